From an optimization exercise on the open Yosys and OpenROAD flow, aimed at small area, a short achievable clock period and few clock cycles; shortcuts taken in it are not production practice.
At most, simulation tests tie the RTL to the original design; equivalence was not proved.
Order is by start time. A run may have started before the one above it ended, and the first run may already hold edits.
Some runs may be left out. An edit can pass the tests and still lose a function that they never use.
Function not checked in runs 2 to 7, 12 to 15, 23 and 26 to 28: the RTL went through the layout flow alone.

### flow/run.sh
#!/bin/bash
# synth_recipe.tcl (not shown) runs the flow's synth.tcl, then flattens the netlist and writes it again
# the make line also repeats each setting of config.mk as NAME=value (left out here)
make -C /OpenROAD-flow-scripts/flow DESIGN_CONFIG=/design/flow/config.mk WORK_HOME=/design/flow/orfs CLKGATE_MAP_FILE= SYNTH_SCRIPT=/design/flow/synth_recipe.tcl finish
### flow/config.mk
export PLATFORM = sky130hd
export DESIGN_NAME = aes_core
export DESIGN_NICKNAME = aes_core
export VERILOG_FILES = /design/flow/design.v
export SDC_FILE = /design/flow/constraint.sdc
export NUM_CORES = 8
export LEC_CHECK = 0
export CAP_MARGIN = 20
export CORE_MARGIN = 2
export CORE_UTILIZATION = 30
export SLEW_MARGIN = 20
### flow/constraint.sdc
create_clock -name core_clock -period 11.5 [get_ports {clk}]
set_input_delay 2.3000 -clock core_clock [delete_from_list [all_inputs] [get_ports {clk}]]
set_output_delay 2.3000 -clock core_clock [all_outputs]
set_load 0.01 [all_outputs]
### flow/design.v
module aes_sbox (
    input  wire [7:0] in,
    output reg  [7:0] out
);
    always @(*) begin
        case (in)
            8'h00: out = 8'h63;
            8'h01: out = 8'h7c;
            8'h02: out = 8'h77;
            8'h03: out = 8'h7b;
            8'h04: out = 8'hf2;
            8'h05: out = 8'h6b;
            8'h06: out = 8'h6f;
            8'h07: out = 8'hc5;
            8'h08: out = 8'h30;
            8'h09: out = 8'h01;
            8'h0a: out = 8'h67;
            8'h0b: out = 8'h2b;
            8'h0c: out = 8'hfe;
            8'h0d: out = 8'hd7;
            8'h0e: out = 8'hab;
            8'h0f: out = 8'h76;
            8'h10: out = 8'hca;
            8'h11: out = 8'h82;
            8'h12: out = 8'hc9;
            8'h13: out = 8'h7d;
            8'h14: out = 8'hfa;
            8'h15: out = 8'h59;
            8'h16: out = 8'h47;
            8'h17: out = 8'hf0;
            8'h18: out = 8'had;
            8'h19: out = 8'hd4;
            8'h1a: out = 8'ha2;
            8'h1b: out = 8'haf;
            8'h1c: out = 8'h9c;
            8'h1d: out = 8'ha4;
            8'h1e: out = 8'h72;
            8'h1f: out = 8'hc0;
            8'h20: out = 8'hb7;
            8'h21: out = 8'hfd;
            8'h22: out = 8'h93;
            8'h23: out = 8'h26;
            8'h24: out = 8'h36;
            8'h25: out = 8'h3f;
            8'h26: out = 8'hf7;
            8'h27: out = 8'hcc;
            8'h28: out = 8'h34;
            8'h29: out = 8'ha5;
            8'h2a: out = 8'he5;
            8'h2b: out = 8'hf1;
            8'h2c: out = 8'h71;
            8'h2d: out = 8'hd8;
            8'h2e: out = 8'h31;
            8'h2f: out = 8'h15;
            8'h30: out = 8'h04;
            8'h31: out = 8'hc7;
            8'h32: out = 8'h23;
            8'h33: out = 8'hc3;
            8'h34: out = 8'h18;
            8'h35: out = 8'h96;
            8'h36: out = 8'h05;
            8'h37: out = 8'h9a;
            8'h38: out = 8'h07;
            8'h39: out = 8'h12;
            8'h3a: out = 8'h80;
            8'h3b: out = 8'he2;
            8'h3c: out = 8'heb;
            8'h3d: out = 8'h27;
            8'h3e: out = 8'hb2;
            8'h3f: out = 8'h75;
            8'h40: out = 8'h09;
            8'h41: out = 8'h83;
            8'h42: out = 8'h2c;
            8'h43: out = 8'h1a;
            8'h44: out = 8'h1b;
            8'h45: out = 8'h6e;
            8'h46: out = 8'h5a;
            8'h47: out = 8'ha0;
            8'h48: out = 8'h52;
            8'h49: out = 8'h3b;
            8'h4a: out = 8'hd6;
            8'h4b: out = 8'hb3;
            8'h4c: out = 8'h29;
            8'h4d: out = 8'he3;
            8'h4e: out = 8'h2f;
            8'h4f: out = 8'h84;
            8'h50: out = 8'h53;
            8'h51: out = 8'hd1;
            8'h52: out = 8'h00;
            8'h53: out = 8'hed;
            8'h54: out = 8'h20;
            8'h55: out = 8'hfc;
            8'h56: out = 8'hb1;
            8'h57: out = 8'h5b;
            8'h58: out = 8'h6a;
            8'h59: out = 8'hcb;
            8'h5a: out = 8'hbe;
            8'h5b: out = 8'h39;
            8'h5c: out = 8'h4a;
            8'h5d: out = 8'h4c;
            8'h5e: out = 8'h58;
            8'h5f: out = 8'hcf;
            8'h60: out = 8'hd0;
            8'h61: out = 8'hef;
            8'h62: out = 8'haa;
            8'h63: out = 8'hfb;
            8'h64: out = 8'h43;
            8'h65: out = 8'h4d;
            8'h66: out = 8'h33;
            8'h67: out = 8'h85;
            8'h68: out = 8'h45;
            8'h69: out = 8'hf9;
            8'h6a: out = 8'h02;
            8'h6b: out = 8'h7f;
            8'h6c: out = 8'h50;
            8'h6d: out = 8'h3c;
            8'h6e: out = 8'h9f;
            8'h6f: out = 8'ha8;
            8'h70: out = 8'h51;
            8'h71: out = 8'ha3;
            8'h72: out = 8'h40;
            8'h73: out = 8'h8f;
            8'h74: out = 8'h92;
            8'h75: out = 8'h9d;
            8'h76: out = 8'h38;
            8'h77: out = 8'hf5;
            8'h78: out = 8'hbc;
            8'h79: out = 8'hb6;
            8'h7a: out = 8'hda;
            8'h7b: out = 8'h21;
            8'h7c: out = 8'h10;
            8'h7d: out = 8'hff;
            8'h7e: out = 8'hf3;
            8'h7f: out = 8'hd2;
            8'h80: out = 8'hcd;
            8'h81: out = 8'h0c;
            8'h82: out = 8'h13;
            8'h83: out = 8'hec;
            8'h84: out = 8'h5f;
            8'h85: out = 8'h97;
            8'h86: out = 8'h44;
            8'h87: out = 8'h17;
            8'h88: out = 8'hc4;
            8'h89: out = 8'ha7;
            8'h8a: out = 8'h7e;
            8'h8b: out = 8'h3d;
            8'h8c: out = 8'h64;
            8'h8d: out = 8'h5d;
            8'h8e: out = 8'h19;
            8'h8f: out = 8'h73;
            8'h90: out = 8'h60;
            8'h91: out = 8'h81;
            8'h92: out = 8'h4f;
            8'h93: out = 8'hdc;
            8'h94: out = 8'h22;
            8'h95: out = 8'h2a;
            8'h96: out = 8'h90;
            8'h97: out = 8'h88;
            8'h98: out = 8'h46;
            8'h99: out = 8'hee;
            8'h9a: out = 8'hb8;
            8'h9b: out = 8'h14;
            8'h9c: out = 8'hde;
            8'h9d: out = 8'h5e;
            8'h9e: out = 8'h0b;
            8'h9f: out = 8'hdb;
            8'ha0: out = 8'he0;
            8'ha1: out = 8'h32;
            8'ha2: out = 8'h3a;
            8'ha3: out = 8'h0a;
            8'ha4: out = 8'h49;
            8'ha5: out = 8'h06;
            8'ha6: out = 8'h24;
            8'ha7: out = 8'h5c;
            8'ha8: out = 8'hc2;
            8'ha9: out = 8'hd3;
            8'haa: out = 8'hac;
            8'hab: out = 8'h62;
            8'hac: out = 8'h91;
            8'had: out = 8'h95;
            8'hae: out = 8'he4;
            8'haf: out = 8'h79;
            8'hb0: out = 8'he7;
            8'hb1: out = 8'hc8;
            8'hb2: out = 8'h37;
            8'hb3: out = 8'h6d;
            8'hb4: out = 8'h8d;
            8'hb5: out = 8'hd5;
            8'hb6: out = 8'h4e;
            8'hb7: out = 8'ha9;
            8'hb8: out = 8'h6c;
            8'hb9: out = 8'h56;
            8'hba: out = 8'hf4;
            8'hbb: out = 8'hea;
            8'hbc: out = 8'h65;
            8'hbd: out = 8'h7a;
            8'hbe: out = 8'hae;
            8'hbf: out = 8'h08;
            8'hc0: out = 8'hba;
            8'hc1: out = 8'h78;
            8'hc2: out = 8'h25;
            8'hc3: out = 8'h2e;
            8'hc4: out = 8'h1c;
            8'hc5: out = 8'ha6;
            8'hc6: out = 8'hb4;
            8'hc7: out = 8'hc6;
            8'hc8: out = 8'he8;
            8'hc9: out = 8'hdd;
            8'hca: out = 8'h74;
            8'hcb: out = 8'h1f;
            8'hcc: out = 8'h4b;
            8'hcd: out = 8'hbd;
            8'hce: out = 8'h8b;
            8'hcf: out = 8'h8a;
            8'hd0: out = 8'h70;
            8'hd1: out = 8'h3e;
            8'hd2: out = 8'hb5;
            8'hd3: out = 8'h66;
            8'hd4: out = 8'h48;
            8'hd5: out = 8'h03;
            8'hd6: out = 8'hf6;
            8'hd7: out = 8'h0e;
            8'hd8: out = 8'h61;
            8'hd9: out = 8'h35;
            8'hda: out = 8'h57;
            8'hdb: out = 8'hb9;
            8'hdc: out = 8'h86;
            8'hdd: out = 8'hc1;
            8'hde: out = 8'h1d;
            8'hdf: out = 8'h9e;
            8'he0: out = 8'he1;
            8'he1: out = 8'hf8;
            8'he2: out = 8'h98;
            8'he3: out = 8'h11;
            8'he4: out = 8'h69;
            8'he5: out = 8'hd9;
            8'he6: out = 8'h8e;
            8'he7: out = 8'h94;
            8'he8: out = 8'h9b;
            8'he9: out = 8'h1e;
            8'hea: out = 8'h87;
            8'heb: out = 8'he9;
            8'hec: out = 8'hce;
            8'hed: out = 8'h55;
            8'hee: out = 8'h28;
            8'hef: out = 8'hdf;
            8'hf0: out = 8'h8c;
            8'hf1: out = 8'ha1;
            8'hf2: out = 8'h89;
            8'hf3: out = 8'h0d;
            8'hf4: out = 8'hbf;
            8'hf5: out = 8'he6;
            8'hf6: out = 8'h42;
            8'hf7: out = 8'h68;
            8'hf8: out = 8'h41;
            8'hf9: out = 8'h99;
            8'hfa: out = 8'h2d;
            8'hfb: out = 8'h0f;
            8'hfc: out = 8'hb0;
            8'hfd: out = 8'h54;
            8'hfe: out = 8'hbb;
            8'hff: out = 8'h16;
        endcase
    end
endmodule
module aes_core (
    input  wire         clk,
    input  wire         rst,
    input  wire         in_valid,
    output wire         in_ready,
    input  wire         in_aes256,
    input  wire [255:0] in_key,
    input  wire [127:0] in_block,
    output reg          out_valid,
    output reg  [127:0] out_block
);
    reg         busy;
    reg         aes256;
    reg [3:0]   round;       
    reg [127:0] state;
    reg [127:0] key_a;       
    reg [127:0] key_b;       
    reg [7:0]   rcon;
    assign in_ready = ~busy;
    wire last_round = aes256 ? (round == 4'd14) : (round == 4'd10);
    wire        use_rot   = ~aes256 | ~round[0];
    wire [127:0] key_base = aes256 ? key_a : key_b;
    wire [31:0] last_word = key_b[31:0];
    wire [31:0] rot_word  = use_rot ? {last_word[23:0], last_word[31:24]} : last_word;
    wire [31:0] sub_word;
    aes_sbox u_ks0 (.in(rot_word[31:24]), .out(sub_word[31:24]));
    aes_sbox u_ks1 (.in(rot_word[23:16]), .out(sub_word[23:16]));
    aes_sbox u_ks2 (.in(rot_word[15:8]),  .out(sub_word[15:8]));
    aes_sbox u_ks3 (.in(rot_word[7:0]),   .out(sub_word[7:0]));
    wire [31:0] t_word = sub_word ^ (use_rot ? {rcon, 24'd0} : 32'd0);
    wire [31:0] nk0 = key_base[127:96] ^ t_word;
    wire [31:0] nk1 = key_base[95:64]  ^ nk0;
    wire [31:0] nk2 = key_base[63:32]  ^ nk1;
    wire [31:0] nk3 = key_base[31:0]   ^ nk2;
    wire        key_direct = aes256 & (round == 4'd1);
    wire [127:0] round_key = key_direct ? key_b : {nk0, nk1, nk2, nk3};
    wire [127:0] sub;
    genvar g;
    generate
        for (g = 0; g < 16; g = g + 1) begin : g_sbox
            aes_sbox u_sb (.in(state[127-8*g -: 8]), .out(sub[127-8*g -: 8]));
        end
    endgenerate
    wire [127:0] shifted;
    generate
        for (g = 0; g < 16; g = g + 1) begin : g_shift
            localparam integer R = g % 4;
            localparam integer C = g / 4;
            localparam integer SRC = R + 4 * ((C + R) % 4);
            assign shifted[127-8*g -: 8] = sub[127-8*SRC -: 8];
        end
    endgenerate
    function automatic [7:0] xtime(input [7:0] x);
        xtime = {x[6:0], 1'b0} ^ (x[7] ? 8'h1B : 8'h00);
    endfunction
    wire [127:0] mixed;
    generate
        for (g = 0; g < 4; g = g + 1) begin : g_mix
            wire [7:0] a0 = shifted[127-32*g -: 8];
            wire [7:0] a1 = shifted[119-32*g -: 8];
            wire [7:0] a2 = shifted[111-32*g -: 8];
            wire [7:0] a3 = shifted[103-32*g -: 8];
            assign mixed[127-32*g -: 8] = xtime(a0) ^ (xtime(a1) ^ a1) ^ a2 ^ a3;
            assign mixed[119-32*g -: 8] = a0 ^ xtime(a1) ^ (xtime(a2) ^ a2) ^ a3;
            assign mixed[111-32*g -: 8] = a0 ^ a1 ^ xtime(a2) ^ (xtime(a3) ^ a3);
            assign mixed[103-32*g -: 8] = (xtime(a0) ^ a0) ^ a1 ^ a2 ^ xtime(a3);
        end
    endgenerate
    wire [127:0] round_out = (last_round ? shifted : mixed) ^ round_key;
    always @(posedge clk) begin
        if (rst) begin
            busy <= 1'b0;
            out_valid <= 1'b0;
        end else begin
            out_valid <= 1'b0;
            if (!busy) begin
                if (in_valid) begin
                    busy   <= 1'b1;
                    aes256 <= in_aes256;
                    round  <= 4'd1;
                    rcon   <= 8'h01;
                    state  <= in_block ^ in_key[255:128];
                    key_a  <= in_key[255:128];
                    key_b  <= in_aes256 ? in_key[127:0] : in_key[255:128];
                end
            end else begin
                state <= round_out;
                round <= round + 4'd1;
                if (!key_direct) begin
                    key_a <= key_b;
                    key_b <= round_key;
                    if (use_rot)
                        rcon <= xtime(rcon);
                end
                if (last_round) begin
                    busy      <= 1'b0;
                    out_valid <= 1'b1;
                    out_block <= round_out;
                end
            end
        end
    end
endmodule
==> impl_metrics.tcl, run 1 <==
set metrics [dict create \
    synth_common_cells "1613 x nand2_1, 1462 x a21oi_1, 1451 x nor2_1, 1320 x o21ai_0, 895 x clkbuf_1" \
    cp_cell_sequence "and2_4 > mux2i_1 > inv_1 > ha_1 > inv_1 > nor3_1 > a21oi_1 > a21oi_1 > a21oi_1 > nor4bb_2 > buf_4 > nor2_2 > xnor3_1 > o221ai_1 > xnor2_1 > o211a_1 > inv_2 > buf_4 > nor2_2 > o21ai_0 > a31oi_1 > a211oi_1 > a311oi_1 > a211oi_1" \
    portBuffers 517 \
    cts_setup_buffers 0 \
    crit_buf_inv 5 \
    chipHeight_um 606.9 \
    dp_cells 19848 \
    drv_slew 0 \
    hold_violations 0 \
    syn2layout_area_growth_pct 12.71 \
    clkLatencyLatePin_ns 0.94 \
    busiest_layer "met2" \
    cts_tree "done" \
    cap_violations 0 \
    n_fill_cell 39069 \
    r2r-start "round[0]" \
    holdPathStages 1 \
    synth-seq-cells 655 \
    place.gp.congestion 1.093 \
    fmax_ghz 0.09797 \
    synth_warnings 2 \
    place_hpwl_um 542100 \
    cts-resized-gates 0 \
    root_buffer "clkbuf_16" \
    synth_cell_types 146 \
    cts_buffers 98 \
    synth.cell_area_um2 109000 \
    grt_max_degree 118 \
    r2r_end "g_mix[0].a3[7]" \
    outcome "finished clean" \
    dr.pass1.iters 12 \
    wl_per_cell_um 36.54 \
    num_rows 221 \
    post-route-min-period_ns 10.21 \
    endpoint_kind "flop" \
    rsz0062_at_grt "false" \
    synth_nets 16115 \
    crit_fanout 51 \
    syn_inst 15440 \
    ys_seq_area_share_pct 16.84 \
    rrSetupSlack_ns 1.29 \
    cp_slowest_cell "nor4bb_2" \
    yosys-top-cells-area "edfxtp_1 14%, a21oi_1 6.7%, o21ai_0 6.1%" \
    avgSynthCellArea_um2 7.063 \
    totalWireLength_um 732700 \
    min_path_type "reg -> reg" \
    postCtsHoldBufs 0 \
    slew_headroom_pct 12.96 \
    grt_pass1_wl_um 1015000 \
    antenna_found_initial 33 \
    gr-total-overflow 0 \
    htreeDepth 3 \
    met2_usage_pct 55.05 \
    synth_top_area_share_pct 14.46 \
    criticalPathCategory "reg -> reg" \
    arrival_ns 10.90 \
    avgViaCountPerCell 7.000 \
    gr-usage-all-layers_pct 37.65 \
    synth_flop_cell "edfxtp_1" \
    first_iter_violations 26555 \
    drc 0 \
    tightest_slew_ns 1.306 \
    cp-start-kind "flop" \
    start_util_pct 30.10 \
    cts_buffer_depth 4 \
    critical-path-top-delay-family "simple AND/OR/NAND/NOR gates" \
    timing.final.crit_share_pct 88.75 \
    critPathMostFrequentCell "a21oi_1" \
    clock-sinks 655 \
    io_pins 518 \
    yosysTopAreaCell "edfxtp_1" \
    final_util_pct 33.93 \
    synth_edf_count 525 \
    met3_usage_pct 11.11 \
    synth_most_common_cell "nand2_1" \
    r2r_cells 24 \
    setup_tns_ns 0 \
    worstHoldStart "key_b[124]" \
    core_um2 362200 \
    ant_nets 0 \
    die_area_um2 368300 \
    fin_skew_ns 0.1168 \
    stdcell_count 20054 \
    critPathMaxStageDelay_ns 0.98 \
    finalSetupViolCount 0 \
    critPathRequiredTime_ns 12.20 \
    finalNetCount 15832 \
    cts.clk_slew.worst_paths_ns 0.08 \
    num_vias 140383 \
    worstHoldEndpoint "key_a[124]" \
    grt_pass1_vias 127995 \
    async_flop_share_pct 0 \
    use_met1_pct 46.33 \
    die_w_um 606.9 \
    drive_above_1_share_pct 9.373 \
]
-- registers in the layout, summed over array words and instances, names as in the netlist --
name       flops
g_mix.a1      32
g_mix.a3      32
key_a        128
g_mix.a2      32
round          4
out_valid      1
state        128
out_block    128
aes256         1
g_mix.a0      32
key_b        128
rcon           8
busy           1
-- metal layers --
| layer | share of wire, % | up-vias |
|---|---|---|
| li1 | - | 58194 |
| met1 | 37 | 67296 |
| met2 | 41 | 11945 |
| met3 | 13 | 2932 |
| met4 | 9.8 | 16 |
| met5 | 0.024 | - |
-- metrics by stage --
step                      hold WS, ns  worst slack, ns  cell area (um2)
final                          0.6043            1.293           122900
after global placement         0.5600            1.807           119300
after detailed placement       0.5929            1.905           119300
after global routing           0.6321            1.229           122900
after CTS                      0.5870            1.796           122700
after floorplan                0.5651            1.866           109100
-- kinds of logic (layout without fill, tap and decap cells) --
group	after synthesis	after routing	synth area share, %
adder cells (fa/ha/maj)	287	287	3.293
other	0	25	0
buffers and inverters	1750	1545	7.061
flip-flops	655	655	16.84
XOR/XNOR	1008	1008	8.884
AND/OR/NAND/NOR	5178	5178	21.98
multiplexers	463	463	4.580
AO/OA/AOI/OAI	6099	6099	37.36
-- cell usage in the layout (no fill, tap or decap), drive strengths merged, types with 287 or more instances in the layout --
cell           synthesis  routed
a31oi                339     339
o21ai               1398    1398
a211oi               425     425
buf                  679     676
edfxtp               525     525
clkdlybuf4s50          0     516
xnor2                653     653
a21oi               1478    1478
nand3                514     514
nand2               1625    1625
nor3                 551     551
ha                   287     287
o211ai               346     346
xor2                 295     295
nor2                1481    1481
-- cell type report --
cell class                      instances  area (um2)  area share, %
Inverter                              175       670.6         0.5456
Timing Repair Buffer                 1192       10440          8.493
Tap cell                             4794        5998          4.880
Clock inverter                         57       768.2         0.6251
Antenna cell                           25       62.56        0.05090
Multi-Input combinational cell      13035       83930          68.29
Clock buffer                          121        2669          2.171
Sequential cell                       655       18370          14.95
-- worst max path at each step --
stage	slack, ns	start	cells after the start	to
3_5_place_dp	1.91	round[0]	25	g_mix[3].a3[7]
4_1_cts	1.80	round[0]	24	g_mix[3].a3[4]
3_3_place_gp	1.81	round[0]	25	g_mix[3].a3[7]
2_1_floorplan	1.87	in_valid	12	g_mix[1].a0[5]
6_report	1.29	round[0]	24	g_mix[0].a3[7]
5_1_grt	1.23	round[0]	24	g_mix[0].a3[7]
Testbench counts, summed over its fixed seeds: cycles 62,008.
Power of run 1 is not shown: the default activity estimate is doubtful for this run.
==> run 2, diff against run 1 <==
==> flow/design.v (replaced) <==
module sbox_a (
    input  wire [7:0]  x,
    output wire [11:0] y      
);
    wire [7:0] e;
    assign e[0] = x[0] ^ x[2] ^ x[5] ^ x[7];
    assign e[1] = x[2] ^ x[5] ^ x[6] ^ x[7];
    assign e[2] = x[2];
    assign e[3] = x[3] ^ x[4];
    assign e[4] = x[1] ^ x[5] ^ x[7];
    assign e[5] = x[2] ^ x[3];
    assign e[6] = x[1] ^ x[4] ^ x[6] ^ x[7];
    assign e[7] = x[5] ^ x[7];
    wire [3:0] h = e[7:4], l = e[3:0];
    wire [3:0] p;
    wire [6:0] q;
    assign q[0] = (h[0] & l[0]);
    assign q[1] = (h[0] & l[1]) ^ (h[1] & l[0]);
    assign q[2] = (h[0] & l[2]) ^ (h[1] & l[1]) ^ (h[2] & l[0]);
    assign q[3] = (h[0] & l[3]) ^ (h[1] & l[2]) ^ (h[2] & l[1]) ^ (h[3] & l[0]);
    assign q[4] = (h[1] & l[3]) ^ (h[2] & l[2]) ^ (h[3] & l[1]);
    assign q[5] = (h[2] & l[3]) ^ (h[3] & l[2]);
    assign q[6] = (h[3] & l[3]);
    assign p[0] = q[0] ^ q[4];
    assign p[1] = q[1] ^ q[4] ^ q[5];
    assign p[2] = q[2] ^ q[5] ^ q[6];
    assign p[3] = q[3] ^ q[6];
    wire [3:0] d;
    assign d[0] = p[0] ^ h[2] ^ h[3] ^ l[0] ^ l[2];
    assign d[1] = p[1] ^ h[0] ^ h[1] ^ l[2];
    assign d[2] = p[2] ^ h[1] ^ h[2] ^ l[1] ^ l[3];
    assign d[3] = p[3] ^ h[0] ^ h[1] ^ h[2] ^ l[3];
    assign y = {h, h ^ l, d};
endmodule
module sbox_b (
    input  wire [11:0] x,     
    output wire [7:0]  y      
);
    wire [3:0] h = x[11:8], hl = x[7:4], d = x[3:0];
    reg  [3:0] di;
    always @(*) begin
        case (d)
            4'd0: di = 4'd0;
            4'd1: di = 4'd1;
            4'd2: di = 4'd9;
            4'd3: di = 4'd14;
            4'd4: di = 4'd13;
            4'd5: di = 4'd11;
            4'd6: di = 4'd7;
            4'd7: di = 4'd6;
            4'd8: di = 4'd15;
            4'd9: di = 4'd2;
            4'd10: di = 4'd12;
            4'd11: di = 4'd5;
            4'd12: di = 4'd10;
            4'd13: di = 4'd4;
            4'd14: di = 4'd3;
            4'd15: di = 4'd8;
            default: di = 4'd0;
        endcase
    end
    function automatic [3:0] gmul(input [3:0] a, input [3:0] b);
        reg [6:0] q;
        integer i;
        begin
            q = 7'd0;
            for (i = 0; i < 4; i = i + 1)
                if (b[i]) q = q ^ ({3'd0, a} << i);
            gmul = {q[3] ^ q[6], q[2] ^ q[5] ^ q[6], q[1] ^ q[4] ^ q[5], q[0] ^ q[4]};
        end
    endfunction
    assign y = {gmul(h, di), gmul(hl, di)};
endmodule
module sbox_c (
    input  wire [7:0] x,      
    output wire [7:0] y       
);
    assign y[0] = ~(x[0] ^ x[1] ^ x[2] ^ x[3] ^ x[5] ^ x[7]);
    assign y[1] = ~(x[0] ^ x[1] ^ x[4]);
    assign y[2] = (x[0] ^ x[2] ^ x[3] ^ x[5] ^ x[6] ^ x[7]);
    assign y[3] = (x[0] ^ x[1] ^ x[2] ^ x[3] ^ x[6]);
    assign y[4] = (x[0] ^ x[3] ^ x[4]);
    assign y[5] = ~(x[1] ^ x[2] ^ x[5] ^ x[6]);
    assign y[6] = ~(x[4] ^ x[5] ^ x[6]);
    assign y[7] = (x[1] ^ x[2] ^ x[3]);
endmodule
module aes_sbox (
    input  wire [7:0] in,
    output wire [7:0] out
);
    wire [11:0] a;
    wire [7:0]  b;
    sbox_a u_a (.x(in), .y(a));
    sbox_b u_b (.x(a), .y(b));
    sbox_c u_c (.x(b), .y(out));
endmodule
module aes_core (
    input  wire         clk,
    input  wire         rst,
    input  wire         in_valid,
    output reg          in_ready,
    input  wire         in_aes256,
    input  wire [255:0] in_key,
    input  wire [127:0] in_block,
    output reg          out_valid,
    output reg  [127:0] out_block
);
    localparam integer W = 12;    
    reg          a_v, b_v;
    reg          a_256, b_256;
    reg  [3:0]   a_c, b_c;           
    reg  [127:0] s0;                 
    reg  [255:0] ka, kb;
    reg  [16*W-1:0] s1;              
    reg  [4*W-1:0]  ks;              
    wire b_last = b_c == (b_256 ? 4'd13 : 4'd9);
    wire a_last = a_c == (a_256 ? 4'd13 : 4'd9);
    wire [127:0] x = s0 ^ ka[255:128];
    wire [16*W-1:0] s1_d;
    genvar g;
    generate
        for (g = 0; g < 16; g = g + 1) begin : g_s1
            wire [7:0] ib = x[127-8*g -: 8];
            wire [W-1:0] m;
            sbox_a u_a (.x(ib), .y(m));
            assign s1_d[16*W-1-W*g -: W] = m;
        end
    endgenerate
    wire [31:0] kw  = a_256 ? ka[31:0] : ka[159:128];
    wire        rot = ~a_256 | ~a_c[0];
    wire [31:0] rw  = rot ? {kw[23:0], kw[31:24]} : kw;
    wire [4*W-1:0] ks_d;
    generate
        for (g = 0; g < 4; g = g + 1) begin : g_k1
            wire [7:0] ib = rw[31-8*g -: 8];
            wire [W-1:0] m;
            sbox_a u_a (.x(ib), .y(m));
            assign ks_d[4*W-1-W*g -: W] = m;
        end
    endgenerate
    wire [127:0] sb;
    generate
        for (g = 0; g < 16; g = g + 1) begin : g_s2
            wire [W-1:0] m = s1[16*W-1-W*g -: W];
            wire [7:0] ob;
            wire [7:0] q; sbox_b u_b (.x(m), .y(q)); sbox_c u_c (.x(q), .y(ob));
            assign sb[127-8*g -: 8] = ob;
        end
    endgenerate
    wire [127:0] shifted;
    generate
        for (g = 0; g < 16; g = g + 1) begin : g_shift
            localparam integer R = g % 4;
            localparam integer C = g / 4;
            localparam integer SRC = R + 4 * ((C + R) % 4);
            assign shifted[127-8*g -: 8] = sb[127-8*SRC -: 8];
        end
    endgenerate
    function automatic [7:0] xtime(input [7:0] v);
        xtime = {v[6:0], 1'b0} ^ (v[7] ? 8'h1B : 8'h00);
    endfunction
    wire [127:0] mixed;
    generate
        for (g = 0; g < 4; g = g + 1) begin : g_mix
            wire [7:0] a0 = shifted[127-32*g -: 8];
            wire [7:0] a1 = shifted[119-32*g -: 8];
            wire [7:0] a2 = shifted[111-32*g -: 8];
            wire [7:0] a3 = shifted[103-32*g -: 8];
            assign mixed[127-32*g -: 8] = xtime(a0) ^ (xtime(a1) ^ a1) ^ a2 ^ a3;
            assign mixed[119-32*g -: 8] = a0 ^ xtime(a1) ^ (xtime(a2) ^ a2) ^ a3;
            assign mixed[111-32*g -: 8] = a0 ^ a1 ^ xtime(a2) ^ (xtime(a3) ^ a3);
            assign mixed[103-32*g -: 8] = (xtime(a0) ^ a0) ^ a1 ^ a2 ^ xtime(a3);
        end
    endgenerate
    wire [31:0] ksub;
    generate
        for (g = 0; g < 4; g = g + 1) begin : g_k2
            wire [W-1:0] m = ks[4*W-1-W*g -: W];
            wire [7:0] ob;
            wire [7:0] q; sbox_b u_b (.x(m), .y(q)); sbox_c u_c (.x(q), .y(ob));
            assign ksub[31-8*g -: 8] = ob;
        end
    endgenerate
    reg [7:0] rcon;
    always @(*) begin
        case (b_256 ? {1'b0, b_c[3:1]} : b_c)
            4'd0: rcon = 8'h01;
            4'd1: rcon = 8'h02;
            4'd2: rcon = 8'h04;
            4'd3: rcon = 8'h08;
            4'd4: rcon = 8'h10;
            4'd5: rcon = 8'h20;
            4'd6: rcon = 8'h40;
            4'd7: rcon = 8'h80;
            4'd8: rcon = 8'h1b;
            4'd9: rcon = 8'h36;
            default: rcon = 8'h00;
        endcase
    end
    wire        use_rcon = ~b_256 | ~b_c[0];
    wire [31:0] t   = ksub ^ {(use_rcon ? rcon : 8'h00), 24'd0};
    wire [31:0] e0  = kb[255:224] ^ t;
    wire [31:0] e1  = kb[223:192] ^ e0;
    wire [31:0] e2  = kb[191:160] ^ e1;
    wire [31:0] e3  = kb[159:128] ^ e2;
    wire [127:0] e  = {e0, e1, e2, e3};
    wire take = in_valid & in_ready & ~rst;
    wire        o_v   = take | (b_v & ~b_last);
    wire        o_256 = take ? in_aes256 : b_256;
    wire [3:0]  o_c   = take ? 4'd0 : b_c + 4'd1;
    wire        o_ok  = ~o_v | ~o_256 | (o_c >= 4'd4);
    wire        a_free = ~a_v | a_last;
    wire        known = in_valid & ~take;
    always @(posedge clk) begin
        s1    <= s1_d;
        ks    <= ks_d;
        kb    <= ka;
        b_256 <= a_256;
        b_c   <= a_c;
        if (take) begin
            s0    <= in_block;
            ka    <= in_key;
            a_256 <= in_aes256;
            a_c   <= 4'd0;
        end else begin
            s0    <= mixed;
            ka    <= {(b_256 ? kb[127:0] : e), e};
            a_256 <= b_256;
            a_c   <= b_c + 4'd1;
        end
        out_block <= shifted ^ (b_256 ? kb[127:0] : e);
        if (rst) begin
            a_v       <= 1'b0;
            b_v       <= 1'b0;
            out_valid <= 1'b0;
            in_ready  <= 1'b0;
        end else begin
            a_v       <= take | (b_v & ~b_last);
            b_v       <= a_v;
            out_valid <= b_v & b_last;
            in_ready  <= a_free & (o_ok | (known & in_aes256));
        end
    end
endmodule
==> run 2 against run 1 <==
Still clean on timing, DRC and antenna; clock skew shrank 0.073 ns; via count decreased by 68%; sequential cell count is 367 higher; hold slack worse by 0.28 ns; synthesized cell count fell by 59%; fmax up 110%; critical path depth shrank 11; core utilization up 2.3 points; sequential share of layout area increased by 13 points; routed wire length fell by 70%.
==> impl_metrics.tcl, run 2 <==
set metrics [dict create \
    min_path_type "reg -> reg" \
    start_util_pct 30.25 \
    syn_inst 6349 \
    dr.pass1.iters 6 \
    r2r-start "a_256" \
    synth_common_cells "1268 x xnor2_1, 1022 x dfxtp_1, 939 x nand2_1, 540 x xor2_1, 510 x nor2_1" \
    synth_edf_count 0 \
    drv_slew 0 \
    fin_skew_ns 0.04359 \
    synth.cell_area_um2 61330 \
    synth_top_area_share_pct 33.36 \
    timing.final.crit_share_pct 42.53 \
    cap_violations 0 \
    cp_slowest_cell "mux2i_2" \
    root_buffer "clkbuf_16" \
    place.gp.congestion 0.9426 \
    ant_nets 0 \
    critPathMostFrequentCell "xnor2_1" \
    finalSetupViolCount 0 \
    setup_tns_ns 0 \
    rsz0062_at_grt "false" \
    grt_pass1_vias 44086 \
    post-route-min-period_ns 4.891 \
    r2r_cells 13 \
    place_hpwl_um 178200 \
    final_cell_mix "1265 x xnor2_1, 1019 x dfxtp_1, 939 x nand2_1, 540 x xor2_1, 517 x clkdlybuf4s50_1" \
    yosys-top-cells-area "dfxtp_1 33%, xnor2_1 18%, xnor3_1 8.1%" \
    syn2layout_area_growth_pct 19.88 \
    grt_pass1_wl_um 308200 \
    synth-seq-cells 1022 \
    num_rows 165 \
    avgSynthCellArea_um2 9.660 \
    cp-start-kind "flop" \
    critPathMaxStageDelay_ns 0.61 \
    r2r_end "g_k2[3].u_b.di[1]" \
    outcome "finished clean" \
    worstHoldEndpoint "kb[107]" \
    holdPathStages 0 \
    slew_headroom_pct 18.65 \
    grt_max_degree 186 \
    synth_flop_cell "dfxtp_1" \
    synth_nets 6978 \
    cts.clk_slew.worst_paths_ns 0.06 \
    finalNetCount 7410 \
    first_iter_violations 3168 \
    cts-resized-gates 0 \
    drive_above_1_share_pct 5.944 \
    synth_cell_types 69 \
    gr-usage-all-layers_pct 20.38 \
    wl_per_cell_um 22.83 \
    cts_setup_buffers 0 \
    arrival_ns 5.57 \
    yosysTopAreaCell "dfxtp_1" \
    antenna_found_initial 12 \
    fmax_ghz 0.2045 \
    hold_violations 0 \
    chipHeight_um 456.2 \
    totalWireLength_um 218200 \
    avgViaCountPerCell 4.630 \
    cts_buffers 118 \
    async_flop_share_pct 0 \
    drc 0 \
    synth_warnings 2 \
    final_common_cell "xnor2_1" \
    clkLatencyLatePin_ns 0.78 \
    die_w_um 456.2 \
    critPathRequiredTime_ns 12.18 \
    die_area_um2 208100 \
    criticalPathCategory "reg -> reg" \
    dp_cells 9333 \
    tightest_slew_ns 1.212 \
    stdcell_count 9557 \
    top_regs "ka: 256 flops, kb: 256 flops" \
    cts_tree "done" \
    gr-total-overflow 0 \
    htreeDepth 3 \
    cts_buffer_depth 3 \
    ys_seq_area_share_pct 33.36 \
    crit_fanout 30 \
    worstHoldStart "ka[107]" \
    postCtsHoldBufs 0 \
    core_um2 202700 \
    portBuffers 517 \
    synth_most_common_cell "xnor2_1" \
    num_vias 44246 \
    endpoint_kind "flop" \
    io_pins 518 \
    cp_cell_sequence "buf_4 > mux2i_2 > xnor2_1 > xnor2_1 > inv_1 > ha_1 > xnor3_1 > xnor3_1 > xnor2_1 > inv_1 > ha_1 > mux2_1 > mux2i_1" \
    rrSetupSlack_ns 6.61 \
    clock-sinks 1022 \
]
run 2: critical path: cells and delay by family, from the launching register on:
family	cells	cell delay, ns
xor gates and xnor gates	5	1.87
muxes	3	1.01
buffers and inverters	3	0.92
DFF	1	0.50
adders and majority gates	2	0.46
run 2: routing by layer:
layer  GRT usage, %  vias to the layer above  part of all wire (%)
met5              0                        -                     0
met4          13.32                        0                   7.5
met3          2.589                      380                   4.4
met2          34.57                     1301                    48
met1          24.24                    21282                    40
li1               -                    21283                     -
run 2: area by class of cell:
class                      count  area (um2)
fill                       20238      129200
multi-input combinational   4931       39310
sequential                  1022       20470
timing repair buffer         541        5393
tap                         2672        3343
clock buffer                 159        3329
clock inverter                61        1047
inverter                     167       631.9
antenna                        4       10.01
run 2: through the flow:
stage	util, %	instance area (um2)	hold WS, ns	setup slack, ns
global placement	34.09	69110	0.3101	5.794
finish	36.27	73530	0.3195	6.609
CTS	36.26	73500	0.3218	6.587
detailed placement	34.10	69130	0.3121	5.987
global route	36.27	73520	0.3241	6.183
floorplan	-	61330	0.3096	7.515
run 2: kinds of logic (layout without fill, tap and decap cells):
logic type | after synthesis | in the layout | share of synthesized area (%)
buffers and inverters | 396 | 928 | 2.609
other | 0 | 4 | 0
AO/OA/AOI/OAI | 651 | 651 | 5.875
multiplexers | 271 | 271 | 4.951
flip-flops | 1022 | 1022 | 33.36
AND/OR/NAND/NOR | 1626 | 1626 | 10.72
adder cells (fa/ha/maj) | 241 | 241 | 4.916
XOR/XNOR | 2142 | 2142 | 37.57
run 2: worst max path at each step:
| stage | startpoint | end | slack [ns] | cells after the start |
|---|---|---|---|---|
| 6_report | a_256 | g_k2[3].u_b.di[1] | 6.61 | 13 |
| 5_1_grt | a_256 | g_k2[3].u_b.di[1] | 6.18 | 13 |
| 4_1_cts | a_256 | g_k2[3].u_b.di[1] | 6.59 | 13 |
| 3_5_place_dp | rst | ka[216] | 5.99 | 5 |
| 3_3_place_gp | in_valid | ka[209] | 5.79 | 6 |
| 2_1_floorplan | in_valid | a_256 | 7.51 | 7 |
Power of run 2 is left out: the tool's default activity adds up to more than one toggle a clock period on the data nets, which glitch-free logic cannot reach.
==> run 3, diff against run 2 <==
--- a/flow/design.v
+++ b/flow/design.v
@@ -14,3 +14,2 @@
     wire [3:0] h = e[7:4], l = e[3:0];
-    wire [3:0] p;
     wire [6:0] q;
@@ -23,6 +22,3 @@
     assign q[6] = (h[3] & l[3]);
-    assign p[0] = q[0] ^ q[4];
-    assign p[1] = q[1] ^ q[4] ^ q[5];
-    assign p[2] = q[2] ^ q[5] ^ q[6];
-    assign p[3] = q[3] ^ q[6];
+    wire [3:0] p = {q[3] ^ q[6], q[2] ^ q[5] ^ q[6], q[1] ^ q[4] ^ q[5], q[0] ^ q[4]};
     wire [3:0] d;
@@ -39,24 +35,7 @@
     wire [3:0] h = x[11:8], hl = x[7:4], d = x[3:0];
-    reg  [3:0] di;
-    always @(*) begin
-        case (d)
-            4'd0: di = 4'd0;
-            4'd1: di = 4'd1;
-            4'd2: di = 4'd9;
-            4'd3: di = 4'd14;
-            4'd4: di = 4'd13;
-            4'd5: di = 4'd11;
-            4'd6: di = 4'd7;
-            4'd7: di = 4'd6;
-            4'd8: di = 4'd15;
-            4'd9: di = 4'd2;
-            4'd10: di = 4'd12;
-            4'd11: di = 4'd5;
-            4'd12: di = 4'd10;
-            4'd13: di = 4'd4;
-            4'd14: di = 4'd3;
-            4'd15: di = 4'd8;
-            default: di = 4'd0;
-        endcase
-    end
+    wire [3:0] di;            
+    assign di[0] = (d[0]) ^ (d[1]) ^ (d[2]) ^ (d[0] & d[2]) ^ (d[1] & d[2]) ^ (d[0] & d[1] & d[2]) ^ (d[3]) ^ (d[1] & d[2] & d[3]);
+    assign di[1] = (d[0] & d[1]) ^ (d[0] & d[2]) ^ (d[1] & d[2]) ^ (d[3]) ^ (d[1] & d[3]) ^ (d[0] & d[1] & d[3]);
+    assign di[2] = (d[0] & d[1]) ^ (d[2]) ^ (d[0] & d[2]) ^ (d[3]) ^ (d[0] & d[3]) ^ (d[0] & d[2] & d[3]);
+    assign di[3] = (d[1]) ^ (d[2]) ^ (d[3]) ^ (d[0] & d[3]) ^ (d[1] & d[3]) ^ (d[2] & d[3]) ^ (d[1] & d[2] & d[3]);
     function automatic [3:0] gmul(input [3:0] a, input [3:0] b);
@@ -85,12 +64,2 @@
     assign y[7] = (x[1] ^ x[2] ^ x[3]);
-endmodule
-module aes_sbox (
-    input  wire [7:0] in,
-    output wire [7:0] out
-);
-    wire [11:0] a;
-    wire [7:0]  b;
-    sbox_a u_a (.x(in), .y(a));
-    sbox_b u_b (.x(a), .y(b));
-    sbox_c u_c (.x(b), .y(out));
 endmodule
@@ -108,12 +77,16 @@
     localparam integer W = 12;    
-    reg          a_v, b_v;
-    reg          a_256, b_256;
-    reg  [3:0]   a_c, b_c;           
-    reg  [127:0] s0;                 
-    reg  [255:0] ka, kb;
-    reg  [16*W-1:0] s1;              
-    reg  [4*W-1:0]  ks;              
-    wire b_last = b_c == (b_256 ? 4'd13 : 4'd9);
-    wire a_last = a_c == (a_256 ? 4'd13 : 4'd9);
-    wire [127:0] x = s0 ^ ka[255:128];
+    reg  [4:0]   t;                 
+    reg          m256;              
+    reg          pair;              
+    reg          b_cand;            
+    reg  [127:0] s0;                
+    reg  [16*W-1:0] s1;             
+    reg  [127:0] kp, kc;
+    reg  [4*W-1:0]  ks;             
+    wire [4:0] t_end  = m256 ? 5'd28 : 5'd20;           
+    wire [4:0] t_endb = m256 ? 5'd31 : 5'd23;           
+    wire       a_fin  = t == t_end;
+    wire       b_fin  = pair & (t == t_endb);
+    wire       done   = pair ? (t == t_endb) : a_fin;   
+    wire [127:0] x = s0 ^ (t[0] ? kc : kp);
     wire [16*W-1:0] s1_d;
@@ -128,5 +101,4 @@
     endgenerate
-    wire [31:0] kw  = a_256 ? ka[31:0] : ka[159:128];
-    wire        rot = ~a_256 | ~a_c[0];
-    wire [31:0] rw  = rot ? {kw[23:0], kw[31:24]} : kw;
+    wire        rot = ~m256 | t[1];
+    wire [31:0] rw  = rot ? {kc[23:0], kc[31:24]} : kc[31:0];
     wire [4*W-1:0] ks_d;
@@ -145,3 +117,5 @@
             wire [7:0] ob;
-            wire [7:0] q; sbox_b u_b (.x(m), .y(q)); sbox_c u_c (.x(q), .y(ob));
+            wire [7:0] q;
+            sbox_b u_b (.x(m), .y(q));
+            sbox_c u_c (.x(q), .y(ob));
             assign sb[127-8*g -: 8] = ob;
@@ -179,3 +153,5 @@
             wire [7:0] ob;
-            wire [7:0] q; sbox_b u_b (.x(m), .y(q)); sbox_c u_c (.x(q), .y(ob));
+            wire [7:0] q;
+            sbox_b u_b (.x(m), .y(q));
+            sbox_c u_c (.x(q), .y(ob));
             assign ksub[31-8*g -: 8] = ob;
@@ -185,13 +161,13 @@
     always @(*) begin
-        case (b_256 ? {1'b0, b_c[3:1]} : b_c)
-            4'd0: rcon = 8'h01;
-            4'd1: rcon = 8'h02;
-            4'd2: rcon = 8'h04;
-            4'd3: rcon = 8'h08;
-            4'd4: rcon = 8'h10;
-            4'd5: rcon = 8'h20;
-            4'd6: rcon = 8'h40;
-            4'd7: rcon = 8'h80;
-            4'd8: rcon = 8'h1b;
-            4'd9: rcon = 8'h36;
+        case (m256 ? {2'b00, t[4:2]} : t[4:1])
+            4'd1: rcon = 8'h01;
+            4'd2: rcon = 8'h02;
+            4'd3: rcon = 8'h04;
+            4'd4: rcon = 8'h08;
+            4'd5: rcon = 8'h10;
+            4'd6: rcon = 8'h20;
+            4'd7: rcon = 8'h40;
+            4'd8: rcon = 8'h80;
+            4'd9: rcon = 8'h1b;
+            4'd10: rcon = 8'h36;
             default: rcon = 8'h00;
@@ -199,37 +175,33 @@
     end
-    wire        use_rcon = ~b_256 | ~b_c[0];
-    wire [31:0] t   = ksub ^ {(use_rcon ? rcon : 8'h00), 24'd0};
-    wire [31:0] e0  = kb[255:224] ^ t;
-    wire [31:0] e1  = kb[223:192] ^ e0;
-    wire [31:0] e2  = kb[191:160] ^ e1;
-    wire [31:0] e3  = kb[159:128] ^ e2;
-    wire [127:0] e  = {e0, e1, e2, e3};
-    wire take = in_valid & in_ready & ~rst;
-    wire        o_v   = take | (b_v & ~b_last);
-    wire        o_256 = take ? in_aes256 : b_256;
-    wire [3:0]  o_c   = take ? 4'd0 : b_c + 4'd1;
-    wire        o_ok  = ~o_v | ~o_256 | (o_c >= 4'd4);
-    wire        a_free = ~a_v | a_last;
-    wire        known = in_valid & ~take;
+    wire         use_rcon = ~m256 | ~t[1];
+    wire [31:0]  tw   = ksub ^ {(use_rcon ? rcon : 8'h00), 24'd0};
+    wire [127:0] base = m256 ? kp : kc;
+    wire [31:0]  e0   = base[127:96] ^ tw;
+    wire [31:0]  e1   = base[95:64]  ^ e0;
+    wire [31:0]  e2   = base[63:32]  ^ e1;
+    wire [31:0]  e3   = base[31:0]   ^ e2;
+    wire [127:0] e    = {e0, e1, e2, e3};
+    wire take   = in_valid & in_ready & ~rst;
+    wire take_a = take & ((t == 5'd0) | done);    
+    wire take_b = take & (t == 5'd3);             
+    wire key_eq = (in_aes256 == m256) & (in_key[255:128] == kc) &
+                  (~m256 | (in_key[127:0] == kp));
+    wire [4:0] t_n = take_a ? 5'd1 : (t == 5'd0 | done) ? 5'd0 : t + 5'd1;
     always @(posedge clk) begin
-        s1    <= s1_d;
-        ks    <= ks_d;
-        kb    <= ka;
-        b_256 <= a_256;
-        b_c   <= a_c;
-        if (take) begin
-            s0    <= in_block;
-            ka    <= in_key;
-            a_256 <= in_aes256;
-            a_c   <= 4'd0;
-        end else begin
-            s0    <= mixed;
-            ka    <= {(b_256 ? kb[127:0] : e), e};
-            a_256 <= b_256;
-            a_c   <= b_c + 4'd1;
-        end
-        out_block <= shifted ^ (b_256 ? kb[127:0] : e);
+        s1 <= s1_d;
+        ks <= ks_d;
+        s0 <= take ? in_block : mixed;
+        out_block <= shifted ^ (t[0] ? kp : e);
+        if (take_a) begin
+            m256 <= in_aes256;
+            kc   <= in_key[255:128];
+            kp   <= in_key[127:0];
+        end else if (t != 5'd0 && !t[0]) begin
+            kp <= kc;
+            kc <= (m256 && t == 5'd2) ? kp : e;
+        end
         if (rst) begin
-            a_v       <= 1'b0;
-            b_v       <= 1'b0;
+            t         <= 5'd0;
+            pair      <= 1'b0;
+            b_cand    <= 1'b0;
             out_valid <= 1'b0;
@@ -237,6 +209,8 @@
         end else begin
-            a_v       <= take | (b_v & ~b_last);
-            b_v       <= a_v;
-            out_valid <= b_v & b_last;
-            in_ready  <= a_free & (o_ok | (known & in_aes256));
+            t         <= t_n;
+            pair      <= take_a ? 1'b0 : (pair | take_b);
+            b_cand    <= in_valid & key_eq & (t == 5'd1);
+            out_valid <= (t != 5'd0) & (a_fin | b_fin);
+            in_ready  <= (t_n == 5'd0) | (t_n == 5'd3 & b_cand) |
+                         (t_n == (pair | take_b ? t_endb : t_end) & t_n != 5'd0);
         end
==> run 3 against run 2 <==
Now fails the layout checks on capacitance limit, slew limit; critical path depth down 7; largest cell class unchanged; non-clock buffer count is 81 higher; hold slack better by 0.30 ns; critical path type is now in -> reg; clock skew decreased by 0.0065 ns; final cell count is 18% higher; die area rose by 10%; global-route usage rose by 7.6 points; setup slack worse by 1.1 ns; clock-buffer cell count is 34 lower; via count up 38%; routed wire length grew 53%.
==> impl_metrics.tcl, run 3 <==
set metrics [dict create \
    final_cell_mix "1483 x xnor2_1, 1076 x nand2_1, 759 x xor2_1, 517 x clkdlybuf4s50_1, 504 x dfxtp_1" \
    gr-usage-all-layers_pct 27.94 \
    finalNetCount 8716 \
    synth_most_common_cell "xnor2_1" \
    num_vias 61181 \
    portBuffers 517 \
    clock-sinks 762 \
    post-route-min-period_ns 5.966 \
    synth-xor-area-share_pct 35.64 \
    syn_inst 7812 \
    ant_nets 0 \
    io_pins 518 \
    drv_slew 3 \
    met2_usage_pct 39.28 \
    stdcell_count 11245 \
    cts-resized-gates 0 \
    antenna_found_initial 28 \
    grt_max_degree 137 \
    yosysTopAreaCell "xnor2_1" \
    cts_tree "done" \
    fin_skew_ns 0.03708 \
    yosys.area_share.simple_pct 13.39 \
    synth_common_cells "1494 x xnor2_1, 1078 x nand2_1, 763 x xor2_1, 505 x dfxtp_1, 422 x nor2_1" \
    synth_warnings 2 \
    dr.pass1.iters 7 \
    ys_seq_area_share_pct 26.30 \
    yosys-top-cells-area "xnor2_1 19%, dfxtp_1 15%, edfxtp_1 11%" \
    die_area_um2 229800 \
    crit_fanout 70 \
    cts_buffers 96 \
    setup_tns_ns 0 \
    synth_compound_area_share_pct 12.53 \
    synth_edf_count 257 \
    synth_cell_types 99 \
    htreeDepth 3 \
    core_um2 224700 \
    synthMuxAreaShare_pct 4.929 \
    drc 0 \
    synth-adder-area-share_pct 3.322 \
    so_faults "capacitance limit, slew limit" \
    final_common_cell "xnor2_1" \
    largest_reg_flops 192 \
    fmax_ghz 0.1676 \
    final_util_pct 35.44 \
    tightest_slew_ns 1.588 \
    syn2layout_area_growth_pct 17.45 \
    busiest_layer "met2" \
    avgSynthCellArea_um2 8.678 \
    dp_cells 11051 \
    postCtsHoldBufs 0 \
    arrival_ns 6.36 \
    synth_top_area_share_pct 19.30 \
    first_iter_violations 8559 \
    grt_pass1_wl_um 452300 \
    gr-total-overflow 0 \
    met3_usage_pct 7.421 \
    synth-seq-cells 762 \
    num_rows 174 \
    hold_violations 0 \
    timing.final.crit_share_pct 51.88 \
    cts_setup_buffers 0 \
    start_util_pct 30.17 \
    avgViaCountPerCell 5.441 \
    endpoint_kind "flop" \
    cap_violations 1 \
    slew_headroom_pct -6.596 \
    place_hpwl_um 270400 \
    totalWireLength_um 333800 \
    rsz0062_at_grt "false" \
    synth.cell_area_um2 67800 \
    min_path_type "reg -> reg" \
    clkLatencyLatePin_ns 0.79 \
    place.gp.congestion 1.096 \
    grt_pass1_vias 57161 \
    wl_per_cell_um 29.68 \
    top_register "s1" \
    cts.clk_slew.worst_paths_ns 0.07 \
    synth_flop_cell "dfxtp_1" \
    use_met1_pct 36.06 \
    synth_comb_area_leader "XOR/XNOR gates" \
    chipHeight_um 479.4 \
    async_flop_share_pct 0 \
    cp-start-kind "input port" \
    critPathRequiredTime_ns 11.89 \
    root_buffer "clkbuf_16" \
    criticalPathCategory "in -> reg" \
    outcome "finished with violations" \
    synth_nets 8368 \
    finalSetupViolCount 0 \
    drive_above_1_share_pct 5.229 \
    die_w_um 479.4 \
    cts_buffer_depth 3 \
]
## run 3: changes by cell type after synthesis, moves of 81 or more
cell,delta
dfxtp_1,-517
inv_1,+153
ha_1,-93
xor2_1,+223
o21ai_0,+236
nand2_1,+139
a21oi_1,+81
mux2i_1,+137
xnor2_1,+226
nor2_1,-88
edfxtp_1,+257
clkbuf_1,+141
## run 3: worst max-delay path, stage by stage
cell,delay [ns]
clkdlybuf4s50_1,0.61
nor2b_1,0.37
and2_4,0.84
nand2b_4,0.36
nand2_4,0.86
buf_4,0.83
## run 3: cell type report
cell class	count	area, um2
diodes	10	25.02
clock buffers	125	2781
clock inverters	56	564.3
fillers	23022	145000
inverters	312	1182
multi-input cells	6366	47520
flip-flops and latches	762	17830
well taps	2992	3744
repair buffers	622	5979
## run 3: per-layer routing
metal	part of all wire (%)	vias up
met5	0.040	-
met4	9.6	22
li1	-	27029
met3	11	845
met2	40	3748
met1	40	29537
## run 3: logic make-up after synthesis
group,Yosys count
compound gates,1350
mux,331
buf+inv,684
flops,762
fa+ha+maj,168
simple gates,2058
xor+xnor,2459
## run 3: final timing paths
kind	end	depth (start not counted)	start	slack (ns)
hold reg to reg	pair	2	pair	0.61
setup reg to reg	out_block[29]	17	m256	5.61
setup / recovery	kp[16]	6	rst	5.53
hold / removal	pair	2	pair	0.61
## run 3: per-stage QoR
stage | cell area [um2] | hold WS, ns | setup WS [ns]
after floorplan | 67800 | 0.5251 | 0.9379
after global placement | 76100 | 0.5663 | 4.891
after detailed placement | 76140 | 0.5984 | 4.826
after CTS | 79480 | 0.6097 | 5.618
after global routing | 79610 | 0.6508 | 5.328
final | 79630 | 0.6149 | 5.534
Power of run 3 is left out for the same reason.
==> run 4, diff against run 3 <==
--- a/flow/design.v
+++ b/flow/design.v
@@ -30,8 +30,8 @@
 endmodule
-module sbox_b (
+module sbox_i (
     input  wire [11:0] x,     
-    output wire [7:0]  y      
-);
-    wire [3:0] h = x[11:8], hl = x[7:4], d = x[3:0];
-    wire [3:0] di;            
+    output wire [11:0] y      
+);
+    wire [3:0] d = x[3:0];
+    wire [3:0] di;
     assign di[0] = (d[0]) ^ (d[1]) ^ (d[2]) ^ (d[0] & d[2]) ^ (d[1] & d[2]) ^ (d[0] & d[1] & d[2]) ^ (d[3]) ^ (d[1] & d[2] & d[3]);
@@ -40,2 +40,9 @@
     assign di[3] = (d[1]) ^ (d[2]) ^ (d[3]) ^ (d[0] & d[3]) ^ (d[1] & d[3]) ^ (d[2] & d[3]) ^ (d[1] & d[2] & d[3]);
+    assign y = {x[11:4], di};
+endmodule
+module sbox_m (
+    input  wire [11:0] x,     
+    output wire [7:0]  y      
+);
+    wire [3:0] h = x[11:8], hl = x[7:4], di = x[3:0];
     function automatic [3:0] gmul(input [3:0] a, input [3:0] b);
@@ -83,3 +90,4 @@
     reg  [16*W-1:0] s1;             
-    reg  [127:0] kp, kc;
+    reg  [127:0] kp, kq;
+    reg          lda;               
     reg  [4*W-1:0]  ks;             
@@ -90,3 +98,3 @@
     wire       done   = pair ? (t == t_endb) : a_fin;   
-    wire [127:0] x = s0 ^ (t[0] ? kc : kp);
+    wire [127:0] x = s0 ^ kp;
     wire [16*W-1:0] s1_d;
@@ -97,3 +105,5 @@
             wire [W-1:0] m;
-            sbox_a u_a (.x(ib), .y(m));
+            wire [11:0] p;
+            sbox_a u_a (.x(ib), .y(p));
+            sbox_i u_i (.x(p), .y(m));
             assign s1_d[16*W-1-W*g -: W] = m;
@@ -102,3 +112,3 @@
     wire        rot = ~m256 | t[1];
-    wire [31:0] rw  = rot ? {kc[23:0], kc[31:24]} : kc[31:0];
+    wire [31:0] rw  = rot ? {kp[23:0], kp[31:24]} : kp[31:0];
     wire [4*W-1:0] ks_d;
@@ -108,3 +118,5 @@
             wire [W-1:0] m;
-            sbox_a u_a (.x(ib), .y(m));
+            wire [11:0] p;
+            sbox_a u_a (.x(ib), .y(p));
+            sbox_i u_i (.x(p), .y(m));
             assign ks_d[4*W-1-W*g -: W] = m;
@@ -118,3 +130,3 @@
             wire [7:0] q;
-            sbox_b u_b (.x(m), .y(q));
+            sbox_m u_m (.x(m), .y(q));
             sbox_c u_c (.x(q), .y(ob));
@@ -154,3 +166,3 @@
             wire [7:0] q;
-            sbox_b u_b (.x(m), .y(q));
+            sbox_m u_m (.x(m), .y(q));
             sbox_c u_c (.x(q), .y(ob));
@@ -177,3 +189,3 @@
     wire [31:0]  tw   = ksub ^ {(use_rcon ? rcon : 8'h00), 24'd0};
-    wire [127:0] base = m256 ? kp : kc;
+    wire [127:0] base = m256 ? kp : kq;     
     wire [31:0]  e0   = base[127:96] ^ tw;
@@ -184,7 +196,10 @@
     wire take   = in_valid & in_ready & ~rst;
-    wire take_a = take & ((t == 5'd0) | done);    
-    wire take_b = take & (t == 5'd3);             
-    wire key_eq = (in_aes256 == m256) & (in_key[255:128] == kc) &
-                  (~m256 | (in_key[127:0] == kp));
-    wire [4:0] t_n = take_a ? 5'd1 : (t == 5'd0 | done) ? 5'd0 : t + 5'd1;
+    wire take_a = in_valid & lda & ~rst;          
+    wire take_b = take & ~lda;                    
+    wire key_eq = (in_aes256 == m256) & (in_key[255:128] == kp) &
+                  (~m256 | (in_key[127:0] == kq));
+    wire [4:0] t_n    = take_a ? 5'd1 : (t == 5'd0 | done) ? 5'd0 : t + 5'd1;
+    wire       pair_n = ~take_a & (pair | take_b);
+    wire       m256_n = take_a ? in_aes256 : m256;
+    wire [4:0] last_n = pair_n ? (m256_n ? 5'd31 : 5'd23) : (m256_n ? 5'd28 : 5'd20);
     always @(posedge clk) begin
@@ -192,11 +207,13 @@
         ks <= ks_d;
-        s0 <= take ? in_block : mixed;
-        out_block <= shifted ^ (t[0] ? kp : e);
-        if (take_a) begin
+        s0 <= in_ready ? in_block : mixed;
+        out_block <= shifted ^ (t[0] ? kq : e);
+        if (lda) begin
             m256 <= in_aes256;
-            kc   <= in_key[255:128];
-            kp   <= in_key[127:0];
-        end else if (t != 5'd0 && !t[0]) begin
-            kp <= kc;
-            kc <= (m256 && t == 5'd2) ? kp : e;
+            kp   <= in_key[255:128];
+            kq   <= in_key[127:0];
+        end else if (t[0]) begin
+            kp <= kq;
+            kq <= kp;
+        end else begin
+            kp <= (m256 && t == 5'd2) ? kp : e;
         end
@@ -208,9 +225,10 @@
             in_ready  <= 1'b0;
+            lda       <= 1'b0;
         end else begin
             t         <= t_n;
-            pair      <= take_a ? 1'b0 : (pair | take_b);
+            pair      <= pair_n;
             b_cand    <= in_valid & key_eq & (t == 5'd1);
             out_valid <= (t != 5'd0) & (a_fin | b_fin);
-            in_ready  <= (t_n == 5'd0) | (t_n == 5'd3 & b_cand) |
-                         (t_n == (pair | take_b ? t_endb : t_end) & t_n != 5'd0);
+            lda       <= (t_n == 5'd0) | (t_n == last_n);
+            in_ready  <= (t_n == 5'd0) | (t_n == last_n) | (t_n == 5'd3 & b_cand);
         end
==> flow/flow/run.sh (new file) <==
#!/bin/bash
# The standard layout, with repair_timing asked for 7.5 ns of setup slack
# beyond the constraint.
bash standard.sh finish SETUP_SLACK_MARGIN=7.5 > standard.log 2>&1
==> flow/standard.sh (new file) <==
#!/bin/bash
# synth_recipe.tcl (not shown) runs the flow's synth.tcl, then flattens the netlist and writes it again
# the make line also repeats each setting of config.mk as NAME=value (left out here)
make -C /OpenROAD-flow-scripts/flow DESIGN_CONFIG=/design/flow/config.mk WORK_HOME=/design/flow/orfs CLKGATE_MAP_FILE= SYNTH_SCRIPT=/design/flow/synth_recipe.tcl "${@:-finish}"
--- a/flow/config.mk
+++ b/flow/config.mk
@@ -7,5 +7,5 @@
 export LEC_CHECK = 0
-export CAP_MARGIN = 20
+export CAP_MARGIN = 30
 export CORE_MARGIN = 2
-export CORE_UTILIZATION = 30
-export SLEW_MARGIN = 20
+export CORE_UTILIZATION = 50
+export SLEW_MARGIN = 30
removed: flow/run.sh
==> run 4 against run 3 <==
The run now finishes clean; core utilization up 28 points; non-clock buffer count up 216; critical endpoint is now out_block[7]; highest routed layer unchanged; final cell count down 18%; fmax up 40%.
==> impl_metrics.tcl, run 4 <==
set metrics [dict create \
    hold_violations 0 \
    die_w_um 355.5 \
    grt_pass1_vias 49575 \
    start_util_pct 50.55 \
    cts.clk_slew.worst_paths_ns 0.06 \
    portBuffers 517 \
    synth_cell_types 87 \
    crit_fanout 7 \
    criticalPathCategory "reg -> reg" \
    final_cell_mix "1571 x xnor2_1, 1007 x nand2_1, 731 x xor2_1, 498 x dfxtp_1, 454 x clkdlybuf4s50_1" \
    place_hpwl_um 216700 \
    arrival_ns 4.81 \
    synth_edf_count 257 \
    cp_cell_sequence "buf_4 > buf_12 > buf_4 > buf_4 > mux2i_1 > xnor2_1 > xnor2_1 > xnor2_2 > buf_4 > xnor2_1 > o21ai_0 > a22oi_2 > xor2_1" \
    cp-start-kind "flop" \
    wl_per_cell_um 29.69 \
    m1WireLength_um 105400 \
    avgViaCountPerCell 5.787 \
    tightest_slew_ns 1.245 \
    cts_buffers 95 \
    synth-seq-cells 763 \
    grt_max_degree 168 \
    critPathMaxStageDelay_ns 0.64 \
    critical-path-top-delay-family "XOR/XNOR gates" \
    die_area_um2 126400 \
    io_pins 518 \
    htreeDepth 3 \
    timing.final.crit_share_pct 36.93 \
    first_iter_violations 6949 \
    ant_nets 0 \
    cts_tree "done" \
    critPathRequiredTime_ns 12.07 \
    cts_buffer_depth 3 \
    drv_slew 0 \
    synth_warnings 2 \
    clock-sinks 763 \
    totalWireLength_um 274800 \
    synth.cell_area_um2 61770 \
    syn_inst 6875 \
    rsz0062_at_grt "true" \
    syn2layout_area_growth_pct 26.23 \
    avgSynthCellArea_um2 8.984 \
    regArea_um2 17870 \
    n_fill_cell 10271 \
    dr_wl_met3_um 31140 \
    post-route-min-period_ns 4.247 \
    synth_nets 7415 \
    synth_most_common_cell "xnor2_1" \
    setup_tns_ns 0 \
    dr.pass1.iters 8 \
    endpoint_kind "flop" \
    postCtsHoldBufs 0 \
    fin_skew_ns 0.03339 \
    num_vias 53558 \
    async_flop_share_pct 0 \
    multiInputGateArea_um2 45520 \
    grt_pass1_wl_um 372100 \
    antenna_found_initial 36 \
    critPathMostFrequentCell "buf_4" \
    core_um2 122200 \
    wl_met2_um 113300 \
    clkLatencyLatePin_ns 0.72 \
    cp_slowest_cell "mux2i_1" \
    outcome "finished clean" \
    chipHeight_um 355.5 \
    final_common_cell "xnor2_1" \
    finalNetCount 8071 \
    fmax_ghz 0.2355 \
    finalSetupViolCount 0 \
    synth_top_area_share_pct 25.96 \
    top_layer "met5" \
    root_buffer "clkbuf_16" \
    crit_buf_inv 5 \
    min_path_type "reg -> reg" \
    slew_headroom_pct 16.09 \
    top_register "s1" \
    ys_seq_area_share_pct 28.89 \
    synth_common_cells "1831 x xnor2_1, 1009 x nand2_1, 780 x xor2_1, 506 x dfxtp_1, 357 x o21ai_0" \
    yosys-top-cells-area "xnor2_1 26%, dfxtp_1 16%, edfxtp_1 12%" \
    largest_reg_flops 192 \
    drive_above_1_share_pct 15.80 \
    gr-usage-all-layers_pct 41.72 \
    place.gp.congestion 1.103 \
    cap_violations 0 \
    drc 0 \
    num_rows 128 \
    yosysTopAreaCell "xnor2_1" \
    gr-total-overflow 0 \
    synth_flop_cell "dfxtp_1" \
]
==> run 4: worst min-delay path: stages (launching register included) <==
cell     delay [ns]
dfxtp_1        0.36
a31oi_1        0.09
nor2b_1        0.11
==> run 4: cell type report <==
class / instances / share of cell area, %
Antenna cell: 17 / 0.05456
Clock buffer: 127 / 3.617
Clock inverter: 52 / 0.8008
Inverter: 271 / 1.337
Multi-Input combinational cell: 5562 / 58.39
Sequential cell: 763 / 22.92
Tap cell: 1625 / 2.608
Timing Repair Buffer: 838 / 10.28
==> run 4: what timing repair did <==
action	CTS	global route
endpoints found under the setup margin	243	163
pin swaps	45	126
setup buffers	83	160
cloned	4	3
gates resized for setup	309	302
==> run 4: layer usage <==
| metal | track usage (%) | up-vias |
|---|---|---|
| met1 | 53.66 | 25777 |
| met2 | 60.39 | 3225 |
| met4 | 30.27 | 28 |
| li1 | - | 23772 |
| met3 | 10.80 | 756 |
| met5 | 0 | - |
==> run 4: metrics by stage <==
| stage | area (um2) | std cells | setup slack, ns | hold WS [ns] | util (%) |
|---|---|---|---|---|---|
| after floorplan | 61920 | 6875 | 7.505 | 0.4324 | - |
| after global placement | 68390 | 8809 | 5.877 | 0.5552 | 55.97 |
| after detailed placement | 68470 | 8809 | 5.712 | 0.5627 | 56.04 |
| after CTS | 74730 | 9075 | 7.307 | 0.5759 | 61.16 |
| after global routing | 77930 | 9239 | 7.206 | 0.6238 | 63.77 |
| final | 77970 | 9255 | 7.253 | 0.5919 | 63.81 |
==> run 4: path summary, 6_finish.rpt <==
kind	endpoint	startpoint	slack, ns	cells past startpoint
max reg2reg	out_block[7]	m256	7.25	13
min	pair	pair	0.59	2
min reg2reg	pair	pair	0.59	2
max	out_block[7]	m256	7.25	13
==> run 4: cells by family after synthesis <==
family	Yosys count	share of synthesized area, %
xor+xnor	2689	39.53
simple gates	1569	10.46
compound gates	788	7.649
flops	763	28.89
buf+inv	551	3.689
mux	363	6.509
fa+ha+maj	152	3.274
Power of run 4 is left out for the same reason.
==> run 5, diff against run 4 <==
==> flow/run.sh (new file) <==
#!/bin/bash
# synth_recipe.tcl (not shown) runs the flow's synth.tcl, then flattens the netlist and writes it again
# the make line also repeats each setting of config.mk as NAME=value (left out here)
make -C /OpenROAD-flow-scripts/flow DESIGN_CONFIG=/design/flow/config.mk WORK_HOME=/design/flow/orfs CLKGATE_MAP_FILE= SYNTH_SCRIPT=/design/flow/synth_recipe.tcl finish
removed: flow/flow/run.sh
removed: flow/standard.sh
==> run 5 against run 4 <==
Clock skew is 0.0015 ns higher; synthesized cell count stayed put; fmax decreased by 23%; largest cell class unchanged.
==> impl_metrics.tcl, run 5 <==
set metrics [dict create \
    outcome "finished clean" \
    m1WireLength_um 105100 \
    grt_max_degree 175 \
    antenna_found_initial 22 \
    synth_common_cells "1831 x xnor2_1, 1009 x nand2_1, 780 x xor2_1, 506 x dfxtp_1, 357 x o21ai_0" \
    cp_slowest_cell "xnor2_1" \
    min_path_type "reg -> reg" \
    finalNetCount 7820 \
    cp-start-kind "flop" \
    synth_most_common_cell "xnor2_1" \
    clkLatencyLatePin_ns 0.73 \
    rrSetupSlack_ns 5.95 \
    criticalPathCategory "reg -> reg" \
    holdPathStages 2 \
    cts.clk_slew.worst_paths_ns 0.06 \
    critPathMaxStageDelay_ns 0.64 \
    final_cell_mix "1811 x xnor2_1, 1007 x nand2_1, 779 x xor2_1, 517 x clkdlybuf4s50_1, 503 x dfxtp_1" \
    drv_slew 0 \
    htreeDepth 3 \
    grt_pass1_vias 48524 \
    final_common_cell "xnor2_1" \
    place_hpwl_um 219700 \
    cp_cell_sequence "buf_4 > inv_2 > buf_4 > a21boi_0 > inv_1 > ha_1 > mux2_2 > a22oi_1 > xnor2_1 > xnor3_1 > xnor2_1 > xnor2_1 > xnor2_1 > xor2_1 > o221ai_1 > o21ai_0" \
    cts_tree "done" \
    r2r_end "kp[26]" \
    synth_warnings 2 \
    first_iter_violations 7056 \
    finalSetupViolCount 0 \
    totalWireLength_um 267700 \
    worstHoldEndpoint "pair" \
    slew_headroom_pct 22.58 \
    cts_buffer_depth 3 \
    wl_met2_um 110100 \
    timing.final.crit_share_pct 48.25 \
    grt_pass1_wl_um 367700 \
    dpl_cell_area_um2 68470 \
    cap_violations 0 \
    largest_reg_flops 192 \
    io_pins 518 \
    synth-seq-cells 763 \
    final_area_um2 71650 \
    synth_edf_count 257 \
    synth_cell_types 87 \
    place.gp.congestion 1.089 \
    dr.pass1.iters 12 \
    ant_nets 0 \
    crit_fanout 42 \
    drc 0 \
    synth_nets 7415 \
    ys_seq_area_share_pct 28.89 \
    async_flop_share_pct 0 \
    hold_violations 0 \
    dr_wl_met3_um 29680 \
    n_fill_cell 10866 \
    postCtsHoldBufs 0 \
    critPathRequiredTime_ns 11.93 \
    r2r_cells 16 \
    r2r-start "m256" \
    num_rows 128 \
    syn2layout_area_growth_pct 15.99 \
    yosys-top-cells-area "xnor2_1 26%, dfxtp_1 16%, edfxtp_1 12%" \
    critPathMostFrequentCell "xnor2_1" \
    wl_per_cell_um 29.76 \
    avgSynthCellArea_um2 8.984 \
    start_util_pct 50.55 \
    fin_skew_ns 0.03490 \
    cts_buffers 92 \
    top_layer "met5" \
    core_um2 122200 \
    synth_top_area_share_pct 25.96 \
    clock-sinks 763 \
    worstHoldStart "pair" \
    drive_above_1_share_pct 7.559 \
    root_buffer "clkbuf_16" \
    chipHeight_um 355.5 \
    gr-usage-all-layers_pct 41.31 \
    arrival_ns 5.98 \
    dp_cells 8811 \
    gr-total-overflow 0 \
    top_register "s1" \
    die_w_um 355.5 \
    setup_tns_ns 0 \
    tightest_slew_ns 1.149 \
    num_vias 51725 \
    cts_setup_buffers 0 \
    syn_inst 6875 \
    die_area_um2 126400 \
    yosysTopAreaCell "xnor2_1" \
    cts-resized-gates 0 \
    portBuffers 517 \
    rsz0062_at_grt "false" \
    endpoint_kind "flop" \
    synth.cell_area_um2 61770 \
    post-route-min-period_ns 5.549 \
    avgViaCountPerCell 5.751 \
    synth_flop_cell "dfxtp_1" \
    fmax_ghz 0.1802 \
    stdcell_count 8994 \
]
==> run 5: cell counts after synthesis <==
No cell type changed its count.
==> run 5: metrics by stage <==
| step | hold slack (ns) | util, % | setup slack [ns] |
|---|---|---|---|
| 6_report | 0.5903 | 58.63 | 5.951 |
| 3_5_place_dp | 0.5669 | 56.03 | 5.889 |
| 4_1_cts | 0.5856 | 58.54 | 6.226 |
| 3_3_place_gp | 0.5492 | 55.91 | 5.951 |
| 5_1_grt | 0.6340 | 58.60 | 5.784 |
| 2_1_floorplan | 0.4324 | - | 5.596 |
==> run 5: layout make-up <==
cell class / instances / area [um2] / area share, %
Inverter: 271 / 1020 / 1.423
Clock buffer: 124 / 2651 / 3.701
Sequential cell: 763 / 17860 / 24.93
Antenna cell: 14 / 35.03 / 0.04890
Timing Repair Buffer: 591 / 5748 / 8.023
Clock inverter: 45 / 419.2 / 0.5850
Tap cell: 1625 / 2033 / 2.838
Multi-Input combinational cell: 5561 / 41880 / 58.46
==> run 5: logic make-up after synthesis <==
family                     Yosys count  synth area share [%]
and+or+nand+nor                   1569                 10.46
muxes                              363                 6.509
adders and majority gates          152                 3.274
AOI/OAI and AO/OA                  788                 7.649
xor gates and xnor gates          2689                 39.53
buffers and inverters              551                 3.689
DFF                                763                 28.89
==> run 5: worst max-delay path by stage <==
stage / start / end / slack [ns] / depth (start not counted)
detailed placement: in_key[97] / b_cand / 5.89 / 9
CTS: m256 / kp[26] / 6.23 / 16
finish: m256 / kp[26] / 5.95 / 16
floorplan: m256 / kp[0] / 5.60 / 10
global placement: in_key[116] / b_cand / 5.95 / 11
global route: t[1] / ks[15] / 5.78 / 16
==> run 5: per-layer routing <==
layer	vias up	track usage, %
li1	23254	-
met1	24738	53.24
met2	3051	59.82
met3	670	11.19
met4	12	28.79
met5	-	0
==> run 5: worst max-delay path: cells and delay by family (launching register included) <==
| kind | cells | cell delay [ns] |
|---|---|---|
| flops | 1 | 0.39 |
| buf+inv | 4 | 1.10 |
| mux | 1 | 0.27 |
| fa+ha+maj | 1 | 0.25 |
| xor+xnor | 6 | 1.86 |
| compound gates | 4 | 1.39 |
Power of run 5 is left out for the same reason.
==> run 6, diff against run 5 <==
==> flow/flow/run.sh (new file) <==
#!/bin/bash
# The standard layout, with repair_timing asked for 8.5 ns of setup slack
# beyond the constraint.
bash standard.sh finish SETUP_SLACK_MARGIN=8.5 > standard.log 2>&1
==> flow/standard.sh (new file) <==
#!/bin/bash
# synth_recipe.tcl (not shown) runs the flow's synth.tcl, then flattens the netlist and writes it again
# the make line also repeats each setting of config.mk as NAME=value (left out here)
make -C /OpenROAD-flow-scripts/flow DESIGN_CONFIG=/design/flow/config.mk WORK_HOME=/design/flow/orfs CLKGATE_MAP_FILE= SYNTH_SCRIPT=/design/flow/synth_recipe.tcl "${@:-finish}"
--- a/flow/config.mk
+++ b/flow/config.mk
@@ -9,3 +9,3 @@
 export CORE_MARGIN = 2
-export CORE_UTILIZATION = 50
+export CORE_UTILIZATION = 60
 export SLEW_MARGIN = 30
removed: flow/run.sh
==> run 6 against run 5 <==
The run now fails in 5_1_grt; synthesized area is the same; synthesized cell count is the same.
==> impl_metrics.tcl, run 6 <==
set metrics [dict create \
    synth_warnings 2 \
    place_hpwl_um 199000 \
    flow.stopped_at "5_1_grt" \
    yosysTopAreaCell "xnor2_1" \
    worst_endpoint_kind "register data pin" \
    synth_most_common_cell "xnor2_1" \
    synth_cell_types 87 \
    yosys-top-cells-area "xnor2_1 26%, dfxtp_1 16%, edfxtp_1 12%" \
    ys_seq_area_share_pct 28.89 \
    synth_common_cells "1831 x xnor2_1, 1009 x nand2_1, 780 x xor2_1, 506 x dfxtp_1, 357 x o21ai_0" \
    io_pins 518 \
    num_rows 117 \
    worstEndpointGrtRepair "ks[39]$_DFF_P_/D" \
    clock-sinks 763 \
    firstError "[ERROR DPL-0038] Utilization greater than 100%, impossible to legalize" \
    postCtsHoldBufs 0 \
    avgSynthCellArea_um2 8.984 \
    chipHeight_um 324.9 \
    syn_inst 6875 \
    cts_buffers 87 \
    outcome "aborted with a tool error" \
    cts_buffer_depth 3 \
    root_buffer "clkbuf_16" \
    synth_edf_count 257 \
    synth_flop_cell "dfxtp_1" \
    grt_max_degree 166 \
    start_util_pct 60.62 \
    htreeDepth 3 \
    async_flop_share_pct 0 \
    portBuffers 517 \
    synth_top_area_share_pct 25.96 \
    synth-seq-cells 763 \
    synth.cell_area_um2 61770 \
    die_w_um 324.9 \
    place.gp.congestion 1.137 \
    synth_nets 7415 \
]
[run 6: cell counts after synthesis]
Identical to the previous run, type by type.
[run 6: cells by family after synthesis]
logic type / synth area share (%)
mux: 6.509
xor+xnor: 39.53
fa+ha+maj: 3.274
compound gates: 7.649
simple gates: 10.46
buf+inv: 3.689
flops: 28.89
[run 6: how the worst max path moves through the flow]
stage / from / to
2_1_floorplan: m256 / kp[26]
3_3_place_gp: in_key[74] / b_cand
3_5_place_dp: m256 / ks[27]
4_1_cts: in_key[2] / b_cand
[run 6: what timing repair did]
action | 4_1_cts
setup endpoints to repair | 797
gates resized for setup | 2306
cloned | 11
pin swaps | 763
setup buffers | 907
endpoints found under the hold margin | 0
[run 6: through the flow]
| stage | area (um2) | setup WS, ns | hold WS [ns] | cells | utilization (%) |
|---|---|---|---|---|---|
| detailed placement | 70770 | 6.158 | 0.5638 | 8536 | 69.46 |
| floorplan | 64880 | 7.507 | 0.4324 | 6875 | - |
| CTS | 90920 | 7.674 | 0.5982 | 9617 | 89.23 |
| global placement | 70690 | 6.259 | 0.5680 | 8534 | 69.38 |
==> run 7, diff against run 6 <==
--- a/flow/design.v
+++ b/flow/design.v
@@ -83,41 +83,49 @@
 );
-    localparam integer W = 12;    
-    reg  [4:0]   t;                 
+    reg  [5:0]   t;                 
+    reg  [1:0]   ph;                
+    reg  [3:0]   w;                 
     reg          m256;              
-    reg          pair;              
-    reg          b_cand;            
+    reg          v1, v2;            
+    reg          lda;               
     reg  [127:0] s0;                
-    reg  [16*W-1:0] s1;             
+    reg  [191:0] s1;                
+    reg  [127:0] s2;                
     reg  [127:0] kp, kq;
-    reg          lda;               
-    reg  [4*W-1:0]  ks;             
-    wire [4:0] t_end  = m256 ? 5'd28 : 5'd20;           
-    wire [4:0] t_endb = m256 ? 5'd31 : 5'd23;           
-    wire       a_fin  = t == t_end;
-    wire       b_fin  = pair & (t == t_endb);
-    wire       done   = pair ? (t == t_endb) : a_fin;   
+    reg  [47:0]  ks1;               
+    reg  [31:0]  ks2;               
+    wire [5:0] t_fin0 = m256 ? 6'd42 : 6'd30;             
+    wire [5:0] t_fin1 = t_fin0 + 6'd2;
+    wire [5:0] t_fin2 = t_fin0 + 6'd4;
+    wire [5:0] t_end  = v2 ? t_fin2 : v1 ? t_fin1 : t_fin0;
+    wire       done   = t == t_end;                      
     wire [127:0] x = s0 ^ kp;
-    wire [16*W-1:0] s1_d;
+    wire [191:0] s1_d;
     genvar g;
     generate
-        for (g = 0; g < 16; g = g + 1) begin : g_s1
-            wire [7:0] ib = x[127-8*g -: 8];
-            wire [W-1:0] m;
-            wire [11:0] p;
-            sbox_a u_a (.x(ib), .y(p));
-            sbox_i u_i (.x(p), .y(m));
-            assign s1_d[16*W-1-W*g -: W] = m;
-        end
-    endgenerate
-    wire        rot = ~m256 | t[1];
+        for (g = 0; g < 16; g = g + 1) begin : g_sa
+            sbox_a u_a (.x(x[127-8*g -: 8]), .y(s1_d[191-12*g -: 12]));
+        end
+    endgenerate
+    wire        rot = ~m256 | w[0];
     wire [31:0] rw  = rot ? {kp[23:0], kp[31:24]} : kp[31:0];
-    wire [4*W-1:0] ks_d;
-    generate
-        for (g = 0; g < 4; g = g + 1) begin : g_k1
-            wire [7:0] ib = rw[31-8*g -: 8];
-            wire [W-1:0] m;
-            wire [11:0] p;
-            sbox_a u_a (.x(ib), .y(p));
-            sbox_i u_i (.x(p), .y(m));
-            assign ks_d[4*W-1-W*g -: W] = m;
+    wire [47:0] ks1_d;
+    generate
+        for (g = 0; g < 4; g = g + 1) begin : g_ka
+            sbox_a u_a (.x(rw[31-8*g -: 8]), .y(ks1_d[47-12*g -: 12]));
+        end
+    endgenerate
+    wire [127:0] s2_d;
+    generate
+        for (g = 0; g < 16; g = g + 1) begin : g_sb
+            wire [11:0] m;
+            sbox_i u_i (.x(s1[191-12*g -: 12]), .y(m));
+            sbox_m u_m (.x(m), .y(s2_d[127-8*g -: 8]));
+        end
+    endgenerate
+    wire [31:0] ks2_d;
+    generate
+        for (g = 0; g < 4; g = g + 1) begin : g_kb
+            wire [11:0] m;
+            sbox_i u_i (.x(ks1[47-12*g -: 12]), .y(m));
+            sbox_m u_m (.x(m), .y(ks2_d[31-8*g -: 8]));
         end
@@ -126,9 +134,4 @@
     generate
-        for (g = 0; g < 16; g = g + 1) begin : g_s2
-            wire [W-1:0] m = s1[16*W-1-W*g -: W];
-            wire [7:0] ob;
-            wire [7:0] q;
-            sbox_m u_m (.x(m), .y(q));
-            sbox_c u_c (.x(q), .y(ob));
-            assign sb[127-8*g -: 8] = ob;
+        for (g = 0; g < 16; g = g + 1) begin : g_sc
+            sbox_c u_c (.x(s2[127-8*g -: 8]), .y(sb[127-8*g -: 8]));
         end
@@ -162,9 +165,4 @@
     generate
-        for (g = 0; g < 4; g = g + 1) begin : g_k2
-            wire [W-1:0] m = ks[4*W-1-W*g -: W];
-            wire [7:0] ob;
-            wire [7:0] q;
-            sbox_m u_m (.x(m), .y(q));
-            sbox_c u_c (.x(q), .y(ob));
-            assign ksub[31-8*g -: 8] = ob;
+        for (g = 0; g < 4; g = g + 1) begin : g_kc
+            sbox_c u_c (.x(ks2[31-8*g -: 8]), .y(ksub[31-8*g -: 8]));
         end
@@ -173,13 +171,13 @@
     always @(*) begin
-        case (m256 ? {2'b00, t[4:2]} : t[4:1])
-            4'd1: rcon = 8'h01;
-            4'd2: rcon = 8'h02;
-            4'd3: rcon = 8'h04;
-            4'd4: rcon = 8'h08;
-            4'd5: rcon = 8'h10;
-            4'd6: rcon = 8'h20;
-            4'd7: rcon = 8'h40;
-            4'd8: rcon = 8'h80;
-            4'd9: rcon = 8'h1b;
-            4'd10: rcon = 8'h36;
+        case (m256 ? {1'b0, w[3:1]} : w)
+            4'd0: rcon = 8'h01;
+            4'd1: rcon = 8'h02;
+            4'd2: rcon = 8'h04;
+            4'd3: rcon = 8'h08;
+            4'd4: rcon = 8'h10;
+            4'd5: rcon = 8'h20;
+            4'd6: rcon = 8'h40;
+            4'd7: rcon = 8'h80;
+            4'd8: rcon = 8'h1b;
+            4'd9: rcon = 8'h36;
             default: rcon = 8'h00;
@@ -187,5 +185,5 @@
     end
-    wire         use_rcon = ~m256 | ~t[1];
+    wire         use_rcon = ~m256 | w[0];
     wire [31:0]  tw   = ksub ^ {(use_rcon ? rcon : 8'h00), 24'd0};
-    wire [127:0] base = m256 ? kp : kq;     
+    wire [127:0] base = m256 ? kq : kp;     
     wire [31:0]  e0   = base[127:96] ^ tw;
@@ -200,11 +198,17 @@
                   (~m256 | (in_key[127:0] == kq));
-    wire [4:0] t_n    = take_a ? 5'd1 : (t == 5'd0 | done) ? 5'd0 : t + 5'd1;
-    wire       pair_n = ~take_a & (pair | take_b);
+    wire [5:0] t_n  = take_a ? 6'd1 : (t == 6'd0 | done) ? 6'd0 : t + 6'd1;
+    wire       v1_n = ~take_a & (v1 | (take_b & (t == 6'd2)));
+    wire       v2_n = ~take_a & (v2 | (take_b & (t == 6'd4)));
     wire       m256_n = take_a ? in_aes256 : m256;
-    wire [4:0] last_n = pair_n ? (m256_n ? 5'd31 : 5'd23) : (m256_n ? 5'd28 : 5'd20);
+    wire [5:0] fin0_n = m256_n ? 6'd42 : 6'd30;
+    wire [5:0] end_n  = v2_n ? fin0_n + 6'd4 : v1_n ? fin0_n + 6'd2 : fin0_n;
+    wire       lda_n  = (t_n == 6'd0) | (t_n == end_n);
+    wire       ldb_n  = in_valid & key_eq & ((t_n == 6'd2) | (t_n == 6'd4 & v1_n));
     always @(posedge clk) begin
-        s1 <= s1_d;
-        ks <= ks_d;
+        s1  <= s1_d;
+        s2  <= s2_d;
+        ks1 <= ks1_d;
+        ks2 <= ks2_d;
         s0 <= in_ready ? in_block : mixed;
-        out_block <= shifted ^ (t[0] ? kq : e);
+        out_block <= shifted ^ (ph == 2'd2 ? e : kq);
         if (lda) begin
@@ -213,12 +217,17 @@
             kq   <= in_key[127:0];
-        end else if (t[0]) begin
-            kp <= kq;
+            ph   <= 2'd0;
+            w    <= 4'd0;
+        end else begin
             kq <= kp;
-        end else begin
-            kp <= (m256 && t == 5'd2) ? kp : e;
+            if (ph == 2'd2)
+                kp <= (m256 && w == 4'd0) ? kq : e;
+            else
+                kp <= kq;
+            ph <= (ph == 2'd2) ? 2'd0 : ph + 2'd1;
+            w  <= (ph == 2'd2) ? w + 4'd1 : w;
         end
         if (rst) begin
-            t         <= 5'd0;
-            pair      <= 1'b0;
-            b_cand    <= 1'b0;
+            t         <= 6'd0;
+            v1        <= 1'b0;
+            v2        <= 1'b0;
             out_valid <= 1'b0;
@@ -228,7 +237,7 @@
             t         <= t_n;
-            pair      <= pair_n;
-            b_cand    <= in_valid & key_eq & (t == 5'd1);
-            out_valid <= (t != 5'd0) & (a_fin | b_fin);
-            lda       <= (t_n == 5'd0) | (t_n == last_n);
-            in_ready  <= (t_n == 5'd0) | (t_n == last_n) | (t_n == 5'd3 & b_cand);
+            v1        <= v1_n;
+            v2        <= v2_n;
+            out_valid <= (t != 6'd0) & ((t == t_fin0) | (v1 & t == t_fin1) | (v2 & t == t_fin2));
+            lda       <= lda_n;
+            in_ready  <= lda_n | ldb_n;
         end
==> flow/flow/run.sh (replaced) <==
#!/bin/bash
# The standard layout (standard synthesis unchanged), with two changes to how
# it is made: repair_timing aims for 8.2 ns of setup slack beyond the
# constraint, and the port buffers are buf_2 cells.
bash standard.sh finish SETUP_SLACK_MARGIN=8.2 \
  "BUFFER_PORTS_ARGS=-buffer_cell sky130_fd_sc_hd__buf_2" > standard.log 2>&1
--- a/flow/config.mk
+++ b/flow/config.mk
@@ -9,3 +9,4 @@
 export CORE_MARGIN = 2
-export CORE_UTILIZATION = 60
+export CORE_UTILIZATION = 50
 export SLEW_MARGIN = 30
+export TNS_END_PERCENT = 10
==> run 7 against run 6 <==
Now clean on timing, DRC and antenna; synthesized cell count rose by 6.9%; synthesized area rose by 5.3%.
==> impl_metrics.tcl, run 7 <==
set metrics [dict create \
    rrSetupSlack_ns 7.76 \
    final_area_um2 74010 \
    synth_edf_count 1 \
    start_util_pct 50.28 \
    drv_slew 0 \
    crit_fanout 2 \
    cp-start-kind "input port" \
    place.gp.congestion 1.101 \
    endpoint_kind "flop" \
    synth_flop_cell "dfxtp_1" \
    final_cell_mix "1601 x xnor2_1, 952 x nand2_1, 910 x dfxtp_1, 712 x xor2_1, 498 x buf_2" \
    grt_pass1_vias 51005 \
    synth-seq-cells 930 \
    arrival_ns 4.89 \
    syn_inst 7348 \
    rsz0062_at_grt "true" \
    clock-sinks 930 \
    cts.clk_slew.worst_paths_ns 0.06 \
    r2r_end "in_ready" \
    r2r-start "m256" \
    syn2layout_area_growth_pct 13.84 \
    ys_seq_area_share_pct 28.65 \
    yosysTopAreaCell "dfxtp_1" \
    worstHoldStart "ph[0]" \
    synth_common_cells "1638 x xnor2_1, 954 x nand2_1, 929 x dfxtp_1, 716 x xor2_1, 399 x o21ai_0" \
    holdPathStages 1 \
    die_w_um 364.6 \
    core_um2 129300 \
    setup_ws_ns 7.279 \
    worstHoldEndpoint "ph[0]" \
    fmax_ghz 0.2369 \
    post-route-min-period_ns 4.221 \
    yosys-top-cells-area "dfxtp_1 29%, xnor2_1 22%, xor2_1 9.6%" \
    cap_violations 0 \
    num_vias 54936 \
    num_rows 132 \
    dpl_cell_area_um2 69330 \
    cts_tree "done" \
    finalSetupViolCount 0 \
    avgViaCountPerCell 5.703 \
    criticalPathCategory "in -> reg" \
    setup_tns_ns 0 \
    synth_top_area_share_pct 28.60 \
    synth_warnings 2 \
    ant_nets 0 \
    gr-usage-all-layers_pct 39.78 \
    io_pins 518 \
    fin_skew_ns 0.03487 \
    antenna_found_initial 82 \
    async_flop_share_pct 0 \
    dr.pass1.iters 8 \
    wl_per_cell_um 28.30 \
    drc 0 \
    r2r_cells 12 \
    grt_pass1_wl_um 374500 \
    first_iter_violations 6760 \
    finalNetCount 8317 \
    portBuffers 517 \
    avgSynthCellArea_um2 8.848 \
    chipHeight_um 364.6 \
    drive_above_1_share_pct 14.08 \
    outcome "finished clean" \
    htreeDepth 3 \
    clkLatencyLatePin_ns 0.75 \
    hold_violations 0 \
    synth.cell_area_um2 65020 \
    synth_cell_types 86 \
    synth_nets 7906 \
    cts_buffer_depth 3 \
    largest_reg_flops 192 \
    tightest_slew_ns 1.103 \
    root_buffer "clkbuf_16" \
    grt_max_degree 199 \
    totalWireLength_um 272600 \
    slew_headroom_pct 26.46 \
    die_area_um2 132900 \
    top_register "s1" \
    cts_buffers 106 \
    place_hpwl_um 222600 \
    gr-total-overflow 0 \
    critPathRequiredTime_ns 12.17 \
    timing.final.crit_share_pct 36.71 \
    synth_most_common_cell "xnor2_1" \
    min_path_type "reg -> reg" \
    final_common_cell "xnor2_1" \
    pre_cts_slack_ns 5.793 \
    final_util_pct 57.23 \
]
-- run 7: cell count changes after synthesis, sizes merged, moves of 77 or more --
cell    change
dfxtp     +423
edfxtp    -256
xnor2     -188
a211oi     +94
clkbuf     +86
mux2       -77
-- run 7: cell families after synthesis --
logic type | share of synthesized area [%]
adder cells (fa/ha/maj) | 3.502
multiplexers | 5.556
flip-flops | 28.65
AND/OR/NAND/NOR | 11.71
XOR/XNOR | 36.58
buffers and inverters | 3.545
AO/OA/AOI/OAI | 10.45
-- run 7: layer usage --
metal  share of wire (%)  routed length [um]  GRT usage (%)
met4                 6.8               18490          24.17
met3                 9.8               26680          8.040
met1                  40              109600          51.98
met5                0.11                 307              0
met2                  43              117600          60.37
-- run 7: cell type report --
cell class                      instances  area (um2)
Clock inverter                         36       366.6
Timing Repair Buffer                  621        3747
Fill cell                           11846       55310
Inverter                              263       992.2
Sequential cell                       930       18680
Multi-Input combinational cell       5837       44750
Tap cell                             1742        2180
Antenna cell                           44       110.1
Clock buffer                          159        3187
-- run 7: worst max-delay path by stage --
stage	slack (ns)	end	from	cells after the start
2_1_floorplan	7.73	in_ready	in_valid	10
3_3_place_gp	5.62	in_ready	in_key[138]	8
4_1_cts	7.45	in_ready	in_key[154]	8
5_1_grt	7.56	in_ready	in_key[154]	8
6_report	7.28	in_ready	in_key[83]	8
3_5_place_dp	5.79	in_ready	in_key[138]	8
-- run 7: metrics by stage --
| stage | cells | hold slack (ns) |
|---|---|---|
| 6_report | 9632 | 0.4164 |
| 5_1_grt | 9604 | 0.4341 |
| 4_1_cts | 9583 | 0.4118 |
| 3_5_place_dp | 9379 | 0.4028 |
| 3_3_place_gp | 9379 | 0.4046 |
| 2_1_floorplan | 7348 | 0.3912 |
-- run 7: critical path, cell delays in order --
cell and delay [ns]:
buf_2 0.18, inv_1 0.13, o22ai_1 0.11, nor4_1 0.89, nand4_1 0.40, nor4_1 0.45
o2111ai_2 0.27, nand3_1 0.13
-- run 7: timing repair --
item	in CTS	in global routing
setup endpoints to repair	389	222
hold buffers	0	0
gates resized for setup	85	67
cloned	4	0
setup buffers	5	5
pin swaps	10	1
Power of run 7 is left out for the same reason.
==> run 8, diff against run 7 <==
--- a/flow/design.v
+++ b/flow/design.v
@@ -83,49 +83,41 @@
 );
-    reg  [5:0]   t;                 
-    reg  [1:0]   ph;                
-    reg  [3:0]   w;                 
+    localparam integer W = 12;    
+    reg  [4:0]   t;                 
     reg          m256;              
-    reg          v1, v2;            
+    reg          pair;              
+    reg  [15:0]  eq16;              
+    reg  [127:0] s0;                
+    reg  [16*W-1:0] s1;             
+    reg  [127:0] kp, kq;
     reg          lda;               
-    reg  [127:0] s0;                
-    reg  [191:0] s1;                
-    reg  [127:0] s2;                
-    reg  [127:0] kp, kq;
-    reg  [47:0]  ks1;               
-    reg  [31:0]  ks2;               
-    wire [5:0] t_fin0 = m256 ? 6'd42 : 6'd30;             
-    wire [5:0] t_fin1 = t_fin0 + 6'd2;
-    wire [5:0] t_fin2 = t_fin0 + 6'd4;
-    wire [5:0] t_end  = v2 ? t_fin2 : v1 ? t_fin1 : t_fin0;
-    wire       done   = t == t_end;                      
+    reg  [4*W-1:0]  ks;             
+    wire [4:0] t_end  = m256 ? 5'd28 : 5'd20;           
+    wire [4:0] t_endb = m256 ? 5'd31 : 5'd23;           
+    wire       a_fin  = t == t_end;
+    wire       b_fin  = pair & (t == t_endb);
+    wire       done   = pair ? (t == t_endb) : a_fin;   
     wire [127:0] x = s0 ^ kp;
-    wire [191:0] s1_d;
+    wire [16*W-1:0] s1_d;
     genvar g;
     generate
-        for (g = 0; g < 16; g = g + 1) begin : g_sa
-            sbox_a u_a (.x(x[127-8*g -: 8]), .y(s1_d[191-12*g -: 12]));
-        end
-    endgenerate
-    wire        rot = ~m256 | w[0];
+        for (g = 0; g < 16; g = g + 1) begin : g_s1
+            wire [7:0] ib = x[127-8*g -: 8];
+            wire [W-1:0] m;
+            wire [11:0] p;
+            sbox_a u_a (.x(ib), .y(p));
+            sbox_i u_i (.x(p), .y(m));
+            assign s1_d[16*W-1-W*g -: W] = m;
+        end
+    endgenerate
+    wire        rot = ~m256 | t[1];
     wire [31:0] rw  = rot ? {kp[23:0], kp[31:24]} : kp[31:0];
-    wire [47:0] ks1_d;
-    generate
-        for (g = 0; g < 4; g = g + 1) begin : g_ka
-            sbox_a u_a (.x(rw[31-8*g -: 8]), .y(ks1_d[47-12*g -: 12]));
-        end
-    endgenerate
-    wire [127:0] s2_d;
-    generate
-        for (g = 0; g < 16; g = g + 1) begin : g_sb
-            wire [11:0] m;
-            sbox_i u_i (.x(s1[191-12*g -: 12]), .y(m));
-            sbox_m u_m (.x(m), .y(s2_d[127-8*g -: 8]));
-        end
-    endgenerate
-    wire [31:0] ks2_d;
-    generate
-        for (g = 0; g < 4; g = g + 1) begin : g_kb
-            wire [11:0] m;
-            sbox_i u_i (.x(ks1[47-12*g -: 12]), .y(m));
-            sbox_m u_m (.x(m), .y(ks2_d[31-8*g -: 8]));
+    wire [4*W-1:0] ks_d;
+    generate
+        for (g = 0; g < 4; g = g + 1) begin : g_k1
+            wire [7:0] ib = rw[31-8*g -: 8];
+            wire [W-1:0] m;
+            wire [11:0] p;
+            sbox_a u_a (.x(ib), .y(p));
+            sbox_i u_i (.x(p), .y(m));
+            assign ks_d[4*W-1-W*g -: W] = m;
         end
@@ -134,4 +126,9 @@
     generate
-        for (g = 0; g < 16; g = g + 1) begin : g_sc
-            sbox_c u_c (.x(s2[127-8*g -: 8]), .y(sb[127-8*g -: 8]));
+        for (g = 0; g < 16; g = g + 1) begin : g_s2
+            wire [W-1:0] m = s1[16*W-1-W*g -: W];
+            wire [7:0] ob;
+            wire [7:0] q;
+            sbox_m u_m (.x(m), .y(q));
+            sbox_c u_c (.x(q), .y(ob));
+            assign sb[127-8*g -: 8] = ob;
         end
@@ -165,4 +162,9 @@
     generate
-        for (g = 0; g < 4; g = g + 1) begin : g_kc
-            sbox_c u_c (.x(ks2[31-8*g -: 8]), .y(ksub[31-8*g -: 8]));
+        for (g = 0; g < 4; g = g + 1) begin : g_k2
+            wire [W-1:0] m = ks[4*W-1-W*g -: W];
+            wire [7:0] ob;
+            wire [7:0] q;
+            sbox_m u_m (.x(m), .y(q));
+            sbox_c u_c (.x(q), .y(ob));
+            assign ksub[31-8*g -: 8] = ob;
         end
@@ -171,13 +173,13 @@
     always @(*) begin
-        case (m256 ? {1'b0, w[3:1]} : w)
-            4'd0: rcon = 8'h01;
-            4'd1: rcon = 8'h02;
-            4'd2: rcon = 8'h04;
-            4'd3: rcon = 8'h08;
-            4'd4: rcon = 8'h10;
-            4'd5: rcon = 8'h20;
-            4'd6: rcon = 8'h40;
-            4'd7: rcon = 8'h80;
-            4'd8: rcon = 8'h1b;
-            4'd9: rcon = 8'h36;
+        case (m256 ? {2'b00, t[4:2]} : t[4:1])
+            4'd1: rcon = 8'h01;
+            4'd2: rcon = 8'h02;
+            4'd3: rcon = 8'h04;
+            4'd4: rcon = 8'h08;
+            4'd5: rcon = 8'h10;
+            4'd6: rcon = 8'h20;
+            4'd7: rcon = 8'h40;
+            4'd8: rcon = 8'h80;
+            4'd9: rcon = 8'h1b;
+            4'd10: rcon = 8'h36;
             default: rcon = 8'h00;
@@ -185,5 +187,5 @@
     end
-    wire         use_rcon = ~m256 | w[0];
+    wire         use_rcon = ~m256 | ~t[1];
     wire [31:0]  tw   = ksub ^ {(use_rcon ? rcon : 8'h00), 24'd0};
-    wire [127:0] base = m256 ? kq : kp;     
+    wire [127:0] base = m256 ? kp : kq;     
     wire [31:0]  e0   = base[127:96] ^ tw;
@@ -196,19 +198,19 @@
     wire take_b = take & ~lda;                    
-    wire key_eq = (in_aes256 == m256) & (in_key[255:128] == kp) &
-                  (~m256 | (in_key[127:0] == kq));
-    wire [5:0] t_n  = take_a ? 6'd1 : (t == 6'd0 | done) ? 6'd0 : t + 6'd1;
-    wire       v1_n = ~take_a & (v1 | (take_b & (t == 6'd2)));
-    wire       v2_n = ~take_a & (v2 | (take_b & (t == 6'd4)));
+    wire [255:0] kdiff = in_key ^ {kp, m256 ? kq : in_key[127:0]};
+    wire [15:0]  eq16_d;
+    generate
+        for (g = 0; g < 16; g = g + 1) begin : g_eq
+            assign eq16_d[g] = ~|kdiff[16*g+15 -: 16];
+        end
+    endgenerate
+    wire [4:0] t_n    = take_a ? 5'd1 : (t == 5'd0 | done) ? 5'd0 : t + 5'd1;
+    wire       pair_n = ~take_a & (pair | take_b);
     wire       m256_n = take_a ? in_aes256 : m256;
-    wire [5:0] fin0_n = m256_n ? 6'd42 : 6'd30;
-    wire [5:0] end_n  = v2_n ? fin0_n + 6'd4 : v1_n ? fin0_n + 6'd2 : fin0_n;
-    wire       lda_n  = (t_n == 6'd0) | (t_n == end_n);
-    wire       ldb_n  = in_valid & key_eq & ((t_n == 6'd2) | (t_n == 6'd4 & v1_n));
+    wire [4:0] last_n = pair_n ? (m256_n ? 5'd31 : 5'd23) : (m256_n ? 5'd28 : 5'd20);
     always @(posedge clk) begin
-        s1  <= s1_d;
-        s2  <= s2_d;
-        ks1 <= ks1_d;
-        ks2 <= ks2_d;
+        s1 <= s1_d;
+        eq16 <= eq16_d & {16{in_valid & (t == 5'd1) & (in_aes256 == m256)}};
+        ks <= ks_d;
         s0 <= in_ready ? in_block : mixed;
-        out_block <= shifted ^ (ph == 2'd2 ? e : kq);
+        out_block <= shifted ^ (t[0] ? kq : e);
         if (lda) begin
@@ -217,17 +219,11 @@
             kq   <= in_key[127:0];
-            ph   <= 2'd0;
-            w    <= 4'd0;
+        end else if (t[0]) begin
+            kp <= kq;
+            kq <= kp;
         end else begin
-            kq <= kp;
-            if (ph == 2'd2)
-                kp <= (m256 && w == 4'd0) ? kq : e;
-            else
-                kp <= kq;
-            ph <= (ph == 2'd2) ? 2'd0 : ph + 2'd1;
-            w  <= (ph == 2'd2) ? w + 4'd1 : w;
+            kp <= (m256 && t == 5'd2) ? kp : e;
         end
         if (rst) begin
-            t         <= 6'd0;
-            v1        <= 1'b0;
-            v2        <= 1'b0;
+            t         <= 5'd0;
+            pair      <= 1'b0;
             out_valid <= 1'b0;
@@ -237,7 +233,7 @@
             t         <= t_n;
-            v1        <= v1_n;
-            v2        <= v2_n;
-            out_valid <= (t != 6'd0) & ((t == t_fin0) | (v1 & t == t_fin1) | (v2 & t == t_fin2));
-            lda       <= lda_n;
-            in_ready  <= lda_n | ldb_n;
+            pair      <= pair_n;
+            out_valid <= (t != 5'd0) & (a_fin | b_fin);
+            lda       <= (t_n == 5'd0) | (t_n == last_n);
+            in_ready  <= (t_n == 5'd0) | (t_n == last_n) |
+                         (t_n == 5'd3 & in_valid & (&eq16));
         end
==> flow/flow/run.sh (replaced) <==
#!/bin/bash
# The standard layout (standard synthesis unchanged), with two changes to how
# it is made: repair_timing aims for 7.8 ns of setup slack beyond the
# constraint, and the port buffers are buf_2 cells.
bash standard.sh finish SETUP_SLACK_MARGIN=7.8 \
  "BUFFER_PORTS_ARGS=-buffer_cell sky130_fd_sc_hd__buf_2" > standard.log 2>&1
==> run 8 against run 7 <==
Still clean; final area increased by 5.8%; synthesized area down 1.5%; register-to-register slack worse by 0.17 ns; hold slack better by 0.13 ns; global-route usage down 4.7 points; clock skew up 0.0032 ns; first-iteration DRC count is 23% lower; final cell count fell by 2.6%; via count down 4.5%; sequential share of layout area shrank 2.0 points; clock-buffer cell count down 27; critical path type is now reg -> reg; largest cell class unchanged; highest routed layer unchanged.
==> impl_metrics.tcl, run 8 <==
set metrics [dict create \
    cp-start-kind "flop" \
    finalSetupViolCount 0 \
    avgSynthCellArea_um2 9.313 \
    post-route-min-period_ns 3.911 \
    synth_cell_types 95 \
    antenna_found_initial 42 \
    htreeDepth 3 \
    clkLatencyLatePin_ns 0.74 \
    gr-usage-all-layers_pct 35.06 \
    holdPathStages 2 \
    async_flop_share_pct 0 \
    top_register "s1" \
    start_util_pct 50.28 \
    rsz0062_at_grt "true" \
    cts_buffer_depth 3 \
    ys_seq_area_share_pct 28.34 \
    critPathMostFrequentCell "xnor2_1" \
    cts_buffers 94 \
    use_met1_pct 45.62 \
    synth_warnings 2 \
    critical-path-top-delay-family "XOR/XNOR gates" \
    portBuffers 517 \
    crit_fanout 6 \
    crit_buf_inv 1 \
    final_area_um2 78310 \
    dr.pass1.iters 6 \
    synth_most_common_cell "xnor2_1" \
    endpoint_kind "flop" \
    largest_reg_flops 192 \
    r2r_cells 10 \
    place_hpwl_um 183600 \
    drive_above_1_share_pct 24.93 \
    cts_tree "done" \
    drv_slew 0 \
    pre_cts_slack_ns 6.153 \
    tightest_slew_ns 1.144 \
    setup_ws_ns 7.589 \
    criticalPathCategory "reg -> reg" \
    met3_usage_pct 7.342 \
    synth_common_cells "1590 x xnor2_1, 985 x nand2_1, 926 x xor2_1, 521 x dfxtp_1, 311 x nor2_1" \
    final_cell_mix "1336 x xnor2_1, 985 x nand2_1, 864 x xor2_1, 517 x buf_2, 505 x dfxtp_1" \
    synth.cell_area_um2 64040 \
    finalNetCount 8162 \
    final_util_pct 61.49 \
    die_area_um2 131000 \
    critPathRequiredTime_ns 12.14 \
    dpl_cell_area_um2 67840 \
    min_path_type "reg -> reg" \
    hold_violations 0 \
    postCtsHoldBufs 0 \
    grt_pass1_vias 49130 \
    wl_per_cell_um 25.51 \
    root_buffer "clkbuf_16" \
    grt_max_degree 197 \
    yosysTopAreaCell "xnor2_1" \
    fmax_ghz 0.2557 \
    synth-seq-cells 778 \
    cp_slowest_cell "edfxtp_1" \
    syn2layout_area_growth_pct 22.28 \
    outcome "finished clean" \
    avgViaCountPerCell 5.591 \
    die_w_um 361.9 \
    setup_tns_ns 0 \
    totalWireLength_um 239400 \
    cts.clk_slew.worst_paths_ns 0.06 \
    gr-total-overflow 0 \
    critPathMaxStageDelay_ns 0.81 \
    num_vias 52477 \
    timing.final.crit_share_pct 34.01 \
    synth_flop_cell "dfxtp_1" \
    met2_usage_pct 54.11 \
    busiest_layer "met2" \
    chipHeight_um 361.9 \
    slew_headroom_pct 23.22 \
    fin_skew_ns 0.03804 \
    final_common_cell "xnor2_1" \
    cp_cell_sequence "xor2_1 > xor2_1 > inv_1 > ha_1 > xor2_1 > xnor2_1 > xnor2_1 > fa_1 > xnor2_1 > xnor2_1" \
    syn_inst 6876 \
    cap_violations 0 \
    synth_nets 7416 \
    ant_nets 0 \
    first_iter_violations 5191 \
    clock-sinks 778 \
    arrival_ns 4.55 \
    num_rows 131 \
    core_um2 127400 \
    yosys-top-cells-area "xnor2_1 22%, dfxtp_1 16%, xor2_1 13%" \
    synth_top_area_share_pct 21.75 \
    drc 0 \
    cp_num_cells 10 \
    place.gp.congestion 1.029 \
    grt_pass1_wl_um 334700 \
    synth_edf_count 257 \
    io_pins 518 \
]
==> run 8: worst min-delay path, delay by kind of cell (launching register included) <==
family           cells  cell delay [ns]
AO/OA/AOI/OAI        1             0.12
AND/OR/NAND/NOR      1             0.05
flip-flops           1             0.33
==> run 8: kinds of logic (layout without fill, tap and decap cells) <==
family	count (synthesis)	count (layout)	synth area share (%)
other	0	23	0
adder cells (fa/ha/maj)	154	154	3.189
buffers and inverters	483	1308	3.245
XOR/XNOR	2715	2715	40.85
multiplexers	380	380	6.661
flip-flops	778	778	28.34
AO/OA/AOI/OAI	728	728	6.797
AND/OR/NAND/NOR	1638	1638	10.92
==> run 8: layout make-up <==
class                           instances  area, um2
Timing Repair Buffer                  949       6416
Multi-Input combinational cell       5615      47800
Clock buffer                          132       2746
Tap cell                             1662       2079
Clock inverter                         43      319.1
Antenna cell                           23      57.56
Inverter                              184      715.7
Sequential cell                       778      18180
Fill cell                           10894      49050
==> run 8: path summary, 6_finish.rpt <==
check | from | endpoint | slack [ns]
max | kp[16] | s1[24] | 7.59
min | pair | pair | 0.54
max reg2reg | kp[16] | s1[24] | 7.59
min reg2reg | pair | pair | 0.54
==> run 8: routing by layer <==
| metal | vias up | wire, um |
|---|---|---|
| li1 | 24124 | - |
| met1 | 25263 | 94750 |
| met2 | 2475 | 105900 |
| met3 | 585 | 23100 |
| met4 | 30 | 15500 |
| met5 | - | 181 |
==> run 8: stage by stage <==
step / instances / hold WS [ns]
after floorplan: 6876 / 0.4324
after global placement: 8806 / 0.5238
after detailed placement: 8806 / 0.5292
after CTS: 9112 / 0.5384
after global routing: 9374 / 0.5817
final: 9386 / 0.5432
==> run 8: what timing repair did <==
item | CTS | global route
pin swaps | 46 | 109
endpoints found under the setup margin | 320 | 215
resized for setup | 301 | 274
gates cloned | 10 | 0
setup buffers | 121 | 250
Testbench counts for the RTL of run 8, summed over its fixed seeds: cycles 65,945.
Power of run 8 is left out for the same reason.
==> run 9, diff against run 8 <==
--- a/flow/design.v
+++ b/flow/design.v
@@ -83,41 +83,53 @@
 );
-    localparam integer W = 12;    
-    reg  [4:0]   t;                 
+    reg  [5:0]   t;                 
+    reg  [1:0]   ph;                
+    reg  [3:0]   w;                 
     reg          m256;              
-    reg          pair;              
+    reg          v1, v2;            
+    reg          lda;               
+    reg          lds;               
     reg  [15:0]  eq16;              
+    reg          eqv;               
+    reg          vld4;              
     reg  [127:0] s0;                
-    reg  [16*W-1:0] s1;             
+    reg  [191:0] s1;                
+    reg  [127:0] s2;                
     reg  [127:0] kp, kq;
-    reg          lda;               
-    reg  [4*W-1:0]  ks;             
-    wire [4:0] t_end  = m256 ? 5'd28 : 5'd20;           
-    wire [4:0] t_endb = m256 ? 5'd31 : 5'd23;           
-    wire       a_fin  = t == t_end;
-    wire       b_fin  = pair & (t == t_endb);
-    wire       done   = pair ? (t == t_endb) : a_fin;   
+    reg  [47:0]  ks1;               
+    reg  [31:0]  ks2;               
+    wire [5:0] t_fin0 = m256 ? 6'd42 : 6'd30;             
+    wire [5:0] t_fin1 = t_fin0 + 6'd2;
+    wire [5:0] t_fin2 = t_fin0 + 6'd4;
+    wire [5:0] t_end  = v2 ? t_fin2 : v1 ? t_fin1 : t_fin0;
+    wire       done   = t == t_end;                      
     wire [127:0] x = s0 ^ kp;
-    wire [16*W-1:0] s1_d;
+    wire [191:0] s1_d;
     genvar g;
     generate
-        for (g = 0; g < 16; g = g + 1) begin : g_s1
-            wire [7:0] ib = x[127-8*g -: 8];
-            wire [W-1:0] m;
-            wire [11:0] p;
-            sbox_a u_a (.x(ib), .y(p));
-            sbox_i u_i (.x(p), .y(m));
-            assign s1_d[16*W-1-W*g -: W] = m;
-        end
-    endgenerate
-    wire        rot = ~m256 | t[1];
+        for (g = 0; g < 16; g = g + 1) begin : g_sa
+            sbox_a u_a (.x(x[127-8*g -: 8]), .y(s1_d[191-12*g -: 12]));
+        end
+    endgenerate
+    wire        rot = ~m256 | w[0];
     wire [31:0] rw  = rot ? {kp[23:0], kp[31:24]} : kp[31:0];
-    wire [4*W-1:0] ks_d;
-    generate
-        for (g = 0; g < 4; g = g + 1) begin : g_k1
-            wire [7:0] ib = rw[31-8*g -: 8];
-            wire [W-1:0] m;
-            wire [11:0] p;
-            sbox_a u_a (.x(ib), .y(p));
-            sbox_i u_i (.x(p), .y(m));
-            assign ks_d[4*W-1-W*g -: W] = m;
+    wire [47:0] ks1_d;
+    generate
+        for (g = 0; g < 4; g = g + 1) begin : g_ka
+            sbox_a u_a (.x(rw[31-8*g -: 8]), .y(ks1_d[47-12*g -: 12]));
+        end
+    endgenerate
+    wire [127:0] s2_d;
+    generate
+        for (g = 0; g < 16; g = g + 1) begin : g_sb
+            wire [11:0] m;
+            sbox_i u_i (.x(s1[191-12*g -: 12]), .y(m));
+            sbox_m u_m (.x(m), .y(s2_d[127-8*g -: 8]));
+        end
+    endgenerate
+    wire [31:0] ks2_d;
+    generate
+        for (g = 0; g < 4; g = g + 1) begin : g_kb
+            wire [11:0] m;
+            sbox_i u_i (.x(ks1[47-12*g -: 12]), .y(m));
+            sbox_m u_m (.x(m), .y(ks2_d[31-8*g -: 8]));
         end
@@ -126,9 +138,4 @@
     generate
-        for (g = 0; g < 16; g = g + 1) begin : g_s2
-            wire [W-1:0] m = s1[16*W-1-W*g -: W];
-            wire [7:0] ob;
-            wire [7:0] q;
-            sbox_m u_m (.x(m), .y(q));
-            sbox_c u_c (.x(q), .y(ob));
-            assign sb[127-8*g -: 8] = ob;
+        for (g = 0; g < 16; g = g + 1) begin : g_sc
+            sbox_c u_c (.x(s2[127-8*g -: 8]), .y(sb[127-8*g -: 8]));
         end
@@ -162,9 +169,4 @@
     generate
-        for (g = 0; g < 4; g = g + 1) begin : g_k2
-            wire [W-1:0] m = ks[4*W-1-W*g -: W];
-            wire [7:0] ob;
-            wire [7:0] q;
-            sbox_m u_m (.x(m), .y(q));
-            sbox_c u_c (.x(q), .y(ob));
-            assign ksub[31-8*g -: 8] = ob;
+        for (g = 0; g < 4; g = g + 1) begin : g_kc
+            sbox_c u_c (.x(ks2[31-8*g -: 8]), .y(ksub[31-8*g -: 8]));
         end
@@ -173,13 +175,13 @@
     always @(*) begin
-        case (m256 ? {2'b00, t[4:2]} : t[4:1])
-            4'd1: rcon = 8'h01;
-            4'd2: rcon = 8'h02;
-            4'd3: rcon = 8'h04;
-            4'd4: rcon = 8'h08;
-            4'd5: rcon = 8'h10;
-            4'd6: rcon = 8'h20;
-            4'd7: rcon = 8'h40;
-            4'd8: rcon = 8'h80;
-            4'd9: rcon = 8'h1b;
-            4'd10: rcon = 8'h36;
+        case (m256 ? {1'b0, w[3:1]} : w)
+            4'd0: rcon = 8'h01;
+            4'd1: rcon = 8'h02;
+            4'd2: rcon = 8'h04;
+            4'd3: rcon = 8'h08;
+            4'd4: rcon = 8'h10;
+            4'd5: rcon = 8'h20;
+            4'd6: rcon = 8'h40;
+            4'd7: rcon = 8'h80;
+            4'd8: rcon = 8'h1b;
+            4'd9: rcon = 8'h36;
             default: rcon = 8'h00;
@@ -187,5 +189,5 @@
     end
-    wire         use_rcon = ~m256 | ~t[1];
+    wire         use_rcon = ~m256 | w[0];
     wire [31:0]  tw   = ksub ^ {(use_rcon ? rcon : 8'h00), 24'd0};
-    wire [127:0] base = m256 ? kp : kq;     
+    wire [127:0] base = m256 ? kq : kp;     
     wire [31:0]  e0   = base[127:96] ^ tw;
@@ -205,12 +207,19 @@
     endgenerate
-    wire [4:0] t_n    = take_a ? 5'd1 : (t == 5'd0 | done) ? 5'd0 : t + 5'd1;
-    wire       pair_n = ~take_a & (pair | take_b);
+    wire [5:0] t_n  = take_a ? 6'd1 : (t == 6'd0 | done) ? 6'd0 : t + 6'd1;
+    wire       v1_n = ~take_a & (v1 | (take_b & (t == 6'd3)));
+    wire       v2_n = ~take_a & (v2 | (take_b & (t == 6'd7)));
     wire       m256_n = take_a ? in_aes256 : m256;
-    wire [4:0] last_n = pair_n ? (m256_n ? 5'd31 : 5'd23) : (m256_n ? 5'd28 : 5'd20);
+    wire [5:0] fin0_n = m256_n ? 6'd42 : 6'd30;
+    wire [5:0] end_n  = v2_n ? fin0_n + 6'd4 : v1_n ? fin0_n + 6'd2 : fin0_n;
+    wire       lda_n  = (t_n == 6'd0) | (t_n == end_n);
+    wire       ldb_n  = in_valid & eqv & (&eq16) & ((t_n == 6'd3) | (t_n == 6'd7 & v1_n));
     always @(posedge clk) begin
-        s1 <= s1_d;
-        eq16 <= eq16_d & {16{in_valid & (t == 5'd1) & (in_aes256 == m256)}};
-        ks <= ks_d;
-        s0 <= in_ready ? in_block : mixed;
-        out_block <= shifted ^ (t[0] ? kq : e);
+        s1  <= s1_d;
+        s2  <= s2_d;
+        ks1 <= ks1_d;
+        ks2 <= ks2_d;
+        s0 <= lds ? in_block : mixed;
+        lds <= lda_n | (t_n == 6'd2) | (t_n == 6'd4);
+        eq16 <= eq16_d;
+        out_block <= shifted ^ (ph == 2'd2 ? e : kq);
         if (lda) begin
@@ -219,11 +228,17 @@
             kq   <= in_key[127:0];
-        end else if (t[0]) begin
-            kp <= kq;
+            ph   <= 2'd0;
+            w    <= 4'd0;
+        end else begin
             kq <= kp;
-        end else begin
-            kp <= (m256 && t == 5'd2) ? kp : e;
+            if (ph == 2'd2)
+                kp <= (m256 && w == 4'd0) ? kq : e;
+            else
+                kp <= kq;
+            ph <= (ph == 2'd2) ? 2'd0 : ph + 2'd1;
+            w  <= (ph == 2'd2) ? w + 4'd1 : w;
         end
         if (rst) begin
-            t         <= 5'd0;
-            pair      <= 1'b0;
+            t         <= 6'd0;
+            v1        <= 1'b0;
+            v2        <= 1'b0;
             out_valid <= 1'b0;
@@ -231,9 +246,13 @@
             lda       <= 1'b0;
+            eqv       <= 1'b0;
+            vld4      <= 1'b0;
         end else begin
+            vld4      <= in_valid & (t == 6'd4);
+            eqv       <= in_valid & (in_aes256 == m256) & ((t == 6'd1) | (t == 6'd5 & vld4));
             t         <= t_n;
-            pair      <= pair_n;
-            out_valid <= (t != 5'd0) & (a_fin | b_fin);
-            lda       <= (t_n == 5'd0) | (t_n == last_n);
-            in_ready  <= (t_n == 5'd0) | (t_n == last_n) |
-                         (t_n == 5'd3 & in_valid & (&eq16));
+            v1        <= v1_n;
+            v2        <= v2_n;
+            out_valid <= (t != 6'd0) & ((t == t_fin0) | (v1 & t == t_fin1) | (v2 & t == t_fin2));
+            lda       <= lda_n;
+            in_ready  <= lda_n | ldb_n;
         end
==> flow/flow/run.sh (replaced) <==
#!/bin/bash
# The standard layout (standard synthesis unchanged), with two changes to how
# it is made: repair_timing aims for 8.2 ns of setup slack beyond the
# constraint, and the port buffers are buf_2 cells.
bash standard.sh finish SETUP_SLACK_MARGIN=8.2 \
  "BUFFER_PORTS_ARGS=-buffer_cell sky130_fd_sc_hd__buf_2" > standard.log 2>&1
==> run 9 against run 8 <==
Register-to-register slack gained 0.44 ns; synthesized area increased by 0.49%; core utilization fell by 4.4 points; sequential cell count is 171 higher; hold slack got worse by 0.13 ns; final cell count increased by 0.67%; clock-buffer cell count up 2; clock skew increased by 0.00077 ns; routed wire length fell by 2.4%; synthesized cell count increased by 6.2%; non-clock buffer count is 370 lower; setup slack better by 0.35 ns; critical endpoint is now out_block[19].
==> impl_metrics.tcl, run 9 <==
set metrics [dict create \
    slew_headroom_pct 32.25 \
    clock-sinks 949 \
    finalSetupViolCount 0 \
    crit_fanout 1 \
    multiInputGateArea_um2 43770 \
    top_register "s1" \
    outcome "finished clean" \
    gr-usage-all-layers_pct 34.43 \
    cp_slowest_cell "dfxtp_4" \
    io_pins 518 \
    totalWireLength_um 233700 \
    worstHoldEndpoint "ph[0]" \
    final_common_cell "xnor2_1" \
    timing.final.crit_share_pct 30.95 \
    post-route-min-period_ns 3.559 \
    min_path_type "reg -> reg" \
    cp-start-kind "flop" \
    yosys-top-cells-area "dfxtp_1 29%, xnor2_1 24%, xor2_1 12%" \
    finalNetCount 8230 \
    criticalPathCategory "reg -> out" \
    final_cell_mix "1730 x xnor2_1, 1065 x nand2_1, 895 x dfxtp_1, 885 x xor2_1, 495 x buf_2" \
    cts_buffer_depth 3 \
    die_area_um2 131600 \
    drv_slew 0 \
    hold_violations 0 \
    grt_max_degree 155 \
    dr.pass1.iters 6 \
    synth_common_cells "1736 x xnor2_1, 1066 x nand2_1, 948 x dfxtp_1, 886 x xor2_1, 454 x o21ai_0" \
    cts.clk_slew.worst_paths_ns 0.07 \
    synth.cell_area_um2 64350 \
    ant_nets 0 \
    first_iter_violations 5115 \
    arrival_ns 1.26 \
    core_um2 127700 \
    avgSynthCellArea_um2 8.814 \
    cts_tree "done" \
    synth_top_area_share_pct 29.49 \
    place_hpwl_um 185300 \
    place.gp.congestion 0.9814 \
    crit_buf_inv 1 \
    fin_skew_ns 0.03881 \
    synth_cell_types 81 \
    ys_seq_area_share_pct 29.54 \
    antenna_found_initial 50 \
    largest_reg_flops 192 \
    tightest_slew_ns 1.016 \
    critPathMaxStageDelay_ns 0.39 \
    r2r_end "kp[6]" \
    chipHeight_um 362.8 \
    cap_violations 0 \
    setup_ws_ns 7.941 \
    rsz0062_at_grt "true" \
    htreeDepth 3 \
    n_fill_cell 11646 \
    r2r_cells 9 \
    num_rows 131 \
    yosysTopAreaCell "dfxtp_1" \
    cts_buffers 107 \
    syn_inst 7301 \
    pre_cts_slack_ns 7.100 \
    grt_pass1_wl_um 333000 \
    clkLatencyLatePin_ns 0.76 \
    regArea_um2 19110 \
    final_util_pct 57.11 \
    critPathRequiredTime_ns 9.20 \
    wl_per_cell_um 24.74 \
    syn2layout_area_growth_pct 13.31 \
    drive_above_1_share_pct 14.76 \
    r2r-start "m256" \
    holdPathStages 1 \
    drc 0 \
    portBuffers 517 \
    avgViaCountPerCell 5.511 \
    endpoint_kind "primary output" \
    fmax_ghz 0.2810 \
    setup_tns_ns 0 \
    dpl_cell_area_um2 68100 \
    synth_most_common_cell "xnor2_1" \
    root_buffer "clkbuf_16" \
    gr-total-overflow 0 \
    cp_cell_sequence "buf_6" \
    rrSetupSlack_ns 8.03 \
    synth_nets 7860 \
    grt_pass1_vias 49003 \
    num_vias 52075 \
    critical-path-top-delay-family "flip-flops" \
    async_flop_share_pct 0 \
    worstHoldStart "ph[0]" \
    start_util_pct 50.40 \
    synth_edf_count 1 \
    die_w_um 362.8 \
    final_area_um2 72920 \
    synth_flop_cell "dfxtp_1" \
    synth_warnings 2 \
    synth-seq-cells 949 \
]
==> run 9: cell count changes in the layout (fill, tap and decap cells not counted), sizes merged, moves of 28 or more <==
cell | before | now
edfxtp | 257 | 1
nor4 | 71 | 40
mux2 | 254 | 159
buf | 942 | 577
xnor2 | 1644 | 1808
dfxtp | 521 | 948
nand2 | 987 | 1066
a22oi | 47 | 85
o21ai | 320 | 471
xnor3 | 119 | 21
nor2 | 312 | 349
xor2 | 941 | 897
mux2i | 126 | 154
==> run 9: routing by layer <==
| metal | GRT usage [%] | up-vias | part of all wire, % |
|---|---|---|---|
| li1 | - | 24580 | - |
| met1 | 45.62 | 24756 | 42 |
| met4 | 16.80 | 44 | 5.7 |
| met2 | 53.15 | 2152 | 44 |
| met3 | 7.195 | 543 | 8.5 |
| met5 | 0 | - | 0.12 |
==> run 9: layout make-up <==
class	instances	share of cell area, %
sequential	949	26.21
clock buffer	134	4.073
tap	1662	2.852
inverter	158	0.8167
timing repair buffer	579	4.609
clock inverter	68	1.331
multi-input combinational	5876	60.03
antenna	23	0.07893
==> run 9: repair_timing <==
action | CTS | global route
gates cloned | 5 | 0
resized for setup | 85 | 51
endpoints found under the setup margin | 296 | 227
pin swaps | 6 | 6
setup buffers | 5 | 9
hold buffers | 0 | 0
==> run 9: metrics by stage <==
stage / instances / hold WS (ns)
2_1_floorplan: 7301 / 0.3912
3_3_place_gp: 9203 / 0.4027
3_5_place_dp: 9203 / 0.4020
4_1_cts: 9415 / 0.4119
5_1_grt: 9432 / 0.4534
6_report: 9449 / 0.4144
==> run 9: worst register-to-register path, cell delays in order, from the launching register on <==
cell and delay (ns):
edfxtp_1 0.34, buf_6 0.29, buf_16 0.30, mux2i_1 0.31, xnor3_1 0.64, xnor2_2 0.70
xor2_1 0.19, nor2_1 0.07, a2111oi_0 0.41, a21oi_1 0.08
==> run 9: cell families (layout without fill, tap and decap cells) <==
family | after synthesis | after routing | synth area share, %
AND/OR/NAND/NOR | 1735 | 1738 | 11.29
adder cells (fa/ha/maj) | 171 | 171 | 3.558
multiplexers | 313 | 313 | 5.197
XOR/XNOR | 2729 | 2729 | 38.80
other | 0 | 23 | 0
flip-flops | 949 | 949 | 29.54
AO/OA/AOI/OAI | 925 | 925 | 8.617
buffers and inverters | 479 | 939 | 3.006
==> run 9: how the worst max path moves through the flow <==
stage / from / end / slack (ns) / depth (start not counted)
floorplan: rst / in_ready / 7.49 / 12
global placement: rst / in_ready / 7.06 / 12
detailed placement: rst / in_ready / 7.10 / 12
CTS: out_block[19] / out_block[19] / 7.91 / 1
global route: out_block[19] / out_block[19] / 7.93 / 1
finish: out_block[19] / out_block[19] / 7.94 / 1
Testbench counts for the RTL of run 9, summed over its fixed seeds: cycles 66,868.
Power of run 9 is left out for the same reason.
==> run 10, diff against run 9 <==
--- a/flow/config.mk
+++ b/flow/config.mk
@@ -10,2 +10,4 @@
 export CORE_UTILIZATION = 50
+export CTS_CLUSTER_DIAMETER = 100
+export CTS_CLUSTER_SIZE = 20
 export SLEW_MARGIN = 30
==> run 10 against run 9 <==
Still clean; routed wire length down 0.63%; critical path depth unchanged; final area down 3.2%; global-route usage down 0.35 points; hold slack better by 0.0021 ns; clock-buffer cell count down 67; final cell count down 1.4%.
==> impl_metrics.tcl, run 10 <==
set metrics [dict create \
    outcome "finished clean" \
    place_hpwl_um 185300 \
    ant_nets 0 \
    cp-start-kind "flop" \
    min_path_type "reg -> reg" \
    gr-total-overflow 0 \
    finalNetCount 8177 \
    avgViaCountPerCell 5.536 \
    criticalPathCategory "reg -> out" \
    htreeDepth 2 \
    portBuffers 517 \
    synth-adder-area-share_pct 3.558 \
    critPathRequiredTime_ns 9.20 \
    io_pins 518 \
    dr_wl_met3_um 19100 \
    synth_comb_area_leader "XOR/XNOR gates" \
    timing.final.crit_share_pct 30.69 \
    grt_pass1_vias 48381 \
    postCtsHoldBufs 0 \
    synth-seq-cells 949 \
    syn_inst 7301 \
    critPathMaxStageDelay_ns 0.39 \
    r2r-start "m256" \
    async_flop_share_pct 0 \
    cp_cell_sequence "buf_6" \
    endpoint_kind "primary output" \
    ys_seq_area_share_pct 29.54 \
    r2r_end "kp[6]" \
    worstHoldStart "ph[0]" \
    syn2layout_area_growth_pct 9.676 \
    wl_met2_um 101500 \
    start_util_pct 50.40 \
    crit_buf_inv 1 \
    cp_num_cells 1 \
    rsz0062_at_grt "true" \
    slew_headroom_pct 30.98 \
    synthMuxAreaShare_pct 5.197 \
    top_register "s1" \
    cts_buffer_depth 3 \
    num_vias 51554 \
    core_um2 127700 \
    die_w_um 362.8 \
    num_rows 131 \
    synth_most_common_cell "xnor2_1" \
    synth_flop_cell "dfxtp_1" \
    finalSetupViolCount 0 \
    antenna_found_initial 47 \
    synth_edf_count 1 \
    m1WireLength_um 98690 \
    chipHeight_um 362.8 \
    setup_tns_ns 0 \
    clock-sinks 949 \
    cap_violations 0 \
    crit_fanout 1 \
    cts.clk_slew.worst_paths_ns 0.09 \
    fmax_ghz 0.2833 \
    first_iter_violations 5186 \
    yosys.area_share.simple_pct 11.29 \
    synth_top_area_share_pct 29.49 \
    grt_pass1_wl_um 330400 \
    r2r_cells 10 \
    cp_slowest_cell "dfxtp_2" \
    endpoint "out_block[10]" \
    final_cell_mix "1729 x xnor2_1, 1065 x nand2_1, 893 x dfxtp_1, 885 x xor2_1, 485 x buf_2" \
    arrival_ns 1.23 \
    cp-startpoint "out_block[10]" \
    final_common_cell "xnor2_1" \
    synth_common_cells "1736 x xnor2_1, 1066 x nand2_1, 948 x dfxtp_1, 886 x xor2_1, 454 x o21ai_0" \
    grt_max_degree 155 \
    fin_skew_ns 0.02418 \
    drv_slew 0 \
    holdPathStages 1 \
    synth_warnings 2 \
    largest_reg_flops 192 \
    place.gp.congestion 0.9814 \
    post-route-min-period_ns 3.529 \
    rrSetupSlack_ns 8.00 \
    yosys-top-cells-area "dfxtp_1 29%, xnor2_1 24%, xor2_1 12%" \
    synth_compound_area_share_pct 8.617 \
    yosysTopAreaCell "dfxtp_1" \
    gr-usage-all-layers_pct 34.09 \
    critical-path-top-delay-family "flip-flops" \
    dr.pass1.iters 7 \
    cts_tree "done" \
    totalWireLength_um 232300 \
    die_area_um2 131600 \
    root_buffer "clkbuf_16" \
    cts_buffers 55 \
    top_layer "met5" \
    synth.cell_area_um2 64350 \
    avgSynthCellArea_um2 8.814 \
    tightest_slew_ns 1.030 \
    hold_violations 0 \
    synth_nets 7860 \
    synth-xor-area-share_pct 38.80 \
    clkLatencyLatePin_ns 0.71 \
    synth_cell_types 81 \
    drive_above_1_share_pct 13.40 \
    wl_per_cell_um 24.94 \
    drc 0 \
]
-- run 10: changes by cell type in the layout (fill, tap and decap cells not counted), sizes merged, moves of 7 or more --
cell      before  now
diode         23   15
clkinvlp      15    1
inv          167  160
bufinv        20    1
clkinv        24    3
clkbuf       134   67
-- run 10: worst register-to-register path, cell delays in order, from the launching register on --
cell       delay, ns
edfxtp_1        0.35
buf_6           0.29
buf_16          0.31
mux2i_1         0.30
xnor3_1         0.63
xnor2_2         0.69
nor2_1          0.13
nand2_1         0.11
a21oi_1         0.06
a2111oi_0       0.41
a21oi_1         0.08
-- run 10: layout make-up --
cell class / count / area, um2
Clock inverter: 7 / 77.57
Antenna cell: 15 / 37.54
Multi-Input combinational cell: 5876 / 43790
Timing Repair Buffer: 578 / 3387
Inverter: 158 / 595.6
Sequential cell: 949 / 19110
Tap cell: 1662 / 2079
Clock buffer: 67 / 1504
Fill cell: 11858 / 57100
-- run 10: per-layer routing --
layer | GRT usage [%] | vias to the layer above
li1 | - | 24374
met1 | 45.59 | 24548
met2 | 53.00 | 2121
met3 | 6.216 | 467
met4 | 16.15 | 44
met5 | 0 | -
-- run 10: logic make-up (layout without fill, tap and decap cells) --
group	after synthesis	count (layout)
other cells	0	15
simple gates	1735	1738
buf+inv	479	810
fa+ha+maj	171	171
xor+xnor	2729	2729
flops	949	949
compound gates	925	925
mux	313	313
-- run 10: through the flow --
stage          area, um2  util, %  hold slack [ns]  setup WS, ns  instances
2_1_floorplan      64390        -           0.3912         7.490       7301
3_3_place_gp       68100    53.33           0.4027         7.063       9203
3_5_place_dp       68100    53.34           0.4020         7.100       9203
4_1_cts            70150    54.94           0.4146         7.954       9284
5_1_grt            70560    55.26           0.4565         7.947       9302
6_report           70580    55.28           0.4165         7.971       9312
-- run 10: worst min path at each step --
stage                       end  slack, ns
final                     ph[0]       0.42
after CTS                 ph[0]       0.41
after global routing      ph[0]       0.46
after detailed placement  ph[0]       0.40
after floorplan           ph[0]       0.39
after global placement    ph[0]       0.40
-- run 10: what timing repair did --
action                                 in CTS  in global routing
cloned                                      5                  0
setup endpoints to repair                 296                235
setup buffers                               2                 12
endpoints found under the hold margin       0                  0
resized for setup                         101                 47
pin swaps                                   6                  7
Power of run 10 is left out for the same reason.
==> run 11, diff against run 10 <==
==> flow/flow/run.sh (replaced) <==
#!/bin/bash
# Layout flow: the standard flow with three changes to how the layout is
# made (the design, constraints and checks are unchanged):
#  - synthesis is the standard flow's own synthesis script, except that ABC maps the
#    logic with flow/abc.script (area-oriented mapping, no buffering or
#    sizing: the placer's repair does that with real wire loads). Registers
#    are mapped before ABC runs, so they are the standard synthesis's.
#  - repair_timing aims for 8.2 ns of setup slack beyond the constraint;
#  - the port buffers are buf_2 cells.
set -e
here=$PWD
{
  echo 'proc abc {args} {'
  echo '  set i [lsearch -exact $args -script]'
  echo "  if {\$i >= 0} { lset args [expr {\$i + 1}] $here/flow/abc.script }"
  echo '  yosys abc {*}$args'
  echo '}'
  cat synth_recipe.tcl
} > my_synth.tcl
args=(SYNTH_SCRIPT=$here/my_synth.tcl SETUP_SLACK_MARGIN=8.2
      "BUFFER_PORTS_ARGS=-buffer_cell sky130_fd_sc_hd__buf_2")
bash standard.sh synth "${args[@]}" > synth.log 2>&1
bash standard.sh finish "${args[@]}" > standard.log 2>&1
==> flow/flow/abc.script (new file) <==
&get -n
&st
&dch
&nf -R 1000
&put
--- a/flow/config.mk
+++ b/flow/config.mk
@@ -10,4 +10,2 @@
 export CORE_UTILIZATION = 50
-export CTS_CLUSTER_DIAMETER = 100
-export CTS_CLUSTER_SIZE = 20
 export SLEW_MARGIN = 30
==> run 11 against run 10 <==
Clock skew increased by 0.0078 ns; final cell count decreased by 0.24%; still clean on timing, DRC and antenna; routed wire length decreased by 8.2%; synthesized area decreased by 5.0%; non-clock buffer count increased by 26; synthesized cell count decreased by 6.3%.
==> impl_metrics.tcl, run 11 <==
set metrics [dict create \
    outcome "finished clean" \
    clock-sinks 949 \
    fin_skew_ns 0.03199 \
    root_buffer "clkbuf_16" \
    synth_cell_types 46 \
    yosys-top-cells-area "dfxtp_1 31%, xnor2_1 29%, xor2_1 11%" \
    place.gp.congestion 1.002 \
    pre_cts_slack_ns 6.578 \
    syn2layout_area_growth_pct 17.95 \
    n_fill_cell 10828 \
    synth_flop_cell "dfxtp_1" \
    rsz0062_at_grt "true" \
    met2_usage_pct 51.42 \
    regArea_um2 19090 \
    endpoint_kind "primary output" \
    cp-startpoint "out_block[13]" \
    crit_fanout 1 \
    drc 0 \
    cp_slowest_cell "dfxtp_1" \
    num_rows 128 \
    largest_reg_flops 192 \
    ant_nets 0 \
    portBuffers 517 \
    async_flop_share_pct 0 \
    wl_per_cell_um 22.95 \
    first_iter_violations 4012 \
    post-route-min-period_ns 3.588 \
    syn_inst 6839 \
    synth_most_common_cell "xnor2_1" \
    ys_seq_area_share_pct 31.08 \
    core_um2 121600 \
    setup_tns_ns 0 \
    dpl_cell_area_um2 66490 \
    antenna_found_initial 45 \
    dr.pass1.iters 6 \
    grt_max_degree 213 \
    postCtsHoldBufs 0 \
    hold_violations 0 \
    min_path_type "reg -> reg" \
    grt_pass1_vias 47605 \
    htreeDepth 3 \
    cp-start-kind "flop" \
    drv_slew 0 \
    clkLatencyLatePin_ns 0.73 \
    hold_ws_ns 0.4320 \
    synth_top_area_share_pct 31.03 \
    worstHoldStart "ph[0]" \
    cp_cell_sequence "buf_2" \
    cts_tree "done" \
    gr-usage-all-layers_pct 32.95 \
    cts.clk_slew.worst_paths_ns 0.06 \
    start_util_pct 50.32 \
    synth_edf_count 1 \
    critical-path-top-delay-family "flip-flops" \
    tightest_slew_ns 1.121 \
    totalWireLength_um 213200 \
    setup_ws_ns 7.912 \
    finalSetupViolCount 0 \
    synth-seq-cells 949 \
    drive_above_1_share_pct 12.86 \
    use_met1_pct 43.44 \
    gr-total-overflow 0 \
    met3_usage_pct 5.443 \
    critPathRequiredTime_ns 9.20 \
    synth_common_cells "2055 x xnor2_1, 1224 x nand2_1, 948 x dfxtp_1, 761 x xor2_1, 377 x o21ai_0" \
    multiInputGateArea_um2 42620 \
    crit_buf_inv 1 \
    num_vias 49286 \
    yosysTopAreaCell "dfxtp_1" \
    synth.cell_area_um2 61170 \
    avgSynthCellArea_um2 8.944 \
    io_pins 518 \
    chipHeight_um 353.8 \
    avgViaCountPerCell 5.305 \
    r2r-start "m256" \
    finalNetCount 8111 \
    busiest_layer "met2" \
    timing.final.crit_share_pct 31.20 \
    cts_buffers 106 \
    die_w_um 353.8 \
    top_register "s1" \
    synth_nets 7398 \
    cts_buffer_depth 3 \
    slew_headroom_pct 24.74 \
    fmax_ghz 0.2787 \
    synth_warnings 2 \
    criticalPathCategory "reg -> out" \
    final_cell_mix "1981 x xnor2_1, 1221 x nand2_1, 914 x dfxtp_1, 727 x xor2_1, 505 x buf_2" \
    die_area_um2 125200 \
    grt_pass1_wl_um 308500 \
    critPathMaxStageDelay_ns 0.41 \
    final_area_um2 72140 \
    arrival_ns 1.29 \
    place_hpwl_um 170100 \
    cap_violations 0 \
    final_common_cell "xnor2_1" \
]
run 11: cell types whose count changed after synthesis, sizes merged, moves of 77 or more:
cell / delta
xor2: -136
clkbuf: -244
clkinv: +231
mux2i: +167
nor2: -143
inv: -158
nand2: +158
o21ai: -94
xnor2: +247
a21oi: -87
buf: -77
run 11: cell families (layout without fill, tap and decap cells):
group	count (synthesis)	count (layout)	synth area share, %
xor gates and xnor gates	2820	2820	40.47
and+or+nand+nor	1649	1650	10.89
DFF	949	949	31.08
AOI/OAI and AO/OA	604	604	5.425
muxes	415	415	6.983
buffers and inverters	231	1036	1.418
adders and majority gates	171	171	3.743
other	0	20	0
run 11: area by class of cell:
cell class | instances | share of cell area [%]
inverters | 231 | 1.211
repair buffers | 604 | 4.969
diodes | 20 | 0.06937
well taps | 1625 | 2.818
clock buffers | 143 | 4.194
multi-input cells | 5660 | 59.08
flip-flops and latches | 949 | 26.46
clock inverters | 58 | 1.209
run 11: final timing paths:
check | endpoint | slack, ns | cells after the start
min | ph[0] | 0.43 | 1
min reg2reg | ph[0] | 0.43 | 1
max | out_block[13] | 7.91 | 1
max reg2reg | out_block[12] | 7.94 | 10
run 11: timing repair:
item / CTS / global route
pin swaps: 18 / 18
cloned: 4 / 1
setup buffers: 19 / 12
gates resized for setup: 137 / 101
endpoints found under the setup margin: 418 / 295
run 11: per-layer routing:
| layer | vias to the layer above | part of all wire, % | wire (um) |
|---|---|---|---|
| li1 | 23520 | - | - |
| met1 | 23352 | 42 | 90490 |
| met2 | 1884 | 44 | 93670 |
| met3 | 494 | 7.4 | 15840 |
| met4 | 36 | 6.1 | 13010 |
| met5 | - | 0.11 | 228 |
run 11: through the flow:
stage	utilization (%)	std cells
2_1_floorplan	-	6839
3_3_place_gp	54.57	9031
3_5_place_dp	54.69	9033
4_1_cts	58.76	9257
5_1_grt	59.33	9282
6_report	59.35	9290
Power of run 11 is left out for the same reason.
==> run 12, diff against run 11 <==
--- a/flow/design.v
+++ b/flow/design.v
@@ -200,3 +200,3 @@
     wire take_b = take & ~lda;                    
-    wire [255:0] kdiff = in_key ^ {kp, m256 ? kq : in_key[127:0]};
+    wire [255:0] kdiff = in_key ^ {kp, kq};
     wire [15:0]  eq16_d;
@@ -204,3 +204,7 @@
         for (g = 0; g < 16; g = g + 1) begin : g_eq
-            assign eq16_d[g] = ~|kdiff[16*g+15 -: 16];
+            if (g < 8) begin : g_lo
+                assign eq16_d[g] = ~|kdiff[16*g+15 -: 16] | ~m256;
+            end else begin : g_hi
+                assign eq16_d[g] = ~|kdiff[16*g+15 -: 16];
+            end
         end
==> flow/flow/run.sh (replaced) <==
#!/bin/bash
# The standard layout (standard synthesis unchanged), with two changes to how
# it is made: repair_timing aims for 7.95 ns of setup slack beyond the
# constraint, and the port buffers are buf_2 cells.
bash standard.sh finish SETUP_SLACK_MARGIN=7.95 \
  "BUFFER_PORTS_ARGS=-buffer_cell sky130_fd_sc_hd__buf_2" > standard.log 2>&1
--- a/flow/config.mk
+++ b/flow/config.mk
@@ -10,2 +10,4 @@
 export CORE_UTILIZATION = 50
+export CTS_CLUSTER_DIAMETER = 100
+export CTS_CLUSTER_SIZE = 20
 export SLEW_MARGIN = 30
removed: flow/flow/abc.script
==> run 12 against run 11 <==
Non-clock buffer count fell by 28; die area rose by 4.9%; register-to-register slack barely moved; hold slack got worse by 0.0038 ns; via count rose by 5.4%; critical endpoint is now out_block[27].
==> impl_metrics.tcl, run 12 <==
set metrics [dict create \
    synth-adder-area-share_pct 3.565 \
    drv_slew 0 \
    min_path_type "reg -> reg" \
    num_vias 51970 \
    wl_per_cell_um 25.57 \
    yosys-top-cells-area "dfxtp_1 30%, xnor2_1 24%, xor2_1 12%" \
    worstHoldStart "ph[0]" \
    critical-path-top-delay-family "flip-flops" \
    synth_comb_area_leader "XOR/XNOR gates" \
    arrival_ns 1.46 \
    multiInputGateArea_um2 43540 \
    synth.cell_area_um2 64220 \
    top_register "s1" \
    finalSetupViolCount 0 \
    clock-sinks 949 \
    slew_headroom_pct 26.87 \
    synth_most_common_cell "xnor2_1" \
    r2r_cells 8 \
    place.gp.congestion 0.9871 \
    final_cell_mix "1732 x xnor2_1, 1052 x nand2_1, 941 x dfxtp_1, 892 x xor2_1, 513 x buf_2" \
    synth-xor-area-share_pct 38.41 \
    io_pins 518 \
    final_common_cell "xnor2_1" \
    gr-total-overflow 0 \
    regArea_um2 19030 \
    endpoint_kind "primary output" \
    die_area_um2 131300 \
    r2r-start "m256" \
    worstHoldEndpoint "ph[0]" \
    grt_max_degree 138 \
    gr-usage-all-layers_pct 34.95 \
    rsz0062_at_grt "true" \
    die_w_um 362.4 \
    n_fill_cell 11987 \
    crit_buf_inv 1 \
    hold_violations 0 \
    root_buffer "clkbuf_16" \
    cts_buffer_depth 3 \
    portBuffers 517 \
    chipHeight_um 362.4 \
    start_util_pct 50.36 \
    syn_inst 7324 \
    cts_buffers 55 \
    tightest_slew_ns 1.096 \
    drc 0 \
    htreeDepth 2 \
    synth_warnings 2 \
    cts_tree "done" \
    rrSetupSlack_ns 7.93 \
    syn2layout_area_growth_pct 8.950 \
    synth_nets 7883 \
    cp_cell_sequence "buf_2" \
    yosys.area_share.simple_pct 11.30 \
    dr_wl_met3_um 20340 \
    crit_fanout 1 \
    cap_violations 0 \
    place_hpwl_um 192100 \
    fmax_ghz 0.2662 \
    timing.final.crit_share_pct 32.67 \
    async_flop_share_pct 0 \
    grt_pass1_vias 48892 \
    criticalPathCategory "reg -> out" \
    wl_met2_um 103800 \
    yosysTopAreaCell "dfxtp_1" \
    first_iter_violations 5683 \
    num_rows 131 \
    drive_above_1_share_pct 12.53 \
    synth_flop_cell "dfxtp_1" \
    cp_num_cells 1 \
    clkLatencyLatePin_ns 0.72 \
    post-route-min-period_ns 3.757 \
    synth_edf_count 1 \
    fin_skew_ns 0.02975 \
    synth_common_cells "1737 x xnor2_1, 1054 x nand2_1, 948 x dfxtp_1, 893 x xor2_1, 479 x o21ai_0" \
    synthMuxAreaShare_pct 5.180 \
    critPathRequiredTime_ns 9.20 \
    r2r_end "kp[43]" \
    top_layer "met5" \
    setup_tns_ns 0 \
    avgViaCountPerCell 5.579 \
    dr.pass1.iters 8 \
    grt_pass1_wl_um 335900 \
    synth-seq-cells 949 \
    m1WireLength_um 98790 \
    finalNetCount 8187 \
    largest_reg_flops 192 \
    synth_top_area_share_pct 29.55 \
    core_um2 127500 \
    cp_slowest_cell "dfxtp_1" \
    holdPathStages 1 \
    postCtsHoldBufs 0 \
    ant_nets 0 \
    totalWireLength_um 238200 \
    critPathMaxStageDelay_ns 0.52 \
    synth_compound_area_share_pct 8.946 \
    ys_seq_area_share_pct 29.60 \
    cp-start-kind "flop" \
    cts.clk_slew.worst_paths_ns 0.10 \
    outcome "finished clean" \
    avgSynthCellArea_um2 8.769 \
    antenna_found_initial 37 \
    synth_cell_types 78 \
]
## run 12: cell count changes after synthesis, moves of 132 or more
cell / before / now
clkinv_1: 231 / 0
xnor2_1: 2055 / 1737
xor2_1: 761 / 893
mux2i_1: 321 / 140
clkbuf_1: 0 / 271
nor2_1: 205 / 371
inv_1: 0 / 155
nand2_1: 1224 / 1054
mux2_2: 0 / 171
## run 12: stage by stage
| step | worst slack, ns | std cells | instance area (um2) | utilization, % | hold WS, ns |
|---|---|---|---|---|---|
| detailed placement | 6.770 | 9225 | 68030 | 53.35 | 0.4079 |
| CTS | 7.730 | 9297 | 69700 | 54.66 | 0.4235 |
| global placement | 6.607 | 9225 | 68010 | 53.33 | 0.4174 |
| global route | 7.749 | 9308 | 69950 | 54.85 | 0.4450 |
| finish | 7.743 | 9316 | 69970 | 54.87 | 0.4282 |
| floorplan | 7.332 | 7324 | 64250 | - | 0.3912 |
## run 12: worst max path at each step
stage	startpoint	to	slack [ns]
global placement	rst	in_ready	6.61
detailed placement	rst	lda	6.77
global route	rst	in_ready	7.75
CTS	rst	lda	7.73
finish	out_block[27]	out_block[27]	7.74
floorplan	rst	lda	7.33
## run 12: logic make-up (layout without fill, tap and decap cells)
logic type               count (synthesis)  in the layout
buffers and inverters                  485            800
AND/OR/NAND/NOR                       1737           1737
adder cells (fa/ha/maj)                171            171
AO/OA/AOI/OAI                          952            952
flip-flops                             949            949
other                                    0             15
XOR/XNOR                              2719           2719
multiplexers                           311            311
## run 12: area by class of cell
class / count / share of cell area, %
antenna: 15 / 0.05365
timing repair buffer: 576 / 4.535
tap: 1662 / 2.972
clock buffer: 59 / 2.049
multi-input combinational: 5890 / 62.23
clock inverter: 9 / 0.1341
inverter: 156 / 0.8369
sequential: 949 / 27.19
## run 12: what timing repair did
item                                    4_1_cts  5_1_grt
gates resized for setup                      23       26
gates cloned                                  0        1
setup buffers                                 4        3
endpoints found under the hold margin         0        0
pin swaps                                    10       12
endpoints found under the setup margin      162       82
## run 12: metal layers
layer / vias to the layer above / track usage, %
met4: 28 / 18.79
li1: 24413 / -
met3: 522 / 6.757
met2: 2214 / 53.73
met5: - / 0
met1: 24793 / 46.19
Power of run 12 is left out for the same reason.
==> run 13, diff against run 12 <==
--- a/flow/config.mk
+++ b/flow/config.mk
@@ -9,3 +9,3 @@
 export CORE_MARGIN = 2
-export CORE_UTILIZATION = 50
+export CORE_UTILIZATION = 60
 export CTS_CLUSTER_DIAMETER = 100
==> run 13 against run 12 <==
Critical path depth is the same; fmax increased by 1.2%; via count grew 0.33%; synthesized cell count did not move; sequential cell count did not move; critical endpoint is now out_block[42]; highest routed layer unchanged.
==> impl_metrics.tcl, run 13 <==
set metrics [dict create \
    syn_inst 7324 \
    r2r-start "kp[87]" \
    setup_tns_ns 0 \
    synth_common_cells "1737 x xnor2_1, 1054 x nand2_1, 948 x dfxtp_1, 893 x xor2_1, 479 x o21ai_0" \
    clkLatencyLatePin_ns 0.72 \
    clock-sinks 949 \
    cp_slowest_cell "dfxtp_1" \
    synth_most_common_cell "xnor2_1" \
    timing.final.crit_share_pct 32.29 \
    syn2layout_area_growth_pct 8.321 \
    tightest_slew_ns 1.131 \
    yosys.area_share.simple_pct 11.30 \
    critPathRequiredTime_ns 9.20 \
    first_iter_violations 5653 \
    synth_edf_count 1 \
    gr-total-overflow 0 \
    place.gp.congestion 0.9985 \
    yosysTopAreaCell "dfxtp_1" \
    grt_max_degree 97 \
    slew_headroom_pct 24.54 \
    critical-path-top-delay-family "flip-flops" \
    largest_reg_flops 192 \
    final_common_cell "xnor2_1" \
    synth-xor-area-share_pct 38.41 \
    criticalPathCategory "reg -> out" \
    ys_seq_area_share_pct 29.60 \
    num_rows 120 \
    die_w_um 331.2 \
    rsz0062_at_grt "true" \
    avgViaCountPerCell 5.762 \
    gr-usage-all-layers_pct 39.35 \
    finalNetCount 8186 \
    synth_flop_cell "dfxtp_1" \
    synthMuxAreaShare_pct 5.180 \
    antenna_found_initial 22 \
    synth_nets 7883 \
    drv_slew 0 \
    outcome "finished clean" \
    chipHeight_um 331.2 \
    async_flop_share_pct 0 \
    root_buffer "clkbuf_16" \
    cp-start-kind "flop" \
    cts_tree "done" \
    die_area_um2 109700 \
    crit_buf_inv 1 \
    postCtsHoldBufs 0 \
    portBuffers 517 \
    worstHoldStart "ph[0]" \
    cts.clk_slew.worst_paths_ns 0.10 \
    final_cell_mix "1730 x xnor2_1, 1052 x nand2_1, 945 x dfxtp_1, 893 x xor2_1, 515 x buf_2" \
    finalSetupViolCount 0 \
    cp_cell_sequence "buf_2" \
    avgSynthCellArea_um2 8.769 \
    ant_nets 0 \
    critPathMaxStageDelay_ns 0.50 \
    arrival_ns 1.41 \
    cts_buffers 55 \
    fmax_ghz 0.2693 \
    cap_violations 0 \
    yosys-top-cells-area "dfxtp_1 30%, xnor2_1 24%, xor2_1 12%" \
    synth_cell_types 78 \
    place_hpwl_um 179600 \
    endpoint_kind "primary output" \
    synth.cell_area_um2 64220 \
    grt_pass1_wl_um 316800 \
    regArea_um2 19020 \
    htreeDepth 2 \
    num_vias 52144 \
    synth-seq-cells 949 \
    post-route-min-period_ns 3.713 \
    drive_above_1_share_pct 12.38 \
    synth_warnings 2 \
    dr.pass1.iters 9 \
    synth_comb_area_leader "XOR/XNOR gates" \
    top_register "s1" \
    multiInputGateArea_um2 43540 \
    synth-adder-area-share_pct 3.565 \
    core_um2 106600 \
    start_util_pct 60.25 \
    synth_top_area_share_pct 29.55 \
    totalWireLength_um 224400 \
    min_path_type "reg -> reg" \
    synth_compound_area_share_pct 8.946 \
    hold_violations 0 \
    n_fill_cell 9331 \
    fin_skew_ns 0.02958 \
    cts_buffer_depth 3 \
    grt_pass1_vias 48287 \
    cp-startpoint "out_block[42]" \
    io_pins 518 \
    drc 0 \
    crit_fanout 1 \
    wl_per_cell_um 24.80 \
]
==> run 13: layout make-up <==
class | count | share of cell area [%]
diodes | 11 | 0.03957
clock buffers | 57 | 2.050
clock inverters | 8 | 0.1295
inverters | 156 | 0.8417
multi-input cells | 5890 | 62.58
flip-flops and latches | 949 | 27.34
well taps | 1403 | 2.523
repair buffers | 575 | 4.496
==> run 13: repair_timing <==
| action | 4_1_cts | 5_1_grt |
|---|---|---|
| gates resized for setup | 23 | 17 |
| endpoints found under the setup margin | 204 | 118 |
| setup buffers | 5 | 7 |
| gates cloned | 0 | 1 |
| endpoints found under the hold margin | 0 | 0 |
| pin swaps | 10 | 10 |
==> run 13: worst paths after layout <==
path / to / slack [ns] / cells past startpoint
hold reg to reg: ph[0] / 0.42 / 1
hold / removal: ph[0] / 0.42 / 1
setup / recovery: out_block[42] / 7.79 / 1
setup reg to reg: s1[120] / 7.99 / 9
==> run 13: cell families (layout without fill, tap and decap cells) <==
group | Yosys count | count (layout)
buf+inv | 485 | 796
other cells | 0 | 11
simple gates | 1737 | 1737
compound gates | 952 | 952
flops | 949 | 949
xor+xnor | 2719 | 2719
fa+ha+maj | 171 | 171
mux | 311 | 311
==> run 13: per-layer routing <==
metal  up-vias  global-route usage, %  routed length, um
li1      24399                      -                  -
met1     24699                  51.64              90600
met2      2439                  58.94              95910
met3       585                  8.702              21720
met4        22                  24.01              16050
met5         -                      0                131
==> run 13: metrics by stage <==
step / hold slack (ns) / util [%] / std cells / worst slack (ns) / cell area [um2]
3_3_place_gp: 0.4029 / 63.45 / 8960 / 6.784 / 67640
3_5_place_dp: 0.4029 / 63.47 / 8960 / 6.812 / 67660
4_1_cts: 0.4215 / 65.07 / 9030 / 7.749 / 69370
5_1_grt: 0.4325 / 65.24 / 9040 / 7.764 / 69540
6_report: 0.4245 / 65.26 / 9049 / 7.787 / 69570
2_1_floorplan: 0.3912 / - / 7324 / 7.332 / 64250
Power of run 13 is left out for the same reason.
==> run 14, diff against run 13 <==
--- a/flow/design.v
+++ b/flow/design.v
@@ -112,4 +112,2 @@
     endgenerate
-    wire        rot = ~m256 | w[0];
-    wire [31:0] rw  = rot ? {kp[23:0], kp[31:24]} : kp[31:0];
     wire [47:0] ks1_d;
@@ -117,3 +115,3 @@
         for (g = 0; g < 4; g = g + 1) begin : g_ka
-            sbox_a u_a (.x(rw[31-8*g -: 8]), .y(ks1_d[47-12*g -: 12]));
+            sbox_a u_a (.x(kp[31-8*g -: 8]), .y(ks1_d[47-12*g -: 12]));
         end
@@ -128,3 +126,3 @@
     endgenerate
-    wire [31:0] ks2_d;
+    wire [31:0] kb;
     generate
@@ -133,5 +131,7 @@
             sbox_i u_i (.x(ks1[47-12*g -: 12]), .y(m));
-            sbox_m u_m (.x(m), .y(ks2_d[31-8*g -: 8]));
-        end
-    endgenerate
+            sbox_m u_m (.x(m), .y(kb[31-8*g -: 8]));
+        end
+    endgenerate
+    wire        rot   = ~m256 | w[0];
+    wire [31:0] ks2_d = rot ? {kb[23:0], kb[31:24]} : kb;
     wire [127:0] sb;
@@ -191,3 +191,3 @@
     wire [31:0]  tw   = ksub ^ {(use_rcon ? rcon : 8'h00), 24'd0};
-    wire [127:0] base = m256 ? kq : kp;     
+    wire [127:0] base = kq;                 
     wire [31:0]  e0   = base[127:96] ^ tw;
@@ -235,3 +235,3 @@
         end else begin
-            kq <= kp;
+            kq <= (ph == 2'd1 && !m256) ? kq : kp;
             if (ph == 2'd2)
==> flow/flow/run.sh (replaced) <==
#!/bin/bash
# The standard layout (standard synthesis unchanged), with two changes to how
# it is made: repair_timing aims for 8.2 ns of setup slack beyond the
# constraint, and the port buffers are buf_2 cells.
bash standard.sh finish SETUP_SLACK_MARGIN=8.2 \
  "BUFFER_PORTS_ARGS=-buffer_cell sky130_fd_sc_hd__buf_2" > standard.log 2>&1
--- a/flow/config.mk
+++ b/flow/config.mk
@@ -9,3 +9,3 @@
 export CORE_MARGIN = 2
-export CORE_UTILIZATION = 60
+export CORE_UTILIZATION = 55
 export CTS_CLUSTER_DIAMETER = 100
==> run 14 against run 13 <==
Die area is 6.1% higher; register-to-register slack better by 0.06 ns; highest routed layer unchanged; non-clock buffer count is 5 lower; clock-buffer cell count up 33; core utilization down 4.3 points; sequential share of layout area is 2.3 points higher; via count down 7.7%; setup slack better by 0.034 ns; hold slack improved by 0.037 ns; final area fell by 1.2%; synthesized area decreased by 2.6%; still clean on timing, DRC and antenna.
==> impl_metrics.tcl, run 14 <==
set metrics [dict create \
    criticalPathCategory "in -> reg" \
    crit_fanout 4 \
    place.gp.congestion 0.9825 \
    ys_seq_area_share_pct 32.45 \
    critPathRequiredTime_ns 12.14 \
    synth-seq-cells 949 \
    arrival_ns 4.31 \
    synth_nets 7367 \
    clock-sinks 949 \
    synth_warnings 2 \
    synth_most_common_cell "xnor2_1" \
    top_register "s1" \
    grt_pass1_wl_um 303700 \
    totalWireLength_um 210000 \
    endpoint_kind "flop" \
    async_flop_share_pct 0 \
    timing.final.crit_share_pct 32.00 \
    cts_buffer_depth 3 \
    cts.clk_slew.worst_paths_ns 0.09 \
    syn_inst 6807 \
    portBuffers 517 \
    hold_violations 0 \
    drc 0 \
    place_hpwl_um 170900 \
    wl_per_cell_um 23.90 \
    htreeDepth 2 \
    yosys-top-cells-area "dfxtp_1 26%, xnor2_1 26%, xor2_1 12%" \
    yosysTopAreaCell "dfxtp_1" \
    io_pins 518 \
    antenna_found_initial 21 \
    largest_reg_flops 192 \
    die_area_um2 116400 \
    gr-total-overflow 0 \
    cap_violations 0 \
    avgSynthCellArea_um2 9.186 \
    setup_tns_ns 0 \
    first_iter_violations 4566 \
    final_common_cell "xnor2_1" \
    grt_max_degree 89 \
    dr.pass1.iters 6 \
    cts_tree "done" \
    ant_nets 0 \
    finalSetupViolCount 0 \
    synth_flop_cell "dfxtp_1" \
    synth_cell_types 82 \
    core_um2 112700 \
    final_cell_mix "1822 x xnor2_1, 1017 x nand2_1, 855 x xor2_1, 798 x dfxtp_1, 496 x buf_2" \
    syn2layout_area_growth_pct 9.909 \
    finalNetCount 7791 \
    drv_slew 0 \
    slew_headroom_pct 19.22 \
    synth_common_cells "1836 x xnor2_1, 1019 x nand2_1, 856 x xor2_1, 820 x dfxtp_1, 405 x o21ai_0" \
    cp-start-kind "input port" \
    synth.cell_area_um2 62530 \
    gr-usage-all-layers_pct 35.24 \
    post-route-min-period_ns 3.679 \
    clkLatencyLatePin_ns 0.73 \
    cts_buffers 55 \
    die_w_um 341.2 \
    start_util_pct 55.51 \
    min_path_type "reg -> reg" \
    avgViaCountPerCell 5.482 \
    fin_skew_ns 0.04242 \
    num_rows 123 \
    drive_above_1_share_pct 13.31 \
    fmax_ghz 0.2718 \
    chipHeight_um 341.2 \
    num_vias 48151 \
    outcome "finished clean" \
    root_buffer "clkbuf_16" \
    synth_top_area_share_pct 26.25 \
    synth_edf_count 129 \
    grt_pass1_vias 45839 \
    rsz0062_at_grt "true" \
    tightest_slew_ns 1.208 \
]
==> run 14: cell count changes in the layout (fill, tap and decap cells not counted), sizes merged, moves of 48 or more <==
cell	change
dfxtp	-128
edfxtp	+128
mux2i	-115
xnor2	+91
nor2	-87
o21ai	-48
==> run 14: worst paths after layout <==
path,start,to,slack [ns],cells after the start
worst max-delay path,rst,in_ready,7.82,13
worst min-delay path,ph[0],ph[0],0.46,1
worst max register to register,m256,out_block[58],8.05,9
worst min register to register,ph[0],ph[0],0.46,1
==> run 14: kinds of logic (layout without fill, tap and decap cells) <==
family          after synthesis  in the layout  synth area share [%]
xor+xnor                   2786           2786                 40.45
simple gates               1570           1570                 10.51
flops                       949            949                 32.45
compound gates              763            763                 7.156
buf+inv                     373            838                 2.303
mux                         194            194                 3.444
fa+ha+maj                   172            172                 3.682
other cells                   0             12                     0
==> run 14: cell type report <==
class	instances	area, um2
clock inverters	8	103.9
inverters	170	639.4
repair buffers	570	3129
fillers	10101	43930
multi-input cells	5485	41030
clock buffers	90	1569
flip-flops and latches	949	20340
diodes	12	30.03
well taps	1500	1877
==> run 14: metrics by stage <==
step	area (um2)	worst slack, ns	utilization, %	instances	hold slack [ns]
2_1_floorplan	62580	7.371	-	6807	0.4195
3_3_place_gp	66610	6.807	59.13	8664	0.4351
3_5_place_dp	66670	6.868	59.18	8665	0.4478
4_1_cts	68520	7.746	60.82	8769	0.4597
5_1_grt	68700	7.668	60.98	8774	0.4787
6_report	68720	7.821	61.01	8784	0.4614
==> run 14: timing repair <==
| item | in CTS | in global routing |
|---|---|---|
| resized for setup | 36 | 25 |
| setup buffers | 6 | 3 |
| endpoints found under the setup margin | 147 | 198 |
| hold buffers | 0 | 0 |
| pin swaps | 4 | 6 |
==> run 14: critical path, stage by stage <==
cell and delay [ns]:
buf_12 0.10, nor2b_4 0.14, and2_4 0.17, nand3_2 0.06, a21o_1 0.21, ha_4 0.29
xor2_1 0.14, o221ai_1 0.13, a21oi_1 0.16, o2111ai_1 0.13, a311oi_2 0.28, a21oi_2 0.07
o21ai_1 0.13
==> run 14: metal layers <==
metal | GRT usage (%) | vias up | routed length (um)
met5 | 0 | - | 129
li1 | - | 22808 | -
met4 | 13.68 | 18 | 9290
met1 | 48.49 | 22991 | 89600
met3 | 5.583 | 344 | 17330
met2 | 55.44 | 1990 | 93610
Power of run 14 is left out for the same reason.
==> run 15, diff against run 14 <==
==> flow/flow/run.sh (replaced) <==
#!/bin/bash
# The standard layout (standard synthesis unchanged), with two changes to how
# it is made: repair_timing aims for 8.4 ns of setup slack beyond the
# constraint, and the port buffers are buf_2 cells.
bash standard.sh finish SETUP_SLACK_MARGIN=8.4 \
  "BUFFER_PORTS_ARGS=-buffer_cell sky130_fd_sc_hd__buf_2" > standard.log 2>&1
==> run 15 against run 14 <==
Hold slack about the same; core utilization up 0.14 points; register-to-register slack improved by 0.03 ns; setup slack got worse by 0.0070 ns; first-iteration DRC count is 10% lower; non-clock buffer count is 8 higher; final cell count up 0.10%; fmax shrank 0.19%; die area stayed put.
==> impl_metrics.tcl, run 15 <==
set metrics [dict create \
    clock-sinks 949 \
    num_rows 123 \
    num_vias 48127 \
    synth_top_area_share_pct 26.25 \
    dr.pass1.iters 6 \
    yosysTopAreaCell "dfxtp_1" \
    start_util_pct 55.51 \
    grt_max_degree 99 \
    ys_seq_area_share_pct 32.45 \
    synth-seq-cells 949 \
    totalWireLength_um 209600 \
    drc 0 \
    final_util_pct 61.15 \
    drive_above_1_share_pct 13.52 \
    cap_violations 0 \
    synth_cell_types 82 \
    place_hpwl_um 170400 \
    post-route-min-period_ns 3.686 \
    syn_inst 6807 \
    place.gp.congestion 1.009 \
    portBuffers 517 \
    root_buffer "clkbuf_16" \
    gr-usage-all-layers_pct 35.03 \
    cts_tree "done" \
    min_path_type "reg -> reg" \
    gr-total-overflow 0 \
    cp-startpoint "rst" \
    hold_violations 0 \
    antenna_found_initial 28 \
    grt_pass1_wl_um 302400 \
    slew_headroom_pct 26.83 \
    ant_nets 0 \
    async_flop_share_pct 0 \
    final_common_cell "xnor2_1" \
    synth_common_cells "1836 x xnor2_1, 1019 x nand2_1, 856 x xor2_1, 820 x dfxtp_1, 405 x o21ai_0" \
    crit_fanout 4 \
    synth.cell_area_um2 62530 \
    die_area_um2 116400 \
    core_um2 112700 \
    drv_slew 0 \
    htreeDepth 2 \
    worstHoldStart "ph[0]" \
    top_register "s1" \
    largest_reg_flops 192 \
    yosys-top-cells-area "dfxtp_1 26%, xnor2_1 26%, xor2_1 12%" \
    cts_buffers 54 \
    fmax_ghz 0.2713 \
    die_w_um 341.2 \
    outcome "finished clean" \
    rsz0062_at_grt "true" \
    criticalPathCategory "in -> reg" \
    synth_nets 7367 \
    final_cell_mix "1826 x xnor2_1, 1017 x nand2_1, 852 x xor2_1, 785 x dfxtp_1, 483 x buf_2" \
    finalSetupViolCount 0 \
    clkLatencyLatePin_ns 0.71 \
    cts.clk_slew.worst_paths_ns 0.09 \
    synth_most_common_cell "xnor2_1" \
    chipHeight_um 341.2 \
    grt_pass1_vias 45439 \
    fin_skew_ns 0.02697 \
    critPathRequiredTime_ns 12.12 \
    tightest_slew_ns 1.090 \
    hold_ws_ns 0.4615 \
    wl_per_cell_um 23.84 \
    io_pins 518 \
    timing.final.crit_share_pct 32.06 \
    avgViaCountPerCell 5.473 \
    arrival_ns 4.31 \
    avgSynthCellArea_um2 9.186 \
    r2r-start "m256" \
    n_fill_cell 10106 \
    synth_flop_cell "dfxtp_1" \
    cts_buffer_depth 3 \
    first_iter_violations 4106 \
    synth_edf_count 129 \
    setup_tns_ns 0 \
    endpoint_kind "flop" \
    finalNetCount 7798 \
    cp-start-kind "input port" \
    synth_warnings 2 \
    syn2layout_area_growth_pct 10.17 \
]
## run 15: changes by cell type in the layout (fill, tap and decap cells not counted), moves of 3 or more
cell and delta:
xor2_1 -3, buf_4 +3, xnor2_1 +4, buf_6 +17, clkbuf_1 +4, xor2_2 +3
dfxtp_2 +14, xnor2_2 -5, dfxtp_1 -13, buf_2 -13
## run 15: path summary, 6_finish.rpt
check                                endpoint  slack, ns  depth (start not counted)
worst max-delay path                 in_ready       7.81                         13
worst min-delay path                    ph[0]       0.46                          1
worst max register to register  out_block[58]       8.08                          9
worst min register to register          ph[0]       0.46                          1
## run 15: critical path, cell delays in order
cell,delay (ns)
buf_12,0.10
nor2b_4,0.16
and2_4,0.17
nand3_2,0.06
a21o_1,0.21
ha_4,0.28
xor2_1,0.15
o221ai_1,0.14
a21oi_1,0.15
o2111ai_1,0.13
a311oi_2,0.27
a21oi_2,0.07
o21ai_1,0.13
## run 15: area by class of cell
type / instances / area, um2 / share of cell area [%]
well taps: 1500 / 1877 / 2.724
clock buffers: 94 / 1607 / 2.332
clock inverters: 3 / 28.78 / 0.04178
multi-input cells: 5485 / 41040 / 59.57
diodes: 14 / 35.03 / 0.05086
flip-flops and latches: 949 / 20360 / 29.55
repair buffers: 578 / 3306 / 4.799
inverters: 170 / 641.9 / 0.9318
## run 15: kinds of logic after synthesis
logic type | count (synthesis) | share of synthesized area, %
XOR/XNOR | 2786 | 40.45
AND/OR/NAND/NOR | 1570 | 10.51
flip-flops | 949 | 32.45
AO/OA/AOI/OAI | 763 | 7.156
buffers and inverters | 373 | 2.303
multiplexers | 194 | 3.444
adder cells (fa/ha/maj) | 172 | 3.682
## run 15: per-stage QoR
stage | std cells | instance area [um2] | setup slack (ns)
floorplan | 6807 | 62580 | 7.371
global placement | 8666 | 66620 | 6.829
detailed placement | 8666 | 66650 | 6.915
CTS | 8768 | 68540 | 7.750
global route | 8781 | 68860 | 7.722
finish | 8793 | 68890 | 7.814
## run 15: routing by layer
layer	track usage, %	vias to the layer above	routed length, um
li1	-	22830	-
met2	54.64	1965	92680
met5	0	-	233
met3	5.678	422	17510
met1	47.45	22876	87910
met4	16.45	34	11290
## run 15: what timing repair did
item,in CTS,in global routing
setup endpoints to repair,256,309
gates resized for setup,61,35
pin swaps,6,8
setup buffers,5,10
hold buffers,0,0
Power of run 15 is left out for the same reason.
==> run 16, diff against run 15 <==
--- a/flow/design.v
+++ b/flow/design.v
@@ -211,10 +211,9 @@
     endgenerate
-    wire [5:0] t_n  = take_a ? 6'd1 : (t == 6'd0 | done) ? 6'd0 : t + 6'd1;
-    wire       v1_n = ~take_a & (v1 | (take_b & (t == 6'd3)));
-    wire       v2_n = ~take_a & (v2 | (take_b & (t == 6'd7)));
-    wire       m256_n = take_a ? in_aes256 : m256;
-    wire [5:0] fin0_n = m256_n ? 6'd42 : 6'd30;
-    wire [5:0] end_n  = v2_n ? fin0_n + 6'd4 : v1_n ? fin0_n + 6'd2 : fin0_n;
-    wire       lda_n  = (t_n == 6'd0) | (t_n == end_n);
-    wire       ldb_n  = in_valid & eqv & (&eq16) & ((t_n == 6'd3) | (t_n == 6'd7 & v1_n));
+    wire [5:0] t_nt   = (t == 6'd0 | done) ? 6'd0 : t + 6'd1;
+    wire       lda_nt = (t_nt == 6'd0) | (t_nt == t_end);
+    wire [5:0] t_n    = take_a ? 6'd1 : t_nt;
+    wire       v1_n   = ~take_a & (v1 | (take_b & (t == 6'd3)));
+    wire       v2_n   = ~take_a & (v2 | (take_b & (t == 6'd7)));
+    wire       lda_n  = ~take_a & lda_nt;
+    wire       ldb_n  = in_valid & eqv & (&eq16) & ((t == 6'd2) | (t == 6'd6 & v1));
     always @(posedge clk) begin
@@ -225,3 +224,3 @@
         s0 <= lds ? in_block : mixed;
-        lds <= lda_n | (t_n == 6'd2) | (t_n == 6'd4);
+        lds <= lda_nt | (t == 6'd1) | (t == 6'd3);
         eq16 <= eq16_d;
==> flow/flow/run.sh (replaced) <==
#!/bin/bash
# The standard layout (standard synthesis unchanged), with two changes to how
# it is made: repair_timing aims for 8.2 ns of setup slack beyond the
# constraint, and the port buffers are buf_2 cells.
bash standard.sh finish SETUP_SLACK_MARGIN=8.2 \
  "BUFFER_PORTS_ARGS=-buffer_cell sky130_fd_sc_hd__buf_2" > standard.log 2>&1
==> run 16 against run 15 <==
Still clean; routed wire length increased by 4.8%; fmax increased by 4.7%; non-clock buffer count increased by 1; setup slack better by 0.16 ns; first-iteration DRC count grew 18%; clock-buffer cell count fell by 2; via count increased by 0.50%; sequential share of layout area rose by 0.24 points; sequential cell count did not move; global-route usage increased by 1.9 points; synthesized cell count fell by 0.75%; critical path depth is 12 lower; critical endpoint is now out_block[62]; largest cell class unchanged.
==> impl_metrics.tcl, run 16 <==
set metrics [dict create \
    yosysTopAreaCell "dfxtp_1" \
    synth_most_common_cell "xnor2_1" \
    hold_violations 0 \
    first_iter_violations 4830 \
    critPathRequiredTime_ns 9.20 \
    syn2layout_area_growth_pct 10.07 \
    endpoint_kind "primary output" \
    synth_nets 7314 \
    gr-total-overflow 0 \
    clock-sinks 949 \
    holdPathStages 1 \
    syn_inst 6756 \
    finalSetupViolCount 0 \
    crit_fanout 1 \
    die_area_um2 115600 \
    finalNetCount 7750 \
    grt_pass1_wl_um 313200 \
    chipHeight_um 340.0 \
    antenna_found_initial 40 \
    min_path_type "reg -> reg" \
    timing.final.crit_share_pct 30.62 \
    root_buffer "clkbuf_16" \
    start_util_pct 55.33 \
    drv_slew 0 \
    tightest_slew_ns 1.105 \
    critical-path-top-delay-family "flip-flops" \
    synth_flop_cell "dfxtp_1" \
    cp-start-kind "flop" \
    postCtsHoldBufs 0 \
    rsz0062_at_grt "true" \
    cts.clk_slew.worst_paths_ns 0.10 \
    num_vias 48370 \
    synth_warnings 2 \
    cts_buffer_depth 3 \
    top_layer "met5" \
    dr.pass1.iters 5 \
    core_um2 112200 \
    criticalPathCategory "reg -> out" \
    totalWireLength_um 219600 \
    portBuffers 517 \
    final_common_cell "xnor2_1" \
    ant_nets 0 \
    yosys-top-cells-area "dfxtp_1 26%, xnor2_1 26%, xor2_1 12%" \
    avgSynthCellArea_um2 9.188 \
    grt_max_degree 86 \
    synth_edf_count 129 \
    cp_slowest_cell "dfxtp_2" \
    arrival_ns 1.22 \
    synth_top_area_share_pct 26.44 \
    wl_met2_um 96110 \
    critPathMaxStageDelay_ns 0.39 \
    hold_ws_ns 0.4550 \
    htreeDepth 2 \
    cts_tree "done" \
    gr-usage-all-layers_pct 36.91 \
    avgViaCountPerCell 5.524 \
    cp_num_cells 1 \
    place.gp.congestion 1.025 \
    top_register "s1" \
    fmax_ghz 0.2840 \
    largest_reg_flops 192 \
    slew_headroom_pct 25.83 \
    num_rows 123 \
    async_flop_share_pct 0 \
    synth-seq-cells 949 \
    place_hpwl_um 178600 \
    m1WireLength_um 91970 \
    cap_violations 0 \
    clkLatencyLatePin_ns 0.71 \
    r2r_cells 9 \
    die_w_um 340.0 \
    io_pins 518 \
    drc 0 \
    crit_buf_inv 1 \
    ys_seq_area_share_pct 32.68 \
    fin_skew_ns 0.04052 \
    synth_common_cells "1858 x xnor2_1, 1035 x nand2_1, 882 x xor2_1, 820 x dfxtp_1, 385 x o21ai_0" \
    synth_cell_types 75 \
    dr_wl_met3_um 20070 \
    cp_cell_sequence "buf_6" \
    setup_tns_ns 0 \
    cts_buffers 55 \
    rrSetupSlack_ns 8.11 \
    outcome "finished clean" \
    synth.cell_area_um2 62080 \
    n_fill_cell 9973 \
    wl_per_cell_um 25.08 \
    final_cell_mix "1847 x xnor2_1, 1033 x nand2_1, 881 x xor2_1, 780 x dfxtp_1, 493 x buf_2" \
    post-route-min-period_ns 3.522 \
    grt_pass1_vias 45865 \
    drive_above_1_share_pct 13.12 \
]
-- run 16: layer usage --
metal | GRT usage (%) | up-vias
li1 | - | 22664
met1 | 50.03 | 23189
met2 | 56.82 | 2044
met3 | 7.367 | 443
met4 | 16.56 | 30
met5 | 0 | -
-- run 16: per-stage QoR --
stage	utilization, %	std cells	setup slack, ns	instance area, um2
floorplan	-	6756	8.546	62080
global placement	59.06	8634	7.620	66260
detailed placement	59.11	8634	7.593	66320
CTS	60.72	8735	7.970	68130
global route	60.87	8741	7.971	68290
finish	60.90	8756	7.978	68330
-- run 16: layout make-up --
class	instances	area, um2	share of cell area [%]
antenna	21	52.55	0.07691
clock buffer	92	1588	2.324
clock inverter	8	83.83	0.1227
inverter	162	608.1	0.8899
multi-input combinational	5445	40540	59.33
sequential	949	20360	29.79
tap	1500	1877	2.747
timing repair buffer	579	3223	4.717
-- run 16: cells by family after synthesis --
logic type / share of synthesized area (%)
AO/OA/AOI/OAI: 6.895
XOR/XNOR: 40.50
adder cells (fa/ha/maj): 3.684
buffers and inverters: 2.243
flip-flops: 32.68
multiplexers: 3.545
AND/OR/NAND/NOR: 10.45
-- run 16: what timing repair did --
action                                  in CTS  in global routing
resized for setup                           49                 37
setup buffers                                1                  0
endpoints found under the setup margin     212                184
pin swaps                                    0                  0
-- run 16: worst paths after layout --
path,endpoint,startpoint
max,out_block[62],out_block[62]
min,ph[0],ph[0]
max reg2reg,kp[126],m256
min reg2reg,ph[0],ph[0]
Testbench counts for the RTL of run 16, summed over its fixed seeds: cycles 66,868.
Power of run 16 is left out for the same reason.
==> run 17, diff against run 16 <==
==> flow/flow/run.sh (replaced) <==
#!/bin/bash
# The standard layout (standard synthesis unchanged), with two changes to how
# it is made: repair_timing aims for 8.35 ns of setup slack beyond the
# constraint, and the port buffers are buf_2 cells.
bash standard.sh finish SETUP_SLACK_MARGIN=8.35 \
  "BUFFER_PORTS_ARGS=-buffer_cell sky130_fd_sc_hd__buf_2" > standard.log 2>&1
==> run 17 against run 16 <==
Synthesized area stayed put; hold slack improved by 0.0056 ns; routed wire length rose by 0.31%.
==> impl_metrics.tcl, run 17 <==
set metrics [dict create \
    outcome "finished clean" \
    criticalPathCategory "reg -> out" \
    htreeDepth 2 \
    cp-start-kind "flop" \
    synth_most_common_cell "xnor2_1" \
    r2r_end "kp[2]" \
    num_vias 48425 \
    worstHoldStart "ph[0]" \
    syn_inst 6756 \
    totalWireLength_um 220300 \
    drive_above_1_share_pct 13.21 \
    crit_fanout 1 \
    finalSetupViolCount 0 \
    dr.pass1.iters 6 \
    worstHoldEndpoint "ph[0]" \
    hold_ws_ns 0.4606 \
    ys_seq_area_share_pct 32.68 \
    synth-seq-cells 949 \
    min_path_type "reg -> reg" \
    grt_pass1_vias 45928 \
    critPathRequiredTime_ns 9.20 \
    avgSynthCellArea_um2 9.188 \
    syn2layout_area_growth_pct 10.20 \
    ant_nets 0 \
    critical-path-top-delay-family "flip-flops" \
    synth_edf_count 129 \
    holdPathStages 1 \
    place.gp.congestion 1.025 \
    cts_buffers 55 \
    synth_cell_types 75 \
    root_buffer "clkbuf_16" \
    largest_reg_flops 192 \
    clkLatencyLatePin_ns 0.71 \
    cts_tree "done" \
    die_area_um2 115600 \
    portBuffers 517 \
    r2r-start "ks2[5]" \
    synth_common_cells "1858 x xnor2_1, 1035 x nand2_1, 882 x xor2_1, 820 x dfxtp_1, 385 x o21ai_0" \
    timing.final.crit_share_pct 30.51 \
    yosys-top-cells-area "dfxtp_1 26%, xnor2_1 26%, xor2_1 12%" \
    core_um2 112200 \
    chipHeight_um 340.0 \
    avgViaCountPerCell 5.531 \
    grt_max_degree 86 \
    postCtsHoldBufs 0 \
    num_rows 123 \
    hold_violations 0 \
    gr-total-overflow 0 \
    final_cell_mix "1846 x xnor2_1, 1033 x nand2_1, 881 x xor2_1, 775 x dfxtp_1, 489 x buf_2" \
    stdcell_count 8755 \
    final_common_cell "xnor2_1" \
    die_w_um 340.0 \
    cap_violations 0 \
    fmax_ghz 0.2850 \
    drv_slew 0 \
    drc 0 \
    synth.cell_area_um2 62080 \
    tightest_slew_ns 1.117 \
    yosysTopAreaCell "dfxtp_1" \
    wl_per_cell_um 25.17 \
    top_register "s1" \
    cts_buffer_depth 3 \
    cts.clk_slew.worst_paths_ns 0.09 \
    crit_buf_inv 1 \
    arrival_ns 1.21 \
    cp_slowest_cell "dfxtp_2" \
    clock-sinks 949 \
    async_flop_share_pct 0 \
    finalNetCount 7751 \
    grt_pass1_wl_um 313900 \
    dp_cells 8634 \
    synth_flop_cell "dfxtp_1" \
    slew_headroom_pct 25.01 \
    start_util_pct 55.33 \
    synth_nets 7314 \
    cp_cell_sequence "buf_6" \
    fin_skew_ns 0.03568 \
    synth_warnings 2 \
    r2r_cells 8 \
    antenna_found_initial 40 \
    io_pins 518 \
    setup_tns_ns 0 \
    rrSetupSlack_ns 8.12 \
    cp-startpoint "out_block[62]" \
    post-route-min-period_ns 3.509 \
    gr-usage-all-layers_pct 37.02 \
    rsz0062_at_grt "true" \
    synth_top_area_share_pct 26.44 \
    critPathMaxStageDelay_ns 0.38 \
    first_iter_violations 4867 \
    place_hpwl_um 178600 \
    endpoint_kind "primary output" \
]
## run 17: changes by cell type in the layout (fill, tap and decap cells not counted)
cell,previous run,this run
buf_12,1,0
buf_16,0,1
buf_2,493,489
buf_6,26,29
buf_8,0,1
bufbuf_16,0,1
dfxtp_1,780,775
dfxtp_2,33,37
dfxtp_4,7,8
diode_2,21,19
xnor2_1,1847,1846
xnor2_2,36,37
## run 17: worst max-delay path by stage
stage | cells after the start | end
2_1_floorplan | 3 | t[2]
3_3_place_gp | 9 | kp[126]
3_5_place_dp | 9 | kp[126]
4_1_cts | 1 | out_block[34]
5_1_grt | 1 | out_block[34]
6_report | 1 | out_block[62]
## run 17: cell type report
class / count / area [um2]
Inverter: 162 / 608.1
Multi-Input combinational cell: 5445 / 40550
Timing Repair Buffer: 580 / 3292
Tap cell: 1500 / 1877
Antenna cell: 19 / 47.55
Clock buffer: 92 / 1588
Sequential cell: 949 / 20370
Fill cell: 9965 / 43780
Clock inverter: 8 / 83.83
## run 17: layer usage
| layer | vias up | track usage, % | routed length (um) |
|---|---|---|---|
| met5 | - | 0 | 193 |
| met1 | 23149 | 50.04 | 91980 |
| li1 | 22667 | - | - |
| met2 | 2132 | 56.92 | 95910 |
| met3 | 447 | 7.501 | 20480 |
| met4 | 30 | 16.91 | 11750 |
## run 17: logic make-up (layout without fill, tap and decap cells)
| kind of cell | Yosys count | count (layout) | share of synthesized area, % |
|---|---|---|---|
| buffers and inverters | 362 | 842 | 2.243 |
| XOR/XNOR | 2799 | 2799 | 40.50 |
| multiplexers | 198 | 198 | 3.545 |
| AO/OA/AOI/OAI | 722 | 722 | 6.895 |
| adder cells (fa/ha/maj) | 171 | 171 | 3.684 |
| AND/OR/NAND/NOR | 1555 | 1555 | 10.45 |
| flip-flops | 949 | 949 | 32.68 |
| other | 0 | 19 | 0 |
## run 17: stage by stage
stage,worst slack [ns],area (um2),util [%]
final,7.991,68410,60.97
after global placement,7.620,66260,59.06
after floorplan,8.546,62080,-
after global routing,7.970,68380,60.95
after CTS,7.970,68170,60.76
after detailed placement,7.593,66320,59.11
## run 17: what timing repair did
action / in CTS / in global routing
setup buffers: 1 / 0
resized for setup: 51 / 51
cloned: 1 / 0
endpoints found under the setup margin: 244 / 235
Power of run 17 is left out for the same reason.
==> run 18, diff against run 17 <==
--- a/flow/config.mk
+++ b/flow/config.mk
@@ -9,3 +9,3 @@
 export CORE_MARGIN = 2
-export CORE_UTILIZATION = 55
+export CORE_UTILIZATION = 65
 export CTS_CLUSTER_DIAMETER = 100
==> run 18 against run 17 <==
Critical path depth stayed put; hold slack better by 0.010 ns; die area is 15% lower; synthesized cell count stayed put; setup slack hardly changed; first-iteration DRC count is 21% higher; sequential cell count stayed put; critical path type unchanged.
==> impl_metrics.tcl, run 18 <==
set metrics [dict create \
    grt_pass1_vias 46677 \
    min_path_type "reg -> reg" \
    drv_slew 0 \
    wl_per_cell_um 24.72 \
    die_w_um 313.0 \
    synth_common_cells "1858 x xnor2_1, 1035 x nand2_1, 882 x xor2_1, 820 x dfxtp_1, 385 x o21ai_0" \
    clkLatencyLatePin_ns 0.71 \
    cp_cell_sequence "buf_6" \
    htreeDepth 2 \
    crit_fanout 1 \
    gr-usage-all-layers_pct 41.35 \
    totalWireLength_um 209700 \
    cts.clk_slew.worst_paths_ns 0.09 \
    avgViaCountPerCell 5.804 \
    largest_reg_flops 192 \
    drive_above_1_share_pct 12.91 \
    crit_buf_inv 1 \
    syn2layout_area_growth_pct 9.324 \
    synth_top_area_share_pct 26.44 \
    fin_skew_ns 0.04499 \
    tightest_slew_ns 1.109 \
    arrival_ns 1.21 \
    multiInputGateArea_um2 40620 \
    num_vias 49235 \
    n_fill_cell 7552 \
    critPathRequiredTime_ns 9.20 \
    synth_most_common_cell "xnor2_1" \
    criticalPathCategory "reg -> out" \
    place_hpwl_um 167800 \
    grt_max_degree 207 \
    final_cell_mix "1844 x xnor2_1, 1033 x nand2_1, 880 x xor2_1, 770 x dfxtp_1, 485 x buf_2" \
    ant_nets 0 \
    post-route-min-period_ns 3.509 \
    regArea_um2 20380 \
    finalSetupViolCount 0 \
    setup_tns_ns 0 \
    clock-sinks 949 \
    die_area_um2 97990 \
    num_rows 113 \
    synth_flop_cell "dfxtp_1" \
    core_um2 94870 \
    top_register "s1" \
    cp-start-kind "flop" \
    io_pins 518 \
    synth_cell_types 75 \
    cp_slowest_cell "dfxtp_4" \
    start_util_pct 65.43 \
    critPathMaxStageDelay_ns 0.40 \
    endpoint_kind "primary output" \
    root_buffer "clkbuf_16" \
    async_flop_share_pct 0 \
    avgSynthCellArea_um2 9.188 \
    portBuffers 517 \
    cts_setup_buffers 0 \
    synth_nets 7314 \
    cts_buffer_depth 3 \
    final_common_cell "xnor2_1" \
    ys_seq_area_share_pct 32.68 \
    postCtsHoldBufs 0 \
    outcome "finished clean" \
    rsz0062_at_grt "true" \
    cap_violations 0 \
    first_iter_violations 5908 \
    synth-seq-cells 949 \
    antenna_found_initial 41 \
    synth.cell_area_um2 62080 \
    cts_buffers 53 \
    synth_edf_count 129 \
    hold_violations 0 \
    grt_pass1_wl_um 300700 \
    dr.pass1.iters 6 \
    fmax_ghz 0.2850 \
    slew_headroom_pct 26.04 \
    yosysTopAreaCell "dfxtp_1" \
    synth_warnings 2 \
    syn_inst 6756 \
    critical-path-top-delay-family "flip-flops" \
    timing.final.crit_share_pct 30.51 \
    finalNetCount 7724 \
    yosys-top-cells-area "dfxtp_1 26%, xnor2_1 26%, xor2_1 12%" \
    chipHeight_um 313.0 \
    cts_tree "done" \
    place.gp.congestion 1.087 \
    gr-total-overflow 0 \
    drc 0 \
]
run 18: cell counts after synthesis:
Identical to the previous run, type by type.
run 18: area by class of cell:
type	instances	area share, %
multi-input cells	5447	59.86
flip-flops and latches	949	30.03
repair buffers	553	4.561
well taps	1265	2.332
clock buffers	85	2.225
inverters	162	0.8960
diodes	20	0.07375
clock inverters	2	0.02212
run 18: final timing paths:
path,cells after the start,slack [ns],to,from
max,1,7.99,out_block[92],out_block[92]
min,1,0.47,ph[0],ph[0]
max reg2reg,8,8.09,kp[14],ph[0]
min reg2reg,1,0.47,ph[0],ph[0]
run 18: cell families after synthesis:
kind of cell,after synthesis,synth area share (%)
adders and majority gates,171,3.684
DFF,949,32.68
xor gates and xnor gates,2799,40.50
and+or+nand+nor,1555,10.45
AOI/OAI and AO/OA,722,6.895
muxes,198,3.545
buffers and inverters,362,2.243
run 18: layer usage:
metal	wire, um	share of wire, %	track usage [%]	vias to the layer above
met5	181	0.086	0	-
met4	14940	7.1	25.23	26
met3	22070	11	8.892	639
met2	90130	43	62.37	2672
met1	82350	39	54.29	23306
li1	-	-	-	22592
run 18: repair_timing:
item                       in CTS  in global routing
setup endpoints to repair     175                254
gates cloned                    0                  2
gates resized for setup        61                 45
hold endpoints to repair        0                  0
run 18: metrics by stage:
| stage | util (%) | cells | worst slack [ns] | hold slack (ns) | area (um2) |
|---|---|---|---|---|---|
| after floorplan | - | 6756 | 8.546 | 0.4195 | 62080 |
| after global placement | 69.34 | 8372 | 7.748 | 0.4299 | 65780 |
| after detailed placement | 69.41 | 8372 | 7.977 | 0.4480 | 65850 |
| after CTS | 71.20 | 8459 | 7.970 | 0.4617 | 67550 |
| after global routing | 71.51 | 8474 | 7.967 | 0.4777 | 67840 |
| final | 71.54 | 8483 | 7.991 | 0.4707 | 67870 |
Power of run 18 is left out for the same reason.
==> run 19, diff against run 18 <==
==> flow/flow/run.sh (replaced) <==
#!/bin/bash
# Layout flow: the standard flow with three changes to how the layout is
# made (the design, constraints and checks are unchanged):
#  - synthesis is the standard flow's own synthesis script, except that ABC maps the
#    logic with flow/abc.script (area-oriented mapping, no buffering or
#    sizing: the placer's repair does that with real wire loads). Registers
#    are mapped before ABC runs, so they are the standard synthesis's.
#  - repair_timing aims for 8.35 ns of setup slack beyond the constraint;
#  - the port buffers are buf_2 cells.
set -e
here=$PWD
{
  echo 'proc abc {args} {'
  echo '  set i [lsearch -exact $args -script]'
  echo "  if {\$i >= 0} { lset args [expr {\$i + 1}] $here/flow/abc.script }"
  echo '  yosys abc {*}$args'
  echo '}'
  cat synth_recipe.tcl
} > my_synth.tcl
args=(SYNTH_SCRIPT=$here/my_synth.tcl SETUP_SLACK_MARGIN=8.35
      "BUFFER_PORTS_ARGS=-buffer_cell sky130_fd_sc_hd__buf_2")
bash standard.sh synth "${args[@]}" > synth.log 2>&1
bash standard.sh finish "${args[@]}" > standard.log 2>&1
==> flow/flow/abc.script (new file) <==
&get -n
&st
&dch
&nf -R 1000
&put
--- a/flow/config.mk
+++ b/flow/config.mk
@@ -9,3 +9,3 @@
 export CORE_MARGIN = 2
-export CORE_UTILIZATION = 65
+export CORE_UTILIZATION = 55
 export CTS_CLUSTER_DIAMETER = 100
==> run 19 against run 18 <==
Clock skew decreased by 0.019 ns; setup slack lost 0.0090 ns; register-to-register slack better by 0.07 ns; global-route usage shrank 6.1 points; final cell count up 3.6%; die area is 16% higher; fmax down 0.26%; critical path type unchanged.
==> impl_metrics.tcl, run 19 <==
set metrics [dict create \
    outcome "finished clean" \
    cp_slowest_cell "dfxtp_4" \
    num_vias 46930 \
    num_rows 122 \
    clock-sinks 949 \
    postCtsHoldBufs 0 \
    synth-adder-area-share_pct 3.743 \
    cts_buffers 54 \
    syn_inst 6597 \
    ant_nets 0 \
    synth_warnings 2 \
    synth_compound_area_share_pct 5.003 \
    cts_tree "done" \
    synthMuxAreaShare_pct 2.830 \
    largest_reg_flops 192 \
    synth-seq-cells 949 \
    gr-usage-all-layers_pct 35.29 \
    grt_pass1_wl_um 294600 \
    gr-total-overflow 0 \
    hold_violations 0 \
    crit_buf_inv 1 \
    place_hpwl_um 166400 \
    endpoint_kind "primary output" \
    dr.pass1.iters 6 \
    slew_headroom_pct 27.58 \
    final_common_cell "xnor2_1" \
    yosys.area_share.simple_pct 10.81 \
    core_um2 110200 \
    first_iter_violations 4130 \
    rsz0062_at_grt "true" \
    cp_cell_sequence "buf_6" \
    synth_nets 7155 \
    setup_tns_ns 0 \
    grt_pass1_vias 44517 \
    chipHeight_um 336.6 \
    rrSetupSlack_ns 8.16 \
    avgViaCountPerCell 5.338 \
    clkLatencyLatePin_ns 0.70 \
    cp-start-kind "flop" \
    synth_comb_area_leader "XOR/XNOR gates" \
    die_area_um2 113300 \
    die_w_um 336.6 \
    htreeDepth 2 \
    synth_flop_cell "dfxtp_1" \
    cts.clk_slew.worst_paths_ns 0.09 \
    finalNetCount 7814 \
    final_cell_mix "2109 x xnor2_1, 1147 x nand2_1, 854 x xor2_1, 782 x dfxtp_1, 481 x buf_2" \
    synth-xor-area-share_pct 43.09 \
    yosysTopAreaCell "xnor2_1" \
    critPathRequiredTime_ns 9.20 \
    cts_buffer_depth 3 \
    syn2layout_area_growth_pct 11.80 \
    wl_per_cell_um 23.26 \
    start_util_pct 55.21 \
    critical-path-top-delay-family "flip-flops" \
    drc 0 \
    fin_skew_ns 0.02636 \
    min_path_type "reg -> reg" \
    timing.final.crit_share_pct 30.59 \
    synth_common_cells "2118 x xnor2_1, 1149 x nand2_1, 855 x xor2_1, 820 x dfxtp_1, 258 x o21ai_0" \
    synth_cell_types 39 \
    io_pins 518 \
    multiInputGateArea_um2 39960 \
    ys_seq_area_share_pct 33.35 \
    synth_top_area_share_pct 30.49 \
    totalWireLength_um 204500 \
    yosys-top-cells-area "xnor2_1 30%, dfxtp_1 27%, xor2_1 12%" \
    top_register "s1" \
    antenna_found_initial 13 \
    drv_slew 0 \
    async_flop_share_pct 0 \
    portBuffers 517 \
    drive_above_1_share_pct 9.871 \
    criticalPathCategory "reg -> out" \
    critPathMaxStageDelay_ns 0.41 \
    tightest_slew_ns 1.075 \
    regArea_um2 20360 \
    grt_max_degree 156 \
    synth_edf_count 129 \
    place.gp.congestion 0.9588 \
    synth.cell_area_um2 60840 \
    finalSetupViolCount 0 \
    arrival_ns 1.22 \
    synth_most_common_cell "xnor2_1" \
    post-route-min-period_ns 3.518 \
    cap_violations 0 \
    root_buffer "clkbuf_16" \
    n_fill_cell 9891 \
    avgSynthCellArea_um2 9.223 \
    fmax_ghz 0.2843 \
    crit_fanout 1 \
]
## run 19: cell families after synthesis
family,Yosys count
multiplexers,156
AND/OR/NAND/NOR,1593
adder cells (fa/ha/maj),170
AO/OA/AOI/OAI,558
XOR/XNOR,2981
flip-flops,949
buffers and inverters,190
## run 19: final timing paths
kind,from,endpoint,cells past startpoint
worst max register to register,s2[10],s0[81],7
worst max-delay path,out_block[95],out_block[95],1
worst min-delay path,ph[0],ph[0],1
worst min register to register,ph[0],ph[0],1
## run 19: repair_timing
| action | CTS | global route |
|---|---|---|
| setup endpoints to repair | 255 | 207 |
| setup buffers | 1 | 0 |
| resized for setup | 60 | 32 |
## run 19: area by class of cell
class	count	share of cell area [%]
sequential	949	29.93
inverter	190	1.050
clock inverter	4	0.07725
tap	1488	2.737
multi-input combinational	5458	58.74
clock buffer	90	2.310
timing repair buffer	603	5.121
antenna	10	0.03679
## run 19: worst reg2reg max path: cells and delay by family (launching register included)
| family | cells | cell delay [ns] |
|---|---|---|
| xor+xnor | 6 | 1.97 |
| compound gates | 1 | 0.79 |
| flops | 1 | 0.39 |
## run 19: layer usage
layer	GRT usage (%)	up-vias	share of wire (%)
li1	-	22444	-
met1	47.23	22339	43
met2	55.91	1736	45
met3	5.205	401	7.1
met4	16.84	10	5.7
met5	0	-	0.031
## run 19: through the flow
| step | worst slack (ns) | instance area [um2] | cells | hold WS [ns] | utilization [%] |
|---|---|---|---|---|---|
| floorplan | 7.394 | 60870 | 6597 | 0.4273 | - |
| global placement | 7.705 | 66000 | 8686 | 0.4424 | 59.88 |
| detailed placement | 7.719 | 66040 | 8686 | 0.4506 | 59.92 |
| CTS | 7.944 | 67870 | 8781 | 0.4654 | 61.58 |
| global route | 7.946 | 68010 | 8786 | 0.4947 | 61.71 |
| finish | 7.982 | 68030 | 8792 | 0.4607 | 61.72 |
Power of run 19 is left out for the same reason.
==> run 20, diff against run 19 <==
--- a/flow/flow/run.sh
+++ b/flow/flow/run.sh
@@ -7,3 +7,3 @@
 #    are mapped before ABC runs, so they are the standard synthesis's.
-#  - repair_timing aims for 8.35 ns of setup slack beyond the constraint;
+#  - repair_timing aims for 8.2 ns of setup slack beyond the constraint;
 #  - the port buffers are buf_2 cells.
@@ -19,3 +19,3 @@
 } > my_synth.tcl
-args=(SYNTH_SCRIPT=$here/my_synth.tcl SETUP_SLACK_MARGIN=8.35
+args=(SYNTH_SCRIPT=$here/my_synth.tcl SETUP_SLACK_MARGIN=8.2
       "BUFFER_PORTS_ARGS=-buffer_cell sky130_fd_sc_hd__buf_2")
==> flow/flow/abc.script (replaced) <==
&get -n
&st
&synch2
&dch
&nf -R 1000
&put
--- a/flow/config.mk
+++ b/flow/config.mk
@@ -13,2 +13,2 @@
 export SLEW_MARGIN = 30
-export TNS_END_PERCENT = 10
+export TNS_END_PERCENT = 40
==> run 20 against run 19 <==
Still clean on timing, DRC and antenna; die area down 1.9%; critical path depth unchanged; non-clock buffer count is 8 lower; sequential share of layout area rose by 0.47 points; register-to-register slack better by 0.05 ns; via count down 0.39%; setup slack lost 0.054 ns; final area is 1.3% lower.
==> impl_metrics.tcl, run 20 <==
set metrics [dict create \
    outcome "finished clean" \
    place_hpwl_um 166000 \
    synth_flop_cell "dfxtp_1" \
    cap_violations 0 \
    totalWireLength_um 204600 \
    rsz0062_at_grt "true" \
    crit_buf_inv 1 \
    htreeDepth 2 \
    yosys-top-cells-area "xnor2_1 28%, dfxtp_1 28%, xor2_1 13%" \
    clock-sinks 949 \
    rrSetupSlack_ns 8.21 \
    cp_num_cells 1 \
    r2r-start "kp[63]" \
    arrival_ns 1.27 \
    grt_max_degree 168 \
    avgSynthCellArea_um2 9.208 \
    cts.clk_slew.worst_paths_ns 0.09 \
    cp_cell_sequence "buf_6" \
    syn2layout_area_growth_pct 12.47 \
    avgViaCountPerCell 5.451 \
    io_pins 518 \
    timing.final.crit_share_pct 31.06 \
    antenna_found_initial 9 \
    final_cell_mix "1867 x xnor2_1, 1054 x nand2_1, 913 x xor2_1, 744 x dfxtp_1, 443 x buf_2" \
    slew_headroom_pct 28.28 \
    criticalPathCategory "reg -> out" \
    synth_nets 7040 \
    cts_buffers 53 \
    synth_most_common_cell "xnor2_1" \
    synth-seq-cells 949 \
    crit_fanout 1 \
    syn_inst 6482 \
    critPathRequiredTime_ns 9.20 \
    synth_edf_count 129 \
    ys_seq_area_share_pct 33.99 \
    die_area_um2 111200 \
    cp_slowest_cell "dfxtp_4" \
    portBuffers 517 \
    tightest_slew_ns 1.068 \
    synth_cell_types 44 \
    async_flop_share_pct 0 \
    wl_per_cell_um 23.86 \
    core_um2 107400 \
    die_w_um 333.4 \
    synth_warnings 2 \
    cts_tree "done" \
    post-route-min-period_ns 3.572 \
    gr-total-overflow 0 \
    ant_nets 0 \
    root_buffer "clkbuf_16" \
    r2r_end "s1[86]" \
    finalNetCount 7690 \
    synth.cell_area_um2 59680 \
    endpoint_kind "primary output" \
    setup_tns_ns 0 \
    dr.pass1.iters 5 \
    gr-usage-all-layers_pct 35.83 \
    chipHeight_um 333.4 \
    cts_buffer_depth 3 \
    fmax_ghz 0.2800 \
    drc 0 \
    finalSetupViolCount 0 \
    start_util_pct 55.60 \
    endpoint "out_block[59]" \
    synth_top_area_share_pct 27.88 \
    first_iter_violations 4280 \
    cp-start-kind "flop" \
    synth_common_cells "1900 x xnor2_1, 1055 x nand2_1, 916 x xor2_1, 820 x dfxtp_1, 338 x o21ai_0" \
    drv_slew 0 \
    top_register "s1" \
    place.gp.congestion 1.025 \
    min_path_type "reg -> reg" \
    hold_violations 0 \
    grt_pass1_vias 44710 \
    critical-path-top-delay-family "flip-flops" \
    grt_pass1_wl_um 294700 \
    num_rows 120 \
    cp-startpoint "out_block[59]" \
    fin_skew_ns 0.02873 \
    drive_above_1_share_pct 10.80 \
    clkLatencyLatePin_ns 0.70 \
    yosysTopAreaCell "xnor2_1" \
    num_vias 46749 \
    final_common_cell "xnor2_1" \
    r2r_cells 10 \
    critPathMaxStageDelay_ns 0.45 \
    largest_reg_flops 192 \
]
[run 20: cell types whose count changed after synthesis, sizes merged, moves of 28 or more]
cell	before	now
nor2	164	264
nand2	1149	1055
nor3	20	49
nand3	66	27
a31oi	33	1
mux2	128	156
a21oi	184	237
xor2	855	916
xnor2	2118	1900
o21ai	258	338
[run 20: through the flow]
step | worst slack [ns] | hold WS [ns] | cells | cell area [um2] | utilization [%]
final | 7.928 | 0.4621 | 8577 | 67130 | 62.53
after global routing | 7.943 | 0.4859 | 8574 | 67120 | 62.52
after CTS | 7.831 | 0.4747 | 8568 | 66760 | 62.19
after detailed placement | 7.528 | 0.4598 | 8478 | 64860 | 60.42
after global placement | 7.326 | 0.4409 | 8477 | 64680 | 60.25
after floorplan | 7.711 | 0.4273 | 6482 | 59740 | -
[run 20: worst register-to-register path: stages, from the launching register on]
cell and delay (ns):
dfxtp_1 0.64, xor2_1 0.20, xnor2_1 0.59, xnor2_1 0.22, xnor2_1 0.49, clkinv_1 0.16
ha_1 0.24, xor2_1 0.18, xnor2_1 0.21, xnor2_1 0.16, xnor2_1 0.14
[run 20: how the worst min path moves through the flow]
stage	from	endpoint	cells past startpoint
after floorplan	ph[0]	ph[0]	1
after global placement	ph[0]	ph[0]	1
after detailed placement	ph[0]	ph[0]	1
after CTS	ph[0]	ph[0]	1
after global routing	ph[0]	ph[0]	1
final	ph[0]	ph[0]	1
[run 20: cell type report]
cell class	instances	area, um2
Clock inverter	2	35.03
Tap cell	1403	1755
Fill cell	9377	40220
Sequential cell	949	20410
Timing Repair Buffer	595	3696
Inverter	163	618.1
Clock buffer	87	1464
Multi-Input combinational cell	5370	39130
Antenna cell	8	20.02
[run 20: layer usage]
metal	share of wire, %	track usage [%]
met3	7.1	4.872
met2	45	56.78
met5	0.011	0
met4	5.8	18.62
met1	42	47.65
[run 20: timing repair]
action | CTS | global route
pin swaps | 0 | 1
gates resized for setup | 114 | 67
setup buffers | 1 | 1
hold buffers | 0 | 0
hold endpoints to repair | 0 | 0
endpoints found under the setup margin | 184 | 178
[run 20: cells by family (layout without fill, tap and decap cells)]
kind of cell	after synthesis	count (layout)	synth area share, %
other cells	0	8	0
flops	949	949	33.99
fa+ha+maj	170	170	3.815
mux	172	172	3.212
xor+xnor	2816	2816	41.32
buf+inv	163	847	1.025
compound gates	702	702	6.465
simple gates	1510	1510	10.17
Power of run 20 is left out for the same reason.
==> run 21, diff against run 20 <==
--- a/flow/flow/run.sh
+++ b/flow/flow/run.sh
@@ -7,3 +7,3 @@
 #    are mapped before ABC runs, so they are the standard synthesis's.
-#  - repair_timing aims for 8.2 ns of setup slack beyond the constraint;
+#  - repair_timing aims for 8.1 ns of setup slack beyond the constraint;
 #  - the port buffers are buf_2 cells.
@@ -19,3 +19,3 @@
 } > my_synth.tcl
-args=(SYNTH_SCRIPT=$here/my_synth.tcl SETUP_SLACK_MARGIN=8.2
+args=(SYNTH_SCRIPT=$here/my_synth.tcl SETUP_SLACK_MARGIN=8.1
       "BUFFER_PORTS_ARGS=-buffer_cell sky130_fd_sc_hd__buf_2")
--- a/flow/config.mk
+++ b/flow/config.mk
@@ -13,2 +13,2 @@
 export SLEW_MARGIN = 30
-export TNS_END_PERCENT = 40
+export TNS_END_PERCENT = 100
==> run 21 against run 20 <==
Hold slack better by 0.0026 ns; still clean on timing, DRC and antenna; synthesized area unchanged; sequential cell count is the same; clock skew fell by 0.0026 ns; fmax increased by 0.93%; non-clock buffer count is 2 higher; critical endpoint is now out_block[60]; routed wire length down 0.59%; synthesized cell count is the same; first-iteration DRC count decreased by 0.68%; die area stayed put; global-route usage shrank 0.38 points.
==> impl_metrics.tcl, run 21 <==
set metrics [dict create \
    pre_cts_slack_ns 7.594 \
    synth_flop_cell "dfxtp_1" \
    cts.clk_slew.worst_paths_ns 0.09 \
    root_buffer "clkbuf_16" \
    finalSetupViolCount 0 \
    antenna_found_initial 12 \
    top_register "s1" \
    min_path_type "reg -> reg" \
    hold_violations 0 \
    core_um2 107400 \
    synthMuxAreaShare_pct 3.212 \
    fin_skew_ns 0.02615 \
    first_iter_violations 4251 \
    place_hpwl_um 163700 \
    r2r_end "kp[3]" \
    syn2layout_area_growth_pct 13.03 \
    synth_nets 7040 \
    finalNetCount 7694 \
    die_w_um 333.4 \
    tightest_slew_ns 1.168 \
    avgViaCountPerCell 5.419 \
    synth_warnings 2 \
    io_pins 518 \
    worstHoldStart "ph[0]" \
    cts_buffers 54 \
    yosys-top-cells-area "xnor2_1 28%, dfxtp_1 28%, xor2_1 13%" \
    critPathMaxStageDelay_ns 0.42 \
    stdcell_count 8589 \
    criticalPathCategory "reg -> out" \
    portBuffers 517 \
    htreeDepth 2 \
    slew_headroom_pct 21.59 \
    crit_buf_inv 1 \
    endpoint_kind "primary output" \
    grt_pass1_vias 44163 \
    setup_tns_ns 0 \
    gr-total-overflow 0 \
    num_rows 120 \
    synth-xor-area-share_pct 41.32 \
    clkLatencyLatePin_ns 0.70 \
    grt_pass1_wl_um 292700 \
    worstHoldEndpoint "ph[0]" \
    gr-usage-all-layers_pct 35.46 \
    die_area_um2 111200 \
    crit_fanout 1 \
    largest_reg_flops 192 \
    cts_setup_buffers 0 \
    synth_top_area_share_pct 27.88 \
    grt_max_degree 157 \
    async_flop_share_pct 0 \
    final_common_cell "xnor2_1" \
    dp_cells 8481 \
    synth-seq-cells 949 \
    wl_per_cell_um 23.69 \
    arrival_ns 1.24 \
    ant_nets 0 \
    ys_seq_area_share_pct 33.99 \
    yosysTopAreaCell "xnor2_1" \
    cp_cell_sequence "buf_6" \
    synth_common_cells "1900 x xnor2_1, 1055 x nand2_1, 916 x xor2_1, 820 x dfxtp_1, 338 x o21ai_0" \
    yosys.area_share.simple_pct 10.17 \
    clock-sinks 949 \
    cts_buffer_depth 3 \
    post-route-min-period_ns 3.539 \
    synth_edf_count 129 \
    chipHeight_um 333.4 \
    drv_slew 0 \
    holdPathStages 1 \
    dr.pass1.iters 5 \
    synth_most_common_cell "xnor2_1" \
    postCtsHoldBufs 0 \
    cap_violations 0 \
    synth-adder-area-share_pct 3.815 \
    critical-path-top-delay-family "flip-flops" \
    r2r-start "ks2[1]" \
    critPathRequiredTime_ns 9.20 \
    setup_ws_ns 7.961 \
    avgSynthCellArea_um2 9.208 \
    syn_inst 6482 \
    start_util_pct 55.60 \
    cp_slowest_cell "dfxtp_4" \
    fmax_ghz 0.2826 \
    totalWireLength_um 203400 \
    rrSetupSlack_ns 8.06 \
    place.gp.congestion 0.9953 \
    r2r_cells 8 \
    rsz0062_at_grt "true" \
    cp-start-kind "flop" \
    synth_compound_area_share_pct 6.465 \
    synth.cell_area_um2 59680 \
    num_vias 46547 \
    synth_cell_types 44 \
    final_cell_mix "1869 x xnor2_1, 1054 x nand2_1, 914 x xor2_1, 713 x dfxtp_1, 412 x buf_2" \
    synth_comb_area_leader "XOR/XNOR gates" \
    drc 0 \
    outcome "finished clean" \
    timing.final.crit_share_pct 30.78 \
    drive_above_1_share_pct 11.25 \
    cts_tree "done" \
]
run 21: through the flow:
stage | hold WS (ns) | util, % | area (um2)
6_report | 0.4647 | 62.84 | 67460
5_1_grt | 0.5167 | 62.83 | 67450
4_1_cts | 0.4635 | 62.56 | 67160
3_5_place_dp | 0.4484 | 60.43 | 64870
3_3_place_gp | 0.4516 | 60.26 | 64690
2_1_floorplan | 0.4273 | - | 59730
run 21: worst max path at each step:
stage,start,endpoint,slack (ns),depth (start not counted)
finish,out_block[60],out_block[60],7.96,1
global route,out_block[62],out_block[62],7.94,1
CTS,out_block[62],out_block[62],7.92,1
detailed placement,in_key[88],eq16[5],7.59,5
global placement,in_key[88],eq16[5],7.58,5
floorplan,lda,kq[0],7.71,2
run 21: layer usage:
| metal | part of all wire [%] | global-route usage (%) | vias up |
|---|---|---|---|
| met5 | 0.014 | 0 | - |
| met4 | 5.4 | 17.34 | 4 |
| met3 | 6.5 | 4.099 | 384 |
| met2 | 45 | 56.27 | 1855 |
| met1 | 43 | 47.95 | 22077 |
| li1 | - | - | 22227 |
run 21: repair_timing:
action,CTS,global route
resized for setup,193,45
setup endpoints to repair,149,159
gates cloned,0,1
run 21: cells by family (layout without fill, tap and decap cells):
kind of cell             count (synthesis)  in the layout
XOR/XNOR                              2816           2816
AND/OR/NAND/NOR                       1510           1511
flip-flops                             949            949
AO/OA/AOI/OAI                          702            702
multiplexers                           172            172
adder cells (fa/ha/maj)                170            170
buffers and inverters                  163            853
other                                    0             13
run 21: area by class of cell:
class | count | area (um2)
antenna | 13 | 32.53
multi-input combinational | 5371 | 39100
clock inverter | 3 | 31.28
inverter | 163 | 613.1
tap | 1403 | 1755
fill | 9467 | 39890
timing repair buffer | 597 | 3909
clock buffer | 90 | 1570
sequential | 949 | 20450
Power of run 21 is left out for the same reason.
==> run 22, diff against run 21 <==
--- a/flow/flow/run.sh
+++ b/flow/flow/run.sh
@@ -7,3 +7,3 @@
 #    are mapped before ABC runs, so they are the standard synthesis's.
-#  - repair_timing aims for 8.1 ns of setup slack beyond the constraint;
+#  - repair_timing aims for 8.35 ns of setup slack beyond the constraint;
 #  - the port buffers are buf_2 cells.
@@ -19,3 +19,3 @@
 } > my_synth.tcl
-args=(SYNTH_SCRIPT=$here/my_synth.tcl SETUP_SLACK_MARGIN=8.1
+args=(SYNTH_SCRIPT=$here/my_synth.tcl SETUP_SLACK_MARGIN=8.35
       "BUFFER_PORTS_ARGS=-buffer_cell sky130_fd_sc_hd__buf_2")
--- a/flow/config.mk
+++ b/flow/config.mk
@@ -13,2 +13,2 @@
 export SLEW_MARGIN = 30
-export TNS_END_PERCENT = 100
+export TNS_END_PERCENT = 10
==> run 22 against run 21 <==
Still clean on timing, DRC and antenna; sequential share of layout area up 0.15 points; register-to-register slack better by 0.05 ns; non-clock buffer count down 1; sequential cell count unchanged; critical path depth unchanged; synthesized cell count unchanged; setup slack worse by 0.019 ns; synthesized area unchanged; die area unchanged; fmax down 0.53%; first-iteration DRC count down 11%; highest routed layer unchanged.
==> impl_metrics.tcl, run 22 <==
set metrics [dict create \
    slew_headroom_pct 23.08 \
    r2r_cells 4 \
    cts.clk_slew.worst_paths_ns 0.09 \
    synth-seq-cells 949 \
    cts_buffers 54 \
    largest_reg_flops 192 \
    final_area_um2 66780 \
    critical-path-top-delay-family "flip-flops" \
    avgSynthCellArea_um2 9.208 \
    wl_met2_um 91080 \
    setup_tns_ns 0 \
    first_iter_violations 3790 \
    num_vias 46589 \
    fin_skew_ns 0.02901 \
    gr-usage-all-layers_pct 35.60 \
    clock-sinks 949 \
    die_area_um2 111200 \
    finalSetupViolCount 0 \
    critPathRequiredTime_ns 9.20 \
    holdPathStages 1 \
    synth_warnings 2 \
    hold_ws_ns 0.4681 \
    post-route-min-period_ns 3.558 \
    tightest_slew_ns 1.146 \
    top_register "s1" \
    num_rows 120 \
    synth_edf_count 129 \
    min_path_type "reg -> reg" \
    final_cell_mix "1872 x xnor2_1, 1054 x nand2_1, 915 x xor2_1, 792 x dfxtp_1, 491 x buf_2" \
    clkLatencyLatePin_ns 0.71 \
    outcome "finished clean" \
    criticalPathCategory "reg -> out" \
    drive_above_1_share_pct 10.12 \
    finalNetCount 7692 \
    yosys-top-cells-area "xnor2_1 28%, dfxtp_1 28%, xor2_1 13%" \
    drc 0 \
    arrival_ns 1.26 \
    synth_most_common_cell "xnor2_1" \
    cp_cell_sequence "buf_6" \
    dr.pass1.iters 6 \
    ys_seq_area_share_pct 33.99 \
    gr-total-overflow 0 \
    cp_slowest_cell "dfxtp_4" \
    yosysTopAreaCell "xnor2_1" \
    io_pins 518 \
    avgViaCountPerCell 5.432 \
    grt_pass1_vias 44542 \
    synth_common_cells "1900 x xnor2_1, 1055 x nand2_1, 916 x xor2_1, 820 x dfxtp_1, 338 x o21ai_0" \
    r2r_end "s0[32]" \
    cp-start-kind "flop" \
    rsz0062_at_grt "true" \
    grt_pass1_wl_um 293500 \
    top_layer "met5" \
    synth.cell_area_um2 59680 \
    final_common_cell "xnor2_1" \
    cap_violations 0 \
    wl_per_cell_um 23.68 \
    root_buffer "clkbuf_16" \
    totalWireLength_um 203100 \
    ant_nets 0 \
    crit_fanout 1 \
    dr_wl_met3_um 13480 \
    start_util_pct 55.60 \
    synth_cell_types 44 \
    die_w_um 333.4 \
    cts_setup_buffers 0 \
    syn2layout_area_growth_pct 11.89 \
    synth_flop_cell "dfxtp_1" \
    critPathMaxStageDelay_ns 0.44 \
    r2r-start "lds" \
    dpl_cell_area_um2 64880 \
    rrSetupSlack_ns 8.11 \
    synth_nets 7040 \
    endpoint_kind "primary output" \
    fmax_ghz 0.2811 \
    cts_buffer_depth 3 \
    chipHeight_um 333.4 \
    cts_tree "done" \
    m1WireLength_um 87340 \
    antenna_found_initial 6 \
    portBuffers 517 \
    core_um2 107400 \
    synth_top_area_share_pct 27.88 \
    n_fill_cell 9533 \
    place.gp.congestion 0.9920 \
    syn_inst 6482 \
    htreeDepth 2 \
    worstHoldEndpoint "ph[0]" \
    grt_max_degree 96 \
    place_hpwl_um 165100 \
    crit_buf_inv 1 \
    hold_violations 0 \
    drv_slew 0 \
    worstHoldStart "ph[0]" \
    timing.final.crit_share_pct 30.94 \
    async_flop_share_pct 0 \
]
run 22: cell counts after synthesis:
Identical to the previous run, type by type.
run 22: kinds of logic after synthesis:
kind of cell             count (synthesis)  share of synthesized area, %
XOR/XNOR                              2816                         41.32
AO/OA/AOI/OAI                          702                         6.465
multiplexers                           172                         3.212
buffers and inverters                  163                         1.025
flip-flops                             949                         33.99
adder cells (fa/ha/maj)                170                         3.815
AND/OR/NAND/NOR                       1510                         10.17
run 22: worst max path at each step:
stage                       start            end  slack [ns]  cells after the start
finish              out_block[62]  out_block[62]        7.94                      1
global route        out_block[62]  out_block[62]        7.92                      1
CTS                 out_block[62]  out_block[62]        7.91                      1
detailed placement     in_key[84]        eq16[5]        7.62                      5
global placement      in_key[181]       eq16[11]        7.25                      5
floorplan                    m256         kp[88]        7.27                      8
run 22: stage by stage:
| stage | instances | utilization, % | setup slack, ns |
|---|---|---|---|
| global route | 8576 | 62.21 | 7.922 |
| floorplan | 6482 | - | 7.274 |
| finish | 8577 | 62.21 | 7.942 |
| detailed placement | 8481 | 60.43 | 7.616 |
| CTS | 8574 | 62.08 | 7.910 |
| global placement | 8480 | 60.25 | 7.247 |
run 22: what timing repair did:
item,in CTS,in global routing
hold buffers,0,0
endpoints found under the setup margin,174,275
resized for setup,41,22
endpoints found under the hold margin,0,0
run 22: layout make-up:
class | instances | area [um2] | share of cell area, %
clock inverter | 5 | 35.03 | 0.05246
clock buffer | 88 | 1584 | 2.372
sequential | 949 | 20340 | 30.46
multi-input combinational | 5370 | 39070 | 58.50
timing repair buffer | 596 | 3378 | 5.059
antenna | 3 | 7.507 | 0.01124
inverter | 163 | 613.1 | 0.9180
tap | 1403 | 1755 | 2.629
run 22: layer usage:
metal / GRT usage, % / up-vias
met4: 17.27 / 2
met1: 47.88 / 22199
met2: 56.60 / 1827
li1: - / 22218
met5: 0 / -
met3: 4.465 / 343
Power of run 22 is left out for the same reason.
==> run 23, diff against run 22 <==
--- a/flow/design.v
+++ b/flow/design.v
@@ -5,26 +5,31 @@
     wire [7:0] e;
-    assign e[0] = x[0] ^ x[2] ^ x[5] ^ x[7];
-    assign e[1] = x[2] ^ x[5] ^ x[6] ^ x[7];
-    assign e[2] = x[2];
-    assign e[3] = x[3] ^ x[4];
-    assign e[4] = x[1] ^ x[5] ^ x[7];
-    assign e[5] = x[2] ^ x[3];
-    assign e[6] = x[1] ^ x[4] ^ x[6] ^ x[7];
-    assign e[7] = x[5] ^ x[7];
-    wire [3:0] h = e[7:4], l = e[3:0];
-    wire [6:0] q;
-    assign q[0] = (h[0] & l[0]);
-    assign q[1] = (h[0] & l[1]) ^ (h[1] & l[0]);
-    assign q[2] = (h[0] & l[2]) ^ (h[1] & l[1]) ^ (h[2] & l[0]);
-    assign q[3] = (h[0] & l[3]) ^ (h[1] & l[2]) ^ (h[2] & l[1]) ^ (h[3] & l[0]);
-    assign q[4] = (h[1] & l[3]) ^ (h[2] & l[2]) ^ (h[3] & l[1]);
-    assign q[5] = (h[2] & l[3]) ^ (h[3] & l[2]);
-    assign q[6] = (h[3] & l[3]);
-    wire [3:0] p = {q[3] ^ q[6], q[2] ^ q[5] ^ q[6], q[1] ^ q[4] ^ q[5], q[0] ^ q[4]};
-    wire [3:0] d;
-    assign d[0] = p[0] ^ h[2] ^ h[3] ^ l[0] ^ l[2];
-    assign d[1] = p[1] ^ h[0] ^ h[1] ^ l[2];
-    assign d[2] = p[2] ^ h[1] ^ h[2] ^ l[1] ^ l[3];
-    assign d[3] = p[3] ^ h[0] ^ h[1] ^ h[2] ^ l[3];
-    assign y = {h, h ^ l, d};
+    assign e[0] = x[0] ^ x[2] ^ x[3] ^ x[4] ^ x[5] ^ x[6] ^ x[7];
+    assign e[1] = x[0] ^ x[1] ^ x[2] ^ x[5];
+    assign e[2] = x[0] ^ x[1] ^ x[2] ^ x[5] ^ x[7];
+    assign e[3] = x[0] ^ x[1] ^ x[2] ^ x[4];
+    assign e[4] = x[0] ^ x[5];
+    assign e[5] = x[0] ^ x[3] ^ x[5];
+    assign e[6] = x[0] ^ x[2];
+    assign e[7] = x[0] ^ x[1] ^ x[2] ^ x[6] ^ x[7];
+    wire [3:0] a1 = e[7:4], a0 = e[3:0];
+    wire [3:0] s  = a1 ^ a0;
+    function automatic [1:0] nsc(input [1:0] v);    
+        nsc = {v[0], v[0] ^ v[1]};
+    endfunction
+    function automatic [1:0] m4(input [1:0] a, input [1:0] b);
+        reg e;
+        begin
+            e = (a[1] ^ a[0]) & (b[1] ^ b[0]);
+            m4 = {(a[1] & b[1]) ^ e, (a[0] & b[0]) ^ e};
+        end
+    endfunction
+    function automatic [3:0] m16(input [3:0] a, input [3:0] b);
+        reg [1:0] e;
+        begin
+            e = nsc(m4(a[3:2] ^ a[1:0], b[3:2] ^ b[1:0]));
+            m16 = {m4(a[3:2], b[3:2]) ^ e, m4(a[1:0], b[1:0]) ^ e};
+        end
+    endfunction
+    wire [3:0] vs2 = {s[0] ^ s[1] ^ s[2] ^ s[3], s[0] ^ s[2], s[1], s[0] ^ s[1]};
+    assign y = {a1, a0, m16(a1, a0) ^ vs2};
 endmodule
@@ -34,9 +39,25 @@
 );
-    wire [3:0] d = x[3:0];
-    wire [3:0] di;
-    assign di[0] = (d[0]) ^ (d[1]) ^ (d[2]) ^ (d[0] & d[2]) ^ (d[1] & d[2]) ^ (d[0] & d[1] & d[2]) ^ (d[3]) ^ (d[1] & d[2] & d[3]);
-    assign di[1] = (d[0] & d[1]) ^ (d[0] & d[2]) ^ (d[1] & d[2]) ^ (d[3]) ^ (d[1] & d[3]) ^ (d[0] & d[1] & d[3]);
-    assign di[2] = (d[0] & d[1]) ^ (d[2]) ^ (d[0] & d[2]) ^ (d[3]) ^ (d[0] & d[3]) ^ (d[0] & d[2] & d[3]);
-    assign di[3] = (d[1]) ^ (d[2]) ^ (d[3]) ^ (d[0] & d[3]) ^ (d[1] & d[3]) ^ (d[2] & d[3]) ^ (d[1] & d[2] & d[3]);
-    assign y = {x[11:4], di};
+    function automatic [1:0] nsc(input [1:0] v);    
+        nsc = {v[0], v[0] ^ v[1]};
+    endfunction
+    function automatic [1:0] m4(input [1:0] a, input [1:0] b);
+        reg e;
+        begin
+            e = (a[1] ^ a[0]) & (b[1] ^ b[0]);
+            m4 = {(a[1] & b[1]) ^ e, (a[0] & b[0]) ^ e};
+        end
+    endfunction
+    function automatic [3:0] m16(input [3:0] a, input [3:0] b);
+        reg [1:0] e;
+        begin
+            e = nsc(m4(a[3:2] ^ a[1:0], b[3:2] ^ b[1:0]));
+            m16 = {m4(a[3:2], b[3:2]) ^ e, m4(a[1:0], b[1:0]) ^ e};
+        end
+    endfunction
+    wire [1:0] t1 = x[3:2], t0 = x[1:0];
+    wire [1:0] u  = t1 ^ t0;
+    wire [1:0] nu2 = {u[1], u[0] ^ u[1]};    
+    wire [1:0] p  = m4(t1, t0) ^ nu2;             
+    wire [1:0] pi = {p[0], p[1]};                  
+    assign y = {x[11:4], m4(t0, pi), m4(t1, pi)};
 endmodule
@@ -46,14 +67,20 @@
 );
-    wire [3:0] h = x[11:8], hl = x[7:4], di = x[3:0];
-    function automatic [3:0] gmul(input [3:0] a, input [3:0] b);
-        reg [6:0] q;
-        integer i;
-        begin
-            q = 7'd0;
-            for (i = 0; i < 4; i = i + 1)
-                if (b[i]) q = q ^ ({3'd0, a} << i);
-            gmul = {q[3] ^ q[6], q[2] ^ q[5] ^ q[6], q[1] ^ q[4] ^ q[5], q[0] ^ q[4]};
-        end
-    endfunction
-    assign y = {gmul(h, di), gmul(hl, di)};
+    function automatic [1:0] nsc(input [1:0] v);    
+        nsc = {v[0], v[0] ^ v[1]};
+    endfunction
+    function automatic [1:0] m4(input [1:0] a, input [1:0] b);
+        reg e;
+        begin
+            e = (a[1] ^ a[0]) & (b[1] ^ b[0]);
+            m4 = {(a[1] & b[1]) ^ e, (a[0] & b[0]) ^ e};
+        end
+    endfunction
+    function automatic [3:0] m16(input [3:0] a, input [3:0] b);
+        reg [1:0] e;
+        begin
+            e = nsc(m4(a[3:2] ^ a[1:0], b[3:2] ^ b[1:0]));
+            m16 = {m4(a[3:2], b[3:2]) ^ e, m4(a[1:0], b[1:0]) ^ e};
+        end
+    endfunction
+    assign y = {m16(x[7:4], x[3:0]), m16(x[11:8], x[3:0])};
 endmodule
@@ -63,10 +90,10 @@
 );
-    assign y[0] = ~(x[0] ^ x[1] ^ x[2] ^ x[3] ^ x[5] ^ x[7]);
-    assign y[1] = ~(x[0] ^ x[1] ^ x[4]);
-    assign y[2] = (x[0] ^ x[2] ^ x[3] ^ x[5] ^ x[6] ^ x[7]);
-    assign y[3] = (x[0] ^ x[1] ^ x[2] ^ x[3] ^ x[6]);
-    assign y[4] = (x[0] ^ x[3] ^ x[4]);
-    assign y[5] = ~(x[1] ^ x[2] ^ x[5] ^ x[6]);
-    assign y[6] = ~(x[4] ^ x[5] ^ x[6]);
-    assign y[7] = (x[1] ^ x[2] ^ x[3]);
+    assign y[0] = ~(x[3] ^ x[4] ^ x[7]);
+    assign y[1] = ~(x[4] ^ x[6] ^ x[7]);
+    assign y[2] = (x[7]);
+    assign y[3] = (x[0] ^ x[2] ^ x[3] ^ x[6] ^ x[7]);
+    assign y[4] = (x[3] ^ x[4] ^ x[5]);
+    assign y[5] = ~(x[3] ^ x[5]);
+    assign y[6] = ~(x[1] ^ x[2] ^ x[3] ^ x[5] ^ x[6] ^ x[7]);
+    assign y[7] = (x[0] ^ x[6]);
 endmodule
==> flow/flow/run.sh (replaced) <==
#!/bin/bash
# The standard layout (standard synthesis unchanged), with two changes to how
# it is made: repair_timing aims for 8.35 ns of setup slack beyond the
# constraint, and the port buffers are buf_2 cells.
bash standard.sh finish SETUP_SLACK_MARGIN=8.35 \
  "BUFFER_PORTS_ARGS=-buffer_cell sky130_fd_sc_hd__buf_2" > standard.log 2>&1
removed: flow/flow/abc.script
==> run 23 against run 22 <==
Die area grew 17%; sequential share of layout area shrank 4.1 points; final area grew 16%; hold slack gained 0.015 ns; final cell count grew 13%; highest routed layer unchanged.
==> impl_metrics.tcl, run 23 <==
set metrics [dict create \
    synth-xor-area-share_pct 35.66 \
    die_w_um 360.9 \
    r2r_cells 6 \
    syn2layout_area_growth_pct 10.80 \
    critPathRequiredTime_ns 12.02 \
    largest_reg_flops 192 \
    dr.pass1.iters 7 \
    ant_nets 0 \
    core_um2 126100 \
    chipHeight_um 360.9 \
    cp_slowest_cell "xnor2_1" \
    top_register "s1" \
    worstHoldStart "ph[0]" \
    gr-total-overflow 0 \
    rsz0062_at_grt "true" \
    r2r_end "out_block[52]" \
    synth_compound_area_share_pct 11.97 \
    synth_flop_cell "dfxtp_1" \
    yosys.area_share.simple_pct 12.35 \
    stdcell_count 9696 \
    drive_above_1_share_pct 15.24 \
    drv_slew 0 \
    worstHoldEndpoint "ph[0]" \
    critPathMostFrequentCell "xnor2_1" \
    timing.final.crit_share_pct 31.31 \
    critPathMaxStageDelay_ns 0.89 \
    antenna_found_initial 21 \
    gr-usage-all-layers_pct 36.76 \
    fin_skew_ns 0.03775 \
    synth_top_area_share_pct 23.43 \
    root_buffer "clkbuf_16" \
    final_area_um2 77630 \
    holdPathStages 1 \
    grt_pass1_vias 53379 \
    synth.cell_area_um2 70070 \
    grt_pass1_wl_um 357800 \
    post-route-min-period_ns 3.601 \
    criticalPathCategory "reg -> reg" \
    synth-seq-cells 949 \
    drc 0 \
    portBuffers 517 \
    hold_violations 0 \
    num_vias 57551 \
    r2r-start "ks2[19]" \
    synth_common_cells "1751 x xnor2_1, 853 x xor2_1, 820 x dfxtp_1, 565 x nand2_1, 400 x o21ai_0" \
    fmax_ghz 0.2777 \
    hold_ws_ns 0.4832 \
    endpoint_kind "flop" \
    place.gp.congestion 1.026 \
    synth_nets 8160 \
    outcome "finished clean" \
    arrival_ns 4.12 \
    synth_warnings 4 \
    totalWireLength_um 250600 \
    first_iter_violations 6276 \
    dp_cells 9526 \
    setup_tns_ns 0 \
    htreeDepth 2 \
    min_path_type "reg -> reg" \
    final_common_cell "xnor2_1" \
    cts.clk_slew.worst_paths_ns 0.09 \
    cp_cell_sequence "xnor2_1 > xnor2_1 > xnor2_1 > nor2_1 > a21oi_1 > xor2_1" \
    clock-sinks 949 \
    start_util_pct 55.58 \
    num_rows 130 \
    yosysTopAreaCell "dfxtp_1" \
    cap_violations 0 \
    synth-adder-area-share_pct 2.350 \
    crit_fanout 5 \
    synth_cell_types 85 \
    final_cell_mix "1711 x xnor2_1, 830 x xor2_1, 729 x dfxtp_1, 563 x nand2_1, 508 x buf_2" \
    cts_tree "done" \
    avgSynthCellArea_um2 9.169 \
    synth_comb_area_leader "XOR/XNOR gates" \
    syn_inst 7642 \
    async_flop_share_pct 0 \
    clkLatencyLatePin_ns 0.70 \
    finalNetCount 8509 \
    cts_buffer_depth 3 \
    die_area_um2 130300 \
    rrSetupSlack_ns 7.90 \
    cts_buffers 56 \
    tightest_slew_ns 1.118 \
    slew_headroom_pct 24.71 \
    wl_per_cell_um 25.84 \
    ys_seq_area_share_pct 28.96 \
    avgViaCountPerCell 5.936 \
    grt_max_degree 146 \
    io_pins 518 \
    synth_most_common_cell "xnor2_1" \
    place_hpwl_um 199900 \
    synth_edf_count 129 \
    yosys-top-cells-area "dfxtp_1 23%, xnor2_1 22%, xor2_1 11%" \
    synthMuxAreaShare_pct 6.329 \
    finalSetupViolCount 0 \
    dpl_cell_area_um2 74020 \
    cp-start-kind "flop" \
]
## run 23: worst max path at each step
stage / start / end / slack (ns) / depth (start not counted)
6_report: ks2[19] / out_block[52] / 7.90 / 6
5_1_grt: out_block[62] / out_block[62] / 7.94 / 1
4_1_cts: out_block[53] / out_block[53] / 7.95 / 1
3_5_place_dp: s1[86] / s2[57] / 7.52 / 8
3_3_place_gp: ks1[12] / ks2[19] / 7.65 / 9
2_1_floorplan: lda / kq[0] / 8.41 / 7
## run 23: kinds of logic after synthesis
logic type	count (synthesis)
xor+xnor	2705
simple gates	1714
compound gates	1298
flops	949
buf+inv	427
mux	417
fa+ha+maj	132
## run 23: cell type report
cell class / count / area, um2
clock buffer: 90 / 1582
sequential: 949 / 20500
multi-input combinational: 6277 / 49540
clock inverter: 7 / 78.83
antenna: 16 / 40.04
timing repair buffer: 631 / 3541
inverter: 76 / 285.3
tap: 1650 / 2064
fill: 11129 / 48430
## run 23: through the flow
step                worst slack [ns]  utilization, %
floorplan                      8.412               -
global placement               7.650           58.64
detailed placement             7.524           58.72
CTS                            7.952           60.48
global route                   7.940           61.56
finish                         7.899           61.58
## run 23: critical path: cells and delay by family (launching register included)
kind / cells / cell delay, ns
flip-flops: 1 / 0.37
AND/OR/NAND/NOR: 1 / 0.75
AO/OA/AOI/OAI: 1 / 0.26
XOR/XNOR: 4 / 2.03
## run 23: layer usage
metal  up-vias  track usage, %  wire, um
met3       432           6.051     20170
met1     27819           50.29    107000
met5         -               0        23
li1      26873               -         -
met2      2423           56.99    110700
met4         4           16.33     12620
## run 23: what timing repair did
item                       in CTS  in global routing
hold buffers                    0                  0
setup buffers                   6                 40
hold endpoints to repair        0                  0
setup endpoints to repair     358                401
gates resized for setup       123                187
gates cloned                    6                  5
pin swaps                      10                 33
Power of run 23 is left out for the same reason.
==> run 24, diff against run 23 <==
--- a/flow/design.v
+++ b/flow/design.v
@@ -5,10 +5,10 @@
     wire [7:0] e;
-    assign e[0] = x[0] ^ x[2] ^ x[3] ^ x[4] ^ x[5] ^ x[6] ^ x[7];
-    assign e[1] = x[0] ^ x[1] ^ x[2] ^ x[5];
-    assign e[2] = x[0] ^ x[1] ^ x[2] ^ x[5] ^ x[7];
-    assign e[3] = x[0] ^ x[1] ^ x[2] ^ x[4];
-    assign e[4] = x[0] ^ x[5];
-    assign e[5] = x[0] ^ x[3] ^ x[5];
-    assign e[6] = x[0] ^ x[2];
-    assign e[7] = x[0] ^ x[1] ^ x[2] ^ x[6] ^ x[7];
+    assign e[0] = x[0] ^ x[1] ^ x[3] ^ x[4] ^ x[7];
+    assign e[1] = x[0];
+    assign e[2] = x[0] ^ x[5] ^ x[6];
+    assign e[3] = x[0] ^ x[1] ^ x[2] ^ x[3] ^ x[6];
+    assign e[4] = x[0] ^ x[1] ^ x[2] ^ x[5] ^ x[6] ^ x[7];
+    assign e[5] = x[0] ^ x[4] ^ x[5] ^ x[6];
+    assign e[6] = x[0] ^ x[1] ^ x[5] ^ x[6];
+    assign e[7] = x[0] ^ x[5] ^ x[6] ^ x[7];
     wire [3:0] a1 = e[7:4], a0 = e[3:0];
@@ -16,3 +16,3 @@
     function automatic [1:0] nsc(input [1:0] v);    
-        nsc = {v[0], v[0] ^ v[1]};
+        nsc = {v[0] ^ v[1], v[1]};
     endfunction
@@ -32,3 +32,3 @@
     endfunction
-    wire [3:0] vs2 = {s[0] ^ s[1] ^ s[2] ^ s[3], s[0] ^ s[2], s[1], s[0] ^ s[1]};
+    wire [3:0] vs2 = {s[3], s[2] ^ s[3], s[0] ^ s[2], s[1] ^ s[3]};
     assign y = {a1, a0, m16(a1, a0) ^ vs2};
@@ -40,3 +40,3 @@
     function automatic [1:0] nsc(input [1:0] v);    
-        nsc = {v[0], v[0] ^ v[1]};
+        nsc = {v[0] ^ v[1], v[1]};
     endfunction
@@ -58,3 +58,3 @@
     wire [1:0] u  = t1 ^ t0;
-    wire [1:0] nu2 = {u[1], u[0] ^ u[1]};    
+    wire [1:0] nu2 = {u[0] ^ u[1], u[0]};    
     wire [1:0] p  = m4(t1, t0) ^ nu2;             
@@ -68,3 +68,3 @@
     function automatic [1:0] nsc(input [1:0] v);    
-        nsc = {v[0], v[0] ^ v[1]};
+        nsc = {v[0] ^ v[1], v[1]};
     endfunction
@@ -90,9 +90,9 @@
 );
-    assign y[0] = ~(x[3] ^ x[4] ^ x[7]);
-    assign y[1] = ~(x[4] ^ x[6] ^ x[7]);
-    assign y[2] = (x[7]);
-    assign y[3] = (x[0] ^ x[2] ^ x[3] ^ x[6] ^ x[7]);
-    assign y[4] = (x[3] ^ x[4] ^ x[5]);
+    assign y[0] = ~(x[2] ^ x[5] ^ x[7]);
+    assign y[1] = ~(x[2] ^ x[6] ^ x[7]);
+    assign y[2] = (x[0] ^ x[1] ^ x[3] ^ x[5] ^ x[6]);
+    assign y[3] = (x[0] ^ x[4] ^ x[5] ^ x[6] ^ x[7]);
+    assign y[4] = (x[0] ^ x[4] ^ x[6]);
     assign y[5] = ~(x[3] ^ x[5]);
-    assign y[6] = ~(x[1] ^ x[2] ^ x[3] ^ x[5] ^ x[6] ^ x[7]);
+    assign y[6] = ~(x[0] ^ x[4]);
     assign y[7] = (x[0] ^ x[6]);
==> run 24 against run 23 <==
Still clean; final cell count decreased by 2.8%; hold slack worse by 0.0066 ns; sequential cell count is the same; synthesized area shrank 3.3%; setup slack better by 0.037 ns; final area shrank 4.1%; register-to-register slack better by 0.05 ns; largest cell class unchanged.
==> impl_metrics.tcl, run 24 <==
set metrics [dict create \
    tightest_slew_ns 1.248 \
    min_path_type "reg -> reg" \
    finalSetupViolCount 0 \
    rsz0062_at_grt "true" \
    io_pins 518 \
    synth-seq-cells 949 \
    cts.clk_slew.worst_paths_ns 0.09 \
    endpoint_kind "primary output" \
    cts_buffer_depth 3 \
    critPathMaxStageDelay_ns 0.42 \
    largest_reg_flops 192 \
    synth_nets 7857 \
    async_flop_share_pct 0 \
    root_buffer "clkbuf_16" \
    synth_warnings 4 \
    arrival_ns 1.26 \
    clock-sinks 949 \
    hold_violations 0 \
    cp_num_cells 1 \
    fin_skew_ns 0.02944 \
    drc 0 \
    final_cell_mix "1591 x xnor2_1, 867 x xor2_1, 758 x dfxtp_1, 659 x nand2_1, 510 x buf_2" \
    avgViaCountPerCell 5.825 \
    ys_seq_area_share_pct 29.96 \
    yosys-top-cells-area "dfxtp_1 24%, xnor2_1 21%, xor2_1 11%" \
    die_w_um 354.9 \
    dr.pass1.iters 8 \
    r2r_cells 8 \
    yosysTopAreaCell "dfxtp_1" \
    synth_edf_count 129 \
    portBuffers 517 \
    htreeDepth 2 \
    num_rows 128 \
    totalWireLength_um 240800 \
    chipHeight_um 354.9 \
    timing.final.crit_share_pct 30.99 \
    die_area_um2 126000 \
    ant_nets 0 \
    crit_buf_inv 1 \
    antenna_found_initial 33 \
    post-route-min-period_ns 3.564 \
    core_um2 122000 \
    grt_max_degree 172 \
    critPathRequiredTime_ns 9.20 \
    synth_flop_cell "dfxtp_1" \
    cts_tree "done" \
    fmax_ghz 0.2806 \
    regArea_um2 20420 \
    grt_pass1_vias 51044 \
    cp_cell_sequence "buf_6" \
    synth_common_cells "1622 x xnor2_1, 889 x xor2_1, 820 x dfxtp_1, 661 x nand2_1, 489 x o21ai_0" \
    syn_inst 7355 \
    cp_slowest_cell "dfxtp_4" \
    synth_cell_types 92 \
    criticalPathCategory "reg -> out" \
    final_util_pct 61.00 \
    grt_pass1_wl_um 344500 \
    cp-start-kind "flop" \
    gr-usage-all-layers_pct 36.89 \
    finalNetCount 8242 \
    synth.cell_area_um2 67730 \
    avgSynthCellArea_um2 9.209 \
    synth_top_area_share_pct 24.24 \
    critical-path-top-delay-family "flip-flops" \
    top_register "s1" \
    first_iter_violations 6154 \
    outcome "finished clean" \
    crit_fanout 1 \
    gr-total-overflow 0 \
    final_common_cell "xnor2_1" \
    place_hpwl_um 195600 \
    drv_slew 0 \
    slew_headroom_pct 16.18 \
    synth_most_common_cell "xnor2_1" \
    place.gp.congestion 1.015 \
    cts_buffers 55 \
    drive_above_1_share_pct 14.73 \
    wl_per_cell_um 25.55 \
    num_vias 54888 \
    multiInputGateArea_um2 46710 \
    setup_tns_ns 0 \
    cap_violations 0 \
    n_fill_cell 10865 \
    holdPathStages 1 \
    clkLatencyLatePin_ns 0.73 \
    syn2layout_area_growth_pct 9.907 \
    start_util_pct 55.50 \
]
==> run 24: cells by family after synthesis <==
family | synth area share, %
buf+inv | 2.183
compound gates | 11.42
xor+xnor | 37.15
flops | 29.96
fa+ha+maj | 2.106
simple gates | 11.63
mux | 5.549
==> run 24: routing by layer <==
metal / global-route usage (%) / up-vias / share of wire [%] / routed length, um
li1: - / 25707 / - / -
met1: 50.23 / 26357 / 42 / 102000
met3: 6.769 / 450 / 8.7 / 20910
met2: 57.10 / 2346 / 44 / 105300
met4: 16.22 / 28 / 5.1 / 12350
met5: 0 / - / 0.071 / 172
==> run 24: cell type report <==
type / count / area share, %
multi-input cells: 6038 / 62.74
flip-flops and latches: 949 / 27.43
clock buffers: 89 / 2.133
inverters: 106 / 0.5429
repair buffers: 590 / 4.283
well taps: 1625 / 2.731
clock inverters: 7 / 0.07731
diodes: 19 / 0.06387
==> run 24: path summary, 6_finish.rpt <==
path | from | to | slack (ns)
worst min register to register | ph[0] | ph[0] | 0.48
worst min-delay path | ph[0] | ph[0] | 0.48
worst max-delay path | out_block[58] | out_block[58] | 7.94
worst max register to register | ks2[22] | kp[20] | 7.95
==> run 24: metrics by stage <==
stage               hold slack, ns  cell area, um2  instances  setup slack (ns)
detailed placement          0.4578           71800       9285             7.732
global route                0.5092           74410       9408             7.929
CTS                         0.4716           73600       9382             7.919
global placement            0.4487           71740       9285             7.698
finish                      0.4766           74440       9423             7.936
floorplan                   0.3519           67740       7355             8.287
==> run 24: repair_timing <==
action                                  4_1_cts  5_1_grt
setup buffers                                 1       22
pin swaps                                     1       24
resized for setup                            44      142
endpoints found under the hold margin         0        0
endpoints found under the setup margin      327      407
hold buffers                                  0        0
Testbench counts for the RTL of run 24, summed over its fixed seeds: cycles 66,868.
Power of run 24 is left out for the same reason.
==> run 25, diff against run 24 <==
==> flow/flow/run.sh (replaced) <==
#!/bin/bash
# Layout flow: the standard flow with three changes to how the layout is
# made (the design, constraints and checks are unchanged):
#  - synthesis is the standard flow's own synthesis script, except that ABC maps the
#    logic with flow/abc.script (area-oriented mapping, no buffering or
#    sizing: the placer's repair does that with real wire loads). Registers
#    are mapped before ABC runs, so they are the standard synthesis's.
#  - repair_timing aims for 8.35 ns of setup slack beyond the constraint;
#  - the port buffers are buf_2 cells.
set -e
here=$PWD
{
  echo 'proc abc {args} {'
  echo '  set i [lsearch -exact $args -script]'
  echo "  if {\$i >= 0} { lset args [expr {\$i + 1}] $here/flow/abc.script }"
  echo '  yosys abc {*}$args'
  echo '}'
  cat synth_recipe.tcl
} > my_synth.tcl
args=(SYNTH_SCRIPT=$here/my_synth.tcl SETUP_SLACK_MARGIN=8.35
      "BUFFER_PORTS_ARGS=-buffer_cell sky130_fd_sc_hd__buf_2")
bash standard.sh synth "${args[@]}" > synth.log 2>&1
bash standard.sh finish "${args[@]}" > standard.log 2>&1
==> flow/flow/abc.script (new file) <==
&get -n
&st
&dch
&nf -R 1000
&put
==> run 25 against run 24 <==
Sequential share of layout area increased by 3.3 points; core utilization increased by 1.7 points; highest routed layer unchanged; register-to-register slack improved by 0.13 ns; largest cell class unchanged.
==> impl_metrics.tcl, run 25 <==
set metrics [dict create \
    met3_usage_pct 5.393 \
    drc 0 \
    clkLatencyLatePin_ns 0.71 \
    cap_violations 0 \
    num_rows 119 \
    rsz0062_at_grt "true" \
    grt_max_degree 187 \
    crit_fanout 1 \
    post-route-min-period_ns 3.547 \
    dpl_cell_area_um2 63690 \
    synth_flop_cell "dfxtp_1" \
    critical-path-top-delay-family "flip-flops" \
    stdcell_count 8177 \
    postCtsHoldBufs 0 \
    critPathRequiredTime_ns 9.20 \
    timing.final.crit_share_pct 30.84 \
    cts_tree "done" \
    largest_reg_flops 192 \
    synth.cell_area_um2 58840 \
    synth_cell_types 40 \
    start_util_pct 55.66 \
    synthMuxAreaShare_pct 3.139 \
    synth_warnings 4 \
    portBuffers 517 \
    async_flop_share_pct 0 \
    root_buffer "clkbuf_16" \
    die_w_um 331.1 \
    synth_top_area_share_pct 31.96 \
    busiest_layer "met2" \
    cts_buffers 54 \
    totalWireLength_um 202700 \
    clock-sinks 949 \
    endpoint_kind "primary output" \
    antenna_found_initial 38 \
    met2_usage_pct 58.29 \
    avgSynthCellArea_um2 9.648 \
    top_register "s1" \
    critPathMaxStageDelay_ns 0.42 \
    synth-adder-area-share_pct 2.424 \
    io_pins 518 \
    wl_per_cell_um 24.78 \
    grt_pass1_vias 42802 \
    drive_above_1_share_pct 11.76 \
    crit_buf_inv 1 \
    arrival_ns 1.25 \
    synth_nets 6601 \
    die_area_um2 109600 \
    cp_slowest_cell "dfxtp_4" \
    place_hpwl_um 168100 \
    avgViaCountPerCell 5.355 \
    criticalPathCategory "reg -> out" \
    tightest_slew_ns 1.107 \
    synth_common_cells "2147 x xnor2_1, 981 x xor2_1, 820 x dfxtp_1, 728 x nand2_1, 238 x o21ai_0" \
    synth_compound_area_share_pct 4.332 \
    dp_cells 8056 \
    ys_seq_area_share_pct 34.48 \
    gr-usage-all-layers_pct 36.08 \
    chipHeight_um 331.1 \
    htreeDepth 2 \
    yosys.area_share.simple_pct 8.565 \
    synth_edf_count 129 \
    place.gp.congestion 1.025 \
    cts_buffer_depth 3 \
    hold_ws_ns 0.4919 \
    first_iter_violations 3737 \
    core_um2 105700 \
    num_vias 43791 \
    synth_comb_area_leader "XOR/XNOR gates" \
    finalSetupViolCount 0 \
    syn2layout_area_growth_pct 12.69 \
    syn_inst 6099 \
    fmax_ghz 0.2819 \
    synth_most_common_cell "xnor2_1" \
    cts.clk_slew.worst_paths_ns 0.10 \
    yosysTopAreaCell "xnor2_1" \
    gr-total-overflow 0 \
    final_common_cell "xnor2_1" \
    cp_cell_sequence "buf_6" \
    yosys-top-cells-area "xnor2_1 32%, dfxtp_1 28%, xor2_1 15%" \
    grt_pass1_wl_um 286200 \
    ant_nets 0 \
    synth-seq-cells 949 \
    n_fill_cell 9257 \
    final_cell_mix "2079 x xnor2_1, 965 x xor2_1, 773 x dfxtp_1, 726 x nand2_1, 494 x buf_2" \
    drv_slew 0 \
    fin_skew_ns 0.03700 \
    min_path_type "reg -> reg" \
    synth-xor-area-share_pct 46.56 \
    outcome "finished clean" \
    use_met1_pct 45.90 \
    finalNetCount 7235 \
    setup_tns_ns 0 \
    cp-start-kind "flop" \
    dr.pass1.iters 5 \
    slew_headroom_pct 25.51 \
    hold_violations 0 \
    final_area_um2 66300 \
]
-- run 25: changes by cell type in the layout (fill, tap and decap cells not counted), sizes merged, moves of 102 or more --
cell and change:
nor2 -132, inv -102, a22oi -128, o21ai -275, mux2i -123, xnor2 +472
-- run 25: logic make-up after synthesis --
| logic type | after synthesis |
|---|---|
| AO/OA/AOI/OAI | 469 |
| buffers and inverters | 78 |
| flip-flops | 949 |
| adder cells (fa/ha/maj) | 114 |
| XOR/XNOR | 3128 |
| multiplexers | 168 |
| AND/OR/NAND/NOR | 1193 |
-- run 25: timing repair --
action | CTS | global route
pin swaps | 1 | 27
gates resized for setup | 55 | 134
setup buffers | 3 | 8
endpoints found under the setup margin | 261 | 314
-- run 25: metrics by stage --
stage / utilization (%) / setup slack (ns)
floorplan: - / 5.564
global placement: 60.14 / 7.328
detailed placement: 60.25 / 7.609
CTS: 61.90 / 7.911
global route: 62.70 / 7.924
finish: 62.72 / 7.953
-- run 25: path summary, 6_finish.rpt --
kind	start	to	slack, ns	cells past startpoint
hold reg to reg	ph[0]	ph[0]	0.49	1
setup / recovery	out_block[59]	out_block[59]	7.95	1
setup reg to reg	ks2[16]	out_block[51]	8.08	7
hold / removal	ph[0]	ph[0]	0.49	1
-- run 25: final cells by class --
cell class / instances / area, um2 / share of cell area, %
Multi-Input combinational cell: 5072 / 39060 / 58.90
Inverter: 78 / 297.8 / 0.4491
Sequential cell: 949 / 20390 / 30.75
Timing Repair Buffer: 578 / 3233 / 4.876
Clock inverter: 7 / 75.07 / 0.1132
Tap cell: 1391 / 1740 / 2.625
Clock buffer: 87 / 1475 / 2.225
Antenna cell: 15 / 37.54 / 0.05661
-- run 25: routing by layer --
layer / share of wire [%] / wire (um)
met4: 7.1 / 14290
met3: 6.8 / 13820
met5: 0.070 / 141
met2: 45 / 91300
met1: 41 / 83100
Power of run 25 is left out for the same reason.
==> run 26, diff against run 25 <==
==> flow/design.v (replaced) <==
module sbox_a (
    input  wire [7:0]  x,
    output wire [11:0] y      
);
    wire [7:0] e;
    assign e[0] = x[0] ^ x[2] ^ x[5] ^ x[7];
    assign e[1] = x[2] ^ x[5] ^ x[6] ^ x[7];
    assign e[2] = x[2];
    assign e[3] = x[3] ^ x[4];
    assign e[4] = x[1] ^ x[5] ^ x[7];
    assign e[5] = x[2] ^ x[3];
    assign e[6] = x[1] ^ x[4] ^ x[6] ^ x[7];
    assign e[7] = x[5] ^ x[7];
    wire [3:0] h = e[7:4], l = e[3:0];
    wire [6:0] q;
    assign q[0] = (h[0] & l[0]);
    assign q[1] = (h[0] & l[1]) ^ (h[1] & l[0]);
    assign q[2] = (h[0] & l[2]) ^ (h[1] & l[1]) ^ (h[2] & l[0]);
    assign q[3] = (h[0] & l[3]) ^ (h[1] & l[2]) ^ (h[2] & l[1]) ^ (h[3] & l[0]);
    assign q[4] = (h[1] & l[3]) ^ (h[2] & l[2]) ^ (h[3] & l[1]);
    assign q[5] = (h[2] & l[3]) ^ (h[3] & l[2]);
    assign q[6] = (h[3] & l[3]);
    wire [3:0] p = {q[3] ^ q[6], q[2] ^ q[5] ^ q[6], q[1] ^ q[4] ^ q[5], q[0] ^ q[4]};
    wire [3:0] d;
    assign d[0] = p[0] ^ h[2] ^ h[3] ^ l[0] ^ l[2];
    assign d[1] = p[1] ^ h[0] ^ h[1] ^ l[2];
    assign d[2] = p[2] ^ h[1] ^ h[2] ^ l[1] ^ l[3];
    assign d[3] = p[3] ^ h[0] ^ h[1] ^ h[2] ^ l[3];
    assign y = {h, h ^ l, d};
endmodule
module sbox_i (
    input  wire [11:0] x,     
    output wire [11:0] y      
);
    wire [3:0] d = x[3:0];
    wire [3:0] di;
    assign di[0] = (d[0]) ^ (d[1]) ^ (d[2]) ^ (d[0] & d[2]) ^ (d[1] & d[2]) ^ (d[0] & d[1] & d[2]) ^ (d[3]) ^ (d[1] & d[2] & d[3]);
    assign di[1] = (d[0] & d[1]) ^ (d[0] & d[2]) ^ (d[1] & d[2]) ^ (d[3]) ^ (d[1] & d[3]) ^ (d[0] & d[1] & d[3]);
    assign di[2] = (d[0] & d[1]) ^ (d[2]) ^ (d[0] & d[2]) ^ (d[3]) ^ (d[0] & d[3]) ^ (d[0] & d[2] & d[3]);
    assign di[3] = (d[1]) ^ (d[2]) ^ (d[3]) ^ (d[0] & d[3]) ^ (d[1] & d[3]) ^ (d[2] & d[3]) ^ (d[1] & d[2] & d[3]);
    assign y = {x[11:4], di};
endmodule
module sbox_m (
    input  wire [11:0] x,     
    output wire [7:0]  y      
);
    wire [3:0] h = x[11:8], hl = x[7:4], di = x[3:0];
    function automatic [3:0] gmul(input [3:0] a, input [3:0] b);
        reg [6:0] q;
        integer i;
        begin
            q = 7'd0;
            for (i = 0; i < 4; i = i + 1)
                if (b[i]) q = q ^ ({3'd0, a} << i);
            gmul = {q[3] ^ q[6], q[2] ^ q[5] ^ q[6], q[1] ^ q[4] ^ q[5], q[0] ^ q[4]};
        end
    endfunction
    assign y = {gmul(h, di), gmul(hl, di)};
endmodule
module sbox_c (
    input  wire [7:0] x,      
    output wire [7:0] y       
);
    assign y[0] = ~(x[0] ^ x[1] ^ x[2] ^ x[3] ^ x[5] ^ x[7]);
    assign y[1] = ~(x[0] ^ x[1] ^ x[4]);
    assign y[2] = (x[0] ^ x[2] ^ x[3] ^ x[5] ^ x[6] ^ x[7]);
    assign y[3] = (x[0] ^ x[1] ^ x[2] ^ x[3] ^ x[6]);
    assign y[4] = (x[0] ^ x[3] ^ x[4]);
    assign y[5] = ~(x[1] ^ x[2] ^ x[5] ^ x[6]);
    assign y[6] = ~(x[4] ^ x[5] ^ x[6]);
    assign y[7] = (x[1] ^ x[2] ^ x[3]);
endmodule
module aes_core (
    input  wire         clk,
    input  wire         rst,
    input  wire         in_valid,
    output reg          in_ready,
    input  wire         in_aes256,
    input  wire [255:0] in_key,
    input  wire [127:0] in_block,
    output reg          out_valid,
    output reg  [127:0] out_block
);
    reg  [4:0]   t;                 
    reg  [3:0]   w;                 
    reg          m256;              
    reg          vb;                
    reg          lda;               
    reg          lds;               
    reg  [15:0]  eq16;              
    reg          eqv;               
    reg  [127:0] s0;                
    reg  [191:0] s1;                
    reg  [127:0] kp, kq;
    reg  [47:0]  ks;                
    wire [4:0] t_fin = m256 ? 5'd28 : 5'd20;               
    wire [4:0] t_end = vb ? t_fin + 5'd1 : t_fin;
    wire       done  = t == t_end;                        
    wire [127:0] x = s0 ^ kp;
    wire [191:0] s1_d;
    genvar g;
    generate
        for (g = 0; g < 16; g = g + 1) begin : g_s1
            wire [11:0] p;
            sbox_a u_a (.x(x[127-8*g -: 8]), .y(p));
            sbox_i u_i (.x(p), .y(s1_d[191-12*g -: 12]));
        end
    endgenerate
    wire [47:0] ks_d;
    generate
        for (g = 0; g < 4; g = g + 1) begin : g_k1
            wire [11:0] p;
            sbox_a u_a (.x(kp[31-8*g -: 8]), .y(p));
            sbox_i u_i (.x(p), .y(ks_d[47-12*g -: 12]));
        end
    endgenerate
    wire [127:0] sb;
    generate
        for (g = 0; g < 16; g = g + 1) begin : g_s2
            wire [7:0] q;
            sbox_m u_m (.x(s1[191-12*g -: 12]), .y(q));
            sbox_c u_c (.x(q), .y(sb[127-8*g -: 8]));
        end
    endgenerate
    wire [127:0] shifted;
    generate
        for (g = 0; g < 16; g = g + 1) begin : g_shift
            localparam integer R = g % 4;
            localparam integer C = g / 4;
            localparam integer SRC = R + 4 * ((C + R) % 4);
            assign shifted[127-8*g -: 8] = sb[127-8*SRC -: 8];
        end
    endgenerate
    function automatic [7:0] xtime(input [7:0] v);
        xtime = {v[6:0], 1'b0} ^ (v[7] ? 8'h1B : 8'h00);
    endfunction
    wire [127:0] mixed;
    generate
        for (g = 0; g < 4; g = g + 1) begin : g_mix
            wire [7:0] a0 = shifted[127-32*g -: 8];
            wire [7:0] a1 = shifted[119-32*g -: 8];
            wire [7:0] a2 = shifted[111-32*g -: 8];
            wire [7:0] a3 = shifted[103-32*g -: 8];
            assign mixed[127-32*g -: 8] = xtime(a0) ^ (xtime(a1) ^ a1) ^ a2 ^ a3;
            assign mixed[119-32*g -: 8] = a0 ^ xtime(a1) ^ (xtime(a2) ^ a2) ^ a3;
            assign mixed[111-32*g -: 8] = a0 ^ a1 ^ xtime(a2) ^ (xtime(a3) ^ a3);
            assign mixed[103-32*g -: 8] = (xtime(a0) ^ a0) ^ a1 ^ a2 ^ xtime(a3);
        end
    endgenerate
    wire [31:0] kb;
    generate
        for (g = 0; g < 4; g = g + 1) begin : g_k2
            wire [7:0] q;
            sbox_m u_m (.x(ks[47-12*g -: 12]), .y(q));
            sbox_c u_c (.x(q), .y(kb[31-8*g -: 8]));
        end
    endgenerate
    wire        rot  = ~m256 | w[0];
    wire [31:0] ksub = rot ? {kb[23:0], kb[31:24]} : kb;
    reg [7:0] rcon;
    always @(*) begin
        case (m256 ? {1'b0, w[3:1]} : w)
            4'd0: rcon = 8'h01;
            4'd1: rcon = 8'h02;
            4'd2: rcon = 8'h04;
            4'd3: rcon = 8'h08;
            4'd4: rcon = 8'h10;
            4'd5: rcon = 8'h20;
            4'd6: rcon = 8'h40;
            4'd7: rcon = 8'h80;
            4'd8: rcon = 8'h1b;
            4'd9: rcon = 8'h36;
            default: rcon = 8'h00;
        endcase
    end
    wire         use_rcon = ~m256 | w[0];
    wire [31:0]  tw   = ksub ^ {(use_rcon ? rcon : 8'h00), 24'd0};
    wire [127:0] base = m256 ? kq : kp;     
    wire [31:0]  e0   = base[127:96] ^ tw;
    wire [31:0]  e1   = base[95:64]  ^ e0;
    wire [31:0]  e2   = base[63:32]  ^ e1;
    wire [31:0]  e3   = base[31:0]   ^ e2;
    wire [127:0] e    = {e0, e1, e2, e3};
    wire take   = in_valid & in_ready & ~rst;
    wire take_a = in_valid & lda & ~rst;          
    wire take_b = take & ~lda;                    
    wire [255:0] kdiff = in_key ^ {kp, kq};
    wire [15:0]  eq16_d;
    generate
        for (g = 0; g < 16; g = g + 1) begin : g_eq
            if (g < 8) begin : g_lo
                assign eq16_d[g] = ~|kdiff[16*g+15 -: 16] | ~m256;
            end else begin : g_hi
                assign eq16_d[g] = ~|kdiff[16*g+15 -: 16];
            end
        end
    endgenerate
    wire [4:0] t_nt   = (t == 5'd0 | done) ? 5'd0 : t + 5'd1;
    wire       lda_nt = (t_nt == 5'd0) | (t_nt == t_end);
    wire [4:0] t_n    = take_a ? 5'd1 : t_nt;
    wire       vb_n   = ~take_a & (vb | (take_b & (t == 5'd3)));
    wire       lda_n  = ~take_a & lda_nt;
    wire       ldb_n  = in_valid & eqv & (&eq16) & (t == 5'd2);
    always @(posedge clk) begin
        s1 <= s1_d;
        ks <= ks_d;
        s0 <= lds ? in_block : mixed;
        lds <= lda_nt | (t == 5'd0);
        eq16 <= eq16_d;
        out_block <= shifted ^ (t[0] ? kp : e);
        if (lda) begin
            m256 <= in_aes256;
            kp   <= in_key[255:128];
            kq   <= in_key[127:0];
            w    <= 4'd0;
        end else if (!t[0]) begin
            kq <= kp;
            kp <= (m256 && w == 4'd0) ? kq : e;
            w  <= w + 4'd1;
        end
        if (rst) begin
            t         <= 5'd0;
            vb        <= 1'b0;
            out_valid <= 1'b0;
            in_ready  <= 1'b0;
            lda       <= 1'b0;
            eqv       <= 1'b0;
        end else begin
            eqv       <= in_valid & (in_aes256 == m256) & (t == 5'd1);
            t         <= t_n;
            vb        <= vb_n;
            out_valid <= (t != 5'd0) & ((t == t_fin) | (vb & t == t_fin + 5'd1));
            lda       <= lda_n;
            in_ready  <= lda_n | ldb_n;
        end
    end
endmodule
==> flow/flow/run.sh (replaced) <==
#!/bin/bash
# The standard layout (standard synthesis unchanged), with two changes to how
# it is made: repair_timing aims for 8.35 ns of setup slack beyond the
# constraint, and the port buffers are buf_2 cells.
bash standard.sh finish SETUP_SLACK_MARGIN=8.35 \
  "BUFFER_PORTS_ARGS=-buffer_cell sky130_fd_sc_hd__buf_2" > standard.log 2>&1
removed: flow/flow/abc.script
==> run 26 against run 25 <==
Critical path depth grew 15; setup slack got worse by 0.36 ns; sequential cell count fell by 165; sequential share of layout area down 9.3 points; still clean; non-clock buffer count rose by 776; routed wire length rose by 36%; final cell count up 24%; first-iteration DRC count increased by 88%; clock-buffer cell count is 8 lower; register-to-register slack lost 0.49 ns; global-route usage rose by 5.8 points; highest routed layer unchanged.
==> impl_metrics.tcl, run 26 <==
set metrics [dict create \
    crit_fanout 7 \
    wl_per_cell_um 27.26 \
    cp_cell_sequence "xnor2_4 > buf_4 > xor2_4 > xor2_2 > inv_1 > ha_2 > xnor2_1 > xor2_1 > xor2_1 > xnor2_2 > buf_4 > xnor2_2 > xor2_1 > xnor2_1 > nand2_1 > xnor2_2" \
    timing.final.crit_share_pct 33.96 \
    async_flop_share_pct 0 \
    post-route-min-period_ns 3.905 \
    grt_pass1_vias 53523 \
    drv_slew 0 \
    first_iter_violations 7015 \
    largest_reg_flops 192 \
    place_hpwl_um 201600 \
    ant_nets 0 \
    avgViaCountPerCell 5.815 \
    yosysTopAreaCell "xnor2_1" \
    postCtsHoldBufs 0 \
    cap_violations 0 \
    cts_tree "done" \
    yosys-top-cells-area "xnor2_1 26%, dfxtp_1 16%, xor2_1 12%" \
    gr-total-overflow 0 \
    tightest_slew_ns 1.170 \
    final_cell_mix "1468 x xnor2_1, 1057 x nand2_1, 754 x xor2_1, 711 x buf_4, 517 x buf_2" \
    die_area_um2 122500 \
    start_util_pct 55.63 \
    clkLatencyLatePin_ns 0.72 \
    cp-startpoint "kp[109]" \
    finalNetCount 9012 \
    cp_slowest_cell "edfxtp_1" \
    r2r-start "kp[109]" \
    final_common_cell "xnor2_1" \
    criticalPathCategory "reg -> reg" \
    cts_buffer_depth 3 \
    cp-start-kind "flop" \
    gr-usage-all-layers_pct 41.89 \
    fin_skew_ns 0.03247 \
    critPathRequiredTime_ns 12.08 \
    crit_buf_inv 3 \
    rrSetupSlack_ns 7.59 \
    setup_tns_ns 0 \
    fmax_ghz 0.2561 \
    num_vias 58798 \
    avgSynthCellArea_um2 8.895 \
    root_buffer "clkbuf_16" \
    r2r_cells 16 \
    synth.cell_area_um2 65860 \
    cts.clk_slew.worst_paths_ns 0.10 \
    holdPathStages 2 \
    critical-path-top-delay-family "XOR/XNOR gates" \
    cts_buffers 48 \
    slew_headroom_pct 21.43 \
    place.gp.congestion 0.9859 \
    chipHeight_um 350.1 \
    grt_max_degree 129 \
    worstHoldStart "vb" \
    critPathMaxStageDelay_ns 0.51 \
    clock-sinks 784 \
    synth_flop_cell "dfxtp_1" \
    hold_violations 0 \
    top_register "s1" \
    totalWireLength_um 275700 \
    synth_cell_types 93 \
    htreeDepth 2 \
    portBuffers 517 \
    syn2layout_area_growth_pct 31.29 \
    dr.pass1.iters 6 \
    synth_top_area_share_pct 26.08 \
    die_w_um 350.1 \
    rsz0062_at_grt "true" \
    worstHoldEndpoint "vb" \
    syn_inst 7405 \
    drive_above_1_share_pct 31.61 \
    antenna_found_initial 26 \
    ys_seq_area_share_pct 27.74 \
    synth_nets 7959 \
    endpoint_kind "flop" \
    synth-seq-cells 784 \
    synth_most_common_cell "xnor2_1" \
    arrival_ns 4.48 \
    drc 0 \
    min_path_type "reg -> reg" \
    io_pins 518 \
    num_rows 126 \
    r2r_end "s1[159]" \
    grt_pass1_wl_um 370700 \
    core_um2 118400 \
    finalSetupViolCount 0 \
    outcome "finished clean" \
    synth_warnings 2 \
    synth_common_cells "1961 x xnor2_1, 1078 x nand2_1, 901 x xor2_1, 527 x dfxtp_1, 392 x nor2_1" \
    synth_edf_count 257 \
]
run 26: final cells by class:
cell class              instances  area [um2]
multi-input cells            6064       53830
fillers                      8722       31920
flip-flops and latches        784       18520
repair buffers               1354        9759
well taps                    1600        2002
clock buffers                  79        1453
inverters                     206       788.3
clock inverters                 9       81.33
diodes                         15       37.54
run 26: metal layers:
layer | GRT usage (%) | share of wire (%)
met5 | 0 | 0.062
met4 | 26.51 | 8.1
met3 | 9.803 | 11
met2 | 64.26 | 44
met1 | 53.12 | 37
run 26: cell families after synthesis:
| logic type | synth area share, % |
|---|---|
| buffers and inverters | 3.302 |
| AND/OR/NAND/NOR | 11.49 |
| adder cells (fa/ha/maj) | 3.381 |
| multiplexers | 5.619 |
| AO/OA/AOI/OAI | 7.088 |
| flip-flops | 27.74 |
| XOR/XNOR | 41.38 |
run 26: worst max-delay path by stage:
stage | to | cells after the start
global route | s1[159] | 17
finish | s1[159] | 16
detailed placement | out_block[61] | 10
global placement | out_block[61] | 10
CTS | ks[24] | 13
floorplan | s1[135] | 17
run 26: through the flow:
step	util [%]	cells	instance area [um2]	worst slack, ns	hold slack (ns)
2_1_floorplan	-	7405	66520	7.924	0.4719
3_3_place_gp	59.33	9241	70240	6.645	0.5158
3_5_place_dp	59.45	9241	70390	6.513	0.5371
4_1_cts	66.53	9674	78770	7.705	0.5521
5_1_grt	73.02	10104	86450	7.454	0.5749
6_report	73.04	10111	86470	7.595	0.5482
run 26: worst reg2reg max path, stage by stage (launching register included):
cell and delay (ns):
edfxtp_1 0.51, xnor2_4 0.34, buf_4 0.21, xor2_4 0.28, xor2_2 0.30, inv_1 0.12
ha_2 0.19, xnor2_1 0.17, xor2_1 0.20, xor2_1 0.26, xnor2_2 0.18, buf_4 0.19
xnor2_2 0.13, xor2_1 0.20, xnor2_1 0.16, nand2_1 0.13, xnor2_2 0.19
run 26: timing repair:
action,CTS,global route
setup buffers,342,421
pin swaps,248,400
hold endpoints to repair,0,0
gates resized for setup,679,701
gates cloned,3,1
setup endpoints to repair,714,720
Power of run 26 is left out for the same reason.
==> run 27, diff against run 26 <==
==> flow/flow/run.sh (replaced) <==
#!/bin/bash
# Layout flow: the standard flow with three changes to how the layout is
# made (the design, constraints and checks are unchanged):
#  - synthesis is the standard flow's own synthesis script, except that ABC maps the
#    logic with flow/abc.script (area-oriented mapping, no buffering or
#    sizing: the placer's repair does that with real wire loads). Registers
#    are mapped before ABC runs, so they are the standard synthesis's.
#  - repair_timing aims for 8.35 ns of setup slack beyond the constraint;
#  - the port buffers are buf_2 cells.
set -e
here=$PWD
{
  echo 'proc abc {args} {'
  echo '  set i [lsearch -exact $args -script]'
  echo "  if {\$i >= 0} { lset args [expr {\$i + 1}] $here/flow/abc.script }"
  echo '  yosys abc {*}$args'
  echo '}'
  cat synth_recipe.tcl
} > my_synth.tcl
args=(SYNTH_SCRIPT=$here/my_synth.tcl SETUP_SLACK_MARGIN=8.35
      "BUFFER_PORTS_ARGS=-buffer_cell sky130_fd_sc_hd__buf_2")
bash standard.sh synth "${args[@]}" > synth.log 2>&1
bash standard.sh finish "${args[@]}" > standard.log 2>&1
==> flow/flow/abc.script (new file) <==
&get -n
&st
&synch2
&dch
&nf -R 1000
&put
==> run 27 against run 26 <==
Critical endpoint is now kp[40]; synthesized cell count fell by 13%; die area down 10%; fmax is 7.5% higher; non-clock buffer count down 59.
==> impl_metrics.tcl, run 27 <==
set metrics [dict create \
    outcome "finished clean" \
    criticalPathCategory "reg -> reg" \
    synth_top_area_share_pct 26.53 \
    synth_common_cells "1792 x xnor2_1, 1092 x nand2_1, 990 x xor2_1, 527 x dfxtp_1" \
    drc 0 \
    place_hpwl_um 162100 \
    arrival_ns 4.05 \
    r2r_end "kp[40]" \
    synth_edf_count 257 \
    pre_cts_slack_ns 6.623 \
    die_area_um2 110200 \
    core_um2 106900 \
    clock-sinks 784 \
    largest_reg_flops 192 \
    final_cell_mix "1224 x xnor2_1, 1071 x nand2_1, 729 x xor2_1, 678 x buf_4, 513 x buf_2" \
    worstHoldStart "t[4]" \
    gr-total-overflow 0 \
    antenna_found_initial 7 \
    cp_slowest_cell "dfxtp_4" \
    gr-usage-all-layers_pct 38.17 \
    grt_pass1_vias 48469 \
    r2r_cells 15 \
    portBuffers 517 \
    yosys-top-cells-area "xnor2_1 27%, dfxtp_1 18%, xor2_1 15%" \
    crit_fanout 6 \
    fmax_ghz 0.2753 \
    setup_tns_ns 0 \
    async_flop_share_pct 0 \
    grt_max_degree 89 \
    finalNetCount 8359 \
    die_w_um 332.0 \
    dr.pass1.iters 6 \
    drv_slew 0 \
    cp-startpoint "ks[2]" \
    worstHoldEndpoint "out_valid" \
    critical-path-top-delay-family "XOR/XNOR gates" \
    grt_pass1_wl_um 314500 \
    hold_ws_ns 0.5295 \
    critPathMaxStageDelay_ns 0.39 \
    cts_buffer_depth 3 \
    synth_warnings 2 \
    cts.clk_slew.worst_paths_ns 0.09 \
    r2r-start "ks[2]" \
    top_register "s1" \
    synth_flop_cell "dfxtp_1" \
    holdPathStages 2 \
    num_rows 120 \
    cp_cell_sequence "nand2_2 > xor2_2 > xnor2_2 > xor2_1 > xnor2_2 > xor2_4 > xnor2_2 > mux2_4 > xnor2_4 > buf_12 > xnor2_4 > buf_4 > nor2_1 > a211oi_1 > a21oi_1" \
    root_buffer "clkbuf_16" \
    fin_skew_ns 0.02727 \
    start_util_pct 55.34 \
    cap_violations 0 \
    slew_headroom_pct 27.66 \
    synth_most_common_cell "xnor2_1" \
    timing.final.crit_share_pct 31.58 \
    drive_above_1_share_pct 32.61 \
    chipHeight_um 332.0 \
    endpoint_kind "flop" \
    cp-start-kind "flop" \
    avgSynthCellArea_um2 9.163 \
    yosysTopAreaCell "xnor2_1" \
    synth_cell_types 44 \
    cts_buffers 48 \
    rsz0062_at_grt "true" \
    clkLatencyLatePin_ns 0.69 \
    critPathRequiredTime_ns 11.92 \
    setup_ws_ns 7.868 \
    rrSetupSlack_ns 7.87 \
    tightest_slew_ns 1.077 \
    final_common_cell "xnor2_1" \
    ant_nets 0 \
    first_iter_violations 5151 \
    num_vias 52042 \
    finalSetupViolCount 0 \
    synth_nets 7011 \
    htreeDepth 2 \
    crit_buf_inv 2 \
    wl_per_cell_um 24.68 \
    postCtsHoldBufs 0 \
    critPathMostFrequentCell "xnor2_2" \
    avgViaCountPerCell 5.629 \
    cts_tree "done" \
    place.gp.congestion 0.9584 \
    ys_seq_area_share_pct 30.88 \
    hold_violations 0 \
    synth.cell_area_um2 59160 \
    synth-seq-cells 784 \
    totalWireLength_um 228200 \
    syn_inst 6457 \
    syn2layout_area_growth_pct 37.77 \
    post-route-min-period_ns 3.632 \
    io_pins 518 \
    min_path_type "reg -> reg" \
]
run 27: cell count changes in the layout (fill, tap and decap cells not counted), moves of 44 or more:
cell,previous run,this run
xnor2_1,1468,1224
mux2_2,168,1
mux2_1,0,163
inv_1,162,0
nor2_1,383,264
clkinv_1,0,112
xnor2_2,356,441
xor2_2,113,186
o21ai_0,322,250
mux2i_1,140,184
run 27: final cells by class:
type	instances	area, um2
timing repair buffer	1295	9181
antenna	2	5.005
clock inverter	9	107.6
tap	1403	1755
multi-input combinational	5481	49740
fill	7366	25390
clock buffer	77	1384
inverter	195	802.0
sequential	784	18530
run 27: timing repair:
action / 4_1_cts / 5_1_grt
endpoints found under the setup margin: 708 / 608
resized for setup: 918 / 670
setup buffers: 428 / 289
gates cloned: 3 / 1
pin swaps: 397 / 425
hold endpoints to repair: 0 / 0
run 27: worst max path at each step:
| stage | end | slack, ns | depth (start not counted) |
|---|---|---|---|
| floorplan | kp[0] | 2.28 | 1 |
| global placement | kp[27] | 6.49 | 15 |
| detailed placement | s1[3] | 6.62 | 16 |
| CTS | s1[36] | 7.96 | 14 |
| global route | kp[29] | 7.77 | 18 |
| finish | kp[40] | 7.87 | 15 |
run 27: routing by layer:
layer,part of all wire [%],GRT usage [%],up-vias
li1,-,-,23608
met1,39,49.21,25230
met2,46,61.79,2621
met3,8.3,5.541,579
met4,6.9,20.86,4
met5,0.011,0,-
run 27: logic make-up (layout without fill, tap and decap cells):
logic type      after synthesis  after routing  share of synthesized area (%)
xor+xnor                   2782           2782                          41.18
fa+ha+maj                   166            166                          3.764
mux                         369            369                          6.600
flops                       784            784                          30.88
simple gates               1560           1563                          10.62
compound gates              601            601                          5.720
buf+inv                     195           1576                          1.237
other cells                   0              2                              0
run 27: tightest hold or removal path: stages (launching register included):
cell	delay [ns]
dfxtp_1	0.34
nand3_1	0.09
nor3_1	0.05
run 27: per-stage QoR:
| stage | instance area, um2 | utilization, % | std cells |
|---|---|---|---|
| 6_report | 81510 | 76.25 | 9246 |
| 5_1_grt | 81510 | 76.24 | 9245 |
| 4_1_cts | 75050 | 70.21 | 8953 |
| 3_5_place_dp | 64110 | 59.97 | 8436 |
| 3_3_place_gp | 64030 | 59.90 | 8435 |
| 2_1_floorplan | 59170 | - | 6457 |
Power of run 27 is left out for the same reason.
==> run 28, diff against run 27 <==
--- a/flow/flow/run.sh
+++ b/flow/flow/run.sh
@@ -7,3 +7,3 @@
 #    are mapped before ABC runs, so they are the standard synthesis's.
-#  - repair_timing aims for 8.35 ns of setup slack beyond the constraint;
+#  - repair_timing aims for 7.6 ns of setup slack beyond the constraint;
 #  - the port buffers are buf_2 cells.
@@ -19,3 +19,3 @@
 } > my_synth.tcl
-args=(SYNTH_SCRIPT=$here/my_synth.tcl SETUP_SLACK_MARGIN=8.35
+args=(SYNTH_SCRIPT=$here/my_synth.tcl SETUP_SLACK_MARGIN=7.6
       "BUFFER_PORTS_ARGS=-buffer_cell sky130_fd_sc_hd__buf_2")
==> run 28 against run 27 <==
Critical path depth shrank 5; via count shrank 7.6%; non-clock buffer count shrank 521; fmax shrank 12%; synthesized area is the same; final area shrank 14%; die area is the same; core utilization shrank 11 points; clock skew grew 0.0034 ns; global-route usage shrank 2.3 points.
==> impl_metrics.tcl, run 28 <==
set metrics [dict create \
    core_um2 106900 \
    portBuffers 517 \
    grt_pass1_wl_um 295800 \
    die_area_um2 110200 \
    place_hpwl_um 162100 \
    htreeDepth 2 \
    gr-usage-all-layers_pct 35.87 \
    fmax_ghz 0.2433 \
    totalWireLength_um 206600 \
    cts_tree "done" \
    drv_slew 0 \
    hold_violations 0 \
    yosys-top-cells-area "xnor2_1 27%, dfxtp_1 18%, xor2_1 15%" \
    grt_pass1_vias 45046 \
    slew_headroom_pct 25.80 \
    root_buffer "clkbuf_16" \
    synth_cell_types 44 \
    cp-start-kind "flop" \
    synth.cell_area_um2 59160 \
    synth_flop_cell "dfxtp_1" \
    final_common_cell "xnor2_1" \
    final_cell_mix "1577 x xnor2_1, 1091 x nand2_1, 896 x xor2_1, 517 x buf_2, 516 x dfxtp_1" \
    syn2layout_area_growth_pct 18.56 \
    r2r-start "w[0]" \
    cp_cell_sequence "clkinv_1 > nand2_8 > mux2i_2 > xor2_1 > xnor2_1 > xnor2_2 > xnor2_1 > nor2_1 > a211oi_1 > a21oi_1" \
    die_w_um 332.0 \
    rrSetupSlack_ns 7.39 \
    crit_fanout 54 \
    synth_warnings 2 \
    drive_above_1_share_pct 16.11 \
    endpoint_kind "flop" \
    r2r_cells 10 \
    wl_per_cell_um 23.69 \
    antenna_cells 0 \
    cap_violations 0 \
    postCtsHoldBufs 0 \
    finalNetCount 7835 \
    timing.final.crit_share_pct 35.74 \
    synth_edf_count 257 \
    place.gp.congestion 0.9584 \
    top_register "s1" \
    finalSetupViolCount 0 \
    worstHoldEndpoint "out_valid" \
    synth_top_area_share_pct 26.53 \
    critPathRequiredTime_ns 11.88 \
    largest_reg_flops 192 \
    ys_seq_area_share_pct 30.88 \
    cts_buffer_depth 3 \
    setup_tns_ns 0 \
    min_path_type "reg -> reg" \
    avgViaCountPerCell 5.513 \
    rsz0062_at_grt "true" \
    synth_nets 7011 \
    tightest_slew_ns 1.109 \
    worstHoldStart "t[4]" \
    n_fill_cell 9147 \
    io_pins 518 \
    cts_buffers 48 \
    avgSynthCellArea_um2 9.163 \
    chipHeight_um 332.0 \
    critPathMostFrequentCell "xnor2_1" \
    dp_cells 8436 \
    antenna_found_initial 10 \
    pre_cts_slack_ns 6.623 \
    num_vias 48077 \
    cp_slowest_cell "dfxtp_1" \
    dr.pass1.iters 8 \
    grt_max_degree 89 \
    num_rows 120 \
    yosysTopAreaCell "xnor2_1" \
    gr-total-overflow 0 \
    clock-sinks 784 \
    drc 0 \
    fin_skew_ns 0.03069 \
    critPathMaxStageDelay_ns 0.58 \
    outcome "finished clean" \
    clkLatencyLatePin_ns 0.68 \
    setup_ws_ns 7.390 \
    r2r_end "kp[14]" \
    first_iter_violations 4961 \
    synth_most_common_cell "xnor2_1" \
    arrival_ns 4.49 \
    cp-startpoint "w[0]" \
    regArea_um2 18290 \
    holdPathStages 2 \
    post-route-min-period_ns 4.110 \
    stdcell_count 8720 \
    async_flop_share_pct 0 \
    synth-seq-cells 784 \
    synth_common_cells "1792 x xnor2_1, 1092 x nand2_1, 990 x xor2_1, 527 x dfxtp_1" \
    ant_nets 0 \
    start_util_pct 55.34 \
    criticalPathCategory "reg -> reg" \
    cts.clk_slew.worst_paths_ns 0.09 \
    syn_inst 6457 \
    multiInputGateArea_um2 43200 \
]
[run 28: cell counts after synthesis]
No cell type changed its count.
[run 28: critical path, delay by kind of cell (launching register included)]
kind | cells | cell delay, ns
xor gates and xnor gates | 4 | 1.37
and+or+nand+nor | 2 | 0.52
muxes | 1 | 0.51
AOI/OAI and AO/OA | 2 | 0.34
DFF | 1 | 0.58
buffers and inverters | 1 | 0.43
[run 28: metal layers]
layer / routed length [um] / vias up / share of wire [%] / track usage (%)
li1: - / 22643 / - / -
met1: 85370 / 23050 / 41 / 47.57
met2: 94070 / 1983 / 46 / 57.62
met3: 14970 / 399 / 7.2 / 4.466
met4: 12150 / 2 / 5.9 / 18.07
met5: 23 / - / 0.011 / 0
[run 28: worst max-delay path by stage]
stage	depth (start not counted)	slack (ns)	to
global route	13	7.33	s1[156]
CTS	15	7.37	s1[51]
finish	10	7.39	kp[14]
global placement	15	6.49	kp[27]
detailed placement	16	6.62	s1[3]
floorplan	1	2.28	kp[0]
[run 28: repair_timing]
action                     in CTS  in global routing
resized for setup             187                205
pin swaps                      14                 81
gates cloned                    0                  1
setup buffers                  32                165
setup endpoints to repair     276                283
hold endpoints to repair        0                  0
[run 28: logic make-up after synthesis]
group	after synthesis	synth area share [%]
xor+xnor	2782	41.18
simple gates	1560	10.62
flops	784	30.88
compound gates	601	5.720
mux	369	6.600
buf+inv	195	1.237
fa+ha+maj	166	3.764
[run 28: stage by stage]
step           utilization [%]  hold WS, ns  cell area (um2)
6_report                 65.61       0.5270            70140
5_1_grt                  65.61       0.5683            70140
4_1_cts                  62.93       0.5269            67280
3_5_place_dp             59.97       0.5148            64110
3_3_place_gp             59.90       0.5190            64030
2_1_floorplan                -       0.4820            59170
[run 28: area by class of cell]
cell class | instances | share of cell area (%)
clock buffer | 77 | 1.973
clock inverter | 9 | 0.1534
inverter | 195 | 1.051
multi-input combinational | 5478 | 61.59
sequential | 784 | 26.07
tap | 1403 | 2.503
timing repair buffer | 774 | 6.655
Power of run 28 is left out for the same reason.
==> run 29, diff against run 28 <==
==> flow/design.v: back to that of run 16 <==
--- a/flow/flow/run.sh
+++ b/flow/flow/run.sh
@@ -7,4 +7,5 @@
 #    are mapped before ABC runs, so they are the standard synthesis's.
-#  - repair_timing aims for 7.6 ns of setup slack beyond the constraint;
-#  - the port buffers are buf_2 cells.
+#  - repair_timing aims for 8.35 ns of setup slack beyond the constraint;
+#  - the port buffers are buf_2 cells;
+#  - clock tree buffers are at most 150 um apart.
 set -e
@@ -19,4 +20,5 @@
 } > my_synth.tcl
-args=(SYNTH_SCRIPT=$here/my_synth.tcl SETUP_SLACK_MARGIN=7.6
-      "BUFFER_PORTS_ARGS=-buffer_cell sky130_fd_sc_hd__buf_2")
+args=(SYNTH_SCRIPT=$here/my_synth.tcl SETUP_SLACK_MARGIN=8.35
+      "BUFFER_PORTS_ARGS=-buffer_cell sky130_fd_sc_hd__buf_2"
+      CTS_BUF_DISTANCE=150)
 bash standard.sh synth "${args[@]}" > synth.log 2>&1
==> run 29 against run 28 <==
Still clean on timing, DRC and antenna; core utilization is 3.4 points lower; sequential share of layout area up 4.4 points; first-iteration DRC count down 20%; highest routed layer unchanged.
==> impl_metrics.tcl, run 29 <==
set metrics [dict create \
    largest_reg_flops 192 \
    synth_edf_count 129 \
    synth_most_common_cell "xnor2_1" \
    yosys-top-cells-area "xnor2_1 28%, dfxtp_1 28%, xor2_1 13%" \
    endpoint_kind "primary output" \
    synth_cell_types 44 \
    crit_buf_inv 1 \
    outcome "finished clean" \
    synth_flop_cell "dfxtp_1" \
    first_iter_violations 3968 \
    grt_pass1_vias 44615 \
    synth.cell_area_um2 59680 \
    critPathRequiredTime_ns 9.20 \
    chipHeight_um 333.4 \
    timing.final.crit_share_pct 30.59 \
    setup_tns_ns 0 \
    clock-sinks 949 \
    cp-start-kind "flop" \
    grt_pass1_wl_um 293300 \
    synth_nets 7040 \
    final_common_cell "xnor2_1" \
    critPathMaxStageDelay_ns 0.44 \
    drive_above_1_share_pct 10.11 \
    syn_inst 6482 \
    cts_setup_buffers 0 \
    die_area_um2 111200 \
    min_path_type "reg -> reg" \
    finalNetCount 7692 \
    core_um2 107400 \
    hold_violations 0 \
    drv_slew 0 \
    synth_warnings 2 \
    cts_buffers 54 \
    synth_top_area_share_pct 27.88 \
    syn2layout_area_growth_pct 11.90 \
    wl_per_cell_um 23.62 \
    tightest_slew_ns 1.145 \
    dr.pass1.iters 7 \
    ant_nets 0 \
    top_register "s1" \
    synth-seq-cells 949 \
    multiInputGateArea_um2 39070 \
    place_hpwl_um 165100 \
    async_flop_share_pct 0 \
    clkLatencyLatePin_ns 0.66 \
    fmax_ghz 0.2843 \
    cts_buffer_depth 3 \
    n_fill_cell 9511 \
    rsz0062_at_grt "true" \
    cts.clk_slew.worst_paths_ns 0.09 \
    cap_violations 0 \
    final_cell_mix "1872 x xnor2_1, 1054 x nand2_1, 915 x xor2_1, 793 x dfxtp_1, 492 x buf_2" \
    die_w_um 333.4 \
    postCtsHoldBufs 0 \
    crit_fanout 1 \
    fin_skew_ns 0.02195 \
    antenna_found_initial 9 \
    regArea_um2 20340 \
    finalSetupViolCount 0 \
    htreeDepth 2 \
    num_rows 120 \
    portBuffers 517 \
    ys_seq_area_share_pct 33.99 \
    io_pins 518 \
    grt_max_degree 96 \
    drc 0 \
    gr-usage-all-layers_pct 35.47 \
    yosysTopAreaCell "xnor2_1" \
    post-route-min-period_ns 3.518 \
    cts_tree "done" \
    cp_slowest_cell "dfxtp_4" \
    gr-total-overflow 0 \
    avgSynthCellArea_um2 9.208 \
    arrival_ns 1.22 \
    num_vias 46571 \
    totalWireLength_um 202600 \
    synth_common_cells "1900 x xnor2_1, 1055 x nand2_1, 916 x xor2_1, 820 x dfxtp_1, 338 x o21ai_0" \
    criticalPathCategory "reg -> out" \
    root_buffer "clkbuf_16" \
    critical-path-top-delay-family "flip-flops" \
    slew_headroom_pct 23.10 \
    cp_cell_sequence "buf_6" \
    start_util_pct 55.60 \
    avgViaCountPerCell 5.429 \
    place.gp.congestion 0.9920 \
]
## run 29: cell types whose count changed after synthesis, moves of 35 or more
cell / previous run / this run
nand2_1: 1092 / 1055
edfxtp_1: 257 / 129
dfxtp_1: 527 / 820
o21ai_0: 280 / 338
a21oi_1: 176 / 237
a21boi_0: 2 / 41
xnor2_1: 1792 / 1900
o31ai_1: 38 / 3
a211oi_1: 53 / 0
xor2_1: 990 / 916
mux2i_1: 200 / 16
## run 29: timing repair
action                     in CTS  in global routing
setup endpoints to repair     178                277
gates resized for setup        41                 23
gates cloned                    0                  0
## run 29: stage by stage
stage          utilization [%]  setup WS, ns  instance area, um2  instances  hold slack, ns
2_1_floorplan                -         7.274               59710       6482          0.4273
3_3_place_gp             60.25         7.247               64680       8480          0.4411
3_5_place_dp             60.43         7.616               64880       8481          0.4632
4_1_cts                  62.08         7.952               66640       8574          0.4775
5_1_grt                  62.21         7.955               66780       8576          0.5057
6_report                 62.21         7.982               66790       8578          0.4654
## run 29: final timing paths
path            startpoint             to  slack, ns  depth (start not counted)
min                  ph[0]          ph[0]       0.47                          1
max reg2reg           w[0]         kp[52]       8.14                          9
min reg2reg          ph[0]          ph[0]       0.47                          1
max          out_block[62]  out_block[62]       7.98                          1
## run 29: final cells by class
class / count / share of cell area (%)
Antenna cell: 4 / 0.01499
Clock buffer: 88 / 2.372
Clock inverter: 5 / 0.05246
Inverter: 163 / 0.9180
Multi-Input combinational cell: 5370 / 58.49
Sequential cell: 949 / 30.46
Tap cell: 1403 / 2.628
Timing Repair Buffer: 596 / 5.060
## run 29: cells by family after synthesis
family,Yosys count,synth area share [%]
xor gates and xnor gates,2816,41.32
and+or+nand+nor,1510,10.17
DFF,949,33.99
AOI/OAI and AO/OA,702,6.465
muxes,172,3.212
adders and majority gates,170,3.815
buffers and inverters,163,1.025
## run 29: worst reg2reg max path: cells and delay by family (launching register included)
family	cells	cell delay (ns)
buf+inv	3	1.10
xor+xnor	1	0.29
fa+ha+maj	1	0.24
flops	1	0.67
compound gates	1	0.15
simple gates	3	0.83
## run 29: metal layers
layer | vias up | wire length, um | track usage (%) | part of all wire, %
li1 | 22221 | - | - | -
met1 | 22160 | 86840 | 47.77 | 43
met2 | 1836 | 90940 | 56.71 | 45
met3 | 352 | 13880 | 4.518 | 6.8
met4 | 2 | 10920 | 16.31 | 5.4
met5 | - | 10 | 0 | 0.0049
Testbench counts for the RTL of run 29, summed over its fixed seeds: cycles 66,868.
Power of run 29 is left out for the same reason.
==> run 30, diff against run 29 <==
==> flow/design.v: back to that of run 24 <==
==> flow/flow/abc.script (replaced) <==
&get -n
&st
&dch
&nf -R 1000
&put
==> run 30 against run 29 <==
Final cell count is 4.6% lower; setup slack better by 0.0066 ns; synthesized cell count is 5.9% lower; first-iteration DRC count is 8.6% lower; core utilization is 0.54 points higher; routed wire length is 0.12% higher; non-clock buffer count is 14 lower; critical path depth stayed put; critical path type unchanged.
==> impl_metrics.tcl, run 30 <==
set metrics [dict create \
    outcome "finished clean" \
    final_common_cell "xnor2_1" \
    pre_cts_slack_ns 7.609 \
    antenna_found_initial 37 \
    yosysTopAreaCell "xnor2_1" \
    cap_violations 0 \
    rsz0062_at_grt "true" \
    critPathRequiredTime_ns 9.20 \
    avgViaCountPerCell 5.359 \
    crit_buf_inv 1 \
    cts_buffer_depth 3 \
    dr.pass1.iters 5 \
    start_util_pct 55.66 \
    cts_buffers 54 \
    top_register "s1" \
    arrival_ns 1.21 \
    drc 0 \
    synth_most_common_cell "xnor2_1" \
    final_area_um2 66330 \
    totalWireLength_um 202800 \
    ant_nets 0 \
    num_vias 43839 \
    synth_edf_count 129 \
    htreeDepth 2 \
    synth-seq-cells 949 \
    min_path_type "reg -> reg" \
    critical-path-top-delay-family "flip-flops" \
    portBuffers 517 \
    syn_inst 6099 \
    syn2layout_area_growth_pct 12.73 \
    place_hpwl_um 168100 \
    tightest_slew_ns 1.092 \
    die_area_um2 109600 \
    hold_violations 0 \
    async_flop_share_pct 0 \
    critPathMaxStageDelay_ns 0.43 \
    stdcell_count 8181 \
    cp_slowest_cell "dfxtp_4" \
    criticalPathCategory "reg -> out" \
    final_cell_mix "2074 x xnor2_1, 964 x xor2_1, 777 x dfxtp_1, 726 x nand2_1, 501 x buf_2" \
    synth_nets 6601 \
    slew_headroom_pct 26.56 \
    setup_ws_ns 7.989 \
    cts.clk_slew.worst_paths_ns 0.09 \
    num_rows 119 \
    r2r-start "ks2[16]" \
    dpl_cell_area_um2 63690 \
    place.gp.congestion 1.025 \
    largest_reg_flops 192 \
    ys_seq_area_share_pct 34.48 \
    crit_fanout 1 \
    synth_top_area_share_pct 31.96 \
    r2r_cells 7 \
    synth_cell_types 40 \
    yosys-top-cells-area "xnor2_1 32%, dfxtp_1 28%, xor2_1 15%" \
    first_iter_violations 3627 \
    endpoint "out_block[57]" \
    core_um2 105700 \
    avgSynthCellArea_um2 9.648 \
    dp_cells 8056 \
    cp_num_cells 1 \
    synth_warnings 4 \
    finalSetupViolCount 0 \
    r2r_end "out_block[51]" \
    finalNetCount 7239 \
    grt_max_degree 187 \
    grt_pass1_wl_um 286300 \
    endpoint_kind "primary output" \
    synth.cell_area_um2 58840 \
    fin_skew_ns 0.04047 \
    cp_cell_sequence "buf_6" \
    cp-startpoint "out_block[57]" \
    postCtsHoldBufs 0 \
    cp-start-kind "flop" \
    synth_common_cells "2147 x xnor2_1, 981 x xor2_1, 820 x dfxtp_1, 728 x nand2_1, 238 x o21ai_0" \
    clkLatencyLatePin_ns 0.68 \
    post-route-min-period_ns 3.511 \
    drive_above_1_share_pct 11.85 \
    chipHeight_um 331.1 \
    clock-sinks 949 \
    n_fill_cell 9257 \
    gr-total-overflow 0 \
    timing.final.crit_share_pct 30.53 \
    fmax_ghz 0.2848 \
    root_buffer "clkbuf_16" \
    synth_flop_cell "dfxtp_1" \
    cts_tree "done" \
    setup_tns_ns 0 \
    die_w_um 331.1 \
    drv_slew 0 \
    gr-usage-all-layers_pct 35.99 \
    rrSetupSlack_ns 8.06 \
    wl_per_cell_um 24.79 \
    grt_pass1_vias 42793 \
    io_pins 518 \
]
==> run 30: cell types whose count changed in the layout (fill, tap and decap cells not counted), sizes merged, moves of 24 or more <==
cell	previous run	this run
a21oi	237	152
nand2	1055	728
nor2b	36	65
xor2	916	981
o21ai	338	238
clkinv	167	80
mux2	156	132
xnor2	1900	2147
ha	150	114
nor2	264	228
nor3	49	20
==> run 30: kinds of logic (layout without fill, tap and decap cells) <==
kind of cell	count (synthesis)	count (layout)	synth area share, %
xor+xnor	3128	3128	46.56
simple gates	1193	1193	8.565
flops	949	949	34.48
compound gates	469	469	4.332
mux	168	168	3.139
fa+ha+maj	114	114	2.424
buf+inv	78	754	0.4976
other cells	0	15	0
==> run 30: per-stage QoR <==
step / hold WS (ns) / util [%]
final: 0.4799 / 62.75
after global routing: 0.5007 / 62.72
after detailed placement: 0.4684 / 60.25
after global placement: 0.4491 / 60.14
after CTS: 0.4831 / 61.90
after floorplan: 0.4352 / -
==> run 30: area by class of cell <==
type | instances | area, um2 | share of cell area (%)
Tap cell | 1391 | 1740 | 2.624
Sequential cell | 949 | 20390 | 30.73
Inverter | 78 | 297.8 | 0.4489
Clock buffer | 87 | 1475 | 2.224
Clock inverter | 7 | 75.07 | 0.1132
Antenna cell | 15 | 37.54 | 0.05659
Timing Repair Buffer | 582 | 3203 | 4.829
Multi-Input combinational cell | 5072 | 39120 | 58.97
==> run 30: layer usage <==
layer	routed length [um]	share of wire (%)	GRT usage, %	vias up
met5	141	0.070	0	-
met4	14480	7.1	21.93	24
met3	13740	6.8	4.563	390
met2	91180	45	57.84	1725
met1	83300	41	46.17	20862
li1	-	-	-	20838
==> run 30: worst reg2reg max path, cell delays in order (launching register included) <==
cell      delay [ns]
dfxtp_1         0.38
xor2_1          0.41
xnor2_1         0.23
xnor2_1         0.81
xnor2_1         0.22
nand2_1         0.21
a21boi_0        0.80
xnor2_1         0.25
==> run 30: worst min path at each step <==
stage               startpoint  endpoint  slack (ns)  depth (start not counted)
global route            kp[24]   ks1[41]        0.50                          0
CTS                      ph[0]     ph[0]        0.48                          1
finish                   ph[0]     ph[0]        0.48                          1
detailed placement       ph[0]     ph[0]        0.47                          1
floorplan                ph[0]     ph[0]        0.44                          1
global placement         ph[0]     ph[0]        0.45                          1
==> run 30: what timing repair did <==
| action | CTS | global route |
|---|---|---|
| setup buffers | 3 | 13 |
| resized for setup | 55 | 129 |
| endpoints found under the setup margin | 268 | 313 |
| pin swaps | 1 | 28 |
Testbench counts for the RTL of run 30, summed over its fixed seeds: cycles 66,868.
Power of run 30 is left out for the same reason.
==> run 31, diff against run 30 <==
--- a/flow/config.mk
+++ b/flow/config.mk
@@ -11,3 +11,3 @@
 export CTS_CLUSTER_DIAMETER = 100
-export CTS_CLUSTER_SIZE = 20
+export CTS_CLUSTER_SIZE = 26
 export SLEW_MARGIN = 30
==> run 31 against run 30 <==
Final cell count is 0.17% lower; non-clock buffer count is 2 lower; die area stayed put; highest routed layer unchanged; largest cell class unchanged; clock-buffer cell count is 17 lower; critical path type is now reg -> reg; clock skew is 0.0078 ns lower; sequential cell count stayed put.
==> impl_metrics.tcl, run 31 <==
set metrics [dict create \
    outcome "finished clean" \
    gr-total-overflow 0 \
    drv_slew 0 \
    top_register "s1" \
    chipHeight_um 331.1 \
    synth_most_common_cell "xnor2_1" \
    totalWireLength_um 202600 \
    avgViaCountPerCell 5.357 \
    synth_nets 6601 \
    crit_buf_inv 0 \
    syn_inst 6099 \
    stdcell_count 8167 \
    synth_cell_types 40 \
    dp_cells 8056 \
    final_cell_mix "2071 x xnor2_1, 965 x xor2_1, 774 x dfxtp_1, 726 x nand2_1, 499 x buf_2" \
    endpoint_kind "flop" \
    root_buffer "clkbuf_16" \
    cp-start-kind "flop" \
    m1WireLength_um 82790 \
    clkLatencyLatePin_ns 0.66 \
    synth_top_area_share_pct 31.96 \
    post-route-min-period_ns 3.567 \
    yosys-top-cells-area "xnor2_1 32%, dfxtp_1 28%, xor2_1 15%" \
    largest_reg_flops 192 \
    synth_edf_count 129 \
    cp_slowest_cell "xnor2_1" \
    grt_pass1_wl_um 286200 \
    dr_wl_met3_um 14150 \
    yosysTopAreaCell "xnor2_1" \
    async_flop_share_pct 0 \
    critPathRequiredTime_ns 11.99 \
    fin_skew_ns 0.03270 \
    synth_common_cells "2147 x xnor2_1, 981 x xor2_1, 820 x dfxtp_1, 728 x nand2_1, 238 x o21ai_0" \
    cts_tree "done" \
    finalSetupViolCount 0 \
    dpl_cell_area_um2 63690 \
    n_fill_cell 9250 \
    htreeDepth 2 \
    grt_max_degree 187 \
    portBuffers 517 \
    gr-usage-all-layers_pct 35.96 \
    clock-sinks 949 \
    setup_tns_ns 0 \
    final_area_um2 66250 \
    syn2layout_area_growth_pct 12.60 \
    min_path_type "reg -> reg" \
    place.gp.congestion 1.025 \
    rsz0062_at_grt "true" \
    synth.cell_area_um2 58840 \
    ant_nets 0 \
    cts_buffer_depth 3 \
    finalNetCount 7228 \
    fmax_ghz 0.2804 \
    grt_pass1_vias 42757 \
    cp_cell_sequence "xor2_1 > xnor2_1 > xnor2_1 > xnor2_1 > nand2_1 > a21boi_0 > xnor2_1" \
    first_iter_violations 3714 \
    cts_buffers 45 \
    cts.clk_slew.worst_paths_ns 0.11 \
    synth_flop_cell "dfxtp_1" \
    avgSynthCellArea_um2 9.648 \
    drc 0 \
    arrival_ns 4.06 \
    critical-path-top-delay-family "XOR/XNOR gates" \
    place_hpwl_um 168100 \
    core_um2 105700 \
    synth_warnings 4 \
    hold_violations 0 \
    wl_met2_um 91380 \
    drive_above_1_share_pct 11.97 \
    dr.pass1.iters 5 \
    die_area_um2 109600 \
    io_pins 518 \
    critPathMaxStageDelay_ns 0.91 \
    crit_fanout 4 \
    slew_headroom_pct 20.05 \
    cap_violations 0 \
    antenna_found_initial 37 \
    top_layer "met5" \
    timing.final.crit_share_pct 31.01 \
    die_w_um 331.1 \
    synth-seq-cells 949 \
    criticalPathCategory "reg -> reg" \
    wl_per_cell_um 24.81 \
    ys_seq_area_share_pct 34.48 \
    critPathMostFrequentCell "xnor2_1" \
    tightest_slew_ns 1.199 \
    num_rows 119 \
    final_util_pct 62.67 \
    start_util_pct 55.66 \
    num_vias 43754 \
    final_common_cell "xnor2_1" \
]
## run 31: cell counts after synthesis
Identical to the previous run, type by type.
## run 31: cell type report
type                       instances  area [um2]  area share [%]
multi-input combinational       5072       39130           59.06
timing repair buffer             580        3217           4.855
tap                             1391        1740           2.627
antenna                           15       37.54         0.05666
clock buffer                      70        1335           2.015
clock inverter                    12       108.9          0.1643
inverter                          78       297.8          0.4495
sequential                       949       20390           30.78
## run 31: routing by layer
| layer | track usage [%] | vias to the layer above |
|---|---|---|
| met5 | 0 | - |
| met4 | 21.07 | 24 |
| met3 | 5.094 | 384 |
| met2 | 58.19 | 1672 |
| met1 | 45.77 | 20849 |
| li1 | - | 20825 |
## run 31: cell families after synthesis
family / synth area share (%)
AOI/OAI and AO/OA: 4.332
adders and majority gates: 2.424
buffers and inverters: 0.4976
muxes: 3.139
DFF: 34.48
xor gates and xnor gates: 46.56
and+or+nand+nor: 8.565
## run 31: worst paths after layout
kind	to	from	depth (start not counted)	slack [ns]
max	out_block[51]	ks2[16]	7	7.93
min	ph[0]	ph[0]	1	0.49
max reg2reg	out_block[51]	ks2[16]	7	7.93
min reg2reg	ph[0]	ph[0]	1	0.49
## run 31: per-stage QoR
stage / hold slack, ns / worst slack [ns]
floorplan: 0.4352 / 5.564
global placement: 0.4491 / 7.328
detailed placement: 0.4684 / 7.609
CTS: 0.4858 / 7.976
global route: 0.5099 / 7.982
finish: 0.4936 / 7.933
## run 31: timing repair
item                                    in CTS  in global routing
setup buffers                                3                 10
pin swaps                                    1                 28
endpoints found under the setup margin     296                321
hold buffers                                 0                  0
gates resized for setup                     56                134
## run 31: worst register-to-register path: cells and delay by family (launching register included)
kind / cells / cell delay, ns
AND/OR/NAND/NOR: 1 / 0.21
XOR/XNOR: 5 / 2.00
AO/OA/AOI/OAI: 1 / 0.79
flip-flops: 1 / 0.39
Power of run 31 is left out for the same reason.

static timing again, ports no longer ideal:
Ports are ideal in the flow. The routed layouts listed here were re-timed in OpenROAD.
Step 1 assumes that a clkbuf_16 drives the clock port and a buf_2 every other input.
Step 2 times the ports against the registers' clock, not the clock port: input delays grow and output delays shrink by t, the midpoint of the rising clock arrivals with the driver on.
a / b / c = ideal ports / drivers / drivers and shift; a / b = the first two.
| run | t (ns) | slack for setup (ns) | worst setup path at the end | worst register clock-pin slew, ns | worst slew at a driven data input, ns |
|---|---|---|---|---|---|
| run 1 | 0.970 | 1.293 / 1.293 / 1.293 | register to register | 0.08 / 0.08 | 0.20 |
| run 2 | 0.843 | 6.609 / 6.609 / 5.877 | input to register | 0.07 / 0.07 | 0.21 |
| run 3 | 0.868 | 5.534 / 5.606 / 4.743 | input to register | 0.07 / 0.07 | 0.18 |
| run 4 | 0.781 | 7.253 / 7.253 / 6.682 | input to register | 0.07 / 0.07 | 0.17 |
| run 5 | 0.794 | 5.951 / 5.951 / 5.604 | input to register | 0.07 / 0.07 | 0.22 |
| run 7 | 0.824 | 7.279 / 7.318 / 6.495 | input to register | 0.07 / 0.07 | 0.21 |
| run 8 | 0.801 | 7.589 / 7.548 / 7.433 | input to register | 0.07 / 0.07 | 0.21 |
| run 9 | 0.824 | 7.941 / 7.861 / 7.322 | input to register | 0.07 / 0.07 | 0.26 |
| run 10 | 0.782 | 7.971 / 7.890 / 7.337 | input to register | 0.10 / 0.10 | 0.27 |
| run 11 | 0.795 | 7.912 / 7.830 / 7.223 | input to register | 0.07 / 0.07 | 0.14 |
| run 12 | 0.790 | 7.743 / 7.663 / 7.067 | input to register | 0.10 / 0.10 | 0.26 |
| run 13 | 0.782 | 7.787 / 7.704 / 7.073 | input to register | 0.10 / 0.10 | 0.26 |
| run 14 | 0.788 | 7.821 / 7.854 / 7.068 | input to register | 0.10 / 0.10 | 0.18 |
| run 15 | 0.770 | 7.814 / 7.847 / 7.076 | input to register | 0.10 / 0.10 | 0.23 |
| run 16 | 0.770 | 7.978 / 7.901 / 7.805 | input to register | 0.10 / 0.10 | 0.18 |
| run 17 | 0.770 | 7.991 / 7.914 / 7.768 | input to register | 0.10 / 0.10 | 0.19 |
| run 18 | 0.762 | 7.991 / 7.914 / 7.915 | input to register | 0.10 / 0.10 | 0.18 |
| run 19 | 0.764 | 7.982 / 7.905 / 7.638 | input to register | 0.10 / 0.10 | 0.12 |
| run 20 | 0.766 | 7.928 / 7.851 / 7.379 | input to register | 0.10 / 0.10 | 0.17 |
| run 21 | 0.768 | 7.961 / 7.883 / 7.566 | input to register | 0.10 / 0.10 | 0.14 |
| run 22 | 0.768 | 7.942 / 7.869 / 7.527 | input to register | 0.11 / 0.11 | 0.17 |
| run 23 | 0.768 | 7.899 / 7.886 / 7.686 | input to register | 0.10 / 0.10 | 0.20 |
| run 24 | 0.800 | 7.936 / 7.851 / 7.586 | input to register | 0.10 / 0.10 | 0.27 |
| run 25 | 0.770 | 7.953 / 7.879 / 7.575 | input to register | 0.10 / 0.10 | 0.22 |
| run 26 | 0.786 | 7.595 / 7.595 / 7.595 | register to register | 0.11 / 0.11 | 0.20 |
| run 27 | 0.758 | 7.868 / 7.868 / 7.624 | input to register | 0.10 / 0.10 | 0.10 |
| run 28 | 0.747 | 7.390 / 7.390 / 7.390 | register to register | 0.10 / 0.10 | 0.11 |
| run 29 | 0.724 | 7.982 / 7.909 / 7.580 | input to register | 0.10 / 0.10 | 0.21 |
| run 30 | 0.736 | 7.989 / 7.914 / 7.588 | input to register | 0.10 / 0.10 | 0.24 |
| run 31 | 0.718 | 7.933 / 7.912 / 7.656 | input to register | 0.12 / 0.12 | 0.24 |
For run 3, which loses most, drivers alone change the setup slack by +0.072 ns; drivers and shift together by -0.791 ns.
